Source: an optimization exercise on an open RTL-to-GDS flow (aim: small area, a short achievable clock period and few clock cycles per item). Production flows keep margins and buffers that such runs may drop. Where RTL was checked, it was by simulation tests only, not by an equivalence proof against the original. Order is by start time. A run may have started before the one above it ended, and the first run may already hold edits. Not every run is shown, and edits may drop behaviour that the tests do not exercise. Function not checked in runs 3, 8 to 10, 12 to 20 and 32 to 35: the RTL went through the layout flow alone. Power figures rest on the tool's default switching activity, not on a simulated workload.

===== flow/constraint.sdc =====
create_clock -name core_clock -period 8.0 [get_ports {clk}]
set_input_delay 1.6000 -clock core_clock [delete_from_list [all_inputs] [get_ports {clk}]]
set_output_delay 1.6000 -clock core_clock [all_outputs]
set_load 0.01 [all_outputs]

===== flow/design.v =====
module cell_check (
    input  wire        clk,
    input  wire        rst,
    input  wire        in_valid,
    output wire        in_ready,
    input  wire [31:0] in_data,      
    input  wire [3:0]  in_stream,    
    output reg         res_valid,    
    output reg  [1:0]  res_kind,     
    output reg  [3:0]  res_stream,
    output reg  [15:0] res_lost      
);
    localparam [31:0] POLY_R = 32'hEDB8_8320;    
    function [31:0] crc_byte;
        input [31:0] c;
        input [7:0]  b;
        reg   [31:0] v;
        integer i;
        begin
            v = c ^ {24'd0, b};
            for (i = 0; i < 8; i = i + 1)
                v = v[0] ? ((v >> 1) ^ POLY_R) : (v >> 1);
            crc_byte = v;
        end
    endfunction
    reg [15:0] next_seq [0:15];
    reg [15:0] synced;
    localparam S_W0   = 3'd0,    
               S_W1   = 3'd1,    
               S_FEED = 3'd2,    
               S_WORD = 3'd3,    
               S_LAST = 3'd4;    
    reg [2:0]  state;
    reg [6:0]  wcnt;       
    reg [1:0]  bcnt;       
    reg [1:0]  phase;      
    reg [31:0] w0, w1, wbuf;
    reg [3:0]  stream;
    reg [15:0] exp_seq;
    reg [31:0] crc_a;      
    reg [31:0] crc_b;      
    wire [3:0]  hdr_type = w0[31:28];
    wire [10:0] hdr_slot = w0[27:17];
    wire [15:0] hdr_seq  = {w0[7:0], w1[31:24]};
    wire        is_idle  = (hdr_type == 4'd0);
    assign in_ready = (state == S_W0) || (state == S_W1) ||
                      (state == S_WORD) || (state == S_LAST);
    wire [7:0]  cur_byte = wbuf[31 - 8*bcnt -: 8];
    wire [31:0] pfx_a    = {5'd0, hdr_slot, exp_seq};
    wire [31:0] pfx_b    = {5'd0, hdr_slot, hdr_seq};
    wire [7:0]  byte_a   = (phase == 2'd0) ? pfx_a[31 - 8*bcnt -: 8] : cur_byte;
    wire [7:0]  byte_b   = (phase == 2'd0) ? pfx_b[31 - 8*bcnt -: 8] : cur_byte;
    wire [31:0] res_a    = ~crc_a;
    wire [31:0] res_b    = ~crc_b;
    integer k;
    always @(posedge clk) begin
        res_valid <= 1'b0;
        if (rst) begin
            state      <= S_W0;
            wcnt       <= 7'd0;
            bcnt       <= 2'd0;
            phase      <= 2'd0;
            synced     <= 16'd0;
            res_kind   <= 2'd0;
            res_stream <= 4'd0;
            res_lost   <= 16'd0;
            for (k = 0; k < 16; k = k + 1)
                next_seq[k] <= 16'd0;
        end else begin
            case (state)
            S_W0: if (in_valid) begin
                w0     <= in_data;
                stream <= in_stream;
                state  <= S_W1;
            end
            S_W1: if (in_valid) begin
                w1    <= in_data;
                state <= S_FEED;
                phase <= 2'd0;
                bcnt  <= 2'd0;
                crc_a <= 32'hFFFF_FFFF;
                crc_b <= 32'hFFFF_FFFF;
                if (w0[31:28] == 4'd0)
                    exp_seq <= 16'd0;
                else if (!synced[stream])
                    exp_seq <= {w0[7:0], in_data[31:24]};
                else
                    exp_seq <= next_seq[stream];
            end
            S_FEED: begin
                crc_a <= crc_byte(crc_a, byte_a);
                crc_b <= crc_byte(crc_b, byte_b);
                bcnt  <= bcnt + 2'd1;
                if (bcnt == 2'd3) begin
                    case (phase)
                    2'd0: begin wbuf <= w0; phase <= 2'd1; end
                    2'd1: begin wbuf <= w1; phase <= 2'd2; end
                    default: begin
                        phase <= 2'd3;
                        state <= (wcnt == 7'd67) ? S_LAST : S_WORD;
                    end
                    endcase
                    if (phase == 2'd0) wcnt <= 7'd2;
                end
            end
            S_WORD: if (in_valid) begin
                wbuf  <= in_data;
                wcnt  <= wcnt + 7'd1;
                bcnt  <= 2'd0;
                state <= S_FEED;
            end
            S_LAST: if (in_valid) begin
                res_valid  <= 1'b1;
                res_stream <= stream;
                res_lost   <= 16'd0;
                if (res_a == in_data) begin
                    res_kind <= is_idle ? 2'd1 : 2'd0;
                    if (!is_idle) begin
                        next_seq[stream] <= exp_seq + 16'd1;
                        synced[stream]   <= 1'b1;
                    end
                end else if (!is_idle && res_b == in_data) begin
                    res_kind <= 2'd2;
                    res_lost <= hdr_seq - exp_seq;
                    next_seq[stream] <= hdr_seq + 16'd1;
                end else begin
                    res_kind <= 2'd3;
                end
                state <= S_W0;
                wcnt  <= 7'd0;
            end
            default: state <= S_W0;
            endcase
        end
    end
endmodule

===== flow/run.sh =====
#!/bin/bash
# synth_recipe.tcl (not shown) runs the flow's synth.tcl, then flattens the netlist and writes it again
# the make line also repeats each setting of config.mk as NAME=value (left out here)
make -C /OpenROAD-flow-scripts/flow DESIGN_CONFIG=/design/flow/config.mk WORK_HOME=/design/flow/orfs CLKGATE_MAP_FILE= SYNTH_SCRIPT=/design/flow/synth_recipe.tcl finish

===== flow/config.mk =====
export PLATFORM = sky130hd
export DESIGN_NAME = cell_check
export DESIGN_NICKNAME = cell_check
export VERILOG_FILES = /design/flow/design.v
export SDC_FILE = /design/flow/constraint.sdc
export NUM_CORES = 4
export LEC_CHECK = 0
export CAP_MARGIN = 20
export CORE_MARGIN = 2
export CORE_UTILIZATION = 40
export SLEW_MARGIN = 20

==> results of run 1 <==
## cells by family (layout without fill, tap and decap cells)
group / count (synthesis) / in the layout
compound gates: 200 / 200
xor+xnor: 251 / 251
fa+ha+maj: 26 / 26
buf+inv: 132 / 239
flops: 493 / 493
mux: 163 / 163
simple gates: 679 / 679
## registers in the layout (all words and copies together) (netlist names), named ones only
| signal | flops |
|---|---|
| res_valid | 1 |
| phase | 2 |
| crc_b | 32 |
| exp_seq | 16 |
| res_stream | 4 |
| w1 | 32 |
| crc_a | 32 |
| res_kind | 2 |
| synced | 16 |
| next_seq | 256 |
| w0 | 32 |
| res_lost | 16 |
| state | 3 |
| wbuf | 32 |
| stream | 4 |
| wcnt | 7 |
| bcnt | 2 |
## cell usage after synthesis (all sizes together) (25+ instances only)
master | instances | area, sq um
a21oi | 55 | 279
buf | 44 | 269
clkbuf | 61 | 229
dfxtp | 57 | 1140
edfxtp | 436 | 13100
ha | 25 | 313
inv | 27 | 101
mux2i | 72 | 721
mux4 | 85 | 1910
nand2 | 171 | 664
nand2b | 25 | 156
nand3 | 26 | 158
nor2 | 356 | 1340
o21ai | 79 | 395
xnor2 | 153 | 1450
xor2 | 97 | 880
## power groups by stage
stage	combinational, uW	clock (uW)	sequential, uW
finish	779	2650	2970
global route	837	2790	2980
CTS	777	2690	2970
detailed placement	772	0	3020
global placement	768	0	3020
floorplan	577	0	2970
## per-stage QoR
step	area, sq um	worst slack, ps	instances	utilization (%)
2_1_floorplan	24400	546	1944	-
3_3_place_gp	26000	1190	2734	43.0
3_5_place_dp	26000	1510	2734	43.1
4_1_cts	27900	2170	2832	46.2
5_1_grt	27900	1740	2833	46.2
6_report	27900	2040	2833	46.2
## cell type report
type                    instances  area (sq um)
repair buffers                114          1030
clock buffers                  63          1360
inverters                      27           101
clock inverters                35           514
multi-input cells            1319          9670
flip-flops and latches        493         14200
fillers                      5412         32500
well taps                     782           978
## worst max-delay path, cell delays in order
cell	delay [ps]
clkdlybuf4s50_1	740
xnor2_1	250
nor4_1	340
nand4_1	160
nor3_1	590
nand3_1	180
buf_4	280
o21ai_1	170
buf_4	270
ha_1	250
nand3_1	160
nor2_1	270
nand2_1	100
xnor2_1	150
o21ai_2	660
nor2_1	110
## path summary, 6_finish.rpt
| kind | startpoint | to | slack [ps] |
|---|---|---|---|
| worst max-delay path | in_data[26] | next_seq[14][10] | 2040 |
| worst min register to register | res_stream[3] | res_stream[3] | 450 |
| worst max register to register | bcnt[0] | crc_a[4] | 2970 |
| worst min-delay path | res_stream[3] | res_stream[3] | 450 |
## routing by layer
layer / GRT usage [%] / share of wire, %
met1: 32.2 / 43
met2: 34.3 / 46
met3: 4.47 / 8.7
met4: 6.29 / 2.6
met5: 0 / 0.037
==> summary.md, run 1 <==
| Metric | Value |
|---|---|
| Power per cell area | `229 nW/um^2` |
| Setup Buffers After CTS | `0` |
| Largest net degree at the start of global routing | `66` |
| CTS Hold Bufs | `0` |
| CP Data Required Time | `8330 ps` |
| Comb power frac | `12.2%` |
| Worst R2R Path Depth | `13` |
| Simple-gate share of the synthesized area | `12.4%` |
| Seq pwr share | `46.4%` |
| Share of cells above drive strength 1 | `13.8%` |
| Clock latency at the later pin of the worst-skew pair | `630 ps` |
| Post-DR vias/cell | `5.66` |
| Max-Cap Viols | `0` |
| Area of the die | `63,100 sq um` |
| CP startpoint kind | `input pin` |
| Diode count | `0` |
| First-pass GRT wire length | `104 mm` |
| Slew Viols, Final | `0` |
| Iter 0 DRT Violations | `2,015` |
| Gr ovfl total | `0` |
| Tot Pwr | `6400 uW` |
| All-Layer GR Usage | `22.3%` |
| Detailed Route WL | `70.3 mm` |
| Mean Syn Cell Area | `12.6 sq um` |
| HP Class | `register to register` |
| Critical path peak fanout | `28` |
| Core ar. | `60,400 sq um` |
| Distinct cells, synth | `65` |
| CP Capture Type | `register` |
| Ratio of final minimum period to clock period | `74.6%` |
| Root buf cell | `clkbuf_16` |
| Slew @ Worst Pin | `992 ps` |
| CP Class | `input pin to register` |
| WP data arrival | `6290 ps` |
| Clock transition at the registers of the reported paths | `60 ps` |
| PostCTS Resize Cnt | `0` |
| Vias in the first global route | `15,700` |
| Largest family of logic cells by synthesized area | `simple AND/OR/NAND/NOR gates` |
| Net Sw Frac | `24.9%` |
| 1st-pass router iterations | `7` |
| Wire length per cell | `24.8 microns` |
| Synth Instances | `1,944` |
| Tmin final | `5960 ps` |
| I/O pins | `63` |
| Max Freq | `0.168 GHz` |
| Initial Util | `40.5%` |
| Leak | `0.00926 uW` |
| Part of the power in the clock network | `41.4%` |
| Compound-Gate Fraction of Synth Area | `4.80%` |
| Routed vias | `16,000` |
| CTS tree | `done` |
| Commonest non-fill, non-tap cell in the layout | `edfxtp_1` |
| Ys Warns | `1` |
| Longest Clk Path Bufs | `3` |
| Adder-cell share of the synthesized area | `1.36%` |
| Setup TNS | `0 ps` |
| Synthesis-to-layout area growth | `14.2%` |
| Initial antenna violation count | `2` |
| TritonCTS Buffers | `53` |
| Total number of clock tree sinks | `493` |
| HPWL Detailed | `48.4 mm` |
| Final net count | `2,073` |
| Final setup vio count | `0` |
| Die W | `251 microns` |
| Antenna Nets Post-Route | `0` |
| Final hold vios | `0` |
| Status | `finished clean` |
| DR DRC count | `0` |
| Max IR drop VDD | `161 uV` |
| Top_reg_cell synth | `edfxtp_1` |
| Yosys reg bits | `493` |
| Net count after synthesis | `2,009` |
| Hold_ws | `454 ps` |
| H-tree lvl count | `2` |
| Quantity of I/O buffers inserted on ports | `62` |
| FP Rows | `90` |
| Post-synthesis mux area share | `11.1%` |
| Seq/Total Area, Yosys | `58.3%` |
| Post-Syn Area | `24,400 sq um` |
| GP Congestion | `0.940` |
| Max Clock Skew | `44.3 ps` |
| RSZ-0062 raised after global routing | `no` |
| Worst relative slew slack | `33.7%` |
| Net load switching power | `1590 uW` |
| Pint | `4800 uW` |
| Post-synthesis xor/xnor area fraction | `9.61%` |
| Asr flop ratio synth | `0%` |
| EDFF count, synth | `436` |
| Commonest non-fill, non-tap cells in the layout | `edfxtp_1 (436), nor2_1 (354), nand2_1 (162)` |
| Chip height | `251 microns` |
| WHS Path Cells | `2` |
Testbench counts, summed over its fixed seeds: cycles 435,208, cells 1,280.
==> run 2: changes to the inputs <==
==> flow/design.v (replaced) <==
module cell_check (
    input  wire        clk,
    input  wire        rst,
    input  wire        in_valid,
    output wire        in_ready,
    input  wire [31:0] in_data,      
    input  wire [3:0]  in_stream,    
    output reg         res_valid,    
    output reg  [1:0]  res_kind,     
    output reg  [3:0]  res_stream,
    output reg  [15:0] res_lost      
);
    localparam [31:0] POLY_R = 32'hEDB8_8320;    
    localparam [31:0] HC     = 32'h76AD_8866;
    function [31:0] crc_word;
        input [31:0] c;
        input [31:0] w;
        reg   [31:0] v;
        integer i;
        begin
            v = c ^ {w[7:0], w[15:8], w[23:16], w[31:24]};
            for (i = 0; i < 32; i = i + 1)
                v = v[0] ? ((v >> 1) ^ POLY_R) : (v >> 1);
            crc_word = v;
        end
    endfunction
    localparam [1:0] S_W0 = 2'd0,    
                     S_W1 = 2'd1,    
                     S_PRE = 2'd2,   
                     S_DAT = 2'd3;   
    reg  [1:0]  st;
    reg         rdy;
    reg  [31:0] wq;          
    reg         vq;          
    reg  [6:0]  wcnt;        
    reg  [3:0]  cs;          
    reg         idle;
    reg  [7:0]  seq_hi, seq_lo;
    reg  [31:0] crc;
    reg         dec;         
    wire        take = in_valid & rdy;
    wire [15:0] seq  = {seq_hi, seq_lo};
    wire [31:0] pfx  = {5'd0, wq[27:17], seq};
    assign in_ready = rdy;
    always @(posedge clk) begin
        if (rdy) wq <= in_data;
        if (st == S_W1)
            crc <= 32'hFFFF_FFFF;
        else if (st == S_PRE || (st == S_DAT && vq))
            crc <= crc_word(crc, (st == S_PRE) ? pfx : wq);
        if (st == S_W0 && take) begin
            cs     <= in_stream;
            seq_hi <= in_data[7:0];
            idle   <= (in_data[31:28] == 4'd0);
        end
        if (st == S_W1 && in_valid)
            seq_lo <= in_data[31:24];
        if (st == S_PRE)
            wcnt <= 7'd0;
        else if (take)
            wcnt <= wcnt + 7'd1;
        dec <= 1'b0;
        if (rst) begin
            st  <= S_W0;
            rdy <= 1'b0;
            vq  <= 1'b0;
        end else begin
            case (st)
            S_W0: begin
                vq <= 1'b0;
                if (take) begin
                    st  <= S_W1;
                    rdy <= 1'b0;
                end else
                    rdy <= 1'b1;
            end
            S_W1: if (in_valid) st <= S_PRE;
            S_PRE: begin
                st  <= S_DAT;
                rdy <= 1'b1;
                vq  <= 1'b1;             
            end
            default: begin
                vq <= take;
                if (take && wcnt == 7'd66) begin
                    st  <= S_W0;
                    vq  <= 1'b0;
                    dec <= 1'b1;
                end
            end
            endcase
        end
    end
    reg  [16:0] ring [0:15];
    reg  [3:0]  head;
    reg  [15:0] lseq;        
    reg         lsync;
    reg  [3:0]  lid;
    reg         dirty;       
    wire        hit   = (head == lid);
    wire        fetch = (lid != cs) && !dirty && (head == cs);
    integer k;
    always @(posedge clk) begin
        ring[0] <= hit ? {lsync & ~rst, lseq} : {ring[15][16] & ~rst, ring[15][15:0]};
        for (k = 1; k < 16; k = k + 1)
            ring[k] <= {ring[k-1][16] & ~rst, ring[k-1][15:0]};
        head <= rst ? 4'd0 : head + 4'd1;
    end
    reg  [31:0] acc;
    reg  [3:0]  hcnt;
    reg         hbusy, hdone, hdr_ok;
    wire [15:0] delta = idle ? seq : (lsync ? (lseq ^ seq) : 16'd0);
    wire        dbit  = delta[{~hcnt[3], hcnt[2:0]}];
    wire [31:0] macc  = acc[0] ? ((acc >> 1) ^ POLY_R) : (acc >> 1);
    always @(posedge clk) begin
        if (rst || dec) begin
            hbusy  <= 1'b0;
            hdone  <= 1'b0;
        end else if (!hbusy && !hdone && hdr_ok && lid == cs) begin
            hbusy <= 1'b1;
            hcnt  <= 4'd0;
            acc   <= 32'd0;
        end else if (hbusy) begin
            acc  <= macc ^ (dbit ? HC : 32'd0);
            hcnt <= hcnt + 4'd1;
            if (hcnt == 4'd15) begin
                hbusy <= 1'b0;
                hdone <= 1'b1;
            end
        end
        if (rst || dec)
            hdr_ok <= 1'b0;
        else if (st == S_PRE)
            hdr_ok <= 1'b1;
    end
    wire [31:0] syn    = crc ^ ~wq;            
    wire        ok_b   = (syn == 32'd0);
    wire        ok_a   = (syn == acc);         
    wire [15:0] expv   = lsync ? lseq : seq;
    wire [15:0] nseq   = (ok_a ? expv : seq) + 16'd1;
    wire        kind2  = !idle && !ok_a && ok_b;
    wire        upd    = dec && !idle && (ok_a || ok_b);
    always @(posedge clk) begin
        if (rst) begin
            lsync <= 1'b0;
            dirty <= 1'b0;
            lid   <= 4'd0;
        end else if (upd) begin
            lseq  <= nseq;
            lsync <= 1'b1;
            dirty <= 1'b1;
        end else if (fetch) begin
            lseq  <= ring[15][15:0];
            lsync <= ring[15][16];
            lid   <= cs;
        end else if (hit)
            dirty <= 1'b0;
        res_valid  <= dec & ~rst;
        res_kind   <= idle ? (ok_a ? 2'd1 : 2'd3) : (ok_a ? 2'd0 : (ok_b ? 2'd2 : 2'd3));
        res_stream <= cs;
        res_lost   <= kind2 ? (seq - lseq) : 16'd0;
    end
endmodule
==> run 2 against run 1 <==
Net effect:
- flip-flop and latch count down 36
- first-iteration DRC count is 61% lower
- non-clock buffer count shrank 40
- count of clock-buffer cells in the layout grew 4
- cell count shrank 23%
- final area decreased by 25%
- synthesized cell count decreased by 24%
- critical endpoint is now crc[20]
==> summary.md, run 2 <==
| Metric | Value |
|---|---|
| Status | `finished clean` |
| Total number of clock tree sinks | `457` |
| Sequential cell area | `10,200 sq um` |
| Setup TNS | `0 ps` |
| Wire length per cell | `18.7 microns` |
| CTS tree | `done` |
| Synthesis-to-layout area growth | `16.1%` |
| Worst relative slew slack | `27.3%` |
| Mean Syn Cell Area | `12.2 sq um` |
| Vias in the first global route | `10,500` |
| Largest area contributor in the netlist | `dfxtp_1` |
| H-tree lvl count | `2` |
| Antenna Nets Post-Route | `0` |
| Synth Instances | `1,478` |
| Ys Warns | `2` |
| Diode count | `0` |
| Gr ovfl total | `0` |
| Final hold vios | `0` |
| FP Rows | `77` |
| Share of cells above drive strength 1 | `10.8%` |
| CTS Hold Bufs | `0` |
| PostCTS Resize Cnt | `0` |
| Initial antenna violation count | `0` |
| Commonest non-fill, non-tap cell in the layout | `dfxtp_1` |
| Grt met2 use | `26.4%` |
| Most common cell in the netlist | `dfxtp_1` |
| CP startpoint kind | `register` |
| Post-Syn Area | `18,100 sq um` |
| CP Data Required Time | `8410 ps` |
| Final setup vio count | `0` |
| GRT busiest layer | `met2` |
| Synth top cells by count | `dfxtp_1 (352), xnor2_1 (258), xor2_1 (111)` |
| Net count after synthesis | `1,543` |
| Seq/Total Area, Yosys | `56.4%` |
| Area of the die | `47,000 sq um` |
| All-Layer GR Usage | `17.7%` |
| Ratio of final minimum period to clock period | `62.6%` |
| RSZ-0062 raised after global routing | `no` |
| Asr flop ratio synth | `0%` |
| Slew Viols, Final | `0` |
| Cells after DPL | `2,095` |
| Met1 Usage GRT | `25.6%` |
| Die W | `217 microns` |
| Tmin final | `5000 ps` |
| Synth area leaders | `dfxtp_1 (39%), edfxtp_1 (17%), xnor2_1 (12%)` |
| Post-route insts no fill | `2,182` |
| Detailed Route WL | `40.8 mm` |
| Fillers | `3,928` |
| First-pass GRT wire length | `63.0 mm` |
| Share of the synthesized area in the top cell type | `38.9%` |
| Met3 usage in global routing | `3.06%` |
| Commonest non-fill, non-tap cells in the layout | `dfxtp_1 (351), xnor2_1 (258), xor2_1 (111)` |
| Routed vias | `10,400` |
| Multi-input gate area | `7560 sq um` |
| WP data arrival | `5410 ps` |
| Largest net degree at the start of global routing | `47` |
| CP Class | `register to register` |
| Longest Clk Path Bufs | `3` |
| HP Class | `register to register` |
| Yosys reg bits | `457` |
| Critical path peak fanout | `46` |
| Chip height | `217 microns` |
| DR DRC count | `0` |
| GP Congestion | `0.904` |
| Max Freq | `0.200 GHz` |
| Post-DR vias/cell | `4.77` |
| EDFF count, synth | `105` |
| HPWL Detailed | `30.4 mm` |
| Clock latency at the later pin of the worst-skew pair | `570 ps` |
| Max reg flops | `272` |
| I/O pins | `63` |
| Iter 0 DRT Violations | `792` |
| Clock transition at the registers of the reported paths | `60 ps` |
| Initial Util | `40.7%` |
| Setup Buffers After CTS | `0` |
| Top_reg_cell synth | `dfxtp_1` |
| TritonCTS Buffers | `47` |
| Slew @ Worst Pin | `1090 ps` |
| Root buf cell | `clkbuf_16` |
| Core ar. | `44,400 sq um` |
| Final net count | `1,617` |
| Quantity of I/O buffers inserted on ports | `62` |
| Max-Cap Viols | `0` |
| Biggest register | `ring` |
| CP Capture Type | `register` |
| 1st-pass router iterations | `6` |
| Max Clock Skew | `22.2 ps` |
| Distinct cells, synth | `53` |
==> run 2: changes by cell type after synthesis, sizes merged, moves of 28 or more <==
cell	before	now
mux2i	72	44
buf	44	12
nand2	171	74
dfxtp	57	352
edfxtp	436	105
xnor2	153	296
nor2	356	89
mux4	85	6
xor2	97	126
==> run 2: metal layers <==
metal  up-vias  part of all wire, %
li1       5024                    -
met1      5036                   49
met2       285                   43
met3        71                  5.2
met4         0                  3.1
met5         -                    0
==> run 2: path summary, 6_finish.rpt <==
check / startpoint / endpoint / slack (ps) / depth (start not counted)
hold / removal: ring[6][15] / ring[7][15] / 320 / 0
hold reg to reg: ring[6][15] / ring[7][15] / 320 / 0
setup reg to reg: st[0] / crc[20] / 3000 / 15
setup / recovery: st[0] / crc[20] / 3000 / 15
==> run 2: final cells by class <==
class                           instances  share of cell area, %
Sequential cell                       457                   48.5
Multi-Input combinational cell        932                   36.0
Inverter                               40                  0.715
Timing Repair Buffer                   74                   3.38
Clock inverter                         20                   1.20
Tap cell                              592                   3.53
Clock buffer                           67                   6.65
==> run 2: critical path, cell delays in order, from the launching register on <==
cell      delay, ps
dfxtp_1         350
inv_1           140
ha_2            190
buf_4           530
mux2i_4         400
xnor2_4         150
xnor2_4         300
xor2_2          340
xor2_2          430
xor2_2          390
xor2_4          330
xnor2_2         210
xnor2_2         470
xnor2_1         290
xnor2_1         170
o211ai_1         90
==> run 2: cell families after synthesis <==
group	Yosys count	share of synthesized area [%]
flops	457	56.4
simple gates	291	7.65
buf+inv	89	2.02
mux	64	4.19
xor+xnor	426	24.0
compound gates	125	3.95
fa+ha+maj	26	1.84
==> run 2: per-stage QoR <==
step | cell area, sq um | utilization [%] | worst slack, ps | hold WS, ps
2_1_floorplan | 18100 | - | 3160 | 310
6_report | 21000 | 47.3 | 3000 | 321
3_3_place_gp | 19400 | 43.6 | 3080 | 310
4_1_cts | 21000 | 47.3 | 3000 | 325
5_1_grt | 21000 | 47.3 | 2700 | 326
3_5_place_dp | 19400 | 43.6 | 3040 | 312
Testbench counts for the RTL of run 2, summed over its fixed seeds: cycles 89,616, cells 1,280.
Power of run 2 is not shown: default switching activity piles up to over one toggle a cycle in this logic, so the estimate is an artifact.
==> run 3: changes to the inputs <==
--- a/flow/design.v
+++ b/flow/design.v
@@ -12,17 +12,18 @@
 );
     localparam [31:0] POLY_R = 32'hEDB8_8320;    
     localparam [31:0] HC     = 32'h76AD_8866;
-    function [31:0] crc_word;
-        input [31:0] c;
+    localparam [1023:0] FM = {32'h826880EF, 32'hC35CC098, 32'hE3C6E0A3, 32'h71E37051, 32'hBA9938C7, 32'hDF241C8C, 32'h6F920E46, 32'hB5A187CC, 32'hD8B84309, 32'h6C5C2184, 32'hB446902D, 32'hD84BC8F9, 32'hEE4D6493, 32'h7726B249, 32'h3B935924, 32'h1DC9AC92, 32'h8C8C56A6, 32'h46462B53, 32'h232315A9, 32'h11918AD4, 32'h08C8C56A, 32'h046462B5, 32'h805AB1B5, 32'hC245D835, 32'h6122EC1A, 32'h3091760D, 32'h9A203BE9, 32'h4D101DF4, 32'h26880EFA, 32'h1344077D, 32'h09A203BE, 32'h04D101DF};
+    function [31:0] crc_shift32;
+        input [31:0] x;
+        integer j;
+        begin
+            for (j = 0; j < 32; j = j + 1)
+                crc_shift32[j] = ^(x & FM[32*j +: 32]);
+        end
+    endfunction
+    function [31:0] bswap;
         input [31:0] w;
-        reg   [31:0] v;
-        integer i;
-        begin
-            v = c ^ {w[7:0], w[15:8], w[23:16], w[31:24]};
-            for (i = 0; i < 32; i = i + 1)
-                v = v[0] ? ((v >> 1) ^ POLY_R) : (v >> 1);
-            crc_word = v;
-        end
+        bswap = {w[7:0], w[15:8], w[23:16], w[31:24]};
     endfunction
     localparam [1:0] S_W0 = 2'd0,    
                      S_W1 = 2'd1,    
@@ -40,14 +41,14 @@
     reg         dec;         
     wire        take = in_valid & rdy;
     wire [15:0] seq  = {seq_hi, seq_lo};
-    wire [31:0] pfx  = {5'd0, wq[27:17], seq};
+    wire [31:0] pfx  = {5'd0, wq[27:17], wq[7:0], in_data[31:24]};
     assign in_ready = rdy;
     always @(posedge clk) begin
         if (rdy) wq <= in_data;
         if (st == S_W1)
-            crc <= 32'hFFFF_FFFF;
+            crc <= ~(bswap(pfx) ^ bswap(wq));
         else if (st == S_PRE || (st == S_DAT && vq))
-            crc <= crc_word(crc, (st == S_PRE) ? pfx : wq);
+            crc <= crc_shift32(crc ^ bswap(wq));
         if (st == S_W0 && take) begin
             cs     <= in_stream;
             seq_hi <= in_data[7:0];
@@ -137,7 +138,9 @@
     wire        ok_b   = (syn == 32'd0);
     wire        ok_a   = (syn == acc);         
     wire [15:0] expv   = lsync ? lseq : seq;
-    wire [15:0] nseq   = (ok_a ? expv : seq) + 16'd1;
+    wire [15:0] exp1   = expv + 16'd1;
+    wire [15:0] seq1   = seq + 16'd1;
+    wire [15:0] nseq   = ok_a ? exp1 : seq1;
     wire        kind2  = !idle && !ok_a && ok_b;
     wire        upd    = dec && !idle && (ok_a || ok_b);
     always @(posedge clk) begin
==> run 3 against run 2 <==
Net effect:
- still clean
- global-route usage is essentially flat
- die area shrank 1.6%
- via count shrank 1.7%
- highest routed layer is now met5
==> summary.md, run 3 <==
| Metric | Value |
|---|---|
| Status | `finished clean` |
| WP data arrival | `4370 ps` |
| Slew @ Worst Pin | `1180 ps` |
| FP Rows | `77` |
| Tmin final | `4070 ps` |
| Post-DR vias/cell | `4.81` |
| Cells after DPL | `2,044` |
| All-Layer GR Usage | `17.7%` |
| Slowest CP cell | `nor4_1` |
| Sequential cell area | `10,500 sq um` |
| Synth Instances | `1,428` |
| Share of the synthesized area in the top cell type | `36.0%` |
| DR DRC count | `0` |
| Final setup vio count | `0` |
| 1st-pass router iterations | `5` |
| Max Freq | `0.245 GHz` |
| Slowest stage delay, CP | `500 ps` |
| Synth area leaders | `dfxtp_1 (36%), edfxtp_1 (23%), xnor2_1 (15%)` |
| DP Area | `19,100 sq um` |
| Fillers | `4,101` |
| Detailed Route WL | `40.9 mm` |
| Critical path, cell by cell | `xnor3_1 > nor4_1 > nand4_1 > or3_1 > buf_4 > mux2_2 > ha_1 > or3b_4 > or2_1 > nand2b_1 > xnor2_1 > o21ai_0` |
| Vias in the first global route | `10,000` |
| Post-synthesis mux area share | `2.66%` |
| Chip height | `215 microns` |
| Worst relative slew slack | `20.9%` |
| CP startpoint kind | `register` |
| Initial Util | `40.4%` |
| HP Class | `register to register` |
| I/O pins | `63` |
| EDFF count, synth | `137` |
| Design Area, Final | `20,600 sq um` |
| Core ar. | `44,100 sq um` |
| Post-route insts no fill | `2,128` |
| Seq/Total Area, Yosys | `59.1%` |
| Setup Buffers After CTS | `0` |
| CP startpoint | `wq[0]` |
| CP Capture Type | `register` |
| CTS Hold Bufs | `0` |
| Largest area contributor in the netlist | `dfxtp_1` |
| Simple-gate share of the synthesized area | `7.59%` |
| Yosys reg bits | `457` |
| First-pass GRT wire length | `61.7 mm` |
| CP Class | `register to register` |
| Most common cell in the netlist | `dfxtp_1` |
| CP Buf/Inv Count | `1` |
| Gr ovfl total | `0` |
| Max reg flops | `272` |
| Root buf cell | `clkbuf_16` |
| Total number of clock tree sinks | `457` |
| Slew Viols, Final | `0` |
| R2r startpoint | `wq[0]` |
| Hold path start | `ring[1][10]` |
| Diode count | `0` |
| Post-Syn Area | `17,800 sq um` |
| Area of the die | `46,200 sq um` |
| RSZ-0062 raised after global routing | `no` |
| Net count after synthesis | `1,492` |
| Max-Cap Viols | `0` |
| Top_reg_cell synth | `dfxtp_1` |
| PostCTS Resize Cnt | `0` |
| Post-synthesis xor/xnor area fraction | `23.1%` |
| Die W | `215 microns` |
| Asr flop ratio synth | `0%` |
| Wire length per cell | `19.2 microns` |
| Largest net degree at the start of global routing | `54` |
| Ys Warns | `2` |
| Quantity of I/O buffers inserted on ports | `62` |
| H-tree lvl count | `2` |
| Share of cells above drive strength 1 | `8.33%` |
| Clock latency at the later pin of the worst-skew pair | `580 ps` |
| Final hold vios | `0` |
| Commonest non-fill, non-tap cells in the layout | `dfxtp_1 (319), xnor2_1 (299), edfxtp_1 (137)` |
| Synth top cells by count | `dfxtp_1 (320), xnor2_1 (299), edfxtp_1 (137)` |
| Delay-heaviest family, CP | `simple AND/OR/NAND/NOR gates` |
| Hold_ws | `310 ps` |
| CP Data Required Time | `8290 ps` |
| Setup TNS | `0 ps` |
| Commonest non-fill, non-tap cell in the layout | `dfxtp_1` |
| HPWL Detailed | `29.8 mm` |
| Largest family of logic cells by synthesized area | `XOR/XNOR gates` |
| Final net count | `1,565` |
| Routed vias | `10,200` |
| Longest Clk Path Bufs | `3` |
| Mean Syn Cell Area | `12.5 sq um` |
| Distinct cells, synth | `52` |
| Adder-cell share of the synthesized area | `1.80%` |
| Max Clock Skew | `21.5 ps` |
| Synthesis-to-layout area growth | `15.4%` |
| Clock transition at the registers of the reported paths | `60 ps` |
| GP Congestion | `0.900` |
| Compound-Gate Fraction of Synth Area | `3.55%` |
| TritonCTS Buffers | `47` |
| Multi-input gate area | `6920 sq um` |
| Iter 0 DRT Violations | `808` |
| Antenna Nets Post-Route | `0` |
| Biggest register | `ring` |
| Ratio of final minimum period to clock period | `50.9%` |
| Critical path peak fanout | `37` |
| CTS tree | `done` |
| Initial antenna violation count | `1` |
==> run 3: final cells by class <==
class / count / area share, %
Clock buffer: 61 / 6.12
Clock inverter: 23 / 1.02
Inverter: 37 / 0.676
Multi-Input combinational cell: 876 / 33.7
Tap cell: 592 / 3.60
Timing Repair Buffer: 82 / 3.75
Sequential cell: 457 / 51.2
==> run 3: stage by stage <==
stage | worst slack (ps) | utilization (%)
floorplan | 3160 | -
global placement | 4010 | 43.3
detailed placement | 3990 | 43.3
CTS | 3960 | 46.6
global route | 3720 | 46.6
finish | 3930 | 46.6
==> run 3: path summary, 6_finish.rpt <==
path                            cells after the start     endpoint  slack, ps
worst max-delay path                               12     lseq[14]       3930
worst min-delay path                                0  ring[2][10]        310
worst max register to register                     12     lseq[14]       3930
worst min register to register                      0  ring[2][10]        310
==> run 3: logic make-up after synthesis <==
logic type                 count (synthesis)
AOI/OAI and AO/OA                        113
buffers and inverters                     95
xor gates and xnor gates                 420
DFF                                      457
and+or+nand+nor                          279
muxes                                     39
adders and majority gates                 25
==> run 3: layer usage <==
metal  global-route usage, %  routed length (microns)  vias up  part of all wire (%)
met5                       0                       18        -                 0.044
met4                    5.98                     1060        2                   2.6
li1                        -                        -     4903                     -
met2                    26.4                    17700      301                    43
met1                    25.8                    19200     4967                    47
met3                    3.60                     2920       65                   7.1
Power of run 3 is left out for the same reason.
==> run 4: changes to the inputs <==
--- a/flow/design.v
+++ b/flow/design.v
@@ -49,13 +49,14 @@
             crc <= ~(bswap(pfx) ^ bswap(wq));
         else if (st == S_PRE || (st == S_DAT && vq))
             crc <= crc_shift32(crc ^ bswap(wq));
-        if (st == S_W0 && take) begin
+        if (st == S_W1 && in_valid) begin
             cs     <= in_stream;
-            seq_hi <= in_data[7:0];
-            idle   <= (in_data[31:28] == 4'd0);
+            seq_lo <= in_data[31:24];
         end
-        if (st == S_W1 && in_valid)
-            seq_lo <= in_data[31:24];
+        if (st == S_PRE) begin
+            seq_hi <= wq[7:0];
+            idle   <= (wq[31:28] == 4'd0);
+        end
         if (st == S_PRE)
             wcnt <= 7'd0;
         else if (take)
@@ -108,10 +109,10 @@
         head <= rst ? 4'd0 : head + 4'd1;
     end
     reg  [31:0] acc;
-    reg  [3:0]  hcnt;
+    reg  [4:0]  hcnt;
     reg         hbusy, hdone, hdr_ok;
+    reg         dq;          
     wire [15:0] delta = idle ? seq : (lsync ? (lseq ^ seq) : 16'd0);
-    wire        dbit  = delta[{~hcnt[3], hcnt[2:0]}];
     wire [31:0] macc  = acc[0] ? ((acc >> 1) ^ POLY_R) : (acc >> 1);
     always @(posedge clk) begin
         if (rst || dec) begin
@@ -119,12 +120,12 @@
             hdone  <= 1'b0;
         end else if (!hbusy && !hdone && hdr_ok && lid == cs) begin
             hbusy <= 1'b1;
-            hcnt  <= 4'd0;
-            acc   <= 32'd0;
+            hcnt  <= 5'd0;
         end else if (hbusy) begin
-            acc  <= macc ^ (dbit ? HC : 32'd0);
-            hcnt <= hcnt + 4'd1;
-            if (hcnt == 4'd15) begin
+            dq   <= delta[{~hcnt[3], hcnt[2:0]}];
+            acc  <= (hcnt == 5'd0) ? 32'd0 : (macc ^ (dq ? HC : 32'd0));
+            hcnt <= hcnt + 5'd1;
+            if (hcnt == 5'd16) begin
                 hbusy <= 1'b0;
                 hdone <= 1'b1;
             end
@@ -135,15 +136,17 @@
             hdr_ok <= 1'b1;
     end
     wire [31:0] syn    = crc ^ ~wq;            
-    wire        ok_b   = (syn == 32'd0);
-    wire        ok_a   = (syn == acc);         
+    reg         ok_a, ok_b, dec2;
     wire [15:0] expv   = lsync ? lseq : seq;
     wire [15:0] exp1   = expv + 16'd1;
     wire [15:0] seq1   = seq + 16'd1;
     wire [15:0] nseq   = ok_a ? exp1 : seq1;
     wire        kind2  = !idle && !ok_a && ok_b;
-    wire        upd    = dec && !idle && (ok_a || ok_b);
+    wire        upd    = dec2 && !idle && (ok_a || ok_b);
     always @(posedge clk) begin
+        ok_a <= (syn == acc);                  
+        ok_b <= (syn == 32'd0);
+        dec2 <= dec & ~rst;
         if (rst) begin
             lsync <= 1'b0;
             dirty <= 1'b0;
@@ -158,7 +161,7 @@
             lid   <= cs;
         end else if (hit)
             dirty <= 1'b0;
-        res_valid  <= dec & ~rst;
+        res_valid  <= dec2 & ~rst;
         res_kind   <= idle ? (ok_a ? 2'd1 : 2'd3) : (ok_a ? 2'd0 : (ok_b ? 2'd2 : 2'd3));
         res_stream <= cs;
         res_lost   <= kind2 ? (seq - lseq) : 16'd0;
==> run 4 against run 3 <==
Net effect:
- critical path depth decreased by 3
- register-to-register slack improved by 830 ps
- sequential share of layout area decreased by 0.58 points
- still clean on timing, DRC and antenna
- routed wire length decreased by 7.0%
- via count decreased by 2.0%
- core utilization increased by 0.86 points
- first-iteration DRC count decreased by 21%
- die area increased by 1.2%
- highest routed layer is now met4
- critical path type unchanged
- cell count decreased by 0.23%
- worst setup slack improved by 830 ps
- global-route usage decreased by 1.2 points
- maximum frequency increased by 26%
==> summary.md, run 4 <==
| Metric | Value |
|---|---|
| Slew @ Worst Pin | `1060 ps` |
| Final hold vios | `0` |
| Largest area contributor in the netlist | `dfxtp_1` |
| Sequential cell area | `10,600 sq um` |
| Gr ovfl total | `0` |
| Max Clock Skew | `21.3 ps` |
| Largest net degree at the start of global routing | `65` |
| CTS tree | `done` |
| First-pass GRT wire length | `59.3 mm` |
| HP Class | `register to register` |
| Crit Reg-Reg Endpoint | `lseq[8]` |
| Post-DR vias/cell | `4.73` |
| Asr flop ratio synth | `0%` |
| CTS Hold Bufs | `0` |
| Post-layout util | `47.5%` |
| Initial Util | `40.7%` |
| HPWL Detailed | `27.4 mm` |
| Mean Syn Cell Area | `12.8 sq um` |
| R2r startpoint | `lsync` |
| R2r setup slk | `4760 ps` |
| FP Rows | `77` |
| Worst Hold Path EP | `ring[5][7]` |
| Wire length per cell | `17.9 microns` |
| Seq/Total Area, Yosys | `59.0%` |
| Die W | `216 microns` |
| Diode count | `0` |
| Setup TNS | `0 ps` |
| CP Data Required Time | `8300 ps` |
| Root buf cell | `clkbuf_16` |
| GP Congestion | `0.876` |
| Vias in the first global route | `10,100` |
| Area of the die | `46,800 sq um` |
| Setup Buffers After CTS | `0` |
| Distinct cells, synth | `56` |
| H-tree lvl count | `2` |
| Max-Cap Viols | `0` |
| Biggest register | `ring` |
| RSZ-0062 raised after global routing | `no` |
| Net count after synthesis | `1,479` |
| Iter 0 DRT Violations | `637` |
| Slew Viols, Final | `0` |
| Ys Warns | `2` |
| Post-Syn Area | `18,000 sq um` |
| Antenna Nets Post-Route | `0` |
| Synthesis-to-layout area growth | `16.7%` |
| EDFF count, synth | `139` |
| Worst R2R Path Depth | `9` |
| Final setup vio count | `0` |
| DR DRC count | `0` |
| Fillers | `3,971` |
| I/O pins | `63` |
| CP Capture Type | `register` |
| Worst relative slew slack | `29.3%` |
| Total number of clock tree sinks | `462` |
| Tmin final | `3240 ps` |
| Synth top cells by count | `dfxtp_1 (323), xnor2_1 (255), edfxtp_1 (139)` |
| Commonest non-fill, non-tap cell in the layout | `dfxtp_1` |
| Synth Instances | `1,413` |
| Top_reg_cell synth | `dfxtp_1` |
| Status | `finished clean` |
| Critical path peak fanout | `28` |
| Multi-input gate area | `7170 sq um` |
| Core ar. | `44,300 sq um` |
| 1st-pass router iterations | `5` |
| TritonCTS Buffers | `46` |
| Most common cell in the netlist | `dfxtp_1` |
| Quantity of I/O buffers inserted on ports | `62` |
| All-Layer GR Usage | `16.5%` |
| Longest Clk Path Bufs | `3` |
| Ratio of final minimum period to clock period | `40.5%` |
| Yosys reg bits | `462` |
| Hold path start | `ring[4][7]` |
| PostCTS Resize Cnt | `0` |
| Share of the synthesized area in the top cell type | `35.9%` |
| Final net count | `1,563` |
| Clock transition at the registers of the reported paths | `60 ps` |
| Initial antenna violation count | `1` |
| WP data arrival | `3550 ps` |
| WHS Path Cells | `0` |
| Max Freq | `0.308 GHz` |
| Routed vias | `10,000` |
| CP Class | `register to register` |
| Synth area leaders | `dfxtp_1 (36%), edfxtp_1 (23%), xnor2_1 (12%)` |
| Detailed Route WL | `38.0 mm` |
| Clock latency at the later pin of the worst-skew pair | `590 ps` |
| CP startpoint | `lsync` |
| Max reg flops | `272` |
| Share of cells above drive strength 1 | `11.9%` |
| Chip height | `216 microns` |
| Commonest non-fill, non-tap cells in the layout | `dfxtp_1 (322), xnor2_1 (255), edfxtp_1 (139)` |
| CP startpoint kind | `register` |
run 4: changes by cell type after synthesis, moves of 7 or more:
cell and change:
xnor2_2 +47, nor2_1 -7, xnor2_4 +8, xor2_1 +21
xnor3_1 -31, mux2i_1 +12, nor3_1 -8, nor4_1 -10
buf_2 -16, inv_1 -9, nand2_1 +12, xnor2_1 -44
run 4: logic make-up after synthesis:
| group | count (synthesis) | synth area share (%) |
|---|---|---|
| flip-flops | 462 | 59.0 |
| AND/OR/NAND/NOR | 265 | 7.11 |
| XOR/XNOR | 426 | 23.8 |
| multiplexers | 46 | 2.83 |
| buffers and inverters | 62 | 1.32 |
| AO/OA/AOI/OAI | 125 | 4.02 |
| adder cells (fa/ha/maj) | 27 | 1.92 |
run 4: routing by layer:
layer / vias up / share of wire (%) / global-route usage (%)
met2: 232 / 47 / 26.8
met1: 4862 / 46 / 22.3
met4: 0 / 2.4 / 5.73
met5: - / 0 / 0
li1: 4881 / - / -
met3: 57 / 4.6 / 2.78
run 4: through the flow:
| stage | worst slack, ps | hold WS (ps) | cell area [sq um] | cells |
|---|---|---|---|---|
| after floorplan | 4790 | 310 | 18000 | 1413 |
| after global placement | 4580 | 310 | 19300 | 2041 |
| after detailed placement | 4570 | 312 | 19300 | 2041 |
| after CTS | 4730 | 313 | 21000 | 2123 |
| after global routing | 4480 | 327 | 21000 | 2123 |
| final | 4760 | 319 | 21000 | 2123 |
run 4: cell type report:
class,instances,area share (%)
tap,592,3.52
clock buffer,61,6.84
multi-input combinational,889,34.1
timing repair buffer,71,3.27
sequential,462,50.6
inverter,27,0.482
clock inverter,21,1.21
run 4: worst max-delay path by stage:
stage	end	slack [ps]
2_1_floorplan	lseq[0]	4790
3_3_place_gp	acc[8]	4580
3_5_place_dp	acc[9]	4570
4_1_cts	in_ready	4730
5_1_grt	lseq[8]	4480
6_report	lseq[8]	4760
run 4: critical path, stage by stage (launching register included):
cell,delay [ps]
dfxtp_1,400
nand2_2,410
o21ai_0,470
ha_1,270
nor4b_1,610
and2_1,340
nand2_1,110
xnor2_1,130
mux2i_1,130
o21ai_0,90
Testbench counts for the RTL of run 4, summed over its fixed seeds: cycles 89,624, cells 1,280.
Power of run 4 is left out for the same reason.
==> run 5: changes to the inputs <==
--- a/flow/config.mk
+++ b/flow/config.mk
@@ -8,4 +8,5 @@
 export CAP_MARGIN = 20
 export CORE_MARGIN = 2
 export CORE_UTILIZATION = 40
+export SETUP_SLACK_MARGIN = 5
 export SLEW_MARGIN = 20
==> run 5 against run 4 <==
Net effect:
- still clean
- global-route usage about the same
- core utilization about the same
- register-to-register slack improved by 360 ps
- via count decreased by 0.34%
- flip-flop and latch count unchanged
- maximum frequency increased by 13%
==> summary.md, run 5 <==
| Metric | Value |
|---|---|
| Diode count | `0` |
| CTS tree | `done` |
| Post-route insts no fill | `2,131` |
| Setup TNS | `0 ps` |
| Iter 0 DRT Violations | `691` |
| Asr flop ratio synth | `0%` |
| Total number of clock tree sinks | `462` |
| Synth Instances | `1,413` |
| Max Clock Skew | `30.1 ps` |
| Worst R2R Path Depth | `7` |
| Seq/Total Area, Yosys | `59.0%` |
| Vias in the first global route | `10,200` |
| Routed vias | `9,998` |
| Net count after synthesis | `1,479` |
| Hold_ws | `320 ps` |
| Synth area leaders | `dfxtp_1 (36%), edfxtp_1 (23%), xnor2_1 (12%)` |
| Area of the die | `46,800 sq um` |
| Core ar. | `44,300 sq um` |
| CP startpoint kind | `register` |
| Distinct cells, synth | `56` |
| Crit path top cell by count | `xnor2_1` |
| Biggest register | `ring` |
| I/O pins | `63` |
| Wire length per cell | `17.7 microns` |
| CP Class | `register to register` |
| GP Congestion | `0.866` |
| DR DRC count | `0` |
| Max Freq | `0.347 GHz` |
| Slowest CP cell | `xnor2_2` |
| Max-Cap Viols | `0` |
| Commonest non-fill, non-tap cells in the layout | `dfxtp_1 (322), xnor2_1 (255), edfxtp_1 (139)` |
| Most common cell in the netlist | `dfxtp_1` |
| Initial antenna violation count | `0` |
| Worst Hold Path EP | `ring[7][6]` |
| Crit Reg-Reg Endpoint | `crc[22]` |
| Yosys reg bits | `462` |
| WP data arrival | `3310 ps` |
| Post-layout util | `47.5%` |
| R2r setup slk | `5120 ps` |
| Slew Viols, Final | `0` |
| Status | `finished clean` |
| Share of the synthesized area in the top cell type | `35.9%` |
| RSZ-0062 raised after global routing | `yes` |
| FP Rows | `77` |
| Synthesis-to-layout area growth | `16.7%` |
| H-tree lvl count | `2` |
| Fillers | `4,008` |
| CTS Hold Bufs | `0` |
| Ratio of final minimum period to clock period | `36.0%` |
| HPWL Detailed | `27.0 mm` |
| First-pass GRT wire length | `59.0 mm` |
| Synth top cells by count | `dfxtp_1 (323), xnor2_1 (255), edfxtp_1 (139)` |
| HP Class | `register to register` |
| Final hold vios | `0` |
| Tmin final | `2880 ps` |
| Root buf cell | `clkbuf_16` |
| Post-Syn Area | `18,000 sq um` |
| CP Depth | `7` |
| 1st-pass router iterations | `5` |
| Final net count | `1,566` |
| Mean Syn Cell Area | `12.8 sq um` |
| Slew @ Worst Pin | `1010 ps` |
| CP Data Required Time | `8430 ps` |
| Max reg flops | `272` |
| Delay-heaviest family, CP | `XOR/XNOR gates` |
| Share of cells above drive strength 1 | `12.3%` |
| Chip height | `216 microns` |
| Gr ovfl total | `0` |
| WHS Path Cells | `0` |
| All-Layer GR Usage | `16.5%` |
| Initial Util | `40.7%` |
| Top_reg_cell synth | `dfxtp_1` |
| Antenna Nets Post-Route | `0` |
| CP Capture Type | `register` |
| Commonest non-fill, non-tap cell in the layout | `dfxtp_1` |
| TritonCTS Buffers | `47` |
| Slowest stage delay, CP | `640 ps` |
| R2r startpoint | `wq[3]` |
| Final setup vio count | `0` |
| Clock latency at the later pin of the worst-skew pair | `590 ps` |
| Largest area contributor in the netlist | `dfxtp_1` |
| Detailed Route WL | `37.7 mm` |
| Die W | `216 microns` |
| EDFF count, synth | `139` |
| Ys Warns | `2` |
| Worst relative slew slack | `32.7%` |
| Quantity of I/O buffers inserted on ports | `62` |
| Critical path peak fanout | `5` |
| Critical path, cell by cell | `xnor2_2 > xnor2_2 > xnor2_1 > xnor2_1 > xnor2_1 > nor2_1 > a21oi_1` |
| Post-DR vias/cell | `4.69` |
| Longest Clk Path Bufs | `3` |
| CP Buf/Inv Count | `0` |
| Cells after DPL | `2,039` |
| Clock transition at the registers of the reported paths | `60 ps` |
| Hold path start | `ring[6][6]` |
| Largest net degree at the start of global routing | `65` |
==> run 5: layout make-up <==
type	count	area [sq um]	share of cell area, %
repair inverters	1	7.51	0.0357
repair buffers	72	678	3.22
inverters	27	105	0.500
well taps	592	741	3.52
clock inverters	25	254	1.21
clock buffers	63	1400	6.66
multi-input cells	889	7200	34.2
flip-flops and latches	462	10600	50.6
==> run 5: how the worst max path moves through the flow <==
stage	from	to	slack (ps)
after floorplan	rst	acc[0]	5070
after global placement	rst	acc[22]	4130
after detailed placement	rst	acc[21]	4110
after CTS	wq[2]	crc[26]	5020
after global routing	wq[3]	crc[26]	4990
final	wq[3]	crc[22]	5120
==> run 5: kinds of logic (layout without fill, tap and decap cells) <==
family	after synthesis	in the layout	share of synthesized area [%]
buffers and inverters	62	188	1.32
and+or+nand+nor	265	265	7.11
DFF	462	462	59.0
muxes	46	46	2.83
xor gates and xnor gates	426	426	23.8
adders and majority gates	27	27	1.92
AOI/OAI and AO/OA	125	125	4.02
==> run 5: what timing repair did <==
item | 4_1_cts | 5_1_grt
setup buffers | 3 | 0
resized for setup | 28 | 4
setup endpoints to repair | 62 | 12
gates cloned | 1 | 0
pin swaps | 0 | 0
==> run 5: per-layer routing <==
layer | share of wire [%] | vias to the layer above | wire length, microns | global-route usage, %
met3 | 4.4 | 67 | 1640 | 2.81
met4 | 3.2 | 0 | 1220 | 6.71
met1 | 46 | 4809 | 17200 | 21.7
met5 | 0 | - | 0 | 0
met2 | 47 | 227 | 17600 | 27.1
li1 | - | 4895 | - | -
==> run 5: per-stage QoR <==
| stage | area, sq um | setup WS, ps |
|---|---|---|
| 4_1_cts | 21000 | 5020 |
| 5_1_grt | 21000 | 4990 |
| 3_5_place_dp | 19300 | 4110 |
| 3_3_place_gp | 19300 | 4130 |
| 2_1_floorplan | 18000 | 5070 |
| 6_report | 21000 | 5120 |
Power of run 5 is left out for the same reason.
==> run 6: changes to the inputs <==
--- a/flow/design.v
+++ b/flow/design.v
@@ -25,38 +25,29 @@
         input [31:0] w;
         bswap = {w[7:0], w[15:8], w[23:16], w[31:24]};
     endfunction
-    localparam [1:0] S_W0 = 2'd0,    
-                     S_W1 = 2'd1,    
+    localparam [1:0] S_W0  = 2'd0,   
+                     S_W1  = 2'd1,   
                      S_PRE = 2'd2,   
                      S_DAT = 2'd3;   
     reg  [1:0]  st;
     reg         rdy;
-    reg  [31:0] wq;          
-    reg         vq;          
     reg  [6:0]  wcnt;        
-    reg  [3:0]  cs;          
-    reg         idle;
-    reg  [7:0]  seq_hi, seq_lo;
-    reg  [31:0] crc;
+    reg  [31:0] cx;          
     reg         dec;         
+    reg  [31:0] acc;         
     wire        take = in_valid & rdy;
-    wire [15:0] seq  = {seq_hi, seq_lo};
-    wire [31:0] pfx  = {5'd0, wq[27:17], wq[7:0], in_data[31:24]};
+    wire        last = (wcnt == 7'd66);
+    wire        idle = res_kind[0];
+    wire [15:0] seq  = res_lost;
+    wire [3:0]  cs   = res_stream;
     assign in_ready = rdy;
     always @(posedge clk) begin
-        if (rdy) wq <= in_data;
         if (st == S_W1)
-            crc <= ~(bswap(pfx) ^ bswap(wq));
-        else if (st == S_PRE || (st == S_DAT && vq))
-            crc <= crc_shift32(crc ^ bswap(wq));
-        if (st == S_W1 && in_valid) begin
-            cs     <= in_stream;
-            seq_lo <= in_data[31:24];
-        end
-        if (st == S_PRE) begin
-            seq_hi <= wq[7:0];
-            idle   <= (wq[31:28] == 4'd0);
-        end
+            cx <= ~bswap({5'd0, acc[27:17], acc[7:0], in_data[31:24]});
+        else if (st == S_PRE)
+            cx <= crc_shift32(cx) ^ bswap(acc);
+        else if (st == S_DAT && take)
+            cx <= crc_shift32(cx) ^ (last ? ~in_data : bswap(in_data));
         if (st == S_PRE)
             wcnt <= 7'd0;
         else if (take)
@@ -65,31 +56,24 @@
         if (rst) begin
             st  <= S_W0;
             rdy <= 1'b0;
-            vq  <= 1'b0;
         end else begin
             case (st)
-            S_W0: begin
-                vq <= 1'b0;
+            S_W0:
                 if (take) begin
                     st  <= S_W1;
                     rdy <= 1'b0;
                 end else
                     rdy <= 1'b1;
-            end
             S_W1: if (in_valid) st <= S_PRE;
             S_PRE: begin
                 st  <= S_DAT;
                 rdy <= 1'b1;
-                vq  <= 1'b1;             
             end
-            default: begin
-                vq <= take;
-                if (take && wcnt == 7'd66) begin
+            default:
+                if (take && last) begin
                     st  <= S_W0;
-                    vq  <= 1'b0;
                     dec <= 1'b1;
                 end
-            end
             endcase
         end
     end
@@ -108,13 +92,16 @@
             ring[k] <= {ring[k-1][16] & ~rst, ring[k-1][15:0]};
         head <= rst ? 4'd0 : head + 4'd1;
     end
-    reg  [31:0] acc;
     reg  [4:0]  hcnt;
     reg         hbusy, hdone, hdr_ok;
     reg         dq;          
     wire [15:0] delta = idle ? seq : (lsync ? (lseq ^ seq) : 16'd0);
     wire [31:0] macc  = acc[0] ? ((acc >> 1) ^ POLY_R) : (acc >> 1);
     always @(posedge clk) begin
+        if (st == S_W0 && take)
+            acc <= in_data;
+        else if (hbusy)
+            acc <= (hcnt == 5'd0) ? 32'd0 : (macc ^ (dq ? HC : 32'd0));
         if (rst || dec) begin
             hbusy  <= 1'b0;
             hdone  <= 1'b0;
@@ -123,7 +110,6 @@
             hcnt  <= 5'd0;
         end else if (hbusy) begin
             dq   <= delta[{~hcnt[3], hcnt[2:0]}];
-            acc  <= (hcnt == 5'd0) ? 32'd0 : (macc ^ (dq ? HC : 32'd0));
             hcnt <= hcnt + 5'd1;
             if (hcnt == 5'd16) begin
                 hbusy <= 1'b0;
@@ -135,7 +121,6 @@
         else if (st == S_PRE)
             hdr_ok <= 1'b1;
     end
-    wire [31:0] syn    = crc ^ ~wq;            
     reg         ok_a, ok_b, dec2;
     wire [15:0] expv   = lsync ? lseq : seq;
     wire [15:0] exp1   = expv + 16'd1;
@@ -144,8 +129,8 @@
     wire        kind2  = !idle && !ok_a && ok_b;
     wire        upd    = dec2 && !idle && (ok_a || ok_b);
     always @(posedge clk) begin
-        ok_a <= (syn == acc);                  
-        ok_b <= (syn == 32'd0);
+        ok_a <= (cx == acc);                   
+        ok_b <= (cx == 32'd0);                 
         dec2 <= dec & ~rst;
         if (rst) begin
             lsync <= 1'b0;
@@ -161,9 +146,14 @@
             lid   <= cs;
         end else if (hit)
             dirty <= 1'b0;
-        res_valid  <= dec2 & ~rst;
-        res_kind   <= idle ? (ok_a ? 2'd1 : 2'd3) : (ok_a ? 2'd0 : (ok_b ? 2'd2 : 2'd3));
-        res_stream <= cs;
-        res_lost   <= kind2 ? (seq - lseq) : 16'd0;
+        res_valid <= dec2 & ~rst;
+        if (st == S_PRE) begin
+            res_stream  <= in_stream;
+            res_lost    <= {acc[7:0], in_data[31:24]};
+            res_kind[0] <= (acc[31:28] == 4'd0);
+        end else if (dec2) begin
+            res_kind <= idle ? (ok_a ? 2'd1 : 2'd3) : (ok_a ? 2'd0 : (ok_b ? 2'd2 : 2'd3));
+            res_lost <= kind2 ? (seq - lseq) : 16'd0;
+        end
     end
 endmodule
==> run 6 against run 5 <==
Net effect:
- still clean on timing, DRC and antenna
- routed wire length is 12% higher
- critical path depth is 6 lower
- non-clock buffer count is 31 higher
- worst setup slack worse by 110 ps
- final area is 7.4% lower
- maximum frequency is 3.6% lower
- highest routed layer unchanged
==> summary.md, run 6 <==
| Metric | Value |
|---|---|
| Final setup vio count | `0` |
| First-pass GRT wire length | `64.4 mm` |
| Slew @ Worst Pin | `1030 ps` |
| Worst relative slew slack | `30.2%` |
| CP startpoint kind | `register` |
| Total number of clock tree sinks | `408` |
| Initial antenna violation count | `2` |
| Synth Instances | `1,496` |
| Detailed Route WL | `42.3 mm` |
| GP Congestion | `0.935` |
| Most common cell in the netlist | `dfxtp_1` |
| Max Clock Skew | `24.8 ps` |
| Post-DR vias/cell | `5.02` |
| WP data arrival | `1390 ps` |
| Tmin final | `2990 ps` |
| Slowest CP cell | `edfxtp_1` |
| Routed vias | `10,700` |
| All-Layer GR Usage | `19.6%` |
| Net count after synthesis | `1,578` |
| Wire length per cell | `19.9 microns` |
| Biggest register | `ring` |
| Share of the synthesized area in the top cell type | `35.8%` |
| Largest registers | `ring x272, acc x32, cx x32` |
| Iter 0 DRT Violations | `745` |
| Final net count | `1,635` |
| I/O pins | `63` |
| Critical path, cell by cell | `dlygate4sd2_1` |
| Clock latency at the later pin of the worst-skew pair | `580 ps` |
| Largest net degree at the start of global routing | `76` |
| Top_reg_cell synth | `dfxtp_1` |
| Status | `finished clean` |
| HPWL Detailed | `28.9 mm` |
| Mean Syn Cell Area | `11.2 sq um` |
| CP Capture Type | `primary output` |
| Synth area leaders | `dfxtp_1 (36%), edfxtp_1 (19%), xnor2_1 (14%)` |
| Vias in the first global route | `10,600` |
| Synth top cells by count | `dfxtp_1 (300), xnor2_1 (262), edfxtp_1 (108)` |
| Setup TNS | `0 ps` |
| Initial Util | `40.8%` |
| DR DRC count | `0` |
| TritonCTS Buffers | `44` |
| Slowest stage delay, CP | `480 ps` |
| HP Class | `register to register` |
| Quantity of I/O buffers inserted on ports | `62` |
| Root buf cell | `clkbuf_16` |
| CP Data Required Time | `6400 ps` |
| Delay-heaviest family, CP | `flip-flops` |
| Asr flop ratio synth | `0%` |
| Synthesis-to-layout area growth | `16.1%` |
| Final hold vios | `0` |
| Max-Cap Viols | `0` |
| Critical path peak fanout | `2` |
| Slew Viols, Final | `0` |
| EDFF count, synth | `108` |
| 1st-pass router iterations | `5` |
| Post-layout util | `47.4%` |
| FP Rows | `74` |
| Seq/Total Area, Yosys | `55.2%` |
| Commonest non-fill, non-tap cell in the layout | `dfxtp_1` |
| Max Freq | `0.335 GHz` |
| Area of the die | `43,600 sq um` |
| CTS tree | `done` |
| Core ar. | `41,100 sq um` |
| Share of cells above drive strength 1 | `8.94%` |
| Ratio of final minimum period to clock period | `37.3%` |
| CP Buf/Inv Count | `1` |
| Clock transition at the registers of the reported paths | `70 ps` |
| Die W | `209 microns` |
| Post-Syn Area | `16,800 sq um` |
| CTS Hold Bufs | `0` |
| Antenna Nets Post-Route | `0` |
| Max reg flops | `272` |
| H-tree lvl count | `2` |
| Commonest non-fill, non-tap cells in the layout | `dfxtp_1 (297), xnor2_1 (261), edfxtp_1 (108)` |
| Gr ovfl total | `0` |
| Chip height | `209 microns` |
| Largest area contributor in the netlist | `dfxtp_1` |
| CP Class | `register to primary output` |
| RSZ-0062 raised after global routing | `no` |
| Yosys reg bits | `408` |
| Distinct cells, synth | `61` |
| Longest Clk Path Bufs | `3` |
| Ys Warns | `2` |
-- run 6: cell count changes after synthesis, moves of 21 or more --
cell / change
mux2i_1: +23
inv_1: +36
xor2_1: -31
nor2_1: -23
dfxtp_1: -23
o21ai_0: +27
a211oi_1: +21
nand2_1: +29
buf_2: +28
clkbuf_1: +25
edfxtp_1: -31
xnor2_2: -47
a22o_1: +33
-- run 6: final timing paths --
kind	start	endpoint	slack [ps]	depth (start not counted)
worst max-delay path	res_lost[7]	res_lost[7]	5010	1
worst min register to register	ring[0][13]	ring[1][13]	320	0
worst max register to register	cx[29]	cx[28]	5090	9
worst min-delay path	ring[0][13]	ring[1][13]	320	0
-- run 6: cells by family (layout without fill, tap and decap cells) --
logic type / Yosys count / in the layout / share of synthesized area (%)
flops: 408 / 408 / 55.2
xor+xnor: 341 / 341 / 17.8
simple gates: 272 / 273 / 7.85
compound gates: 222 / 222 / 8.61
buf+inv: 157 / 249 / 3.96
mux: 53 / 53 / 3.34
fa+ha+maj: 43 / 43 / 3.25
other cells: 0 / 1 / 0
-- run 6: area by class of cell --
class                      count  area [sq um]
sequential                   408          9250
fill                        3840         21600
clock buffer                  66          1350
inverter                      64           240
antenna                        1          2.50
tap                          532           666
timing repair buffer         103           920
multi-input combinational    932          6910
clock inverter                16           130
-- run 6: metal layers --
metal,global-route usage [%],wire (microns),vias up
li1,-,-,5134
met1,26.4,19300,5109
met2,31.1,19100,331
met3,3.58,2450,87
met4,7.98,1450,0
met5,0,0,-
-- run 6: worst reg2reg max path: cells and delay by family (launching register included) --
kind / cells / cell delay [ps]
xor gates and xnor gates: 5 / 1340
DFF: 1 / 620
adders and majority gates: 1 / 380
buffers and inverters: 1 / 160
and+or+nand+nor: 1 / 90
AOI/OAI and AO/OA: 1 / 50
-- run 6: timing repair --
| action | CTS | global route |
|---|---|---|
| resized for setup | 27 | 6 |
| gates cloned | 1 | 0 |
| setup endpoints to repair | 57 | 76 |
| setup buffers | 21 | 9 |
| pin swaps | 1 | 0 |
-- run 6: per-stage QoR --
stage                     cells  instance area, sq um  hold slack, ps  setup WS [ps]
after global routing       2121                 19500             328           5000
after floorplan            1496                 16800             310           5030
after global placement     2008                 17700             312           4410
final                      2122                 19500             319           5010
after CTS                  2112                 19400             326           4870
after detailed placement   2008                 17700             312           4390
Testbench counts for the RTL of run 6, summed over its fixed seeds: cycles 89,624, cells 1,280.
Power of run 6 is not shown: the default activity estimate is doubtful for this run.
==> run 7: changes to the inputs <==
--- a/flow/config.mk
+++ b/flow/config.mk
@@ -8,5 +8,8 @@
 export CAP_MARGIN = 20
 export CORE_MARGIN = 2
 export CORE_UTILIZATION = 40
+export CTS_BUF_LIST = sky130_fd_sc_hd__clkbuf_16
+export CTS_CLUSTER_DIAMETER = 60
+export CTS_CLUSTER_SIZE = 30
 export SETUP_SLACK_MARGIN = 5
 export SLEW_MARGIN = 20
==> run 7 against run 6 <==
Net effect:
- non-clock buffer count is 9 lower
- flip-flop and latch count unchanged
- cell count fell by 1.5%
- register-to-register slack barely moved
- worst hold slack worse by 22 ps
- highest routed layer unchanged
- maximum frequency rose by 0.79%
- critical path depth stayed put
- critical path type unchanged
- final area is 1.7% lower
- synthesized area unchanged
- global-route usage down 0.27 points
- count of clock-buffer cells in the layout decreased by 29
- still clean on timing, DRC and antenna
==> summary.md, run 7 <==
| Metric | Value |
|---|---|
| Status | `finished clean` |
| Top_reg_cell synth | `dfxtp_1` |
| Asr flop ratio synth | `0%` |
| I/O pins | `63` |
| Most common cell in the netlist | `dfxtp_1` |
| Routed vias | `10,500` |
| WP data arrival | `1360 ps` |
| Final net count | `1,616` |
| Initial antenna violation count | `2` |
| Largest net degree at the start of global routing | `76` |
| Max reg flops | `272` |
| Commonest non-fill, non-tap cells in the layout | `dfxtp_1 (297), xnor2_1 (261), edfxtp_1 (108)` |
| Critical path peak fanout | `5` |
| Max Clock Skew | `39.8 ps` |
| EDFF count, synth | `108` |
| Chip height | `209 microns` |
| First-pass GRT wire length | `63.8 mm` |
| Iter 0 DRT Violations | `755` |
| CTS tree | `done` |
| Final setup vio count | `0` |
| CP Data Required Time | `6400 ps` |
| GRT busiest layer | `met2` |
| Share of the synthesized area in the top cell type | `35.8%` |
| Largest area contributor in the netlist | `dfxtp_1` |
| Root buf cell | `clkbuf_16` |
| Setup TNS | `0 ps` |
| CP Class | `register to primary output` |
| Max Freq | `0.337 GHz` |
| Slew @ Worst Pin | `1050 ps` |
| Tmin final | `2960 ps` |
| Seq/Total Area, Yosys | `55.2%` |
| Commonest non-fill, non-tap cell in the layout | `dfxtp_1` |
| Antenna Nets Post-Route | `0` |
| Grt met2 use | `30.8%` |
| 1st-pass router iterations | `7` |
| Initial Util | `40.8%` |
| Ys Warns | `2` |
| CP startpoint kind | `register` |
| Quantity of I/O buffers inserted on ports | `62` |
| Max-Cap Viols | `0` |
| Detailed Route WL | `41.7 mm` |
| Distinct cells, synth | `61` |
| DR DRC count | `0` |
| All-Layer GR Usage | `19.3%` |
| Gr ovfl total | `0` |
| HPWL Detailed | `28.9 mm` |
| FP Rows | `74` |
| CP Buf/Inv Count | `1` |
| Vias in the first global route | `10,500` |
| Share of cells above drive strength 1 | `7.70%` |
| Longest Clk Path Bufs | `3` |
| Ratio of final minimum period to clock period | `37.1%` |
| Slowest stage delay, CP | `490 ps` |
| Worst relative slew slack | `30.1%` |
| Synth Instances | `1,496` |
| Slew Viols, Final | `0` |
| Synth top cells by count | `dfxtp_1 (300), xnor2_1 (262), edfxtp_1 (108)` |
| Mean Syn Cell Area | `11.2 sq um` |
| TritonCTS Buffers | `34` |
| CP Capture Type | `primary output` |
| Wire length per cell | `19.9 microns` |
| GP Congestion | `0.935` |
| Die W | `209 microns` |
| Slowest CP cell | `edfxtp_1` |
| Yosys reg bits | `408` |
| Met3 usage in global routing | `3.08%` |
| Synthesis-to-layout area growth | `14.2%` |
| Met1 Usage GRT | `26.7%` |
| Clock transition at the registers of the reported paths | `100 ps` |
| Area of the die | `43,600 sq um` |
| RSZ-0062 raised after global routing | `no` |
| Net count after synthesis | `1,578` |
| Final hold vios | `0` |
| Critical path, cell by cell | `dlygate4sd2_1` |
| H-tree lvl count | `2` |
| Synth area leaders | `dfxtp_1 (36%), edfxtp_1 (19%), xnor2_1 (14%)` |
| Total number of clock tree sinks | `408` |
| Clock latency at the later pin of the worst-skew pair | `560 ps` |
| Core ar. | `41,100 sq um` |
| Biggest register | `ring` |
| Largest registers | `ring x272, acc x32, cx x32` |
| Post-Syn Area | `16,800 sq um` |
| Post-DR vias/cell | `5.04` |
| Delay-heaviest family, CP | `flip-flops` |
| HP Class | `register to register` |
==> run 7: cell counts after synthesis <==
Identical to the previous run, type by type.
==> run 7: stage by stage <==
step                hold slack (ps)  instances  instance area, sq um  setup slack (ps)  util [%]
finish                          297       2091                 19100              5040      46.6
global route                    289       2090                 19100              5000      46.6
CTS                             293       2089                 19100              4860      46.5
detailed placement              312       2008                 17700              4390      43.2
global placement                312       2008                 17700              4410      43.2
floorplan                       310       1496                 16800              5030         -
==> run 7: cells by family (layout without fill, tap and decap cells) <==
group	count (synthesis)	count (layout)	share of synthesized area (%)
XOR/XNOR	341	341	17.8
buffers and inverters	157	218	3.96
flip-flops	408	408	55.2
other	0	1	0
AND/OR/NAND/NOR	272	273	7.85
AO/OA/AOI/OAI	222	222	8.61
multiplexers	53	53	3.34
adder cells (fa/ha/maj)	43	43	3.25
==> run 7: what timing repair did <==
action,in CTS,in global routing
resized for setup,30,5
setup buffers,20,1
hold endpoints to repair,0,0
hold buffers,0,0
pin swaps,1,0
cloned,1,0
endpoints found under the setup margin,57,68
==> run 7: layout make-up <==
class	instances	area, sq um
multi-input combinational	932	6910
timing repair buffer	94	835
antenna	1	2.50
fill	3858	22000
inverter	64	240
sequential	408	9250
clock buffer	37	926
tap	532	666
clock inverter	23	310
==> run 7: worst reg2reg max path: cells and delay by family, from the launching register on <==
kind                     cells  cell delay, ps
buffers and inverters        1             160
XOR/XNOR                     5            1320
flip-flops                   1             630
AND/OR/NAND/NOR              1              90
adder cells (fa/ha/maj)      1             380
AO/OA/AOI/OAI                1              50
==> run 7: final timing paths <==
kind	from	to	depth (start not counted)	slack (ps)
worst max-delay path	res_lost[10]	res_lost[10]	1	5040
worst min-delay path	ring[8][1]	ring[9][1]	0	300
worst max register to register	cx[29]	cx[28]	9	5100
worst min register to register	ring[8][1]	ring[9][1]	0	300
==> run 7: layer usage <==
metal  vias to the layer above  share of wire [%]
li1                       5096                  -
met1                      5050                 46
met2                       306                 45
met3                        77                5.9
met4                         0                3.0
met5                         -                  0
Power of run 7 is not shown: the default activity estimate is doubtful for this run.
==> run 8: changes to the inputs <==
--- a/flow/design.v
+++ b/flow/design.v
@@ -123,9 +123,7 @@
     end
     reg         ok_a, ok_b, dec2;
     wire [15:0] expv   = lsync ? lseq : seq;
-    wire [15:0] exp1   = expv + 16'd1;
-    wire [15:0] seq1   = seq + 16'd1;
-    wire [15:0] nseq   = ok_a ? exp1 : seq1;
+    wire [15:0] nseq   = (ok_a ? expv : seq) + 16'd1;
     wire        kind2  = !idle && !ok_a && ok_b;
     wire        upd    = dec2 && !idle && (ok_a || ok_b);
     always @(posedge clk) begin
--- a/flow/config.mk
+++ b/flow/config.mk
@@ -8,8 +8,8 @@
 export CAP_MARGIN = 20
 export CORE_MARGIN = 2
 export CORE_UTILIZATION = 40
-export CTS_BUF_LIST = sky130_fd_sc_hd__clkbuf_16
-export CTS_CLUSTER_DIAMETER = 60
-export CTS_CLUSTER_SIZE = 30
+export CTS_BUF_LIST = sky130_fd_sc_hd__clkbuf_8
+export CTS_CLUSTER_DIAMETER = 50
+export CTS_CLUSTER_SIZE = 20
 export SETUP_SLACK_MARGIN = 5
 export SLEW_MARGIN = 20
==> run 8 against run 7 <==
Net effect:
- still clean on timing, DRC and antenna
- via count grew 2.7%
- routed wire length shrank 1.1%
- worst hold slack gained 28 ps
- global-route usage shrank 0.48 points
- synthesized area grew 0.71%
- final area shrank 1.3%
- critical path depth is the same
- cell count grew 1.5%
- worst setup slack gained 14 ps
- highest routed layer unchanged
==> summary.md, run 8 <==
| Metric | Value |
|---|---|
| Max reg flops | `272` |
| Routed vias | `10,800` |
| Longest Clk Path Bufs | `3` |
| Largest registers | `ring x272, acc x32, cx x32` |
| CP Capture Type | `primary output` |
| Initial antenna violation count | `0` |
| Initial Util | `40.4%` |
| Clock latency at the later pin of the worst-skew pair | `580 ps` |
| Final net count | `1,646` |
| Synthesis-to-layout area growth | `11.9%` |
| Biggest register | `ring` |
| Hold_ws | `325 ps` |
| Vias in the first global route | `10,500` |
| Seq/Total Area, Yosys | `54.8%` |
| Post-Syn Area | `16,900 sq um` |
| I/O pins | `63` |
| Root buf cell | `clkbuf_8` |
| Sequential cell area | `9250 sq um` |
| Iter 0 DRT Violations | `879` |
| CP Buf/Inv Count | `1` |
| First-pass GRT wire length | `62.9 mm` |
| Core ar. | `41,800 sq um` |
| Multi-input gate area | `7100 sq um` |
| Met1 Usage GRT | `26.2%` |
| Delay-heaviest family, CP | `flip-flops` |
| EDFF count, synth | `108` |
| Area of the die | `43,900 sq um` |
| Critical path, cell by cell | `dlygate4sd2_1` |
| Worst Hold Path EP | `ring[1][10]` |
| Commonest non-fill, non-tap cell in the layout | `dfxtp_1` |
| CTS tree | `done` |
| Ratio of final minimum period to clock period | `36.9%` |
| GP Congestion | `0.917` |
| Crit Reg-Reg Endpoint | `cx[5]` |
| Max Freq | `0.339 GHz` |
| Synth area leaders | `dfxtp_1 (36%), edfxtp_1 (19%), xnor2_1 (12%)` |
| Detailed Route WL | `41.2 mm` |
| HP Class | `register to register` |
| Synth Instances | `1,511` |
| Quantity of I/O buffers inserted on ports | `62` |
| Synth top cells by count | `dfxtp_1 (300), xnor2_1 (234), edfxtp_1 (108)` |
| Diode count | `0` |
| All-Layer GR Usage | `18.8%` |
| Asr flop ratio synth | `0%` |
| R2r startpoint | `cx[6]` |
| Top_reg_cell synth | `dfxtp_1` |
| R2r setup slk | `5080 ps` |
| Tmin final | `2950 ps` |
| Chip height | `209 microns` |
| Clock transition at the registers of the reported paths | `120 ps` |
| Hold path start | `ring[0][10]` |
| RSZ-0062 raised after global routing | `yes` |
| Critical path peak fanout | `2` |
| H-tree lvl count | `2` |
| CTS Hold Bufs | `0` |
| Largest area contributor in the netlist | `dfxtp_1` |
| HPWL Detailed | `29.1 mm` |
| Yosys reg bits | `408` |
| DR DRC count | `0` |
| Max-Cap Viols | `0` |
| Mean Syn Cell Area | `11.2 sq um` |
| Slowest stage delay, CP | `470 ps` |
| Ys Warns | `2` |
| Gr ovfl total | `0` |
| Fillers | `3,850` |
| Setup TNS | `0 ps` |
| Worst relative slew slack | `24.8%` |
| CP startpoint kind | `register` |
| Grt met2 use | `29.4%` |
| Slew @ Worst Pin | `1110 ps` |
| Post-DR vias/cell | `5.09` |
| Most common cell in the netlist | `dfxtp_1` |
| WP data arrival | `1350 ps` |
| Status | `finished clean` |
| Largest net degree at the start of global routing | `76` |
| Commonest non-fill, non-tap cells in the layout | `dfxtp_1 (298), xnor2_1 (231), edfxtp_1 (108)` |
| FP Rows | `75` |
| Net count after synthesis | `1,593` |
| Slew Viols, Final | `0` |
| Worst R2R Path Depth | `8` |
| CP Data Required Time | `6400 ps` |
| Final setup vio count | `0` |
| Share of cells above drive strength 1 | `8.21%` |
| Wire length per cell | `19.4 microns` |
| GRT busiest layer | `met2` |
| Max Clock Skew | `32.3 ps` |
| TritonCTS Buffers | `34` |
| Met3 usage in global routing | `3.49%` |
| Antenna Nets Post-Route | `0` |
| Share of the synthesized area in the top cell type | `35.6%` |
| CP Class | `register to primary output` |
| 1st-pass router iterations | `5` |
| WHS Path Cells | `0` |
| Total number of clock tree sinks | `408` |
| Final hold vios | `0` |
| Die W | `209 microns` |
| Distinct cells, synth | `66` |
| Slowest CP cell | `edfxtp_1` |
==> run 8: cell types whose count changed in the layout (fill, tap and decap cells not counted), moves of 18 or more <==
cell	change
xor2_1	+18
a211oi_1	-24
clkbuf_16	-37
xnor2_1	-30
nor3_1	+26
clkbuf_8	+37
nor2_1	-32
==> run 8: worst max-delay path by stage <==
stage | start | to | slack (ps) | depth (start not counted)
floorplan | in_valid | acc[0] | 5030 | 4
global placement | in_valid | acc[17] | 4100 | 5
detailed placement | in_valid | acc[16] | 4450 | 5
CTS | res_lost[7] | res_lost[7] | 4990 | 1
global route | cx[6] | cx[5] | 4970 | 8
finish | res_lost[12] | res_lost[12] | 5050 | 1
==> run 8: per-layer routing <==
layer  routed length (microns)  share of wire [%]
met2                     18300                 44
met1                     19100                 46
met4                      1120                2.7
met5                         0                  0
met3                      2660                6.4
==> run 8: repair_timing <==
action	4_1_cts	5_1_grt
cloned	0	2
gates resized for setup	32	9
setup buffers	21	13
endpoints found under the setup margin	28	95
pin swaps	0	2
==> run 8: final cells by class <==
cell class	instances	share of cell area (%)
clock buffers	37	2.69
clock inverters	19	1.09
inverters	61	1.21
multi-input cells	953	37.5
flip-flops and latches	408	49.0
well taps	539	3.57
repair buffers	106	4.93
==> run 8: stage by stage <==
step / instances / util (%) / setup WS (ps) / instance area (sq um)
global route: 2123 / 45.3 / 4970 / 18900
global placement: 2031 / 42.8 / 4100 / 17900
finish: 2123 / 45.3 / 5050 / 18900
floorplan: 1511 / - / 5030 / 16900
detailed placement: 2031 / 42.8 / 4450 / 17900
CTS: 2108 / 44.9 / 4990 / 18700
==> run 8: cells by family (layout without fill, tap and decap cells) <==
| group | Yosys count | after routing | synth area share, % |
|---|---|---|---|
| adders and majority gates | 43 | 43 | 3.23 |
| buffers and inverters | 152 | 223 | 3.79 |
| xor gates and xnor gates | 335 | 335 | 17.6 |
| muxes | 55 | 55 | 3.53 |
| and+or+nand+nor | 292 | 294 | 8.46 |
| DFF | 408 | 408 | 54.8 |
| AOI/OAI and AO/OA | 226 | 226 | 8.61 |
==> run 8: worst reg2reg max path, stage by stage, from the launching register on <==
cell,delay [ps]
edfxtp_1,640
inv_1,90
ha_1,400
xnor2_1,180
xnor2_1,510
xnor2_1,170
xnor2_1,440
xnor2_1,180
nand2b_1,60
Power of run 8 is not shown: the default activity estimate is doubtful for this run.
==> run 9: changes to the inputs <==
--- a/flow/config.mk
+++ b/flow/config.mk
@@ -8,8 +8,8 @@
 export CAP_MARGIN = 20
 export CORE_MARGIN = 2
 export CORE_UTILIZATION = 40
-export CTS_BUF_LIST = sky130_fd_sc_hd__clkbuf_8
-export CTS_CLUSTER_DIAMETER = 50
-export CTS_CLUSTER_SIZE = 20
+export CTS_BUF_LIST = sky130_fd_sc_hd__clkbuf_4 sky130_fd_sc_hd__clkbuf_8
+export CTS_CLUSTER_DIAMETER = 40
+export CTS_CLUSTER_SIZE = 16
 export SETUP_SLACK_MARGIN = 5
 export SLEW_MARGIN = 20
==> run 9 against run 8 <==
Net effect:
- still clean on timing, DRC and antenna
- sequential share of layout area down 0.64 points
- routed wire length up 0.46%
- count of clock-buffer cells in the layout up 11
- maximum frequency down 0.46%
- clock skew down 7.9 ps
- non-clock buffer count unchanged
- highest routed layer unchanged
==> summary.md, run 9 <==
| Metric | Value |
|---|---|
| Die W | `209 microns` |
| Diode count | `0` |
| Most common cell in the netlist | `dfxtp_1` |
| Critical path, cell by cell | `clkdlybuf4s15_1` |
| R2r startpoint | `cx[2]` |
| Clock latency at the later pin of the worst-skew pair | `590 ps` |
| CP Buf/Inv Count | `1` |
| Crit Reg-Reg Endpoint | `cx[31]` |
| WP data arrival | `1360 ps` |
| Delay-heaviest family, CP | `flip-flops` |
| Slew @ Worst Pin | `1160 ps` |
| Post-DR vias/cell | `5.11` |
| Total number of clock tree sinks | `408` |
| Wire length per cell | `19.4 microns` |
| Routed vias | `10,900` |
| Tmin final | `2960 ps` |
| Initial antenna violation count | `0` |
| Longest Clk Path Bufs | `3` |
| Worst R2R Path Depth | `8` |
| Biggest register | `ring` |
| Synth Instances | `1,511` |
| Status | `finished clean` |
| Max Clock Skew | `24.4 ps` |
| Largest net degree at the start of global routing | `76` |
| Quantity of I/O buffers inserted on ports | `62` |
| DR DRC count | `0` |
| CTS tree | `done` |
| CP Capture Type | `primary output` |
| Mean Syn Cell Area | `11.2 sq um` |
| CP Data Required Time | `6400 ps` |
| Gr ovfl total | `0` |
| Slowest CP cell | `edfxtp_1` |
| Final hold vios | `0` |
| R2r setup slk | `5110 ps` |
| All-Layer GR Usage | `18.8%` |
| TritonCTS Buffers | `43` |
| Seq/Total Area, Yosys | `54.8%` |
| Ratio of final minimum period to clock period | `37.1%` |
| Synth top cells by count | `dfxtp_1 (300), xnor2_1 (234), edfxtp_1 (108)` |
| EDFF count, synth | `108` |
| Largest registers | `ring x272, acc x32, cx x32` |
| FP Rows | `75` |
| Vias in the first global route | `10,500` |
| Slowest stage delay, CP | `490 ps` |
| Post-Syn Area | `16,900 sq um` |
| WHS Path Cells | `0` |
| Share of cells above drive strength 1 | `9.51%` |
| Max-Cap Viols | `0` |
| CP startpoint kind | `register` |
| Largest area contributor in the netlist | `dfxtp_1` |
| I/O pins | `63` |
| H-tree lvl count | `2` |
| Initial Util | `40.4%` |
| Yosys reg bits | `408` |
| Critical path peak fanout | `2` |
| Final net count | `1,655` |
| Commonest non-fill, non-tap cell in the layout | `dfxtp_1` |
| Final setup vio count | `0` |
| Slew Viols, Final | `0` |
| CP startpoint | `res_lost[8]` |
| HPWL Detailed | `29.1 mm` |
| Core ar. | `41,800 sq um` |
| Hold path start | `ring[9][14]` |
| Iter 0 DRT Violations | `795` |
| Synth area leaders | `dfxtp_1 (36%), edfxtp_1 (19%), xnor2_1 (12%)` |
| 1st-pass router iterations | `6` |
| First-pass GRT wire length | `63.0 mm` |
| CP Class | `register to primary output` |
| Ys Warns | `2` |
| Clock transition at the registers of the reported paths | `90 ps` |
| GP Congestion | `0.917` |
| Area of the die | `43,900 sq um` |
| Asr flop ratio synth | `0%` |
| Distinct cells, synth | `66` |
| Antenna Nets Post-Route | `0` |
| Chip height | `209 microns` |
| Max reg flops | `272` |
| Worst Hold Path EP | `ring[10][14]` |
| HP Class | `register to register` |
| Detailed Route WL | `41.4 mm` |
| Net count after synthesis | `1,593` |
| Share of the synthesized area in the top cell type | `35.6%` |
| Max Freq | `0.337 GHz` |
| Commonest non-fill, non-tap cells in the layout | `dfxtp_1 (299), xnor2_1 (231), edfxtp_1 (108)` |
| Root buf cell | `clkbuf_8` |
| Synthesis-to-layout area growth | `13.4%` |
| Fillers | `3,833` |
| Worst relative slew slack | `21.8%` |
| Top_reg_cell synth | `dfxtp_1` |
| Setup TNS | `0 ps` |
| RSZ-0062 raised after global routing | `yes` |
## run 9: timing repair
action | 4_1_cts | 5_1_grt
setup endpoints to repair | 27 | 94
pin swaps | 0 | 2
resized for setup | 33 | 10
cloned | 0 | 2
setup buffers | 21 | 13
hold buffers | 0 | 0
## run 9: layout make-up
type                       count  area, sq um  share of cell area [%]
sequential                   408         9250                    48.3
tap                          539          674                    3.52
clock buffer                  48          648                    3.38
inverter                      61          229                    1.20
timing repair buffer         106          923                    4.82
multi-input combinational    953         7100                    37.1
clock inverter                23          327                    1.71
## run 9: worst max path at each step
| stage | endpoint | slack (ps) | cells after the start |
|---|---|---|---|
| global route | cx[5] | 4960 | 8 |
| floorplan | acc[0] | 5030 | 4 |
| CTS | res_lost[7] | 4970 | 1 |
| finish | res_lost[8] | 5040 | 1 |
| global placement | acc[17] | 4100 | 5 |
| detailed placement | acc[16] | 4450 | 5 |
## run 9: cells by family after synthesis
| family | share of synthesized area [%] |
|---|---|
| XOR/XNOR | 17.6 |
| flip-flops | 54.8 |
| AND/OR/NAND/NOR | 8.46 |
| adder cells (fa/ha/maj) | 3.23 |
| AO/OA/AOI/OAI | 8.61 |
| multiplexers | 3.53 |
| buffers and inverters | 3.79 |
## run 9: metrics by stage
step,hold slack (ps),util (%),setup slack (ps),cells,instance area [sq um]
final,317,45.9,5040,2138,19100
after global routing,314,45.9,4960,2138,19100
after CTS,318,45.5,4970,2123,19000
after detailed placement,312,42.8,4450,2031,17900
after global placement,310,42.8,4100,2031,17900
after floorplan,310,-,5030,1511,16900
## run 9: layer usage
layer | track usage [%] | up-vias | share of wire, %
li1 | - | 5239 | -
met1 | 26.1 | 5235 | 46
met2 | 29.3 | 374 | 44
met3 | 3.71 | 79 | 6.7
met4 | 6.75 | 0 | 3.1
met5 | 0 | - | 0
Power of run 9 is not shown: the default activity estimate is doubtful for this run.
==> run 10: changes to the inputs <==
==> flow/flow/run.sh (new file) <==
#!/bin/bash
# Standard layout, with the timing repair aimed further below the clock period
# than the 5 ns SETUP_SLACK_MARGIN allows in config.mk. Make's own output goes
# to make.log; each ORFS step writes its log under orfs/logs/.
set -euo pipefail
bash standard.sh SETUP_SLACK_MARGIN=5.5 finish > make.log 2>&1
==> flow/standard.sh (new file) <==
#!/bin/bash
# synth_recipe.tcl (not shown) runs the flow's synth.tcl, then flattens the netlist and writes it again
# the make line also repeats each setting of config.mk as NAME=value (left out here)
make -C /OpenROAD-flow-scripts/flow DESIGN_CONFIG=/design/flow/config.mk WORK_HOME=/design/flow/orfs CLKGATE_MAP_FILE= SYNTH_SCRIPT=/design/flow/synth_recipe.tcl "${@:-finish}"
==> flow/config.mk (replaced) <==
export PLATFORM = sky130hd
export DESIGN_NAME = cell_check
export DESIGN_NICKNAME = cell_check
export VERILOG_FILES = /design/flow/design.v
export SDC_FILE = /design/flow/constraint.sdc
export NUM_CORES = 4
export LEC_CHECK = 0
export CAP_MARGIN = 20
export CORE_MARGIN = 2
export CORE_UTILIZATION = 40
export CTS_BUF_LIST = sky130_fd_sc_hd__clkbuf_8
export CTS_CLUSTER_DIAMETER = 50
export CTS_CLUSTER_SIZE = 20
export SLEW_MARGIN = 20
removed: flow/run.sh
==> run 10 against run 9 <==
Net effect:
- still clean
- maximum frequency increased by 2.1%
- cell count up 2.2%
- clock skew rose by 5.0 ps
- global-route usage rose by 1.2 points
- sequential share of layout area is 1.7 points lower
- critical endpoint is now res_lost[3]
==> summary.md, run 10 <==
| Metric | Value |
|---|---|
| Status | `finished clean` |
| Tmin final | `2900 ps` |
| Share of cells above drive strength 1 | `17.5%` |
| Distinct cells, synth | `66` |
| Slowest stage delay, CP | `530 ps` |
| Gr ovfl total | `0` |
| CP Class | `register to primary output` |
| Synth Instances | `1,511` |
| GP Congestion | `0.894` |
| Detailed Route WL | `44.0 mm` |
| Most common cell in the netlist | `dfxtp_1` |
| Max Clock Skew | `29.4 ps` |
| Area of the die | `43,900 sq um` |
| Critical path, cell by cell | `buf_2` |
| Clock latency at the later pin of the worst-skew pair | `590 ps` |
| TritonCTS Buffers | `34` |
| CP startpoint kind | `register` |
| Final hold vios | `0` |
| Commonest non-fill, non-tap cells in the layout | `dfxtp_1 (297), xnor2_1 (211), edfxtp_1 (108)` |
| CP Data Required Time | `6400 ps` |
| WP data arrival | `1300 ps` |
| Slew @ Worst Pin | `894 ps` |
| Longest Clk Path Bufs | `3` |
| First-pass GRT wire length | `66.7 mm` |
| Final setup vio count | `0` |
| Wire length per cell | `20.1 microns` |
| Chip height | `209 microns` |
| Core ar. | `41,800 sq um` |
| Synthesis-to-layout area growth | `17.5%` |
| Slew Viols, Final | `0` |
| Top_reg_cell synth | `dfxtp_1` |
| Initial antenna violation count | `0` |
| CP Capture Type | `primary output` |
| Post-DR vias/cell | `5.13` |
| Slowest CP cell | `edfxtp_1` |
| Yosys reg bits | `408` |
| HP Class | `register to register` |
| EDFF count, synth | `108` |
| Net count after synthesis | `1,593` |
| RSZ-0062 raised after global routing | `yes` |
| Root buf cell | `clkbuf_8` |
| Iter 0 DRT Violations | `857` |
| Post-layout util | `47.5%` |
| Max Freq | `0.344 GHz` |
| Total number of clock tree sinks | `408` |
| Setup TNS | `0 ps` |
| Synth top cells by count | `dfxtp_1 (300), xnor2_1 (234), edfxtp_1 (108)` |
| H-tree lvl count | `2` |
| Critical path peak fanout | `5` |
| Share of the synthesized area in the top cell type | `35.6%` |
| Final net count | `1,706` |
| Post-Syn Area | `16,900 sq um` |
| Worst relative slew slack | `39.8%` |
| Commonest non-fill, non-tap cell in the layout | `dfxtp_1` |
| Die W | `209 microns` |
| HPWL Detailed | `29.0 mm` |
| Vias in the first global route | `10,900` |
| Biggest register | `ring` |
| Largest registers | `ring x272, acc x32, cx x32` |
| Initial Util | `40.4%` |
| Ratio of final minimum period to clock period | `36.3%` |
| I/O pins | `63` |
| Final setup margin | `5100 ps` |
| Largest area contributor in the netlist | `dfxtp_1` |
| Synth area leaders | `dfxtp_1 (36%), edfxtp_1 (19%), xnor2_1 (12%)` |
| CP Buf/Inv Count | `1` |
| CTS Hold Bufs | `0` |
| Mean Syn Cell Area | `11.2 sq um` |
| Delay-heaviest family, CP | `flip-flops` |
| Diode count | `0` |
| Seq/Total Area, Yosys | `54.8%` |
| Largest net degree at the start of global routing | `50` |
| Quantity of I/O buffers inserted on ports | `62` |
| Antenna Nets Post-Route | `0` |
| Asr flop ratio synth | `0%` |
| DR DRC count | `0` |
| CTS tree | `done` |
| All-Layer GR Usage | `20.0%` |
| DP Worst Slack | `4540 ps` |
| 1st-pass router iterations | `5` |
| Max reg flops | `272` |
| Routed vias | `11,200` |
| FP Rows | `75` |
| Clock transition at the registers of the reported paths | `100 ps` |
| Max-Cap Viols | `0` |
| Ys Warns | `2` |
[run 10: cell type report]
type,count,area [sq um]
fillers,3799,21900
well taps,539,674
clock buffers,36,495
flip-flops and latches,408,9250
clock inverters,22,216
multi-input cells,955,7550
repair buffers,164,1410
inverters,61,231
[run 10: final timing paths]
check | from | end | slack, ps | cells past startpoint
worst max register to register | res_lost[0] | res_lost[14] | 5260 | 14
worst min register to register | ring[0][10] | ring[1][10] | 320 | 0
worst max-delay path | res_lost[3] | res_lost[3] | 5100 | 1
worst min-delay path | ring[0][10] | ring[1][10] | 320 | 0
[run 10: cells by family after synthesis]
kind of cell,after synthesis,share of synthesized area (%)
AOI/OAI and AO/OA,226,8.61
xor gates and xnor gates,335,17.6
adders and majority gates,43,3.23
buffers and inverters,152,3.79
DFF,408,54.8
muxes,55,3.53
and+or+nand+nor,292,8.46
[run 10: layer usage]
layer / vias up / track usage, % / routed length (microns)
li1: 5324 / - / -
met1: 5449 / 27.1 / 19700
met2: 356 / 31.3 / 19700
met3: 90 / 4.01 / 2740
met4: 0 / 8.45 / 1820
met5: - / 0 / 0
[run 10: what timing repair did]
item	CTS	global route
pin swaps	13	25
gates resized for setup	161	81
cloned	4	0
endpoints found under the setup margin	189	69
setup buffers	60	32
[run 10: per-stage QoR]
step / instance area, sq um / instances / hold WS (ps)
after global routing: 19800 / 2185 / 318
final: 19800 / 2185 / 321
after detailed placement: 17900 / 2030 / 312
after global placement: 17900 / 2030 / 310
after CTS: 19200 / 2152 / 322
after floorplan: 17000 / 1511 / 310
Power of run 10 is not shown: the default activity estimate is doubtful for this run.
==> run 11: changes to the inputs <==
--- a/flow/design.v
+++ b/flow/design.v
@@ -123,7 +123,9 @@
     end
     reg         ok_a, ok_b, dec2;
     wire [15:0] expv   = lsync ? lseq : seq;
-    wire [15:0] nseq   = (ok_a ? expv : seq) + 16'd1;
+    wire [15:0] exp1   = expv + 16'd1;
+    wire [15:0] seq1   = seq + 16'd1;
+    wire [15:0] nseq   = ok_a ? exp1 : seq1;
     wire        kind2  = !idle && !ok_a && ok_b;
     wire        upd    = dec2 && !idle && (ok_a || ok_b);
     always @(posedge clk) begin
==> flow/run.sh (new file) <==
#!/bin/bash
# synth_recipe.tcl (not shown) runs the flow's synth.tcl, then flattens the netlist and writes it again
# the make line also repeats each setting of config.mk as NAME=value (left out here)
make -C /OpenROAD-flow-scripts/flow DESIGN_CONFIG=/design/flow/config.mk WORK_HOME=/design/flow/orfs CLKGATE_MAP_FILE= SYNTH_SCRIPT=/design/flow/synth_recipe.tcl finish
--- a/flow/config.mk
+++ b/flow/config.mk
@@ -11,4 +11,5 @@
 export CTS_BUF_LIST = sky130_fd_sc_hd__clkbuf_8
 export CTS_CLUSTER_DIAMETER = 50
 export CTS_CLUSTER_SIZE = 20
+export SETUP_SLACK_MARGIN = 5
 export SLEW_MARGIN = 20
removed: flow/flow/run.sh
removed: flow/standard.sh
==> run 11 against run 10 <==
Net effect:
- still clean on timing, DRC and antenna
- routed wire length is 4.8% lower
- non-clock buffer count is 68 lower
- register-to-register slack got worse by 150 ps
- via count is 5.5% lower
- cell count shrank 3.6%
- synthesized cell count fell by 0.99%
==> summary.md, run 11 <==
| Metric | Value |
|---|---|
| Status | `finished clean` |
| Total number of clock tree sinks | `408` |
| Initial antenna violation count | `0` |
| CP Class | `register to primary output` |
| Post-DR vias/cell | `5.03` |
| CTS tree | `done` |
| Share of cells above drive strength 1 | `8.96%` |
| Max reg flops | `272` |
| Vias in the first global route | `10,500` |
| CP Capture Type | `primary output` |
| Yosys reg bits | `408` |
| Longest Clk Path Bufs | `3` |
| Distinct cells, synth | `61` |
| Largest net degree at the start of global routing | `76` |
| Mean Syn Cell Area | `11.2 sq um` |
| Worst relative slew slack | `30.1%` |
| First-pass GRT wire length | `63.8 mm` |
| Synthesis-to-layout area growth | `11.9%` |
| Area of the die | `43,600 sq um` |
| Hold path start | `ring[6][1]` |
| Clock latency at the later pin of the worst-skew pair | `630 ps` |
| Asr flop ratio synth | `0%` |
| Antenna Nets Post-Route | `0` |
| Biggest register | `ring` |
| CP Buf/Inv Count | `1` |
| Met3 usage in global routing | `3.62%` |
| Tmin final | `2940 ps` |
| Final net count | `1,624` |
| Die W | `209 microns` |
| Critical path peak fanout | `2` |
| Worst Hold Path EP | `ring[7][1]` |
| Routed vias | `10,600` |
| Delay-heaviest family, CP | `flip-flops` |
| Net count after synthesis | `1,578` |
| Post-Syn Area | `16,800 sq um` |
| Slowest CP cell | `edfxtp_1` |
| Post-layout util | `45.6%` |
| Root buf cell | `clkbuf_8` |
| Core ar. | `41,100 sq um` |
| Max Clock Skew | `52.0 ps` |
| Gr ovfl total | `0` |
| Share of the synthesized area in the top cell type | `35.8%` |
| Wire length per cell | `19.9 microns` |
| Final setup vio count | `0` |
| HP Class | `register to register` |
| R2r startpoint | `cx[18]` |
| Chip height | `209 microns` |
| WHS Path Cells | `0` |
| EDFF count, synth | `108` |
| Slowest stage delay, CP | `460 ps` |
| CP startpoint kind | `register` |
| Met1 Usage GRT | `26.4%` |
| Crit Reg-Reg Endpoint | `cx[22]` |
| HPWL Detailed | `28.9 mm` |
| Synth area leaders | `dfxtp_1 (36%), edfxtp_1 (19%), xnor2_1 (14%)` |
| Final hold vios | `0` |
| Top_reg_cell synth | `dfxtp_1` |
| Most common cell in the netlist | `dfxtp_1` |
| Detailed Route WL | `41.9 mm` |
| Ratio of final minimum period to clock period | `36.8%` |
| Iter 0 DRT Violations | `767` |
| FP Rows | `74` |
| Initial Util | `40.8%` |
| Quantity of I/O buffers inserted on ports | `62` |
| Seq/Total Area, Yosys | `55.2%` |
| WP data arrival | `1340 ps` |
| Clock transition at the registers of the reported paths | `110 ps` |
| CP Data Required Time | `6400 ps` |
| CTS Hold Bufs | `0` |
| 1st-pass router iterations | `5` |
| Grt met2 use | `30.9%` |
| Largest registers | `ring x272, acc x32, cx x32` |
| R2r setup slk | `5110 ps` |
| RSZ-0062 raised after global routing | `no` |
| Commonest non-fill, non-tap cells in the layout | `dfxtp_1 (297), xnor2_1 (260), edfxtp_1 (108)` |
| Setup TNS | `0 ps` |
| Worst R2R Path Depth | `8` |
| CP Depth | `1` |
| All-Layer GR Usage | `19.3%` |
| Critical path, cell by cell | `clkdlybuf4s15_2` |
| TritonCTS Buffers | `40` |
| Commonest non-fill, non-tap cell in the layout | `dfxtp_1` |
| Max Freq | `0.340 GHz` |
| Ys Warns | `2` |
| Slew @ Worst Pin | `1050 ps` |
| DR DRC count | `0` |
| H-tree lvl count | `2` |
| Max-Cap Viols | `0` |
| Synth top cells by count | `dfxtp_1 (300), xnor2_1 (262), edfxtp_1 (108)` |
| Slew Viols, Final | `0` |
| Largest area contributor in the netlist | `dfxtp_1` |
| Synth Instances | `1,496` |
| GP Congestion | `0.935` |
| I/O pins | `63` |
| GRT busiest layer | `met2` |
-- run 11: worst max-delay path by stage --
stage	start	endpoint	slack [ps]
finish	res_lost[9]	res_lost[9]	5060
global route	res_stream[0]	res_stream[0]	5000
CTS	res_kind[0]	res_kind[0]	4980
detailed placement	in_valid	acc[8]	4390
global placement	in_valid	acc[13]	4410
floorplan	in_valid	acc[0]	5030
-- run 11: layout make-up --
class,instances,area (sq um)
Timing Repair Buffer,96,808
Inverter,64,240
Fill cell,3915,22300
Clock buffer,44,606
Tap cell,532,666
Antenna cell,1,2.50
Multi-Input combinational cell,932,6920
Sequential cell,408,9250
Clock inverter,29,264
-- run 11: metrics by stage --
stage / instance area [sq um] / std cells / setup slack, ps / hold slack [ps]
floorplan: 16800 / 1496 / 5030 / 310
global placement: 17700 / 2008 / 4410 / 312
detailed placement: 17700 / 2008 / 4390 / 312
CTS: 18700 / 2101 / 4980 / 276
global route: 18800 / 2105 / 5000 / 283
finish: 18800 / 2106 / 5060 / 298
-- run 11: cells by family (layout without fill, tap and decap cells) --
| family | count (synthesis) | count (layout) | synth area share (%) |
|---|---|---|---|
| buffers and inverters | 157 | 233 | 3.96 |
| flip-flops | 408 | 408 | 55.2 |
| AO/OA/AOI/OAI | 222 | 222 | 8.61 |
| XOR/XNOR | 341 | 341 | 17.8 |
| adder cells (fa/ha/maj) | 43 | 43 | 3.25 |
| AND/OR/NAND/NOR | 272 | 273 | 7.85 |
| multiplexers | 53 | 53 | 3.34 |
| other | 0 | 1 | 0 |
-- run 11: repair_timing --
item	CTS	global route
pin swaps	0	0
setup endpoints to repair	25	55
gates cloned	0	1
setup buffers	20	3
gates resized for setup	68	12
-- run 11: layer usage --
layer	share of wire, %	wire, microns	vias up
met4	2.5	1070	0
met2	46	19200	283
met3	5.7	2400	73
met5	0	0	-
met1	46	19300	5138
li1	-	-	5107
Testbench counts for the RTL of run 11, summed over its fixed seeds: cycles 89,624, cells 1,280.
Power of run 11 is not shown: the default activity estimate is doubtful for this run.
==> run 12: changes to the inputs <==
--- a/flow/design.v
+++ b/flow/design.v
@@ -30,16 +30,17 @@
                      S_PRE = 2'd2,   
                      S_DAT = 2'd3;   
     reg  [1:0]  st;
-    reg         rdy;
+    reg         rdy;         
     reg  [6:0]  wcnt;        
     reg  [31:0] cx;          
     reg         dec;         
     reg  [31:0] acc;         
-    wire        take = in_valid & rdy;
+    wire        take = in_valid & rdy_st;
     wire        last = (wcnt == 7'd66);
-    wire        idle = res_kind[0];
-    wire [15:0] seq  = res_lost;
-    wire [3:0]  cs   = res_stream;
+    reg         idle;
+    reg  [15:0] seq;         
+    reg  [3:0]  cs;          
+    wire        rdy_st = (st == S_W0) || (st == S_DAT);
     assign in_ready = rdy;
     always @(posedge clk) begin
         if (st == S_W1)
@@ -53,22 +54,21 @@
         else if (take)
             wcnt <= wcnt + 7'd1;
         dec <= 1'b0;
-        if (rst) begin
-            st  <= S_W0;
-            rdy <= 1'b0;
-        end else begin
+        rdy <= 1'b1;
+        if (rst)
+            st <= S_W0;
+        else begin
             case (st)
             S_W0:
                 if (take) begin
                     st  <= S_W1;
                     rdy <= 1'b0;
-                end else
-                    rdy <= 1'b1;
-            S_W1: if (in_valid) st <= S_PRE;
-            S_PRE: begin
-                st  <= S_DAT;
-                rdy <= 1'b1;
+                end
+            S_W1: begin
+                rdy <= 1'b0;
+                if (in_valid) st <= S_PRE;
             end
+            S_PRE: st <= S_DAT;
             default:
                 if (take && last) begin
                     st  <= S_W0;
@@ -146,14 +146,14 @@
             lid   <= cs;
         end else if (hit)
             dirty <= 1'b0;
-        res_valid <= dec2 & ~rst;
         if (st == S_PRE) begin
-            res_stream  <= in_stream;
-            res_lost    <= {acc[7:0], in_data[31:24]};
-            res_kind[0] <= (acc[31:28] == 4'd0);
-        end else if (dec2) begin
-            res_kind <= idle ? (ok_a ? 2'd1 : 2'd3) : (ok_a ? 2'd0 : (ok_b ? 2'd2 : 2'd3));
-            res_lost <= kind2 ? (seq - lseq) : 16'd0;
+            cs   <= in_stream;
+            seq  <= {acc[7:0], in_data[31:24]};
+            idle <= (acc[31:28] == 4'd0);
         end
+        res_valid  <= dec2 & ~rst;
+        res_kind   <= idle ? (ok_a ? 2'd1 : 2'd3) : (ok_a ? 2'd0 : (ok_b ? 2'd2 : 2'd3));
+        res_stream <= cs;
+        res_lost   <= kind2 ? (seq - lseq) : 16'd0;
     end
 endmodule
==> flow/flow/run.sh (new file) <==
#!/bin/bash
# Standard layout, with the timing repair aimed further below the clock period
# than the 5 ns SETUP_SLACK_MARGIN allows in config.mk. Make's own output goes
# to make.log; each ORFS step writes its log under orfs/logs/.
set -euo pipefail
bash standard.sh SETUP_SLACK_MARGIN=5.35 finish > make.log 2>&1
==> flow/standard.sh (new file) <==
#!/bin/bash
# synth_recipe.tcl (not shown) runs the flow's synth.tcl, then flattens the netlist and writes it again
# the make line also repeats each setting of config.mk as NAME=value (left out here)
make -C /OpenROAD-flow-scripts/flow DESIGN_CONFIG=/design/flow/config.mk WORK_HOME=/design/flow/orfs CLKGATE_MAP_FILE= SYNTH_SCRIPT=/design/flow/synth_recipe.tcl "${@:-finish}"
--- a/flow/config.mk
+++ b/flow/config.mk
@@ -11,5 +11,4 @@
 export CTS_BUF_LIST = sky130_fd_sc_hd__clkbuf_8
 export CTS_CLUSTER_DIAMETER = 50
 export CTS_CLUSTER_SIZE = 20
-export SETUP_SLACK_MARGIN = 5
 export SLEW_MARGIN = 20
removed: flow/run.sh
==> run 12 against run 11 <==
Net effect:
- still clean
- sequential share of layout area increased by 0.74 points
- critical path depth stayed put
- synthesized area increased by 2.5%
- first-iteration DRC count grew 10%
- global-route usage is 0.55 points lower
- critical path type unchanged
- largest cell class unchanged
==> summary.md, run 12 <==
| Metric | Value |
|---|---|
| Status | `finished clean` |
| CTS tree | `done` |
| Design Area, Final | `19,300 sq um` |
| Share of cells above drive strength 1 | `12.5%` |
| Longest Clk Path Bufs | `3` |
| Grt met2 use | `29.3%` |
| Synth top cells by count | `dfxtp_1 (322), xnor2_1 (248), edfxtp_1 (107)` |
| Met1 Usage GRT | `25.6%` |
| 1st-pass router iterations | `6` |
| RSZ-0062 raised after global routing | `yes` |
| Largest net degree at the start of global routing | `100` |
| Met3 usage in global routing | `2.66%` |
| Gr ovfl total | `0` |
| Tmin final | `2730 ps` |
| Critical path peak fanout | `1` |
| CP Capture Type | `primary output` |
| Detailed Route WL | `41.6 mm` |
| CP Class | `register to primary output` |
| FP Rows | `75` |
| TritonCTS Buffers | `35` |
| GRT busiest layer | `met2` |
| CP startpoint kind | `register` |
| Max reg flops | `272` |
| CTS Hold Bufs | `0` |
| Commonest non-fill, non-tap cells in the layout | `dfxtp_1 (303), xnor2_1 (239), edfxtp_1 (107)` |
| HP Class | `register to register` |
| Quantity of I/O buffers inserted on ports | `62` |
| Synth area leaders | `dfxtp_1 (38%), edfxtp_1 (19%), xnor2_1 (13%)` |
| Max Freq | `0.366 GHz` |
| CP Data Required Time | `6400 ps` |
| Commonest non-fill, non-tap cell in the layout | `dfxtp_1` |
| Max-Cap Viols | `0` |
| Antenna Nets Post-Route | `0` |
| Routed vias | `10,600` |
| All-Layer GR Usage | `18.7%` |
| Seq/Total Area, Yosys | `56.2%` |
| Setup TNS | `0 ps` |
| Core ar. | `42,100 sq um` |
| Slew @ Worst Pin | `831 ps` |
| Ratio of final minimum period to clock period | `34.1%` |
| Iter 0 DRT Violations | `845` |
| Root buf cell | `clkbuf_8` |
| R2r startpoint | `cx[30]` |
| Post-DR vias/cell | `5.03` |
| First-pass GRT wire length | `62.8 mm` |
| Mean Syn Cell Area | `11.5 sq um` |
| Asr flop ratio synth | `0%` |
| Initial Util | `40.8%` |
| CP Depth | `1` |
| Critical path, cell by cell | `clkdlybuf4s15_2` |
| Slowest CP cell | `dfxtp_2` |
| DP Area | `18,100 sq um` |
| WHS Path Cells | `0` |
| Worst R2R Path Depth | `7` |
| Synthesis-to-layout area growth | `12.6%` |
| Share of the synthesized area in the top cell type | `37.5%` |
| Worst Setup EP | `res_lost[3]` |
| Total number of clock tree sinks | `429` |
| Post-layout util | `45.9%` |
| Vias in the first global route | `10,200` |
| Slowest stage delay, CP | `350 ps` |
| CP Buf/Inv Count | `1` |
| Biggest register | `ring` |
| Initial antenna violation count | `0` |
| Area of the die | `44,600 sq um` |
| Die W | `211 microns` |
| Top_reg_cell synth | `dfxtp_1` |
| HPWL Detailed | `27.8 mm` |
| Worst relative slew slack | `44.4%` |
| Largest area contributor in the netlist | `dfxtp_1` |
| WP data arrival | `1130 ps` |
| EDFF count, synth | `107` |
| Final hold vios | `0` |
| Largest registers | `ring x272, acc x32, cx x32` |
| Clock latency at the later pin of the worst-skew pair | `590 ps` |
| Ys Warns | `2` |
| Post-Syn Area | `17,200 sq um` |
| Chip height | `211 microns` |
| Final setup vio count | `0` |
| Wire length per cell | `19.7 microns` |
| Clock transition at the registers of the reported paths | `120 ps` |
| Net count after synthesis | `1,575` |
| Crit Reg-Reg Endpoint | `cx[19]` |
| Final net count | `1,636` |
| Delay-heaviest family, CP | `flip-flops` |
| Most common cell in the netlist | `dfxtp_1` |
| CP startpoint | `res_lost[3]` |
| R2r setup slk | `5390 ps` |
| Max Clock Skew | `46.1 ps` |
| Distinct cells, synth | `62` |
| H-tree lvl count | `2` |
| DR DRC count | `0` |
| Slew Viols, Final | `0` |
| Diode count | `0` |
| Yosys reg bits | `429` |
| GP Congestion | `0.912` |
| I/O pins | `63` |
| Synth Instances | `1,493` |
==> run 12: timing repair <==
action / 4_1_cts / 5_1_grt
resized for setup: 129 / 36
setup buffers: 27 / 15
pin swaps: 3 / 2
gates cloned: 3 / 0
setup endpoints to repair: 159 / 53
==> run 12: final cells by class <==
| cell class | count | area, sq um |
|---|---|---|
| clock inverters | 21 | 201 |
| multi-input cells | 913 | 7050 |
| flip-flops and latches | 429 | 9690 |
| well taps | 539 | 674 |
| repair buffers | 109 | 992 |
| inverters | 66 | 248 |
| clock buffers | 36 | 495 |
| fillers | 3870 | 22800 |
==> run 12: worst min-delay path by stage <==
stage / start / end / slack, ps
final: ring[2][15] / ring[3][15] / 320
after global routing: ring[11][10] / ring[12][10] / 320
after CTS: ring[2][15] / ring[3][15] / 320
after detailed placement: ring[2][11] / ring[3][11] / 310
after global placement: ring[12][15] / ring[13][15] / 310
after floorplan: ring[9][0] / ring[10][0] / 310
==> run 12: cell families after synthesis <==
| logic type | share of synthesized area [%] |
|---|---|
| buffers and inverters | 4.06 |
| adder cells (fa/ha/maj) | 3.18 |
| XOR/XNOR | 18.2 |
| AND/OR/NAND/NOR | 7.38 |
| flip-flops | 56.2 |
| AO/OA/AOI/OAI | 7.52 |
| multiplexers | 3.47 |
==> run 12: layer usage <==
| layer | part of all wire [%] | vias up |
|---|---|---|
| met4 | 4.9 | 0 |
| met3 | 5.5 | 103 |
| met5 | 0 | - |
| met2 | 45 | 353 |
| met1 | 45 | 5063 |
| li1 | - | 5099 |
==> run 12: through the flow <==
step / hold slack [ps] / setup slack (ps) / instances
floorplan: 310 / 5340 / 1493
global placement: 310 / 4490 / 2011
detailed placement: 312 / 4490 / 2011
CTS: 317 / 5190 / 2098
global route: 325 / 5210 / 2113
finish: 315 / 5270 / 2113
Power of run 12 is not shown: default switching activity piles up to over one toggle a cycle in this logic, so the estimate is an artifact.
==> run 13: changes to the inputs <==
==> flow/run.sh (new file) <==
#!/bin/bash
# synth_recipe.tcl (not shown) runs the flow's synth.tcl, then flattens the netlist and writes it again
# the make line also repeats each setting of config.mk as NAME=value (left out here)
make -C /OpenROAD-flow-scripts/flow DESIGN_CONFIG=/design/flow/config.mk WORK_HOME=/design/flow/orfs CLKGATE_MAP_FILE= SYNTH_SCRIPT=/design/flow/synth_recipe.tcl finish
--- a/flow/config.mk
+++ b/flow/config.mk
@@ -11,4 +11,5 @@
 export CTS_BUF_LIST = sky130_fd_sc_hd__clkbuf_8
 export CTS_CLUSTER_DIAMETER = 50
 export CTS_CLUSTER_SIZE = 20
+export SETUP_SLACK_MARGIN = 5
 export SLEW_MARGIN = 20
removed: flow/flow/run.sh
removed: flow/standard.sh
==> run 13 against run 12 <==
Net effect:
- register-to-register slack worse by 220 ps
- die area unchanged
- critical path type is now input pin to register
- count of clock-buffer cells in the layout is 2 higher
- worst hold slack worse by 2.3 ps
- core utilization fell by 0.93 points
- via count down 2.3%
- worst setup slack worse by 150 ps
- routed wire length fell by 5.1%
- final area shrank 2.0%
- maximum frequency is 5.3% lower
- critical path depth is 3 higher
- global-route usage is 0.57 points lower
- critical endpoint is now acc[13]
==> summary.md, run 13 <==
| Metric | Value |
|---|---|
| Post-synthesis mux area share | `3.47%` |
| Worst relative slew slack | `33.6%` |
| Detailed Route WL | `39.4 mm` |
| Critical path peak fanout | `35` |
| Top_reg_cell synth | `dfxtp_1` |
| Final hold vios | `0` |
| Net count after synthesis | `1,575` |
| WP data arrival | `3110 ps` |
| HPWL Detailed | `27.9 mm` |
| Multi-input gate area | `6880 sq um` |
| Met1 wire length | `18.4 mm` |
| DP Area | `18,100 sq um` |
| Gr ovfl total | `0` |
| Synth top cells by count | `dfxtp_1 (322), xnor2_1 (248), edfxtp_1 (107)` |
| CP Data Required Time | `8220 ps` |
| Biggest register | `ring` |
| Largest area contributor in the netlist | `dfxtp_1` |
| Design Area, Final | `19,000 sq um` |
| Mean Syn Cell Area | `11.5 sq um` |
| Wire length per cell | `18.9 microns` |
| Area of the die | `44,600 sq um` |
| Post-layout util | `45.0%` |
| Final net count | `1,602` |
| CP startpoint kind | `input pin` |
| Root buf cell | `clkbuf_8` |
| Largest net degree at the start of global routing | `95` |
| RSZ-0062 raised after global routing | `no` |
| Synth area leaders | `dfxtp_1 (38%), edfxtp_1 (19%), xnor2_1 (13%)` |
| Core ar. | `42,100 sq um` |
| Distinct cells, synth | `62` |
| Antenna Nets Post-Route | `0` |
| Post-route insts no fill | `2,084` |
| Max-Cap Viols | `0` |
| Share of the synthesized area in the top cell type | `37.5%` |
| I/O pins | `63` |
| Tmin final | `2880 ps` |
| Commonest non-fill, non-tap cell in the layout | `dfxtp_1` |
| Adder-cell share of the synthesized area | `3.18%` |
| Max Freq | `0.347 GHz` |
| Die W | `211 microns` |
| EDFF count, synth | `107` |
| Vias in the first global route | `10,100` |
| Most common cell in the netlist | `dfxtp_1` |
| Largest family of logic cells by synthesized area | `XOR/XNOR gates` |
| Clock latency at the later pin of the worst-skew pair | `600 ps` |
| Clock transition at the registers of the reported paths | `110 ps` |
| Commonest non-fill, non-tap cells in the layout | `dfxtp_1 (321), xnor2_1 (247), edfxtp_1 (107)` |
| Asr flop ratio synth | `0%` |
| Total number of clock tree sinks | `429` |
| Quantity of I/O buffers inserted on ports | `62` |
| Share of cells above drive strength 1 | `7.12%` |
| Seq/Total Area, Yosys | `56.2%` |
| All-Layer GR Usage | `18.2%` |
| FP Rows | `75` |
| Initial Util | `40.8%` |
| Yosys reg bits | `429` |
| Longest Clk Path Bufs | `3` |
| Top Layer Used | `met4` |
| DR DRC count | `0` |
| Slew Viols, Final | `0` |
| 1st-pass router iterations | `5` |
| Setup TNS | `0 ps` |
| Routed vias | `10,400` |
| CP Capture Type | `register` |
| Final setup vio count | `0` |
| Status | `finished clean` |
| DR WL met2 | `17.3 mm` |
| Fillers | `3,937` |
| Max reg flops | `272` |
| Post-Syn Area | `17,200 sq um` |
| Sequential cell area | `9660 sq um` |
| H-tree lvl count | `2` |
| TritonCTS Buffers | `37` |
| Initial antenna violation count | `1` |
| Max Clock Skew | `31.4 ps` |
| Ys Warns | `2` |
| Post-DR vias/cell | `4.98` |
| Cells after DPL | `2,014` |
| Post-synthesis xor/xnor area fraction | `18.2%` |
| Synth Instances | `1,493` |
| Largest registers | `ring x272, acc x32, cx x32` |
| CTS tree | `done` |
| Ratio of final minimum period to clock period | `36.0%` |
| CTS Hold Bufs | `0` |
| HP Class | `register to register` |
| Iter 0 DRT Violations | `856` |
| CP Class | `input pin to register` |
| Chip height | `211 microns` |
| Simple-gate share of the synthesized area | `7.38%` |
| GP Congestion | `0.925` |
| Met3 WL post-DR | `2.51 mm` |
| Synthesis-to-layout area growth | `10.3%` |
| Compound-Gate Fraction of Synth Area | `7.52%` |
| Slew @ Worst Pin | `995 ps` |
| First-pass GRT wire length | `61.2 mm` |
-- run 13: cell counts after synthesis --
No cell type changed its count.
-- run 13: cells by family (layout without fill, tap and decap cells) --
logic type	after synthesis	in the layout
flops	429	429
fa+ha+maj	43	43
simple gates	262	262
mux	53	53
other cells	0	1
buf+inv	154	205
compound gates	203	203
xor+xnor	349	349
-- run 13: per-stage QoR --
step	hold slack [ps]	setup slack [ps]
2_1_floorplan	310	5070
3_3_place_gp	311	4290
3_5_place_dp	312	4250
4_1_cts	313	4880
5_1_grt	312	5040
6_report	313	5120
-- run 13: timing repair --
action / 4_1_cts / 5_1_grt
setup buffers: 2 / 4
resized for setup: 26 / 3
setup endpoints to repair: 75 / 35
-- run 13: layer usage --
metal	global-route usage (%)	up-vias
met5	0	-
met4	6.10	0
met3	2.97	79
met2	28.2	338
met1	25.7	4920
li1	-	5032
-- run 13: cell type report --
cell class              count  area share, %
diodes                      1         0.0132
repair buffers             76           3.69
multi-input cells         910           36.3
flip-flops and latches    429           51.0
inverters                  66           1.31
clock inverters            25           1.42
clock buffers              38           2.76
well taps                 539           3.56
-- run 13: path summary, 6_finish.rpt --
kind / from / endpoint / slack (ps) / cells after the start
max: in_valid / acc[13] / 5120 / 4
min reg2reg: ring[6][9] / ring[7][9] / 310 / 0
min: ring[6][9] / ring[7][9] / 310 / 0
max reg2reg: cx[4] / cx[8] / 5170 / 8
-- run 13: worst max-delay path: stages --
cell and delay (ps):
clkdlybuf4s50_1 490, and2_1 120, buf_4 370, or2_4 500
Power of run 13 is left out for the same reason.
==> run 14: changes to the inputs <==
==> flow/flow/run.sh (new file) <==
#!/bin/bash
# Standard layout, with the timing repair aimed further below the clock period
# than the 5 ns SETUP_SLACK_MARGIN allows in config.mk. Make's own output goes
# to make.log; each ORFS step writes its log under orfs/logs/.
set -euo pipefail
bash standard.sh SETUP_SLACK_MARGIN=5.45 finish > make.log 2>&1
==> flow/standard.sh (new file) <==
#!/bin/bash
# synth_recipe.tcl (not shown) runs the flow's synth.tcl, then flattens the netlist and writes it again
# the make line also repeats each setting of config.mk as NAME=value (left out here)
make -C /OpenROAD-flow-scripts/flow DESIGN_CONFIG=/design/flow/config.mk WORK_HOME=/design/flow/orfs CLKGATE_MAP_FILE= SYNTH_SCRIPT=/design/flow/synth_recipe.tcl "${@:-finish}"
--- a/flow/config.mk
+++ b/flow/config.mk
@@ -11,5 +11,4 @@
 export CTS_BUF_LIST = sky130_fd_sc_hd__clkbuf_8
 export CTS_CLUSTER_DIAMETER = 50
 export CTS_CLUSTER_SIZE = 20
-export SETUP_SLACK_MARGIN = 5
 export SLEW_MARGIN = 20
removed: flow/run.sh
==> run 14 against run 13 <==
Net effect:
- core utilization increased by 1.6 points
- global-route usage up 1.3 points
- worst hold slack worse by 14 ps
- routed wire length increased by 8.5%
- highest routed layer unchanged
- flip-flop and latch count unchanged
- synthesized cell count unchanged
- critical endpoint is now res_lost[9]
- largest cell class unchanged
- register-to-register slack better by 290 ps
==> summary.md, run 14 <==
| Metric | Value |
|---|---|
| Crit Reg-Reg Endpoint | `cx[24]` |
| Largest net degree at the start of global routing | `56` |
| Yosys reg bits | `429` |
| R2r startpoint | `cx[29]` |
| Quantity of I/O buffers inserted on ports | `62` |
| Simple-gate share of the synthesized area | `7.38%` |
| Net count after synthesis | `1,575` |
| Initial antenna violation count | `0` |
| CP startpoint kind | `register` |
| 1st-pass router iterations | `5` |
| Top_reg_cell synth | `dfxtp_1` |
| Antenna Nets Post-Route | `0` |
| CP Capture Type | `primary output` |
| Seq/Total Area, Yosys | `56.2%` |
| EDFF count, synth | `107` |
| Adder-cell share of the synthesized area | `3.18%` |
| Largest registers | `ring x272, acc x32, cx x32` |
| Gr ovfl total | `0` |
| CP startpoint | `res_lost[9]` |
| Clock latency at the later pin of the worst-skew pair | `620 ps` |
| DP Area | `18,100 sq um` |
| Distinct cells, synth | `62` |
| Compound-Gate Fraction of Synth Area | `7.52%` |
| Critical path peak fanout | `1` |
| Commonest non-fill, non-tap cell in the layout | `dfxtp_1` |
| Initial Util | `40.8%` |
| Max Freq | `0.374 GHz` |
| Post-synthesis xor/xnor area fraction | `18.2%` |
| Ratio of final minimum period to clock period | `33.5%` |
| Post-synthesis mux area share | `3.47%` |
| DR DRC count | `0` |
| Setup TNS | `0 ps` |
| Commonest non-fill, non-tap cells in the layout | `dfxtp_1 (310), xnor2_1 (236), edfxtp_1 (107)` |
| Iter 0 DRT Violations | `736` |
| Synth Instances | `1,493` |
| RSZ-0062 raised after global routing | `yes` |
| Delay-heaviest family, CP | `flip-flops` |
| TritonCTS Buffers | `37` |
| CTS Hold Bufs | `0` |
| Synth top cells by count | `dfxtp_1 (322), xnor2_1 (248), edfxtp_1 (107)` |
| Core ar. | `42,100 sq um` |
| HPWL Detailed | `29.1 mm` |
| Root buf cell | `clkbuf_8` |
| Post-Syn Area | `17,200 sq um` |
| Die W | `211 microns` |
| Mean Syn Cell Area | `11.5 sq um` |
| Wire length per cell | `20.0 microns` |
| GP Congestion | `0.899` |
| Chip height | `211 microns` |
| Detailed Route WL | `42.8 mm` |
| Slew @ Worst Pin | `850 ps` |
| HP Class | `register to register` |
| WP data arrival | `1080 ps` |
| Longest Clk Path Bufs | `3` |
| Clock transition at the registers of the reported paths | `110 ps` |
| Max Clock Skew | `57.7 ps` |
| Vias in the first global route | `10,400` |
| Synthesis-to-layout area growth | `14.3%` |
| Slowest CP cell | `dfxtp_2` |
| CTS tree | `done` |
| Routed vias | `10,600` |
| First-pass GRT wire length | `64.2 mm` |
| Final hold vios | `0` |
| Design Area, Final | `19,600 sq um` |
| Hold_ws | `299 ps` |
| H-tree lvl count | `2` |
| Worst Setup EP | `res_lost[9]` |
| Critical path, cell by cell | `buf_6` |
| Largest family of logic cells by synthesized area | `XOR/XNOR gates` |
| Tmin final | `2680 ps` |
| CP Depth | `1` |
| Worst relative slew slack | `43.3%` |
| R2r setup slk | `5460 ps` |
| FP Rows | `75` |
| Status | `finished clean` |
| Final setup vio count | `0` |
| Area of the die | `44,600 sq um` |
| Share of the synthesized area in the top cell type | `37.5%` |
| I/O pins | `63` |
| All-Layer GR Usage | `19.5%` |
| Diode count | `0` |
| CP Class | `register to primary output` |
| Total number of clock tree sinks | `429` |
| Ys Warns | `2` |
| Final net count | `1,657` |
| Biggest register | `ring` |
| Max-Cap Viols | `0` |
| Slowest stage delay, CP | `340 ps` |
| Most common cell in the netlist | `dfxtp_1` |
| Slew Viols, Final | `0` |
| Share of cells above drive strength 1 | `14.2%` |
| Synth area leaders | `dfxtp_1 (38%), edfxtp_1 (19%), xnor2_1 (13%)` |
| Post-DR vias/cell | `4.94` |
| Worst R2R Path Depth | `8` |
| Largest area contributor in the netlist | `dfxtp_1` |
| CP Data Required Time | `6400 ps` |
| CP Buf/Inv Count | `1` |
| Asr flop ratio synth | `0%` |
| Max reg flops | `272` |
[run 14: cell counts after synthesis]
Identical to the previous run, type by type.
[run 14: cell families after synthesis]
family,count (synthesis)
AOI/OAI and AO/OA,203
xor gates and xnor gates,349
adders and majority gates,43
buffers and inverters,154
DFF,429
muxes,53
and+or+nand+nor,262
[run 14: worst min path at each step]
| stage | start | to | slack [ps] | cells after the start |
|---|---|---|---|---|
| CTS | ring[0][2] | ring[1][2] | 290 | 0 |
| floorplan | ring[9][0] | ring[10][0] | 310 | 0 |
| finish | ring[7][1] | ring[8][1] | 300 | 0 |
| global placement | ring[8][13] | ring[9][13] | 310 | 0 |
| global route | ring[7][1] | ring[8][1] | 300 | 0 |
| detailed placement | ring[11][4] | ring[12][4] | 310 | 0 |
[run 14: layer usage]
metal / global-route usage [%] / up-vias / part of all wire [%]
li1: - / 5136 / -
met1: 24.9 / 5090 / 43
met2: 31.9 / 278 / 47
met3: 3.67 / 82 / 5.8
met4: 8.94 / 0 / 4.2
met5: 0 / - / 0
[run 14: area by class of cell]
| class | instances | area (sq um) |
|---|---|---|
| Sequential cell | 429 | 9680 |
| Clock buffer | 41 | 564 |
| Fill cell | 3906 | 22500 |
| Clock inverter | 25 | 238 |
| Timing Repair Buffer | 128 | 1120 |
| Inverter | 66 | 248 |
| Multi-Input combinational cell | 913 | 7120 |
| Tap cell | 539 | 674 |
[run 14: stage by stage]
step           worst slack (ps)  utilization (%)  std cells
4_1_cts                    5270             45.7       2111
3_5_place_dp               4430             43.0       2012
3_3_place_gp               4410             43.0       2012
2_1_floorplan              5340                -       1493
5_1_grt                    5260             46.6       2141
6_report                   5320             46.6       2141
[run 14: repair_timing]
action                                  in CTS  in global routing
endpoints found under the hold margin        0                  0
pin swaps                                    4                  4
endpoints found under the setup margin     173                 71
cloned                                       3                  0
gates resized for setup                    132                 38
setup buffers                               30                 30
Power of run 14 is left out for the same reason.
==> run 15: changes to the inputs <==
==> flow/flow/run.sh (replaced) <==
#!/bin/bash
# Standard layout, with the timing repair aimed further below the clock period
# than the 5 ns SETUP_SLACK_MARGIN allows in config.mk. Make's own output goes
# to make.log; each ORFS step writes its log under orfs/logs/.
set -euo pipefail
bash standard.sh SETUP_SLACK_MARGIN=5.6 finish > make.log 2>&1
==> run 15 against run 14 <==
Net effect:
- synthesized cell count unchanged
- worst setup slack better by 53 ps
- cell count about the same
- critical path depth unchanged
- critical path type unchanged
- count of clock-buffer cells in the layout down 1
==> summary.md, run 15 <==
| Metric | Value |
|---|---|
| Status | `finished clean` |
| Delay-heaviest family, CP | `flip-flops` |
| Total number of clock tree sinks | `429` |
| Clock transition at the registers of the reported paths | `110 ps` |
| Post-route insts no fill | `2,143` |
| 1st-pass router iterations | `5` |
| Critical path, cell by cell | `buf_6` |
| Chip height | `211 microns` |
| Iter 0 DRT Violations | `939` |
| TritonCTS Buffers | `36` |
| Synth area leaders | `dfxtp_1 (38%), edfxtp_1 (19%), xnor2_1 (13%)` |
| First-pass GRT wire length | `64.7 mm` |
| H-tree lvl count | `2` |
| CTS tree | `done` |
| Post-Syn Area | `17,200 sq um` |
| Max Freq | `0.381 GHz` |
| Setup TNS | `0 ps` |
| Max reg flops | `272` |
| DR DRC count | `0` |
| Share of the synthesized area in the top cell type | `37.5%` |
| Slowest CP cell | `dfxtp_2` |
| Max-Cap Viols | `0` |
| Gr ovfl total | `0` |
| Share of cells above drive strength 1 | `17.5%` |
| Vias in the first global route | `10,600` |
| GP Congestion | `0.958` |
| I/O pins | `63` |
| Area of the die | `44,600 sq um` |
| Antenna Nets Post-Route | `0` |
| Ys Warns | `2` |
| Longest Clk Path Bufs | `3` |
| Most common cell in the netlist | `dfxtp_1` |
| Die W | `211 microns` |
| Hold_ws | `317 ps` |
| Commonest non-fill, non-tap cells in the layout | `dfxtp_1 (310), xnor2_1 (222), edfxtp_1 (107)` |
| Post-DR vias/cell | `5.10` |
| CP Capture Type | `primary output` |
| Critical path peak fanout | `1` |
| Commonest non-fill, non-tap cell in the layout | `dfxtp_1` |
| Largest registers | `ring x272, acc x32, cx x32` |
| Final hold vios | `0` |
| Max Clock Skew | `28.7 ps` |
| Root buf cell | `clkbuf_8` |
| Largest area contributor in the netlist | `dfxtp_1` |
| Clock latency at the later pin of the worst-skew pair | `590 ps` |
| Wire length per cell | `20.3 microns` |
| Mean Syn Cell Area | `11.5 sq um` |
| Slew Viols, Final | `0` |
| Detailed Route WL | `43.4 mm` |
| Seq/Total Area, Yosys | `56.2%` |
| Distinct cells, synth | `62` |
| RSZ-0062 raised after global routing | `yes` |
| HP Class | `register to register` |
| CP Data Required Time | `6400 ps` |
| Top_reg_cell synth | `dfxtp_1` |
| Final setup vio count | `0` |
| Net count after synthesis | `1,575` |
| CP Class | `register to primary output` |
| Synth top cells by count | `dfxtp_1 (322), xnor2_1 (248), edfxtp_1 (107)` |
| All-Layer GR Usage | `19.4%` |
| Cells after DPL | `2,012` |
| WP data arrival | `1020 ps` |
| Yosys reg bits | `429` |
| Final net count | `1,660` |
| Synth Instances | `1,493` |
| EDFF count, synth | `107` |
| Tmin final | `2620 ps` |
| DP Area | `18,200 sq um` |
| Biggest register | `ring` |
| CTS Hold Bufs | `0` |
| Quantity of I/O buffers inserted on ports | `62` |
| Slowest stage delay, CP | `340 ps` |
| Asr flop ratio synth | `0%` |
| CP Buf/Inv Count | `1` |
| HPWL Detailed | `28.7 mm` |
| Initial antenna violation count | `0` |
| Slew @ Worst Pin | `852 ps` |
| Largest net degree at the start of global routing | `85` |
| Fillers | `3,864` |
| Synthesis-to-layout area growth | `16.3%` |
| Routed vias | `10,900` |
| Worst relative slew slack | `42.7%` |
| Design Area, Final | `20,000 sq um` |
| CP startpoint kind | `register` |
| Diode count | `0` |
| Initial Util | `40.8%` |
| Ratio of final minimum period to clock period | `32.8%` |
| FP Rows | `75` |
| Core ar. | `42,100 sq um` |
## run 15: cell count changes in the layout (fill, tap and decap cells not counted), moves of 4 or more
cell and change:
xnor2_2 +11, o21ai_1 +6, ha_2 +9, ha_1 -11
dlygate4sd2_1 +12, a211oi_2 +4, clkdlybuf4s50_1 -17, o21ai_0 -10
xnor2_1 -14, inv_1 -9, a211oi_1 -4, o21ai_2 +4
## run 15: cell families (layout without fill, tap and decap cells)
logic type      count (synthesis)  count (layout)  share of synthesized area [%]
buf+inv                       154             259                           4.06
compound gates                203             206                           7.52
mux                            53              53                           3.47
xor+xnor                      349             349                           18.2
flops                         429             429                           56.2
fa+ha+maj                      43              43                           3.18
simple gates                  262             265                           7.38
## run 15: metal layers
metal	up-vias	GRT usage, %	wire length [microns]
li1	5152	-	-
met1	5255	25.1	18100
met2	412	32.2	20700
met3	103	3.58	3080
met4	0	7.36	1570
met5	-	0	0
## run 15: per-stage QoR
stage | utilization (%) | setup WS (ps)
3_3_place_gp | 43.1 | 4320
3_5_place_dp | 43.1 | 4410
2_1_floorplan | - | 5340
5_1_grt | 47.4 | 5310
6_report | 47.4 | 5380
4_1_cts | 46.2 | 5330
## run 15: repair_timing
action / in CTS / in global routing
setup buffers: 39 / 22
gates cloned: 5 / 1
pin swaps: 16 / 22
resized for setup: 177 / 78
endpoints found under the setup margin: 197 / 134
## run 15: worst paths after layout
| path | from | end | slack, ps | cells past startpoint |
|---|---|---|---|---|
| max | res_lost[0] | res_lost[0] | 5380 | 1 |
| min | ring[13][2] | ring[14][2] | 320 | 0 |
| max reg2reg | cx[11] | cx[17] | 5620 | 7 |
| min reg2reg | ring[13][2] | ring[14][2] | 320 | 0 |
## run 15: area by class of cell
| type | count | area, sq um | area share, % |
|---|---|---|---|
| multi-input combinational | 916 | 7460 | 37.3 |
| inverter | 66 | 248 | 1.24 |
| tap | 539 | 674 | 3.38 |
| clock buffer | 40 | 551 | 2.76 |
| sequential | 429 | 9680 | 48.4 |
| clock inverter | 24 | 272 | 1.36 |
| timing repair buffer | 129 | 1100 | 5.51 |
Power of run 15 is left out for the same reason.
==> run 16: changes to the inputs <==
==> flow/flow/run.sh (replaced) <==
#!/bin/bash
# Standard layout, with the timing repair aimed further below the clock period
# than the 5 ns SETUP_SLACK_MARGIN allows in config.mk, and plain buffers on the
# ports. Make's own output goes to make.log; each ORFS step writes its log
# under orfs/logs/.
set -euo pipefail
bash standard.sh 'BUFFER_PORTS_ARGS=-buffer_cell sky130_fd_sc_hd__buf_4' SETUP_SLACK_MARGIN=5.6 finish > make.log 2>&1
==> run 16 against run 15 <==
Net effect:
- still clean on timing, DRC and antenna
- first-iteration DRC count rose by 0.64%
- core utilization fell by 0.36 points
- synthesized area did not move
- non-clock buffer count fell by 8
- routed wire length fell by 3.4%
- die area did not move
- flip-flop and latch count did not move
- final area fell by 0.76%
- critical path depth did not move
- clock skew fell by 2.9 ps
==> summary.md, run 16 <==
| Metric | Value |
|---|---|
| CP Class | `register to primary output` |
| Clock transition at the registers of the reported paths | `110 ps` |
| Initial Util | `40.8%` |
| Routed vias | `10,700` |
| Diode count | `0` |
| Slowest CP cell | `dfxtp_2` |
| Longest Clk Path Bufs | `3` |
| Synth area leaders | `dfxtp_1 (38%), edfxtp_1 (19%), xnor2_1 (13%)` |
| Root buf cell | `clkbuf_8` |
| HP Class | `register to register` |
| Net count after synthesis | `1,575` |
| Setup TNS | `0 ps` |
| Largest net degree at the start of global routing | `76` |
| Core ar. | `42,100 sq um` |
| Final net count | `1,648` |
| Critical path, cell by cell | `buf_6` |
| Vias in the first global route | `10,300` |
| Slew @ Worst Pin | `750 ps` |
| Share of the synthesized area in the top cell type | `37.5%` |
| HPWL Detailed | `28.4 mm` |
| Ys Warns | `2` |
| Initial antenna violation count | `0` |
| Max Freq | `0.382 GHz` |
| CP Buf/Inv Count | `1` |
| 1st-pass router iterations | `5` |
| Post-DR vias/cell | `5.04` |
| Post-Syn Area | `17,200 sq um` |
| GP Congestion | `0.921` |
| Quantity of I/O buffers inserted on ports | `62` |
| Commonest non-fill, non-tap cells in the layout | `dfxtp_1 (297), xnor2_1 (221), edfxtp_1 (107)` |
| Clock latency at the later pin of the worst-skew pair | `580 ps` |
| Area of the die | `44,600 sq um` |
| CP Data Required Time | `6400 ps` |
| Slowest stage delay, CP | `340 ps` |
| Synth Instances | `1,493` |
| FP Rows | `75` |
| Max Clock Skew | `25.9 ps` |
| Most common cell in the netlist | `dfxtp_1` |
| CP startpoint kind | `register` |
| EDFF count, synth | `107` |
| Gr ovfl total | `0` |
| Share of cells above drive strength 1 | `19.7%` |
| H-tree lvl count | `2` |
| Delay-heaviest family, CP | `flip-flops` |
| Distinct cells, synth | `62` |
| Iter 0 DRT Violations | `945` |
| Wire length per cell | `19.7 microns` |
| Detailed Route WL | `41.9 mm` |
| DR DRC count | `0` |
| Synth top cells by count | `dfxtp_1 (322), xnor2_1 (248), edfxtp_1 (107)` |
| All-Layer GR Usage | `18.8%` |
| Die W | `211 microns` |
| Largest registers | `ring x272, acc x32, cx x32` |
| Max reg flops | `272` |
| First-pass GRT wire length | `63.3 mm` |
| Mean Syn Cell Area | `11.5 sq um` |
| Tmin final | `2620 ps` |
| I/O pins | `63` |
| Worst relative slew slack | `49.6%` |
| Largest area contributor in the netlist | `dfxtp_1` |
| Biggest register | `ring` |
| Slew Viols, Final | `0` |
| Antenna Nets Post-Route | `0` |
| RSZ-0062 raised after global routing | `yes` |
| WP data arrival | `1020 ps` |
| Max-Cap Viols | `0` |
| CTS tree | `done` |
| Yosys reg bits | `429` |
| Synthesis-to-layout area growth | `15.4%` |
| Final hold vios | `0` |
| Commonest non-fill, non-tap cell in the layout | `dfxtp_1` |
| Top_reg_cell synth | `dfxtp_1` |
| Seq/Total Area, Yosys | `56.2%` |
| Total number of clock tree sinks | `429` |
| Ratio of final minimum period to clock period | `32.7%` |
| Final setup vio count | `0` |
| Status | `finished clean` |
| Asr flop ratio synth | `0%` |
| TritonCTS Buffers | `36` |
| CP Capture Type | `primary output` |
| Chip height | `211 microns` |
| Critical path peak fanout | `1` |
[run 16: cell counts after synthesis]
No cell type changed its count.
[run 16: final cells by class]
type | instances | area [sq um]
inverters | 66 | 248
clock inverters | 20 | 236
repair buffers | 121 | 1040
flip-flops and latches | 429 | 9700
fillers | 3788 | 22300
multi-input cells | 912 | 7400
clock buffers | 39 | 537
well taps | 539 | 674
[run 16: worst paths after layout]
check | startpoint | to | slack (ps) | cells past startpoint
worst max register to register | cx[12] | cx[18] | 5630 | 10
worst min register to register | ring[11][13] | ring[12][13] | 320 | 0
worst min-delay path | ring[11][13] | ring[12][13] | 320 | 0
worst max-delay path | res_lost[3] | res_lost[3] | 5380 | 1
[run 16: routing by layer]
layer	up-vias	part of all wire, %	track usage (%)
met5	-	0	0
met2	308	47	30.6
met4	0	3.1	6.14
met3	90	5.8	2.93
met1	5189	44	25.5
li1	5122	-	-
[run 16: logic make-up after synthesis]
family / count (synthesis) / share of synthesized area [%]
buf+inv: 154 / 4.06
flops: 429 / 56.2
fa+ha+maj: 43 / 3.18
xor+xnor: 349 / 18.2
compound gates: 203 / 7.52
mux: 53 / 3.47
simple gates: 262 / 7.38
[run 16: metrics by stage]
stage	utilization (%)	std cells	hold WS, ps	setup WS [ps]	instance area (sq um)
after floorplan	-	1493	310	5340	17300
after global placement	42.7	2010	311	4670	18000
after detailed placement	42.7	2010	312	4840	18000
after CTS	45.9	2103	317	5330	19300
after global routing	47.1	2126	313	5320	19800
final	47.1	2126	319	5380	19800
[run 16: repair_timing]
action,4_1_cts,5_1_grt
setup buffers,34,21
endpoints found under the hold margin,0,0
setup endpoints to repair,125,135
gates cloned,0,2
hold buffers,0,0
pin swaps,8,21
gates resized for setup,83,58
Power of run 16 is left out for the same reason.
==> run 17: changes to the inputs <==
==> flow/flow/run.sh (replaced) <==
#!/bin/bash
# Standard layout, with the timing repair aimed further below the clock period
# than the 5 ns SETUP_SLACK_MARGIN allows in config.mk, and plain buffers on the
# ports. Make's own output goes to make.log; each ORFS step writes its log
# under orfs/logs/.
set -euo pipefail
bash standard.sh 'BUFFER_PORTS_ARGS=-buffer_cell sky130_fd_sc_hd__buf_4' SETUP_SLACK_MARGIN=5.45 finish > make.log 2>&1
==> run 17 against run 16 <==
Net effect:
- critical path type unchanged
- still clean on timing, DRC and antenna
- count of clock-buffer cells in the layout rose by 3
- final area fell by 1.3%
- sequential share of layout area rose by 0.66 points
- synthesized cell count did not move
- global-route usage rose by 0.36 points
- synthesized area did not move
- flip-flop and latch count did not move
==> summary.md, run 17 <==
| Metric | Value |
|---|---|
| Initial Util | `40.8%` |
| Grt met2 use | `30.9%` |
| GRT busiest layer | `met2` |
| Synthesis-to-layout area growth | `13.9%` |
| Max Freq | `0.371 GHz` |
| Final net count | `1,644` |
| Slew Viols, Final | `0` |
| Commonest non-fill, non-tap cell in the layout | `dfxtp_1` |
| FP Rows | `75` |
| Chip height | `211 microns` |
| Synth Instances | `1,493` |
| H-tree lvl count | `2` |
| Top_reg_cell synth | `dfxtp_1` |
| GP Congestion | `0.901` |
| Largest registers | `ring x272, acc x32, cx x32` |
| CP Data Required Time | `6400 ps` |
| First-pass GRT wire length | `63.8 mm` |
| Worst relative slew slack | `45.8%` |
| Synth top cells by count | `dfxtp_1 (322), xnor2_1 (248), edfxtp_1 (107)` |
| Synth area leaders | `dfxtp_1 (38%), edfxtp_1 (19%), xnor2_1 (13%)` |
| Asr flop ratio synth | `0%` |
| Seq/Total Area, Yosys | `56.2%` |
| Commonest non-fill, non-tap cells in the layout | `dfxtp_1 (296), xnor2_1 (231), edfxtp_1 (107)` |
| 1st-pass router iterations | `7` |
| I/O pins | `63` |
| Net count after synthesis | `1,575` |
| Clock transition at the registers of the reported paths | `120 ps` |
| Detailed Route WL | `42.4 mm` |
| Yosys reg bits | `429` |
| CP Buf/Inv Count | `1` |
| Delay-heaviest family, CP | `flip-flops` |
| HPWL Detailed | `29.1 mm` |
| Largest net degree at the start of global routing | `84` |
| CP Capture Type | `primary output` |
| Slew @ Worst Pin | `813 ps` |
| Largest area contributor in the netlist | `dfxtp_1` |
| Final hold vios | `0` |
| RSZ-0062 raised after global routing | `yes` |
| Tmin final | `2700 ps` |
| Post-Syn Area | `17,200 sq um` |
| HP Class | `register to register` |
| Max reg flops | `272` |
| Critical path peak fanout | `1` |
| Initial antenna violation count | `1` |
| Most common cell in the netlist | `dfxtp_1` |
| Distinct cells, synth | `62` |
| Max Clock Skew | `32.4 ps` |
| Slowest CP cell | `dfxtp_2` |
| Ratio of final minimum period to clock period | `33.7%` |
| Vias in the first global route | `10,500` |
| Area of the die | `44,600 sq um` |
| Status | `finished clean` |
| TritonCTS Buffers | `39` |
| Mean Syn Cell Area | `11.5 sq um` |
| Antenna Nets Post-Route | `0` |
| Biggest register | `ring` |
| EDFF count, synth | `107` |
| Core ar. | `42,100 sq um` |
| Diode count | `0` |
| Clock latency at the later pin of the worst-skew pair | `640 ps` |
| Wire length per cell | `19.9 microns` |
| Die W | `211 microns` |
| Root buf cell | `clkbuf_8` |
| DR DRC count | `0` |
| Longest Clk Path Bufs | `3` |
| All-Layer GR Usage | `19.1%` |
| Setup TNS | `0 ps` |
| Max-Cap Viols | `0` |
| Gr ovfl total | `0` |
| Quantity of I/O buffers inserted on ports | `62` |
| Final setup vio count | `0` |
| Share of the synthesized area in the top cell type | `37.5%` |
| Share of cells above drive strength 1 | `17.2%` |
| WP data arrival | `1100 ps` |
| Post-DR vias/cell | `4.95` |
| Ys Warns | `2` |
| Critical path, cell by cell | `buf_6` |
| Total number of clock tree sinks | `429` |
| Iter 0 DRT Violations | `756` |
| Met3 usage in global routing | `2.80%` |
| Routed vias | `10,500` |
| CP startpoint kind | `register` |
| CP Class | `register to primary output` |
| CTS tree | `done` |
| Met1 Usage GRT | `25.9%` |
| Slowest stage delay, CP | `340 ps` |
-- run 17: cell counts after synthesis --
Identical to the previous run, type by type.
-- run 17: repair_timing --
item	CTS	global route
endpoints found under the setup margin	74	81
hold buffers	0	0
gates resized for setup	60	35
pin swaps	2	8
setup buffers	22	26
gates cloned	0	1
endpoints found under the hold margin	0	0
-- run 17: area by class of cell --
cell class,count,area [sq um]
Tap cell,539,674
Fill cell,3843,22600
Clock buffer,42,578
Multi-Input combinational cell,911,7130
Clock inverter,28,256
Sequential cell,429,9690
Inverter,66,248
Timing Repair Buffer,115,978
-- run 17: per-stage QoR --
stage,worst slack (ps),instances,hold WS [ps],instance area [sq um],util (%)
after floorplan,5340,1493,310,17300,-
after global placement,4880,2011,310,18000,42.6
after detailed placement,4870,2011,312,18000,42.6
after CTS,5250,2103,277,19200,45.5
after global routing,5240,2130,271,19600,46.4
final,5300,2130,296,19600,46.4
-- run 17: logic make-up after synthesis --
family | count (synthesis) | share of synthesized area, %
XOR/XNOR | 349 | 18.2
multiplexers | 53 | 3.47
buffers and inverters | 154 | 4.06
flip-flops | 429 | 56.2
adder cells (fa/ha/maj) | 43 | 3.18
AO/OA/AOI/OAI | 203 | 7.52
AND/OR/NAND/NOR | 262 | 7.38
-- run 17: worst paths after layout --
path,startpoint,endpoint,slack (ps),cells after the start
max,res_lost[2],res_lost[2],5300,1
min,ring[6][15],ring[7][15],300,0
max reg2reg,cx[13],cx[9],5510,8
min reg2reg,ring[6][15],ring[7][15],300,0
-- run 17: layer usage --
layer	wire length [microns]	vias up	share of wire (%)
met2	19600	286	46
met3	2110	90	5.0
met1	19100	5055	45
met4	1560	0	3.7
li1	-	5104	-
met5	0	-	0
Power of run 17 is left out for the same reason.
==> run 18: changes to the inputs <==
==> flow/flow/run.sh (replaced) <==
#!/bin/bash
# Standard layout, with the timing repair aimed further below the clock period
# than the 5 ns SETUP_SLACK_MARGIN allows in config.mk, plain buffers on the
# ports and the clock tree settings below. Make's own output goes to make.log;
# each ORFS step writes its log under orfs/logs/.
set -euo pipefail
bash standard.sh 'BUFFER_PORTS_ARGS=-buffer_cell sky130_fd_sc_hd__buf_4' \
    'CTS_ARGS=-sink_clustering_enable -repair_clock_nets -sink_clustering_size 20 -sink_clustering_max_diameter 50 -buf_list sky130_fd_sc_hd__clkbuf_8 -dont_use_dummy_load' \
    SETUP_SLACK_MARGIN=5.6 finish > make.log 2>&1
--- a/flow/config.mk
+++ b/flow/config.mk
@@ -8,7 +8,4 @@
 export CAP_MARGIN = 20
 export CORE_MARGIN = 2
 export CORE_UTILIZATION = 40
-export CTS_BUF_LIST = sky130_fd_sc_hd__clkbuf_8
-export CTS_CLUSTER_DIAMETER = 50
-export CTS_CLUSTER_SIZE = 20
 export SLEW_MARGIN = 20
==> run 18 against run 17 <==
Net effect:
- still clean
- cell count is 1.0% lower
- critical path depth stayed put
- worst hold slack worse by 33 ps
- synthesized cell count stayed put
- critical path type unchanged
- non-clock buffer count is 10 higher
- first-iteration DRC count is 16% higher
- via count is 0.75% higher
- count of clock-buffer cells in the layout is 6 lower
==> summary.md, run 18 <==
| Metric | Value |
|---|---|
| Delay-heaviest family, CP | `flip-flops` |
| Die W | `211 microns` |
| Diode count | `0` |
| Worst R2R Path Depth | `7` |
| Post-Syn Area | `17,200 sq um` |
| Final net count | `1,653` |
| Ys Warns | `2` |
| Critical path, cell by cell | `buf_6` |
| Iter 0 DRT Violations | `874` |
| Largest registers | `ring x272, acc x32, cx x32` |
| Quantity of I/O buffers inserted on ports | `62` |
| Synth area leaders | `dfxtp_1 (38%), edfxtp_1 (19%), xnor2_1 (13%)` |
| CP Class | `register to primary output` |
| Wire length per cell | `19.9 microns` |
| Total number of clock tree sinks | `429` |
| Top_reg_cell synth | `dfxtp_1` |
| FP Rows | `75` |
| Final setup vio count | `0` |
| Synthesis-to-layout area growth | `14.0%` |
| Initial Util | `40.8%` |
| CTS Hold Bufs | `0` |
| Routed vias | `10,600` |
| HP Class | `register to register` |
| Core ar. | `42,100 sq um` |
| Critical path peak fanout | `1` |
| Ratio of final minimum period to clock period | `32.7%` |
| Status | `finished clean` |
| Worst relative slew slack | `23.6%` |
| Share of the synthesized area in the top cell type | `37.5%` |
| CP Capture Type | `primary output` |
| Max Freq | `0.382 GHz` |
| Root buf cell | `clkbuf_8` |
| Yosys reg bits | `429` |
| TritonCTS Buffers | `36` |
| Slowest CP cell | `dfxtp_2` |
| Seq/Total Area, Yosys | `56.2%` |
| R2r setup slk | `5610 ps` |
| Final hold vios | `0` |
| CP Buf/Inv Count | `1` |
| Most common cell in the netlist | `dfxtp_1` |
| Distinct cells, synth | `62` |
| DR DRC count | `0` |
| Detailed Route WL | `42.0 mm` |
| Slowest stage delay, CP | `340 ps` |
| Biggest register | `ring` |
| Asr flop ratio synth | `0%` |
| Design Area, Final | `19,600 sq um` |
| DP Area | `18,000 sq um` |
| Synth top cells by count | `dfxtp_1 (322), xnor2_1 (248), edfxtp_1 (107)` |
| WP data arrival | `1020 ps` |
| Max Clock Skew | `66.5 ps` |
| HPWL Detailed | `28.4 mm` |
| CP startpoint | `res_lost[1]` |
| Hold path start | `ring[11][13]` |
| Initial antenna violation count | `0` |
| EDFF count, synth | `107` |
| Tmin final | `2620 ps` |
| Clock transition at the registers of the reported paths | `110 ps` |
| Largest area contributor in the netlist | `dfxtp_1` |
| Gr ovfl total | `0` |
| CP Data Required Time | `6400 ps` |
| Max reg flops | `272` |
| Largest net degree at the start of global routing | `76` |
| Commonest non-fill, non-tap cell in the layout | `dfxtp_1` |
| H-tree lvl count | `2` |
| Chip height | `211 microns` |
| CP startpoint kind | `register` |
| Post-route insts no fill | `2,108` |
| Commonest non-fill, non-tap cells in the layout | `dfxtp_1 (297), xnor2_1 (222), edfxtp_1 (107)` |
| Slew @ Worst Pin | `1150 ps` |
| Mean Syn Cell Area | `11.5 sq um` |
| Slew Viols, Final | `0` |
| Vias in the first global route | `10,300` |
| Crit Reg-Reg Endpoint | `cx[25]` |
| CTS tree | `done` |
| Cells after DPL | `2,010` |
| Synth Instances | `1,493` |
| GP Congestion | `0.921` |
| R2r startpoint | `cx[9]` |
| 1st-pass router iterations | `7` |
| Post-DR vias/cell | `5.04` |
| I/O pins | `63` |
| Clock latency at the later pin of the worst-skew pair | `570 ps` |
| Area of the die | `44,600 sq um` |
| Setup TNS | `0 ps` |
| RSZ-0062 raised after global routing | `yes` |
| First-pass GRT wire length | `63.0 mm` |
| Max-Cap Viols | `0` |
| WHS Path Cells | `0` |
| Share of cells above drive strength 1 | `18.9%` |
| Worst Hold Path EP | `ring[12][13]` |
| Antenna Nets Post-Route | `0` |
| Net count after synthesis | `1,575` |
| Longest Clk Path Bufs | `3` |
| All-Layer GR Usage | `18.7%` |
[run 18: repair_timing]
action / 4_1_cts / 5_1_grt
resized for setup: 80 / 58
setup endpoints to repair: 128 / 171
pin swaps: 8 / 21
cloned: 0 / 3
setup buffers: 34 / 25
[run 18: worst max path at each step]
stage | slack, ps | end | cells after the start
5_1_grt | 5330 | res_lost[0] | 1
6_report | 5380 | res_lost[1] | 1
3_3_place_gp | 4670 | acc[11] | 4
4_1_cts | 5330 | res_lost[3] | 1
3_5_place_dp | 4840 | cx[11] | 3
2_1_floorplan | 5340 | acc[0] | 4
[run 18: layout make-up]
cell class | count | area (sq um)
repair buffers | 125 | 1070
multi-input cells | 913 | 7400
clock buffers | 36 | 495
inverters | 66 | 248
flip-flops and latches | 429 | 9700
fillers | 3814 | 22600
well taps | 539 | 674
[run 18: per-stage QoR]
| step | setup WS, ps | hold slack, ps | util, % |
|---|---|---|---|
| after floorplan | 5340 | 310 | - |
| after CTS | 5330 | 266 | 45.2 |
| after global routing | 5330 | 262 | 46.5 |
| after detailed placement | 4840 | 312 | 42.7 |
| after global placement | 4670 | 311 | 42.7 |
| final | 5380 | 263 | 46.5 |
[run 18: logic make-up (layout without fill, tap and decap cells)]
kind of cell,count (synthesis),after routing,share of synthesized area (%)
adder cells (fa/ha/maj),43,43,3.18
buffers and inverters,154,227,4.06
multiplexers,53,53,3.47
XOR/XNOR,349,349,18.2
AO/OA/AOI/OAI,203,204,7.52
flip-flops,429,429,56.2
AND/OR/NAND/NOR,262,264,7.38
[run 18: metal layers]
layer  share of wire, %  track usage [%]  up-vias
li1                   -                -     5094
met1                 43             25.1     5092
met2                 47             30.8      350
met3                6.7             3.12       78
met4                2.8             5.90        0
met5                  0                0        -
[run 18: worst register-to-register path: stages, from the launching register on]
cell and delay (ps):
edfxtp_1 470, buf_4 220, xnor2_1 150, xnor2_1 570, xnor2_1 180, xnor2_1 270, xnor2_1 150, mux2i_1 80
Power of run 18 is left out for the same reason.
==> run 19: changes to the inputs <==
--- a/flow/flow/run.sh
+++ b/flow/flow/run.sh
@@ -5,5 +5,5 @@
 # each ORFS step writes its log under orfs/logs/.
 set -euo pipefail
 bash standard.sh 'BUFFER_PORTS_ARGS=-buffer_cell sky130_fd_sc_hd__buf_4' \
-    'CTS_ARGS=-sink_clustering_enable -repair_clock_nets -sink_clustering_size 20 -sink_clustering_max_diameter 50 -buf_list sky130_fd_sc_hd__clkbuf_8 -dont_use_dummy_load' \
+    'CTS_ARGS=-sink_clustering_enable -repair_clock_nets -sink_clustering_size 28 -sink_clustering_max_diameter 70 -buf_list sky130_fd_sc_hd__clkbuf_16 -dont_use_dummy_load' \
     SETUP_SLACK_MARGIN=5.6 finish > make.log 2>&1
==> run 19 against run 18 <==
Net effect:
- still clean
- flip-flop and latch count is the same
- synthesized cell count is the same
- final area increased by 0.39%
- die area stayed put
- via count decreased by 0.72%
- worst hold slack better by 48 ps
- sequential share of layout area decreased by 0.21 points
- synthesized area unchanged
- worst setup slack better by 19 ps
- count of clock-buffer cells in the layout is 14 lower
- critical path type unchanged
- highest routed layer is now met5
==> summary.md, run 19 <==
| Metric | Value |
|---|---|
| Most common cell in the netlist | `dfxtp_1` |
| RSZ-0062 raised after global routing | `yes` |
| Asr flop ratio synth | `0%` |
| Iter 0 DRT Violations | `1,011` |
| First-pass GRT wire length | `62.5 mm` |
| Slew Viols, Final | `0` |
| Post-layout util | `46.7%` |
| CTS tree | `done` |
| Total number of clock tree sinks | `429` |
| Worst relative slew slack | `24.5%` |
| CP Capture Type | `primary output` |
| Commonest non-fill, non-tap cell in the layout | `dfxtp_1` |
| Slew @ Worst Pin | `1130 ps` |
| CP Depth | `1` |
| 1st-pass router iterations | `6` |
| Slowest stage delay, CP | `330 ps` |
| Biggest register | `ring` |
| Mean Syn Cell Area | `11.5 sq um` |
| Diode count | `0` |
| Max reg flops | `272` |
| HPWL Detailed | `28.4 mm` |
| Area of the die | `44,600 sq um` |
| Seq/Total Area, Yosys | `56.2%` |
| Largest registers | `ring x272, acc x32, cx x32` |
| Distinct cells, synth | `62` |
| Crit Reg-Reg Endpoint | `cx[17]` |
| GP Congestion | `0.921` |
| Max-Cap Viols | `0` |
| Cells after DPL | `2,010` |
| FP Rows | `75` |
| Synth Instances | `1,493` |
| R2r setup slk | `5640 ps` |
| Die W | `211 microns` |
| Clock latency at the later pin of the worst-skew pair | `550 ps` |
| EDFF count, synth | `107` |
| Post-DR vias/cell | `5.03` |
| Post-route insts no fill | `2,093` |
| Detailed Route WL | `42.1 mm` |
| Core ar. | `42,100 sq um` |
| Max Clock Skew | `37.6 ps` |
| Synth top cells by count | `dfxtp_1 (322), xnor2_1 (248), edfxtp_1 (107)` |
| Net count after synthesis | `1,575` |
| Commonest non-fill, non-tap cells in the layout | `dfxtp_1 (297), xnor2_1 (222), edfxtp_1 (107)` |
| Longest Clk Path Bufs | `3` |
| Hold path start | `ring[11][14]` |
| Delay-heaviest family, CP | `flip-flops` |
| Quantity of I/O buffers inserted on ports | `62` |
| Status | `finished clean` |
| Design Area, Final | `19,700 sq um` |
| Worst Hold Path EP | `ring[12][14]` |
| Antenna Nets Post-Route | `0` |
| Share of cells above drive strength 1 | `18.1%` |
| R2r startpoint | `cx[11]` |
| Setup TNS | `0 ps` |
| Largest net degree at the start of global routing | `76` |
| Initial antenna violation count | `1` |
| DP Area | `18,000 sq um` |
| Share of the synthesized area in the top cell type | `37.5%` |
| I/O pins | `63` |
| Slowest CP cell | `dfxtp_2` |
| Yosys reg bits | `429` |
| WP data arrival | `1000 ps` |
| Critical path, cell by cell | `buf_6` |
| WHS Path Cells | `0` |
| Post-Syn Area | `17,200 sq um` |
| Chip height | `211 microns` |
| Vias in the first global route | `10,100` |
| Final net count | `1,638` |
| TritonCTS Buffers | `22` |
| HP Class | `register to register` |
| All-Layer GR Usage | `18.6%` |
| Top_reg_cell synth | `dfxtp_1` |
| Clock transition at the registers of the reported paths | `100 ps` |
| H-tree lvl count | `1` |
| Multi-input gate area | `7430 sq um` |
| Wire length per cell | `20.1 microns` |
| Critical path peak fanout | `1` |
| Synth area leaders | `dfxtp_1 (38%), edfxtp_1 (19%), xnor2_1 (13%)` |
| CP Class | `register to primary output` |
| Fillers | `3,811` |
| Ys Warns | `2` |
| Ratio of final minimum period to clock period | `32.5%` |
| Final setup vio count | `0` |
| Max Freq | `0.385 GHz` |
| Synthesis-to-layout area growth | `14.4%` |
| Tmin final | `2600 ps` |
| Gr ovfl total | `0` |
| Initial Util | `40.8%` |
| Largest area contributor in the netlist | `dfxtp_1` |
| Routed vias | `10,500` |
| DR DRC count | `0` |
| CP startpoint kind | `register` |
| Final hold vios | `0` |
| Sequential cell area | `9690 sq um` |
| CP Buf/Inv Count | `1` |
| Worst R2R Path Depth | `7` |
| Root buf cell | `clkbuf_16` |
| CP Data Required Time | `6400 ps` |
## run 19: through the flow
step                hold slack [ps]  setup WS, ps
finish                          310          5400
global route                    316          5360
CTS                             312          5380
detailed placement              312          4840
global placement                311          4670
floorplan                       310          5340
## run 19: final cells by class
cell class	instances	area share, %
Tap cell	539	3.43
Timing Repair Buffer	124	5.42
Clock buffer	22	2.80
Sequential cell	429	49.3
Multi-Input combinational cell	913	37.8
Inverter	66	1.26
## run 19: repair_timing
item / 4_1_cts / 5_1_grt
hold buffers: 0 / 0
gates cloned: 2 / 1
setup endpoints to repair: 169 / 128
pin swaps: 7 / 21
resized for setup: 77 / 65
setup buffers: 33 / 25
## run 19: cells by family (layout without fill, tap and decap cells)
logic type	after synthesis	count (layout)	synth area share [%]
AO/OA/AOI/OAI	203	204	7.52
AND/OR/NAND/NOR	262	264	7.38
adder cells (fa/ha/maj)	43	43	3.18
buffers and inverters	154	212	4.06
XOR/XNOR	349	349	18.2
multiplexers	53	53	3.47
flip-flops	429	429	56.2
## run 19: worst max-delay path by stage
stage	slack, ps	endpoint	startpoint
floorplan	5340	acc[0]	in_valid
global placement	4670	acc[11]	in_valid
detailed placement	4840	cx[11]	in_valid
CTS	5380	res_lost[7]	res_lost[7]
global route	5360	res_lost[11]	res_lost[11]
finish	5400	res_lost[7]	res_lost[7]
## run 19: layer usage
| metal | vias up | track usage [%] | routed length, microns | part of all wire, % |
|---|---|---|---|---|
| li1 | 5074 | - | - | - |
| met1 | 5068 | 24.7 | 18400 | 44 |
| met2 | 323 | 30.4 | 19800 | 47 |
| met3 | 71 | 3.42 | 2660 | 6.3 |
| met4 | 2 | 7.16 | 1240 | 3.0 |
| met5 | - | 0 | 12 | 0.029 |
Power of run 19 is left out for the same reason.
==> run 20: changes to the inputs <==
--- a/flow/flow/run.sh
+++ b/flow/flow/run.sh
@@ -5,5 +5,5 @@
 # each ORFS step writes its log under orfs/logs/.
 set -euo pipefail
 bash standard.sh 'BUFFER_PORTS_ARGS=-buffer_cell sky130_fd_sc_hd__buf_4' \
-    'CTS_ARGS=-sink_clustering_enable -repair_clock_nets -sink_clustering_size 28 -sink_clustering_max_diameter 70 -buf_list sky130_fd_sc_hd__clkbuf_16 -dont_use_dummy_load' \
+    'CTS_ARGS=-sink_clustering_enable -repair_clock_nets -sink_clustering_size 20 -sink_clustering_max_diameter 50 -buf_list sky130_fd_sc_hd__clkbuf_8 -dont_use_dummy_load' \
     SETUP_SLACK_MARGIN=5.6 finish > make.log 2>&1
--- a/flow/config.mk
+++ b/flow/config.mk
@@ -7,5 +7,6 @@
 export LEC_CHECK = 0
 export CAP_MARGIN = 20
 export CORE_MARGIN = 2
-export CORE_UTILIZATION = 40
+export CORE_UTILIZATION = 65
+export PLACE_DENSITY = 0.75
 export SLEW_MARGIN = 20
==> run 20 against run 19 <==
Net effect:
- still clean
- clock skew grew 32 ps
- synthesized cell count did not move
- via count increased by 3.2%
- worst setup slack worse by 24 ps
- largest cell class unchanged
==> summary.md, run 20 <==
| Metric | Value |
|---|---|
| Post-Syn Area | `17,200 sq um` |
| Biggest register | `ring` |
| Commonest non-fill, non-tap cell in the layout | `dfxtp_1` |
| Seq/Total Area, Yosys | `56.2%` |
| CP startpoint kind | `register` |
| Simple-gate share of the synthesized area | `7.38%` |
| Design Area, Final | `19,300 sq um` |
| CTS tree | `done` |
| Met1 Usage GRT | `38.3%` |
| Ys Warns | `2` |
| 1st-pass router iterations | `5` |
| GP Congestion | `0.988` |
| Max reg flops | `272` |
| Clock transition at the registers of the reported paths | `110 ps` |
| DP Area | `17,700 sq um` |
| Largest registers | `ring x272, acc x32, cx x32` |
| Synth area leaders | `dfxtp_1 (38%), edfxtp_1 (19%), xnor2_1 (13%)` |
| Multi-input gate area | `7380 sq um` |
| Detailed Route WL | `40.3 mm` |
| Critical path peak fanout | `1` |
| Final hold vios | `0` |
| Synthesis-to-layout area growth | `12.3%` |
| Distinct cells, synth | `62` |
| Root buf cell | `clkbuf_8` |
| Core ar. | `26,000 sq um` |
| CP Buf/Inv Count | `1` |
| DR DRC count | `0` |
| Top_reg_cell synth | `dfxtp_1` |
| Post-DR vias/cell | `5.71` |
| Mean Syn Cell Area | `11.5 sq um` |
| Sequential cell area | `9700 sq um` |
| Diode count | `0` |
| Initial antenna violation count | `0` |
| Slew Viols, Final | `0` |
| Grt met2 use | `45.5%` |
| Met3 usage in global routing | `4.80%` |
| Synth top cells by count | `dfxtp_1 (322), xnor2_1 (248), edfxtp_1 (107)` |
| Setup TNS | `0 ps` |
| Max Freq | `0.381 GHz` |
| Slowest CP cell | `dfxtp_2` |
| Adder-cell share of the synthesized area | `3.18%` |
| HP Class | `register to register` |
| Gr ovfl total | `0` |
| Antenna Nets Post-Route | `0` |
| Final setup vio count | `0` |
| Most common cell in the netlist | `dfxtp_1` |
| Delay-heaviest family, CP | `flip-flops` |
| Share of cells above drive strength 1 | `18.2%` |
| WP data arrival | `1020 ps` |
| All-Layer GR Usage | `28.6%` |
| Post-synthesis mux area share | `3.47%` |
| Wire length per cell | `21.2 microns` |
| Share of the synthesized area in the top cell type | `37.5%` |
| Chip height | `167 microns` |
| Largest family of logic cells by synthesized area | `XOR/XNOR gates` |
| Worst relative slew slack | `50.6%` |
| CP Class | `register to primary output` |
| Quantity of I/O buffers inserted on ports | `62` |
| CP Data Required Time | `6400 ps` |
| Slew @ Worst Pin | `737 ps` |
| Tmin final | `2620 ps` |
| Routed vias | `10,900` |
| HPWL Detailed | `26.3 mm` |
| Slowest stage delay, CP | `340 ps` |
| Ratio of final minimum period to clock period | `32.8%` |
| Asr flop ratio synth | `0%` |
| EDFF count, synth | `107` |
| Commonest non-fill, non-tap cells in the layout | `dfxtp_1 (296), xnor2_1 (224), edfxtp_1 (107)` |
| CP Capture Type | `primary output` |
| Area of the die | `27,700 sq um` |
| Longest Clk Path Bufs | `3` |
| Iter 0 DRT Violations | `1,068` |
| Max Clock Skew | `69.6 ps` |
| Net count after synthesis | `1,575` |
| GRT busiest layer | `met2` |
| Die W | `167 microns` |
| TritonCTS Buffers | `35` |
| First-pass GRT wire length | `60.9 mm` |
| H-tree lvl count | `2` |
| Final net count | `1,652` |
| Synth Instances | `1,493` |
| Clock latency at the later pin of the worst-skew pair | `560 ps` |
| Yosys reg bits | `429` |
| Initial Util | `66.1%` |
| Post-synthesis xor/xnor area fraction | `18.2%` |
| Total number of clock tree sinks | `429` |
| I/O pins | `63` |
| Vias in the first global route | `10,400` |
| Fillers | `1,783` |
| Largest area contributor in the netlist | `dfxtp_1` |
| RSZ-0062 raised after global routing | `yes` |
| Status | `finished clean` |
| FP Rows | `59` |
| Critical path, cell by cell | `buf_6` |
| CTS Hold Bufs | `0` |
| Largest net degree at the start of global routing | `52` |
| Max-Cap Viols | `0` |
| Compound-Gate Fraction of Synth Area | `7.52%` |
-- run 20: cell counts after synthesis --
Identical to the previous run, type by type.
-- run 20: kinds of logic after synthesis --
kind of cell             count (synthesis)
adder cells (fa/ha/maj)                 43
AND/OR/NAND/NOR                        262
flip-flops                             429
AO/OA/AOI/OAI                          203
XOR/XNOR                               349
multiplexers                            53
buffers and inverters                  154
-- run 20: what timing repair did --
action	4_1_cts	5_1_grt
gates resized for setup	75	55
hold endpoints to repair	0	0
pin swaps	9	19
gates cloned	1	2
setup endpoints to repair	142	146
setup buffers	41	17
-- run 20: area by class of cell --
type                    instances  share of cell area (%)
flip-flops and latches        429                    50.3
multi-input cells             913                    38.2
repair buffers                125                    5.52
clock buffers                  35                    2.50
well taps                     335                    2.17
inverters                      66                    1.28
-- run 20: worst paths after layout --
| kind | from | end | slack (ps) | cells after the start |
|---|---|---|---|---|
| max | res_lost[3] | res_lost[3] | 5380 | 1 |
| max reg2reg | cx[30] | cx[19] | 5600 | 7 |
| min reg2reg | ring[6][15] | ring[7][15] | 260 | 0 |
| min | ring[6][15] | ring[7][15] | 260 | 0 |
-- run 20: per-layer routing --
metal  vias to the layer above  routed length [microns]
met4                         0                     2170
met3                       126                     3640
met1                      5118                    15900
li1                       5097                        -
met2                       532                    18600
met5                         -                        0
-- run 20: metrics by stage --
| stage | hold WS (ps) | utilization, % | setup slack [ps] | std cells |
|---|---|---|---|---|
| 6_report | 255 | 74.2 | 5380 | 1903 |
| 5_1_grt | 227 | 74.2 | 5340 | 1903 |
| 4_1_cts | 254 | 72.5 | 5360 | 1884 |
| 3_5_place_dp | 312 | 68.2 | 4800 | 1807 |
| 3_3_place_gp | 310 | 68.2 | 4850 | 1807 |
| 2_1_floorplan | 310 | - | 5340 | 1493 |
Power of run 20 is left out for the same reason.
==> run 21: changes to the inputs <==
--- a/flow/design.v
+++ b/flow/design.v
@@ -92,34 +92,18 @@
             ring[k] <= {ring[k-1][16] & ~rst, ring[k-1][15:0]};
         head <= rst ? 4'd0 : head + 4'd1;
     end
-    reg  [4:0]  hcnt;
-    reg         hbusy, hdone, hdr_ok;
     reg         dq;          
     wire [15:0] delta = idle ? seq : (lsync ? (lseq ^ seq) : 16'd0);
     wire [31:0] macc  = acc[0] ? ((acc >> 1) ^ POLY_R) : (acc >> 1);
+    wire        hwin  = (wcnt[6:4] == 3'd3) || (wcnt == 7'd64);
+    wire [3:0]  hcnt  = wcnt[3:0];
     always @(posedge clk) begin
         if (st == S_W0 && take)
             acc <= in_data;
-        else if (hbusy)
-            acc <= (hcnt == 5'd0) ? 32'd0 : (macc ^ (dq ? HC : 32'd0));
-        if (rst || dec) begin
-            hbusy  <= 1'b0;
-            hdone  <= 1'b0;
-        end else if (!hbusy && !hdone && hdr_ok && lid == cs) begin
-            hbusy <= 1'b1;
-            hcnt  <= 5'd0;
-        end else if (hbusy) begin
-            dq   <= delta[{~hcnt[3], hcnt[2:0]}];
-            hcnt <= hcnt + 5'd1;
-            if (hcnt == 5'd16) begin
-                hbusy <= 1'b0;
-                hdone <= 1'b1;
-            end
+        else if (st == S_DAT && take && hwin) begin
+            dq  <= delta[{~hcnt[3], hcnt[2:0]}];
+            acc <= (wcnt == 7'd48) ? 32'd0 : (macc ^ (dq ? HC : 32'd0));
         end
-        if (rst || dec)
-            hdr_ok <= 1'b0;
-        else if (st == S_PRE)
-            hdr_ok <= 1'b1;
     end
     reg         ok_a, ok_b, dec2;
     wire [15:0] expv   = lsync ? lseq : seq;
--- a/flow/flow/run.sh
+++ b/flow/flow/run.sh
@@ -5,5 +5,5 @@
 # each ORFS step writes its log under orfs/logs/.
 set -euo pipefail
 bash standard.sh 'BUFFER_PORTS_ARGS=-buffer_cell sky130_fd_sc_hd__buf_4' \
-    'CTS_ARGS=-sink_clustering_enable -repair_clock_nets -sink_clustering_size 20 -sink_clustering_max_diameter 50 -buf_list sky130_fd_sc_hd__clkbuf_8 -dont_use_dummy_load' \
+    'CTS_ARGS=-sink_clustering_enable -repair_clock_nets -sink_clustering_size 28 -sink_clustering_max_diameter 70 -buf_list sky130_fd_sc_hd__clkbuf_16 -dont_use_dummy_load' \
     SETUP_SLACK_MARGIN=5.6 finish > make.log 2>&1
--- a/flow/config.mk
+++ b/flow/config.mk
@@ -7,6 +7,5 @@
 export LEC_CHECK = 0
 export CAP_MARGIN = 20
 export CORE_MARGIN = 2
-export CORE_UTILIZATION = 65
-export PLACE_DENSITY = 0.75
+export CORE_UTILIZATION = 40
 export SLEW_MARGIN = 20
==> run 21 against run 20 <==
Net effect:
- first-iteration DRC count grew 8.1%
- flip-flop and latch count shrank 8
- cell count grew 9.4%
- global-route usage shrank 9.8 points
- sequential share of layout area shrank 1.8 points
- critical path type unchanged
- highest routed layer is now met5
==> summary.md, run 21 <==
| Metric | Value |
|---|---|
| Status | `finished clean` |
| Crit Reg-Reg Endpoint | `cx[16]` |
| Iter 0 DRT Violations | `1,154` |
| Post-DR vias/cell | `5.13` |
| Ys Warns | `2` |
| Slowest CP cell | `dfxtp_2` |
| Final setup vio count | `0` |
| Final hold vios | `0` |
| Routed vias | `10,700` |
| Initial antenna violation count | `2` |
| Total number of clock tree sinks | `421` |
| Max-Cap Viols | `0` |
| Max Freq | `0.385 GHz` |
| Worst relative slew slack | `35.8%` |
| R2r startpoint | `cx[27]` |
| H-tree lvl count | `1` |
| Design Area, Final | `19,600 sq um` |
| Mean Syn Cell Area | `11.5 sq um` |
| RSZ-0062 raised after global routing | `yes` |
| Max reg flops | `272` |
| CP Buf/Inv Count | `1` |
| Die W | `210 microns` |
| Commonest non-fill, non-tap cells in the layout | `dfxtp_1 (293), xnor2_1 (197), edfxtp_1 (102)` |
| Multi-input gate area | `7560 sq um` |
| CP Class | `register to primary output` |
| Clock latency at the later pin of the worst-skew pair | `560 ps` |
| Synth top cells by count | `dfxtp_1 (319), xnor2_1 (237), edfxtp_1 (102)` |
| Max Clock Skew | `43.1 ps` |
| Final net count | `1,626` |
| Clock transition at the registers of the reported paths | `90 ps` |
| GP Congestion | `0.895` |
| Synthesis-to-layout area growth | `15.7%` |
| Yosys reg bits | `421` |
| Share of cells above drive strength 1 | `19.8%` |
| Post-Syn Area | `16,900 sq um` |
| Critical path, cell by cell | `buf_6` |
| CTS tree | `done` |
| Largest area contributor in the netlist | `dfxtp_1` |
| Initial Util | `40.4%` |
| Commonest non-fill, non-tap cell in the layout | `dfxtp_1` |
| Wire length per cell | `20.3 microns` |
| R2r setup slk | `5580 ps` |
| Antenna Nets Post-Route | `0` |
| Worst Hold Path EP | `ring[5][11]` |
| EDFF count, synth | `102` |
| Gr ovfl total | `0` |
| Tmin final | `2600 ps` |
| Synth Instances | `1,478` |
| CP Capture Type | `primary output` |
| Hold_ws | `302 ps` |
| Most common cell in the netlist | `dfxtp_1` |
| DR DRC count | `0` |
| Ratio of final minimum period to clock period | `32.5%` |
| CTS Hold Bufs | `0` |
| Seq/Total Area, Yosys | `55.8%` |
| Root buf cell | `clkbuf_16` |
| Distinct cells, synth | `66` |
| Share of the synthesized area in the top cell type | `37.7%` |
| Asr flop ratio synth | `0%` |
| Longest Clk Path Bufs | `3` |
| CP Depth | `1` |
| Slowest stage delay, CP | `330 ps` |
| Sequential cell area | `9490 sq um` |
| Fillers | `3,817` |
| Critical path peak fanout | `1` |
| First-pass GRT wire length | `62.5 mm` |
| Diode count | `0` |
| Slew @ Worst Pin | `954 ps` |
| Top_reg_cell synth | `dfxtp_1` |
| DP Area | `17,800 sq um` |
| HP Class | `register to register` |
| I/O pins | `63` |
| Vias in the first global route | `10,100` |
| Hold path start | `ring[4][11]` |
| FP Rows | `75` |
| CP startpoint kind | `register` |
| Largest net degree at the start of global routing | `98` |
| Area of the die | `44,000 sq um` |
| Net count after synthesis | `1,559` |
| Slew Viols, Final | `0` |
| Core ar. | `41,900 sq um` |
| Detailed Route WL | `42.3 mm` |
| WHS Path Cells | `0` |
| Synth area leaders | `dfxtp_1 (38%), edfxtp_1 (18%), xnor2_1 (12%)` |
| TritonCTS Buffers | `23` |
| All-Layer GR Usage | `18.8%` |
| HPWL Detailed | `27.9 mm` |
| 1st-pass router iterations | `5` |
| Chip height | `210 microns` |
| Biggest register | `ring` |
| Delay-heaviest family, CP | `flip-flops` |
| Worst R2R Path Depth | `8` |
| Largest registers | `ring x272, acc x32, cx x32` |
| Quantity of I/O buffers inserted on ports | `62` |
| WP data arrival | `1000 ps` |
| CP Data Required Time | `6400 ps` |
| Setup TNS | `0 ps` |
==> run 21: layout make-up <==
cell class | count | share of cell area [%]
flip-flops and latches | 421 | 48.4
multi-input cells | 912 | 38.6
repair buffers | 124 | 5.38
well taps | 539 | 3.44
clock buffers | 23 | 2.94
inverters | 63 | 1.21
==> run 21: kinds of logic (layout without fill, tap and decap cells) <==
kind of cell    Yosys count  count (layout)  share of synthesized area, %
simple gates            264             267                          7.64
fa+ha+maj                42              42                          3.15
compound gates          215             215                          8.07
flops                   421             421                          55.8
mux                      50              50                          3.23
buf+inv                 148             210                          3.90
xor+xnor                338             338                          18.2
==> run 21: repair_timing <==
| action | CTS | global route |
|---|---|---|
| cloned | 1 | 2 |
| endpoints found under the setup margin | 161 | 83 |
| resized for setup | 90 | 75 |
| pin swaps | 14 | 24 |
| hold endpoints to repair | 0 | 0 |
| setup buffers | 41 | 17 |
==> run 21: routing by layer <==
| metal | GRT usage [%] | share of wire (%) | vias to the layer above |
|---|---|---|---|
| met5 | 0 | 0.057 | - |
| met4 | 6.09 | 3.4 | 4 |
| met3 | 2.87 | 8.3 | 87 |
| met2 | 29.2 | 44 | 439 |
| met1 | 26.9 | 44 | 5109 |
| li1 | - | - | 5047 |
==> run 21: worst max path at each step <==
stage                startpoint     endpoint  slack [ps]
global placement       in_valid      acc[19]        4680
floorplan              in_valid       acc[0]        5370
detailed placement     in_valid      acc[23]        4630
finish              res_lost[3]  res_lost[3]        5400
global route        res_lost[2]  res_lost[2]        5360
CTS                 res_kind[0]  res_kind[0]        5380
==> run 21: through the flow <==
step                      setup slack [ps]  util (%)  cells
after floorplan                       5370         -   1478
after global placement                4680      42.4   1998
after detailed placement              4630      42.4   1998
after CTS                             5380      45.5   2063
after global routing                  5360      46.8   2082
final                                 5400      46.8   2082
Testbench counts for the RTL of run 21, summed over its fixed seeds: cycles 89,624, cells 1,280.
Power of run 21 is left out for the same reason.
==> run 22: changes to the inputs <==
--- a/flow/flow/run.sh
+++ b/flow/flow/run.sh
@@ -6,4 +6,4 @@
 set -euo pipefail
 bash standard.sh 'BUFFER_PORTS_ARGS=-buffer_cell sky130_fd_sc_hd__buf_4' \
     'CTS_ARGS=-sink_clustering_enable -repair_clock_nets -sink_clustering_size 28 -sink_clustering_max_diameter 70 -buf_list sky130_fd_sc_hd__clkbuf_16 -dont_use_dummy_load' \
-    SETUP_SLACK_MARGIN=5.6 finish > make.log 2>&1
+    SETUP_SLACK_MARGIN=5.75 finish > make.log 2>&1
==> run 22 against run 21 <==
Net effect:
- count of clock-buffer cells in the layout shrank 1
- clock skew rose by 2.1 ps
- worst setup slack lost 16 ps
- non-clock buffer count increased by 48
- first-iteration DRC count decreased by 27%
- via count increased by 2.4%
- final area grew 7.8%
- global-route usage up 0.81 points
- register-to-register slack improved by 80 ps
- worst hold slack worse by 16 ps
- cell count is 2.4% higher
- sequential share of layout area shrank 3.5 points
==> summary.md, run 22 <==
| Metric | Value |
|---|---|
| Status | `finished clean` |
| GP Congestion | `0.903` |
| Total number of clock tree sinks | `421` |
| Worst R2R Path Depth | `9` |
| Max Clock Skew | `45.2 ps` |
| Max-Cap Viols | `0` |
| Vias in the first global route | `10,400` |
| Tmin final | `2610 ps` |
| Chip height | `210 microns` |
| Diode count | `0` |
| Asr flop ratio synth | `0%` |
| HPWL Detailed | `28.5 mm` |
| TritonCTS Buffers | `22` |
| Mean Syn Cell Area | `11.5 sq um` |
| Clock transition at the registers of the reported paths | `100 ps` |
| Die W | `210 microns` |
| Max reg flops | `272` |
| CP Data Required Time | `6400 ps` |
| Ys Warns | `2` |
| Synth area leaders | `dfxtp_1 (38%), edfxtp_1 (18%), xnor2_1 (12%)` |
| CP Buf/Inv Count | `1` |
| Longest Clk Path Bufs | `3` |
| Initial antenna violation count | `0` |
| Critical path, cell by cell | `buf_6` |
| Initial Util | `40.4%` |
| Root buf cell | `clkbuf_16` |
| First-pass GRT wire length | `65.1 mm` |
| 1st-pass router iterations | `5` |
| Design Area, Final | `21,100 sq um` |
| Largest registers | `ring x272, acc x32, cx x32` |
| Fillers | `3,637` |
| Critical path peak fanout | `1` |
| Antenna Nets Post-Route | `0` |
| Net count after synthesis | `1,559` |
| Most common cell in the netlist | `dfxtp_1` |
| Setup TNS | `0 ps` |
| Slew @ Worst Pin | `770 ps` |
| Yosys reg bits | `421` |
| Worst Hold Path EP | `ring[7][6]` |
| Seq/Total Area, Yosys | `55.8%` |
| Final setup vio count | `0` |
| Delay-heaviest family, CP | `flip-flops` |
| All-Layer GR Usage | `19.6%` |
| CTS tree | `done` |
| Synth top cells by count | `dfxtp_1 (319), xnor2_1 (237), edfxtp_1 (102)` |
| Post-Syn Area | `16,900 sq um` |
| Largest net degree at the start of global routing | `56` |
| I/O pins | `63` |
| DR DRC count | `0` |
| HP Class | `register to register` |
| Ratio of final minimum period to clock period | `32.6%` |
| Share of the synthesized area in the top cell type | `37.7%` |
| Share of cells above drive strength 1 | `30.5%` |
| Post-DR vias/cell | `5.13` |
| CP Capture Type | `primary output` |
| EDFF count, synth | `102` |
| CP startpoint kind | `register` |
| Synthesis-to-layout area growth | `24.8%` |
| Biggest register | `ring` |
| R2r startpoint | `cx[3]` |
| Core ar. | `41,900 sq um` |
| Detailed Route WL | `44.0 mm` |
| DP Area | `18,100 sq um` |
| FP Rows | `75` |
| R2r setup slk | `5660 ps` |
| Slowest CP cell | `dfxtp_2` |
| Commonest non-fill, non-tap cell in the layout | `dfxtp_1` |
| H-tree lvl count | `1` |
| Synth Instances | `1,478` |
| Slowest stage delay, CP | `350 ps` |
| Worst relative slew slack | `48.4%` |
| CP Class | `register to primary output` |
| WHS Path Cells | `0` |
| Commonest non-fill, non-tap cells in the layout | `dfxtp_1 (292), xnor2_1 (145), buf_4 (131)` |
| Area of the die | `44,000 sq um` |
| Largest area contributor in the netlist | `dfxtp_1` |
| Final net count | `1,675` |
| Final hold vios | `0` |
| Quantity of I/O buffers inserted on ports | `62` |
| WP data arrival | `1010 ps` |
| Max Freq | `0.383 GHz` |
| Crit Reg-Reg Endpoint | `cx[26]` |
| Iter 0 DRT Violations | `842` |
| Wire length per cell | `20.6 microns` |
| Clock latency at the later pin of the worst-skew pair | `550 ps` |
| Hold path start | `ring[6][6]` |
| Routed vias | `10,900` |
| RSZ-0062 raised after global routing | `yes` |
| Distinct cells, synth | `66` |
| Top_reg_cell synth | `dfxtp_1` |
| Gr ovfl total | `0` |
| Slew Viols, Final | `0` |
[run 22: how the worst max path moves through the flow]
| stage | startpoint | to | slack [ps] | cells past startpoint |
|---|---|---|---|---|
| 2_1_floorplan | in_valid | acc[0] | 5370 | 4 |
| 3_3_place_gp | in_valid | acc[15] | 4630 | 4 |
| 3_5_place_dp | in_valid | acc[12] | 4590 | 4 |
| 4_1_cts | res_kind[0] | res_kind[0] | 5340 | 1 |
| 5_1_grt | res_kind[0] | res_kind[0] | 5340 | 1 |
| 6_report | res_kind[0] | res_kind[0] | 5390 | 1 |
[run 22: cells by family after synthesis]
group | share of synthesized area [%]
adders and majority gates | 3.15
and+or+nand+nor | 7.64
buffers and inverters | 3.90
AOI/OAI and AO/OA | 8.07
DFF | 55.8
muxes | 3.23
xor gates and xnor gates | 18.2
[run 22: final cells by class]
type / count / area [sq um] / area share (%)
clock buffer: 22 / 551 / 2.61
inverter: 63 / 251 / 1.19
multi-input combinational: 914 / 8600 / 40.7
sequential: 421 / 9490 / 44.9
tap: 539 / 674 / 3.19
timing repair buffer: 172 / 1560 / 7.37
[run 22: routing by layer]
metal,GRT usage [%],wire length (microns)
met1,26.7,19000
met2,31.1,19900
met5,0,0
met4,7.75,2140
met3,3.47,2900
[run 22: what timing repair did]
action / in CTS / in global routing
hold buffers: 0 / 0
gates resized for setup: 172 / 117
setup endpoints to repair: 203 / 104
pin swaps: 37 / 89
gates cloned: 6 / 1
setup buffers: 61 / 42
[run 22: metrics by stage]
step / instances / hold slack, ps / util, % / setup slack (ps)
after CTS: 2088 / 286 / 47.8 / 5340
final: 2131 / 286 / 50.5 / 5390
after floorplan: 1478 / 310 / - / 5370
after global placement: 1999 / 310 / 43.2 / 4630
after global routing: 2131 / 285 / 50.5 / 5340
after detailed placement: 1999 / 312 / 43.2 / 4590
Power of run 22 is left out for the same reason.
==> run 23: changes to the inputs <==
--- a/flow/flow/run.sh
+++ b/flow/flow/run.sh
@@ -6,4 +6,4 @@
 set -euo pipefail
 bash standard.sh 'BUFFER_PORTS_ARGS=-buffer_cell sky130_fd_sc_hd__buf_4' \
     'CTS_ARGS=-sink_clustering_enable -repair_clock_nets -sink_clustering_size 28 -sink_clustering_max_diameter 70 -buf_list sky130_fd_sc_hd__clkbuf_16 -dont_use_dummy_load' \
-    SETUP_SLACK_MARGIN=5.75 finish > make.log 2>&1
+    SETUP_SLACK_MARGIN=5.5 finish > make.log 2>&1
==> run 23 against run 22 <==
Net effect:
- register-to-register slack worse by 90 ps
- first-iteration DRC count up 6.2%
- die area did not move
- final area shrank 9.1%
- maximum frequency up 1.4%
- global-route usage is 1.6 points lower
- cell count down 2.4%
- critical path depth did not move
- count of clock-buffer cells in the layout grew 1
- highest routed layer unchanged
- routed wire length decreased by 8.9%
- critical endpoint is now res_lost[2]
- synthesized area unchanged
- largest cell class unchanged
- flip-flop and latch count unchanged
- still clean on timing, DRC and antenna
==> summary.md, run 23 <==
| Metric | Value |
|---|---|
| Ys Warns | `2` |
| Clock transition at the registers of the reported paths | `90 ps` |
| Gr ovfl total | `0` |
| Vias in the first global route | `10,100` |
| Largest registers | `ring x272, acc x32, cx x32` |
| Status | `finished clean` |
| Core ar. | `41,900 sq um` |
| Initial Util | `40.4%` |
| Slew Viols, Final | `0` |
| 1st-pass router iterations | `5` |
| CP Data Required Time | `6400 ps` |
| I/O pins | `63` |
| Final hold vios | `0` |
| Simple-gate share of the synthesized area | `7.64%` |
| CP Buf/Inv Count | `1` |
| Met3 usage in global routing | `1.89%` |
| Largest family of logic cells by synthesized area | `XOR/XNOR gates` |
| Slew @ Worst Pin | `804 ps` |
| Asr flop ratio synth | `0%` |
| RSZ-0062 raised after global routing | `yes` |
| Total number of clock tree sinks | `421` |
| Slowest CP cell | `dfxtp_2` |
| Quantity of I/O buffers inserted on ports | `62` |
| Critical path, cell by cell | `buf_6` |
| Post-synthesis xor/xnor area fraction | `18.2%` |
| Compound-Gate Fraction of Synth Area | `8.07%` |
| Post-DR vias/cell | `5.03` |
| Max Freq | `0.388 GHz` |
| R2r startpoint | `cx[27]` |
| Most common cell in the netlist | `dfxtp_1` |
| Critical path peak fanout | `1` |
| Post-route insts no fill | `2,080` |
| Root buf cell | `clkbuf_16` |
| Routed vias | `10,500` |
| Worst relative slew slack | `46.2%` |
| Mean Syn Cell Area | `11.5 sq um` |
| Post-synthesis mux area share | `3.23%` |
| DR DRC count | `0` |
| Commonest non-fill, non-tap cell in the layout | `dfxtp_1` |
| FP Rows | `75` |
| WP data arrival | `980 ps` |
| Die W | `210 microns` |
| Wire length per cell | `19.2 microns` |
| Final setup vio count | `0` |
| CP Class | `register to primary output` |
| TritonCTS Buffers | `23` |
| GP Congestion | `0.918` |
| Largest area contributor in the netlist | `dfxtp_1` |
| GRT busiest layer | `met2` |
| Longest Clk Path Bufs | `3` |
| Max Clock Skew | `44.3 ps` |
| Yosys reg bits | `421` |
| Iter 0 DRT Violations | `894` |
| Synth Instances | `1,478` |
| Max reg flops | `272` |
| Met1 Usage GRT | `25.5%` |
| DP Area | `17,800 sq um` |
| Ratio of final minimum period to clock period | `32.2%` |
| Detailed Route WL | `40.0 mm` |
| Area of the die | `44,000 sq um` |
| Commonest non-fill, non-tap cells in the layout | `dfxtp_1 (292), xnor2_1 (215), edfxtp_1 (102)` |
| Tmin final | `2580 ps` |
| Adder-cell share of the synthesized area | `3.15%` |
| Synth area leaders | `dfxtp_1 (38%), edfxtp_1 (18%), xnor2_1 (12%)` |
| All-Layer GR Usage | `18.0%` |
| First-pass GRT wire length | `60.8 mm` |
| Post-Syn Area | `16,900 sq um` |
| CP Capture Type | `primary output` |
| Max-Cap Viols | `0` |
| Net count after synthesis | `1,559` |
| CTS Hold Bufs | `0` |
| CTS tree | `done` |
| Seq/Total Area, Yosys | `55.8%` |
| Distinct cells, synth | `66` |
| Grt met2 use | `29.8%` |
| Final net count | `1,624` |
| Synthesis-to-layout area growth | `13.4%` |
| Share of cells above drive strength 1 | `16.9%` |
| Initial antenna violation count | `1` |
| H-tree lvl count | `1` |
| Largest net degree at the start of global routing | `51` |
| Slowest stage delay, CP | `330 ps` |
| Delay-heaviest family, CP | `flip-flops` |
| Diode count | `0` |
| Antenna Nets Post-Route | `0` |
| Chip height | `210 microns` |
| Top_reg_cell synth | `dfxtp_1` |
| Cells after DPL | `2,000` |
| Share of the synthesized area in the top cell type | `37.7%` |
| Clock latency at the later pin of the worst-skew pair | `540 ps` |
| Hold path start | `ring[1][5]` |
| Setup TNS | `0 ps` |
| CP startpoint | `res_lost[2]` |
| CP startpoint kind | `register` |
| HP Class | `register to register` |
| HPWL Detailed | `28.0 mm` |
| Synth top cells by count | `dfxtp_1 (319), xnor2_1 (237), edfxtp_1 (102)` |
| Biggest register | `ring` |
| EDFF count, synth | `102` |
| Design Area, Final | `19,200 sq um` |
[run 23: cell types whose count changed in the layout (fill, tap and decap cells not counted), moves of 17 or more]
| cell | before | now |
|---|---|---|
| ha_4 | 21 | 2 |
| inv_2 | 21 | 1 |
| o21ai_0 | 41 | 58 |
| nor2_4 | 30 | 1 |
| inv_1 | 40 | 62 |
| xnor2_1 | 145 | 215 |
| nor2_1 | 58 | 86 |
| buf_4 | 131 | 96 |
| xnor2_2 | 89 | 34 |
| ha_1 | 14 | 34 |
[run 23: worst paths after layout]
path / end / slack, ps / cells after the start
max: res_lost[2] / 5420 / 1
min: ring[2][5] / 290 / 0
max reg2reg: cx[16] / 5570 / 8
min reg2reg: ring[2][5] / 290 / 0
[run 23: layout make-up]
type	instances	area [sq um]
clock buffer	23	576
multi-input combinational	910	7160
timing repair buffer	124	1060
inverter	63	236
sequential	421	9490
fill	3889	22700
tap	539	674
[run 23: stage by stage]
stage / setup WS [ps] / hold WS (ps) / utilization [%]
after floorplan: 5370 / 310 / -
after global placement: 4690 / 310 / 42.5
after detailed placement: 4680 / 312 / 42.5
after CTS: 5390 / 290 / 44.9
after global routing: 5370 / 294 / 45.9
final: 5420 / 292 / 45.9
[run 23: kinds of logic (layout without fill, tap and decap cells)]
| family | Yosys count | in the layout |
|---|---|---|
| mux | 50 | 50 |
| fa+ha+maj | 42 | 42 |
| simple gates | 264 | 265 |
| flops | 421 | 421 |
| xor+xnor | 338 | 338 |
| compound gates | 215 | 215 |
| buf+inv | 148 | 210 |
[run 23: layer usage]
layer / up-vias / part of all wire [%]
li1: 5038 / -
met1: 5050 / 45
met2: 308 / 47
met3: 59 / 5.9
met4: 0 / 2.3
met5: - / 0
[run 23: repair_timing]
action	CTS	global route
setup buffers	31	25
gates cloned	0	1
pin swaps	6	6
endpoints found under the setup margin	130	109
gates resized for setup	60	40
Power of run 23 is left out for the same reason.
==> run 24: changes to the inputs <==
==> flow/flow/run.sh (replaced) <==
#!/bin/bash
# Standard layout, with the timing repair aimed further below the clock period
# than the 5 ns SETUP_SLACK_MARGIN allows in config.mk, plain buffers on the
# ports and the clock tree settings below. Make's own output goes to make.log;
# each ORFS step writes its log under orfs/logs/.
set -euo pipefail
bash standard.sh 'BUFFER_PORTS_ARGS=-buffer_cell sky130_fd_sc_hd__buf_4' \
    'CTS_ARGS=-sink_clustering_enable -repair_clock_nets -sink_clustering_size 30 -sink_clustering_max_diameter 85 -buf_list sky130_fd_sc_hd__clkbuf_16 -dont_use_dummy_load' \
    SETUP_SLACK_MARGIN=5.6 finish > make.log 2>&1
==> run 24 against run 23 <==
Net effect:
- still clean
- routed wire length increased by 6.4%
- non-clock buffer count is the same
- via count rose by 2.1%
- core utilization increased by 0.83 points
- critical path depth unchanged
- clock skew rose by 16 ps
- sequential share of layout area is 0.86 points lower
- flip-flop and latch count is the same
- critical endpoint is now res_kind[0]
- highest routed layer is now met5
==> summary.md, run 24 <==
| Metric | Value |
|---|---|
| Status | `finished clean` |
| Final net count | `1,623` |
| Die W | `210 microns` |
| Slowest CP cell | `dfxtp_2` |
| CTS Hold Bufs | `0` |
| Biggest register | `ring` |
| HP Class | `register to register` |
| Slew Viols, Final | `0` |
| Vias in the first global route | `10,100` |
| R2r setup slk | `5600 ps` |
| Largest family of logic cells by synthesized area | `XOR/XNOR gates` |
| Net count after synthesis | `1,559` |
| Total number of clock tree sinks | `421` |
| Share of the synthesized area in the top cell type | `37.7%` |
| Post-synthesis mux area share | `3.23%` |
| CP Capture Type | `primary output` |
| Diode count | `0` |
| Core ar. | `41,900 sq um` |
| Largest registers | `ring x272, acc x32, cx x32` |
| Tmin final | `2570 ps` |
| Clock transition at the registers of the reported paths | `100 ps` |
| 1st-pass router iterations | `5` |
| First-pass GRT wire length | `62.3 mm` |
| Max-Cap Viols | `0` |
| Adder-cell share of the synthesized area | `3.15%` |
| Detailed Route WL | `42.6 mm` |
| RSZ-0062 raised after global routing | `yes` |
| Ratio of final minimum period to clock period | `32.1%` |
| Most common cell in the netlist | `dfxtp_1` |
| Area of the die | `44,000 sq um` |
| Longest Clk Path Bufs | `3` |
| Max Clock Skew | `60.1 ps` |
| WP data arrival | `970 ps` |
| Synth area leaders | `dfxtp_1 (38%), edfxtp_1 (18%), xnor2_1 (12%)` |
| Fillers | `3,827` |
| CP Data Required Time | `6400 ps` |
| Max reg flops | `272` |
| Commonest non-fill, non-tap cells in the layout | `dfxtp_1 (293), xnor2_1 (195), edfxtp_1 (102)` |
| Root buf cell | `clkbuf_16` |
| Setup TNS | `0 ps` |
| Compound-Gate Fraction of Synth Area | `8.07%` |
| Clock latency at the later pin of the worst-skew pair | `540 ps` |
| Seq/Total Area, Yosys | `55.8%` |
| Design Area, Final | `19,500 sq um` |
| CTS tree | `done` |
| HPWL Detailed | `27.9 mm` |
| CP Class | `register to primary output` |
| Share of cells above drive strength 1 | `19.9%` |
| DP Area | `17,800 sq um` |
| Slowest stage delay, CP | `340 ps` |
| CP startpoint kind | `register` |
| Worst relative slew slack | `37.4%` |
| Critical path, cell by cell | `buf_6` |
| Antenna Nets Post-Route | `0` |
| Routed vias | `10,700` |
| CP Buf/Inv Count | `1` |
| Wire length per cell | `20.5 microns` |
| Hold_ws | `321 ps` |
| Initial Util | `40.4%` |
| TritonCTS Buffers | `18` |
| Post-DR vias/cell | `5.13` |
| Ys Warns | `2` |
| Mean Syn Cell Area | `11.5 sq um` |
| Yosys reg bits | `421` |
| All-Layer GR Usage | `18.7%` |
| Simple-gate share of the synthesized area | `7.64%` |
| Chip height | `210 microns` |
| EDFF count, synth | `102` |
| H-tree lvl count | `1` |
| Top_reg_cell synth | `dfxtp_1` |
| Distinct cells, synth | `66` |
| Largest area contributor in the netlist | `dfxtp_1` |
| Final hold vios | `0` |
| Initial antenna violation count | `1` |
| Cells after DPL | `1,998` |
| Quantity of I/O buffers inserted on ports | `62` |
| Synth top cells by count | `dfxtp_1 (319), xnor2_1 (237), edfxtp_1 (102)` |
| Post-Syn Area | `16,900 sq um` |
| Max Freq | `0.389 GHz` |
| Commonest non-fill, non-tap cell in the layout | `dfxtp_1` |
| Post-synthesis xor/xnor area fraction | `18.2%` |
| Post-route insts no fill | `2,079` |
| I/O pins | `63` |
| GP Congestion | `0.895` |
| Synth Instances | `1,478` |
| Largest net degree at the start of global routing | `98` |
| FP Rows | `75` |
| Synthesis-to-layout area growth | `15.5%` |
| DR DRC count | `0` |
| Final setup vio count | `0` |
| Asr flop ratio synth | `0%` |
| Iter 0 DRT Violations | `1,083` |
| Gr ovfl total | `0` |
| Delay-heaviest family, CP | `flip-flops` |
| Slew @ Worst Pin | `930 ps` |
| Critical path peak fanout | `1` |
## run 24: cell types whose count changed in the layout (fill, tap and decap cells not counted), sizes merged
cell	delta
clkbuf	-5
and2	+1
a211o	+1
nand3	+1
nand2b	+1
## run 24: cell families (layout without fill, tap and decap cells)
kind of cell               after synthesis  after routing
AOI/OAI and AO/OA                      215            216
xor gates and xnor gates               338            338
adders and majority gates               42             42
buffers and inverters                  148            205
DFF                                    421            421
muxes                                   50             50
and+or+nand+nor                        264            268
## run 24: final timing paths
check         startpoint           to  cells after the start
min reg2reg  ring[4][11]  ring[5][11]                      0
max          res_kind[0]  res_kind[0]                      1
max reg2reg       cx[23]       cx[16]                      8
min          ring[4][11]  ring[5][11]                      0
## run 24: area by class of cell
cell class	instances	area (sq um)	share of cell area, %
flip-flops and latches	421	9490	48.6
multi-input cells	914	7640	39.1
repair buffers	124	1060	5.41
well taps	539	674	3.45
clock buffers	18	450	2.30
inverters	63	236	1.21
## run 24: repair_timing
| action | 4_1_cts | 5_1_grt |
|---|---|---|
| gates resized for setup | 99 | 74 |
| setup endpoints to repair | 159 | 116 |
| gates cloned | 1 | 4 |
| setup buffers | 45 | 13 |
| hold endpoints to repair | 0 | 0 |
| pin swaps | 18 | 26 |
## run 24: worst reg2reg max path, stage by stage, from the launching register on
cell	delay, ps
edfxtp_1	490
inv_2	160
ha_1	340
xor2_1	210
xnor2_1	240
xnor2_2	140
xnor2_2	280
xor2_1	190
mux2i_1	80
## run 24: through the flow
| step | utilization [%] | worst slack (ps) |
|---|---|---|
| CTS | 45.4 | 5380 |
| detailed placement | 42.4 | 4630 |
| global route | 46.7 | 5380 |
| floorplan | - | 5370 |
| finish | 46.7 | 5430 |
| global placement | 42.4 | 4680 |
## run 24: layer usage
metal  global-route usage, %  up-vias  wire (microns)
met5                       0        -              13
met4                    5.36        2            1230
met3                    2.68       79            3130
met2                    29.2      426           19100
met1                    27.0     5125           19100
li1                        -     5039               -
Power of run 24 is left out for the same reason.
==> run 25: changes to the inputs <==
==> flow/flow/run.sh (replaced) <==
#!/bin/bash
# Standard layout, with the timing repair aimed further below the clock period
# than the 5 ns SETUP_SLACK_MARGIN allows in config.mk, plain buffers on the
# ports and the clock tree settings below. Make's own output goes to make.log;
# each ORFS step writes its log under orfs/logs/.
set -euo pipefail
bash standard.sh 'BUFFER_PORTS_ARGS=-buffer_cell sky130_fd_sc_hd__buf_4' \
    'CTS_ARGS=-sink_clustering_enable -repair_clock_nets -sink_clustering_size 28 -sink_clustering_max_diameter 70 -buf_list sky130_fd_sc_hd__clkbuf_16 -dont_use_dummy_load' \
    SETUP_SLACK_MARGIN=5.4 finish > make.log 2>&1
==> run 25 against run 24 <==
Net effect:
- routed wire length fell by 4.8%
- register-to-register slack lost 180 ps
- global-route usage decreased by 0.50 points
- flip-flop and latch count unchanged
- via count is 2.0% lower
- die area is the same
- critical path type is now register to register
==> summary.md, run 25 <==
| Metric | Value |
|---|---|
| Share of cells above drive strength 1 | `14.9%` |
| H-tree lvl count | `1` |
| Routed vias | `10,500` |
| CTS tree | `done` |
| Synth area leaders | `dfxtp_1 (38%), edfxtp_1 (18%), xnor2_1 (12%)` |
| CP startpoint | `wcnt[0]` |
| Vias in the first global route | `9,698` |
| Slew @ Worst Pin | `764 ps` |
| Asr flop ratio synth | `0%` |
| Detailed Route WL | `40.6 mm` |
| Max reg flops | `272` |
| Total number of clock tree sinks | `421` |
| I/O pins | `63` |
| Ratio of final minimum period to clock period | `32.2%` |
| Tmin final | `2580 ps` |
| Commonest non-fill, non-tap cells in the layout | `dfxtp_1 (298), xnor2_1 (222), edfxtp_1 (102)` |
| Net count after synthesis | `1,559` |
| CP Class | `register to register` |
| Synth top cells by count | `dfxtp_1 (319), xnor2_1 (237), edfxtp_1 (102)` |
| CP Data Required Time | `8230 ps` |
| Max Freq | `0.388 GHz` |
| Gr ovfl total | `0` |
| Biggest register | `ring` |
| Critical path peak fanout | `29` |
| CTS Hold Bufs | `0` |
| Antenna Nets Post-Route | `0` |
| Core ar. | `41,900 sq um` |
| Ys Warns | `2` |
| Crit Reg-Reg Endpoint | `cx[19]` |
| Share of the synthesized area in the top cell type | `37.7%` |
| Wire length per cell | `19.6 microns` |
| TritonCTS Buffers | `20` |
| Diode count | `0` |
| EDFF count, synth | `102` |
| Mean Syn Cell Area | `11.5 sq um` |
| Initial antenna violation count | `0` |
| Synthesis-to-layout area growth | `11.8%` |
| Quantity of I/O buffers inserted on ports | `62` |
| Worst relative slew slack | `48.8%` |
| R2r startpoint | `wcnt[0]` |
| Largest area contributor in the netlist | `dfxtp_1` |
| RSZ-0062 raised after global routing | `yes` |
| HP Class | `register to register` |
| FP Rows | `75` |
| Post-DR vias/cell | `5.04` |
| Chip height | `210 microns` |
| Post-layout util | `45.2%` |
| CP Capture Type | `register` |
| Distinct cells, synth | `66` |
| Worst R2R Path Depth | `9` |
| Commonest non-fill, non-tap cell in the layout | `dfxtp_1` |
| Fillers | `3,932` |
| R2r setup slk | `5420 ps` |
| Seq/Total Area, Yosys | `55.8%` |
| WP data arrival | `2810 ps` |
| Status | `finished clean` |
| GP Congestion | `0.896` |
| Iter 0 DRT Violations | `943` |
| Final net count | `1,618` |
| All-Layer GR Usage | `18.2%` |
| Slew Viols, Final | `0` |
| Yosys reg bits | `421` |
| HPWL Detailed | `28.6 mm` |
| Max Clock Skew | `35.3 ps` |
| Largest net degree at the start of global routing | `58` |
| First-pass GRT wire length | `60.4 mm` |
| Initial Util | `40.4%` |
| Final setup vio count | `0` |
| Synth Instances | `1,478` |
| Die W | `210 microns` |
| Final hold vios | `0` |
| Root buf cell | `clkbuf_16` |
| Largest registers | `ring x272, acc x32, cx x32` |
| Worst Setup EP | `cx[19]` |
| Longest Clk Path Bufs | `3` |
| DR DRC count | `0` |
| CP startpoint kind | `register` |
| Most common cell in the netlist | `dfxtp_1` |
| Clock transition at the registers of the reported paths | `100 ps` |
| Setup TNS | `0 ps` |
| 1st-pass router iterations | `7` |
| Max-Cap Viols | `0` |
| Area of the die | `44,000 sq um` |
| Post-Syn Area | `16,900 sq um` |
| Clock latency at the later pin of the worst-skew pair | `530 ps` |
| Top_reg_cell synth | `dfxtp_1` |
-- run 25: cell count changes in the layout (fill, tap and decap cells not counted), sizes merged --
cell    previous run  this run
nand3             12        11
and2               5         4
clkbuf            18        20
a211o              3         2
buf              124       121
nand2b            11        10
-- run 25: logic make-up (layout without fill, tap and decap cells) --
| kind of cell | after synthesis | in the layout | synth area share, % |
|---|---|---|---|
| flops | 421 | 421 | 55.8 |
| mux | 50 | 50 | 3.23 |
| simple gates | 264 | 265 | 7.64 |
| compound gates | 215 | 215 | 8.07 |
| xor+xnor | 338 | 338 | 18.2 |
| buf+inv | 148 | 204 | 3.90 |
| fa+ha+maj | 42 | 42 | 3.15 |
-- run 25: per-stage QoR --
stage | setup slack, ps | area [sq um] | hold slack (ps) | instances
final | 5420 | 18900 | 292 | 2074
after global routing | 5280 | 18900 | 298 | 2074
after CTS | 5360 | 18500 | 291 | 2040
after detailed placement | 4690 | 17700 | 312 | 2000
after global placement | 4730 | 17700 | 310 | 2000
after floorplan | 5370 | 17000 | 310 | 1478
-- run 25: final cells by class --
class	instances	area, sq um	area share (%)
clock buffers	20	500	2.65
well taps	539	674	3.56
repair buffers	121	1000	5.30
flip-flops and latches	421	9480	50.1
multi-input cells	910	7030	37.1
inverters	63	236	1.25
-- run 25: how the worst min path moves through the flow --
stage	slack (ps)	depth (start not counted)	from	to
final	290	0	ring[2][2]	ring[3][2]
after CTS	290	0	ring[2][3]	ring[3][3]
after detailed placement	310	0	ring[11][12]	ring[12][12]
after global routing	300	0	ring[2][3]	ring[3][3]
after floorplan	310	0	ring[9][0]	ring[10][0]
after global placement	310	0	ring[14][14]	ring[15][14]
-- run 25: repair_timing --
action                     CTS  global route
pin swaps                    3             1
setup endpoints to repair  121            77
setup buffers               20            33
cloned                       0             1
resized for setup           27            40
-- run 25: per-layer routing --
layer | wire length (microns) | global-route usage [%]
met1 | 19100 | 26.9
met2 | 17500 | 27.4
met3 | 2640 | 2.63
met4 | 1370 | 5.80
met5 | 0 | 0
-- run 25: critical path, cell delays in order (launching register included) --
cell and delay (ps):
dfxtp_2 610, inv_1 160, ha_1 240, nand3_1 70
buf_4 330, nor3_1 90, a211oi_1 390, xnor2_1 180
xnor2_1 130, mux2i_1 80
Power of run 25 is left out for the same reason.
==> run 26: changes to the inputs <==
==> flow/flow/run.sh (replaced) <==
#!/bin/bash
# Standard layout, with the timing repair aimed further below the clock period
# than the 5 ns SETUP_SLACK_MARGIN allows in config.mk, plain buffers on the
# ports and the clock tree settings below. Make's own output goes to make.log;
# each ORFS step writes its log under orfs/logs/.
set -euo pipefail
bash standard.sh 'BUFFER_PORTS_ARGS=-buffer_cell sky130_fd_sc_hd__buf_2' \
    'CTS_ARGS=-sink_clustering_enable -repair_clock_nets -sink_clustering_size 28 -sink_clustering_max_diameter 70 -buf_list sky130_fd_sc_hd__clkbuf_16 -dont_use_dummy_load' \
    SETUP_SLACK_MARGIN=5.5 finish > make.log 2>&1
==> run 26 against run 25 <==
Net effect:
- final area up 1.2%
- critical path depth down 8
- die area unchanged
- worst hold slack worse by 24 ps
- cell count up 0.48%
- maximum frequency down 1.1%
- non-clock buffer count up 3
- register-to-register slack better by 90 ps
- critical endpoint is now res_lost[14]
==> summary.md, run 26 <==
| Metric | Value |
|---|---|
| Tmin final | `2600 ps` |
| Yosys reg bits | `421` |
| Clock transition at the registers of the reported paths | `100 ps` |
| Max reg flops | `272` |
| Total number of clock tree sinks | `421` |
| 1st-pass router iterations | `5` |
| Net count after synthesis | `1,559` |
| DR DRC count | `0` |
| Clock latency at the later pin of the worst-skew pair | `560 ps` |
| Chip height | `210 microns` |
| Quantity of I/O buffers inserted on ports | `62` |
| Post-DR vias/cell | `5.02` |
| Antenna Nets Post-Route | `0` |
| Hold path start | `ring[2][6]` |
| All-Layer GR Usage | `18.2%` |
| Asr flop ratio synth | `0%` |
| Longest Clk Path Bufs | `3` |
| Vias in the first global route | `9,870` |
| Slowest stage delay, CP | `320 ps` |
| H-tree lvl count | `1` |
| Commonest non-fill, non-tap cells in the layout | `dfxtp_1 (305), xnor2_1 (217), edfxtp_1 (102)` |
| Core ar. | `41,900 sq um` |
| Worst R2R Path Depth | `8` |
| Synth top cells by count | `dfxtp_1 (319), xnor2_1 (237), edfxtp_1 (102)` |
| CP startpoint kind | `register` |
| Initial Util | `40.4%` |
| Iter 0 DRT Violations | `921` |
| Routed vias | `10,500` |
| Final hold vios | `0` |
| Synth area leaders | `dfxtp_1 (38%), edfxtp_1 (18%), xnor2_1 (12%)` |
| Distinct cells, synth | `66` |
| Synthesis-to-layout area growth | `13.1%` |
| RSZ-0062 raised after global routing | `yes` |
| Largest net degree at the start of global routing | `66` |
| Mean Syn Cell Area | `11.5 sq um` |
| First-pass GRT wire length | `60.2 mm` |
| Critical path peak fanout | `1` |
| CP startpoint | `res_lost[14]` |
| Ratio of final minimum period to clock period | `32.6%` |
| Worst relative slew slack | `53.4%` |
| Delay-heaviest family, CP | `flip-flops` |
| Top_reg_cell synth | `dfxtp_1` |
| Worst Setup EP | `res_lost[14]` |
| Largest registers | `ring x272, acc x32, cx x32` |
| Die W | `210 microns` |
| Largest area contributor in the netlist | `dfxtp_1` |
| Slew Viols, Final | `0` |
| CTS Hold Bufs | `0` |
| Max Clock Skew | `54.7 ps` |
| CP Depth | `1` |
| Final net count | `1,628` |
| R2r setup slk | `5510 ps` |
| Final setup vio count | `0` |
| WP data arrival | `1000 ps` |
| Max Freq | `0.384 GHz` |
| EDFF count, synth | `102` |
| Commonest non-fill, non-tap cell in the layout | `dfxtp_1` |
| Slew @ Worst Pin | `695 ps` |
| GP Congestion | `0.898` |
| Share of cells above drive strength 1 | `16.4%` |
| Wire length per cell | `19.5 microns` |
| HP Class | `register to register` |
| Status | `finished clean` |
| Root buf cell | `clkbuf_16` |
| Most common cell in the netlist | `dfxtp_1` |
| Share of the synthesized area in the top cell type | `37.7%` |
| HPWL Detailed | `27.7 mm` |
| Hold_ws | `269 ps` |
| Synth Instances | `1,478` |
| TritonCTS Buffers | `27` |
| CP Data Required Time | `6400 ps` |
| CP Class | `register to primary output` |
| Ys Warns | `2` |
| Initial antenna violation count | `0` |
| DP Worst Slack | `4660 ps` |
| I/O pins | `63` |
| FP Rows | `75` |
| CTS tree | `done` |
| Critical path, cell by cell | `buf_2` |
| Detailed Route WL | `40.7 mm` |
| CP Capture Type | `primary output` |
| Slowest CP cell | `dfxtp_1` |
| Biggest register | `ring` |
| Seq/Total Area, Yosys | `55.8%` |
| Crit Reg-Reg Endpoint | `cx[19]` |
| Gr ovfl total | `0` |
| R2r startpoint | `cx[30]` |
| Max-Cap Viols | `0` |
| CP Buf/Inv Count | `1` |
| Area of the die | `44,000 sq um` |
| Setup TNS | `0 ps` |
| Diode count | `0` |
| Final setup margin | `5400 ps` |
| Post-Syn Area | `16,900 sq um` |
==> run 26: cell count changes in the layout (fill, tap and decap cells not counted), moves of 7 or more <==
| cell | change |
|---|---|
| buf_2 | +51 |
| buf_4 | -40 |
| buf_6 | -10 |
| clkbuf_16 | +7 |
| dfxtp_1 | +7 |
| dfxtp_2 | -7 |
==> run 26: repair_timing <==
action / CTS / global route
pin swaps: 3 / 15
gates resized for setup: 35 / 46
setup buffers: 31 / 26
cloned: 1 / 0
setup endpoints to repair: 151 / 128
==> run 26: metal layers <==
metal	vias to the layer above	GRT usage, %	part of all wire [%]
li1	5036	-	-
met1	5028	24.3	44
met4	0	6.14	3.3
met2	318	29.6	46
met5	-	0	0
met3	75	3.35	7.0
==> run 26: kinds of logic (layout without fill, tap and decap cells) <==
family / count (synthesis) / in the layout / synth area share, %
compound gates: 215 / 215 / 8.07
xor+xnor: 338 / 338 / 18.2
fa+ha+maj: 42 / 42 / 3.15
buf+inv: 148 / 214 / 3.90
flops: 421 / 421 / 55.8
mux: 50 / 50 / 3.23
simple gates: 264 / 265 / 7.64
==> run 26: worst min-delay path by stage <==
stage,depth (start not counted),end,slack [ps]
after detailed placement,0,ring[11][2],310
final,0,ring[3][6],270
after CTS,0,ring[3][6],270
after floorplan,0,ring[10][0],310
after global routing,0,ring[3][6],270
after global placement,0,ring[4][13],310
==> run 26: area by class of cell <==
class / instances / area [sq um]
repair buffers: 124 / 881
well taps: 539 / 674
multi-input cells: 910 / 7210
inverters: 63 / 236
clock buffers: 27 / 676
flip-flops and latches: 421 / 9470
fillers: 3876 / 22700
==> run 26: per-stage QoR <==
stage / utilization [%] / area [sq um] / cells
2_1_floorplan: - / 17000 / 1478
3_5_place_dp: 42.1 / 17600 / 1998
4_1_cts: 44.7 / 18700 / 2057
5_1_grt: 45.7 / 19100 / 2084
6_report: 45.7 / 19100 / 2084
3_3_place_gp: 42.1 / 17600 / 1998
Power of run 26 is left out for the same reason.
==> run 27: changes to the inputs <==
--- a/flow/flow/run.sh
+++ b/flow/flow/run.sh
@@ -4,6 +4,6 @@
 # ports and the clock tree settings below. Make's own output goes to make.log;
 # each ORFS step writes its log under orfs/logs/.
 set -euo pipefail
-bash standard.sh 'BUFFER_PORTS_ARGS=-buffer_cell sky130_fd_sc_hd__buf_2' \
+bash standard.sh 'BUFFER_PORTS_ARGS=-buffer_cell sky130_fd_sc_hd__buf_1' \
     'CTS_ARGS=-sink_clustering_enable -repair_clock_nets -sink_clustering_size 28 -sink_clustering_max_diameter 70 -buf_list sky130_fd_sc_hd__clkbuf_16 -dont_use_dummy_load' \
     SETUP_SLACK_MARGIN=5.5 finish > make.log 2>&1
==> run 27 against run 26 <==
Net effect:
- still clean on timing, DRC and antenna
- non-clock buffer count fell by 7
- clock skew decreased by 1.3 ps
- final area is 0.90% lower
- first-iteration DRC count is 3.3% lower
- worst setup slack gained 16 ps
- die area unchanged
- synthesized area is the same
- flip-flop and latch count stayed put
- worst hold slack better by 3.2 ps
- sequential share of layout area up 0.43 points
==> summary.md, run 27 <==
| Metric | Value |
|---|---|
| All-Layer GR Usage | `17.8%` |
| 1st-pass router iterations | `5` |
| Commonest non-fill, non-tap cells in the layout | `dfxtp_1 (310), xnor2_1 (217), edfxtp_1 (102)` |
| Worst relative slew slack | `48.5%` |
| R2r setup slk | `5510 ps` |
| Yosys reg bits | `421` |
| Top_reg_cell synth | `dfxtp_1` |
| Chip height | `210 microns` |
| Area of the die | `44,000 sq um` |
| Total number of clock tree sinks | `421` |
| Synth area leaders | `dfxtp_1 (38%), edfxtp_1 (18%), xnor2_1 (12%)` |
| Net count after synthesis | `1,559` |
| WP data arrival | `2780 ps` |
| Root buf cell | `clkbuf_16` |
| Clock transition at the registers of the reported paths | `90 ps` |
| Hold_ws | `272 ps` |
| FP Rows | `75` |
| Post-Syn Area | `16,900 sq um` |
| GP Congestion | `0.903` |
| Cells after DPL | `2,001` |
| Ys Warns | `2` |
| Final setup margin | `5410 ps` |
| HPWL Detailed | `27.6 mm` |
| Multi-input gate area | `7210 sq um` |
| Worst Setup EP | `acc[19]` |
| RSZ-0062 raised after global routing | `yes` |
| Final hold vios | `0` |
| Antenna Nets Post-Route | `0` |
| Final setup vio count | `0` |
| Post-route insts no fill | `2,077` |
| Sequential cell area | `9460 sq um` |
| Slew @ Worst Pin | `770 ps` |
| Most common cell in the netlist | `dfxtp_1` |
| Wire length per cell | `19.4 microns` |
| Synth top cells by count | `dfxtp_1 (319), xnor2_1 (237), edfxtp_1 (102)` |
| Share of the synthesized area in the top cell type | `37.7%` |
| H-tree lvl count | `1` |
| Critical path peak fanout | `16` |
| R2r startpoint | `cx[25]` |
| Quantity of I/O buffers inserted on ports | `62` |
| Initial Util | `40.4%` |
| CP startpoint | `in_valid` |
| Distinct cells, synth | `66` |
| Synth Instances | `1,478` |
| DR DRC count | `0` |
| I/O pins | `63` |
| TritonCTS Buffers | `25` |
| Max reg flops | `272` |
| Initial antenna violation count | `0` |
| Vias in the first global route | `9,849` |
| EDFF count, synth | `102` |
| Gr ovfl total | `0` |
| Synthesis-to-layout area growth | `12.1%` |
| Final net count | `1,620` |
| Asr flop ratio synth | `0%` |
| CTS Hold Bufs | `0` |
| Setup TNS | `0 ps` |
| Share of cells above drive strength 1 | `13.1%` |
| Crit Reg-Reg Endpoint | `cx[2]` |
| First-pass GRT wire length | `59.6 mm` |
| Longest Clk Path Bufs | `3` |
| Seq/Total Area, Yosys | `55.8%` |
| Fillers | `3,909` |
| Biggest register | `ring` |
| Max-Cap Viols | `0` |
| Core ar. | `41,900 sq um` |
| Iter 0 DRT Violations | `891` |
| Max Freq | `0.386 GHz` |
| Status | `finished clean` |
| Commonest non-fill, non-tap cell in the layout | `dfxtp_1` |
| Mean Syn Cell Area | `11.5 sq um` |
| Largest registers | `ring x272, acc x32, cx x32` |
| Die W | `210 microns` |
| CTS tree | `done` |
| Largest area contributor in the netlist | `dfxtp_1` |
| CP startpoint kind | `input pin` |
| Tmin final | `2590 ps` |
| CP Class | `input pin to register` |
| Post-DR vias/cell | `5.08` |
| Detailed Route WL | `40.4 mm` |
| Routed vias | `10,500` |
| Worst R2R Path Depth | `8` |
| Slew Viols, Final | `0` |
| Clock latency at the later pin of the worst-skew pair | `550 ps` |
| CP Data Required Time | `8190 ps` |
| Largest net degree at the start of global routing | `66` |
| HP Class | `register to register` |
| CP Capture Type | `register` |
| Ratio of final minimum period to clock period | `32.4%` |
| DP Worst Slack | `4630 ps` |
| Max Clock Skew | `53.5 ps` |
[run 27: changes by cell type in the layout (fill, tap and decap cells not counted), sizes merged]
cell and delta:
buf -7, clkbuf -2, and2 +1, diode +1
[run 27: critical path, stage by stage]
cell,delay [ps]
buf_1,260
nor2b_4,360
nand3_2,250
nand2b_4,300
[run 27: how the worst min path moves through the flow]
stage / depth (start not counted) / slack (ps) / endpoint / startpoint
after detailed placement: 0 / 310 / ring[10][9] / ring[9][9]
after CTS: 0 / 280 / ring[3][3] / ring[2][3]
after global placement: 0 / 310 / ring[10][6] / ring[9][6]
after floorplan: 0 / 310 / ring[10][0] / ring[9][0]
final: 0 / 270 / ring[3][3] / ring[2][3]
after global routing: 0 / 280 / ring[7][13] / ring[6][13]
[run 27: cells by family (layout without fill, tap and decap cells)]
group | count (synthesis) | after routing | share of synthesized area (%)
flip-flops | 421 | 421 | 55.8
XOR/XNOR | 338 | 338 | 18.2
AND/OR/NAND/NOR | 264 | 266 | 7.64
AO/OA/AOI/OAI | 215 | 215 | 8.07
buffers and inverters | 148 | 205 | 3.90
multiplexers | 50 | 50 | 3.23
adder cells (fa/ha/maj) | 42 | 42 | 3.15
other | 0 | 1 | 0
[run 27: layer usage]
layer,share of wire (%),wire (microns),GRT usage [%]
met1,45,18200,25.3
met2,46,18500,28.7
met3,6.1,2480,1.95
met4,3.1,1250,5.21
met5,0,0,0
[run 27: what timing repair did]
item | CTS | global route
cloned | 0 | 2
resized for setup | 52 | 40
setup buffers | 32 | 16
pin swaps | 8 | 11
endpoints found under the setup margin | 147 | 92
endpoints found under the hold margin | 0 | 0
[run 27: cell type report]
type	instances	area share, %
antenna	1	0.0132
clock buffer	25	3.30
inverter	63	1.25
multi-input combinational	911	38.0
sequential	421	49.9
tap	539	3.56
timing repair buffer	117	3.98
[run 27: per-stage QoR]
step / area (sq um) / util (%)
floorplan: 17000 / -
global placement: 17500 / 41.9
detailed placement: 17500 / 41.9
CTS: 18600 / 44.4
global route: 19000 / 45.3
finish: 19000 / 45.3
Power of run 27 is left out for the same reason.
==> run 28: changes to the inputs <==
--- a/flow/design.v
+++ b/flow/design.v
@@ -12,13 +12,113 @@
 );
     localparam [31:0] POLY_R = 32'hEDB8_8320;    
     localparam [31:0] HC     = 32'h76AD_8866;
-    localparam [1023:0] FM = {32'h826880EF, 32'hC35CC098, 32'hE3C6E0A3, 32'h71E37051, 32'hBA9938C7, 32'hDF241C8C, 32'h6F920E46, 32'hB5A187CC, 32'hD8B84309, 32'h6C5C2184, 32'hB446902D, 32'hD84BC8F9, 32'hEE4D6493, 32'h7726B249, 32'h3B935924, 32'h1DC9AC92, 32'h8C8C56A6, 32'h46462B53, 32'h232315A9, 32'h11918AD4, 32'h08C8C56A, 32'h046462B5, 32'h805AB1B5, 32'hC245D835, 32'h6122EC1A, 32'h3091760D, 32'h9A203BE9, 32'h4D101DF4, 32'h26880EFA, 32'h1344077D, 32'h09A203BE, 32'h04D101DF};
     function [31:0] crc_shift32;
         input [31:0] x;
-        integer j;
+        reg t32, t33, t34, t35, t36, t37, t38, t39, t40, t41, t42, t43, t44, t45, t46, t47, t48, t49, t50, t51, t52, t53, t54, t55, t56, t57, t58, t59, t60, t61, t62, t63, t64, t65, t66, t67, t68, t69, t70, t71, t72, t73, t74, t75, t76, t77, t78, t79, t80, t81, t82, t83, t84, t85, t86, t87, t88, t89, t90, t91, t92, t93, t94, t95, t96, t97, t98, t99, t100, t101, t102;
         begin
-            for (j = 0; j < 32; j = j + 1)
-                crc_shift32[j] = ^(x & FM[32*j +: 32]);
+            t32 = x[2] ^ x[7];
+            t33 = x[0] ^ x[22];
+            t34 = x[3] ^ x[6];
+            t35 = x[1] ^ x[23];
+            t36 = x[4] ^ t33;
+            t37 = x[16] ^ x[28];
+            t38 = x[11] ^ x[25];
+            t39 = x[24] ^ x[30];
+            t40 = x[17] ^ x[29];
+            t41 = x[18] ^ x[26];
+            t42 = x[5] ^ x[31];
+            t43 = x[19] ^ x[27];
+            t44 = x[14] ^ x[15];
+            t45 = x[12] ^ x[13];
+            t46 = x[9] ^ x[10];
+            t47 = x[5] ^ x[8];
+            t48 = x[20] ^ t32;
+            t49 = x[3] ^ x[21];
+            t50 = t39 ^ t40;
+            t51 = x[23] ^ t37;
+            t52 = x[7] ^ x[25];
+            t53 = x[4] ^ x[11];
+            t54 = x[21] ^ t34;
+            t55 = x[30] ^ t43;
+            t56 = x[13] ^ t41;
+            t57 = x[27] ^ t38;
+            t58 = t35 ^ t43;
+            t59 = x[24] ^ t47;
+            t60 = x[0] ^ t45;
+            t61 = x[29] ^ x[31];
+            t62 = x[9] ^ x[28];
+            t63 = x[15] ^ x[24];
+            t64 = x[2] ^ x[20];
+            t65 = x[10] ^ x[12];
+            t66 = x[12] ^ t42;
+            t67 = x[26] ^ t46;
+            t68 = x[18] ^ t44;
+            t69 = x[14] ^ t51;
+            t70 = t36 ^ t56;
+            t71 = x[8] ^ t48;
+            t72 = t34 ^ t36;
+            t73 = x[6] ^ t48;
+            t74 = x[2] ^ x[28];
+            t75 = x[9] ^ x[17];
+            t76 = x[10] ^ x[22];
+            t77 = x[15] ^ x[25];
+            t78 = x[1] ^ x[10];
+            t79 = x[4] ^ x[19];
+            t80 = x[20] ^ x[31];
+            t81 = x[7] ^ t37;
+            t82 = x[13] ^ t53;
+            t83 = t49 ^ t65;
+            t84 = x[17] ^ t42;
+            t85 = x[14] ^ t32;
+            t86 = x[30] ^ t38;
+            t87 = t33 ^ t42;
+            t88 = x[8] ^ t62;
+            t89 = x[16] ^ t52;
+            t90 = x[6] ^ t50;
+            t91 = t54 ^ t60;
+            t92 = t51 ^ t63;
+            t93 = t52 ^ t68;
+            t94 = t36 ^ t45;
+            t95 = t35 ^ t67;
+            t96 = t32 ^ t54;
+            t97 = t40 ^ t59;
+            t98 = t57 ^ t64;
+            t99 = t58 ^ t76;
+            t100 = t41 ^ t66;
+            t101 = x[14] ^ t55;
+            t102 = t53 ^ t73;
+            crc_shift32[0] = (t72 ^ (((x[16] ^ x[26]) ^ t35) ^ t71));
+            crc_shift32[1] = (((t35 ^ t49) ^ t59) ^ (t75 ^ ((x[27] ^ x[4]) ^ t32)));
+            crc_shift32[2] = (t72 ^ (t59 ^ (t74 ^ ((x[18] ^ x[25]) ^ t46))));
+            crc_shift32[3] = (t95 ^ ((x[7] ^ (x[29] ^ x[5])) ^ (t79 ^ (t34 ^ t38))));
+            crc_shift32[4] = ((((x[26] ^ x[27]) ^ t39) ^ (t47 ^ t65)) ^ t102);
+            crc_shift32[5] = (t91 ^ (t88 ^ ((x[7] ^ t42) ^ t57)));
+            crc_shift32[6] = (t69 ^ (t60 ^ (t64 ^ ((x[29] ^ x[3]) ^ t46))));
+            crc_shift32[7] = ((t50 ^ t82) ^ (t78 ^ (t44 ^ t49)));
+            crc_shift32[8] = ((t66 ^ t68) ^ (t86 ^ ((x[16] ^ x[2]) ^ t36)));
+            crc_shift32[9] = (t94 ^ (((x[15] ^ x[19]) ^ t84) ^ t71));
+            crc_shift32[10] = (((x[9] ^ (x[21] ^ x[5])) ^ t85) ^ t70);
+            crc_shift32[11] = ((t47 ^ (t34 ^ t44)) ^ t99);
+            crc_shift32[12] = ((x[9] ^ t92) ^ t102);
+            crc_shift32[13] = (t97 ^ (t89 ^ (x[0] ^ t83)));
+            crc_shift32[14] = (t70 ^ (t86 ^ (t75 ^ (x[8] ^ (x[1] ^ x[6])))));
+            crc_shift32[15] = (t100 ^ (t85 ^ (t46 ^ t58)));
+            crc_shift32[16] = (t99 ^ (t82 ^ ((x[26] ^ t63) ^ t81)));
+            crc_shift32[17] = ((t97 ^ t98) ^ (x[12] ^ t69));
+            crc_shift32[18] = (t91 ^ (t50 ^ (t77 ^ (t41 ^ t62))));
+            crc_shift32[19] = (t70 ^ (((t61 ^ t78) ^ t89) ^ t101));
+            crc_shift32[20] = (t72 ^ (((x[11] ^ t44) ^ t55) ^ (t81 ^ t84)));
+            crc_shift32[21] = ((((x[15] ^ x[3]) ^ t33) ^ (t40 ^ t74)) ^ t100);
+            crc_shift32[22] = (t71 ^ (t56 ^ ((x[22] ^ x[29]) ^ t55)));
+            crc_shift32[23] = (t101 ^ (t88 ^ (t80 ^ ((x[0] ^ x[23]) ^ t49))));
+            crc_shift32[24] = (t96 ^ (((x[8] ^ t61) ^ t67) ^ t92));
+            crc_shift32[25] = (t98 ^ (t90 ^ t95));
+            crc_shift32[26] = ((((x[28] ^ x[31]) ^ t32) ^ (t39 ^ t41)) ^ (t57 ^ t83));
+            crc_shift32[27] = (t73 ^ ((t58 ^ t60) ^ (t61 ^ (t37 ^ t38))));
+            crc_shift32[28] = ((t90 ^ t94) ^ (x[21] ^ t69));
+            crc_shift32[29] = (t93 ^ (t87 ^ ((x[13] ^ t35) ^ t50)));
+            crc_shift32[30] = ((((x[22] ^ x[3]) ^ t39) ^ (t79 ^ t80)) ^ t93);
+            crc_shift32[31] = ((((x[19] ^ x[1]) ^ t77) ^ t87) ^ t96);
         end
     endfunction
     function [31:0] bswap;
--- a/flow/flow/run.sh
+++ b/flow/flow/run.sh
@@ -4,6 +4,6 @@
 # ports and the clock tree settings below. Make's own output goes to make.log;
 # each ORFS step writes its log under orfs/logs/.
 set -euo pipefail
-bash standard.sh 'BUFFER_PORTS_ARGS=-buffer_cell sky130_fd_sc_hd__buf_1' \
+bash standard.sh 'BUFFER_PORTS_ARGS=-buffer_cell sky130_fd_sc_hd__buf_4' \
     'CTS_ARGS=-sink_clustering_enable -repair_clock_nets -sink_clustering_size 28 -sink_clustering_max_diameter 70 -buf_list sky130_fd_sc_hd__clkbuf_16 -dont_use_dummy_load' \
     SETUP_SLACK_MARGIN=5.5 finish > make.log 2>&1
==> run 28 against run 27 <==
Net effect:
- first-iteration DRC count is 5.3% lower
- global-route usage is 1.3 points higher
- core utilization is 1.9 points higher
- register-to-register slack worse by 50 ps
- flip-flop and latch count stayed put
- worst hold slack better by 18 ps
- cell count is 2.9% lower
- clock skew is 18 ps higher
- critical path depth is 3 lower
- synthesized cell count is 3.5% lower
- die area is 2.9% lower
- still clean on timing, DRC and antenna
- non-clock buffer count is 3 lower
==> summary.md, run 28 <==
| Metric | Value |
|---|---|
| Seq/Total Area, Yosys | `57.5%` |
| Biggest register | `ring` |
| HPWL Detailed | `27.8 mm` |
| Final net count | `1,553` |
| Antenna Nets Post-Route | `0` |
| CP Capture Type | `primary output` |
| CP startpoint kind | `register` |
| Slew Viols, Final | `0` |
| Core ar. | `40,600 sq um` |
| Area of the die | `42,700 sq um` |
| EDFF count, synth | `102` |
| GP Congestion | `0.903` |
| Most common cell in the netlist | `dfxtp_1` |
| Mean Syn Cell Area | `11.5 sq um` |
| DR DRC count | `0` |
| CP Data Required Time | `6400 ps` |
| Post-Syn Area | `16,400 sq um` |
| Final hold vios | `0` |
| Delay-heaviest family, CP | `flip-flops` |
| Synth Instances | `1,427` |
| Initial antenna violation count | `0` |
| Vias in the first global route | `9,891` |
| Top_reg_cell synth | `dfxtp_1` |
| Chip height | `207 microns` |
| Asr flop ratio synth | `0%` |
| Ys Warns | `2` |
| Detailed Route WL | `41.3 mm` |
| Max reg flops | `272` |
| Critical path peak fanout | `1` |
| HP Class | `register to register` |
| Commonest non-fill, non-tap cells in the layout | `dfxtp_1 (291), xnor2_1 (198), edfxtp_1 (102)` |
| CTS tree | `done` |
| Setup TNS | `0 ps` |
| Commonest non-fill, non-tap cell in the layout | `dfxtp_1` |
| Total number of clock tree sinks | `421` |
| Clock latency at the later pin of the worst-skew pair | `580 ps` |
| I/O pins | `63` |
| Routed vias | `10,400` |
| Slowest CP cell | `dfxtp_2` |
| Tmin final | `2620 ps` |
| Die W | `207 microns` |
| 1st-pass router iterations | `5` |
| Synth area leaders | `dfxtp_1 (39%), edfxtp_1 (19%), xnor2_1 (12%)` |
| Yosys reg bits | `421` |
| Synthesis-to-layout area growth | `16.8%` |
| FP Rows | `74` |
| Largest area contributor in the netlist | `dfxtp_1` |
| H-tree lvl count | `1` |
| Largest net degree at the start of global routing | `52` |
| Max Clock Skew | `71.7 ps` |
| Net count after synthesis | `1,494` |
| Root buf cell | `clkbuf_16` |
| CP Class | `register to primary output` |
| All-Layer GR Usage | `19.1%` |
| RSZ-0062 raised after global routing | `yes` |
| Share of the synthesized area in the top cell type | `38.9%` |
| Worst relative slew slack | `25.4%` |
| TritonCTS Buffers | `26` |
| Ratio of final minimum period to clock period | `32.7%` |
| First-pass GRT wire length | `61.2 mm` |
| Longest Clk Path Bufs | `3` |
| Max Freq | `0.382 GHz` |
| WP data arrival | `1020 ps` |
| Slowest stage delay, CP | `330 ps` |
| Distinct cells, synth | `53` |
| Slew @ Worst Pin | `1120 ps` |
| Iter 0 DRT Violations | `844` |
| CP Buf/Inv Count | `1` |
| Post-DR vias/cell | `5.18` |
| Gr ovfl total | `0` |
| Initial Util | `40.4%` |
| Quantity of I/O buffers inserted on ports | `62` |
| Wire length per cell | `20.5 microns` |
| Critical path, cell by cell | `buf_6` |
| Clock transition at the registers of the reported paths | `100 ps` |
| Status | `finished clean` |
| Synth top cells by count | `dfxtp_1 (319), xnor2_1 (226), xor2_1 (106)` |
| Largest registers | `ring x272, acc x32, cx x32` |
| Max-Cap Viols | `0` |
| Share of cells above drive strength 1 | `19.0%` |
| Diode count | `0` |
| Final setup vio count | `0` |
| CTS Hold Bufs | `0` |
run 28: cells by family after synthesis:
group                      after synthesis  share of synthesized area, %
xor gates and xnor gates               335                          18.1
AOI/OAI and AO/OA                      215                          8.13
buffers and inverters                  118                          3.02
muxes                                   52                          3.37
adders and majority gates               28                          2.18
and+or+nand+nor                        258                          7.70
DFF                                    421                          57.5
run 28: per-stage QoR:
stage	hold slack (ps)	utilization [%]	setup WS, ps	area (sq um)	instances
after CTS	290	45.9	5360	18600	1986
after global placement	310	42.9	4590	17400	1937
after detailed placement	312	42.9	4770	17400	1937
after global routing	290	47.2	5350	19200	2016
after floorplan	310	-	5330	16700	1427
final	290	47.2	5380	19200	2016
run 28: final timing paths:
check / endpoint / startpoint / slack [ps] / cells past startpoint
max reg2reg: res_lost[10] / seq[0] / 5460 / 11
min reg2reg: ring[8][6] / ring[7][6] / 290 / 0
min: ring[8][6] / ring[7][6] / 290 / 0
max: in_ready / rdy / 5380 / 1
run 28: cell type report:
type	count	area, sq um
Fill cell	3631	21500
Sequential cell	421	9490
Tap cell	532	666
Multi-Input combinational cell	893	7190
Clock buffer	26	651
Inverter	30	113
Timing Repair Buffer	114	1070
run 28: routing by layer:
metal / part of all wire, % / GRT usage, %
met3: 7.2 / 3.05
met2: 44 / 29.6
met5: 0 / 0
met1: 45 / 27.0
met4: 4.0 / 6.53
run 28: timing repair:
item	4_1_cts	5_1_grt
hold endpoints to repair	0	0
pin swaps	10	32
gates resized for setup	86	64
setup buffers	20	27
cloned	3	3
endpoints found under the setup margin	128	132
Testbench counts for the RTL of run 28, summed over its fixed seeds: cycles 89,624, cells 1,280.
Power of run 28 is left out for the same reason.
==> run 29: changes to the inputs <==
--- a/flow/flow/run.sh
+++ b/flow/flow/run.sh
@@ -6,4 +6,4 @@
 set -euo pipefail
 bash standard.sh 'BUFFER_PORTS_ARGS=-buffer_cell sky130_fd_sc_hd__buf_4' \
     'CTS_ARGS=-sink_clustering_enable -repair_clock_nets -sink_clustering_size 28 -sink_clustering_max_diameter 70 -buf_list sky130_fd_sc_hd__clkbuf_16 -dont_use_dummy_load' \
-    SETUP_SLACK_MARGIN=5.5 finish > make.log 2>&1
+    SETUP_SLACK_MARGIN=5.45 finish > make.log 2>&1
==> run 29 against run 28 <==
Net effect:
- largest cell class unchanged
- routed wire length fell by 3.4%
- critical endpoint is now res_lost[9]
- non-clock buffer count fell by 6
- sequential share of layout area rose by 0.92 points
- count of clock-buffer cells in the layout fell by 4
- die area did not move
- worst setup slack improved by 3.8 ps
- via count fell by 1.6%
- critical path depth did not move
==> summary.md, run 29 <==
| Metric | Value |
|---|---|
| All-Layer GR Usage | `18.7%` |
| Commonest non-fill, non-tap cells in the layout | `dfxtp_1 (293), xnor2_1 (208), edfxtp_1 (102)` |
| CP Class | `register to primary output` |
| RSZ-0062 raised after global routing | `yes` |
| Worst relative slew slack | `43.0%` |
| Synth area leaders | `dfxtp_1 (39%), edfxtp_1 (19%), xnor2_1 (12%)` |
| Worst R2R Path Depth | `11` |
| Initial antenna violation count | `1` |
| Die W | `207 microns` |
| Area of the die | `42,700 sq um` |
| EDFF count, synth | `102` |
| Slowest stage delay, CP | `340 ps` |
| Max-Cap Viols | `0` |
| Biggest register | `ring` |
| Largest registers | `ring x272, acc x32, cx x32` |
| Diode count | `0` |
| CP Depth | `1` |
| Commonest non-fill, non-tap cell in the layout | `dfxtp_1` |
| Final setup vio count | `0` |
| Hold_ws | `283 ps` |
| Clock transition at the registers of the reported paths | `100 ps` |
| R2r setup slk | `5450 ps` |
| Wire length per cell | `19.9 microns` |
| Status | `finished clean` |
| Tmin final | `2610 ps` |
| Root buf cell | `clkbuf_16` |
| Quantity of I/O buffers inserted on ports | `62` |
| CP Data Required Time | `6400 ps` |
| Critical path, cell by cell | `buf_6` |
| GP Congestion | `0.895` |
| Critical path peak fanout | `1` |
| Routed vias | `10,300` |
| Largest area contributor in the netlist | `dfxtp_1` |
| Synth Instances | `1,427` |
| Share of cells above drive strength 1 | `17.0%` |
| Delay-heaviest family, CP | `flip-flops` |
| Seq/Total Area, Yosys | `57.5%` |
| HPWL Detailed | `27.4 mm` |
| Max Clock Skew | `71.4 ps` |
| FP Rows | `74` |
| DR DRC count | `0` |
| Slew @ Worst Pin | `855 ps` |
| Ys Warns | `2` |
| WP data arrival | `1010 ps` |
| Most common cell in the netlist | `dfxtp_1` |
| Max reg flops | `272` |
| Detailed Route WL | `39.9 mm` |
| Chip height | `207 microns` |
| Mean Syn Cell Area | `11.5 sq um` |
| Vias in the first global route | `9,829` |
| HP Class | `register to register` |
| WHS Path Cells | `0` |
| Ratio of final minimum period to clock period | `32.7%` |
| Yosys reg bits | `421` |
| Top_reg_cell synth | `dfxtp_1` |
| Post-Syn Area | `16,400 sq um` |
| Antenna Nets Post-Route | `0` |
| Final net count | `1,542` |
| H-tree lvl count | `1` |
| Slowest CP cell | `dfxtp_2` |
| 1st-pass router iterations | `5` |
| CP Buf/Inv Count | `1` |
| Synth top cells by count | `dfxtp_1 (319), xnor2_1 (226), xor2_1 (106)` |
| Iter 0 DRT Violations | `819` |
| Asr flop ratio synth | `0%` |
| Share of the synthesized area in the top cell type | `38.9%` |
| CP startpoint kind | `register` |
| Final hold vios | `0` |
| Net count after synthesis | `1,494` |
| Longest Clk Path Bufs | `3` |
| Setup TNS | `0 ps` |
| Max Freq | `0.383 GHz` |
| Initial Util | `40.4%` |
| Slew Viols, Final | `0` |
| CTS tree | `done` |
| Clock latency at the later pin of the worst-skew pair | `560 ps` |
| I/O pins | `63` |
| Largest net degree at the start of global routing | `96` |
| Core ar. | `40,600 sq um` |
| CP Capture Type | `primary output` |
| Total number of clock tree sinks | `421` |
| First-pass GRT wire length | `60.2 mm` |
| Gr ovfl total | `0` |
| Synthesis-to-layout area growth | `14.6%` |
| TritonCTS Buffers | `22` |
| Post-DR vias/cell | `5.12` |
| Distinct cells, synth | `53` |
-- run 29: kinds of logic after synthesis --
family          Yosys count  synth area share [%]
flops                   421                  57.5
xor+xnor                335                  18.1
simple gates            258                  7.70
compound gates          215                  8.13
buf+inv                 118                  3.02
mux                      52                  3.37
fa+ha+maj                28                  2.18
-- run 29: worst paths after layout --
kind,start,end
setup reg to reg,seq[0],res_lost[10]
hold reg to reg,ring[0][11],ring[1][11]
setup / recovery,res_lost[9],res_lost[9]
hold / removal,ring[0][11],ring[1][11]
-- run 29: per-layer routing --
metal  global-route usage, %  up-vias  share of wire (%)  wire (microns)
met1                    25.9     5005                 46           18300
met2                    29.7      306                 45           18000
met4                    6.86        0                3.6            1450
met3                    2.76       70                5.3            2110
met5                       0        -                  0               0
li1                        -     4887                  -               -
-- run 29: area by class of cell --
class,instances,area [sq um]
clock buffer,22,551
fill,3750,21800
inverter,30,113
multi-input combinational,892,7030
sequential,421,9490
tap,532,666
timing repair buffer,108,981
-- run 29: per-stage QoR --
| step | utilization (%) | cells | cell area, sq um | setup WS (ps) |
|---|---|---|---|---|
| floorplan | - | 1427 | 16600 | 5340 |
| global placement | 42.8 | 1941 | 17400 | 4480 |
| detailed placement | 42.8 | 1941 | 17400 | 4740 |
| CTS | 45.2 | 1980 | 18400 | 5350 |
| global route | 46.3 | 2005 | 18800 | 5320 |
| finish | 46.3 | 2005 | 18800 | 5390 |
-- run 29: what timing repair did --
item,in CTS,in global routing
gates resized for setup,82,46
endpoints found under the setup margin,108,93
setup buffers,13,23
hold buffers,0,0
gates cloned,4,2
pin swaps,7,26
Power of run 29 is left out for the same reason.
==> run 30: changes to the inputs <==
--- a/flow/config.mk
+++ b/flow/config.mk
@@ -8,4 +8,5 @@
 export CAP_MARGIN = 20
 export CORE_MARGIN = 2
 export CORE_UTILIZATION = 40
+export GPL_TIMING_DRIVEN = 1
 export SLEW_MARGIN = 20
==> run 30 against run 29 <==
Net effect:
- flip-flop and latch count stayed put
- non-clock buffer count stayed put
- cell count stayed put
==> summary.md, run 30 <==
| Metric | Value |
|---|---|
| Wire length per cell | `19.9 microns` |
| Fillers | `3,750` |
| Hold path start | `ring[0][11]` |
| Root buf cell | `clkbuf_16` |
| Synthesis-to-layout area growth | `14.6%` |
| R2r startpoint | `seq[0]` |
| HP Class | `register to register` |
| Final setup vio count | `0` |
| Synth Instances | `1,427` |
| R2r setup slk | `5450 ps` |
| DR DRC count | `0` |
| Worst relative slew slack | `43.0%` |
| Asr flop ratio synth | `0%` |
| Die W | `207 microns` |
| H-tree lvl count | `1` |
| Max Freq | `0.383 GHz` |
| WP data arrival | `1010 ps` |
| Final setup margin | `5390 ps` |
| Vias in the first global route | `9,829` |
| RSZ-0062 raised after global routing | `yes` |
| TritonCTS Buffers | `22` |
| Setup TNS | `0 ps` |
| Net count after synthesis | `1,494` |
| Crit Reg-Reg Endpoint | `res_lost[10]` |
| 1st-pass router iterations | `5` |
| Detailed Route WL | `39.9 mm` |
| Slew @ Worst Pin | `855 ps` |
| CTS Hold Bufs | `0` |
| Gr ovfl total | `0` |
| Slowest stage delay, CP | `340 ps` |
| Worst R2R Path Depth | `11` |
| DP Worst Slack | `4740 ps` |
| Final hold vios | `0` |
| Post-Syn Area | `16,400 sq um` |
| Iter 0 DRT Violations | `819` |
| I/O pins | `63` |
| First-pass GRT wire length | `60.2 mm` |
| Share of cells above drive strength 1 | `17.0%` |
| CP Buf/Inv Count | `1` |
| CP Capture Type | `primary output` |
| FP Rows | `74` |
| Ratio of final minimum period to clock period | `32.7%` |
| CTS tree | `done` |
| Largest area contributor in the netlist | `dfxtp_1` |
| Biggest register | `ring` |
| Critical path peak fanout | `1` |
| Worst Hold Path EP | `ring[1][11]` |
| Total number of clock tree sinks | `421` |
| Top_reg_cell synth | `dfxtp_1` |
| Mean Syn Cell Area | `11.5 sq um` |
| Antenna Nets Post-Route | `0` |
| All-Layer GR Usage | `18.7%` |
| Area of the die | `42,700 sq um` |
| Core ar. | `40,600 sq um` |
| EDFF count, synth | `102` |
| Most common cell in the netlist | `dfxtp_1` |
| Clock transition at the registers of the reported paths | `100 ps` |
| Max reg flops | `272` |
| Synth top cells by count | `dfxtp_1 (319), xnor2_1 (226), xor2_1 (106)` |
| HPWL Detailed | `27.4 mm` |
| Ys Warns | `2` |
| Commonest non-fill, non-tap cells in the layout | `dfxtp_1 (293), xnor2_1 (208), edfxtp_1 (102)` |
| CP Data Required Time | `6400 ps` |
| Quantity of I/O buffers inserted on ports | `62` |
| Slew Viols, Final | `0` |
| Routed vias | `10,300` |
| WHS Path Cells | `0` |
| Tmin final | `2610 ps` |
| Slowest CP cell | `dfxtp_2` |
| Diode count | `0` |
| GP Congestion | `0.895` |
| CP startpoint kind | `register` |
| Max Clock Skew | `71.4 ps` |
| Chip height | `207 microns` |
| Clock latency at the later pin of the worst-skew pair | `560 ps` |
| Largest net degree at the start of global routing | `96` |
| Delay-heaviest family, CP | `flip-flops` |
| Final net count | `1,542` |
| Critical path, cell by cell | `buf_6` |
| Post-DR vias/cell | `5.12` |
| Distinct cells, synth | `53` |
| Seq/Total Area, Yosys | `57.5%` |
| CP Class | `register to primary output` |
| Largest registers | `ring x272, acc x32, cx x32` |
| Longest Clk Path Bufs | `3` |
| Share of the synthesized area in the top cell type | `38.9%` |
| Yosys reg bits | `421` |
| Max-Cap Viols | `0` |
| Initial Util | `40.4%` |
| Status | `finished clean` |
| Commonest non-fill, non-tap cell in the layout | `dfxtp_1` |
| Initial antenna violation count | `1` |
| Synth area leaders | `dfxtp_1 (39%), edfxtp_1 (19%), xnor2_1 (12%)` |
run 30: cell families (layout without fill, tap and decap cells):
family / Yosys count / after routing / share of synthesized area [%]
flip-flops: 421 / 421 / 57.5
AO/OA/AOI/OAI: 215 / 215 / 8.13
buffers and inverters: 118 / 160 / 3.02
AND/OR/NAND/NOR: 258 / 262 / 7.70
adder cells (fa/ha/maj): 28 / 28 / 2.18
multiplexers: 52 / 52 / 3.37
XOR/XNOR: 335 / 335 / 18.1
run 30: layer usage:
metal | wire (microns) | track usage (%)
met1 | 18300 | 25.9
met2 | 18000 | 29.7
met3 | 2110 | 2.76
met4 | 1450 | 6.86
met5 | 0 | 0
run 30: timing repair:
action                     in CTS  in global routing
gates resized for setup        82                 46
pin swaps                       7                 26
gates cloned                    4                  2
setup buffers                  13                 23
setup endpoints to repair     108                 93
run 30: how the worst max path moves through the flow:
stage                      start            to  slack, ps  cells after the start
floorplan               in_valid        acc[0]       5340                      4
global placement         wcnt[0]        cx[16]       4480                     10
detailed placement      in_valid       acc[22]       4740                      4
CTS                 res_lost[15]  res_lost[15]       5350                      1
global route              seq[0]  res_lost[10]       5320                     11
finish               res_lost[9]   res_lost[9]       5390                      1
run 30: metrics by stage:
| stage | std cells | hold slack, ps | cell area (sq um) | utilization [%] |
|---|---|---|---|---|
| global route | 2005 | 285 | 18800 | 46.3 |
| CTS | 1980 | 286 | 18400 | 45.2 |
| global placement | 1941 | 310 | 17400 | 42.8 |
| floorplan | 1427 | 310 | 16600 | - |
| finish | 2005 | 283 | 18800 | 46.3 |
| detailed placement | 1941 | 312 | 17400 | 42.8 |
run 30: layout make-up:
class | count | area, sq um | area share (%)
clock buffer | 22 | 551 | 2.92
inverter | 30 | 113 | 0.598
multi-input combinational | 892 | 7030 | 37.3
sequential | 421 | 9490 | 50.4
tap | 532 | 666 | 3.54
timing repair buffer | 108 | 981 | 5.21
Power of run 30 is left out for the same reason.
==> run 31: changes to the inputs <==
--- a/flow/config.mk
+++ b/flow/config.mk
@@ -8,5 +8,5 @@
 export CAP_MARGIN = 20
 export CORE_MARGIN = 2
 export CORE_UTILIZATION = 40
-export GPL_TIMING_DRIVEN = 1
+export PLACE_DENSITY = 0.8
 export SLEW_MARGIN = 20
==> run 31 against run 30 <==
Net effect:
- non-clock buffer count shrank 10
- worst hold slack gained 42 ps
- via count grew 0.90%
- maximum frequency grew 1.6%
- final area shrank 1.5%
- global-route usage shrank 1.0 points
==> summary.md, run 31 <==
| Metric | Value |
|---|---|
| Critical path, cell by cell | `buf_6` |
| R2r startpoint | `cx[5]` |
| Largest area contributor in the netlist | `dfxtp_1` |
| Status | `finished clean` |
| Detailed Route WL | `38.2 mm` |
| CTS tree | `done` |
| Wire length per cell | `19.2 microns` |
| Largest registers | `ring x272, acc x32, cx x32` |
| DP Area | `17,400 sq um` |
| Mean Syn Cell Area | `11.5 sq um` |
| CP startpoint kind | `register` |
| Antenna Nets Post-Route | `0` |
| Worst relative slew slack | `43.6%` |
| Hold path start | `ring[2][15]` |
| Setup TNS | `0 ps` |
| 1st-pass router iterations | `5` |
| Max Freq | `0.389 GHz` |
| Ys Warns | `2` |
| Vias in the first global route | `9,947` |
| Distinct cells, synth | `53` |
| GP Congestion | `0.948` |
| Synth Instances | `1,427` |
| Worst R2R Path Depth | `6` |
| Post-DR vias/cell | `5.20` |
| Gr ovfl total | `0` |
| Diode count | `0` |
| Largest net degree at the start of global routing | `96` |
| First-pass GRT wire length | `57.9 mm` |
| Total number of clock tree sinks | `421` |
| Yosys reg bits | `421` |
| Clock transition at the registers of the reported paths | `100 ps` |
| CP Capture Type | `primary output` |
| Post-Syn Area | `16,400 sq um` |
| Max reg flops | `272` |
| FP Rows | `74` |
| Area of the die | `42,700 sq um` |
| Initial antenna violation count | `0` |
| Commonest non-fill, non-tap cell in the layout | `dfxtp_1` |
| Final setup vio count | `0` |
| HP Class | `register to register` |
| CP Depth | `1` |
| Synthesis-to-layout area growth | `12.9%` |
| Iter 0 DRT Violations | `1,130` |
| R2r setup slk | `5440 ps` |
| Chip height | `207 microns` |
| Synth top cells by count | `dfxtp_1 (319), xnor2_1 (226), xor2_1 (106)` |
| H-tree lvl count | `1` |
| Asr flop ratio synth | `0%` |
| DR DRC count | `0` |
| Final hold vios | `0` |
| EDFF count, synth | `102` |
| Slew Viols, Final | `0` |
| Delay-heaviest family, CP | `flip-flops` |
| Initial Util | `40.4%` |
| WHS Path Cells | `0` |
| Critical path peak fanout | `1` |
| Clock latency at the later pin of the worst-skew pair | `520 ps` |
| Commonest non-fill, non-tap cells in the layout | `dfxtp_1 (292), xnor2_1 (207), edfxtp_1 (102)` |
| Longest Clk Path Bufs | `3` |
| Ratio of final minimum period to clock period | `32.1%` |
| I/O pins | `63` |
| Max-Cap Viols | `0` |
| Share of the synthesized area in the top cell type | `38.9%` |
| Post-route insts no fill | `1,992` |
| Design Area, Final | `18,500 sq um` |
| Root buf cell | `clkbuf_16` |
| CP Buf/Inv Count | `1` |
| CP Class | `register to primary output` |
| Worst Hold Path EP | `ring[3][15]` |
| Tmin final | `2570 ps` |
| HPWL Detailed | `26.8 mm` |
| Share of cells above drive strength 1 | `15.6%` |
| Quantity of I/O buffers inserted on ports | `62` |
| Seq/Total Area, Yosys | `57.5%` |
| TritonCTS Buffers | `19` |
| Cells after DPL | `1,940` |
| CTS Hold Bufs | `0` |
| Slowest stage delay, CP | `330 ps` |
| Top_reg_cell synth | `dfxtp_1` |
| Hold_ws | `324 ps` |
| Die W | `207 microns` |
| Crit Reg-Reg Endpoint | `cx[9]` |
| Slew @ Worst Pin | `845 ps` |
| Final net count | `1,529` |
| Slowest CP cell | `dfxtp_2` |
| WP data arrival | `970 ps` |
| Net count after synthesis | `1,494` |
| Biggest register | `ring` |
| Core ar. | `40,600 sq um` |
| Most common cell in the netlist | `dfxtp_1` |
| All-Layer GR Usage | `17.6%` |
| Synth area leaders | `dfxtp_1 (39%), edfxtp_1 (19%), xnor2_1 (12%)` |
| Routed vias | `10,400` |
| RSZ-0062 raised after global routing | `yes` |
| Max Clock Skew | `30.8 ps` |
| CP Data Required Time | `6400 ps` |
[run 31: metrics by stage]
stage / utilization (%) / setup slack (ps)
after CTS: 44.8 / 5400
after floorplan: - / 5340
final: 45.6 / 5430
after global placement: 42.7 / 4070
after detailed placement: 42.7 / 3990
after global routing: 45.6 / 5370
[run 31: area by class of cell]
| cell class | instances | area (sq um) |
|---|---|---|
| clock buffer | 19 | 475 |
| fill | 3570 | 22100 |
| inverter | 30 | 113 |
| multi-input combinational | 892 | 6960 |
| sequential | 421 | 9490 |
| tap | 532 | 666 |
| timing repair buffer | 98 | 843 |
[run 31: logic make-up (layout without fill, tap and decap cells)]
logic type                 count (synthesis)  count (layout)  share of synthesized area (%)
buffers and inverters                    118             147                           3.02
AOI/OAI and AO/OA                        215             215                           8.13
adders and majority gates                 28              28                           2.18
and+or+nand+nor                          258             262                           7.70
muxes                                     52              52                           3.37
DFF                                      421             421                           57.5
xor gates and xnor gates                 335             335                           18.1
[run 31: repair_timing]
action,4_1_cts,5_1_grt
setup buffers,10,19
pin swaps,7,1
gates resized for setup,81,31
gates cloned,3,1
setup endpoints to repair,108,87
[run 31: per-layer routing]
metal | share of wire, % | up-vias | global-route usage, %
li1 | - | 4863 | -
met1 | 42 | 4898 | 24.5
met2 | 45 | 491 | 27.9
met3 | 7.7 | 108 | 2.37
met4 | 4.7 | 0 | 7.07
met5 | 0 | - | 0
[run 31: worst max-delay path by stage]
stage | startpoint | end | slack (ps)
6_report | res_lost[3] | res_lost[3] | 5430
5_1_grt | cx[5] | cx[9] | 5370
4_1_cts | res_lost[2] | res_lost[2] | 5400
3_5_place_dp | wcnt[0] | cx[27] | 3990
3_3_place_gp | wcnt[0] | cx[16] | 4070
2_1_floorplan | in_valid | acc[0] | 5340
Power of run 31 is left out for the same reason.
==> run 32: changes to the inputs <==
--- a/flow/design.v
+++ b/flow/design.v
@@ -230,7 +230,7 @@
             lid   <= cs;
         end else if (hit)
             dirty <= 1'b0;
-        if (st == S_PRE) begin
+        if (st == S_W1 && in_valid) begin
             cs   <= in_stream;
             seq  <= {acc[7:0], in_data[31:24]};
             idle <= (acc[31:28] == 4'd0);
--- a/flow/config.mk
+++ b/flow/config.mk
@@ -8,5 +8,4 @@
 export CAP_MARGIN = 20
 export CORE_MARGIN = 2
 export CORE_UTILIZATION = 40
-export PLACE_DENSITY = 0.8
 export SLEW_MARGIN = 20
==> run 32 against run 31 <==
Net effect:
- via count up 0.94%
- synthesized cell count increased by 0.21%
- worst hold slack worse by 38 ps
- routed wire length increased by 7.4%
- critical endpoint is now in_ready
- highest routed layer unchanged
==> summary.md, run 32 <==
| Metric | Value |
|---|---|
| Die W | `209 microns` |
| Max Freq | `0.381 GHz` |
| Top_reg_cell synth | `dfxtp_1` |
| First-pass GRT wire length | `62.7 mm` |
| Max Clock Skew | `53.4 ps` |
| All-Layer GR Usage | `18.8%` |
| HPWL Detailed | `28.4 mm` |
| Net count after synthesis | `1,497` |
| Ys Warns | `2` |
| Slew @ Worst Pin | `931 ps` |
| Final setup vio count | `0` |
| Sequential cell area | `9480 sq um` |
| Gr ovfl total | `0` |
| WP data arrival | `1020 ps` |
| Asr flop ratio synth | `0%` |
| Final net count | `1,541` |
| Post-DR vias/cell | `5.20` |
| Yosys reg bits | `421` |
| H-tree lvl count | `1` |
| HP Class | `register to register` |
| Initial Util | `40.3%` |
| Quantity of I/O buffers inserted on ports | `62` |
| Critical path peak fanout | `1` |
| Ratio of final minimum period to clock period | `32.8%` |
| Largest net degree at the start of global routing | `89` |
| CP Data Required Time | `6400 ps` |
| CTS tree | `done` |
| Slowest stage delay, CP | `340 ps` |
| Largest area contributor in the netlist | `dfxtp_1` |
| Distinct cells, synth | `66` |
| Total number of clock tree sinks | `421` |
| Vias in the first global route | `10,200` |
| 1st-pass router iterations | `5` |
| Setup TNS | `0 ps` |
| GP Congestion | `0.918` |
| Synth Instances | `1,430` |
| Synth area leaders | `dfxtp_1 (38%), edfxtp_1 (18%), xnor2_1 (11%)` |
| Delay-heaviest family, CP | `flip-flops` |
| Worst relative slew slack | `37.9%` |
| Hold_ws | `286 ps` |
| Antenna Nets Post-Route | `0` |
| CP Capture Type | `primary output` |
| Synthesis-to-layout area growth | `12.7%` |
| CP Buf/Inv Count | `1` |
| Final hold vios | `0` |
| Commonest non-fill, non-tap cells in the layout | `dfxtp_1 (294), xnor2_1 (200), edfxtp_1 (102)` |
| Clock transition at the registers of the reported paths | `100 ps` |
| Mean Syn Cell Area | `11.8 sq um` |
| Share of the synthesized area in the top cell type | `38.0%` |
| Post-Syn Area | `16,800 sq um` |
| Synth top cells by count | `dfxtp_1 (319), xnor2_1 (208), edfxtp_1 (102)` |
| Slowest CP cell | `dfxtp_2` |
| Biggest register | `ring` |
| CP Class | `register to primary output` |
| Slew Viols, Final | `0` |
| Status | `finished clean` |
| Core ar. | `41,800 sq um` |
| Fillers | `3,783` |
| Critical path, cell by cell | `buf_6` |
| Wire length per cell | `20.4 microns` |
| RSZ-0062 raised after global routing | `yes` |
| Tmin final | `2620 ps` |
| Root buf cell | `clkbuf_16` |
| I/O pins | `63` |
| EDFF count, synth | `102` |
| Diode count | `0` |
| Seq/Total Area, Yosys | `56.2%` |
| Post-layout util | `45.4%` |
| Max-Cap Viols | `0` |
| Routed vias | `10,500` |
| CP startpoint kind | `register` |
| CTS Hold Bufs | `0` |
| Multi-input gate area | `7120 sq um` |
| Area of the die | `43,700 sq um` |
| Max reg flops | `272` |
| Share of cells above drive strength 1 | `16.0%` |
| Detailed Route WL | `41.1 mm` |
| Clock latency at the later pin of the worst-skew pair | `560 ps` |
| Iter 0 DRT Violations | `832` |
| Initial antenna violation count | `1` |
| TritonCTS Buffers | `25` |
| Most common cell in the netlist | `dfxtp_1` |
| Chip height | `209 microns` |
| Longest Clk Path Bufs | `3` |
| FP Rows | `75` |
| DR DRC count | `0` |
| Largest registers | `ring x272, acc x32, cx x32` |
| Commonest non-fill, non-tap cell in the layout | `dfxtp_1` |
[run 32: path summary, 6_finish.rpt]
check	slack, ps	depth (start not counted)	start	end
hold / removal	290	0	ring[0][11]	ring[1][11]
setup reg to reg	5480	8	cx[13]	cx[27]
setup / recovery	5380	1	rdy	in_ready
hold reg to reg	290	0	ring[0][11]	ring[1][11]
[run 32: cells by family after synthesis]
family | count (synthesis) | share of synthesized area [%]
AOI/OAI and AO/OA | 212 | 8.30
xor gates and xnor gates | 328 | 18.3
adders and majority gates | 28 | 2.13
buffers and inverters | 122 | 3.30
DFF | 421 | 56.2
muxes | 59 | 3.72
and+or+nand+nor | 260 | 8.01
[run 32: timing repair]
item	CTS	global route
resized for setup	60	26
gates cloned	2	0
pin swaps	8	4
endpoints found under the setup margin	142	67
hold endpoints to repair	0	0
setup buffers	22	13
[run 32: through the flow]
step | std cells | setup slack [ps] | cell area [sq um]
finish | 2011 | 5380 | 19000
floorplan | 1430 | 5350 | 17000
global placement | 1949 | 4880 | 17700
CTS | 1998 | 5350 | 18700
global route | 2011 | 5340 | 19000
detailed placement | 1949 | 4830 | 17700
[run 32: layout make-up]
| cell class | count | area share, % |
|---|---|---|
| clock buffers | 25 | 3.30 |
| inverters | 35 | 0.693 |
| flip-flops and latches | 421 | 50.0 |
| multi-input cells | 889 | 37.6 |
| repair buffers | 102 | 4.85 |
| well taps | 539 | 3.56 |
[run 32: layer usage]
layer	routed length, microns	up-vias	global-route usage, %
met3	2750	122	2.81
met4	1870	0	8.40
li1	-	4921	-
met1	18400	5011	26.0
met2	18000	403	29.3
met5	0	-	0
[run 32: worst register-to-register path, delay by kind of cell, from the launching register on]
family                     cells  cell delay [ps]
muxes                          1              270
adders and majority gates      1              340
buffers and inverters          1              140
xor gates and xnor gates       5             1120
DFF                            1              450
Power of run 32 is left out for the same reason.
==> run 33: changes to the inputs <==
--- a/flow/config.mk
+++ b/flow/config.mk
@@ -8,4 +8,5 @@
 export CAP_MARGIN = 20
 export CORE_MARGIN = 2
 export CORE_UTILIZATION = 40
+export PLACE_DENSITY = 0.8
 export SLEW_MARGIN = 20
==> run 33 against run 32 <==
Net effect:
- core utilization grew 0.12 points
- synthesized area is the same
- cell count grew 0.35%
- final area grew 0.27%
- via count grew 3.5%
- clock skew grew 3.9 ps
==> summary.md, run 33 <==
| Metric | Value |
|---|---|
| Root buf cell | `clkbuf_16` |
| Iter 0 DRT Violations | `1,068` |
| Design Area, Final | `19,000 sq um` |
| WHS Path Cells | `0` |
| Share of cells above drive strength 1 | `16.4%` |
| I/O pins | `63` |
| TritonCTS Buffers | `23` |
| Worst Hold Path EP | `ring[7][0]` |
| Synth area leaders | `dfxtp_1 (38%), edfxtp_1 (18%), xnor2_1 (11%)` |
| Antenna Nets Post-Route | `0` |
| EDFF count, synth | `102` |
| Crit Reg-Reg Endpoint | `cx[27]` |
| CP startpoint kind | `register` |
| Tmin final | `2620 ps` |
| Longest Clk Path Bufs | `3` |
| Total number of clock tree sinks | `421` |
| CP Class | `register to primary output` |
| Top_reg_cell synth | `dfxtp_1` |
| Quantity of I/O buffers inserted on ports | `62` |
| WP data arrival | `1020 ps` |
| First-pass GRT wire length | `61.9 mm` |
| FP Rows | `75` |
| HP Class | `register to register` |
| Max Freq | `0.382 GHz` |
| Worst R2R Path Depth | `8` |
| Largest net degree at the start of global routing | `46` |
| Slowest CP cell | `dfxtp_2` |
| Commonest non-fill, non-tap cell in the layout | `dfxtp_1` |
| Wire length per cell | `20.3 microns` |
| DP Area | `17,700 sq um` |
| RSZ-0062 raised after global routing | `yes` |
| Max Clock Skew | `57.3 ps` |
| Max reg flops | `272` |
| Asr flop ratio synth | `0%` |
| Routed vias | `10,800` |
| Status | `finished clean` |
| Distinct cells, synth | `66` |
| Initial antenna violation count | `1` |
| Post-DR vias/cell | `5.36` |
| Largest area contributor in the netlist | `dfxtp_1` |
| Worst relative slew slack | `38.9%` |
| Detailed Route WL | `40.9 mm` |
| Max-Cap Viols | `0` |
| DR DRC count | `0` |
| Clock latency at the later pin of the worst-skew pair | `570 ps` |
| All-Layer GR Usage | `18.4%` |
| Area of the die | `43,700 sq um` |
| R2r startpoint | `cx[12]` |
| Final net count | `1,547` |
| CTS tree | `done` |
| CP Data Required Time | `6400 ps` |
| Final setup margin | `5380 ps` |
| Slowest stage delay, CP | `340 ps` |
| Setup TNS | `0 ps` |
| DP Worst Slack | `4860 ps` |
| Share of the synthesized area in the top cell type | `38.0%` |
| Synth Instances | `1,430` |
| Net count after synthesis | `1,497` |
| Vias in the first global route | `10,500` |
| CP Capture Type | `primary output` |
| Ys Warns | `2` |
| Gr ovfl total | `0` |
| CP Buf/Inv Count | `1` |
| HPWL Detailed | `28.1 mm` |
| Clock transition at the registers of the reported paths | `90 ps` |
| Post-Syn Area | `16,800 sq um` |
| GP Congestion | `0.934` |
| Final setup vio count | `0` |
| Core ar. | `41,800 sq um` |
| Yosys reg bits | `421` |
| Synth top cells by count | `dfxtp_1 (319), xnor2_1 (208), edfxtp_1 (102)` |
| Die W | `209 microns` |
| Largest registers | `ring x272, acc x32, cx x32` |
| 1st-pass router iterations | `5` |
| Chip height | `209 microns` |
| Critical path, cell by cell | `buf_6` |
| Synthesis-to-layout area growth | `13.0%` |
| Post-layout util | `45.5%` |
| H-tree lvl count | `1` |
| Initial Util | `40.3%` |
| R2r setup slk | `5510 ps` |
| Slew Viols, Final | `0` |
| Most common cell in the netlist | `dfxtp_1` |
| Commonest non-fill, non-tap cells in the layout | `dfxtp_1 (291), xnor2_1 (201), edfxtp_1 (102)` |
| Ratio of final minimum period to clock period | `32.7%` |
| Delay-heaviest family, CP | `flip-flops` |
| Biggest register | `ring` |
| Hold path start | `ring[6][0]` |
| Slew @ Worst Pin | `916 ps` |
| Seq/Total Area, Yosys | `56.2%` |
| Critical path peak fanout | `1` |
| CTS Hold Bufs | `0` |
| Final hold vios | `0` |
| Mean Syn Cell Area | `11.8 sq um` |
==> run 33: worst reg2reg max path, stage by stage (launching register included) <==
cell	delay [ps]
edfxtp_1	510
inv_1	100
ha_2	320
xor2_1	190
xnor2_1	160
xnor2_1	250
xnor2_2	180
xnor3_1	250
mux2_4	270
==> run 33: timing repair <==
item	CTS	global route
resized for setup	63	23
endpoints found under the setup margin	132	69
pin swaps	6	7
cloned	2	1
setup buffers	15	28
==> run 33: cell families after synthesis <==
logic type,synth area share [%]
flops,56.2
xor+xnor,18.3
simple gates,8.01
compound gates,8.30
buf+inv,3.30
mux,3.72
fa+ha+maj,2.13
==> run 33: final cells by class <==
type | count | area (sq um)
fill | 3699 | 22800
sequential | 421 | 9490
multi-input combinational | 890 | 7160
timing repair buffer | 109 | 971
tap | 539 | 674
clock buffer | 23 | 576
inverter | 35 | 131
antenna | 1 | 2.50
==> run 33: metal layers <==
layer / global-route usage (%) / vias up / routed length, microns
li1: - / 4944 / -
met3: 3.41 / 138 / 3540
met5: 0 / - / 0
met4: 7.86 / 0 / 1910
met1: 24.2 / 5167 / 16900
met2: 29.7 / 573 / 18600
==> run 33: through the flow <==
step	instances	hold WS [ps]
6_report	2018	277
5_1_grt	2018	279
4_1_cts	1988	282
3_5_place_dp	1948	312
3_3_place_gp	1948	310
2_1_floorplan	1430	310
==> run 33: how the worst max path moves through the flow <==
stage | from | to | slack [ps] | cells past startpoint
final | res_lost[11] | res_lost[11] | 5380 | 1
after global routing | res_lost[11] | res_lost[11] | 5340 | 1
after CTS | res_lost[11] | res_lost[11] | 5340 | 1
after detailed placement | in_valid | acc[14] | 4860 | 4
after global placement | in_valid | acc[13] | 4920 | 4
after floorplan | in_valid | acc[0] | 5350 | 4
Power of run 33 is left out for the same reason.
==> run 34: changes to the inputs <==
--- a/flow/config.mk
+++ b/flow/config.mk
@@ -8,5 +8,5 @@
 export CAP_MARGIN = 20
 export CORE_MARGIN = 2
 export CORE_UTILIZATION = 40
-export PLACE_DENSITY = 0.8
+export PLACE_DENSITY = 0.9
 export SLEW_MARGIN = 20
==> run 34 against run 33 <==
Net effect:
- cell count up 0.25%
- synthesized cell count unchanged
- critical path type is now register to register
- highest routed layer unchanged
- synthesized area stayed put
==> summary.md, run 34 <==
| Metric | Value |
|---|---|
| Status | `finished clean` |
| RSZ-0062 raised after global routing | `yes` |
| Delay-heaviest family, CP | `compound AO/OA/AOI/OAI gates` |
| Distinct cells, synth | `66` |
| Slowest CP cell | `edfxtp_1` |
| Antenna Nets Post-Route | `0` |
| FP Rows | `75` |
| Yosys reg bits | `421` |
| Critical path peak fanout | `6` |
| Slowest stage delay, CP | `510 ps` |
| Area of the die | `43,700 sq um` |
| Iter 0 DRT Violations | `1,239` |
| Routed vias | `11,200` |
| Max Freq | `0.380 GHz` |
| Ys Warns | `2` |
| CP Capture Type | `register` |
| Synth area leaders | `dfxtp_1 (38%), edfxtp_1 (18%), xnor2_1 (11%)` |
| I/O pins | `63` |
| Fillers | `3,575` |
| WP data arrival | `3080 ps` |
| Initial antenna violation count | `2` |
| Total number of clock tree sinks | `421` |
| Post-Syn Area | `16,800 sq um` |
| Max reg flops | `272` |
| CP Class | `register to register` |
| Share of cells above drive strength 1 | `17.5%` |
| First-pass GRT wire length | `62.9 mm` |
| Max-Cap Viols | `0` |
| Tmin final | `2630 ps` |
| Clock transition at the registers of the reported paths | `100 ps` |
| Vias in the first global route | `10,600` |
| Critical path, cell by cell | `ha_1 > a21oi_2 > o21ba_2 > o21ai_0 > a21o_1 > a211oi_1 > mux2i_1` |
| Synth top cells by count | `dfxtp_1 (319), xnor2_1 (208), edfxtp_1 (102)` |
| Largest registers | `ring x272, acc x32, cx x32` |
| 1st-pass router iterations | `6` |
| Core ar. | `41,800 sq um` |
| Final net count | `1,551` |
| All-Layer GR Usage | `18.6%` |
| HP Class | `register to register` |
| Top_reg_cell synth | `dfxtp_1` |
| Final setup vio count | `0` |
| CP startpoint kind | `register` |
| Die W | `209 microns` |
| H-tree lvl count | `1` |
| Asr flop ratio synth | `0%` |
| Ratio of final minimum period to clock period | `32.9%` |
| Share of the synthesized area in the top cell type | `38.0%` |
| CTS Hold Bufs | `0` |
| CTS tree | `done` |
| Biggest register | `ring` |
| Most common cell in the netlist | `dfxtp_1` |
| CP Data Required Time | `8440 ps` |
| Largest net degree at the start of global routing | `46` |
| Root buf cell | `clkbuf_16` |
| Worst relative slew slack | `26.9%` |
| Setup TNS | `0 ps` |
| Quantity of I/O buffers inserted on ports | `62` |
| Net count after synthesis | `1,497` |
| Wire length per cell | `20.9 microns` |
| HPWL Detailed | `28.2 mm` |
| Detailed Route WL | `42.3 mm` |
| Commonest non-fill, non-tap cell in the layout | `dfxtp_1` |
| Final hold vios | `0` |
| Seq/Total Area, Yosys | `56.2%` |
| Max Clock Skew | `56.0 ps` |
| Clock latency at the later pin of the worst-skew pair | `540 ps` |
| Commonest non-fill, non-tap cells in the layout | `dfxtp_1 (291), xnor2_1 (200), edfxtp_1 (102)` |
| DR DRC count | `0` |
| Mean Syn Cell Area | `11.8 sq um` |
| CP Buf/Inv Count | `0` |
| Synthesis-to-layout area growth | `13.3%` |
| Largest area contributor in the netlist | `dfxtp_1` |
| Slew Viols, Final | `0` |
| Chip height | `209 microns` |
| Gr ovfl total | `0` |
| EDFF count, synth | `102` |
| GP Congestion | `0.936` |
| Longest Clk Path Bufs | `3` |
| Slew @ Worst Pin | `1100 ps` |
| Post-DR vias/cell | `5.53` |
| TritonCTS Buffers | `23` |
| Synth Instances | `1,430` |
| Initial Util | `40.3%` |
==> run 34: cell counts after synthesis <==
No cell type changed its count.
==> run 34: area by class of cell <==
cell class	count	area [sq um]	area share (%)
flip-flops and latches	421	9490	49.8
multi-input cells	890	7200	37.8
repair buffers	113	976	5.12
well taps	539	674	3.54
clock buffers	23	576	3.02
inverters	35	131	0.690
diodes	2	5.00	0.0263
==> run 34: path summary, 6_finish.rpt <==
check                   start            to  slack (ps)  cells after the start
setup / recovery       seq[8]  res_lost[13]        5370                      7
hold / removal    ring[10][1]   ring[11][1]         260                      0
setup reg to reg       seq[8]  res_lost[13]        5370                      7
hold reg to reg   ring[10][1]   ring[11][1]         260                      0
==> run 34: kinds of logic (layout without fill, tap and decap cells) <==
kind of cell | after synthesis | after routing | share of synthesized area [%]
AO/OA/AOI/OAI | 212 | 213 | 8.30
other | 0 | 2 | 0
multiplexers | 59 | 59 | 3.72
AND/OR/NAND/NOR | 260 | 262 | 8.01
adder cells (fa/ha/maj) | 28 | 28 | 2.13
XOR/XNOR | 328 | 328 | 18.3
buffers and inverters | 122 | 171 | 3.30
flip-flops | 421 | 421 | 56.2
==> run 34: layer usage <==
metal,global-route usage [%],part of all wire (%),vias up
li1,-,-,4950
met5,0,0,-
met2,29.6,45,720
met3,3.77,10,210
met4,9.09,6.3,0
met1,24.2,39,5299
==> run 34: repair_timing <==
| action | 4_1_cts | 5_1_grt |
|---|---|---|
| hold endpoints to repair | 0 | 0 |
| pin swaps | 9 | 12 |
| cloned | 3 | 0 |
| setup buffers | 24 | 24 |
| resized for setup | 62 | 39 |
| setup endpoints to repair | 140 | 75 |
==> run 34: per-stage QoR <==
stage | hold slack, ps | util (%) | std cells | worst slack [ps] | instance area, sq um
after floorplan | 310 | - | 1430 | 5350 | 17000
after global placement | 311 | 42.4 | 1947 | 4930 | 17700
after detailed placement | 312 | 42.4 | 1947 | 4850 | 17700
after CTS | 264 | 44.7 | 1997 | 5360 | 18700
after global routing | 254 | 45.6 | 2023 | 5290 | 19000
final | 262 | 45.6 | 2023 | 5370 | 19000
Power of run 34 is left out for the same reason.
==> run 35: changes to the inputs <==
--- a/flow/flow/run.sh
+++ b/flow/flow/run.sh
@@ -5,5 +5,5 @@
 # each ORFS step writes its log under orfs/logs/.
 set -euo pipefail
 bash standard.sh 'BUFFER_PORTS_ARGS=-buffer_cell sky130_fd_sc_hd__buf_4' \
-    'CTS_ARGS=-sink_clustering_enable -repair_clock_nets -sink_clustering_size 28 -sink_clustering_max_diameter 70 -buf_list sky130_fd_sc_hd__clkbuf_16 -dont_use_dummy_load' \
+    'CTS_ARGS=-sink_clustering_enable -repair_clock_nets -sink_clustering_size 28 -sink_clustering_max_diameter 70 -buf_list sky130_fd_sc_hd__clkbuf_16 -dont_use_dummy_load -sink_clustering_levels 1' \
     SETUP_SLACK_MARGIN=5.45 finish > make.log 2>&1
--- a/flow/config.mk
+++ b/flow/config.mk
@@ -8,5 +8,4 @@
 export CAP_MARGIN = 20
 export CORE_MARGIN = 2
 export CORE_UTILIZATION = 40
-export PLACE_DENSITY = 0.9
 export SLEW_MARGIN = 20
==> run 35 against run 34 <==
Net effect:
- highest routed layer unchanged
- via count fell by 6.5%
- clock skew fell by 2.6 ps
- count of clock-buffer cells in the layout rose by 2
- critical path type is now register to primary output
- critical path depth fell by 6
- synthesized area did not move
- worst hold slack improved by 24 ps
- non-clock buffer count fell by 11
- final area fell by 0.49%
- die area did not move
==> summary.md, run 35 <==
| Metric | Value |
|---|---|
| Status | `finished clean` |
| Total number of clock tree sinks | `421` |
| Iter 0 DRT Violations | `832` |
| Quantity of I/O buffers inserted on ports | `62` |
| RSZ-0062 raised after global routing | `yes` |
| Chip height | `209 microns` |
| DR DRC count | `0` |
| Share of cells above drive strength 1 | `16.0%` |
| Max Freq | `0.381 GHz` |
| GRT busiest layer | `met2` |
| Die W | `209 microns` |
| Area of the die | `43,700 sq um` |
| Final net count | `1,541` |
| Asr flop ratio synth | `0%` |
| Critical path peak fanout | `1` |
| Tmin final | `2620 ps` |
| Fillers | `3,783` |
| CP Class | `register to primary output` |
| Vias in the first global route | `10,200` |
| Grt met2 use | `29.3%` |
| Max-Cap Viols | `0` |
| Post-DR vias/cell | `5.20` |
| I/O pins | `63` |
| Largest area contributor in the netlist | `dfxtp_1` |
| Wire length per cell | `20.4 microns` |
| WP data arrival | `1020 ps` |
| Synth top cells by count | `dfxtp_1 (319), xnor2_1 (208), edfxtp_1 (102)` |
| Longest Clk Path Bufs | `3` |
| Met3 usage in global routing | `2.81%` |
| CP startpoint kind | `register` |
| Final setup vio count | `0` |
| 1st-pass router iterations | `5` |
| Largest registers | `ring x272, acc x32, cx x32` |
| Mean Syn Cell Area | `11.8 sq um` |
| Met1 Usage GRT | `26.0%` |
| Slew @ Worst Pin | `931 ps` |
| Synth area leaders | `dfxtp_1 (38%), edfxtp_1 (18%), xnor2_1 (11%)` |
| Clock transition at the registers of the reported paths | `100 ps` |
| Ratio of final minimum period to clock period | `32.8%` |
| Commonest non-fill, non-tap cell in the layout | `dfxtp_1` |
| Largest net degree at the start of global routing | `89` |
| HP Class | `register to register` |
| Antenna Nets Post-Route | `0` |
| All-Layer GR Usage | `18.8%` |
| Synth Instances | `1,430` |
| Clock latency at the later pin of the worst-skew pair | `560 ps` |
| Detailed Route WL | `41.1 mm` |
| TritonCTS Buffers | `25` |
| Worst relative slew slack | `37.9%` |
| Final hold vios | `0` |
| Commonest non-fill, non-tap cells in the layout | `dfxtp_1 (294), xnor2_1 (200), edfxtp_1 (102)` |
| Max Clock Skew | `53.4 ps` |
| Core ar. | `41,800 sq um` |
| FP Rows | `75` |
| Ys Warns | `2` |
| Slowest CP cell | `dfxtp_2` |
| CTS tree | `done` |
| EDFF count, synth | `102` |
| Initial Util | `40.3%` |
| Slew Viols, Final | `0` |
| Post-Syn Area | `16,800 sq um` |
| H-tree lvl count | `1` |
| Setup TNS | `0 ps` |
| CP Data Required Time | `6400 ps` |
| Delay-heaviest family, CP | `flip-flops` |
| CP Capture Type | `primary output` |
| First-pass GRT wire length | `62.7 mm` |
| GP Congestion | `0.918` |
| Slowest stage delay, CP | `340 ps` |
| Gr ovfl total | `0` |
| Biggest register | `ring` |
| Diode count | `0` |
| Yosys reg bits | `421` |
| Initial antenna violation count | `1` |
| Net count after synthesis | `1,497` |
| Critical path, cell by cell | `buf_6` |
| CP Buf/Inv Count | `1` |
| Root buf cell | `clkbuf_16` |
| Top_reg_cell synth | `dfxtp_1` |
| Max reg flops | `272` |
| Most common cell in the netlist | `dfxtp_1` |
| Routed vias | `10,500` |
| HPWL Detailed | `28.4 mm` |
| Synthesis-to-layout area growth | `12.7%` |
| Distinct cells, synth | `66` |
| Seq/Total Area, Yosys | `56.2%` |
| Share of the synthesized area in the top cell type | `38.0%` |
run 35: what timing repair did:
item	in CTS	in global routing
resized for setup	60	26
hold buffers	0	0
pin swaps	8	4
cloned	2	0
endpoints found under the setup margin	142	67
setup buffers	22	13
run 35: routing by layer:
metal  vias to the layer above  part of all wire, %
li1                       4921                    -
met1                      5011                   45
met2                       403                   44
met3                       122                  6.7
met4                         0                  4.6
met5                         -                    0
run 35: layout make-up:
type | instances | area, sq um | area share (%)
inverters | 35 | 131 | 0.693
multi-input cells | 889 | 7120 | 37.6
repair buffers | 102 | 920 | 4.85
well taps | 539 | 674 | 3.56
clock buffers | 25 | 626 | 3.30
flip-flops and latches | 421 | 9480 | 50.0
run 35: path summary, 6_finish.rpt:
| check | startpoint | cells past startpoint | end | slack, ps |
|---|---|---|---|---|
| max | rdy | 1 | in_ready | 5380 |
| min | ring[0][11] | 0 | ring[1][11] | 290 |
| max reg2reg | cx[13] | 8 | cx[27] | 5480 |
| min reg2reg | ring[0][11] | 0 | ring[1][11] | 290 |
run 35: kinds of logic (layout without fill, tap and decap cells):
kind of cell / count (synthesis) / count (layout) / share of synthesized area (%)
flops: 421 / 421 / 56.2
xor+xnor: 328 / 328 / 18.3
simple gates: 260 / 261 / 8.01
compound gates: 212 / 213 / 8.30
buf+inv: 122 / 162 / 3.30
mux: 59 / 59 / 3.72
fa+ha+maj: 28 / 28 / 2.13
run 35: stage by stage:
| stage | hold WS (ps) | cells | setup slack (ps) | cell area (sq um) | utilization (%) |
|---|---|---|---|---|---|
| 6_report | 286 | 2011 | 5380 | 19000 | 45.4 |
| 5_1_grt | 288 | 2011 | 5340 | 19000 | 45.4 |
| 4_1_cts | 285 | 1998 | 5350 | 18700 | 44.9 |
| 3_5_place_dp | 312 | 1949 | 4830 | 17700 | 42.4 |
| 3_3_place_gp | 310 | 1949 | 4880 | 17700 | 42.4 |
| 2_1_floorplan | 310 | 1430 | 5350 | 17000 | - |
Power of run 35 is left out for the same reason.
==> run 36: changes to the inputs <==
--- a/flow/design.v
+++ b/flow/design.v
@@ -207,9 +207,7 @@
     end
     reg         ok_a, ok_b, dec2;
     wire [15:0] expv   = lsync ? lseq : seq;
-    wire [15:0] exp1   = expv + 16'd1;
-    wire [15:0] seq1   = seq + 16'd1;
-    wire [15:0] nseq   = ok_a ? exp1 : seq1;
+    wire [15:0] nseq   = ((ok_a && lsync) ? lseq : seq) + 16'd1;
     wire        kind2  = !idle && !ok_a && ok_b;
     wire        upd    = dec2 && !idle && (ok_a || ok_b);
     always @(posedge clk) begin
==> flow/flow/run.sh (replaced) <==
#!/bin/bash
# Standard layout, with the timing repair aimed further below the clock period
# than the 5 ns SETUP_SLACK_MARGIN allows in config.mk, plain buffers on the
# ports and the clock tree settings below. Make's own output goes to make.log;
# each ORFS step writes its log under orfs/logs/.
set -euo pipefail
bash standard.sh 'BUFFER_PORTS_ARGS=-buffer_cell sky130_fd_sc_hd__buf_4' \
    'CTS_ARGS=-sink_clustering_enable -repair_clock_nets -sink_clustering_size 28 -sink_clustering_max_diameter 70 -buf_list sky130_fd_sc_hd__clkbuf_16 -dont_use_dummy_load' \
    SETUP_SLACK_MARGIN=5.45 finish > make.log 2>&1
==> run 36 against run 35 <==
Net effect:
- via count is 2.6% lower
- synthesized cell count is 0.91% lower
- synthesized area is 2.6% lower
- global-route usage hardly changed
- routed wire length is 1.3% lower
- non-clock buffer count is 10 higher
- flip-flop and latch count stayed put
- clock skew is 14 ps higher
- count of clock-buffer cells in the layout is 4 lower
- critical endpoint is now res_kind[0]
==> summary.md, run 36 <==
| Metric | Value |
|---|---|
| Worst R2R Path Depth | `6` |
| Final net count | `1,537` |
| Critical path peak fanout | `1` |
| Wire length per cell | `20.3 microns` |
| Net count after synthesis | `1,484` |
| Sequential cell area | `9490 sq um` |
| CP startpoint kind | `register` |
| Synth top cells by count | `dfxtp_1 (319), xnor2_1 (214), xor2_1 (114)` |
| CTS tree | `done` |
| Synth area leaders | `dfxtp_1 (39%), edfxtp_1 (19%), xnor2_1 (11%)` |
| Synthesis-to-layout area growth | `13.0%` |
| Setup TNS | `0 ps` |
| Max-Cap Viols | `0` |
| Largest registers | `ring x272, acc x32, cx x32` |
| Tmin final | `2590 ps` |
| CP Buf/Inv Count | `1` |
| CP Data Required Time | `6400 ps` |
| Hold path start | `ring[4][9]` |
| Core ar. | `40,600 sq um` |
| Seq/Total Area, Yosys | `57.7%` |
| Asr flop ratio synth | `0%` |
| Final hold vios | `0` |
| Vias in the first global route | `9,792` |
| Slew @ Worst Pin | `1130 ps` |
| Initial antenna violation count | `0` |
| Final setup margin | `5410 ps` |
| Status | `finished clean` |
| Clock latency at the later pin of the worst-skew pair | `540 ps` |
| Slowest stage delay, CP | `340 ps` |
| Yosys reg bits | `421` |
| Routed vias | `10,200` |
| Crit Reg-Reg Endpoint | `cx[22]` |
| Max reg flops | `272` |
| Delay-heaviest family, CP | `flip-flops` |
| DR DRC count | `0` |
| RSZ-0062 raised after global routing | `yes` |
| CP Class | `register to primary output` |
| Quantity of I/O buffers inserted on ports | `62` |
| Max Clock Skew | `67.7 ps` |
| All-Layer GR Usage | `18.8%` |
| DP Worst Slack | `4820 ps` |
| Total number of clock tree sinks | `421` |
| Worst relative slew slack | `24.8%` |
| Ratio of final minimum period to clock period | `32.4%` |
| Synth Instances | `1,417` |
| I/O pins | `63` |
| Ys Warns | `2` |
| Slowest CP cell | `dfxtp_2` |
| WP data arrival | `990 ps` |
| Distinct cells, synth | `59` |
| R2r setup slk | `5480 ps` |
| Largest area contributor in the netlist | `dfxtp_1` |
| Die W | `206 microns` |
| Top Layer Used | `met4` |
| Met1 wire length | `17.6 mm` |
| Share of the synthesized area in the top cell type | `39.0%` |
| WHS Path Cells | `0` |
| Post-Syn Area | `16,400 sq um` |
| Share of cells above drive strength 1 | `15.3%` |
| Initial Util | `40.3%` |
| Chip height | `206 microns` |
| R2r startpoint | `cx[19]` |
| 1st-pass router iterations | `5` |
| Top_reg_cell synth | `dfxtp_1` |
| Detailed Route WL | `40.5 mm` |
| Biggest register | `ring` |
| Multi-input gate area | `6740 sq um` |
| Critical path, cell by cell | `buf_6` |
| EDFF count, synth | `102` |
| HPWL Detailed | `28.2 mm` |
| Final setup vio count | `0` |
| GP Congestion | `0.918` |
| Root buf cell | `clkbuf_16` |
| Mean Syn Cell Area | `11.6 sq um` |
| Longest Clk Path Bufs | `3` |
| Most common cell in the netlist | `dfxtp_1` |
| Area of the die | `42,600 sq um` |
| Slew Viols, Final | `0` |
| Post-layout util | `45.5%` |
| H-tree lvl count | `1` |
| CP Capture Type | `primary output` |
| First-pass GRT wire length | `59.8 mm` |
| Worst Hold Path EP | `ring[5][9]` |
| Antenna Nets Post-Route | `0` |
| FP Rows | `74` |
| Hold_ws | `313 ps` |
| TritonCTS Buffers | `21` |
| CTS Hold Bufs | `0` |
| Largest net degree at the start of global routing | `68` |
| Diode count | `0` |
| Met3 WL post-DR | `2.54 mm` |
| HP Class | `register to register` |
| Iter 0 DRT Violations | `897` |
| Gr ovfl total | `0` |
| Post-DR vias/cell | `5.09` |
| Max Freq | `0.386 GHz` |
| Commonest non-fill, non-tap cells in the layout | `dfxtp_1 (291), xnor2_1 (207), xor2_1 (109)` |
| Clock transition at the registers of the reported paths | `100 ps` |
| Commonest non-fill, non-tap cell in the layout | `dfxtp_1` |
| Fillers | `3,718` |
| DR WL met2 | `18.4 mm` |
## run 36: changes by cell type after synthesis, moves of 5 or more
cell      delta
a21oi_1     +17
xor2_1      +14
mux2_2       -5
buf_4       -11
nor4_1       -6
clkbuf_1    +12
nor2b_1     -15
nand4_1      -7
nor2_1      +27
xnor3_1      -6
o311ai_1     -8
xnor2_1      +6
xnor2_2      -8
## run 36: layout make-up
type,instances,share of cell area [%]
well taps,532,3.60
repair buffers,112,5.25
inverters,31,0.629
multi-input cells,883,36.4
flip-flops and latches,421,51.3
clock buffers,21,2.84
## run 36: layer usage
layer  vias to the layer above  track usage [%]
met1                      4883             25.0
met3                        91             3.09
met4                         0             8.24
li1                       4838                -
met2                       377             30.4
met5                         -                0
## run 36: worst max-delay path by stage
| stage | start | endpoint | slack, ps | cells past startpoint |
|---|---|---|---|---|
| floorplan | in_valid | acc[0] | 5370 | 4 |
| global placement | wcnt[0] | cx[26] | 5000 | 9 |
| detailed placement | wcnt[0] | cx[25] | 4820 | 9 |
| CTS | cx[12] | cx[18] | 5360 | 8 |
| global route | res_kind[0] | res_kind[0] | 5370 | 1 |
| finish | res_kind[0] | res_kind[0] | 5410 | 1 |
## run 36: stage by stage
stage | area, sq um | std cells
global placement | 17200 | 1930
global route | 18500 | 2000
finish | 18500 | 2000
detailed placement | 17200 | 1930
CTS | 18100 | 1968
floorplan | 16500 | 1417
## run 36: timing repair
item,4_1_cts,5_1_grt
resized for setup,68,28
pin swaps,5,8
cloned,2,1
setup buffers,15,30
endpoints found under the setup margin,106,59
## run 36: cell families (layout without fill, tap and decap cells)
kind of cell               count (synthesis)  after routing  share of synthesized area (%)
DFF                                      421            421                           57.7
xor gates and xnor gates                 331            331                           17.9
and+or+nand+nor                          252            255                           7.52
AOI/OAI and AO/OA                        214            214                           8.08
buffers and inverters                    116            164                           3.03
muxes                                     55             55                           3.61
adders and majority gates                 28             28                           2.19
Testbench counts for the RTL of run 36, summed over its fixed seeds: cycles 89,624, cells 1,280.
Power of run 36 is left out for the same reason.
==> run 37: changes to the inputs <==
--- a/flow/flow/run.sh
+++ b/flow/flow/run.sh
@@ -4,6 +4,6 @@
 # ports and the clock tree settings below. Make's own output goes to make.log;
 # each ORFS step writes its log under orfs/logs/.
 set -euo pipefail
-bash standard.sh 'BUFFER_PORTS_ARGS=-buffer_cell sky130_fd_sc_hd__buf_4' \
+bash standard.sh 'BUFFER_PORTS_ARGS=-buffer_cell sky130_fd_sc_hd__buf_2' \
     'CTS_ARGS=-sink_clustering_enable -repair_clock_nets -sink_clustering_size 28 -sink_clustering_max_diameter 70 -buf_list sky130_fd_sc_hd__clkbuf_16 -dont_use_dummy_load' \
     SETUP_SLACK_MARGIN=5.45 finish > make.log 2>&1
==> run 37 against run 36 <==
Net effect:
- largest cell class unchanged
- synthesized area stayed put
- core utilization shrank 0.41 points
- maximum frequency is essentially flat
- highest routed layer unchanged
- still clean
==> summary.md, run 37 <==
| Metric | Value |
|---|---|
| Total number of clock tree sinks | `421` |
| Gr ovfl total | `0` |
| Slowest stage delay, CP | `340 ps` |
| Asr flop ratio synth | `0%` |
| Longest Clk Path Bufs | `3` |
| CP Class | `register to primary output` |
| Max-Cap Viols | `0` |
| Delay-heaviest family, CP | `flip-flops` |
| Critical path, cell by cell | `buf_6` |
| DP Worst Slack | `4760 ps` |
| GP Congestion | `0.898` |
| Chip height | `206 microns` |
| Core ar. | `40,600 sq um` |
| WP data arrival | `990 ps` |
| Yosys reg bits | `421` |
| Wire length per cell | `19.6 microns` |
| Status | `finished clean` |
| 1st-pass router iterations | `5` |
| Top_reg_cell synth | `dfxtp_1` |
| Root buf cell | `clkbuf_16` |
| HPWL Detailed | `27.7 mm` |
| Clock latency at the later pin of the worst-skew pair | `540 ps` |
| Synthesis-to-layout area growth | `12.0%` |
| Diode count | `0` |
| Seq/Total Area, Yosys | `57.7%` |
| Area of the die | `42,600 sq um` |
| Slew Viols, Final | `0` |
| CP Data Required Time | `6400 ps` |
| FP Rows | `74` |
| Largest area contributor in the netlist | `dfxtp_1` |
| Commonest non-fill, non-tap cell in the layout | `dfxtp_1` |
| RSZ-0062 raised after global routing | `yes` |
| Final net count | `1,533` |
| Largest net degree at the start of global routing | `68` |
| Critical path peak fanout | `1` |
| Clock transition at the registers of the reported paths | `100 ps` |
| Synth area leaders | `dfxtp_1 (39%), edfxtp_1 (19%), xnor2_1 (11%)` |
| Worst relative slew slack | `43.2%` |
| Tmin final | `2590 ps` |
| Most common cell in the netlist | `dfxtp_1` |
| Initial Util | `40.3%` |
| Net count after synthesis | `1,484` |
| Max Clock Skew | `67.4 ps` |
| I/O pins | `63` |
| Max reg flops | `272` |
| Post-Syn Area | `16,400 sq um` |
| EDFF count, synth | `102` |
| Design Area, Final | `18,300 sq um` |
| HP Class | `register to register` |
| H-tree lvl count | `1` |
| Final hold vios | `0` |
| Iter 0 DRT Violations | `832` |
| Max Freq | `0.386 GHz` |
| Largest registers | `ring x272, acc x32, cx x32` |
| CP Capture Type | `primary output` |
| Slowest CP cell | `dfxtp_2` |
| CTS Hold Bufs | `0` |
| Initial antenna violation count | `0` |
| Ys Warns | `2` |
| First-pass GRT wire length | `58.7 mm` |
| DR DRC count | `0` |
| Antenna Nets Post-Route | `0` |
| Routed vias | `10,000` |
| Mean Syn Cell Area | `11.6 sq um` |
| Biggest register | `ring` |
| Distinct cells, synth | `59` |
| Post-DR vias/cell | `5.03` |
| Detailed Route WL | `39.0 mm` |
| Share of the synthesized area in the top cell type | `39.0%` |
| Ratio of final minimum period to clock period | `32.4%` |
| Die W | `206 microns` |
| Setup TNS | `0 ps` |
| All-Layer GR Usage | `18.4%` |
| Vias in the first global route | `9,693` |
| DP Area | `17,100 sq um` |
| Quantity of I/O buffers inserted on ports | `62` |
| TritonCTS Buffers | `21` |
| Synth Instances | `1,417` |
| Share of cells above drive strength 1 | `14.8%` |
| CP Buf/Inv Count | `1` |
| Fillers | `3,743` |
| Synth top cells by count | `dfxtp_1 (319), xnor2_1 (214), xor2_1 (114)` |
| Commonest non-fill, non-tap cells in the layout | `dfxtp_1 (304), xnor2_1 (203), xor2_1 (108)` |
| CP startpoint kind | `register` |
| Final setup margin | `5410 ps` |
| Final setup vio count | `0` |
| CTS tree | `done` |
| Slew @ Worst Pin | `852 ps` |
## run 37: final timing paths
kind / slack (ps) / cells past startpoint / to / startpoint
min reg2reg: 320 / 0 / ring[1][4] / ring[0][4]
max reg2reg: 5470 / 6 / cx[13] / cx[17]
min: 320 / 0 / ring[1][4] / ring[0][4]
max: 5410 / 1 / in_ready / rdy
## run 37: timing repair
item | in CTS | in global routing
pin swaps | 3 | 12
setup buffers | 9 | 34
endpoints found under the hold margin | 0 | 0
cloned | 1 | 1
gates resized for setup | 41 | 39
endpoints found under the setup margin | 106 | 75
## run 37: stage by stage
| stage | std cells | util [%] | hold slack [ps] |
|---|---|---|---|
| 2_1_floorplan | 1417 | - | 310 |
| 3_3_place_gp | 1930 | 42.0 | 311 |
| 3_5_place_dp | 1930 | 42.0 | 312 |
| 4_1_cts | 1961 | 44.0 | 321 |
| 5_1_grt | 1996 | 45.1 | 325 |
| 6_report | 1996 | 45.1 | 317 |
## run 37: metal layers
metal | wire [microns] | up-vias | part of all wire [%] | track usage (%)
met3 | 2320 | 88 | 5.9 | 3.56
li1 | - | 4833 | - | -
met1 | 17300 | 4795 | 44 | 24.2
met5 | 0 | - | 0 | 0
met2 | 17500 | 323 | 45 | 29.4
met4 | 1910 | 0 | 4.9 | 7.96
## run 37: area by class of cell
class | count | area [sq um] | share of cell area [%]
Inverter | 31 | 116 | 0.634
Tap cell | 532 | 666 | 3.63
Timing Repair Buffer | 109 | 761 | 4.15
Multi-Input combinational cell | 882 | 6800 | 37.1
Sequential cell | 421 | 9480 | 51.7
Clock buffer | 21 | 526 | 2.86
## run 37: logic make-up (layout without fill, tap and decap cells)
group           Yosys count  in the layout  synth area share [%]
flops                   421            421                  57.7
xor+xnor                331            331                  17.9
simple gates            252            254                  7.52
compound gates          214            214                  8.08
buf+inv                 116            161                  3.03
mux                      55             55                  3.61
fa+ha+maj                28             28                  2.19
Power of run 37 is left out for the same reason.
==> run 38: changes to the inputs <==
--- a/flow/flow/run.sh
+++ b/flow/flow/run.sh
@@ -4,6 +4,6 @@
 # ports and the clock tree settings below. Make's own output goes to make.log;
 # each ORFS step writes its log under orfs/logs/.
 set -euo pipefail
-bash standard.sh 'BUFFER_PORTS_ARGS=-buffer_cell sky130_fd_sc_hd__buf_2' \
+bash standard.sh 'BUFFER_PORTS_ARGS=-buffer_cell sky130_fd_sc_hd__buf_1' \
     'CTS_ARGS=-sink_clustering_enable -repair_clock_nets -sink_clustering_size 28 -sink_clustering_max_diameter 70 -buf_list sky130_fd_sc_hd__clkbuf_16 -dont_use_dummy_load' \
     SETUP_SLACK_MARGIN=5.45 finish > make.log 2>&1
==> run 38 against run 37 <==
Net effect:
- still clean on timing, DRC and antenna
- global-route usage grew 0.30 points
- count of clock-buffer cells in the layout is the same
- first-iteration DRC count grew 7.7%
- critical endpoint is now res_lost[0]
- largest cell class unchanged
==> summary.md, run 38 <==
| Metric | Value |
|---|---|
| Diode count | `0` |
| WP data arrival | `990 ps` |
| CP Buf/Inv Count | `1` |
| H-tree lvl count | `1` |
| Quantity of I/O buffers inserted on ports | `62` |
| Critical path peak fanout | `1` |
| Post-DR vias/cell | `5.12` |
| Synth top cells by count | `dfxtp_1 (319), xnor2_1 (214), xor2_1 (114)` |
| Final setup vio count | `0` |
| Max reg flops | `272` |
| Asr flop ratio synth | `0%` |
| Longest Clk Path Bufs | `3` |
| DR DRC count | `0` |
| Initial Util | `40.3%` |
| Largest area contributor in the netlist | `dfxtp_1` |
| EDFF count, synth | `102` |
| Met3 WL post-DR | `2.88 mm` |
| GP Congestion | `0.934` |
| CTS Hold Bufs | `0` |
| Largest net degree at the start of global routing | `68` |
| Synth Instances | `1,417` |
| Max Freq | `0.386 GHz` |
| Delay-heaviest family, CP | `flip-flops` |
| Fillers | `3,734` |
| CP startpoint kind | `register` |
| Net count after synthesis | `1,484` |
| Synthesis-to-layout area growth | `11.4%` |
| Chip height | `206 microns` |
| CP Data Required Time | `6400 ps` |
| Biggest register | `ring` |
| Total number of clock tree sinks | `421` |
| Commonest non-fill, non-tap cell in the layout | `dfxtp_1` |
| RSZ-0062 raised after global routing | `yes` |
| Design Area, Final | `18,200 sq um` |
| Clock latency at the later pin of the worst-skew pair | `540 ps` |
| Area of the die | `42,600 sq um` |
| Worst relative slew slack | `44.7%` |
| Ys Warns | `2` |
| Initial antenna violation count | `1` |
| Top_reg_cell synth | `dfxtp_1` |
| Final net count | `1,526` |
| FP Rows | `74` |
| Root buf cell | `clkbuf_16` |
| Most common cell in the netlist | `dfxtp_1` |
| Core ar. | `40,600 sq um` |
| Largest registers | `ring x272, acc x32, cx x32` |
| Yosys reg bits | `421` |
| Mean Syn Cell Area | `11.6 sq um` |
| Gr ovfl total | `0` |
| Antenna Nets Post-Route | `0` |
| Top Layer Used | `met5` |
| Wire length per cell | `20.0 microns` |
| Max Clock Skew | `33.6 ps` |
| Status | `finished clean` |
| I/O pins | `63` |
| Slew @ Worst Pin | `829 ps` |
| Seq/Total Area, Yosys | `57.7%` |
| Distinct cells, synth | `59` |
| DR WL met2 | `18.1 mm` |
| Vias in the first global route | `9,844` |
| Detailed Route WL | `39.9 mm` |
| Die W | `206 microns` |
| First-pass GRT wire length | `59.5 mm` |
| Clock transition at the registers of the reported paths | `100 ps` |
| Met1 wire length | `17.6 mm` |
| HPWL Detailed | `27.9 mm` |
| All-Layer GR Usage | `18.7%` |
| Commonest non-fill, non-tap cells in the layout | `dfxtp_1 (306), xnor2_1 (204), xor2_1 (108)` |
| Slowest CP cell | `dfxtp_2` |
| TritonCTS Buffers | `21` |
| Max-Cap Viols | `0` |
| Synth area leaders | `dfxtp_1 (39%), edfxtp_1 (19%), xnor2_1 (11%)` |
| DP Area | `17,000 sq um` |
| CTS tree | `done` |
| Hold_ws | `300 ps` |
| 1st-pass router iterations | `5` |
| CP Capture Type | `primary output` |
| Final hold vios | `0` |
| Tmin final | `2590 ps` |
| Post-Syn Area | `16,400 sq um` |
| HP Class | `register to register` |
| Ratio of final minimum period to clock period | `32.4%` |
| Critical path, cell by cell | `buf_6` |
| Share of the synthesized area in the top cell type | `39.0%` |
| Routed vias | `10,200` |
| Slowest stage delay, CP | `340 ps` |
| CP Class | `register to primary output` |
| Share of cells above drive strength 1 | `11.7%` |
| Iter 0 DRT Violations | `896` |
| Slew Viols, Final | `0` |
| Setup TNS | `0 ps` |
## run 38: logic make-up after synthesis
family          share of synthesized area, %
compound gates                          8.08
xor+xnor                                17.9
fa+ha+maj                               2.19
buf+inv                                 3.03
flops                                   57.7
mux                                     3.61
simple gates                            7.52
## run 38: path summary, 6_finish.rpt
path | start | to | slack (ps) | cells past startpoint
setup / recovery | res_lost[0] | res_lost[0] | 5410 | 1
hold / removal | ring[0][4] | ring[1][4] | 300 | 0
setup reg to reg | cx[19] | cx[20] | 5510 | 6
hold reg to reg | ring[0][4] | ring[1][4] | 300 | 0
## run 38: final cells by class
type	count	area (sq um)	share of cell area, %
Timing Repair Buffer	100	648	3.55
Multi-Input combinational cell	884	6810	37.3
Tap cell	532	666	3.65
Clock buffer	21	526	2.88
Sequential cell	421	9470	51.9
Inverter	31	116	0.638
## run 38: stage by stage
step / setup slack, ps / utilization, % / instances
after CTS: 5370 / 44.0 / 1969
after global routing: 5360 / 44.9 / 1989
after detailed placement: 4820 / 41.9 / 1932
after floorplan: 5370 / - / 1417
final: 5410 / 44.9 / 1989
after global placement: 4830 / 41.9 / 1932
## run 38: routing by layer
layer  GRT usage (%)  vias to the layer above
met5               0                        -
met4            5.23                        2
met3            3.44                       87
met2            30.4                      397
met1            25.4                     4869
li1                -                     4822
## run 38: what timing repair did
| action | 4_1_cts | 5_1_grt |
|---|---|---|
| setup endpoints to repair | 88 | 104 |
| gates resized for setup | 63 | 41 |
| pin swaps | 5 | 7 |
| setup buffers | 14 | 18 |
| gates cloned | 2 | 2 |
| endpoints found under the hold margin | 0 | 0 |
Power of run 38 is left out for the same reason.
==> run 39: changes to the inputs <==
--- a/flow/flow/run.sh
+++ b/flow/flow/run.sh
@@ -6,4 +6,4 @@
 set -euo pipefail
 bash standard.sh 'BUFFER_PORTS_ARGS=-buffer_cell sky130_fd_sc_hd__buf_1' \
     'CTS_ARGS=-sink_clustering_enable -repair_clock_nets -sink_clustering_size 28 -sink_clustering_max_diameter 70 -buf_list sky130_fd_sc_hd__clkbuf_16 -dont_use_dummy_load' \
-    SETUP_SLACK_MARGIN=5.45 finish > make.log 2>&1
+    SETUP_SLACK_MARGIN=5.4 finish > make.log 2>&1
==> run 39 against run 38 <==
Net effect:
- still clean on timing, DRC and antenna
- sequential share of layout area rose by 0.058 points
- synthesized cell count did not move
- non-clock buffer count rose by 3
- critical path depth did not move
- worst hold slack got worse by 7.1 ps
- maximum frequency barely moved
- flip-flop and latch count did not move
- via count fell by 0.21%
- highest routed layer is now met4
==> summary.md, run 39 <==
| Metric | Value |
|---|---|
| FP Rows | `74` |
| Chip height | `206 microns` |
| 1st-pass router iterations | `5` |
| Commonest non-fill, non-tap cells in the layout | `dfxtp_1 (309), xnor2_1 (206), xor2_1 (109)` |
| Ys Warns | `2` |
| Ratio of final minimum period to clock period | `32.4%` |
| Antenna Nets Post-Route | `0` |
| Max Clock Skew | `83.7 ps` |
| Hold_ws | `293 ps` |
| Design Area, Final | `18,200 sq um` |
| Share of cells above drive strength 1 | `11.4%` |
| Net count after synthesis | `1,484` |
| Max-Cap Viols | `0` |
| Initial antenna violation count | `0` |
| Distinct cells, synth | `59` |
| Critical path peak fanout | `1` |
| CP Class | `register to primary output` |
| Multi-input gate area | `6770 sq um` |
| Die W | `206 microns` |
| Quantity of I/O buffers inserted on ports | `62` |
| DP Area | `17,000 sq um` |
| Largest registers | `ring x272, acc x32, cx x32` |
| I/O pins | `63` |
| Tmin final | `2590 ps` |
| Routed vias | `10,200` |
| Share of the synthesized area in the top cell type | `39.0%` |
| Synth top cells by count | `dfxtp_1 (319), xnor2_1 (214), xor2_1 (114)` |
| Synth Instances | `1,417` |
| HPWL Detailed | `27.7 mm` |
| Largest area contributor in the netlist | `dfxtp_1` |
| Final hold vios | `0` |
| Hold path start | `ring[6][0]` |
| Fillers | `3,765` |
| CTS tree | `done` |
| RSZ-0062 raised after global routing | `yes` |
| Slowest stage delay, CP | `320 ps` |
| DR DRC count | `0` |
| Max reg flops | `272` |
| First-pass GRT wire length | `59.3 mm` |
| Biggest register | `ring` |
| Final setup vio count | `0` |
| CP Buf/Inv Count | `1` |
| Worst R2R Path Depth | `11` |
| HP Class | `register to register` |
| Clock latency at the later pin of the worst-skew pair | `550 ps` |
| Area of the die | `42,600 sq um` |
| Yosys reg bits | `421` |
| Longest Clk Path Bufs | `3` |
| Synthesis-to-layout area growth | `11.2%` |
| Setup TNS | `0 ps` |
| R2r startpoint | `seq[0]` |
| R2r setup slk | `5450 ps` |
| Iter 0 DRT Violations | `919` |
| Seq/Total Area, Yosys | `57.7%` |
| EDFF count, synth | `102` |
| Diode count | `0` |
| Critical path, cell by cell | `buf_2` |
| Core ar. | `40,600 sq um` |
| CP startpoint kind | `register` |
| Asr flop ratio synth | `0%` |
| Synth area leaders | `dfxtp_1 (39%), edfxtp_1 (19%), xnor2_1 (11%)` |
| H-tree lvl count | `1` |
| WHS Path Cells | `0` |
| Met3 usage in global routing | `3.71%` |
| Post-DR vias/cell | `5.10` |
| Clock transition at the registers of the reported paths | `100 ps` |
| Max Freq | `0.386 GHz` |
| Worst Hold Path EP | `ring[7][0]` |
| GRT busiest layer | `met2` |
| TritonCTS Buffers | `22` |
| Sequential cell area | `9470 sq um` |
| Post-Syn Area | `16,400 sq um` |
| Most common cell in the netlist | `dfxtp_1` |
| Crit Reg-Reg Endpoint | `res_lost[14]` |
| All-Layer GR Usage | `18.5%` |
| GP Congestion | `0.952` |
| Slowest CP cell | `dfxtp_1` |
| Vias in the first global route | `9,878` |
| Wire length per cell | `20.1 microns` |
| Mean Syn Cell Area | `11.6 sq um` |
| Root buf cell | `clkbuf_16` |
| Met1 Usage GRT | `24.6%` |
| Gr ovfl total | `0` |
| Initial Util | `40.3%` |
| Slew Viols, Final | `0` |
| Delay-heaviest family, CP | `flip-flops` |
| Final net count | `1,530` |
| Total number of clock tree sinks | `421` |
| Worst relative slew slack | `39.2%` |
| Largest net degree at the start of global routing | `68` |
| Slew @ Worst Pin | `912 ps` |
| CP Capture Type | `primary output` |
| Grt met2 use | `29.7%` |
| Status | `finished clean` |
| WP data arrival | `990 ps` |
| Commonest non-fill, non-tap cell in the layout | `dfxtp_1` |
| Detailed Route WL | `40.0 mm` |
| CP Data Required Time | `6400 ps` |
| Top_reg_cell synth | `dfxtp_1` |
-- run 39: cell families (layout without fill, tap and decap cells) --
kind of cell	after synthesis	count (layout)	share of synthesized area (%)
flip-flops	421	421	57.7
XOR/XNOR	331	331	17.9
AND/OR/NAND/NOR	252	256	7.52
AO/OA/AOI/OAI	214	214	8.08
buffers and inverters	116	156	3.03
multiplexers	55	55	3.61
adder cells (fa/ha/maj)	28	28	2.19
-- run 39: per-stage QoR --
stage	utilization [%]	std cells	worst slack, ps
final	44.8	1993	5410
after global routing	44.8	1993	5330
after CTS	43.8	1964	5370
after detailed placement	41.8	1932	4670
after global placement	41.8	1932	4760
after floorplan	-	1417	5370
-- run 39: worst max-delay path by stage --
stage	startpoint	to	slack, ps	depth (start not counted)
2_1_floorplan	in_valid	acc[0]	5370	4
3_3_place_gp	wcnt[0]	cx[31]	4760	9
3_5_place_dp	wcnt[0]	cx[8]	4670	9
4_1_cts	res_lost[0]	res_lost[0]	5370	1
5_1_grt	seq[0]	res_lost[14]	5330	11
6_report	res_lost[1]	res_lost[1]	5410	1
-- run 39: per-layer routing --
metal	wire length, microns	part of all wire, %
met5	0	0
met4	1740	4.4
met3	3090	7.7
met2	17900	45
met1	17200	43
-- run 39: final cells by class --
type | instances | share of cell area [%]
clock buffer | 22 | 3.02
inverter | 31 | 0.639
multi-input combinational | 884 | 37.2
sequential | 421 | 52.0
tap | 532 | 3.66
timing repair buffer | 103 | 3.46
-- run 39: repair_timing --
action	CTS	global route
setup buffers	9	26
setup endpoints to repair	87	91
cloned	1	3
hold buffers	0	0
gates resized for setup	55	41
pin swaps	3	14
Power of run 39 is left out for the same reason.
==> run 40: changes to the inputs <==
--- a/flow/design.v
+++ b/flow/design.v
@@ -206,7 +206,6 @@
         end
     end
     reg         ok_a, ok_b, dec2;
-    wire [15:0] expv   = lsync ? lseq : seq;
     wire [15:0] nseq   = ((ok_a && lsync) ? lseq : seq) + 16'd1;
     wire        kind2  = !idle && !ok_a && ok_b;
     wire        upd    = dec2 && !idle && (ok_a || ok_b);
@@ -228,8 +227,11 @@
             lid   <= cs;
         end else if (hit)
             dirty <= 1'b0;
+        if (rst)
+            cs   <= 4'd0;            
+        else if (st == S_W1 && in_valid)
+            cs   <= in_stream;
         if (st == S_W1 && in_valid) begin
-            cs   <= in_stream;
             seq  <= {acc[7:0], in_data[31:24]};
             idle <= (acc[31:28] == 4'd0);
         end
--- a/flow/flow/run.sh
+++ b/flow/flow/run.sh
@@ -6,4 +6,4 @@
 set -euo pipefail
 bash standard.sh 'BUFFER_PORTS_ARGS=-buffer_cell sky130_fd_sc_hd__buf_1' \
     'CTS_ARGS=-sink_clustering_enable -repair_clock_nets -sink_clustering_size 28 -sink_clustering_max_diameter 70 -buf_list sky130_fd_sc_hd__clkbuf_16 -dont_use_dummy_load' \
-    SETUP_SLACK_MARGIN=5.4 finish > make.log 2>&1
+    SETUP_SLACK_MARGIN=5.45 finish > make.log 2>&1
==> run 40 against run 39 <==
Net effect:
- still clean on timing, DRC and antenna
- clock skew grew 3.5 ps
- worst setup slack lost 19 ps
- core utilization grew 1.2 points
- critical path type unchanged
- highest routed layer unchanged
==> summary.md, run 40 <==
| Metric | Value |
|---|---|
| Multi-input gate area | `7150 sq um` |
| Largest net degree at the start of global routing | `88` |
| Final net count | `1,564` |
| Ratio of final minimum period to clock period | `32.6%` |
| Delay-heaviest family, CP | `flip-flops` |
| GP Congestion | `0.909` |
| Fillers | `3,757` |
| Die W | `207 microns` |
| Critical path peak fanout | `1` |
| Core ar. | `40,700 sq um` |
| Initial Util | `40.5%` |
| Detailed Route WL | `40.6 mm` |
| Top_reg_cell synth | `dfxtp_1` |
| Clock transition at the registers of the reported paths | `90 ps` |
| Synthesis-to-layout area growth | `13.8%` |
| WP data arrival | `1010 ps` |
| Max Freq | `0.383 GHz` |
| Antenna Nets Post-Route | `0` |
| Top Layer Used | `met4` |
| Net count after synthesis | `1,510` |
| Commonest non-fill, non-tap cell in the layout | `dfxtp_1` |
| Final hold vios | `0` |
| Slowest stage delay, CP | `330 ps` |
| Synth area leaders | `dfxtp_1 (39%), edfxtp_1 (18%), xnor2_1 (12%)` |
| Post-layout util | `46.0%` |
| Slew @ Worst Pin | `884 ps` |
| H-tree lvl count | `1` |
| Commonest non-fill, non-tap cells in the layout | `dfxtp_1 (309), xnor2_1 (210), xor2_1 (109)` |
| Chip height | `207 microns` |
| Biggest register | `ring` |
| CP Data Required Time | `6400 ps` |
| Asr flop ratio synth | `0%` |
| Iter 0 DRT Violations | `808` |
| FP Rows | `74` |
| Root buf cell | `clkbuf_16` |
| 1st-pass router iterations | `5` |
| Synth top cells by count | `dfxtp_1 (323), xnor2_1 (223), xor2_1 (115)` |
| Status | `finished clean` |
| Synth Instances | `1,443` |
| CP startpoint kind | `register` |
| RSZ-0062 raised after global routing | `yes` |
| Ys Warns | `2` |
| Post-DR vias/cell | `5.13` |
| CP Capture Type | `primary output` |
| Area of the die | `42,800 sq um` |
| Post-Syn Area | `16,500 sq um` |
| Slowest CP cell | `dfxtp_2` |
| First-pass GRT wire length | `59.5 mm` |
| Initial antenna violation count | `0` |
| Wire length per cell | `20.0 microns` |
| Routed vias | `10,400` |
| Total number of clock tree sinks | `421` |
| All-Layer GR Usage | `18.5%` |
| Met3 WL post-DR | `3.02 mm` |
| Sequential cell area | `9430 sq um` |
| HP Class | `register to register` |
| TritonCTS Buffers | `24` |
| Worst relative slew slack | `41.1%` |
| Gr ovfl total | `0` |
| Slew Viols, Final | `0` |
| Mean Syn Cell Area | `11.4 sq um` |
| Setup TNS | `0 ps` |
| Met1 wire length | `18.4 mm` |
| Final setup vio count | `0` |
| Max-Cap Viols | `0` |
| Share of cells above drive strength 1 | `14.2%` |
| CP Class | `register to primary output` |
| Largest area contributor in the netlist | `dfxtp_1` |
| Max reg flops | `272` |
| Longest Clk Path Bufs | `3` |
| HPWL Detailed | `27.9 mm` |
| DR WL met2 | `17.8 mm` |
| Share of the synthesized area in the top cell type | `39.2%` |
| Quantity of I/O buffers inserted on ports | `62` |
| EDFF count, synth | `98` |
| Tmin final | `2610 ps` |
| Yosys reg bits | `421` |
| Seq/Total Area, Yosys | `57.1%` |
| Vias in the first global route | `9,780` |
| Clock latency at the later pin of the worst-skew pair | `570 ps` |
| Largest registers | `ring x272, acc x32, cx x32` |
| CP Buf/Inv Count | `1` |
| DR DRC count | `0` |
| I/O pins | `63` |
| Distinct cells, synth | `54` |
| Critical path, cell by cell | `buf_6` |
| Max Clock Skew | `87.2 ps` |
| Diode count | `0` |
| Most common cell in the netlist | `dfxtp_1` |
| CTS tree | `done` |
[run 40: cell type report]
class	count	area share (%)
inverter	31	0.654
clock buffer	24	3.20
tap	532	3.55
sequential	421	50.3
multi-input combinational	908	38.2
timing repair buffer	111	4.14
[run 40: worst paths after layout]
path / start / end / slack, ps / depth (start not counted)
worst max-delay path: res_lost[10] / res_lost[10] / 5390 / 1
worst max register to register: wcnt[0] / cx[15] / 5470 / 10
worst min register to register: ring[1][8] / ring[2][8] / 280 / 0
worst min-delay path: ring[1][8] / ring[2][8] / 280 / 0
[run 40: per-stage QoR]
stage	hold slack, ps	instances	cell area, sq um	setup WS (ps)
detailed placement	312	1951	17200	4660
finish	278	2027	18800	5390
global route	288	2027	18800	5340
floorplan	310	1443	16700	5350
global placement	310	1951	17200	4580
CTS	284	1991	18200	5320
[run 40: routing by layer]
metal,vias to the layer above,GRT usage (%)
met1,4946,25.9
met3,88,3.01
met2,426,29.2
met4,0,6.05
met5,-,0
li1,4933,-
[run 40: worst register-to-register path, stage by stage, from the launching register on]
cell and delay (ps):
dfxtp_4 370, inv_4 60, ha_4 120, or3b_4 430, or2_4 350, buf_4 180, a221oi_4 280, xor2_1 200
xnor2_1 80, nor2_1 100, a21oi_1 50
[run 40: logic make-up after synthesis]
kind of cell / synth area share, %
xor gates and xnor gates: 18.0
and+or+nand+nor: 8.71
adders and majority gates: 2.17
DFF: 57.1
AOI/OAI and AO/OA: 7.88
buffers and inverters: 3.13
muxes: 3.06
[run 40: what timing repair did]
item	in CTS	in global routing
pin swaps	4	12
setup buffers	12	35
resized for setup	73	50
hold buffers	0	0
setup endpoints to repair	141	105
cloned	4	1
Testbench counts for the RTL of run 40, summed over its fixed seeds: cycles 89,624, cells 1,280.
Power of run 40 is left out for the same reason.

what the ideal ports hide:
The flow's constraints put no driver on any port. The routed layouts listed below were extracted and timed again, unchanged, in two steps.
Step 1 sets driving cells, clkbuf_16 on the clock port and buf_2 on the other inputs (assumed; they add their load-dependent delay and slew).
Step 2 times the ports against the registers' clock, not the clock port: input delays grow and output delays shrink by t, the midpoint of the rising clock arrivals with the driver on.
Slacks: ideal / step 1 / step 2; pairs: ideal / step 1.
run | t, ns | setup WS [ns] | worst hold slack (ns)
run 1 | 0.667 | 2.036 / 2.069 / 1.402 | 0.454 / 0.454 / 0.454
run 2 | 0.611 | 2.996 / 2.996 / 2.996 | 0.321 / 0.321 / 0.321
run 3 | 0.621 | 3.925 / 3.925 / 3.925 | 0.310 / 0.310 / 0.310
run 4 | 0.629 | 4.757 / 4.756 / 4.539 | 0.319 / 0.319 / 0.319
run 5 | 0.627 | 5.121 / 5.085 / 4.580 | 0.320 / 0.320 / 0.320
run 6 | 0.619 | 5.012 / 4.960 / 4.514 | 0.319 / 0.319 / 0.319
run 7 | 0.587 | 5.036 / 4.984 / 4.501 | 0.297 / 0.297 / 0.297
run 8 | 0.611 | 5.049 / 5.001 / 4.490 | 0.325 / 0.325 / 0.325
run 9 | 0.621 | 5.036 / 4.988 / 4.503 | 0.317 / 0.317 / 0.317
run 10 | 0.621 | 5.097 / 5.049 / 4.948 | 0.321 / 0.321 / 0.321
run 11 | 0.664 | 5.056 / 5.005 / 4.440 | 0.298 / 0.298 / 0.298
run 12 | 0.610 | 5.271 / 5.226 / 4.766 | 0.315 / 0.315 / 0.315
run 13 | 0.625 | 5.117 / 5.137 / 4.513 | 0.313 / 0.313 / 0.313
run 14 | 0.639 | 5.323 / 5.275 / 4.873 | 0.299 / 0.299 / 0.299
run 15 | 0.619 | 5.376 / 5.332 / 4.990 | 0.317 / 0.317 / 0.317
run 16 | 0.609 | 5.380 / 5.333 / 5.044 | 0.319 / 0.319 / 0.319
run 17 | 0.667 | 5.302 / 5.254 / 4.950 | 0.296 / 0.296 / 0.296
run 18 | 0.585 | 5.384 / 5.337 / 5.051 | 0.263 / 0.263 / 0.263
run 19 | 0.580 | 5.402 / 5.354 / 5.142 | 0.310 / 0.310 / 0.310
run 20 | 0.583 | 5.378 / 5.329 / 5.160 | 0.255 / 0.255 / 0.255
run 21 | 0.587 | 5.404 / 5.352 / 5.022 | 0.302 / 0.302 / 0.302
run 22 | 0.582 | 5.388 / 5.337 / 5.097 | 0.286 / 0.286 / 0.286
run 23 | 0.568 | 5.425 / 5.374 / 5.033 | 0.292 / 0.292 / 0.292
run 24 | 0.559 | 5.428 / 5.376 / 5.039 | 0.321 / 0.321 / 0.321
run 25 | 0.564 | 5.422 / 5.375 / 4.954 | 0.292 / 0.292 / 0.292
run 26 | 0.586 | 5.395 / 5.343 / 5.005 | 0.269 / 0.269 / 0.269
run 27 | 0.578 | 5.411 / 5.356 / 4.822 | 0.272 / 0.272 / 0.272
run 28 | 0.598 | 5.384 / 5.328 / 5.069 | 0.290 / 0.290 / 0.290
run 29 | 0.576 | 5.388 / 5.338 / 4.882 | 0.283 / 0.283 / 0.283
run 30 | 0.576 | 5.388 / 5.338 / 4.882 | 0.283 / 0.283 / 0.283
run 31 | 0.552 | 5.430 / 5.386 / 4.913 | 0.324 / 0.324 / 0.324
run 32 | 0.596 | 5.378 / 5.320 / 4.920 | 0.286 / 0.286 / 0.286
run 33 | 0.588 | 5.384 / 5.327 / 4.936 | 0.277 / 0.277 / 0.277
run 34 | 0.574 | 5.368 / 5.345 / 4.916 | 0.262 / 0.262 / 0.262
run 35 | 0.596 | 5.378 / 5.320 / 4.920 | 0.286 / 0.286 / 0.286
run 36 | 0.551 | 5.412 / 5.364 / 4.987 | 0.313 / 0.313 / 0.313
run 37 | 0.557 | 5.411 / 5.360 / 4.979 | 0.317 / 0.317 / 0.317
run 38 | 0.574 | 5.409 / 5.359 / 4.875 | 0.300 / 0.300 / 0.300
run 39 | 0.556 | 5.410 / 5.359 / 4.884 | 0.293 / 0.293 / 0.293
run 40 | 0.580 | 5.391 / 5.337 / 4.932 | 0.278 / 0.278 / 0.278
After both steps every run listed still meets setup and hold. For run 1, which loses most, drivers alone change the setup slack by +0.033 ns; drivers and shift together by -0.634 ns.
